This is an optimization exercise on Yosys and OpenROAD, whose aim is small area and a short achievable clock period, not a production implementation. At most, simulation tests tie the RTL to the original design; equivalence was not proved. Order is by start time. A run may have started before the one above it ended, and the first run may already hold edits. Some runs may be left out. An edit can pass the tests and still lose a function that they never use. Function not checked in runs 10 to 13, 18, 19, 25, 26, 28, 30, 31, 34, 41, 42 and 47: the RTL went through the layout flow alone. Power is estimated from default activity; no workload was simulated.

==> design/flow/design.v <==
module gf16_rs_codec (
    input  wire        decode,      
    input  wire [31:0] dq,          
    input  wire [7:0]  cb,          
    output reg  [31:0] dq_out,
    output reg  [7:0]  cb_out,
    output reg  [1:0]  status,
    output reg  [7:0]  syndrome,
    output reg  [3:0]  pos
);
    function [3:0] gf_mul;
        input [3:0] a;
        input [3:0] b;
        reg   [3:0] p;
        reg   [3:0] aa;
        integer     i;
        begin
            p  = 4'h0;
            aa = a;
            for (i = 0; i < 4; i = i + 1) begin
                if (b[i]) p = p ^ aa;
                aa = {aa[2:0], 1'b0} ^ (aa[3] ? 4'h3 : 4'h0);
            end
            gf_mul = p;
        end
    endfunction
    function [3:0] gf_alpha;   
        input [3:0] i;
        case (i)
            4'd0:  gf_alpha = 4'h1;  4'd1:  gf_alpha = 4'h2;
            4'd2:  gf_alpha = 4'h4;  4'd3:  gf_alpha = 4'h8;
            4'd4:  gf_alpha = 4'h3;  4'd5:  gf_alpha = 4'h6;
            4'd6:  gf_alpha = 4'hC;  4'd7:  gf_alpha = 4'hB;
            4'd8:  gf_alpha = 4'h5;  4'd9:  gf_alpha = 4'hA;
            4'd10: gf_alpha = 4'h7;  4'd11: gf_alpha = 4'hE;
            4'd12: gf_alpha = 4'hF;  4'd13: gf_alpha = 4'hD;
            4'd14: gf_alpha = 4'h9;  default: gf_alpha = 4'h0;
        endcase
    endfunction
    function [3:0] gf_log;   
        input [3:0] x;
        case (x)
            4'h1: gf_log = 4'd0;   4'h2: gf_log = 4'd1;
            4'h4: gf_log = 4'd2;   4'h8: gf_log = 4'd3;
            4'h3: gf_log = 4'd4;   4'h6: gf_log = 4'd5;
            4'hC: gf_log = 4'd6;   4'hB: gf_log = 4'd7;
            4'h5: gf_log = 4'd8;   4'hA: gf_log = 4'd9;
            4'h7: gf_log = 4'd10;  4'hE: gf_log = 4'd11;
            4'hF: gf_log = 4'd12;  4'hD: gf_log = 4'd13;
            4'h9: gf_log = 4'd14;  default: gf_log = 4'd0;
        endcase
    endfunction
    reg [3:0] x [0:9];
    reg [3:0] A, B, S0, S1, x8, x9;
    reg [4:0] diff;
    reg [3:0] j;
    integer   k;
    always @* begin
        for (k = 0; k < 8; k = k + 1)
            x[k] = dq[4*k +: 4];
        x[8] = cb[3:0];
        x[9] = cb[7:4];
        A = 4'h0;
        B = 4'h0;
        for (k = 0; k < 8; k = k + 1) begin
            A = A ^ x[k];
            B = B ^ gf_mul(gf_alpha(k[3:0]), x[k]);
        end
        dq_out   = dq;
        cb_out   = cb;
        status   = 2'd0;
        syndrome = 8'h00;
        pos      = 4'd0;
        diff     = 5'd0;
        j        = 4'd0;
        S0       = 4'h0;
        S1       = 4'h0;
        x8       = 4'h0;
        x9       = 4'h0;
        if (!decode) begin
            x9     = gf_mul(gf_alpha(3), B ^ gf_mul(gf_alpha(8), A));
            x8     = A ^ x9;
            cb_out = {x9, x8};
        end else begin
            S0 = A ^ x[8] ^ x[9];
            S1 = B ^ gf_mul(gf_alpha(8), x[8]) ^ gf_mul(gf_alpha(9), x[9]);
            syndrome = {S1, S0};
            if (S0 == 4'h0 && S1 == 4'h0) begin
                status = 2'd0;
            end else if (S0 != 4'h0 && S1 != 4'h0) begin
                diff = {1'b0, gf_log(S1)} + 5'd15 - {1'b0, gf_log(S0)};
                if (diff >= 5'd15) diff = diff - 5'd15;
                j = diff[3:0];
                if (j <= 4'd9) begin
                    status = 2'd1;
                    pos    = j;
                    if (j <= 4'd7) dq_out[4*j +: 4] = dq[4*j +: 4] ^ S0;
                    else if (j == 4'd8) cb_out[3:0] = cb[3:0] ^ S0;
                    else cb_out[7:4] = cb[7:4] ^ S0;
                end else begin
                    status = 2'd2;
                end
            end else begin
                status = 2'd2;
            end
        end
    end
endmodule
module hsiao_sram_codec (
    input  wire        decode,      
    input  wire [63:0] data,
    input  wire [7:0]  check,
    output reg  [63:0] data_out,
    output reg  [7:0]  check_out,
    output reg  [1:0]  status,
    output reg  [7:0]  syndrome,
    output reg  [6:0]  pos
);
    localparam [511:0] HCOL = {
        8'h57,8'h4F,8'h3E,8'h3D,8'h3B,8'h37,8'h2F,8'h1F,8'hE0,8'hD0,8'hC8,8'hC4,8'hC2,8'hC1,8'hB0,8'hA8,
        8'hA4,8'hA2,8'hA1,8'h98,8'h94,8'h92,8'h91,8'h8C,8'h8A,8'h89,8'h86,8'h85,8'h83,8'h70,8'h68,8'h64,
        8'h62,8'h61,8'h58,8'h54,8'h52,8'h51,8'h4C,8'h4A,8'h49,8'h46,8'h45,8'h43,8'h38,8'h34,8'h32,8'h31,
        8'h2C,8'h2A,8'h29,8'h26,8'h25,8'h23,8'h1C,8'h1A,8'h19,8'h16,8'h15,8'h13,8'h0E,8'h0D,8'h0B,8'h07};
    reg [7:0] calc;
    reg [7:0] s;
    reg [3:0] weight;
    reg       matched;
    integer   i, k;
    always @* begin
        calc = 8'h00;
        for (k = 0; k < 64; k = k + 1)
            if (data[k]) calc = calc ^ HCOL[8*k +: 8];
        data_out  = data;
        check_out = check;
        status    = 2'd0;
        syndrome  = 8'h00;
        pos       = 7'd0;
        s         = 8'h00;
        weight    = 4'd0;
        matched   = 1'b0;
        if (!decode) begin
            check_out = calc;
        end else begin
            s        = check ^ calc;
            syndrome = s;
            weight   = 4'd0;
            for (i = 0; i < 8; i = i + 1)
                weight = weight + {3'b000, s[i]};
            if (s == 8'h00) begin
                status = 2'd0;
            end else begin
                for (k = 0; k < 64; k = k + 1) begin
                    if (s == HCOL[8*k +: 8]) begin
                        matched     = 1'b1;
                        data_out[k] = ~data[k];
                        pos         = k[6:0];
                    end
                end
                if (matched) begin
                    status = 2'd1;
                end else if (weight == 4'd1) begin
                    status    = 2'd1;
                    check_out = check ^ s;
                    for (i = 0; i < 8; i = i + 1)
                        if (s[i]) pos = 7'd64 + i[6:0];
                end else begin
                    status = 2'd2;
                end
            end
        end
    end
endmodule
module mem_ecc_codec (
    input  wire        clk,
    input  wire        rst_n,
    input  wire        in_valid,
    input  wire [1:0]  in_op,
    input  wire [63:0] in_data,
    input  wire [7:0]  in_check,
    output reg         out_valid,
    output reg  [63:0] out_data,
    output reg  [7:0]  out_check,
    output reg  [1:0]  out_status,
    output reg  [7:0]  out_syndrome,
    output reg  [6:0]  out_pos
);
    reg        v_q;
    reg [1:0]  op_q;
    reg [63:0] data_q;
    reg [7:0]  check_q;
    always @(posedge clk) begin
        if (!rst_n) v_q <= 1'b0;
        else        v_q <= in_valid;
        op_q    <= in_op;
        data_q  <= in_data;
        check_q <= in_check;
    end
    wire [31:0] rs_dq;
    wire [7:0]  rs_cb;
    wire [1:0]  rs_status;
    wire [7:0]  rs_syndrome;
    wire [3:0]  rs_pos;
    gf16_rs_codec u_rs (
        .decode   (op_q[0]),
        .dq       (data_q[31:0]),
        .cb       (check_q),
        .dq_out   (rs_dq),
        .cb_out   (rs_cb),
        .status   (rs_status),
        .syndrome (rs_syndrome),
        .pos      (rs_pos)
    );
    wire [63:0] hs_data;
    wire [7:0]  hs_check;
    wire [1:0]  hs_status;
    wire [7:0]  hs_syndrome;
    wire [6:0]  hs_pos;
    hsiao_sram_codec u_hs (
        .decode    (op_q[0]),
        .data      (data_q),
        .check     (check_q),
        .data_out  (hs_data),
        .check_out (hs_check),
        .status    (hs_status),
        .syndrome  (hs_syndrome),
        .pos       (hs_pos)
    );
    always @(posedge clk) begin
        if (!rst_n) out_valid <= 1'b0;
        else        out_valid <= v_q;
        if (op_q[1]) begin
            out_data     <= hs_data;
            out_check    <= hs_check;
            out_status   <= hs_status;
            out_syndrome <= hs_syndrome;
            out_pos      <= hs_pos;
        end else begin
            out_data     <= {32'h0000_0000, rs_dq};
            out_check    <= rs_cb;
            out_status   <= rs_status;
            out_syndrome <= rs_syndrome;
            out_pos      <= {3'b000, rs_pos};
        end
    end
endmodule
==> design/flow/run.sh <==
#!/bin/bash
# synth_recipe.tcl (not shown) runs the flow's synth.tcl, then flattens the netlist and writes it again
# the make line also repeats each setting of config.mk as NAME=value (left out here)
make -C /OpenROAD-flow-scripts/flow DESIGN_CONFIG=/design/flow/config.mk WORK_HOME=/design/flow/orfs CLKGATE_MAP_FILE= SYNTH_SCRIPT=/design/flow/synth_recipe.tcl finish
==> design/flow/config.mk <==
export PLATFORM = sky130hd
export DESIGN_NAME = mem_ecc_codec
export DESIGN_NICKNAME = mem_ecc_codec
export VERILOG_FILES = /design/flow/design.v
export SDC_FILE = /design/flow/constraint.sdc
export NUM_CORES = 4
export LEC_CHECK = 0
export CAP_MARGIN = 20
export CORE_MARGIN = 2
export CORE_UTILIZATION = 40
export SLEW_MARGIN = 20
==> design/flow/constraint.sdc <==
create_clock -name core_clock -period 8.0 [get_ports {clk}]
set_input_delay 1.6000 -clock core_clock [delete_from_list [all_inputs] [get_ports {clk}]]
set_output_delay 1.6000 -clock core_clock [all_outputs]
set_load 0.01 [all_outputs]
==> impl_results.md, run 1 <==
- Status: finished clean
- Via density per instance: 5.92
- Yosys warning total: 4
- Min Hold Slack: between 0.4 and 0.5 ns
- Post-cts resize count: 0
- Crit share post-route: 88.0%
- Register bit count reported by yosys: 165
- Buf/Inv on CP: 3
- # H-tree levels: 4
- GP Congestion: ~1
- Global-route wire length before repair: around 61 mm
- Antenna cells: 0
- Clock root cell: clkbuf_16
- Hold Path Class: flop to flop
- Largest net degree at the start of global routing: 43
- Initial antenna violation count: 0
- Register area share after synthesis: 30.8%
- DP HPWL: ~31 mm
- Mean post-synth cell area: 9.12 µm²
- Arr. time, crit path: 7.34 ns
- Final hold viol count: 0
- Synth unique cells: 77
- Slew Limit Fails: 0
- Post-route clock skew: roughly 0.019 ns
- Worst setup EP type: flop
- DR WL/cell: around 25 µm
- Drt drc: 0
- Max-cap violations: 0
- Worst Setup SP: data_q[25]$_DFF_P_
- Cell family with most CP delay: XOR/XNOR gates
- Die ar.: roughly 28000 µm²
- Share of layout cells above drive strength 1: under 10%
- Reg-to-Reg Start: data_q[25]$_DFF_P_
- Clk latency of the worst-skew pair: around 0.45 ns
- Actual slew at the worst max-slew pin: 1.14 ns
- Hold Startpoint: v_q$_SDFF_PN0_
- 1st-pass router iterations: 6
- Clock sinks: ~170
- Register Area: around 3300 µm²
- Post-synth EDFFs: 0
- Highest clock rate: around 140 MHz
- Die X-Extent: 168 µm
- Setup Buffers After CTS: 0
- Critical path class: flop to flop
- CTS max path bufs: 2
- Synth area leader: dfxtp_1
- Core area: around 26000 µm²
- Via count: around 9800
- Port bufs: ~170
- Share of the synthesized area in the top cell type: 30.8%
- Clock slew at reported path FFs: about 0.08 ns
- WL final: approximately 41 mm
- Initial Util: 41.0%
- Cell mode on critical path: ha_1
- Post-DRT Antenna Nets: 0
- Critical Path, Cell by Cell: xnor3_1 > xnor2_1 > xor2_1 > xor2_1 > inv_1 > ha_1 > a211oi_1 > a21oi_1 > ha_1 > fa_1 > ha_1 > a21oi_1 > o31a_1 > xnor2_1 > buf_4 > inv_1 > ha_1 > nor3b_1 > nand3_1 > mux2_2 > a211oi_1 > a21oi_1
- I/O pin count: 167
- Number of cells on the worst reg-to-reg path: 22
- # nets final: roughly 1400
- Synth Instances: ~1200
- RSZ-0062 raised after global routing: no
- Drt first-iter violations: approximately 1300
- Slowest-stage cell, CP: dfxtp_1
- Top_reg_cell synth: dfxtp_1
- Netlist Area Pre-Place: about 11000 µm²
- Num rows: 59
- Syn_nets: between 1000 and 1500
- Final Setup Violations: 0
- Hold path depth: 1
- CTS Hold Bufs: 0
- Asr flop ratio synth: 0%
- Vias in the first global route: about 9500
- Filler instances: 2433
- Max FO, Critical Path: 13
- Area growth syn-to-layout: 23.6%
- Global-route usage over all layers: 29.0%
- Crit-path max cell delay: approximately 0.66 ns
- TritonCTS clock tree: done
- Multi-input gate area: roughly 7000 µm²
- Critical Path Source Type: flop
- Total gr overflow: 0
- Num CTS Buffers: 17
- Slew HR: between 20% and 30%
- Synth area leaders: dfxtp_1, xnor2_1, xnor3_1, xor2_1, nor2_1
- WP depth: 22
- Die H: approximately 170 µm
- Req. time, crit path: 8.30 ns
- Setup TNS: 0 ns
- Post-route minimum period: between 7 and 8 ns
-- per-layer routing --
metal | vias to the layer above | global-route usage, % | part of all wire, %
li1 | 4419 | - | -
met1 | 4588 | 38.2 | 40
met2 | 676 | 45.3 | 45
met3 | 155 | 6.63 | 10
met4 | 0 | 13.7 | 4.8
met5 | - | 0 | 0
-- cell type report --
cell class / count / area share (%)
multi-input cells: 915 / 52.9
flip-flops and latches: 165 / 24.9
repair buffers: 192 / 14.0
clock buffers: 18 / 3.31
well taps: 335 / 3.16
clock inverters: 14 / 1.04
inverters: 23 / 0.651
-- metrics by stage --
stage	worst slack, ns	cells	cell area, µm²	utilization (%)
floorplan	1.93	1177	10700	-
global placement	1.11	1630	12700	48.4
detailed placement	1.10	1630	12700	48.4
CTS	1.06	1662	13300	50.6
global route	0.579	1662	13300	50.6
finish	0.961	1662	13300	50.6
-- cells by family (layout without fill, tap and decap cells) --
| group | Yosys count | in the layout | share of synthesized area [%] |
|---|---|---|---|
| xor gates and xnor gates | 254 | 254 | 28.1 |
| and+or+nand+nor | 363 | 363 | 15.4 |
| AOI/OAI and AO/OA | 245 | 245 | 15.3 |
| buffers and inverters | 97 | 247 | 3.85 |
| adders and majority gates | 28 | 28 | 3.54 |
| DFF | 165 | 165 | 30.8 |
| muxes | 25 | 25 | 3.11 |
-- placed cells by master, fill, tap and decap left out, types with 5 or more instances in the layout --
cell type | Yosys | layout
clkdlybuf4s50_1 | 0 | 166
dfxtp_1 | 165 | 164
xnor2_1 | 135 | 135
nor2_1 | 120 | 120
nand2_1 | 115 | 115
a21oi_1 | 75 | 75
xor2_1 | 60 | 60
xnor3_1 | 39 | 39
o21ai_0 | 38 | 38
nand3_1 | 34 | 34
buf_4 | 5 | 26
ha_1 | 24 | 24
nand4_1 | 23 | 23
nor3_1 | 21 | 21
inv_1 | 18 | 18
clkbuf_16 | 0 | 17
a31oi_1 | 15 | 15
a21o_1 | 14 | 14
mux2i_1 | 12 | 12
and3_1 | 12 | 12
and2_1 | 11 | 11
o311ai_0 | 11 | 11
nor4_1 | 10 | 10
xor3_1 | 8 | 8
o211ai_1 | 8 | 8
o22ai_1 | 8 | 8
a211oi_1 | 7 | 7
mux2_2 | 7 | 7
mux4_2 | 6 | 6
o21a_1 | 6 | 6
xnor2_2 | 5 | 5
inv_2 | 5 | 5
a22oi_1 | 5 | 5
o221a_2 | 5 | 5
inv_8 | 0 | 5
-- final timing paths --
path,endpoint,slack [ns]
worst max-delay path,out_check[4]$_DFF_P_,0.96
worst min-delay path,out_valid$_SDFF_PN0_,0.44
worst max register to register,out_check[4]$_DFF_P_,0.96
worst min register to register,out_valid$_SDFF_PN0_,0.44
-- worst reg2reg max path: stages (launching register included) --
cell and delay (ns):
dfxtp_1 0.66, xnor3_1 0.56, xnor2_1 0.27, xor2_1 0.46
xor2_1 0.45, inv_1 0.20, ha_1 0.22, a211oi_1 0.19
a21oi_1 0.08, ha_1 0.27, fa_1 0.59, ha_1 0.20
a21oi_1 0.05, o31a_1 0.29, xnor2_1 0.14, buf_4 0.25
inv_1 0.24, ha_1 0.39, nor3b_1 0.26, nand3_1 0.34
mux2_2 0.39, a211oi_1 0.32, a21oi_1 0.07
-- Yosys cell counts (12+ instances only) --
master,number
nand2_1,115
mux2i_1,12
ha_1,24
clkbuf_1,49
dfxtp_1,165
a31oi_1,15
xnor3_1,39
nand3_1,34
buf_2,12
a21o_1,14
nor2_1,120
xor2_1,60
o21ai_0,38
xnor2_1,135
nor3_1,21
a21oi_1,75
nand4_1,23
inv_1,18
and3_1,12
-- state kept, by name (all words and copies together), names as in the netlist --
name and cells:
out_syndrome 8, out_data 64, v_q 1, out_check 8, op_q 2, check_q 8, out_valid 1, out_pos 7
out_status 2, data_q 64
Power of run 1 is not shown: default switching activity piles up to over one toggle a cycle in this logic, so the estimate is an artifact.
==> inputs of run 2 (changes only) <==
==> design/flow/design.v (replaced) <==
module mem_ecc_codec (
    input  wire        clk,
    input  wire        rst_n,
    input  wire        in_valid,
    input  wire [1:0]  in_op,
    input  wire [63:0] in_data,
    input  wire [7:0]  in_check,
    output reg         out_valid,
    output wire [63:0] out_data,
    output wire [7:0]  out_check,
    output wire [1:0]  out_status,
    output wire [7:0]  out_syndrome,
    output wire [6:0]  out_pos
);
    localparam [511:0] HCOL = {
        8'h57,8'h4F,8'h3E,8'h3D,8'h3B,8'h37,8'h2F,8'h1F,8'hE0,8'hD0,8'hC8,8'hC4,8'hC2,8'hC1,8'hB0,8'hA8,
        8'hA4,8'hA2,8'hA1,8'h98,8'h94,8'h92,8'h91,8'h8C,8'h8A,8'h89,8'h86,8'h85,8'h83,8'h70,8'h68,8'h64,
        8'h62,8'h61,8'h58,8'h54,8'h52,8'h51,8'h4C,8'h4A,8'h49,8'h46,8'h45,8'h43,8'h38,8'h34,8'h32,8'h31,
        8'h2C,8'h2A,8'h29,8'h26,8'h25,8'h23,8'h1C,8'h1A,8'h19,8'h16,8'h15,8'h13,8'h0E,8'h0D,8'h0B,8'h07};
    function [3:0] mul_a;
        input [3:0] x;
        input [3:0] n;
        reg   [3:0] p;
        integer     i;
        begin
            p = x;
            for (i = 0; i < 15; i = i + 1)
                if (i < n) p = {p[2:0], 1'b0} ^ (p[3] ? 4'h3 : 4'h0);
            mul_a = p;
        end
    endfunction
    wire dec = in_op[0];
    wire [7:0] cm = in_check & {8{dec}};
    wire [7:0] hs;
    wire [3:0] s0, s1;
    wire xg0 = in_data[22] ^ in_data[25];
    wire xg1 = in_data[7] ^ in_data[19];
    wire xg2 = in_data[28] ^ xg0;
    wire xg3 = in_data[56] ^ in_data[63];
    wire xg4 = in_data[23] ^ in_data[26];
    wire xg5 = in_data[11] ^ in_data[15];
    wire xg6 = in_data[59] ^ in_data[61];
    wire xg7 = in_data[10] ^ in_data[30];
    wire xg8 = in_data[57] ^ in_data[60];
    wire xg9 = in_data[13] ^ in_data[16];
    wire xg10 = in_data[20] ^ in_data[24];
    wire xg11 = in_data[14] ^ in_data[31];
    wire xg12 = in_data[6] ^ in_data[18];
    wire xg13 = cm[3] ^ cm[7];
    wire xg14 = in_data[5] ^ in_data[21];
    wire xg15 = in_data[17] ^ cm[5];
    wire xg16 = in_data[58] ^ xg3;
    wire xg17 = in_data[27] ^ cm[1];
    wire xg18 = in_data[3] ^ in_data[12];
    wire xg19 = in_data[0] ^ in_data[62];
    wire xg20 = in_data[1] ^ in_data[4];
    wire xg21 = cm[2] ^ cm[6];
    wire xg22 = in_data[9] ^ in_data[29];
    wire xg23 = cm[0] ^ xg4;
    wire xg24 = in_data[2] ^ xg14;
    wire xg25 = in_data[8] ^ xg10;
    wire xg26 = xg7 ^ xg9;
    wire xg27 = xg11 ^ xg15;
    wire xg28 = xg16 ^ xg19;
    wire xg29 = in_data[2] ^ in_data[14];
    wire xg30 = in_data[35] ^ in_data[41];
    wire xg31 = in_data[53] ^ in_data[55];
    wire xg32 = in_data[1] ^ in_data[25];
    wire xg33 = in_data[47] ^ in_data[49];
    wire xg34 = in_data[33] ^ in_data[62];
    wire xg35 = in_data[37] ^ in_data[46];
    wire xg36 = in_data[4] ^ cm[4];
    wire xg37 = in_data[34] ^ in_data[54];
    wire xg38 = in_data[43] ^ in_data[52];
    wire xg39 = in_data[17] ^ in_data[42];
    wire xg40 = in_data[39] ^ in_data[48];
    wire xg41 = in_data[40] ^ in_data[44];
    wire xg42 = in_data[38] ^ in_data[50];
    wire xg43 = in_data[15] ^ in_data[24];
    wire xg44 = in_data[21] ^ cm[6];
    wire xg45 = in_data[11] ^ in_data[20];
    wire xg46 = in_data[36] ^ in_data[45];
    wire xg47 = in_data[29] ^ in_data[31];
    wire xg48 = in_data[16] ^ in_data[28];
    wire xg49 = in_data[3] ^ in_data[23];
    wire xg50 = in_data[32] ^ xg5;
    wire xg51 = in_data[27] ^ xg1;
    wire xg52 = cm[4] ^ xg17;
    wire xg53 = xg12 ^ xg18;
    wire xg54 = xg22 ^ xg32;
    wire xg55 = xg13 ^ xg21;
    wire xg56 = xg40 ^ xg41;
    wire xg57 = in_data[30] ^ xg44;
    wire xg58 = in_data[51] ^ xg31;
    wire xg59 = xg30 ^ xg46;
    wire xg60 = xg6 ^ xg39;
    wire xg61 = xg6 ^ xg8;
    wire xg62 = in_data[26] ^ xg12;
    wire xg63 = xg20 ^ xg45;
    wire xg64 = xg36 ^ xg48;
    wire xg65 = xg8 ^ xg24;
    wire xg66 = in_data[9] ^ xg53;
    wire xg67 = in_data[13] ^ xg54;
    wire xg68 = xg26 ^ xg63;
    wire xg69 = xg1 ^ xg2;
    wire xg70 = xg2 ^ xg57;
    wire xg71 = xg27 ^ xg55;
    wire xg72 = xg42 ^ xg59;
    wire xg73 = xg28 ^ xg65;
    wire xg74 = in_data[7] ^ in_data[59];
    wire xg75 = xg74 ^ xg23;
    wire xg76 = xg68 ^ xg72;
    wire xg77 = xg75 ^ xg73;
    wire xg78 = xg76 ^ xg77;
    wire xg79 = in_data[6] ^ in_data[10];
    wire xg80 = in_data[22] ^ in_data[35];
    wire xg81 = in_data[39] ^ in_data[51];
    wire xg82 = in_data[57] ^ xg11;
    wire xg83 = xg17 ^ xg18;
    wire xg84 = xg20 ^ xg35;
    wire xg85 = xg79 ^ xg80;
    wire xg86 = xg81 ^ xg25;
    wire xg87 = xg60 ^ xg82;
    wire xg88 = xg83 ^ xg84;
    wire xg89 = xg85 ^ xg28;
    wire xg90 = xg86 ^ xg87;
    wire xg91 = xg88 ^ xg89;
    wire xg92 = xg90 ^ xg91;
    wire xg93 = in_data[36] ^ in_data[37];
    wire xg94 = in_data[40] ^ in_data[47];
    wire xg95 = in_data[61] ^ cm[2];
    wire xg96 = xg38 ^ xg93;
    wire xg97 = xg94 ^ xg95;
    wire xg98 = xg2 ^ xg50;
    wire xg99 = xg96 ^ xg97;
    wire xg100 = xg66 ^ xg98;
    wire xg101 = xg99 ^ xg73;
    wire xg102 = xg100 ^ xg101;
    wire xg103 = in_data[8] ^ in_data[38];
    wire xg104 = in_data[53] ^ in_data[56];
    wire xg105 = cm[3] ^ xg1;
    wire xg106 = xg29 ^ xg34;
    wire xg107 = xg43 ^ xg49;
    wire xg108 = xg103 ^ xg104;
    wire xg109 = xg56 ^ xg61;
    wire xg110 = xg105 ^ xg106;
    wire xg111 = xg107 ^ xg108;
    wire xg112 = xg67 ^ xg109;
    wire xg113 = xg110 ^ xg111;
    wire xg114 = xg112 ^ xg113;
    wire xg115 = in_data[5] ^ in_data[8];
    wire xg116 = in_data[41] ^ in_data[43];
    wire xg117 = in_data[44] ^ in_data[49];
    wire xg118 = in_data[60] ^ xg22;
    wire xg119 = xg37 ^ xg115;
    wire xg120 = xg116 ^ xg117;
    wire xg121 = xg16 ^ xg51;
    wire xg122 = xg60 ^ xg62;
    wire xg123 = xg64 ^ xg118;
    wire xg124 = xg119 ^ xg120;
    wire xg125 = xg121 ^ xg122;
    wire xg126 = xg123 ^ xg124;
    wire xg127 = xg125 ^ xg126;
    wire xg128 = in_data[12] ^ in_data[18];
    wire xg129 = in_data[19] ^ in_data[33];
    wire xg130 = in_data[34] ^ in_data[45];
    wire xg131 = in_data[46] ^ in_data[48];
    wire xg132 = in_data[55] ^ in_data[58];
    wire xg133 = xg33 ^ xg128;
    wire xg134 = xg129 ^ xg130;
    wire xg135 = xg131 ^ xg132;
    wire xg136 = xg26 ^ xg27;
    wire xg137 = xg50 ^ xg61;
    wire xg138 = xg133 ^ xg134;
    wire xg139 = xg135 ^ xg136;
    wire xg140 = xg137 ^ xg138;
    wire xg141 = xg139 ^ xg140;
    wire xg142 = in_data[27] ^ in_data[32];
    wire xg143 = in_data[50] ^ in_data[52];
    wire xg144 = in_data[63] ^ xg4;
    wire xg145 = xg10 ^ xg34;
    wire xg146 = xg37 ^ xg47;
    wire xg147 = xg142 ^ xg143;
    wire xg148 = xg58 ^ xg144;
    wire xg149 = xg145 ^ xg146;
    wire xg150 = xg147 ^ xg70;
    wire xg151 = xg148 ^ xg149;
    wire xg152 = xg150 ^ xg151;
    wire xg153 = in_data[42] ^ in_data[54];
    wire xg154 = cm[7] ^ xg33;
    wire xg155 = xg35 ^ xg38;
    wire xg156 = xg153 ^ xg56;
    wire xg157 = xg58 ^ xg154;
    wire xg158 = xg155 ^ xg72;
    wire xg159 = xg156 ^ xg157;
    wire xg160 = xg158 ^ xg159;
    wire xg161 = in_data[0] ^ in_data[12];
    wire xg162 = cm[0] ^ xg161;
    wire xg163 = xg25 ^ xg64;
    wire xg164 = xg162 ^ xg163;
    wire xg165 = cm[1] ^ xg14;
    wire xg166 = xg15 ^ xg165;
    wire xg167 = xg67 ^ xg166;
    wire xg168 = in_data[22] ^ xg7;
    wire xg169 = xg21 ^ xg29;
    wire xg170 = xg62 ^ xg168;
    wire xg171 = xg169 ^ xg170;
    wire xg172 = in_data[31] ^ xg5;
    wire xg173 = xg13 ^ xg49;
    wire xg174 = xg51 ^ xg172;
    wire xg175 = xg173 ^ xg174;
    wire xg176 = in_data[0] ^ in_data[10];
    wire xg177 = cm[2] ^ cm[5];
    wire xg178 = cm[7] ^ xg9;
    wire xg179 = xg47 ^ xg176;
    wire xg180 = xg177 ^ xg23;
    wire xg181 = xg178 ^ xg179;
    wire xg182 = xg69 ^ xg180;
    wire xg183 = xg181 ^ xg182;
    wire xg184 = xg52 ^ xg68;
    wire xg185 = xg69 ^ xg71;
    wire xg186 = xg184 ^ xg185;
    wire xg187 = in_data[18] ^ in_data[29];
    wire xg188 = xg5 ^ xg187;
    wire xg189 = xg23 ^ xg24;
    wire xg190 = xg25 ^ xg188;
    wire xg191 = xg71 ^ xg189;
    wire xg192 = xg190 ^ xg191;
    wire xg193 = in_data[19] ^ xg13;
    wire xg194 = xg43 ^ xg52;
    wire xg195 = xg193 ^ xg66;
    wire xg196 = xg70 ^ xg194;
    wire xg197 = xg195 ^ xg196;
    assign hs[0] = xg78;
    assign hs[1] = xg92;
    assign hs[2] = xg102;
    assign hs[3] = xg114;
    assign hs[4] = xg127;
    assign hs[5] = xg141;
    assign hs[6] = xg152;
    assign hs[7] = xg160;
    assign s0[0] = xg164;
    assign s0[1] = xg167;
    assign s0[2] = xg171;
    assign s0[3] = xg175;
    assign s1[0] = xg183;
    assign s1[1] = xg186;
    assign s1[2] = xg192;
    assign s1[3] = xg197;
    wire [7:0] t_d = in_op[1] ? hs : {s1, s0};
    reg [1:0]  op_q;
    reg [63:0] d_q;
    reg [7:0]  c_q;
    reg [7:0]  t_q;
    always @(posedge clk) begin
        if (!rst_n) out_valid <= 1'b0;
        else        out_valid <= in_valid;
        op_q <= in_op;
        d_q  <= {in_data[63:32] & {32{in_op[1]}}, in_data[31:0]};
        c_q  <= cm;
        t_q  <= t_d;
    end
    wire hdec = op_q[1] & op_q[0];
    wire rdec = ~op_q[1] & op_q[0];
    reg [63:0] flip;
    reg [7:0]  cflip;
    reg [7:0]  enc;
    reg [1:0]  st;
    reg [6:0]  ps;
    reg [3:0]  ra, rb, x9;
    reg [4:0]  wt;
    reg [3:0]  j;
    reg        hit;
    integer    i, k;
    always @* begin
        flip  = 64'h0;
        cflip = 8'h00;
        st    = 2'd0;
        ps    = 7'd0;
        hit   = 1'b0;
        j     = 4'd0;
        ra = t_q[3:0];
        rb = t_q[7:4];
        x9 = mul_a(rb, 4'd3) ^ mul_a(ra, 4'd11);
        enc = op_q[1] ? t_q : {x9, ra ^ x9};
        if (hdec && t_q != 8'h00) begin
            for (k = 0; k < 64; k = k + 1)
                if (t_q == HCOL[8*k +: 8]) begin
                    flip[k] = 1'b1;
                    ps      = k[6:0];
                    hit     = 1'b1;
                end
            for (i = 0; i < 8; i = i + 1)
                if (t_q == (8'h01 << i)) begin
                    cflip[i] = 1'b1;
                    ps       = 7'd64 + i[6:0];
                    hit      = 1'b1;
                end
            st = hit ? 2'd1 : 2'd2;
        end
        if (rdec && t_q != 8'h00) begin
            st = 2'd2;
            for (i = 0; i < 10; i = i + 1)
                if (ra != 4'h0 && rb == mul_a(ra, i[3:0])) begin
                    st = 2'd1;
                    ps = i[6:0];
                    if (i < 8) flip[4*i +: 4] = ra;
                    else       cflip[4*(i-8) +: 4] = ra;
                end
        end
    end
    assign out_data     = d_q ^ flip;
    assign out_check    = op_q[0] ? (c_q ^ cflip) : enc;
    assign out_status   = st;
    assign out_syndrome = t_q & {8{op_q[0]}};
    assign out_pos      = ps;
endmodule
==> impl_results.md, run 2 <==
- Max IR drop VDD: between 0.15 and 0.2 mV
- Via count: between 7000 and 8000
- Largest net degree at the start of global routing: 47
- Antenna cells: 0
- Hold Startpoint: in_data[4]
- Crit path capture: out_data[20]
- Synth area leader: xnor2_1
- CTS max path bufs: 2
- Via density per instance: 5.61
- Post-cts resize count: 0
- Pwr Density: about 360 nW/µm²
- Vias in the first global route: between 7000 and 8000
- Worst setup EP type: output port
- Max FFs per register: 64
- I/O pin count: about 170
- Max FO, Critical Path: 23
- Port bufs: ~170
- Top sig layer: met4
- Register area share after synthesis: a little over a fifth
- Worst Setup SP: t_q[2]$_DFF_P_
- WL met3: between 1.5 and 2 mm
- Post-DRT Antenna Nets: 0
- Initial Util: between 40% and 50%
- Most frequent cells in the layout: xnor2_1, clkdlybuf4s50_1, xor2_1
- Drt drc: 0
- Synth cell count leaders: xnor2_1, xor2_1, dfxtp_1, nand2_1, nor2_1
- Core area: between 15000 and 20000 µm²
- Critical path class: flop to output port
- Req. time, crit path: between 6 and 7 ns
- Register bit count reported by yosys: between 80 and 90
- Status: finished clean
- Area growth syn-to-layout: 25.4%
- Syn_nets: approximately 1000
- DR WL/cell: 22.9 µm
- 1st-pass router iterations: 5
- Biggest register: d_q
- Setup TNS: 0 ns
- Leakage: between 3 and 4 nW
- Max-cap violations: 0
- Highest clock rate: between 150 and 200 MHz
- Post-route minimum period: roughly 6.5 ns
- Synth unique cells: 82
- Actual slew at the worst max-slew pin: around 0.90 ns
- Mean post-synth cell area: 8.21 µm²
- Clock slew at reported path FFs: roughly 0.07 ns
- Die H: between 100 and 150 µm
- Clock root cell: clkbuf_16
- # nets final: approximately 1200
- Die ar.: slightly above 20000 µm²
- Post-synth EDFFs: 0
- Critical Path Source Type: flop
- DR WL met2: between 10 and 15 mm
- WL final: 30.9 mm
- Largest regs: d_q (64), c_q (8), t_q (8)
- Total gr overflow: 0
- Crit share post-route: about four fifths
- Yosys warning total: 1
- Final Setup Violations: 0
- Commonest non-fill, non-tap cell in the layout: xnor2_1
- Synth area leaders: xnor2_1, dfxtp_1, xor2_1, and2_1, nand2_1
- Share of layout cells above drive strength 1: between 5 and 6%
- Top_reg_cell synth: dfxtp_1
- Global-route usage over all layers: around 29%
- Drt first-iter violations: roughly 800
- Die X-Extent: around 140 µm
- Share of the synthesized area in the top cell type: roughly 22%
- CTS Hold Bufs: 0
- Slew HR: roughly two fifths
- Arr. time, crit path: slightly below 5 ns
- Setup Buffers After CTS: 0
- Initial antenna violation count: 0
- Hold Path Class: input pin to flop
- Most common cell in the synthesized netlist: xnor2_1
- Num rows: between 50 and 60
- Final Util: a little over 50%
- Slew Limit Fails: 0
- Synth Instances: ~950
- Netlist Area Pre-Place: between 7000 and 8000 µm²
- DP HPWL: about 24 mm
- GP Congestion: about 0.98
- Clock sinks: 83
- M1 wire length: approximately 13 mm
- Global-route wire length before repair: 44.7 mm
- Asr flop ratio synth: 0%
- TritonCTS clock tree: done
- Num CTS Buffers: 9
- Filler instances: 1880
- # H-tree levels: 3
- RSZ-0062 raised after global routing: no
- Final hold viol count: 0
[run 2: critical path, stage by stage, from the launching register on]
cell and delay [ns]:
dfxtp_1 0.77, inv_1 0.29, ha_1 0.60, nor3b_1 0.28
buf_4 0.20, a31oi_1 0.73, nand2_1 0.48, o22ai_1 0.39
xor2_1 0.22, clkdlybuf4s50_1 0.57
[run 2: report_power, final]
group          switching (W)  internal (W)
clock network       0.000196      0.000217
registers           0.000101      0.000458
logic                0.00153       0.00101
[run 2: logic make-up after synthesis]
logic type / after synthesis / synth area share, %
buffers and inverters: 76 / 5.59
multiplexers: 15 / 1.96
adder cells (fa/ha/maj): 8 / 1.28
AND/OR/NAND/NOR: 286 / 19.2
flip-flops: 83 / 21.3
XOR/XNOR: 312 / 35.2
AO/OA/AOI/OAI: 171 / 15.4
[run 2: area by class of cell]
type                    instances  area [µm²]  share of cell area, %
clock inverters                 7        60.1                  0.613
flip-flops and latches         83        1660                   17.0
inverters                      18        67.6                  0.690
multi-input cells             792        5710                   58.3
repair buffers                176        1740                   17.7
well taps                     265         332                   3.39
clock buffers                   9         225                   2.30
[run 2: metrics by stage]
stage	power, W	cell area [µm²]	hold WS (ns)	std cells	setup WS, ns
2_1_floorplan	0.00235	7800	1.63	951	3.75
4_1_cts	0.00346	9790	1.80	1350	1.60
3_5_place_dp	0.00304	9510	2.17	1334	1.97
3_3_place_gp	0.00306	9510	2.16	1334	2.18
6_report	0.00352	9790	1.80	1350	1.51
5_1_grt	0.00369	9790	1.80	1350	1.22
[run 2: layer usage]
metal | vias to the layer above | track usage (%)
met2 | 391 | 48.1
met4 | 0 | 12.7
met5 | - | 0
met1 | 3590 | 38.1
li1 | 3501 | -
met3 | 92 | 4.20
[run 2: worst min path at each step]
stage	end	slack (ns)	cells past startpoint
4_1_cts	d_q[28]$_DFF_P_	1.80	1
6_report	d_q[4]$_DFF_P_	1.80	1
3_5_place_dp	d_q[28]$_DFF_P_	2.17	1
2_1_floorplan	d_q[0]$_DFF_P_	1.63	0
5_1_grt	d_q[4]$_DFF_P_	1.80	1
3_3_place_gp	d_q[8]$_DFF_P_	2.16	1
==> inputs of run 3 (changes only) <==
--- a/design/flow/design.v
+++ b/design/flow/design.v
@@ -30,6 +30,7 @@
         end
     endfunction
-    wire dec = in_op[0];
-    wire [7:0] cm = in_check & {8{dec}};
+    wire       dec  = in_op[0];
+    wire       rdec = ~in_op[1] & in_op[0];
+    wire [7:0] cm   = in_check & {8{dec}};
     wire [7:0] hs;
     wire [3:0] s0, s1;
@@ -248,5 +249,29 @@
     assign s1[2] = xg192;
     assign s1[3] = xg197;
-    wire [7:0] t_d = in_op[1] ? hs : {s1, s0};
+    wire [3:0] x9 = mul_a(s1, 4'd3) ^ mul_a(s0, 4'd11);
+    wire [3:0] x8 = s0 ^ x9;
+    reg [9:0] re;
+    reg [1:0] rst;
+    reg [3:0] rps;
+    integer   j;
+    always @* begin
+        re  = 10'h0;
+        rps = 4'd0;
+        rst = 2'd0;
+        if (s0 != 4'h0 || s1 != 4'h0) begin
+            rst = 2'd2;
+            for (j = 0; j < 10; j = j + 1)
+                if (s0 != 4'h0 && s1 == mul_a(s0, j[3:0])) begin
+                    re[j] = 1'b1;
+                    rps   = j[3:0];
+                    rst   = 2'd1;
+                end
+        end
+        if (!rdec) begin
+            re  = 10'h0;
+            rps = 4'd0;
+            rst = 2'd0;
+        end
+    end
     reg [1:0]  op_q;
     reg [63:0] d_q;
@@ -257,61 +282,45 @@
         else        out_valid <= in_valid;
         op_q <= in_op;
-        d_q  <= {in_data[63:32] & {32{in_op[1]}}, in_data[31:0]};
-        c_q  <= cm;
-        t_q  <= t_d;
+        d_q  <= in_op[1] ? in_data : {16'h0, rst, rps, re, in_data[31:0]};
+        c_q  <= dec ? in_check : (in_op[1] ? 8'h00 : {x9, x8});
+        t_q  <= in_op[1] ? hs : {s1, s0};
     end
     wire hdec = op_q[1] & op_q[0];
-    wire rdec = ~op_q[1] & op_q[0];
-    reg [63:0] flip;
-    reg [7:0]  cflip;
-    reg [7:0]  enc;
-    reg [1:0]  st;
-    reg [6:0]  ps;
-    reg [3:0]  ra, rb, x9;
-    reg [4:0]  wt;
-    reg [3:0]  j;
-    reg        hit;
-    integer    i, k;
+    wire [3:0] s0r = t_q[3:0] & {4{~op_q[1]}};    
+    wire [9:0] rer = d_q[41:32];                   
+    reg [15:0] lo, hi;
+    integer    v, k, i;
     always @* begin
-        flip  = 64'h0;
-        cflip = 8'h00;
-        st    = 2'd0;
-        ps    = 7'd0;
-        hit   = 1'b0;
-        j     = 4'd0;
-        ra = t_q[3:0];
-        rb = t_q[7:4];
-        x9 = mul_a(rb, 4'd3) ^ mul_a(ra, 4'd11);
-        enc = op_q[1] ? t_q : {x9, ra ^ x9};
-        if (hdec && t_q != 8'h00) begin
-            for (k = 0; k < 64; k = k + 1)
-                if (t_q == HCOL[8*k +: 8]) begin
-                    flip[k] = 1'b1;
-                    ps      = k[6:0];
-                    hit     = 1'b1;
-                end
-            for (i = 0; i < 8; i = i + 1)
-                if (t_q == (8'h01 << i)) begin
-                    cflip[i] = 1'b1;
-                    ps       = 7'd64 + i[6:0];
-                    hit      = 1'b1;
-                end
-            st = hit ? 2'd1 : 2'd2;
-        end
-        if (rdec && t_q != 8'h00) begin
-            st = 2'd2;
-            for (i = 0; i < 10; i = i + 1)
-                if (ra != 4'h0 && rb == mul_a(ra, i[3:0])) begin
-                    st = 2'd1;
-                    ps = i[6:0];
-                    if (i < 8) flip[4*i +: 4] = ra;
-                    else       cflip[4*(i-8) +: 4] = ra;
-                end
+        for (v = 0; v < 16; v = v + 1) begin
+            lo[v] = (t_q[3:0] == v[3:0]);
+            hi[v] = (t_q[7:4] == v[3:0]) & hdec;
         end
     end
-    assign out_data     = d_q ^ flip;
-    assign out_check    = op_q[0] ? (c_q ^ cflip) : enc;
-    assign out_status   = st;
-    assign out_syndrome = t_q & {8{op_q[0]}};
-    assign out_pos      = ps;
+    wire [63:0] hm;
+    genvar g;
+    generate for (g = 0; g < 64; g = g + 1) begin : g_hm
+        assign hm[g] = lo[HCOL[8*g +: 4]] & hi[HCOL[8*g+4 +: 4]];
+    end endgenerate
+    wire [7:0] hcf = {hi[8] & lo[0], hi[4] & lo[0], hi[2] & lo[0], hi[1] & lo[0],
+                      lo[8] & hi[0], lo[4] & hi[0], lo[2] & hi[0], lo[1] & hi[0]};
+    wire       hit = |hm | |hcf;
+    wire [1:0] hst = {hdec & ~(lo[0] & hi[0]) & ~hit, hit};
+    reg  [6:0] hps;
+    always @* begin
+        hps = 7'd0;
+        for (k = 0; k < 64; k = k + 1) if (hm[k]) hps = hps | k[6:0];
+        for (i = 0; i < 8; i = i + 1) if (hcf[i]) hps = hps | (7'd64 + i[6:0]);
+    end
+    reg [31:0] rflip;
+    always @* begin
+        for (k = 0; k < 8; k = k + 1)
+            rflip[4*k +: 4] = s0r & {4{rer[k]}};
+    end
+    assign out_data[31:0]  = d_q[31:0] ^ (hm[31:0] | rflip);
+    assign out_data[63:32] = (d_q[63:32] ^ hm[63:32]) & {32{op_q[1]}};
+    assign out_check       = c_q ^ (hcf | (op_q[0] ? {s0r & {4{rer[9]}}, s0r & {4{rer[8]}}}
+                                                  : (op_q[1] ? t_q : 8'h00)));
+    assign out_status      = op_q[1] ? hst : d_q[47:46];
+    assign out_syndrome    = t_q & {8{op_q[0]}};
+    assign out_pos         = op_q[1] ? hps : {3'b000, d_q[45:42]};
 endmodule
==> impl_results.md, run 3 <==
- Status: finished clean
- CTS max path bufs: 2
- Hold Path Class: input pin to flop
- Register area share after synthesis: 22.0%
- Overall Power: about 0.0037 W
- Req. time, crit path: 6.40 ns
- Cell mode on critical path: nor3_1
- Num rows: 50
- Total gr overflow: 0
- DP HPWL: approximately 24 mm
- Via count: approximately 7300
- Min Hold Slack: around 1.8 ns
- Die ar.: between 15000 and 20000 µm²
- Max FFs per register: 64
- Post-cts resize count: 0
- Yosys warning total: 1
- WL met3: between 2 and 2.5 mm
- Asr flop ratio synth: 0%
- Arr. time, crit path: 4.23 ns
- Crit share post-route: between 70% and 80%
- WL final: between 20 and 30 mm
- DR WL/cell: roughly 23 µm
- Clock root cell: clkbuf_16
- Post-DRT Antenna Nets: 0
- Filler instances: roughly 1800
- Largest net degree at the start of global routing: approximately 50
- Global-route usage over all layers: between 20 and 30%
- Die X-Extent: 141 µm
- Clock slew at reported path FFs: roughly 0.070 ns
- Critical Path Source Type: flop
- Post-synth EDFFs: 0
- Buf/Inv on CP: 1
- Register bit count reported by yosys: 83
- M1 wire length: between 10 and 15 mm
- Via density per instance: between 5 and 6
- Cell family with most CP delay: simple AND/OR/NAND/NOR gates
- Share of the synthesized area in the top cell type: about 25%
- Largest regs: d_q (64), c_q (8), t_q (8)
- Critical Path, Cell by Cell: nand2_1 > nor3_1 > nand3_1 > nor3_1 > nor2_1 > and3_1 > nand4_1 > nand4b_1 > a21o_1 > clkdlybuf4s50_1
- Worst setup EP type: output port
- Leakage: 3.45 nW
- Most frequent cells in the layout: xnor2_1, clkdlybuf4s50_1, nor2_1, dfxtp_1, nand2_1
- Setup TNS: 0 ns
- WP depth: 10
- Mean post-synth cell area: around 8.3 µm²
- Slew Limit Fails: 0
- Max-cap violations: 0
- Synth cell count leaders: xnor2_1, dfxtp_1, nor2_1, nand2_1, xor2_1
- Slowest-stage cell, CP: dfxtp_1
- Drt first-iter violations: 829
- Num CTS Buffers: 9
- DP Worst Slack: 2.28 ns
- Initial antenna violation count: 0
- Biggest register: d_q
- Final hold viol count: 0
- Final Util: between 50% and 60%
- Synth area leader: xnor2_1
- Clock sinks: 83
- Top_reg_cell synth: dfxtp_1
- Port bufs: roughly 170
- I/O pin count: between 150 and 200
- # H-tree levels: 3
- Commonest non-fill, non-tap cell in the layout: xnor2_1
- Synth area leaders: xnor2_1, dfxtp_1, xor2_1, xnor3_1, nor2_1
- # nets final: 1125
- RSZ-0062 raised after global routing: no
- Actual slew at the worst max-slew pin: around 1.1 ns
- Crit-path max cell delay: roughly 0.73 ns
- Die H: roughly 140 µm
- Top sig layer: met4
- Netlist Area Pre-Place: 7550 µm²
- Final Setup Violations: 0
- Max FO, Critical Path: 15
- GP Congestion: 0.975
- Synth Instances: ~910
- 1st-pass router iterations: 8
- Post-route minimum period: approximately 6 ns
- Slew HR: between 20% and 30%
- Vias in the first global route: 7047
- Pwr Density: approximately 380 nW/µm²
- Highest clock rate: about 170 MHz
- Drt drc: 0
- Setup Buffers After CTS: 0
- Most common cell in the synthesized netlist: xnor2_1
- Max IR drop VDD: slightly below 0.3 mV
- Syn_nets: between 900 and 1000
- Core area: ~19000 µm²
- CTS Hold Bufs: 0
- Synth unique cells: 71
- Critical path class: flop to output port
- Slack of the critical path: 2.17 ns
- Area growth syn-to-layout: 28.4%
- Share of layout cells above drive strength 1: under 10%
- Global-route wire length before repair: around 44 mm
- Initial Util: 40.5%
- Hold path depth: 1
- TritonCTS clock tree: done
- DR WL met2: 14.3 mm
-- run 3: cell count changes after synthesis, sizes merged, moves of 24 or more --
cell / previous run / this run
a22oi: 7 / 32
xnor2: 192 / 217
buf: 39 / 9
o22ai: 33 / 2
clkbuf: 19 / 43
xor2: 120 / 62
nor2: 58 / 83
-- run 3: through the flow --
stage	instance area [µm²]	instances
6_report	9700	1286
5_1_grt	9700	1285
4_1_cts	9690	1285
3_5_place_dp	9380	1269
3_3_place_gp	9380	1269
2_1_floorplan	7550	911
-- run 3: kinds of logic after synthesis --
kind of cell	after synthesis	share of synthesized area, %
buffers and inverters	55	2.90
AOI/OAI and AO/OA	164	14.1
and+or+nand+nor	302	20.0
muxes	4	0.547
xor gates and xnor gates	301	40.1
adders and majority gates	2	0.331
DFF	83	22.0
-- run 3: report_power, final --
part	internal, W	leakage, nW	switching [W]
registers	0.000498	0.697	0.000104
logic	0.00117	2.60	0.00150
clock network	0.000253	0.146	0.000183
-- run 3: cell type report --
cell class                 count  area (µm²)  area share (%)
antenna                        1        2.50          0.0258
clock buffer                  10         239            2.46
clock inverter                 6        71.3           0.735
inverter                       3        11.3           0.116
multi-input combinational    773        5680            58.6
sequential                    83        1660            17.1
tap                          234         293            3.02
timing repair buffer         176        1740            17.9
-- run 3: path summary, 6_finish.rpt --
path / start / end / slack (ns)
max: op_q[1]$_DFF_P_ / out_status[0] / 2.17
min: in_data[16] / d_q[16]$_DFF_P_ / 1.81
-- run 3: layer usage --
layer / vias to the layer above / track usage [%]
met5: - / 0
met4: 0 / 9.42
met1: 3441 / 38.3
met3: 58 / 3.95
li1: 3383 / -
met2: 422 / 50.1
==> inputs of run 4 (changes only) <==
==> design/flow/design.v: back to that of run 2 <==
--- a/design/flow/config.mk
+++ b/design/flow/config.mk
@@ -9,3 +9,4 @@
 export CORE_MARGIN = 2
 export CORE_UTILIZATION = 40
+export SETUP_SLACK_MARGIN = 5
 export SLEW_MARGIN = 20
==> impl_results.md, run 4 <==
- Status: finished clean
- Req. time, crit path: roughly 6.4 ns
- Synth area leader: xnor2_1
- Placed instance area: between 10000 and 15000 µm²
- Slowest-stage cell, CP: nor3b_4
- Asr flop ratio synth: 0%
- Most common cell in the synthesized netlist: xnor2_1
- Top_reg_cell synth: dfxtp_1
- Actual slew at the worst max-slew pin: 0.829 ns
- Max-cap violations: 0
- Mean post-synth cell area: 8.21 µm²
- Hold path depth: 1
- Global-route wire length before repair: between 50 and 60 mm
- Filler instances: 1279
- Drt drc: 0
- Netlist Area Pre-Place: about 7800 µm²
- Overall Power: ~0.006 W
- Pwr Density: 410 nW/µm²
- Slew HR: between 40% and 50%
- Clock share of power: 7.7%
- # H-tree levels: 3
- Synth Instances: between 900 and 1000
- Post-route minimum period: between 4 and 5 ns
- Post-synth EDFFs: 0
- Syn_nets: 1036
- Largest regs: d_q (64), c_q (8), t_q (8)
- Via density per instance: between 6 and 7
- Critical Path Source Type: flop
- Switching power share of the total: 49.1%
- RSZ-0062 raised after global routing: yes
- Crit share post-route: roughly three fifths
- Register bit count reported by yosys: slightly above 80
- Clock sinks: between 80 and 90
- Initial antenna violation count: 2
- Global-route usage over all layers: roughly 38%
- Worst Hold End: d_q[10]$_DFF_P_
- GP Congestion: about 0.97
- CTS max path bufs: 2
- Area growth syn-to-layout: 86.2%
- Worst setup EP type: output port
- Synth cell count leaders: xnor2_1, xor2_1, dfxtp_1, nand2_1, nor2_1
- Biggest register: d_q
- Hold Path Class: input pin to flop
- Num rows: 51
- Worst Setup SP: t_q[2]$_DFF_P_
- Max IR drop VDD: around 0.21 mV
- Clock slew at reported path FFs: approximately 0.070 ns
- Die X-Extent: between 100 and 150 µm
- P_sw: between 0.002 and 0.003 W
- Flop pwr share: around a tenth
- Register Area: around 1700 µm²
- Commonest non-fill, non-tap cell in the layout: buf_4
- Internal: between 0.003 and 0.004 W
- Fin area: about 15000 µm²
- Arr. time, crit path: between 3 and 4 ns
- Largest net degree at the start of global routing: 45
- TritonCTS clock tree: done
- I/O pin count: between 150 and 200
- Port bufs: 166
- DR WL/cell: around 27 µm
- Max FO, Critical Path: 4
- Final hold viol count: 0
- Drt first-iter violations: slightly above 1000
- # nets final: around 1400
- Critical path class: flop to output port
- Setup TNS: 0 ns
- Share of layout cells above drive strength 1: 56.8%
- 1st-pass router iterations: 8
- Initial Util: 40.4%
- Synth unique cells: between 80 and 90
- Comb pwr share: just over 80%
- Crit-path max cell delay: approximately 0.55 ns
- Leakage: between 6 and 7 nW
- Die ar.: slightly above 20000 µm²
- Critical Path, Cell by Cell: inv_8 > ha_4 > xor2_4 > xnor2_2 > nor3b_4 > o22ai_4 > buf_6 > buf_6 > o22ai_4 > xor2_2 > buf_2
- CTS Hold Bufs: 0
- Hold Startpoint: in_data[10]
- Vias in the first global route: approximately 9000
- Die H: approximately 140 µm
- DP HPWL: between 20 and 25 mm
- Yosys warning total: 1
- Register area share after synthesis: between 20% and 30%
- Slew Limit Fails: 0
- Multi-input gate area: 8330 µm²
- Most frequent cells in the layout: buf_4, xnor2_1, buf_2
- Highest clock rate: between 200 and 250 MHz
- Synth area leaders: xnor2_1, dfxtp_1, xor2_1, and2_1, nand2_1
- Max FFs per register: 64
- Clock root cell: clkbuf_16
- Final Setup Violations: 0
- Total gr overflow: 0
- Num CTS Buffers: 9
- Post-DRT Antenna Nets: 0
- Core area: 19300 µm²
- Share of the synthesized area in the top cell type: 21.5%
- WL final: between 40 and 50 mm
- Via count: just under 10000
[run 4: changes by cell type in the layout (fill, tap and decap cells not counted), moves of 29 or more]
cell | before | now
clkdlybuf4s50_1 | 166 | 4
buf_4 | 10 | 162
xnor2_1 | 212 | 105
buf_2 | 0 | 88
xnor2_2 | 4 | 81
buf_6 | 0 | 60
nor2_1 | 83 | 25
xor2_2 | 1 | 45
clkbuf_2 | 0 | 32
a22oi_1 | 32 | 2
nand2_1 | 65 | 35
dlygate4sd2_1 | 0 | 29
[run 4: power by group through the flow]
stage	Clock, W	Combinational (W)	Sequential, W
6_report	0.000457	0.00494	0.000556
3_5_place_dp	0	0.00264	0.000618
2_1_floorplan	0	0.00207	0.000506
5_1_grt	0.000477	0.00505	0.000554
4_1_cts	0.000456	0.00403	0.000538
3_3_place_gp	0	0.00267	0.000614
[run 4: layout make-up]
class                           instances  area share, %
Multi-Input combinational cell        792           57.3
Timing Repair Buffer                  426           25.8
Sequential cell                        83           11.7
Tap cell                              265           2.28
Clock buffer                           10           1.58
Inverter                               18          0.672
Clock inverter                          6          0.611
Antenna cell                            1         0.0172
[run 4: what timing repair did]
| action | CTS | global route |
|---|---|---|
| pin swaps | 157 | 146 |
| setup endpoints to repair | 97 | 94 |
| setup buffers | 168 | 78 |
| cloned | 6 | 2 |
| resized for setup | 688 | 256 |
[run 4: worst max-delay path by stage]
stage / end / slack, ns / cells past startpoint
2_1_floorplan: out_pos[0] / 3.98 / 10
3_3_place_gp: out_pos[0] / 2.67 / 8
3_5_place_dp: out_pos[0] / 2.70 / 8
4_1_cts: out_status[1] / 3.56 / 12
5_1_grt: out_data[31] / 3.05 / 11
6_report: out_data[29] / 3.05 / 11
[run 4: stage by stage]
| stage | hold WS, ns | worst slack [ns] | utilization [%] | std cells |
|---|---|---|---|---|
| final | 1.44 | 3.05 | 75.2 | 1601 |
| after global routing | 1.44 | 3.05 | 75.2 | 1601 |
| after CTS | 1.54 | 3.56 | 69.5 | 1520 |
| after detailed placement | 2.16 | 2.70 | 52.1 | 1330 |
| after global placement | 2.15 | 2.67 | 52.1 | 1330 |
| after floorplan | 1.63 | 3.98 | - | 951 |
[run 4: cell families (layout without fill, tap and decap cells)]
| family | Yosys count | count (layout) | share of synthesized area (%) |
|---|---|---|---|
| buf+inv | 76 | 460 | 5.59 |
| mux | 15 | 15 | 1.96 |
| simple gates | 286 | 286 | 19.2 |
| other cells | 0 | 1 | 0 |
| xor+xnor | 312 | 312 | 35.2 |
| fa+ha+maj | 8 | 8 | 1.28 |
| compound gates | 171 | 171 | 15.4 |
| flops | 83 | 83 | 21.3 |
[run 4: metal layers]
| metal | part of all wire (%) | up-vias | GRT usage (%) |
|---|---|---|---|
| li1 | - | 3981 | - |
| met1 | 35 | 4627 | 46.5 |
| met2 | 47 | 744 | 63.9 |
| met3 | 9.6 | 286 | 7.73 |
| met4 | 8.0 | 0 | 17.9 |
| met5 | 0 | - | 0 |
[run 4: critical path, delay by kind of cell, from the launching register on]
family          cells  cell delay [ns]
buf+inv             4             0.52
compound gates      2             0.33
xor+xnor            3             0.82
flops               1             0.43
fa+ha+maj           1             0.33
simple gates        1             0.55
==> inputs of run 5 (changes only) <==
==> design/flow/design.v: back to that of run 3 <==
==> design/flow/flow/run.sh (new file) <==
#!/bin/bash
# Standard layout, with plain buffers on the ports instead of the delay cells
# buffer_ports picks by default.
set -euo pipefail
bash standard.sh BUFFER_PORTS_ARGS="-buffer_cell sky130_fd_sc_hd__buf_1" finish > make_finish.log 2>&1
==> design/flow/standard.sh (new file) <==
#!/bin/bash
# synth_recipe.tcl (not shown) runs the flow's synth.tcl, then flattens the netlist and writes it again
# the make line also repeats each setting of config.mk as NAME=value (left out here)
make -C /OpenROAD-flow-scripts/flow DESIGN_CONFIG=/design/flow/config.mk WORK_HOME=/design/flow/orfs CLKGATE_MAP_FILE= SYNTH_SCRIPT=/design/flow/synth_recipe.tcl "${@:-finish}"
--- a/design/flow/config.mk
+++ b/design/flow/config.mk
@@ -9,4 +9,3 @@
 export CORE_MARGIN = 2
 export CORE_UTILIZATION = 40
-export SETUP_SLACK_MARGIN = 5
 export SLEW_MARGIN = 20
removed: design/flow/run.sh
==> impl_results.md, run 5 <==
- Register bit count reported by yosys: between 80 and 90
- Max FFs per register: 64
- Drt drc: 0
- Die H: 141 µm
- Commonest non-fill, non-tap cell in the layout: xnor2_1
- Max FO, Critical Path: 15
- Via count: roughly 7200
- Share of the synthesized area in the top cell type: 24.6%
- Largest net degree at the start of global routing: roughly 50
- Synth area leader: xnor2_1
- Yosys warning total: 1
- Max IR drop VDD: 0.283 mV
- Netlist Area Pre-Place: about 7600 µm²
- DR WL/cell: about 22 µm
- Total gr overflow: 0
- Highest clock rate: between 150 and 200 MHz
- Top_reg_cell synth: dfxtp_1
- Num CTS Buffers: 9
- Setup Buffers After CTS: 0
- Synth Instances: about 910
- Arr. time, crit path: 3.84 ns
- Vias in the first global route: 6836
- Post-cts resize count: 0
- Initial antenna violation count: 0
- Global-route wire length before repair: roughly 42 mm
- Asr flop ratio synth: 0%
- CTS max path bufs: 2
- Post-synth EDFFs: 0
- Largest regs: d_q (64), c_q (8), t_q (8)
- # H-tree levels: 3
- Leakage: roughly 3 nW
- Initial Util: about 40%
- Syn_nets: just under 1000
- RSZ-0062 raised after global routing: no
- Num rows: 50
- GP Congestion: approximately 0.97
- Critical Path Source Type: flop
- Critical path class: flop to output port
- Hold Path Class: input pin to flop
- Pwr Density: slightly above 400 nW/µm²
- I/O pin count: between 150 and 200
- Status: finished clean
- Setup TNS: 0 ns
- CTS Hold Bufs: 0
- Crit share post-route: about two thirds
- Clock slew at reported path FFs: roughly 0.07 ns
- Fin area: 8620 µm²
- Final hold viol count: 0
- Synth cell count leaders: xnor2_1, dfxtp_1, nor2_1, nand2_1, xor2_1
- Antenna cells: 0
- Worst setup EP type: output port
- Actual slew at the worst max-slew pin: about 1 ns
- # nets final: 1124
- Port bufs: between 150 and 200
- Slew Limit Fails: 0
- Die X-Extent: 141 µm
- Biggest register: d_q
- Most frequent cells in the layout: xnor2_1, buf_1, nor2_1, dfxtp_1, nand2_1
- Clock root cell: clkbuf_16
- Post-DRT Antenna Nets: 0
- Placed instance area: approximately 8300 µm²
- TritonCTS clock tree: done
- Synth area leaders: xnor2_1, dfxtp_1, xor2_1, xnor3_1, nor2_1
- Clock sinks: 83
- Core area: 18600 µm²
- Area growth syn-to-layout: 14.1%
- Die ar.: roughly 20000 µm²
- Synth unique cells: 71
- Register area share after synthesis: between 20% and 30%
- DP HPWL: 23.3 mm
- Drt first-iter violations: ~740
- Post-route minimum period: ~5.4 ns
- Max-cap violations: 0
- Final Util: a little under half
- Share of layout cells above drive strength 1: between 4 and 5%
- Global-route usage over all layers: approximately 28%
- Req. time, crit path: about 6.4 ns
- Hold path depth: 1
- Final Setup Violations: 0
- 1st-pass router iterations: 7
- Mean post-synth cell area: approximately 8.3 µm²
- Most common cell in the synthesized netlist: xnor2_1
- Slew HR: between 30% and 40%
- WL final: between 20 and 30 mm
- Via density per instance: 5.60
- Overall Power: roughly 0.0035 W
- Min Hold Slack: around 1.4 ns
## run 5: cell count changes in the layout (fill, tap and decap cells not counted), sizes merged, moves of 17 or more
cell / previous run / this run
buf: 346 / 174
xor2: 120 / 62
clkbuf: 45 / 10
o22ai: 33 / 2
dlygate4sd2: 29 / 0
a22oi: 7 / 32
nor2: 58 / 83
xnor2: 192 / 217
nand3: 30 / 8
xnor3: 0 / 18
and2: 50 / 33
o21ai: 30 / 47
## run 5: cell type report
cell class,instances,area [µm²]
Timing Repair Buffer,175,692
Multi-Input combinational cell,773,5680
Sequential cell,83,1660
Clock inverter,7,58.8
Inverter,3,11.3
Clock buffer,9,225
Tap cell,234,293
Fill cell,1900,10000
## run 5: worst max-delay path, cell delays in order, from the launching register on
cell       delay (ns)
dfxtp_1          0.72
nand2_1          0.18
nor3_1           0.62
nand3_1          0.42
nor3_1           0.54
nor2_1           0.16
and3_1           0.23
nand4_1          0.10
nand4b_1         0.23
o2bb2ai_1        0.14
buf_1            0.14
## run 5: path summary, 6_finish.rpt
path,from,to,slack [ns]
worst min-delay path,in_data[16],d_q[16]$_DFF_P_,1.43
worst max-delay path,op_q[1]$_DFF_P_,out_status[1],2.56
## run 5: routing by layer
| metal | GRT usage, % | share of wire, % |
|---|---|---|
| met4 | 11.6 | 3.6 |
| met2 | 46.8 | 47 |
| met5 | 0 | 0 |
| met1 | 38.1 | 42 |
| met3 | 3.41 | 7.3 |
## run 5: power breakdown
part	switching (W)	internal (W)
clock network	0.000187	0.000216
registers	0.000100	0.000498
logic	0.00148	0.00102
total	0.00177	0.00173
## run 5: kinds of logic after synthesis
kind of cell	count (synthesis)	share of synthesized area, %
xor gates and xnor gates	301	40.1
muxes	4	0.547
AOI/OAI and AO/OA	164	14.1
DFF	83	22.0
adders and majority gates	2	0.331
buffers and inverters	55	2.90
and+or+nand+nor	302	20.0
## run 5: metrics by stage
stage / std cells / setup slack, ns
after detailed placement: 1268 / 2.66
after CTS: 1284 / 2.76
after floorplan: 911 / 3.16
after global placement: 1268 / 2.73
final: 1284 / 2.56
after global routing: 1284 / 2.43
==> inputs of run 6 (changes only) <==
--- a/design/flow/design.v
+++ b/design/flow/design.v
@@ -30,7 +30,24 @@
         end
     endfunction
-    wire       dec  = in_op[0];
-    wire       rdec = ~in_op[1] & in_op[0];
-    wire [7:0] cm   = in_check & {8{dec}};
+    function [2:0] lg3;
+        input [3:0] x;
+        begin
+            lg3[0] = (x == 4'h1) | (x == 4'h8) | (x == 4'hA) | (x == 4'hC) | (x == 4'hF);
+            lg3[1] = (x == 4'h2) | (x == 4'h3) | (x == 4'h7) | (x == 4'hB) | (x == 4'hD);
+            lg3[2] = (x == 4'h4) | (x == 4'h5) | (x == 4'h6) | (x == 4'h9) | (x == 4'hE);
+        end
+    endfunction
+    function [4:0] lg5;
+        input [3:0] x;
+        begin
+            lg5[0] = (x == 4'h1) | (x == 4'h6) | (x == 4'h7);
+            lg5[1] = (x == 4'h2) | (x == 4'hC) | (x == 4'hE);
+            lg5[2] = (x == 4'h4) | (x == 4'hB) | (x == 4'hF);
+            lg5[3] = (x == 4'h5) | (x == 4'h8) | (x == 4'hD);
+            lg5[4] = (x == 4'h3) | (x == 4'h9) | (x == 4'hA);
+        end
+    endfunction
+    wire       dec = in_op[0];
+    wire [7:0] cm  = in_check & {8{dec}};
     wire [7:0] hs;
     wire [3:0] s0, s1;
@@ -251,28 +268,20 @@
     wire [3:0] x9 = mul_a(s1, 4'd3) ^ mul_a(s0, 4'd11);
     wire [3:0] x8 = s0 ^ x9;
-    reg [9:0] re;
-    reg [1:0] rst;
-    reg [3:0] rps;
-    integer   j;
+    wire [2:0] a0 = lg3(s0), a1 = lg3(s1);
+    wire [4:0] b0 = lg5(s0), b1 = lg5(s1);
+    reg  [2:0] jm3;
+    reg  [4:0] jm5;
+    integer    r, q;
     always @* begin
-        re  = 10'h0;
-        rps = 4'd0;
-        rst = 2'd0;
-        if (s0 != 4'h0 || s1 != 4'h0) begin
-            rst = 2'd2;
-            for (j = 0; j < 10; j = j + 1)
-                if (s0 != 4'h0 && s1 == mul_a(s0, j[3:0])) begin
-                    re[j] = 1'b1;
-                    rps   = j[3:0];
-                    rst   = 2'd1;
-                end
+        for (r = 0; r < 3; r = r + 1) begin
+            jm3[r] = 1'b0;
+            for (q = 0; q < 3; q = q + 1) jm3[r] = jm3[r] | (a0[q] & a1[(q + r) % 3]);
         end
-        if (!rdec) begin
-            re  = 10'h0;
-            rps = 4'd0;
-            rst = 2'd0;
+        for (r = 0; r < 5; r = r + 1) begin
+            jm5[r] = 1'b0;
+            for (q = 0; q < 5; q = q + 1) jm5[r] = jm5[r] | (b0[q] & b1[(q + r) % 5]);
         end
     end
-    reg [1:0]  op_q;
+    reg        op1_q, dec_q, hdec_q, rdec_q;
     reg [63:0] d_q;
     reg [7:0]  c_q;
@@ -281,18 +290,18 @@
         if (!rst_n) out_valid <= 1'b0;
         else        out_valid <= in_valid;
-        op_q <= in_op;
-        d_q  <= in_op[1] ? in_data : {16'h0, rst, rps, re, in_data[31:0]};
-        c_q  <= dec ? in_check : (in_op[1] ? 8'h00 : {x9, x8});
-        t_q  <= in_op[1] ? hs : {s1, s0};
+        op1_q  <= in_op[1];
+        dec_q  <= in_op[0];
+        hdec_q <= in_op[1] & in_op[0];
+        rdec_q <= ~in_op[1] & in_op[0];
+        d_q    <= in_op[1] ? in_data : {24'h0, jm5, jm3, in_data[31:0]};
+        c_q    <= dec ? in_check : {x9, x8};
+        t_q    <= in_op[1] ? hs : {s1, s0};
     end
-    wire hdec = op_q[1] & op_q[0];
-    wire [3:0] s0r = t_q[3:0] & {4{~op_q[1]}};    
-    wire [9:0] rer = d_q[41:32];                   
     reg [15:0] lo, hi;
-    integer    v, k, i;
+    integer    v;
     always @* begin
         for (v = 0; v < 16; v = v + 1) begin
             lo[v] = (t_q[3:0] == v[3:0]);
-            hi[v] = (t_q[7:4] == v[3:0]) & hdec;
+            hi[v] = (t_q[7:4] == v[3:0]) & hdec_q;
         end
     end
@@ -304,23 +313,46 @@
     wire [7:0] hcf = {hi[8] & lo[0], hi[4] & lo[0], hi[2] & lo[0], hi[1] & lo[0],
                       lo[8] & hi[0], lo[4] & hi[0], lo[2] & hi[0], lo[1] & hi[0]};
-    wire       hit = |hm | |hcf;
-    wire [1:0] hst = {hdec & ~(lo[0] & hi[0]) & ~hit, hit};
-    reg  [6:0] hps;
+    reg [6:0] hps;
+    reg       hit;
+    integer   k, i;
     always @* begin
         hps = 7'd0;
-        for (k = 0; k < 64; k = k + 1) if (hm[k]) hps = hps | k[6:0];
-        for (i = 0; i < 8; i = i + 1) if (hcf[i]) hps = hps | (7'd64 + i[6:0]);
+        hit = 1'b0;
+        for (k = 0; k < 64; k = k + 1)
+            if (t_q == HCOL[8*k +: 8]) begin
+                hps = k[6:0];
+                hit = 1'b1;
+            end
+        for (i = 0; i < 8; i = i + 1)
+            if (t_q == (8'h01 << i)) begin
+                hps = 7'd64 + i[6:0];
+                hit = 1'b1;
+            end
+    end
+    wire [1:0] hst = {hdec_q & (t_q != 8'h00) & ~hit, hdec_q & hit};
+    wire [2:0] jm3q = d_q[34:32];
+    wire [4:0] jm5q = d_q[39:35];
+    reg  [9:0] re;
+    integer    j;
+    always @* begin
+        for (j = 0; j < 10; j = j + 1) re[j] = jm3q[j % 3] & jm5q[j % 5];
     end
-    reg [31:0] rflip;
+    wire [3:0] s0g = t_q[3:0] & {4{rdec_q}};
+    reg [31:0] rfl;
     always @* begin
-        for (k = 0; k < 8; k = k + 1)
-            rflip[4*k +: 4] = s0r & {4{rer[k]}};
+        for (k = 0; k < 8; k = k + 1) rfl[4*k +: 4] = s0g & {4{re[k]}};
     end
-    assign out_data[31:0]  = d_q[31:0] ^ (hm[31:0] | rflip);
-    assign out_data[63:32] = (d_q[63:32] ^ hm[63:32]) & {32{op_q[1]}};
-    assign out_check       = c_q ^ (hcf | (op_q[0] ? {s0r & {4{rer[9]}}, s0r & {4{rer[8]}}}
-                                                  : (op_q[1] ? t_q : 8'h00)));
-    assign out_status      = op_q[1] ? hst : d_q[47:46];
-    assign out_syndrome    = t_q & {8{op_q[0]}};
-    assign out_pos         = op_q[1] ? hps : {3'b000, d_q[45:42]};
+    wire [7:0] rcf = {s0g & {4{re[9]}}, s0g & {4{re[8]}}};
+    wire       rhit = |re;
+    wire [3:0] rps  = {re[8] | re[9], re[4] | re[5] | re[6] | re[7],
+                       re[2] | re[3] | re[6] | re[7], re[1] | re[3] | re[5] | re[7] | re[9]};
+    wire [1:0] rst  = {rdec_q & (t_q != 8'h00) & ~rhit, rdec_q & rhit};
+    wire senc = op1_q & ~dec_q;
+    assign out_data[31:0]  = d_q[31:0] ^ (hm[31:0] | rfl);
+    assign out_data[39:32] = (d_q[39:32] ^ hm[39:32]) & {8{op1_q}};
+    assign out_data[63:40] = d_q[63:40] ^ hm[63:40];
+    assign out_check       = senc ? t_q : (c_q ^ (hcf | rcf));
+    assign out_status      = op1_q ? hst : rst;
+    assign out_syndrome    = t_q & {8{dec_q}};
+    assign out_pos         = op1_q ? (hps & {7{hdec_q}}) : {3'b000, rps & {4{rdec_q}}};
 endmodule
--- a/design/flow/config.mk
+++ b/design/flow/config.mk
@@ -9,3 +9,4 @@
 export CORE_MARGIN = 2
 export CORE_UTILIZATION = 40
+export SETUP_SLACK_MARGIN = 0
 export SLEW_MARGIN = 20
==> impl_results.md, run 6 <==
- Status: finished clean
- Core area: about 19000 µm²
- Register bit count reported by yosys: 85
- Simple-gate share of the synthesized area: 19.5%
- Overall Power: 0.00354 W
- Share of layout cells above drive strength 1: under 10%
- Placed instance area: between 8000 and 9000 µm²
- Leakage: ~3.3 nW
- Synth area leaders: dfxtp_1, xnor2_1, xor2_1, nand2_1, and2_1
- Initial Util: roughly two fifths
- I/O pin count: 167
- Largest regs: d_q (64), c_q (8), t_q (8)
- Clock root cell: clkbuf_16
- 1st-pass router iterations: 8
- Worst setup EP type: flop
- Drt drc: 0
- Slowest-stage cell, CP: buf_1
- Hold Path Class: input pin to flop
- Num rows: between 50 and 60
- Asr flop ratio synth: 0%
- Antenna cells: 0
- Max IR drop VDD: 0.218 mV
- Most frequent cells in the layout: buf_1, xnor2_1, nand2_1
- Syn_nets: roughly 1100
- Drt first-iter violations: ~940
- Top_reg_cell synth: dfxtp_1
- Critical path class: input pin to flop
- Clock sinks: 85
- Share of the synthesized area in the top cell type: a little over a fifth
- Pwr Density: approximately 390 nW/µm²
- Via count: 7727
- DR WL/cell: approximately 21 µm
- Most common cell in the synthesized netlist: xnor2_1
- Complex-gate fraction of the synthesized area: about 17%
- Clock slew at reported path FFs: ~0.07 ns
- # H-tree levels: 3
- Max FO, Critical Path: 26
- Die H: around 140 µm
- Critical Path Source Type: input pin
- Register area share after synthesis: 21.6%
- Final Setup Violations: 0
- GP Congestion: about 0.96
- Slew Limit Fails: 0
- Synth unique cells: 74
- Global-route usage over all layers: 27.7%
- Commonest non-fill, non-tap cell in the layout: buf_1
- Max FFs per register: 64
- RSZ-0062 raised after global routing: no
- Slew HR: just under 30%
- Biggest register: d_q
- DP HPWL: approximately 23 mm
- Post-route minimum period: a little over 5 ns
- Dpl cells: 1358
- Die ar.: roughly 21000 µm²
- Vias in the first global route: around 7000
- Num CTS Buffers: 9
- Initial antenna violation count: 0
- Crit share post-route: 63.1%
- Via density per instance: around 5.6
- WL final: 29.1 mm
- Req. time, crit path: about 8.2 ns
- Synth cell count leaders: xnor2_1, nand2_1, xor2_1, dfxtp_1, nor2_1
- Global-route wire length before repair: 42.8 mm
- Adder-cell area share of the yosys netlist: approximately 1.3%
- Synth Instances: approximately 970
- Post-synth EDFFs: 0
- Arr. time, crit path: around 5.3 ns
- CTS max path bufs: 2
- Post-DRT Antenna Nets: 0
- Critical Path, Cell by Cell: buf_1 > and2_1 > xnor3_1 > xnor2_1 > xnor2_1 > xnor2_1 > inv_1 > ha_1 > nor2_1 > nor2_1 > mux2i_1 > o22ai_1 > a311oi_1 > a2bb2oi_1
- Netlist Area Pre-Place: 7860 µm²
- Yosys warning total: 1
- Fin area: 8980 µm²
- Post-synthesis mux area share: less than 1%
- Total gr overflow: 0
- Actual slew at the worst max-slew pin: 1.06 ns
- XOR/XNOR share of the synthesized area: a little over a third
- Mean post-synth cell area: 8.14 µm²
- Final hold viol count: 0
- Largest family of logic cells by synthesized area: XOR/XNOR gates
- Synth area leader: dfxtp_1
- Setup Buffers After CTS: 0
- Non-Filler Instances: 1374
- Area growth syn-to-layout: 14.2%
- CTS Hold Bufs: 0
- Largest net degree at the start of global routing: around 50
- Die X-Extent: 144 µm
- Cell family with most CP delay: XOR/XNOR gates
- Max-cap violations: 0
- # nets final: about 1200
- Highest clock rate: between 150 and 200 MHz
- Post-cts resize count: 0
- Buf/Inv on CP: 2
- Setup TNS: 0 ns
- Crit-path max cell delay: around 0.76 ns
- TritonCTS clock tree: done
- Cell mode on critical path: xnor2_1
- Port bufs: around 170
[run 6: worst paths after layout]
path               startpoint              end  slack, ns  cells past startpoint
setup / recovery     in_op[0]  d_q[38]$_DFF_P_       2.96                     14
hold / removal    in_data[16]  d_q[16]$_DFF_P_       1.43                      1
[run 6: cells by family after synthesis]
kind of cell / after synthesis
xor+xnor: 285
buf+inv: 64
flops: 85
simple gates: 315
mux: 6
fa+ha+maj: 8
compound gates: 203
[run 6: final cells by class]
class,instances,area [µm²]
fillers,2033,10400
multi-input cells,817,5870
flip-flops and latches,85,1700
repair buffers,177,707
well taps,265,332
clock buffers,9,225
clock inverters,7,91.3
inverters,14,52.6
[run 6: power by group]
part | internal (W) | switching, W
sequential | 0.000512 | 0.0000730
clock | 0.000224 | 0.000204
combinational | 0.000934 | 0.00159
total | 0.00167 | 0.00187
[run 6: stage by stage]
stage	setup slack [ns]	hold slack, ns	util [%]
3_3_place_gp	2.79	1.79	44.6
4_1_cts	3.04	1.42	46.3
5_1_grt	2.63	1.43	46.3
6_report	2.96	1.43	46.3
2_1_floorplan	3.91	1.63	-
3_5_place_dp	2.66	1.79	44.6
[run 6: layer usage]
| layer | share of wire, % | vias to the layer above | track usage (%) |
|---|---|---|---|
| li1 | - | 3582 | - |
| met4 | 4.1 | 0 | 11.7 |
| met1 | 41 | 3628 | 36.9 |
| met3 | 7.9 | 81 | 3.25 |
| met5 | 0 | - | 0 |
| met2 | 47 | 436 | 45.4 |
==> inputs of run 7 (changes only) <==
--- a/design/flow/config.mk
+++ b/design/flow/config.mk
@@ -9,4 +9,4 @@
 export CORE_MARGIN = 2
 export CORE_UTILIZATION = 40
-export SETUP_SLACK_MARGIN = 0
+export SETUP_SLACK_MARGIN = 2.5
 export SLEW_MARGIN = 20
==> impl_results.md, run 7 <==
- Status: finished clean
- Initial Util: approximately two fifths
- DP HPWL: around 23 mm
- GP Congestion: between 0.9 and 1
- Hold Path Class: input pin to flop
- CTS max path bufs: 2
- Worst setup EP type: flop
- # nets final: around 1200
- DP Worst Slack: about 2.7 ns
- Cell family with most CP delay: XOR/XNOR gates
- I/O pin count: ~170
- Non-Filler Instances: around 1400
- Buf/Inv on CP: 2
- Top Usage Layer GRT: met2
- Yosys warning total: 1
- Die X-Extent: 144 µm
- Max IR drop VDD: 0.218 mV
- Slew HR: a little under 30%
- Biggest register: d_q
- Cell mode on critical path: xnor2_1
- Clock slew at reported path FFs: around 0.07 ns
- Total gr overflow: 0
- Final Util: a little under half
- Drt first-iter violations: around 940
- Synth unique cells: 74
- Num rows: just over 50
- Crit share post-route: 63.1%
- Synth area leaders: dfxtp_1, xnor2_1, xor2_1, nand2_1, and2_1
- Synth Instances: 966
- WL final: 29.1 mm
- M3 GR Usage: 3.25%
- Share of the synthesized area in the top cell type: a little over a fifth
- Asr flop ratio synth: 0%
- Met2 Use GR: between 40% and 50%
- Req. time, crit path: roughly 8 ns
- Slew Limit Fails: 0
- Syn_nets: 1051
- Num CTS Buffers: 9
- Register bit count reported by yosys: 85
- Clock sinks: 85
- Global-route wire length before repair: between 40 and 50 mm
- Area growth syn-to-layout: 14.2%
- Crit-path max cell delay: ~0.76 ns
- Actual slew at the worst max-slew pin: around 1.1 ns
- Synth area leader: dfxtp_1
- Leakage: between 3 and 4 nW
- Vias in the first global route: 7124
- Post-cts resize count: 0
- Share of layout cells above drive strength 1: roughly 6%
- Clock root cell: clkbuf_16
- Port bufs: roughly 170
- Via density per instance: 5.62
- Top_reg_cell synth: dfxtp_1
- Largest net degree at the start of global routing: around 50
- Largest regs: d_q (64), c_q (8), t_q (8)
- TritonCTS clock tree: done
- Max-cap violations: 0
- Mean post-synth cell area: ~8 µm²
- Post-DRT Antenna Nets: 0
- Slowest-stage cell, CP: buf_1
- # H-tree levels: 3
- Die H: ~140 µm
- Max FFs per register: 64
- Pwr Density: 394 nW/µm²
- Critical path class: input pin to flop
- Critical Path, Cell by Cell: buf_1 > and2_1 > xnor3_1 > xnor2_1 > xnor2_1 > xnor2_1 > inv_1 > ha_1 > nor2_1 > nor2_1 > mux2i_1 > o22ai_1 > a311oi_1 > a2bb2oi_1
- Post-synth EDFFs: 0
- Drt drc: 0
- Dpl cells: between 1000 and 1500
- Setup Buffers After CTS: 0
- Most common cell in the synthesized netlist: xnor2_1
- Antenna cells: 0
- Commonest non-fill, non-tap cell in the layout: buf_1
- Global-route usage over all layers: 27.7%
- Final hold viol count: 0
- Setup TNS: 0 ns
- Netlist Area Pre-Place: 7860 µm²
- Core area: roughly 19000 µm²
- Most frequent cells in the layout: buf_1, xnor2_1, nand2_1
- DR WL/cell: 21.2 µm
- Max FO, Critical Path: 26
- Synth cell count leaders: xnor2_1, nand2_1, xor2_1, dfxtp_1, nor2_1
- RSZ-0062 raised after global routing: no
- GRT met1 Usage: between 30% and 40%
- Highest clock rate: just under 200 MHz
- 1st-pass router iterations: 8
- CTS Hold Bufs: 0
- Final Setup Violations: 0
- Register area share after synthesis: 21.6%
- Slack of the critical path: around 3.0 ns
- Arr. time, crit path: ~5.3 ns
- Post-route minimum period: 5.04 ns
- Critical Path Source Type: input pin
- Initial antenna violation count: 0
- Via count: 7727
- Die ar.: between 20000 and 25000 µm²
==> run 7: cells by family after synthesis <==
logic type                 synth area share, %
and+or+nand+nor                           19.5
xor gates and xnor gates                  36.1
AOI/OAI and AO/OA                         16.9
DFF                                       21.6
buffers and inverters                     3.69
adders and majority gates                 1.27
muxes                                    0.844
==> run 7: area by class of cell <==
type / count / area (µm²)
well taps: 265 / 332
inverters: 14 / 52.6
flip-flops and latches: 85 / 1700
fillers: 2033 / 10400
clock buffers: 9 / 225
repair buffers: 177 / 707
clock inverters: 7 / 91.3
multi-input cells: 817 / 5870
==> run 7: final timing paths <==
check | start | end | slack (ns) | cells past startpoint
hold / removal | in_data[16] | d_q[16]$_DFF_P_ | 1.43 | 1
setup / recovery | in_op[0] | d_q[38]$_DFF_P_ | 2.96 | 14
==> run 7: routing by layer <==
metal	vias to the layer above	wire length (µm)
li1	3582	-
met1	3628	12000
met2	436	13700
met3	81	2290
met4	0	1200
met5	-	0
==> run 7: stage by stage <==
step                      hold slack, ns  cell area [µm²]  total power [W]
after CTS                           1.42             8980          0.00349
after detailed placement            1.79             8660          0.00306
after global placement              1.79             8660          0.00306
after floorplan                     1.63             7860          0.00245
final                               1.43             8980          0.00354
after global routing                1.43             8980          0.00377
==> run 7: power by group <==
group,internal (W),switching [W]
sequential,0.000512,0.0000730
combinational,0.000934,0.00159
clock,0.000224,0.000204
==> inputs of run 8 (changes only) <==
--- a/design/flow/config.mk
+++ b/design/flow/config.mk
@@ -9,4 +9,4 @@
 export CORE_MARGIN = 2
 export CORE_UTILIZATION = 40
-export SETUP_SLACK_MARGIN = 2.5
+export SETUP_SLACK_MARGIN = 4.2
 export SLEW_MARGIN = 20
==> impl_results.md, run 8 <==
- Status: finished clean
- Global-route wire length before repair: 49.0 mm
- Antenna cells: 0
- Die H: 144 µm
- Worst Hold End: d_q[13]$_DFF_P_
- Initial antenna violation count: 0
- Filler instances: approximately 1700
- Clock slew at reported path FFs: about 0.070 ns
- Slew HR: 53.1%
- Mean post-synth cell area: just over 8 µm²
- Die X-Extent: ~140 µm
- Clock sinks: 85
- Biggest register: d_q
- WL final: 35.3 mm
- Most common cell in the synthesized netlist: xnor2_1
- CTS max path bufs: 2
- Non-Filler Instances: around 1500
- # nets final: around 1300
- TritonCTS clock tree: done
- Cell family with most CP delay: buffers and inverters
- Register Area: 1730 µm²
- Hold Path Class: input pin to flop
- Initial Util: between 40% and 50%
- Global-route usage over all layers: 31.7%
- Worst setup EP type: output port
- Core area: 19400 µm²
- Critical Path Source Type: flop
- Final hold viol count: 0
- Crit-path max cell delay: approximately 0.36 ns
- Setup TNS: 0 ns
- Netlist Area Pre-Place: 7860 µm²
- Asr flop ratio synth: 0%
- Clock root cell: clkbuf_16
- Crit share post-route: a little over half
- Commonest non-fill, non-tap cell in the layout: xnor2_1
- 1st-pass router iterations: 6
- Max FO, Critical Path: 6
- DR WL/cell: between 20 and 25 µm
- Yosys warning total: 1
- Leakage: 4.50 nW
- Top_reg_cell synth: dfxtp_1
- Share of the synthesized area in the top cell type: a little over a fifth
- Final Setup Violations: 0
- DP HPWL: between 20 and 25 mm
- Synth cell count leaders: xnor2_1, nand2_1, xor2_1, dfxtp_1, nor2_1
- Slowest-stage cell, CP: dfxtp_4
- Share of layout cells above drive strength 1: 31.5%
- Drt drc: 0
- Synth area leaders: dfxtp_1, xnor2_1, xor2_1, nand2_1, and2_1
- Buf/Inv on CP: 5
- Most frequent cells in the layout: xnor2_1, buf_1, buf_4
- Max-cap violations: 0
- Dpl cells: about 1400
- Highest clock rate: 233 MHz
- Total gr overflow: 0
- Actual slew at the worst max-slew pin: approximately 0.70 ns
- Register area share after synthesis: between 20% and 30%
- Hold path depth: 1
- RSZ-0062 raised after global routing: yes
- Num rows: between 50 and 60
- Register bit count reported by yosys: between 80 and 90
- Arr. time, crit path: about 2.7 ns
- Largest regs: d_q (64), c_q (8), t_q (8)
- Via count: roughly 8800
- Syn_nets: 1051
- Post-route minimum period: ~4.3 ns
- Drt first-iter violations: ~1200
- Multi-input gate area: about 6900 µm²
- Area growth syn-to-layout: 46.5%
- CTS Hold Bufs: 0
- Synth Instances: ~970
- GP Congestion: 0.967
- Max IR drop VDD: ~0.22 mV
- Max FFs per register: 64
- Die ar.: approximately 21000 µm²
- I/O pin count: 167
- Port bufs: about 170
- Hold Startpoint: in_data[13]
- Critical Path, Cell by Cell: buf_12 > buf_6 > nor2b_4 > buf_8 > buf_4 > nand2_4 > a211oi_2 > a21oi_1 > nor2_2 > a2111oi_4 > o22ai_1 > buf_2
- Pwr Density: about 430 nW/µm²
- Req. time, crit path: between 6 and 7 ns
- Critical path class: flop to output port
- Num CTS Buffers: 9
- Slew Limit Fails: 0
- Post-synth EDFFs: 0
- # H-tree levels: 3
- Post-DRT Antenna Nets: 0
- Synth area leader: dfxtp_1
- Synth unique cells: 74
- Via density per instance: approximately 6
- Largest net degree at the start of global routing: 51
- Vias in the first global route: just over 8000
## run 8: cell counts after synthesis
Identical to the previous run, type by type.
## run 8: how the worst max path moves through the flow
stage,startpoint,end,slack (ns),cells after the start
after floorplan,in_data[8],d_q[36]$_DFF_P_,4.12,13
after global placement,in_op[0],d_q[33]$_DFF_P_,3.11,9
after detailed placement,in_op[0],d_q[33]$_DFF_P_,3.02,9
after CTS,t_q[7]$_DFF_P_,out_status[0],3.78,11
after global routing,t_q[0]$_DFF_P_,out_status[1],3.67,11
final,t_q[5]$_DFF_P_,out_pos[0],3.71,12
## run 8: repair_timing
item	CTS	global route
gates cloned	7	1
resized for setup	208	107
setup buffers	85	29
setup endpoints to repair	95	91
pin swaps	55	47
## run 8: cell type report
class | count | share of cell area, %
Timing Repair Buffer | 300 | 18.5
Tap cell | 265 | 2.88
Inverter | 14 | 0.522
Sequential cell | 85 | 15.0
Multi-Input combinational cell | 817 | 60.3
Clock inverter | 6 | 0.652
Clock buffer | 10 | 2.08
## run 8: report_power, final
part	switching (W)	internal, W
clock network	0.000182	0.000256
registers	0.0000898	0.000526
logic	0.00216	0.00179
total	0.00243	0.00257
## run 8: stage by stage
| step | worst slack (ns) | power, W | utilization (%) | hold slack (ns) | cell area (µm²) |
|---|---|---|---|---|---|
| 5_1_grt | 3.67 | 0.00519 | 59.4 | 1.36 | 11500 |
| 3_3_place_gp | 3.11 | 0.00311 | 45.1 | 1.79 | 8750 |
| 2_1_floorplan | 4.12 | 0.00253 | - | 1.63 | 7950 |
| 6_report | 3.71 | 0.00500 | 59.4 | 1.38 | 11500 |
| 4_1_cts | 3.78 | 0.00445 | 55.5 | 1.37 | 10800 |
| 3_5_place_dp | 3.02 | 0.00312 | 45.1 | 1.78 | 8750 |
## run 8: logic make-up after synthesis
| group | Yosys count | share of synthesized area (%) |
|---|---|---|
| AO/OA/AOI/OAI | 203 | 16.9 |
| flip-flops | 85 | 21.6 |
| AND/OR/NAND/NOR | 315 | 19.5 |
| XOR/XNOR | 285 | 36.1 |
| multiplexers | 6 | 0.844 |
| buffers and inverters | 64 | 3.69 |
| adder cells (fa/ha/maj) | 8 | 1.27 |
## run 8: metal layers
layer  wire length (µm)  track usage (%)
met5                  0                0
met4               2200             15.7
met3               3480             6.23
met2              16600             52.7
met1              13000             39.2
==> inputs of run 9 (changes only) <==
--- a/design/flow/config.mk
+++ b/design/flow/config.mk
@@ -9,4 +9,4 @@
 export CORE_MARGIN = 2
 export CORE_UTILIZATION = 40
-export SETUP_SLACK_MARGIN = 4.2
+export SETUP_SLACK_MARGIN = 3.5
 export SLEW_MARGIN = 20
==> impl_results.md, run 9 <==
- Via density per instance: around 5.6
- Crit share post-route: between 50% and 60%
- Synth area leaders: dfxtp_1, xnor2_1, xor2_1, nand2_1, and2_1
- Antenna cells: 0
- Post-route minimum period: 4.46 ns
- Num rows: ~50
- Yosys warning total: 1
- Final Setup Violations: 0
- Status: finished clean
- Max-cap violations: 0
- Clock sinks: 85
- # nets final: 1203
- Area growth syn-to-layout: 18.2%
- Largest net degree at the start of global routing: 51
- Die H: around 140 µm
- Post-synth EDFFs: 0
- Total gr overflow: 0
- I/O pin count: approximately 170
- Port bufs: roughly 170
- Die X-Extent: approximately 140 µm
- Drt first-iter violations: between 900 and 1000
- Netlist Area Pre-Place: approximately 8000 µm²
- Initial Util: 40.5%
- Max FO, Critical Path: 35
- WL final: 29.5 mm
- Via count: about 7800
- Most common cell in the synthesized netlist: xnor2_1
- Critical path class: flop to output port
- Slack of the critical path: 3.54 ns
- Drt drc: 0
- Max IR drop VDD: 0.205 mV
- Setup TNS: 0 ns
- Syn_nets: roughly 1100
- Register area share after synthesis: 21.6%
- Highest clock rate: about 220 MHz
- Synth unique cells: 74
- Synth area leader: dfxtp_1
- Top_reg_cell synth: dfxtp_1
- Num CTS Buffers: 9
- Global-route wire length before repair: approximately 43 mm
- TritonCTS clock tree: done
- Leakage: roughly 3.4 nW
- Synth cell count leaders: xnor2_1, nand2_1, xor2_1, dfxtp_1, nor2_1
- Vias in the first global route: 7097
- Slew HR: 41.2%
- Global-route usage over all layers: 27.8%
- Largest regs: d_q (64), c_q (8), t_q (8)
- RSZ-0062 raised after global routing: yes
- Pwr Density: just over 400 nW/µm²
- GP Congestion: 0.955
- Commonest non-fill, non-tap cell in the layout: buf_1
- Most frequent cells in the layout: buf_1, xnor2_1, xor2_1
- Clock root cell: clkbuf_16
- Die ar.: ~21000 µm²
- Fin area: roughly 9300 µm²
- Req. time, crit path: roughly 6.4 ns
- Biggest register: d_q
- Worst setup EP type: output port
- Critical Path Source Type: flop
- CTS Hold Bufs: 0
- Asr flop ratio synth: 0%
- Register bit count reported by yosys: 85
- Max FFs per register: 64
- DP HPWL: 23.0 mm
- Synth Instances: 966
- Mean post-synth cell area: around 8 µm²
- DP Worst Slack: 2.66 ns
- Slew Limit Fails: 0
- Post-DRT Antenna Nets: 0
- Final hold viol count: 0
- Arr. time, crit path: about 2.9 ns
- CTS max path bufs: 2
- Clock slew at reported path FFs: 0.08 ns
- DR WL/cell: roughly 21 µm
- # H-tree levels: 3
- Actual slew at the worst max-slew pin: roughly 0.88 ns
- Share of the synthesized area in the top cell type: a little over a fifth
- 1st-pass router iterations: 6
- Filler instances: 2014
- Hold Path Class: input pin to flop
- Share of layout cells above drive strength 1: under 10%
- Initial antenna violation count: 0
- Core area: slightly below 20000 µm²
- Placed instance area: 8660 µm²
## run 9: cell counts after synthesis
Identical to the previous run, type by type.
## run 9: logic make-up after synthesis
logic type	after synthesis	synth area share (%)
AOI/OAI and AO/OA	203	16.9
xor gates and xnor gates	285	36.1
adders and majority gates	8	1.27
buffers and inverters	64	3.69
DFF	85	21.6
muxes	6	0.844
and+or+nand+nor	315	19.5
## run 9: final cells by class
class	count	area, µm²	share of cell area [%]
multi-input cells	817	6010	64.6
flip-flops and latches	85	1700	18.3
repair buffers	191	880	9.46
well taps	265	332	3.57
clock buffers	9	225	2.42
clock inverters	7	91.3	0.983
inverters	14	56.3	0.606
## run 9: layer usage
metal / GRT usage [%] / wire length [µm] / up-vias
met1: 37.4 / 12000 / 3596
li1: - / - / 3619
met3: 3.15 / 2430 / 91
met5: 0 / 0 / -
met4: 10.2 / 1220 / 0
met2: 46.1 / 13800 / 502
## run 9: path summary, 6_finish.rpt
| path | startpoint | slack (ns) | cells past startpoint | end |
|---|---|---|---|---|
| max | t_q[5]$_DFF_P_ | 3.54 | 8 | out_data[1] |
| min | in_valid | 1.43 | 2 | out_valid$_SDFF_PN0_ |
## run 9: power breakdown
part           internal (W)  total (W)  leakage (nW)  switching, W
logic               0.00107    0.00274          2.56       0.00166
clock network      0.000224   0.000428         0.152      0.000204
registers          0.000513   0.000594         0.714     0.0000814
## run 9: what timing repair did
item	CTS	global route
gates resized for setup	23	32
endpoints found under the setup margin	43	26
setup buffers	0	14
pin swaps	0	4
endpoints found under the hold margin	0	0
gates cloned	0	0
## run 9: metrics by stage
step	total power, W	hold WS [ns]	instances	util [%]
5_1_grt	0.00398	1.43	1388	47.9
6_report	0.00376	1.43	1388	47.9
4_1_cts	0.00353	1.42	1374	46.7
3_3_place_gp	0.00306	1.79	1358	44.6
3_5_place_dp	0.00306	1.79	1358	44.6
2_1_floorplan	0.00245	1.63	966	-
## run 9: worst max-delay path, stage by stage, from the launching register on
cell and delay [ns]:
dfxtp_1 0.33, buf_8 0.19, or2_2 0.37, nor3_2 0.32
buf_4 0.22, nand2_1 0.20, o32ai_1 0.53, xor2_1 0.19
buf_1 0.16
--- run 10: outline of the changes from run 9 ---
design/flow/design.v: 358 -> 336 lines; modules unchanged: 0
  mem_ecc_codec: edited, 358 -> 336 lines, shown in part
==> module mem_ecc_codec as of run 10, first 27 of 336 lines <==
module mem_ecc_codec (
    input  wire        clk,
    input  wire        rst_n,
    input  wire        in_valid,
    input  wire [1:0]  in_op,
    input  wire [63:0] in_data,
    input  wire [7:0]  in_check,
    output reg         out_valid,
    output wire [63:0] out_data,
    output wire [7:0]  out_check,
    output wire [1:0]  out_status,
    output wire [7:0]  out_syndrome,
    output wire [6:0]  out_pos
);
    localparam [511:0] HCOL = {
        8'h57,8'h4F,8'h3E,8'h3D,8'h3B,8'h37,8'h2F,8'h1F,8'hE0,8'hD0,8'hC8,8'hC4,8'hC2,8'hC1,8'hB0,8'hA8,
        8'hA4,8'hA2,8'hA1,8'h98,8'h94,8'h92,8'h91,8'h8C,8'h8A,8'h89,8'h86,8'h85,8'h83,8'h70,8'h68,8'h64,
        8'h62,8'h61,8'h58,8'h54,8'h52,8'h51,8'h4C,8'h4A,8'h49,8'h46,8'h45,8'h43,8'h38,8'h34,8'h32,8'h31,
        8'h2C,8'h2A,8'h29,8'h26,8'h25,8'h23,8'h1C,8'h1A,8'h19,8'h16,8'h15,8'h13,8'h0E,8'h0D,8'h0B,8'h07};
    function [3:0] mul_a;
        input [3:0] x;
        input [3:0] n;
        reg   [3:0] p;
        integer     i;
        begin
            p = x;
            for (i = 0; i < 15; i = i + 1)
==> impl_results.md, run 10 <==
- Status: finished clean
- Flop pwr share: ~18%
- Synth area leaders: dfxtp_1, xnor2_1, xor2_1, nand2_1, o22ai_1
- Via density per instance: roughly 5.7
- Area growth syn-to-layout: 16.9%
- Clock slew at reported path FFs: around 0.060 ns
- Switching power share of the total: a little over half
- Register bit count reported by yosys: 85
- Top_reg_cell synth: dfxtp_1
- Register area share after synthesis: 21.4%
- Worst setup EP type: output port
- Slew Limit Fails: 0
- Arr. time, crit path: around 2.8 ns
- Post-route minimum period: about 4.4 ns
- Biggest register: d_q
- Global-route usage over all layers: ~29%
- Most frequent cells in the layout: xnor2_1, buf_1, nand2_1
- Placed instance area: around 9000 µm²
- Final Setup Violations: 0
- Num CTS Buffers: 9
- Most common cell in the synthesized netlist: xnor2_1
- GP Congestion: 1.01
- Max IR drop VDD: 0.191 mV
- RSZ-0062 raised after global routing: yes
- Yosys warning total: 1
- Critical Path Source Type: flop
- Antenna cells: 0
- WL final: 30.5 mm
- Internal: around 0.0018 W
- Max-cap violations: 0
- Clock sinks: 85
- Crit-path max cell delay: 0.49 ns
- Die H: approximately 140 µm
- TritonCTS clock tree: done
- Die ar.: between 20000 and 25000 µm²
- CTS max path bufs: 2
- Port bufs: 166
- Max FFs per register: 64
- Share of layout cells above drive strength 1: approximately 7%
- P_sw: slightly below 0.002 W
- Synth unique cells: 68
- Total gr overflow: 0
- Actual slew at the worst max-slew pin: 0.969 ns
- Buf/Inv on CP: 1
- Largest net degree at the start of global routing: 59
- Worst Setup SP: t_q[7]$_DFF_P_
- Initial Util: between 40 and 50%
- Comb pwr share: just over 70%
- Slowest-stage cell, CP: dfxtp_4
- Req. time, crit path: between 6 and 7 ns
- Drt first-iter violations: ~890
- Mean post-synth cell area: about 8.0 µm²
- Synth Instances: 995
- I/O pin count: ~170
- Netlist Area Pre-Place: slightly below 8000 µm²
- Clock root cell: clkbuf_16
- Clock share of power: 10.7%
- Max FO, Critical Path: 22
- Largest regs: d_q (64), c_q (8), t_q (8)
- Slew HR: 35.4%
- Leakage: ~3.3 nW
- Post-DRT Antenna Nets: 0
- Die X-Extent: 145 µm
- WP depth: 5
- Share of the synthesized area in the top cell type: a little over a fifth
- DR WL/cell: around 22 µm
- Pwr Density: between 400 and 500 nW/µm²
- Final hold viol count: 0
- Asr flop ratio synth: 0%
- Global-route wire length before repair: roughly 45 mm
- DP HPWL: approximately 24 mm
- Crit path capture: out_data[37]
- Setup TNS: 0 ns
- 1st-pass router iterations: 8
- # H-tree levels: 3
- Synth area leader: dfxtp_1
- Cell family with most CP delay: simple AND/OR/NAND/NOR gates
- Vias in the first global route: 7428
- Critical path class: flop to output port
- Via count: 8064
- Post-synth EDFFs: 0
- Syn_nets: 1080
- Fin area: between 9000 and 10000 µm²
- Crit share post-route: roughly 55%
- # nets final: approximately 1200
- Critical Path, Cell by Cell: nor2b_1 > nand3_1 > or3_1 > a21boi_0 > buf_1
- Commonest non-fill, non-tap cell in the layout: xnor2_1
- Core area: around 19000 µm²
- Synth cell count leaders: xnor2_1, nand2_1, xor2_1, dfxtp_1, nor2_1
- Drt drc: 0
- Initial antenna violation count: 0
- Hold Path Class: input pin to flop
- Highest clock rate: 229 MHz
- Num rows: 51
## run 10: cell types whose count changed after synthesis, sizes merged, moves of 7 or more
cell | previous run | this run
or3 | 3 | 13
o21ai | 54 | 61
nand2 | 94 | 108
and2 | 47 | 36
nor2 | 69 | 59
a21boi | 2 | 11
nand2b | 11 | 19
nand3 | 31 | 19
## run 10: routing by layer
metal	global-route usage, %	vias to the layer above	wire (µm)
li1	-	3766	-
met1	38.4	3753	12800
met2	45.8	465	13900
met3	4.31	80	2360
met4	12.9	0	1380
met5	0	-	0
## run 10: metrics by stage
step                      instances  hold WS, ns  utilization [%]  power, W  setup slack (ns)
after global placement         1383         1.79             45.0   0.00313              3.43
after global routing           1409         1.43             47.7   0.00393              3.43
after detailed placement       1383         1.80             45.0   0.00313              3.38
after CTS                      1399         1.43             46.6   0.00355              3.39
final                          1409         1.44             47.7   0.00371              3.63
after floorplan                 995         1.63                -   0.00245              3.86
## run 10: worst min-delay path by stage
stage | start | endpoint | slack, ns | cells past startpoint
after floorplan | in_data[0] | d_q[0]$_DFF_P_ | 1.63 | 0
after global placement | in_data[26] | d_q[26]$_DFF_P_ | 1.79 | 1
after detailed placement | in_data[18] | d_q[18]$_DFF_P_ | 1.80 | 1
after CTS | in_data[18] | d_q[18]$_DFF_P_ | 1.43 | 1
after global routing | in_data[23] | d_q[23]$_DFF_P_ | 1.43 | 1
final | in_data[18] | d_q[18]$_DFF_P_ | 1.44 | 1
## run 10: logic make-up after synthesis
logic type	Yosys count	share of synthesized area (%)
AOI/OAI and AO/OA	222	18.0
xor gates and xnor gates	283	34.8
adders and majority gates	8	1.26
buffers and inverters	66	3.17
DFF	85	21.4
muxes	11	1.50
and+or+nand+nor	320	19.8
## run 10: power groups by stage
| stage | combinational, W | sequential (W) | clock, W |
|---|---|---|---|
| 2_1_floorplan | 0.00185 | 0.000591 | 0 |
| 3_3_place_gp | 0.00248 | 0.000651 | 0 |
| 3_5_place_dp | 0.00248 | 0.000650 | 0 |
| 4_1_cts | 0.00250 | 0.000643 | 0.000403 |
| 5_1_grt | 0.00284 | 0.000661 | 0.000423 |
| 6_report | 0.00266 | 0.000651 | 0.000399 |
## run 10: cell type report
type / count / area (µm²)
Clock buffer: 11 / 233
Clock inverter: 5 / 42.5
Fill cell: 1976 / 10200
Inverter: 13 / 48.8
Multi-Input combinational cell: 844 / 6090
Sequential cell: 85 / 1710
Tap cell: 265 / 332
Timing Repair Buffer: 186 / 826
## run 10: repair_timing
action | in CTS | in global routing
endpoints found under the setup margin | 20 | 21
hold buffers | 0 | 0
setup buffers | 0 | 10
resized for setup | 11 | 35
==> inputs of run 11 (changes only) <==
--- a/design/flow/design.v
+++ b/design/flow/design.v
@@ -279,21 +279,12 @@
                       lo[8] & hi[0], lo[4] & hi[0], lo[2] & hi[0], lo[1] & hi[0]};
     reg [6:0] hps;
-    reg       hit;
     integer   k, i;
     always @* begin
         hps = 7'd0;
-        hit = 1'b0;
-        for (k = 0; k < 64; k = k + 1)
-            if (t_q == HCOL[8*k +: 8]) begin
-                hps = k[6:0];
-                hit = 1'b1;
-            end
-        for (i = 0; i < 8; i = i + 1)
-            if (t_q == (8'h01 << i)) begin
-                hps = 7'd64 + i[6:0];
-                hit = 1'b1;
-            end
+        for (k = 0; k < 64; k = k + 1) if (hm[k]) hps = hps | k[6:0];
+        for (i = 0; i < 8; i = i + 1) if (hcf[i]) hps = hps | (7'd64 + i[6:0]);
     end
-    wire [1:0] hst = {hdec_q & (t_q != 8'h00) & ~hit, hdec_q & hit};
+    wire hit = |hm | |hcf;
+    wire [1:0] hst = {hdec_q & (t_q != 8'h00) & ~hit, hit};
     wire [2:0] a0q = d_q[34:32], a1q = d_q[37:35];
     wire [4:0] b0q = d_q[42:38], b1q = d_q[47:43];
@@ -333,4 +324,4 @@
     assign out_status      = op1_q ? hst : rst;
     assign out_syndrome    = t_q & {8{dec_q}};
-    assign out_pos         = op1_q ? (hps & {7{hdec_q}}) : {3'b000, rps & {4{rdec_q}}};
+    assign out_pos         = op1_q ? hps : {3'b000, rps & {4{rdec_q}}};
 endmodule
==> impl_results.md, run 11 <==
- Clock root cell: clkbuf_16
- Overall Power: around 0.0034 W
- Commonest non-fill, non-tap cell in the layout: xnor2_1
- Yosys warning total: 1
- Die X-Extent: between 100 and 150 µm
- Share of the synthesized area in the top cell type: between 20% and 30%
- Synth area leaders: xnor2_1, dfxtp_1, xor2_1, nand2_1, nor2_1
- Arr. time, crit path: around 2.8 ns
- Largest regs: d_q (64), c_q (8), t_q (8)
- WL final: approximately 30 mm
- Global-route wire length before repair: about 44 mm
- TritonCTS clock tree: done
- Worst setup EP type: output port
- Final Setup Violations: 0
- Switching power share of the total: approximately 50%
- 1st-pass router iterations: 6
- Netlist Area Pre-Place: a little under 8000 µm²
- Actual slew at the worst max-slew pin: approximately 0.79 ns
- Hold Path Class: input pin to flop
- Most frequent cells in the layout: xnor2_1, buf_1, nand2_1
- Flop pwr share: between 20 and 25%
- Crit share post-route: 55.1%
- Status: finished clean
- Fin area: approximately 9000 µm²
- Setup TNS: 0 ns
- Most common cell in the synthesized netlist: xnor2_1
- Core area: about 19000 µm²
- Initial antenna violation count: 0
- Final hold viol count: 0
- Internal: approximately 0.0017 W
- Max IR drop VDD: ~0.15 mV
- Synth cell count leaders: xnor2_1, nand2_1, nor2_1, dfxtp_1, xor2_1
- Simple-gate share of the synthesized area: 20.4%
- Req. time, crit path: ~6.4 ns
- Total gr overflow: 0
- Register bit count reported by yosys: 85
- Critical Path Source Type: flop
- Synth Instances: 958
- Biggest register: d_q
- Critical path class: flop to output port
- Pwr Density: between 300 and 400 nW/µm²
- Largest net degree at the start of global routing: 55
- GP Congestion: 0.987
- Slew Limit Fails: 0
- Register area share after synthesis: roughly 22%
- Post-synthesis mux area share: less than 1%
- Placed instance area: roughly 8400 µm²
- Post-route minimum period: 4.41 ns
- Post-synth EDFFs: 0
- Clock share of power: 12.2%
- Num CTS Buffers: 9
- Die ar.: 20400 µm²
- Via count: about 7600
- Antenna cells: 0
- Share of layout cells above drive strength 1: under 10%
- Drt first-iter violations: 811
- Mean post-synth cell area: 8.03 µm²
- Initial Util: roughly two fifths
- Top_reg_cell synth: dfxtp_1
- Via density per instance: between 5 and 6
- Synth unique cells: 69
- DR WL/cell: around 23 µm
- I/O pin count: approximately 170
- Worst Setup SP: d_q[47]$_DFF_P_
- CTS max path bufs: 2
- Largest family of logic cells by synthesized area: XOR/XNOR gates
- Max FO, Critical Path: 6
- Slew HR: 46.7%
- Highest clock rate: 227 MHz
- Clock slew at reported path FFs: about 0.070 ns
- DP HPWL: ~24 mm
- Complex-gate fraction of the synthesized area: about 16%
- Crit path capture: out_status[0]
- # nets final: 1187
- Vias in the first global route: around 7000
- Port bufs: ~170
- Comb pwr share: approximately two thirds
- RSZ-0062 raised after global routing: no
- CTS Hold Bufs: 0
- Asr flop ratio synth: 0%
- Num rows: 50
- Synth area leader: xnor2_1
- Die H: about 140 µm
- Post-DRT Antenna Nets: 0
- Max FFs per register: 64
- Leakage: roughly 3.2 nW
- Max-cap violations: 0
- Clock sinks: between 80 and 90
- XOR/XNOR share of the synthesized area: a little under two fifths
- Global-route usage over all layers: ~29%
- Area growth syn-to-layout: 17.3%
- Syn_nets: ~1000
- Adder-cell area share of the yosys netlist: under 10%
- # H-tree levels: 3
- P_sw: 0.00172 W
- Drt drc: 0
-- run 11: cell count changes after synthesis, moves of 10 or more --
cell / delta
a22oi_1: +24
o21ai_0: -14
xnor2_1: +22
xor2_1: -18
o22ai_1: -33
a21boi_0: -10
nor2_1: +27
-- run 11: cells by family (layout without fill, tap and decap cells) --
logic type	after synthesis	in the layout
and+or+nand+nor	325	325
xor gates and xnor gates	288	288
AOI/OAI and AO/OA	186	186
DFF	85	85
buffers and inverters	63	212
adders and majority gates	8	8
muxes	3	3
-- run 11: what timing repair did --
| action | in CTS | in global routing |
|---|---|---|
| cloned | 0 | 0 |
| setup endpoints to repair | 35 | 4 |
| setup buffers | 3 | 7 |
| pin swaps | 3 | 5 |
| resized for setup | 26 | 33 |
-- run 11: worst max-delay path, stage by stage, from the launching register on --
cell      delay (ns)
dfxtp_1         0.39
a222oi_1        0.36
inv_1           0.10
a221oi_2        0.25
nor2_1          0.22
nor4_1          0.39
nor4b_4         0.36
buf_4           0.17
o22ai_1         0.06
buf_1           0.16
-- run 11: worst min-delay path by stage --
stage                     start  depth (start not counted)              endpoint
detailed placement     in_valid                          2  out_valid$_SDFF_PN0_
CTS                 in_data[13]                          1       d_q[13]$_DFF_P_
global placement       in_valid                          2  out_valid$_SDFF_PN0_
finish                 in_valid                          2  out_valid$_SDFF_PN0_
global route         in_data[9]                          1        d_q[9]$_DFF_P_
floorplan            in_data[0]                          0        d_q[0]$_DFF_P_
-- run 11: cell type report --
class / count / area, µm²
multi-input combinational: 810 / 5890
clock inverter: 5 / 41.3
clock buffer: 11 / 253
sequential: 85 / 1720
tap: 234 / 293
fill: 1930 / 9740
inverter: 12 / 45.0
timing repair buffer: 184 / 779
-- run 11: power by group through the flow --
stage | sequential, W | combinational [W] | clock, W
final | 0.000738 | 0.00225 | 0.000415
after global routing | 0.000748 | 0.00243 | 0.000436
after CTS | 0.000719 | 0.00216 | 0.000420
after detailed placement | 0.000713 | 0.00211 | 0
after global placement | 0.000711 | 0.00212 | 0
after floorplan | 0.000594 | 0.00166 | 0
-- run 11: stage by stage --
stage          util (%)  instances  hold WS (ns)  setup WS (ns)
2_1_floorplan         -        958          1.63           3.93
3_3_place_gp       45.0       1315          1.79           3.36
3_5_place_dp       45.0       1315          1.80           3.23
4_1_cts            47.2       1334          1.43           3.51
5_1_grt            48.1       1341          1.44           3.46
6_report           48.1       1341          1.44           3.59
-- run 11: routing by layer --
metal | GRT usage (%) | vias up | part of all wire, %
met5 | 0 | - | 0
met4 | 11.4 | 0 | 3.7
met3 | 3.39 | 58 | 6.9
met2 | 48.7 | 421 | 48
met1 | 38.1 | 3589 | 41
li1 | - | 3558 | -
==> inputs of run 12 (changes only) <==
--- a/design/flow/config.mk
+++ b/design/flow/config.mk
@@ -8,5 +8,5 @@
 export CAP_MARGIN = 20
 export CORE_MARGIN = 2
-export CORE_UTILIZATION = 40
+export CORE_UTILIZATION = 60
 export SETUP_SLACK_MARGIN = 3.5
 export SLEW_MARGIN = 20
==> impl_results.md, run 12 <==
- Commonest non-fill, non-tap cell in the layout: xnor2_1
- Register bit count reported by yosys: 85
- Actual slew at the worst max-slew pin: around 1.1 ns
- Global-route wire length before repair: between 40 and 50 mm
- Vias in the first global route: around 7100
- GP Congestion: between 1 and 1.5
- Max IR drop VDD: ~0.24 mV
- Max-cap violations: 0
- Setup TNS: 0 ns
- # nets final: around 1200
- Num rows: slightly above 40
- Share of the synthesized area in the top cell type: between 20% and 30%
- Antenna cells: 0
- CTS max path bufs: 2
- Top_reg_cell synth: dfxtp_1
- Slew HR: a little over a quarter
- Via density per instance: about 6.3
- Clock slew at reported path FFs: ~0.070 ns
- Hold Path Class: input pin to flop
- TritonCTS clock tree: done
- Initial antenna violation count: 0
- Slew Limit Fails: 0
- Port bufs: 166
- 1st-pass router iterations: 7
- Critical Path Source Type: flop
- Register Area: 1710 µm²
- Post-DRT Antenna Nets: 0
- Synth Instances: around 960
- Highest clock rate: ~220 MHz
- Critical path class: flop to output port
- Req. time, crit path: 6.40 ns
- Non-Filler Instances: between 1000 and 1500
- Worst setup EP type: output port
- Synth cell count leaders: xnor2_1, nand2_1, nor2_1, dfxtp_1, xor2_1
- CTS Hold Bufs: 0
- WL final: 29.7 mm
- Netlist Area Pre-Place: about 7700 µm²
- Register area share after synthesis: between 20% and 30%
- Largest regs: d_q (64), c_q (8), t_q (8)
- Drt first-iter violations: ~1300
- Die H: 117 µm
- Global-route usage over all layers: between 40% and 50%
- Post-synthesis mux area share: less than 1%
- Total gr overflow: 0
- Simple-gate share of the synthesized area: 20.4%
- Mean post-synth cell area: 8.03 µm²
- Filler instances: about 1100
- Max FFs per register: 64
- Synth area leaders: xnor2_1, dfxtp_1, xor2_1, nand2_1, nor2_1
- Post-route minimum period: between 4 and 5 ns
- Complex-gate fraction of the synthesized area: approximately 16%
- # H-tree levels: 3
- Crit share post-route: 56.5%
- Yosys warning total: 1
- Biggest register: d_q
- Clock sinks: 85
- Largest net degree at the start of global routing: 55
- Core area: 12600 µm²
- DP HPWL: approximately 23 mm
- Status: finished clean
- XOR/XNOR share of the synthesized area: between 30% and 40%
- Most frequent cells in the layout: xnor2_1, buf_1, nand2_1
- Arr. time, crit path: 2.92 ns
- Share of layout cells above drive strength 1: around 6.2%
- Most common cell in the synthesized netlist: xnor2_1
- Via count: 8025
- Num CTS Buffers: 9
- Die X-Extent: roughly 120 µm
- Area growth syn-to-layout: 15.7%
- Leakage: about 3.2 nW
- Max FO, Critical Path: 6
- Largest family of logic cells by synthesized area: XOR/XNOR gates
- Multi-input gate area: between 5000 and 6000 µm²
- Dpl cells: roughly 1300
- Syn_nets: 1043
- Clock root cell: clkbuf_16
- Final hold viol count: 0
- Post-synth EDFFs: 0
- Asr flop ratio synth: 0%
- Pwr Density: 395 nW/µm²
- Die ar.: between 10000 and 15000 µm²
- I/O pin count: 167
- Synth area leader: xnor2_1
- Adder-cell area share of the yosys netlist: 1.30%
- Drt drc: 0
- RSZ-0062 raised after global routing: yes
- Final Setup Violations: 0
- DR WL/cell: about 23 µm
- Initial Util: 61.2%
- Synth unique cells: slightly below 70
[run 12: cell types whose count changed in the layout (fill, tap and decap cells not counted), moves of 3 or more]
| cell | before | now |
|---|---|---|
| bufinv_16 | 0 | 3 |
| buf_4 | 14 | 11 |
| nor2_1 | 79 | 82 |
| dfxtp_1 | 75 | 79 |
[run 12: logic make-up after synthesis]
kind of cell,count (synthesis)
and+or+nand+nor,325
xor gates and xnor gates,288
AOI/OAI and AO/OA,186
DFF,85
buffers and inverters,63
adders and majority gates,8
muxes,3
[run 12: per-stage QoR]
stage                     setup slack (ns)  hold WS [ns]  cell area [µm²]  power, W  utilization, %
after floorplan                       3.93          1.63             7690   0.00225               -
after CTS                             3.49          1.43             8810   0.00335            70.1
after global routing                  3.38          1.45             8900   0.00368            70.8
after detailed placement              3.33          1.79             8390   0.00283            66.7
final                                 3.48          1.43             8900   0.00352            70.8
after global placement                3.39          1.79             8390   0.00281            66.7
[run 12: worst max-delay path, cell delays in order, from the launching register on]
cell      delay [ns]
dfxtp_1         0.39
a222oi_1        0.37
inv_1           0.07
a221oi_1        0.32
nor2_1          0.27
nor4_1          0.43
nor4b_4         0.29
a32oi_1         0.07
a31oi_1         0.20
clkbuf_2        0.17
[run 12: repair_timing]
action                     4_1_cts  5_1_grt
setup buffers                    2        3
setup endpoints to repair       13        6
pin swaps                        2        4
resized for setup               16       21
cloned                           0        0
[run 12: per-layer routing]
metal | part of all wire (%) | up-vias | global-route usage [%]
met5 | 0 | - | 0
met4 | 6.8 | 0 | 23.6
met3 | 11 | 151 | 8.91
met2 | 45 | 643 | 66.9
met1 | 36 | 3671 | 54.5
li1 | - | 3560 | -
[run 12: cell type report]
class | instances | area share [%]
multi-input cells | 810 | 65.4
flip-flops and latches | 85 | 19.3
repair buffers | 181 | 8.51
clock buffers | 11 | 2.73
well taps | 172 | 2.42
clock inverters | 5 | 1.21
inverters | 12 | 0.506
[run 12: path summary, 6_finish.rpt]
path	from	end	slack, ns	depth (start not counted)
worst max-delay path	d_q[47]$_DFF_P_	out_status[1]	3.48	9
worst min-delay path	in_valid	out_valid$_SDFF_PN0_	1.43	2
[run 12: power by group]
part           total [W]  switching, W  internal [W]
combinational    0.00232       0.00140      0.000923
sequential      0.000709      0.000181      0.000528
clock           0.000489      0.000175      0.000315
total            0.00352       0.00175       0.00177
==> inputs of run 13 (changes only) <==
==> design/flow/flow/run.sh (replaced) <==
#!/bin/bash
# Own flow: the standard synthesis, then the combinational logic between
# the registers re-mapped by ABC with an area-oriented script (registers,
# their names and cell types untouched), then the standard layout with plain
# buffers on the ports instead of the delay cells buffer_ports picks by default.
set -euo pipefail
HERE=$(pwd)
R=$HERE/orfs/results/$FLOW_PLATFORM/mem_ecc_codec/base
bash standard.sh synth > make_synth.log 2>&1
cp $R/1_2_yosys.v $HERE/synth_standard.v
yosys -c flow/resyn.tcl > yosys_resyn.log 2>&1
cp $HERE/synth_resyn.v $R/1_2_yosys.v
rm -f $R/1_synth.odb $R/1_synth.sdc
bash standard.sh BUFFER_PORTS_ARGS="-buffer_cell sky130_fd_sc_hd__buf_1" finish > make_finish.log 2>&1
==> design/flow/flow/abc.script (new file) <==
strash; dch -f; balance; rewrite; refactor; balance; rewrite; rewrite -z; balance; refactor -z; rewrite -z; balance; dch -f; balance; rewrite; refactor; balance; rewrite; rewrite -z; balance; refactor -z; rewrite -z; balance; dch -f; amap; mfs2; strash; dch -f; map -a; topo
==> design/flow/flow/resyn.tcl (new file) <==
# Re-map the combinational logic of the standard synthesis; the flip-flops
# stay as they are (blackboxed during the re-map).
yosys -import
set lib $::env(FLOW_HOME)/platforms/sky130hd/lib/sky130_fd_sc_hd__tt_025C_1v80.lib
set dont_use {}
foreach c [split [exec sh -c "grep -o 'sky130_fd_sc_hd__\[a-z0-9_\]*' $::env(FLOW_HOME)/platforms/sky130hd/config.mk | sort -u"] "\n"] {
  lappend dont_use -dont_use $c
}
read_liberty -ignore_miss_func $lib
read_verilog synth_standard.v
hierarchy -top $::env(FLOW_TOP)
foreach m [split [exec sh -c "grep -o 'sky130_fd_sc_hd__df\[a-z0-9_\]*' synth_standard.v | sort -u"] "\n"] {
  blackbox $m
}
flatten
opt_clean -purge
set script [file normalize flow/abc.script]
abc -liberty $lib {*}$dont_use -script $script
opt_clean -purge
yosys rename -hide w:*.*
opt_clean -purge
tee -o resyn_stat.txt stat -liberty $lib
select $::env(FLOW_TOP)
write_verilog -noattr -selected synth_resyn.v
--- a/design/flow/config.mk
+++ b/design/flow/config.mk
@@ -8,5 +8,5 @@
 export CAP_MARGIN = 20
 export CORE_MARGIN = 2
-export CORE_UTILIZATION = 60
+export CORE_UTILIZATION = 40
 export SETUP_SLACK_MARGIN = 3.5
 export SLEW_MARGIN = 20
==> impl_results.md, run 13 <==
- Clock root cell: clkbuf_16
- Die ar.: between 15000 and 20000 µm²
- Max-cap violations: 0
- Max FO, Critical Path: 7
- Largest regs: d_q (64), c_q (8), t_q (8)
- DP HPWL: roughly 27 mm
- Min Hold Slack: ~1.4 ns
- Share of layout cells above drive strength 1: between 10 and 15%
- Slew Limit Fails: 0
- Core area: 17100 µm²
- RSZ-0062 raised after global routing: yes
- Die H: between 100 and 150 µm
- Worst setup EP type: output port
- Num rows: 48
- Num CTS Buffers: 9
- Syn_nets: roughly 1100
- Biggest register: d_q
- GP Congestion: 1.04
- Initial Util: between 40 and 50%
- CTS max path bufs: 2
- Global-route usage over all layers: 35.3%
- Final Util: between 50% and 60%
- Most frequent cells in the layout: buf_1, xor2_1, nand2_1
- TritonCTS clock tree: done
- Actual slew at the worst max-slew pin: about 0.87 ns
- Commonest non-fill, non-tap cell in the layout: buf_1
- Crit share post-route: between 50% and 60%
- Yosys warning total: 1
- Mean post-synth cell area: just under 7 µm²
- Req. time, crit path: about 6.4 ns
- Pwr Density: around 320 nW/µm²
- M1 wire length: approximately 13 mm
- Top sig layer: met4
- Antenna cells: 0
- Arr. time, crit path: approximately 2.9 ns
- Vias in the first global route: about 7600
- Largest net degree at the start of global routing: 31
- Non-Filler Instances: about 1400
- Leakage: approximately 3.2 nW
- Post-DRT Antenna Nets: 0
- WL final: ~33 mm
- Drt drc: 0
- Max IR drop VDD: between 0.15 and 0.2 mV
- Critical path class: flop to output port
- DR WL/cell: between 20 and 25 µm
- Clock sinks: 85
- Slew HR: 41.6%
- Dpl cells: roughly 1400
- Total gr overflow: 0
- Final Setup Violations: 0
- DR WL met2: 15.5 mm
- Highest clock rate: approximately 220 MHz
- Slack of the critical path: roughly 3.5 ns
- Port bufs: 166
- Final hold viol count: 0
- I/O pin count: ~170
- Synth Instances: around 1000
- Netlist Area Pre-Place: 6940 µm²
- Area growth syn-to-layout: 26.6%
- Hold Path Class: input pin to flop
- Initial antenna violation count: 0
- Drt first-iter violations: 857
- Status: finished clean
- Post-route minimum period: roughly 4.5 ns
- Global-route wire length before repair: about 47 mm
- 1st-pass router iterations: 5
- Via count: between 7000 and 8000
- WL met3: ~2.2 mm
- Clock slew at reported path FFs: roughly 0.070 ns
- Max FFs per register: 64
- Critical Path Source Type: flop
- Die X-Extent: between 100 and 150 µm
- # H-tree levels: 3
- Via density per instance: around 5.5
- DP Worst Slack: approximately 2.6 ns
- # nets final: 1278
- Setup TNS: 0 ns
==> run 13: worst paths after layout <==
check,startpoint,to,depth (start not counted)
worst max-delay path,t_q[4]$_DFF_P_,out_check[4],9
worst min-delay path,in_data[8],d_q[8]$_DFF_P_,1
==> run 13: stage by stage <==
stage               area, µm²  power, W
floorplan                6940   0.00159
global placement         7880   0.00219
detailed placement       7880   0.00215
CTS                      8530   0.00267
global route             8790   0.00299
finish                   8790   0.00285
==> run 13: layout make-up <==
type                            instances  area (µm²)
Clock buffer                            9         225
Clock inverter                          7        56.3
Fill cell                            1827        8330
Inverter                              135         578
Multi-Input combinational cell        779        5100
Sequential cell                        85        1730
Tap cell                              225         282
Timing Repair Buffer                  191         820
==> run 13: worst max-delay path, cell delays in order, from the launching register on <==
cell and delay (ns):
dfxtp_4 0.43, clkinvlp_4 0.19, nor2_4 0.18, clkinv_2 0.20
nor2_4 0.27, clkinv_1 0.28, o22ai_1 0.24, xnor2_1 0.10
o21ai_0 0.43, buf_1 0.22
==> run 13: layer usage <==
layer / vias up / track usage [%]
met5: - / 0
met4: 0 / 20.4
met3: 129 / 6.25
met2: 419 / 60.0
met1: 3629 / 41.7
li1: 3656 / -
==> run 13: report_power, final <==
part / leakage [nW] / internal, W / switching (W)
registers: 0.717 / 0.000524 / 0.000128
clock network: 0.130 / 0.000214 / 0.000195
logic: 2.39 / 0.000563 / 0.00122
==> run 13: timing repair <==
| action | 4_1_cts | 5_1_grt |
|---|---|---|
| endpoints found under the setup margin | 60 | 16 |
| resized for setup | 106 | 52 |
| pin swaps | 6 | 14 |
| gates cloned | 0 | 0 |
| setup buffers | 7 | 14 |
| hold endpoints to repair | 0 | 0 |
| hold buffers | 0 | 0 |
==> inputs of run 14 (changes only) <==
--- a/design/flow/design.v
+++ b/design/flow/design.v
@@ -49,5 +49,4 @@
     endfunction
     wire       dec = in_op[0];
-    wire [7:0] cm  = in_check & {8{dec}};
     wire [7:0] hd;
     wire [3:0] sd0, sd1;
@@ -241,9 +240,9 @@
     assign sd1[2] = xg169;
     assign sd1[3] = xg172;
-    wire [7:0] hs = hd ^ cm;
-    wire [3:0] s0 = sd0 ^ cm[3:0] ^ cm[7:4];
-    wire [3:0] s1 = sd1 ^ mul_a(cm[3:0], 4'd8) ^ mul_a(cm[7:4], 4'd9);
-    wire [3:0] x9 = mul_a(s1, 4'd3) ^ mul_a(s0, 4'd11);
-    wire [3:0] x8 = s0 ^ x9;
+    wire [7:0] hs = hd ^ in_check;
+    wire [3:0] s0 = sd0 ^ in_check[3:0] ^ in_check[7:4];
+    wire [3:0] s1 = sd1 ^ mul_a(in_check[3:0], 4'd8) ^ mul_a(in_check[7:4], 4'd9);
+    wire [3:0] x9 = mul_a(sd1, 4'd3) ^ mul_a(sd0, 4'd11);
+    wire [3:0] x8 = sd0 ^ x9;
     wire [2:0] a0 = lg3(s0), a1 = lg3(s1);
     wire [4:0] b0 = lg5(s0), b1 = lg5(s1);
@@ -260,5 +259,5 @@
         rdec_q <= ~in_op[1] & in_op[0];
         d_q    <= in_op[1] ? in_data : {16'h0, b1, b0, a1, a0, in_data[31:0]};
-        c_q    <= dec ? in_check : {x9, x8};
+        c_q    <= (in_op[1] | dec) ? in_check : {x9, x8};
         t_q    <= in_op[1] ? hs : {s1, s0};
     end
@@ -285,5 +284,16 @@
         for (i = 0; i < 8; i = i + 1) if (hcf[i]) hps = hps | (7'd64 + i[6:0]);
     end
-    wire hit = |hm | |hcf;
+    function [4:0] wcls;   
+        input [3:0] x;
+        reg   [2:0] w;
+        begin
+            w    = x[0] + x[1] + x[2] + x[3];
+            wcls = 5'b00001 << w;
+        end
+    endfunction
+    wire [4:0] wl = wcls(t_q[3:0]);
+    wire [4:0] wh = wcls(t_q[7:4]);
+    wire hit = hdec_q & ((wl[0] & (wh[1] | wh[3])) | (wl[1] & (wh[0] | wh[2])) |
+                         (wl[2] & wh[1]) | (wl[3] & wh[0]) | (|hm[63:56]));
     wire [1:0] hst = {hdec_q & (t_q != 8'h00) & ~hit, hit};
     wire [2:0] a0q = d_q[34:32], a1q = d_q[37:35];
@@ -313,5 +323,7 @@
     end
     wire [7:0] rcf = {s0g & {4{re[9]}}, s0g & {4{re[8]}}};
-    wire       rhit = |re;
+    wire       rbad = (jm3q[1] & jm5q[0]) | (jm3q[2] & jm5q[1]) | (jm3q[0] & jm5q[2]) |
+                      (jm3q[1] & jm5q[3]) | (jm3q[2] & jm5q[4]);
+    wire       rhit = (|jm3q) & ~rbad;
     wire [3:0] rps  = {re[8] | re[9], re[4] | re[5] | re[6] | re[7],
                        re[2] | re[3] | re[6] | re[7], re[1] | re[3] | re[5] | re[7] | re[9]};
@@ -321,5 +333,5 @@
     assign out_data[47:32] = (d_q[47:32] ^ hm[47:32]) & {16{op1_q}};
     assign out_data[63:48] = d_q[63:48] ^ hm[63:48];
-    assign out_check       = senc ? t_q : (c_q ^ (hcf | rcf));
+    assign out_check       = c_q ^ (senc ? t_q : (hcf | rcf));
     assign out_status      = op1_q ? hst : rst;
     assign out_syndrome    = t_q & {8{dec_q}};
==> design/flow/flow/run.sh (replaced) <==
#!/bin/bash
# Standard layout, with plain buffers on the ports instead of the delay cells
# buffer_ports picks by default.
set -euo pipefail
bash standard.sh BUFFER_PORTS_ARGS="-buffer_cell sky130_fd_sc_hd__buf_1" finish > make_finish.log 2>&1
removed: design/flow/flow/abc.script
removed: design/flow/flow/resyn.tcl
==> impl_results.md, run 14 <==
- Largest regs: d_q (64), c_q (8), t_q (8)
- Leakage: around 3.3 nW
- Drt first-iter violations: around 740
- Final hold viol count: 0
- Drt drc: 0
- WL final: 29.1 mm
- Die X-Extent: between 100 and 150 µm
- Slew Limit Fails: 0
- Synth cell count leaders: xnor2_1, dfxtp_1, xor2_1, nor2_1, nand2_1
- Biggest register: d_q
- Min Hold Slack: about 1.4 ns
- Syn_nets: between 900 and 1000
- Total gr overflow: 0
- TritonCTS clock tree: done
- Asr flop ratio synth: 0%
- # H-tree levels: 3
- Most common cell in the synthesized netlist: xnor2_1
- Synth Instances: 870
- RSZ-0062 raised after global routing: yes
- # nets final: around 1100
- Initial Util: 40.5%
- Slew HR: around 41%
- Via count: a little over 7000
- Num CTS Buffers: 9
- Global-route usage over all layers: 28.9%
- Post-DRT Antenna Nets: 0
- Synth unique cells: a little under 70
- Max FO, Critical Path: 6
- Most frequent cells in the layout: buf_1, xnor2_1, dfxtp_1
- Mean post-synth cell area: 8.65 µm²
- Synth area leader: dfxtp_1
- Register bit count reported by yosys: 85
- Max FFs per register: 64
- Clock root cell: clkbuf_16
- Critical Path Source Type: flop
- CTS max path bufs: 2
- Share of layout cells above drive strength 1: 7.75%
- Synth area leaders: dfxtp_1, xnor2_1, xor2_1, nor2_1, and2_1
- Largest net degree at the start of global routing: roughly 60
- Netlist Area Pre-Place: ~7500 µm²
- Register area share after synthesis: between 20% and 30%
- Area growth syn-to-layout: 16.6%
- 1st-pass router iterations: 7
- Crit share post-route: a little under three fifths
- Yosys warning total: 1
- Final Util: between 40% and 50%
- Filler instances: 1913
- Post-route minimum period: about 4.5 ns
- DR WL/cell: between 20 and 25 µm
- DP HPWL: 23.8 mm
- Multi-input gate area: 5730 µm²
- Max IR drop VDD: ~0.15 mV
- Hold Path Class: input pin to flop
- GP Congestion: 0.993
- Clock sinks: 85
- Actual slew at the worst max-slew pin: ~0.9 ns
- Max-cap violations: 0
- Post-synth EDFFs: 0
- Critical path class: flop to output port
- Pwr Density: 358 nW/µm²
- Core area: between 15000 and 20000 µm²
- Share of the synthesized area in the top cell type: approximately 23%
- Final Setup Violations: 0
- Vias in the first global route: 6720
- Hold path depth: 1
- Top_reg_cell synth: dfxtp_1
- Setup TNS: 0 ns
- Highest clock rate: 221 MHz
- Die H: approximately 140 µm
- Num rows: 50
- Global-route wire length before repair: about 43 mm
- Req. time, crit path: around 6.4 ns
- Arr. time, crit path: a little under 3 ns
- Via density per instance: around 5.7
- Initial antenna violation count: 1
- Status: finished clean
- Die ar.: between 15000 and 20000 µm²
- Clock slew at reported path FFs: about 0.06 ns
- Register Area: 1720 µm²
- Worst setup EP type: output port
- Commonest non-fill, non-tap cell in the layout: buf_1
- I/O pin count: ~170
- Port bufs: ~170
[run 14: critical path, cell delays in order (launching register included)]
cell      delay, ns
dfxtp_1        0.36
a222oi_1       0.79
or2_2          0.33
or4b_2         0.65
a21oi_1        0.21
a31oi_1        0.07
buf_1          0.16
[run 14: stage by stage]
step / setup slack (ns) / instances / total power, W / cell area, µm²
final: 3.47 / 1255 / 0.00314 / 8770
after CTS: 3.48 / 1254 / 0.00310 / 8720
after floorplan: 4.26 / 870 / 0.00208 / 7520
after global placement: 3.36 / 1236 / 0.00266 / 8340
after detailed placement: 3.34 / 1236 / 0.00265 / 8340
after global routing: 3.34 / 1254 / 0.00334 / 8760
[run 14: repair_timing]
| item | CTS | global route |
|---|---|---|
| pin swaps | 1 | 0 |
| gates resized for setup | 20 | 16 |
| cloned | 0 | 0 |
| setup buffers | 3 | 0 |
| hold buffers | 0 | 0 |
| setup endpoints to repair | 22 | 16 |
[run 14: kinds of logic (layout without fill, tap and decap cells)]
group / Yosys count / in the layout / synth area share, %
xor gates and xnor gates: 269 / 269 / 37.6
AOI/OAI and AO/OA: 183 / 183 / 15.8
and+or+nand+nor: 263 / 263 / 17.9
DFF: 85 / 85 / 22.6
buffers and inverters: 48 / 198 / 2.43
muxes: 7 / 7 / 1.01
adders and majority gates: 15 / 15 / 2.66
other: 0 / 1 / 0
[run 14: layout make-up]
class,count,area share (%)
multi-input combinational,737,65.4
sequential,85,19.6
timing repair buffer,175,7.99
tap,234,3.34
clock buffer,11,2.77
clock inverter,4,0.557
inverter,8,0.343
antenna,1,0.0285
[run 14: per-layer routing]
metal / up-vias / wire [µm] / GRT usage [%]
met4: 0 / 963 / 10.4
met5: - / 0 / 0
met3: 55 / 1850 / 3.63
met1: 3422 / 12200 / 37.9
met2: 333 / 14100 / 48.8
li1: 3314 / - / -
[run 14: where the power goes]
part           internal [W]  leakage, nW  switching (W)
clock              0.000248        0.145       0.000171
combinational      0.000842         2.42        0.00119
sequential         0.000522        0.715       0.000167
total               0.00161         3.28        0.00153
[run 14: final timing paths]
kind / to / start
max: out_pos[2] / d_q[35]$_DFF_P_
min: d_q[23]$_DFF_P_ / in_data[23]
==> inputs of run 15 (changes only) <==
==> design/flow/flow/run.sh (replaced) <==
#!/bin/bash
# Own flow: the standard synthesis, then the combinational logic between
# the registers re-mapped by ABC with an area-oriented script (registers,
# their names and cell types untouched), then the standard layout with plain
# buffers on the ports instead of the delay cells buffer_ports picks by default.
set -euo pipefail
HERE=$(pwd)
R=$HERE/orfs/results/$FLOW_PLATFORM/mem_ecc_codec/base
bash standard.sh synth > make_synth.log 2>&1
cp $R/1_2_yosys.v $HERE/synth_standard.v
yosys -c flow/resyn.tcl > yosys_resyn.log 2>&1
cp $HERE/synth_resyn.v $R/1_2_yosys.v
rm -f $R/1_synth.odb $R/1_synth.sdc
bash standard.sh BUFFER_PORTS_ARGS="-buffer_cell sky130_fd_sc_hd__buf_1" finish > make_finish.log 2>&1
==> design/flow/flow/abc.script (new file) <==
strash; dch -f; balance; rewrite; refactor; balance; rewrite; rewrite -z; balance; refactor -z; rewrite -z; balance; dch -f; map -D 1500; topo
==> design/flow/flow/resyn.tcl (new file) <==
# Re-map the combinational logic of the standard synthesis; the flip-flops
# stay as they are (blackboxed during the re-map).
yosys -import
set lib $::env(FLOW_HOME)/platforms/sky130hd/lib/sky130_fd_sc_hd__tt_025C_1v80.lib
set dont_use {}
foreach c [split [exec sh -c "grep -o 'sky130_fd_sc_hd__\[a-z0-9_\]*' $::env(FLOW_HOME)/platforms/sky130hd/config.mk | sort -u"] "\n"] {
  lappend dont_use -dont_use $c
}
read_liberty -ignore_miss_func $lib
read_verilog synth_standard.v
hierarchy -top $::env(FLOW_TOP)
foreach m [split [exec sh -c "grep -o 'sky130_fd_sc_hd__df\[a-z0-9_\]*' synth_standard.v | sort -u"] "\n"] {
  blackbox $m
}
flatten
opt_clean -purge
set script [file normalize flow/abc.script]
abc -liberty $lib {*}$dont_use -script $script
opt_clean -purge
yosys rename -hide w:*.*
opt_clean -purge
tee -o resyn_stat.txt stat -liberty $lib
select $::env(FLOW_TOP)
write_verilog -noattr -selected synth_resyn.v
==> impl_results.md, run 15 <==
- Die ar.: ~19000 µm²
- Die H: between 100 and 150 µm
- Most frequent cells in the layout: nand2_1, buf_1, xor2_1
- Mean post-synth cell area: slightly below 7 µm²
- Final Setup Violations: 0
- Pwr Density: slightly below 300 nW/µm²
- Clock slew at reported path FFs: around 0.07 ns
- Drt first-iter violations: between 800 and 900
- DP HPWL: ~28 mm
- Global-route wire length before repair: approximately 50 mm
- Worst Setup SP: t_q[5]$_DFF_P_
- # nets final: approximately 1300
- I/O pin count: between 150 and 200
- Initial antenna violation count: 1
- Share of layout cells above drive strength 1: 7.43%
- Max FFs per register: 64
- Req. time, crit path: ~6.4 ns
- Largest net degree at the start of global routing: 32
- Global-route usage over all layers: between 30% and 40%
- Post-route minimum period: around 4.5 ns
- Drt drc: 0
- Max FO, Critical Path: 6
- Slew HR: 41.6%
- # H-tree levels: 3
- Core area: approximately 18000 µm²
- Commonest non-fill, non-tap cell in the layout: nand2_1
- Vias in the first global route: between 7000 and 8000
- Max IR drop VDD: roughly 0.13 mV
- Num CTS Buffers: 9
- Clock root cell: clkbuf_16
- Crit share post-route: a little under three fifths
- RSZ-0062 raised after global routing: yes
- Highest clock rate: 223 MHz
- Post-DRT Antenna Nets: 0
- Crit path capture: out_pos[3]
- Port bufs: ~170
- DR WL/cell: between 20 and 25 µm
- Worst setup EP type: output port
- Setup TNS: 0 ns
- Antenna cells: 0
- Initial Util: 40.5%
- Max-cap violations: 0
- Biggest register: d_q
- Clock sinks: 85
- CTS max path bufs: 2
- 1st-pass router iterations: 5
- Total gr overflow: 0
- Via density per instance: 5.57
- Area growth syn-to-layout: 20.0%
- Critical path class: flop to output port
- Dpl cells: around 1500
- Slew Limit Fails: 0
- Syn_nets: between 1000 and 1500
- Actual slew at the worst max-slew pin: roughly 0.87 ns
- GP Congestion: between 1 and 1.5
- Largest regs: d_q (64), c_q (8), t_q (8)
- Non-Filler Instances: between 1000 and 1500
- Hold Path Class: input pin to flop
- Via count: approximately 8200
- Num rows: 49
- Die X-Extent: around 140 µm
- Arr. time, crit path: 2.89 ns
- TritonCTS clock tree: done
- WL final: around 34 mm
- Critical Path Source Type: flop
- Leakage: 3.33 nW
- Yosys warning total: 1
- Status: finished clean
- Final hold viol count: 0
- Synth Instances: between 1000 and 1500
- Netlist Area Pre-Place: 7230 µm²
## run 15: changes by cell type in the layout (fill, tap and decap cells not counted), sizes merged, moves of 11 or more
| cell | change |
|---|---|
| xnor3 | -15 |
| o21ai | +18 |
| nand2 | +117 |
| xor2 | +65 |
| and3 | -13 |
| ha | -12 |
| clkinv | +124 |
| xnor2 | -72 |
| and2 | -35 |
| a21boi | -11 |
| nand3 | +28 |
| nor2 | +82 |
## run 15: repair_timing
item,4_1_cts,5_1_grt
pin swaps,0,2
endpoints found under the hold margin,0,0
hold buffers,0,0
resized for setup,36,31
setup buffers,0,6
endpoints found under the setup margin,21,17
## run 15: critical path, cell delays in order, from the launching register on
cell and delay, ns:
dfxtp_1 0.45, clkinv_1 0.16, nor2_1 0.15, clkinv_1 0.20, nor2_1 0.30, nand3_1 0.27
nand2_1 0.14, nor3_1 0.09, o21ai_2 0.12, nor4_1 0.07, nand3_1 0.10, nand2_1 0.06
a21oi_1 0.23, buf_1 0.19
## run 15: where the power goes
part,switching [W],internal [W]
logic,0.00108,0.000472
registers,0.000116,0.000498
clock network,0.000185,0.000221
## run 15: layout make-up
cell class	instances	area, µm²
multi-input cells	840	5180
flip-flops and latches	85	1710
clock inverters	6	43.8
inverters	134	526
repair buffers	176	698
clock buffers	10	239
fillers	1900	9170
well taps	229	287
## run 15: layer usage
| layer | track usage, % | wire length (µm) | up-vias |
|---|---|---|---|
| met3 | 4.30 | 2000 | 91 |
| met4 | 14.9 | 1620 | 0 |
| met1 | 45.5 | 14300 | 3889 |
| met5 | 0 | 0 | - |
| met2 | 57.0 | 15600 | 404 |
| li1 | - | - | 3853 |
## run 15: worst min path at each step
stage / from / to / slack (ns) / cells after the start
after floorplan: in_data[0] / d_q[0]$_DFF_P_ / 1.63 / 0
after global placement: in_data[9] / d_q[9]$_DFF_P_ / 1.78 / 1
after detailed placement: in_data[9] / d_q[9]$_DFF_P_ / 1.78 / 1
after CTS: in_data[9] / d_q[9]$_DFF_P_ / 1.42 / 1
after global routing: in_data[9] / d_q[9]$_DFF_P_ / 1.43 / 1
final: in_data[9] / d_q[9]$_DFF_P_ / 1.43 / 1
## run 15: per-stage QoR
stage	power (W)	area, µm²	utilization [%]	hold WS (ns)	setup WS (ns)
3_5_place_dp	0.00206	8170	45.8	1.78	3.25
6_report	0.00257	8680	48.6	1.43	3.51
2_1_floorplan	0.00155	7230	-	1.63	4.48
5_1_grt	0.00273	8680	48.6	1.43	3.42
4_1_cts	0.00250	8550	47.9	1.42	3.47
3_3_place_gp	0.00209	8170	45.8	1.78	3.01
==> inputs of run 16 (changes only) <==
==> design/flow/flow/abc.script (replaced) <==
strash; dch -f; balance; rewrite; refactor; balance; rewrite; rewrite -z; balance; refactor -z; rewrite -z; balance; dch -f; balance; rewrite; refactor; balance; rewrite; rewrite -z; balance; refactor -z; rewrite -z; balance; dch -f; amap; mfs2; strash; dch -f; map -a; topo
==> impl_results.md, run 16 <==
- Pwr Density: about 310 nW/µm²
- Syn_nets: 1083
- Req. time, crit path: between 6 and 7 ns
- Max FO, Critical Path: 6
- Leakage: approximately 3.1 nW
- Total gr overflow: 0
- Final Util: 48.4%
- Vias in the first global route: just over 7000
- Hold Path Class: input pin to flop
- Via count: roughly 7600
- Max IR drop VDD: 0.123 mV
- 1st-pass router iterations: 5
- CTS max path bufs: 2
- Die H: 136 µm
- DR WL met2: ~14 mm
- Yosys warning total: 1
- Port bufs: between 150 and 200
- Final hold viol count: 0
- Cell mode on critical path: clkinv_1
- Synth Instances: ~1000
- Drt drc: 0
- Setup Buffers After CTS: 0
- Commonest non-fill, non-tap cell in the layout: buf_1
- Largest regs: d_q (64), c_q (8), t_q (8)
- Highest clock rate: ~230 MHz
- # nets final: 1263
- DR WL/cell: between 20 and 25 µm
- Area growth syn-to-layout: 19.7%
- RSZ-0062 raised after global routing: yes
- Clock slew at reported path FFs: around 0.070 ns
- Comb pwr share: 60.1%
- CTS Hold Bufs: 0
- Cell family with most CP delay: buffers and inverters
- Slew Limit Fails: 0
- Post-DRT Antenna Nets: 0
- Setup TNS: 0 ns
- Core area: 17100 µm²
- Clock sinks: 85
- Arr. time, crit path: 2.81 ns
- Most frequent cells in the layout: buf_1, xor2_1, nand2_1
- Switching power share of the total: 52.4%
- DP HPWL: ~25 mm
- Via density per instance: between 5 and 6
- Drt first-iter violations: 684
- Netlist Area Pre-Place: 6920 µm²
- Flop pwr share: a little under a quarter
- Global-route wire length before repair: ~44 mm
- Internal: approximately 0.0012 W
- GP Congestion: a little over 1
- Top sig layer: met4
- Largest net degree at the start of global routing: 37
- Initial Util: between 40% and 50%
- Max-cap violations: 0
- Critical path class: flop to output port
- Max FFs per register: 64
- TritonCTS clock tree: done
- P_sw: ~0.0014 W
- Crit-path max cell delay: roughly 0.46 ns
- WL met3: around 1.9 mm
- Buf/Inv on CP: 5
- Critical Path, Cell by Cell: clkinv_1 > nor2_1 > clkinv_1 > nor2_4 > clkinv_1 > nor2_1 > clkinv_1 > nand2_1 > nor4_1 > a41oi_1 > buf_1
- Initial antenna violation count: 2
- Antenna cells: 0
- Final Setup Violations: 0
- Crit share post-route: 55.2%
- Status: finished clean
- Post-route minimum period: ~4.4 ns
- Clock share of power: between 10% and 20%
- Share of layout cells above drive strength 1: under 10%
- Biggest register: d_q
- Clock root cell: clkbuf_16
- Slowest-stage cell, CP: dfxtp_1
- Num rows: 48
- Num CTS Buffers: 9
- WL final: 29.9 mm
- Slew HR: between 40 and 50%
- Mean post-synth cell area: 6.88 µm²
- Critical Path Source Type: flop
- Worst setup EP type: output port
- Die ar.: about 18000 µm²
- Overall Power: ~0.0026 W
- # H-tree levels: 3
- Die X-Extent: 136 µm
- M1 wire length: ~13 mm
- Actual slew at the worst max-slew pin: 0.881 ns
- I/O pin count: approximately 170
- Global-route usage over all layers: 32.6%
run 16: worst paths after layout:
path                      startpoint              to  slack (ns)  cells after the start
worst max-delay path  t_q[5]$_DFF_P_      out_pos[1]        3.59                     11
worst min-delay path      in_data[9]  d_q[9]$_DFF_P_        1.39                      1
run 16: area by class of cell:
cell class	instances	area [µm²]
multi-input cells	783	4830
repair buffers	169	646
inverters	138	532
well taps	225	282
clock inverters	4	31.3
fillers	1862	8830
clock buffers	12	256
flip-flops and latches	85	1710
run 16: power groups by stage:
stage                     sequential (W)  combinational [W]  clock (W)
after floorplan                 0.000570            0.00103          0
after global placement          0.000617            0.00149          0
after detailed placement        0.000617            0.00148          0
after CTS                       0.000610            0.00150   0.000416
after global routing            0.000627            0.00169   0.000435
final                           0.000620            0.00156   0.000411
run 16: layer usage:
layer	up-vias	track usage [%]
met3	91	4.90
met1	3477	42.2
li1	3621	-
met4	0	15.1
met5	-	0
met2	362	53.6
run 16: metrics by stage:
step	hold WS, ns	instance area, µm²	instances	setup slack (ns)
after detailed placement	1.75	7850	1400	3.27
after global routing	1.39	8280	1416	3.45
after global placement	1.73	7850	1400	3.39
after CTS	1.38	8190	1416	3.45
final	1.39	8280	1416	3.59
after floorplan	1.63	6920	1006	3.87
run 16: timing repair:
item,CTS,global route
cloned,0,0
endpoints found under the setup margin,21,23
resized for setup,20,40
==> inputs of run 17 (changes only) <==
==> design/flow/flow/abc.script (replaced) <==
strash; &get -n; &dch -f; &nf -p -a; &put; topo
==> impl_results.md, run 17 <==
- Status: finished clean
- Most frequent cells in the layout: xnor2_1, buf_1, xor2_1
- Critical path class: flop to output port
- Initial antenna violation count: 0
- Share of layout cells above drive strength 1: between 4 and 5%
- I/O pin count: 167
- Slowest-stage cell, CP: nor2_1
- Vias in the first global route: 6775
- Post-route minimum period: 4.48 ns
- Pwr Density: roughly 360 nW/µm²
- Num rows: 48
- WL final: roughly 28 mm
- Filler instances: approximately 1800
- DR WL/cell: around 23 µm
- Synth Instances: a little over 800
- Final Util: between 40% and 50%
- Crit-path max cell delay: about 0.58 ns
- Antenna cells: 0
- Slew Limit Fails: 0
- Clock slew at reported path FFs: roughly 0.07 ns
- Netlist Area Pre-Place: 6910 µm²
- Arr. time, crit path: about 2.9 ns
- Global-route wire length before repair: roughly 42 mm
- CTS Hold Bufs: 0
- Drt first-iter violations: around 940
- Syn_nets: about 900
- # nets final: 1080
- Area growth syn-to-layout: 19.3%
- Num CTS Buffers: 9
- TritonCTS clock tree: done
- Die H: roughly 140 µm
- Overall Power: approximately 0.0029 W
- Core area: around 17000 µm²
- Yosys warning total: 1
- Worst setup EP type: output port
- Largest regs: d_q (64), c_q (8), t_q (8)
- Biggest register: d_q
- Cell mode on critical path: nor2_1
- Max FFs per register: 64
- 1st-pass router iterations: 6
- Buf/Inv on CP: 2
- # H-tree levels: 3
- Max-cap violations: 0
- Min Hold Slack: about 1.4 ns
- Final hold viol count: 0
- Multi-input gate area: roughly 5300 µm²
- Register Area: between 1500 and 2000 µm²
- Commonest non-fill, non-tap cell in the layout: xnor2_1
- Cell family with most CP delay: simple AND/OR/NAND/NOR gates
- Hold Path Class: input pin to flop
- RSZ-0062 raised after global routing: yes
- CTS max path bufs: 2
- Max IR drop VDD: 0.296 mV
- Slew HR: between 40 and 50%
- Post-DRT Antenna Nets: 0
- Drt drc: 0
- Via density per instance: about 5.8
- Max FO, Critical Path: 17
- Req. time, crit path: between 6 and 7 ns
- Mean post-synth cell area: between 8 and 9 µm²
- Setup TNS: 0 ns
- GP Congestion: ~1.1
- DP HPWL: 22.6 mm
- Die ar.: 18300 µm²
- Initial Util: between 40% and 50%
- Final Setup Violations: 0
- Global-route usage over all layers: between 30% and 40%
- Clock sinks: 85
- Critical Path Source Type: flop
- Port bufs: around 170
- Crit share post-route: roughly 56%
- Leakage: ~3.0 nW
- Critical Path, Cell by Cell: buf_4 > nor2_1 > nand2_1 > nor2_1 > nor2_1 > o21ai_0 > nor4b_2 > a31oi_1 > buf_1
- Die X-Extent: 135 µm
- Clock root cell: clkbuf_16
- Highest clock rate: between 200 and 250 MHz
- Actual slew at the worst max-slew pin: a little over 0.8 ns
- Total gr overflow: 0
- Largest net degree at the start of global routing: approximately 60
- Via count: 7093
==> run 17: what timing repair did <==
item / in CTS / in global routing
setup buffers: 0 / 0
setup endpoints to repair: 7 / 9
gates resized for setup: 6 / 16
==> run 17: per-layer routing <==
layer	share of wire, %	vias to the layer above	GRT usage, %	wire length (µm)
met5	0	-	0	0
met4	4.6	0	13.2	1310
met3	8.0	90	4.90	2260
met2	47	446	50.9	13200
met1	41	3310	39.8	11600
li1	-	3247	-	-
==> run 17: final cells by class <==
class                      instances  share of cell area [%]
tap                              225                    3.42
sequential                        85                    20.7
clock inverter                     7                    1.17
clock buffer                       9                    2.73
multi-input combinational        732                    63.8
inverter                           4                   0.182
timing repair buffer             171                    8.03
==> run 17: final timing paths <==
check | from | endpoint | cells past startpoint
worst min-delay path | in_data[6] | d_q[6]$_DFF_P_ | 1
worst max-delay path | t_q[3]$_DFF_P_ | out_pos[1] | 9
==> run 17: through the flow <==
stage / worst slack [ns] / cells / area [µm²]
2_1_floorplan: 4.13 / 821 / 6910
3_3_place_gp: 3.54 / 1217 / 7850
5_1_grt: 3.47 / 1233 / 8240
3_5_place_dp: 3.43 / 1217 / 7850
6_report: 3.52 / 1233 / 8240
4_1_cts: 3.53 / 1233 / 8190
==> run 17: report_power, final <==
group	switching [W]	internal, W
logic	0.00108	0.000724
clock network	0.000192	0.000276
registers	0.000146	0.000519
==> inputs of run 18 (changes only) <==
--- a/design/flow/design.v
+++ b/design/flow/design.v
@@ -7,9 +7,9 @@
     input  wire [7:0]  in_check,
     output reg         out_valid,
-    output wire [63:0] out_data,
-    output wire [7:0]  out_check,
-    output wire [1:0]  out_status,
-    output wire [7:0]  out_syndrome,
-    output wire [6:0]  out_pos
+    output reg  [63:0] out_data,
+    output reg  [7:0]  out_check,
+    output reg  [1:0]  out_status,
+    output reg  [7:0]  out_syndrome,
+    output reg  [6:0]  out_pos
 );
     localparam [511:0] HCOL = {
@@ -247,11 +247,11 @@
     wire [2:0] a0 = lg3(s0), a1 = lg3(s1);
     wire [4:0] b0 = lg5(s0), b1 = lg5(s1);
-    reg        op1_q, dec_q, hdec_q, rdec_q;
+    reg        v_q, op1_q, dec_q, hdec_q, rdec_q;
     reg [63:0] d_q;
     reg [7:0]  c_q;
     reg [7:0]  t_q;
     always @(posedge clk) begin
-        if (!rst_n) out_valid <= 1'b0;
-        else        out_valid <= in_valid;
+        if (!rst_n) v_q <= 1'b0;
+        else        v_q <= in_valid;
         op1_q  <= in_op[1];
         dec_q  <= in_op[0];
@@ -330,10 +330,14 @@
     wire [1:0] rst  = {rdec_q & (t_q != 8'h00) & ~rhit, rdec_q & rhit};
     wire senc = op1_q & ~dec_q;
-    assign out_data[31:0]  = d_q[31:0] ^ (hm[31:0] | rfl);
-    assign out_data[47:32] = (d_q[47:32] ^ hm[47:32]) & {16{op1_q}};
-    assign out_data[63:48] = d_q[63:48] ^ hm[63:48];
-    assign out_check       = c_q ^ (senc ? t_q : (hcf | rcf));
-    assign out_status      = op1_q ? hst : rst;
-    assign out_syndrome    = t_q & {8{dec_q}};
-    assign out_pos         = op1_q ? hps : {3'b000, rps & {4{rdec_q}}};
+    always @(posedge clk) begin
+        if (!rst_n) out_valid <= 1'b0;
+        else        out_valid <= v_q;
+        out_data[31:0]  <= d_q[31:0] ^ (hm[31:0] | rfl);
+        out_data[47:32] <= (d_q[47:32] ^ hm[47:32]) & {16{op1_q}};
+        out_data[63:48] <= d_q[63:48] ^ hm[63:48];
+        out_check       <= c_q ^ (senc ? t_q : (hcf | rcf));
+        out_status      <= op1_q ? hst : rst;
+        out_syndrome    <= t_q & {8{dec_q}};
+        out_pos         <= op1_q ? hps : {3'b000, rps & {4{rdec_q}}};
+    end
 endmodule
==> design/flow/flow/abc.script (replaced) <==
strash; dch -f; balance; rewrite; refactor; balance; rewrite; rewrite -z; balance; refactor -z; rewrite -z; balance; dch -f; balance; rewrite; refactor; balance; rewrite; rewrite -z; balance; refactor -z; rewrite -z; balance; dch -f; amap; mfs2; strash; dch -f; map -a; topo
--- a/design/flow/config.mk
+++ b/design/flow/config.mk
@@ -9,4 +9,4 @@
 export CORE_MARGIN = 2
 export CORE_UTILIZATION = 40
-export SETUP_SLACK_MARGIN = 3.5
+export SETUP_SLACK_MARGIN = 5.0
 export SLEW_MARGIN = 20
==> impl_results.md, run 18 <==
- Status: finished clean
- Initial antenna violation count: 1
- Req. time, crit path: roughly 8.4 ns
- Max IR drop VDD: 0.187 mV
- Antenna cells: 0
- Internal: roughly 0.0024 W
- Clock slew at reported path FFs: 0.08 ns
- Final Setup Violations: 0
- Crit share post-route: a little over two fifths
- Non-Filler Instances: approximately 1600
- # H-tree levels: 4
- Die ar.: roughly 23000 µm²
- Area growth syn-to-layout: 39.3%
- DR WL/cell: 22.1 µm
- Crit-path max cell delay: around 0.25 ns
- Placed instance area: just over 10000 µm²
- Post-route clock skew: roughly 0.019 ns
- Setup TNS: 0 ns
- Clock sinks: between 150 and 200
- Switching power share of the total: between 40% and 50%
- FF-to-FF setup slack: ~5.2 ns
- Share of layout cells above drive strength 1: 21.6%
- I/O pin count: around 170
- Hold Path Class: flop to flop
- Reg-to-Reg Start: t_q[0]$_DFF_P_
- TritonCTS clock tree: done
- Total gr overflow: 0
- # nets final: 1401
- Global-route wire length before repair: around 50 mm
- Num CTS Buffers: 17
- Syn_nets: ~1200
- Flop pwr share: roughly 28%
- Drt drc: 0
- Post-route minimum period: approximately 3.4 ns
- Number of cells on the worst reg-to-reg path: 8
- DP HPWL: between 20 and 30 mm
- Max FO, Critical Path: 3
- Core area: roughly 22000 µm²
- R2R Path End: out_pos[4]$_SDFF_PN0_
- CTS Hold Bufs: 0
- Yosys warning total: 1
- M3 GR Usage: about 6.6%
- Via density per instance: about 5.3
- Clock share of power: between 20% and 30%
- Met2 Use GR: between 40% and 50%
- Top Usage Layer GRT: met2
- Cell family with most CP delay: XOR/XNOR gates
- Most frequent cells in the layout: dfxtp_1, nor2_1, buf_1
- Worst Hold End: out_valid$_SDFF_PN0_
- Mean post-synth cell area: 8.12 µm²
- WL final: 35.7 mm
- Dpl cells: approximately 1500
- Global-route usage over all layers: between 30% and 40%
- Clk latency of the worst-skew pair: between 0.4 and 0.5 ns
- Hold Startpoint: v_q$_SDFF_PN0_
- Via count: around 8600
- Slew Limit Fails: 0
- Die X-Extent: between 150 and 200 µm
- Max-cap violations: 0
- Critical Path Source Type: input pin
- Synth Instances: approximately 1100
- Comb pwr share: between 50% and 60%
- Slowest-stage cell, CP: or2_4
- Clock root cell: clkbuf_16
- Critical Path, Cell by Cell: buf_12 > clkinv_8 > or2_4 > nand2_4 > xnor2_4 > xor2_2 > xor2_2 > xor2_2 > buf_6 > buf_12 > xnor2_4 > xor2_1 > nor2_1 > inv_2 > o22ai_2 > a31oi_1
- P_sw: 0.00191 W
- Post-DRT Antenna Nets: 0
- Port bufs: 166
- Min Hold Slack: 0.409 ns
- Arr. time, crit path: 3.80 ns
- Cell mode on critical path: xor2_2
- Drt first-iter violations: 849
- Largest net degree at the start of global routing: 34
- RSZ-0062 raised after global routing: yes
- Die H: 152 µm
- Final hold viol count: 0
- Actual slew at the worst max-slew pin: ~0.79 ns
- Worst setup EP type: flop
- GRT met1 Usage: 39.2%
- Final Util: between 50% and 60%
- GP Congestion: ~1.0
- Commonest non-fill, non-tap cell in the layout: dfxtp_1
- Highest clock rate: between 200 and 300 MHz
- Largest regs: d_q (64), out_data (64)
- Leakage: approximately 4.7 nW
- 1st-pass router iterations: 6
- Critical path class: input pin to flop
- CTS max path bufs: 2
- Pwr Density: roughly 360 nW/µm²
- Fin area: 12200 µm²
- Initial Util: between 40% and 50%
- Vias in the first global route: 8204
- Num rows: 54
- Slew HR: between 40% and 50%
- Netlist Area Pre-Place: ~8700 µm²
- Buf/Inv on CP: 5
- Hold path depth: 2
-- run 18: cell count changes in the layout (fill, tap and decap cells not counted), moves of 16 or more --
cell,before,now
clkinv_1,4,108
dfxtp_1,80,174
xnor2_1,168,100
nor2_1,76,139
buf_4,5,47
and2_0,41,0
buf_1,165,131
xor2_2,0,26
buf_2,0,24
xor2_1,85,105
buf_6,0,18
nand2_1,63,81
xnor3_1,16,0
-- run 18: power groups by stage --
| stage | registers [W] | logic, W | clock network, W |
|---|---|---|---|
| after floorplan | 0.00120 | 0.00113 | 0 |
| after global placement | 0.00121 | 0.00167 | 0 |
| after detailed placement | 0.00121 | 0.00165 | 0 |
| after CTS | 0.00119 | 0.00202 | 0.000915 |
| after global routing | 0.00121 | 0.00239 | 0.000954 |
| final | 0.00120 | 0.00224 | 0.000909 |
-- run 18: metrics by stage --
step	setup WS, ns	power, W
floorplan	4.43	0.00233
global placement	3.78	0.00287
detailed placement	3.69	0.00286
CTS	4.66	0.00412
global route	4.48	0.00455
finish	4.58	0.00435
-- run 18: tightest hold or removal path: stages, from the launching register on --
cell and delay (ns):
dfxtp_1 0.31, clkinv_1 0.04, nor2_1 0.03
-- run 18: area by class of cell --
cell class	count	area, µm²
Clock buffer	17	425
Clock inverter	15	218
Fill cell	1941	9450
Inverter	136	594
Multi-Input combinational cell	765	5760
Sequential cell	175	3500
Tap cell	280	350
Timing Repair Buffer	229	1320
-- run 18: timing repair --
action | CTS | global route
gates resized for setup | 140 | 72
pin swaps | 64 | 26
setup buffers | 47 | 15
setup endpoints to repair | 50 | 45
gates cloned | 0 | 0
-- run 18: metal layers --
metal  vias to the layer above  routed length (µm)
met4                         0                2290
met2                       502               16400
li1                       3949                   -
met5                         -                   0
met1                      3986               14200
met3                       117                2910
-- run 18: worst max-delay path by stage --
stage,to,from,cells after the start
floorplan,d_q[36]$_DFF_P_,in_data[15],14
detailed placement,d_q[36]$_DFF_P_,in_data[15],15
CTS,d_q[47]$_DFF_P_,in_data[15],14
finish,c_q[7]$_DFF_P_,in_data[15],16
global route,c_q[7]$_DFF_P_,in_data[15],16
global placement,d_q[36]$_DFF_P_,in_data[15],15
==> inputs of run 19 (changes only) <==
--- a/design/flow/config.mk
+++ b/design/flow/config.mk
@@ -9,4 +9,4 @@
 export CORE_MARGIN = 2
 export CORE_UTILIZATION = 40
-export SETUP_SLACK_MARGIN = 5.0
+export SETUP_SLACK_MARGIN = 4.5
 export SLEW_MARGIN = 20
==> impl_results.md, run 19 <==
- Slew HR: between 30 and 40%
- Critical path class: input pin to flop
- Max IR drop VDD: approximately 0.16 mV
- Multi-input gate area: between 5000 and 6000 µm²
- Syn_nets: between 1000 and 1500
- Area growth syn-to-layout: 26.2%
- Final Setup Violations: 0
- Worst Hold End: out_valid$_SDFF_PN0_
- Total gr overflow: 0
- Register Area: around 3500 µm²
- I/O pin count: between 150 and 200
- Num rows: 54
- Placed instance area: approximately 10000 µm²
- Share of layout cells above drive strength 1: about an eighth
- Actual slew at the worst max-slew pin: between 0.8 and 0.9 ns
- DP HPWL: about 27 mm
- Hold path depth: 2
- Top Usage Layer GRT: met2
- # nets final: around 1400
- Drt first-iter violations: between 600 and 700
- Slew Limit Fails: 0
- Initial antenna violation count: 0
- Clock root cell: clkbuf_16
- R2R Path End: out_pos[3]$_DFF_P_
- Worst setup EP type: flop
- WL final: about 33 mm
- Clk latency of the worst-skew pair: roughly 0.45 ns
- Die H: around 150 µm
- Post-route clock skew: between 0.01 and 0.015 ns
- Yosys warning total: 1
- CTS max path bufs: 2
- Synth Instances: approximately 1100
- Max FO, Critical Path: 4
- Num CTS Buffers: 17
- Global-route wire length before repair: between 40 and 50 mm
- Via count: between 8000 and 9000
- Largest net degree at the start of global routing: 34
- GRT met1 Usage: 37.5%
- Req. time, crit path: between 8 and 9 ns
- GP Congestion: roughly 1.0
- Largest regs: d_q (64), out_data (64)
- Port bufs: 166
- DR WL/cell: ~21 µm
- Reg-to-Reg Start: t_q[3]$_DFF_P_
- Critical Path Source Type: input pin
- TritonCTS clock tree: done
- Most frequent cells in the layout: dfxtp_1, nor2_1, buf_1
- Highest clock rate: slightly below 300 MHz
- Clock slew at reported path FFs: approximately 0.070 ns
- Post-DRT Antenna Nets: 0
- Clock sinks: around 180
- Global-route usage over all layers: just under 30%
- 1st-pass router iterations: 5
- Initial Util: roughly two fifths
- # H-tree levels: 4
- Die ar.: between 20000 and 25000 µm²
- Post-route minimum period: 3.47 ns
- FF-to-FF setup slack: between 4 and 5 ns
- Via density per instance: 5.20
- Max-cap violations: 0
- Final Util: about half
- Vias in the first global route: between 7000 and 8000
- Netlist Area Pre-Place: 8730 µm²
- Mean post-synth cell area: between 8 and 9 µm²
- Crit share post-route: 43.3%
- Fin area: about 11000 µm²
- Antenna cells: 0
- Number of cells on the worst reg-to-reg path: 10
- Die X-Extent: 152 µm
- Core area: between 20000 and 25000 µm²
- Status: finished clean
- M3 GR Usage: approximately 5.6%
- Pwr Density: roughly 350 nW/µm²
- Hold Path Class: flop to flop
- Setup TNS: 0 ns
- Drt drc: 0
- Filler instances: roughly 2100
- Met2 Use GR: around 47%
- Arr. time, crit path: approximately 3.8 ns
- CTS Hold Bufs: 0
- RSZ-0062 raised after global routing: no
- Leakage: 4.20 nW
- Commonest non-fill, non-tap cell in the layout: dfxtp_1
- Hold Startpoint: v_q$_SDFF_PN0_
- Final hold viol count: 0
==> run 19: routing by layer <==
layer,vias to the layer above,wire [µm]
met5,-,0
met4,0,1760
met3,102,2360
met2,419,15200
met1,3792,13900
li1,3900,-
==> run 19: worst max-delay path by stage <==
stage	start	endpoint	slack [ns]	cells past startpoint
after global placement	in_data[15]	c_q[7]$_DFF_P_	3.80	14
after detailed placement	in_data[15]	c_q[7]$_DFF_P_	3.79	14
final	in_data[13]	c_q[0]$_DFF_P_	4.53	13
after floorplan	in_data[15]	d_q[47]$_DFF_P_	4.42	12
after CTS	in_data[13]	c_q[7]$_DFF_P_	4.42	12
after global routing	in_data[13]	c_q[0]$_DFF_P_	4.40	13
==> run 19: power by group <==
group	total [W]	internal (W)	switching, W
registers	0.00119	0.00105	0.000140
logic	0.00180	0.000632	0.00116
clock network	0.000814	0.000439	0.000375
==> run 19: repair_timing <==
action / 4_1_cts / 5_1_grt
setup buffers: 6 / 18
pin swaps: 6 / 30
resized for setup: 27 / 54
setup endpoints to repair: 21 / 21
==> run 19: stage by stage <==
step           total power, W  std cells  setup slack [ns]  hold slack (ns)
2_1_floorplan         0.00226       1076              4.42            0.383
3_3_place_gp          0.00280       1523              3.80            0.386
3_5_place_dp          0.00278       1523              3.79            0.394
4_1_cts               0.00365       1561              4.42            0.403
5_1_grt               0.00401       1579              4.40            0.431
6_report              0.00380       1579              4.53            0.398
==> run 19: layout make-up <==
class / count / share of cell area (%)
Multi-Input combinational cell: 765 / 47.5
Sequential cell: 175 / 31.8
Timing Repair Buffer: 191 / 7.59
Inverter: 136 / 4.78
Clock buffer: 17 / 3.86
Tap cell: 280 / 3.18
Clock inverter: 15 / 1.35
==> run 19: worst max-delay path: stages <==
cell	delay (ns)
buf_1	0.20
xnor2_1	0.20
xor2_1	0.28
xnor2_2	0.20
xor2_2	0.16
buf_4	0.18
xor2_2	0.23
buf_4	0.16
xor2_1	0.16
xor2_1	0.16
nand2_1	0.10
nor2_1	0.13
a21oi_1	0.05
==> inputs of run 20 (changes only) <==
--- a/design/flow/design.v
+++ b/design/flow/design.v
@@ -7,9 +7,9 @@
     input  wire [7:0]  in_check,
     output reg         out_valid,
-    output reg  [63:0] out_data,
-    output reg  [7:0]  out_check,
-    output reg  [1:0]  out_status,
-    output reg  [7:0]  out_syndrome,
-    output reg  [6:0]  out_pos
+    output wire [63:0] out_data,
+    output wire [7:0]  out_check,
+    output wire [1:0]  out_status,
+    output wire [7:0]  out_syndrome,
+    output wire [6:0]  out_pos
 );
     localparam [511:0] HCOL = {
@@ -247,11 +247,11 @@
     wire [2:0] a0 = lg3(s0), a1 = lg3(s1);
     wire [4:0] b0 = lg5(s0), b1 = lg5(s1);
-    reg        v_q, op1_q, dec_q, hdec_q, rdec_q;
+    reg        op1_q, dec_q, hdec_q, rdec_q;
     reg [63:0] d_q;
     reg [7:0]  c_q;
     reg [7:0]  t_q;
     always @(posedge clk) begin
-        if (!rst_n) v_q <= 1'b0;
-        else        v_q <= in_valid;
+        if (!rst_n) out_valid <= 1'b0;
+        else        out_valid <= in_valid;
         op1_q  <= in_op[1];
         dec_q  <= in_op[0];
@@ -330,14 +330,10 @@
     wire [1:0] rst  = {rdec_q & (t_q != 8'h00) & ~rhit, rdec_q & rhit};
     wire senc = op1_q & ~dec_q;
-    always @(posedge clk) begin
-        if (!rst_n) out_valid <= 1'b0;
-        else        out_valid <= v_q;
-        out_data[31:0]  <= d_q[31:0] ^ (hm[31:0] | rfl);
-        out_data[47:32] <= (d_q[47:32] ^ hm[47:32]) & {16{op1_q}};
-        out_data[63:48] <= d_q[63:48] ^ hm[63:48];
-        out_check       <= c_q ^ (senc ? t_q : (hcf | rcf));
-        out_status      <= op1_q ? hst : rst;
-        out_syndrome    <= t_q & {8{dec_q}};
-        out_pos         <= op1_q ? hps : {3'b000, rps & {4{rdec_q}}};
-    end
+    assign out_data[31:0]  = d_q[31:0] ^ (hm[31:0] | rfl);
+    assign out_data[47:32] = (d_q[47:32] ^ hm[47:32]) & {16{op1_q}};
+    assign out_data[63:48] = d_q[63:48] ^ hm[63:48];
+    assign out_check       = c_q ^ (senc ? t_q : (hcf | rcf));
+    assign out_status      = op1_q ? hst : rst;
+    assign out_syndrome    = t_q & {8{dec_q}};
+    assign out_pos         = op1_q ? hps : {3'b000, rps & {4{rdec_q}}};
 endmodule
==> design/flow/flow/abc.script (replaced) <==
strash; dch -f; balance; rewrite; refactor; balance; rewrite; rewrite -z; balance; refactor -z; rewrite -z; balance; dch -f; balance; rewrite; refactor; balance; rewrite; rewrite -z; balance; refactor -z; rewrite -z; balance; dch -f; amap; mfs2; strash; dch -f; amap; topo
--- a/design/flow/config.mk
+++ b/design/flow/config.mk
@@ -9,4 +9,4 @@
 export CORE_MARGIN = 2
 export CORE_UTILIZATION = 40
-export SETUP_SLACK_MARGIN = 4.5
+export SETUP_SLACK_MARGIN = 3.9
 export SLEW_MARGIN = 20
==> impl_results.md, run 20 <==
- Die X-Extent: ~130 µm
- TritonCTS clock tree: done
- Num CTS Buffers: 9
- Netlist Area Pre-Place: between 6000 and 7000 µm²
- Final hold viol count: 0
- Global-route wire length before repair: about 50 mm
- Die ar.: approximately 18000 µm²
- Worst Setup SP: t_q[3]$_DFF_P_
- Critical Path, Cell by Cell: buf_4 > nor2_4 > nand3_4 > nor2_2 > or4_1 > or4_1 > or4_4 > o21a_1 > buf_2
- GP Congestion: a little over 1
- Clock slew at reported path FFs: approximately 0.060 ns
- Critical path class: flop to output port
- Overall Power: 0.00213 W
- Fin area: 9670 µm²
- Syn_nets: 1174
- Via density per instance: roughly 6
- Synth Instances: 1097
- Crit share post-route: ~58%
- Core area: between 15000 and 20000 µm²
- Pwr Density: about 220 nW/µm²
- # nets final: approximately 1400
- Top Usage Layer GRT: met2
- Max IR drop VDD: ~0.12 mV
- Filler instances: between 1500 and 2000
- Yosys warning total: 1
- Via count: between 9000 and 10000
- Placed instance area: 7620 µm²
- Status: finished clean
- Num rows: between 40 and 50
- Initial Util: around two fifths
- CTS max path bufs: 2
- P_sw: roughly 0.001 W
- Clock root cell: clkbuf_16
- Clock share of power: approximately 20%
- Hold Path Class: input pin to flop
- Req. time, crit path: about 6.4 ns
- Met2 Use GR: 60.3%
- Switching power share of the total: 46.7%
- Area growth syn-to-layout: 44.9%
- # H-tree levels: 3
- Antenna cells: 0
- M3 GR Usage: 6.51%
- Slew HR: between 40% and 50%
- WL final: 34.6 mm
- Clock sinks: 85
- RSZ-0062 raised after global routing: yes
- Total gr overflow: 0
- DP HPWL: about 26 mm
- Most frequent cells in the layout: nor2_1, buf_1, clkinv_1
- Die H: 133 µm
- Critical Path Source Type: flop
- Vias in the first global route: approximately 8300
- GRT met1 Usage: around half
- Flop pwr share: between 20% and 30%
- Commonest non-fill, non-tap cell in the layout: nor2_1
- Max FO, Critical Path: 9
- Largest net degree at the start of global routing: 44
- Max-cap violations: 0
- Actual slew at the worst max-slew pin: about 0.76 ns
- Share of layout cells above drive strength 1: between 20% and 30%
- Global-route usage over all layers: 37.2%
- Biggest register: d_q
- Leakage: 3.50 nW
- CTS Hold Bufs: 0
- Worst setup EP type: output port
- Crit-path max cell delay: approximately 0.52 ns
- Highest clock rate: ~220 MHz
- Final Setup Violations: 0
- Slew Limit Fails: 0
- Post-route minimum period: around 4.6 ns
- Setup TNS: 0 ns
- Arr. time, crit path: approximately 3 ns
- Post-DRT Antenna Nets: 0
- Comb pwr share: about 53%
- Mean post-synth cell area: slightly above 6 µm²
- I/O pin count: ~170
- Max FFs per register: 64
- Hold Startpoint: in_data[1]
- Initial antenna violation count: 0
- Drt first-iter violations: roughly 1200
- Internal: 0.00113 W
- 1st-pass router iterations: 5
- Cell mode on critical path: or4_1
- Port bufs: 166
- DR WL/cell: 21.8 µm
- Largest regs: d_q (64), c_q (8), t_q (8)
- Slowest-stage cell, CP: or4_4
- Drt drc: 0
## run 20: cell count changes in the layout (fill, tap and decap cells not counted), moves of 24 or more
cell and change:
nor2_2 +27, buf_4 +55, o22ai_1 +57, dfxtp_1 -105, nor2_1 +75, clkinv_1 -25
xor2_1 -108, inv_2 +24, a21oi_1 +32, xnor2_1 -108
## run 20: path summary, 6_finish.rpt
| check | to | slack [ns] | depth (start not counted) |
|---|---|---|---|
| worst min-delay path | d_q[1]$_DFF_P_ | 1.43 | 1 |
| worst max-delay path | out_pos[1] | 3.37 | 9 |
## run 20: timing repair
item                                    CTS  global route
endpoints found under the setup margin  106            73
gates resized for setup                 195           132
pin swaps                                17            27
setup buffers                            48            35
## run 20: cell type report
class / count / area, µm² / area share (%)
Clock buffer: 12 / 246 / 2.55
Inverter: 154 / 669 / 6.92
Clock inverter: 4 / 47.5 / 0.492
Sequential cell: 85 / 1740 / 18.0
Tap cell: 220 / 275 / 2.85
Timing Repair Buffer: 253 / 1330 / 13.8
Multi-Input combinational cell: 858 / 5360 / 55.4
## run 20: layer usage
layer | part of all wire (%) | vias to the layer above
li1 | - | 4547
met1 | 41 | 4242
met2 | 45 | 601
met3 | 8.7 | 143
met4 | 5.3 | 0
met5 | 0 | -
## run 20: power groups by stage
stage          clock (W)  combinational [W]  sequential, W
3_5_place_dp           0           0.000775       0.000556
6_report        0.000426            0.00114       0.000565
5_1_grt         0.000446            0.00120       0.000569
3_3_place_gp           0           0.000780       0.000556
2_1_floorplan          0           0.000520       0.000525
4_1_cts         0.000429           0.000962       0.000557
## run 20: worst max-delay path, delay by kind of cell (launching register included)
family / cells / cell delay [ns]
buffers and inverters: 2 / 0.30
DFF: 1 / 0.42
and+or+nand+nor: 6 / 1.83
AOI/OAI and AO/OA: 1 / 0.14
## run 20: per-stage QoR
| stage | instances | setup slack [ns] | utilization (%) | hold slack [ns] |
|---|---|---|---|---|
| after floorplan | 1097 | 3.86 | - | 1.63 |
| after global placement | 1487 | 2.81 | 46.3 | 1.77 |
| after detailed placement | 1487 | 2.83 | 46.3 | 1.77 |
| after CTS | 1551 | 3.43 | 54.7 | 1.42 |
| after global routing | 1586 | 3.32 | 58.7 | 1.42 |
| final | 1586 | 3.37 | 58.7 | 1.43 |
==> inputs of run 21 (changes only) <==
==> design/flow/flow/abc.script (replaced) <==
strash; dch -f; balance; rewrite; refactor; balance; rewrite; rewrite -z; balance; refactor -z; rewrite -z; balance; dch -f; balance; rewrite; refactor; balance; rewrite; rewrite -z; balance; refactor -z; rewrite -z; balance; dch -f; amap; mfs2; strash; dch -f; map -a; topo
==> impl_results.md, run 21 <==
- Status: finished clean
- Actual slew at the worst max-slew pin: ~0.95 ns
- Global-route wire length before repair: about 45 mm
- Area growth syn-to-layout: 29.2%
- Filler instances: roughly 1800
- Setup TNS: 0 ns
- Critical Path, Cell by Cell: nor2_2 > bufinv_8 > nor2_4 > buf_4 > buf_4 > nand2_1 > o21ai_0 > nor4_1 > a31oi_1 > clkbuf_2
- Req. time, crit path: approximately 6.4 ns
- TritonCTS clock tree: done
- WP depth: 10
- Crit-path max cell delay: around 0.45 ns
- Final hold viol count: 0
- Die ar.: 18400 µm²
- Critical path class: flop to output port
- Cell mode on critical path: buf_4
- Post-DRT Antenna Nets: 0
- Largest regs: d_q (64), c_q (8), t_q (8)
- Yosys warning total: 1
- Synth Instances: ~1000
- Top Usage Layer GRT: met2
- WL final: between 30 and 40 mm
- Max IR drop VDD: around 0.15 mV
- Core area: 17100 µm²
- Slew Limit Fails: 0
- Vias in the first global route: between 7000 and 8000
- RSZ-0062 raised after global routing: yes
- Min Hold Slack: 1.38 ns
- Slowest-stage cell, CP: dfxtp_2
- Crit path capture: out_pos[2]
- DR WL/cell: approximately 22 µm
- Final Setup Violations: 0
- Clock slew at reported path FFs: 0.08 ns
- Global-route usage over all layers: between 30 and 40%
- Max FO, Critical Path: 5
- Clock sinks: 85
- Arr. time, crit path: 2.49 ns
- Antenna cells: 0
- Critical Path Source Type: flop
- CTS Hold Bufs: 0
- Slew HR: approximately 36%
- 1st-pass router iterations: 5
- Commonest non-fill, non-tap cell in the layout: buf_1
- Max FFs per register: 64
- Hold Startpoint: in_data[9]
- GP Congestion: 1.04
- Met2 Use GR: approximately 56%
- Die X-Extent: roughly 140 µm
- Multi-input gate area: about 5200 µm²
- Worst setup EP type: output port
- Num CTS Buffers: 9
- Netlist Area Pre-Place: slightly below 7000 µm²
- Die H: roughly 140 µm
- Initial Util: between 40 and 50%
- # nets final: around 1300
- Initial antenna violation count: 0
- Register Area: 1720 µm²
- Most frequent cells in the layout: buf_1, xor2_1, nand2_1
- Syn_nets: ~1100
- Cell family with most CP delay: buffers and inverters
- Via density per instance: ~5.4
- Post-route minimum period: a little over 4 ns
- Hold Path Class: input pin to flop
- Port bufs: around 170
- # H-tree levels: 3
- GRT met1 Usage: a little over two fifths
- Leakage: 3.36 nW
- Num rows: 48
- Biggest register: d_q
- Mean post-synth cell area: slightly below 7 µm²
- Total gr overflow: 0
- Worst Setup SP: t_q[0]$_DFF_P_
- Pwr Density: roughly 320 nW/µm²
- Drt drc: 0
- DP HPWL: about 26 mm
- M3 GR Usage: around 4.6%
- Buf/Inv on CP: 4
- Via count: a little under 8000
- CTS max path bufs: 2
- Highest clock rate: between 200 and 250 MHz
- I/O pin count: 167
- Share of layout cells above drive strength 1: ~18%
- Clock root cell: clkbuf_16
- Max-cap violations: 0
- Largest net degree at the start of global routing: 37
- Drt first-iter violations: 643
- Crit share post-route: 51.1%
==> run 21: cell count changes in the layout (fill, tap and decap cells not counted), moves of 16 or more <==
cell / before / now
nand3_1: 5 / 26
a21oi_2: 21 / 2
buf_1: 141 / 158
xnor2_1: 2 / 106
o22ai_1: 87 / 21
o22ai_2: 19 / 1
nand2_1: 81 / 129
nor2_1: 235 / 96
a21oi_1: 92 / 50
inv_2: 26 / 10
a31oi_1: 23 / 3
buf_4: 81 / 27
xor2_1: 5 / 131
==> run 21: area by class of cell <==
class / count / area share (%)
Clock buffer: 9 / 2.52
Clock inverter: 7 / 0.951
Inverter: 138 / 6.56
Multi-Input combinational cell: 783 / 58.2
Sequential cell: 85 / 19.2
Tap cell: 225 / 3.15
Timing Repair Buffer: 193 / 9.35
==> run 21: worst min-delay path by stage <==
stage / end / depth (start not counted)
2_1_floorplan: d_q[0]$_DFF_P_ / 0
6_report: d_q[9]$_DFF_P_ / 1
4_1_cts: d_q[9]$_DFF_P_ / 1
5_1_grt: d_q[9]$_DFF_P_ / 1
3_3_place_gp: d_q[9]$_DFF_P_ / 1
3_5_place_dp: d_q[9]$_DFF_P_ / 1
==> run 21: metal layers <==
| metal | share of wire, % | wire length, µm | vias to the layer above |
|---|---|---|---|
| li1 | - | - | 3650 |
| met1 | 40 | 12600 | 3610 |
| met2 | 47 | 15000 | 440 |
| met3 | 7.9 | 2490 | 96 |
| met4 | 5.2 | 1650 | 0 |
| met5 | 0 | 0 | - |
==> run 21: per-stage QoR <==
stage          util [%]  power [W]  cells  setup slack (ns)  cell area [µm²]
6_report           52.2    0.00285   1440              3.91             8940
5_1_grt            52.2    0.00301   1440              3.84             8940
4_1_cts            49.8    0.00267   1424              3.87             8530
3_5_place_dp       45.9    0.00210   1400              3.30             7850
3_3_place_gp       45.9    0.00212   1400              3.33             7850
2_1_floorplan         -    0.00160   1006              3.90             6930
==> run 21: timing repair <==
action                                  in CTS  in global routing
gates resized for setup                    108                100
setup buffers                                8                 16
pin swaps                                    4                 12
endpoints found under the setup margin      71                 55
gates cloned                                 0                  0
==> run 21: where the power goes <==
part	leakage, nW	internal (W)	switching (W)
clock network	0.154	0.000250	0.000196
registers	0.715	0.000513	0.000124
logic	2.49	0.000589	0.00118
total	3.36	0.00135	0.00150
==> inputs of run 22 (changes only) <==
--- a/design/flow/config.mk
+++ b/design/flow/config.mk
@@ -9,4 +9,5 @@
 export CORE_MARGIN = 2
 export CORE_UTILIZATION = 40
+export CTS_BUF_LIST = sky130_fd_sc_hd__clkbuf_8
 export SETUP_SLACK_MARGIN = 3.9
 export SLEW_MARGIN = 20
==> impl_results.md, run 22 <==
- DR WL/cell: roughly 22 µm
- RSZ-0062 raised after global routing: yes
- Actual slew at the worst max-slew pin: around 0.8 ns
- Netlist Area Pre-Place: around 6900 µm²
- Slew Limit Fails: 0
- Max-cap violations: 0
- Flop pwr share: between 20% and 30%
- GP Congestion: ~1.0
- Final Setup Violations: 0
- Mean post-synth cell area: 6.88 µm²
- Post-DRT Antenna Nets: 0
- Slew HR: a little under half
- Synth Instances: approximately 1000
- Clock sinks: 85
- Die X-Extent: 136 µm
- # H-tree levels: 3
- Comb pwr share: between 60% and 70%
- Die ar.: ~18000 µm²
- Internal: approximately 0.0013 W
- Max FFs per register: 64
- Port bufs: approximately 170
- Max FO, Critical Path: 5
- Crit share post-route: between 50% and 60%
- TritonCTS clock tree: done
- Critical path class: flop to output port
- Total gr overflow: 0
- Leakage: about 3.4 nW
- Status: finished clean
- Drt drc: 0
- Highest clock rate: approximately 240 MHz
- Placed instance area: approximately 7900 µm²
- Largest net degree at the start of global routing: 37
- Worst Setup SP: t_q[4]$_DFF_P_
- Antenna cells: 0
- WL final: around 32 mm
- Min Hold Slack: between 1 and 1.5 ns
- CTS Hold Bufs: 0
- CTS max path bufs: 2
- Global-route wire length before repair: about 46 mm
- Pwr Density: around 310 nW/µm²
- Post-route minimum period: 4.13 ns
- Hold Path Class: input pin to flop
- Register Area: about 1700 µm²
- Core area: about 17000 µm²
- Yosys warning total: 1
- Initial antenna violation count: 1
- Final hold viol count: 0
- Via count: ~7900
- Most frequent cells in the layout: buf_1, xor2_1, nand2_1
- P_sw: approximately 0.0015 W
- Biggest register: d_q
- Clock root cell: clkbuf_8
- Slack of the critical path: 3.87 ns
- Vias in the first global route: 7418
- Dpl cells: 1400
- DP Worst Slack: 3.30 ns
- Syn_nets: 1083
- Initial Util: between 40% and 50%
- Drt first-iter violations: roughly 570
- Max IR drop VDD: 0.139 mV
- Die H: around 140 µm
- Multi-input gate area: about 5300 µm²
- Via density per instance: between 5 and 6
- Largest regs: d_q (64), c_q (8), t_q (8)
- Non-Filler Instances: around 1400
- Req. time, crit path: about 6.4 ns
- I/O pin count: between 150 and 200
- Num CTS Buffers: 9
- # nets final: 1291
- Share of layout cells above drive strength 1: 18.3%
- Global-route usage over all layers: 34.1%
- Switching power share of the total: 54.0%
- Commonest non-fill, non-tap cell in the layout: buf_1
- Clock share of power: around an eighth
- 1st-pass router iterations: 6
- Area growth syn-to-layout: 29.7%
- Setup TNS: 0 ns
- Fin area: ~9000 µm²
- Filler instances: 1839
- Worst setup EP type: output port
- Clock slew at reported path FFs: 0.10 ns
- Critical Path Source Type: flop
- Num rows: 48
- Arr. time, crit path: about 2.5 ns
- DP HPWL: 26.3 mm
- Hold Startpoint: in_data[9]
run 22: critical path, cell delays in order (launching register included):
cell and delay [ns]:
dfxtp_4 0.40, clkinv_1 0.13, nor2_2 0.20, nor2_2 0.13, nor2_2 0.24, o21ai_1 0.17, a21oi_2 0.26, o21a_1 0.19
nand3_1 0.09, a21oi_1 0.15, buf_1 0.18
run 22: area by class of cell:
class / instances / area share [%]
clock buffers: 9 / 1.38
clock inverters: 7 / 0.948
inverters: 138 / 6.79
multi-input cells: 783 / 58.7
flip-flops and latches: 85 / 19.3
well taps: 225 / 3.14
repair buffers: 197 / 9.79
run 22: what timing repair did:
item                                    in CTS  in global routing
resized for setup                          129                104
pin swaps                                    5                 13
setup buffers                               10                 18
endpoints found under the setup margin      70                 50
run 22: power groups by stage:
| stage | sequential [W] | clock, W | combinational [W] |
|---|---|---|---|
| 6_report | 0.000641 | 0.000332 | 0.00181 |
| 5_1_grt | 0.000646 | 0.000353 | 0.00194 |
| 4_1_cts | 0.000622 | 0.000338 | 0.00163 |
| 3_5_place_dp | 0.000613 | 0 | 0.00149 |
| 3_3_place_gp | 0.000614 | 0 | 0.00151 |
| 2_1_floorplan | 0.000570 | 0 | 0.00103 |
run 22: per-layer routing:
| layer | global-route usage, % | part of all wire [%] | routed length, µm |
|---|---|---|---|
| met5 | 0 | 0 | 0 |
| met4 | 16.8 | 5.2 | 1650 |
| met3 | 5.05 | 7.0 | 2220 |
| met2 | 56.5 | 47 | 14900 |
| met1 | 43.4 | 41 | 13000 |
run 22: stage by stage:
step | util, % | total power (W)
CTS | 49.7 | 0.00259
finish | 52.4 | 0.00278
detailed placement | 45.9 | 0.00210
global placement | 45.9 | 0.00212
global route | 52.4 | 0.00294
floorplan | - | 0.00160
run 22: worst paths after layout:
path,endpoint,cells past startpoint
hold / removal,d_q[9]$_DFF_P_,1
setup / recovery,out_status[1],10
## Run 23: large edit since run 22, in outline
changed, not shown: design/flow/flow/run.sh
new, not shown: design/flow/flow/netgen.py
new, not shown: design/flow/flow/paar.py
removed: design/flow/flow/abc.script
removed: design/flow/flow/resyn.tcl
--- a/design/flow/design.v
+++ b/design/flow/design.v
@@ -258,5 +258,5 @@
         hdec_q <= in_op[1] & in_op[0];
         rdec_q <= ~in_op[1] & in_op[0];
-        d_q    <= in_op[1] ? in_data : {16'h0, b1, b0, a1, a0, in_data[31:0]};
+        d_q    <= in_op[1] ? in_data : {in_data[63:48], b1, b0, a1, a0, in_data[31:0]};
         c_q    <= (in_op[1] | dec) ? in_check : {x9, x8};
         t_q    <= in_op[1] ? hs : {s1, s0};
@@ -331,9 +331,9 @@
     wire senc = op1_q & ~dec_q;
     assign out_data[31:0]  = d_q[31:0] ^ (hm[31:0] | rfl);
-    assign out_data[47:32] = (d_q[47:32] ^ hm[47:32]) & {16{op1_q}};
-    assign out_data[63:48] = d_q[63:48] ^ hm[63:48];
+    assign out_data[63:32] = (d_q[63:32] ^ hm[63:32]) & {32{op1_q}};
     assign out_check       = c_q ^ (senc ? t_q : (hcf | rcf));
-    assign out_status      = op1_q ? hst : rst;
+    wire   anyhit          = hst[0] | rst[0];
+    assign out_status      = {dec_q & (t_q != 8'h00) & ~anyhit, anyhit};
     assign out_syndrome    = t_q & {8{dec_q}};
-    assign out_pos         = op1_q ? hps : {3'b000, rps & {4{rdec_q}}};
+    assign out_pos         = hps | {3'b000, rps & {4{rdec_q}}};
 endmodule
--- a/design/flow/config.mk
+++ b/design/flow/config.mk
@@ -9,5 +9,4 @@
 export CORE_MARGIN = 2
 export CORE_UTILIZATION = 40
-export CTS_BUF_LIST = sky130_fd_sc_hd__clkbuf_8
 export SETUP_SLACK_MARGIN = 3.9
 export SLEW_MARGIN = 20
==> impl_results.md, run 23 <==
- Post-DRT Antenna Nets: 0
- Pwr Density: between 300 and 400 nW/µm²
- Antenna cells: 0
- Flop pwr share: 22.0%
- Max-cap violations: 0
- Comb pwr share: 64.1%
- Switching power share of the total: between 40% and 50%
- RSZ-0062 raised after global routing: yes
- I/O pin count: between 150 and 200
- Slew Limit Fails: 0
- Largest net degree at the start of global routing: 33
- Core area: about 16000 µm²
- Final hold viol count: 0
- Clock share of power: between 10% and 20%
- Commonest non-fill, non-tap cell in the layout: xor2_1
- CTS max path bufs: 2
- GP Congestion: 0.979
- Yosys warning total: 1
- Slew HR: 33.4%
- Global-route usage over all layers: about 29%
- Num rows: 47
- Netlist Area Pre-Place: 6650 µm²
- Total gr overflow: 0
- Req. time, crit path: around 6.4 ns
- Arr. time, crit path: 2.51 ns
- DR WL met2: 12.7 mm
- Drt first-iter violations: 683
- Dpl cells: around 1300
- Initial antenna violation count: 0
- Final Util: 53.8%
- TritonCTS clock tree: done
- P_sw: around 0.0016 W
- Num CTS Buffers: 9
- Share of layout cells above drive strength 1: approximately 18%
- Max IR drop VDD: approximately 0.18 mV
- Clock root cell: clkbuf_16
- Via density per instance: 5.31
- Worst setup EP type: output port
- Via count: a little under 7000
- CTS Hold Bufs: 0
- Final Setup Violations: 0
- Top sig layer: met4
- # nets final: 1155
- Clock sinks: between 80 and 90
- Filler instances: ~1600
- Mean post-synth cell area: approximately 7.7 µm²
- Critical Path Source Type: flop
- Largest regs: d_q (64), c_q (8), t_q (8)
- Post-route minimum period: 4.11 ns
- Setup TNS: 0 ns
- Die ar.: roughly 18000 µm²
- Status: finished clean
- WL final: around 27 mm
- Non-Filler Instances: 1303
- Clock slew at reported path FFs: around 0.060 ns
- Initial Util: 40.5%
- Hold Path Class: input pin to flop
- Drt drc: 0
- DR WL/cell: roughly 21 µm
- Port bufs: around 170
- Internal: roughly 0.0017 W
- Crit share post-route: 51.3%
- Critical path class: flop to output port
- Most frequent cells in the layout: xor2_1, buf_1, nor2_1
- Leakage: around 3.4 nW
- DP HPWL: between 20 and 25 mm
- Vias in the first global route: roughly 6600
- Area growth syn-to-layout: 32.8%
- Actual slew at the worst max-slew pin: around 1 ns
- Die H: around 130 µm
- Global-route wire length before repair: 39.1 mm
- Die X-Extent: approximately 130 µm
- Max FFs per register: 64
- Syn_nets: ~950
- Highest clock rate: around 240 MHz
- # H-tree levels: 3
- M1 wire length: between 10 and 15 mm
- Synth Instances: 869
- Max FO, Critical Path: 5
- Biggest register: d_q
- WL met3: just under 2 mm
- 1st-pass router iterations: 5
## run 23: stage by stage
step	worst slack, ns	total power, W	instance area (µm²)	hold WS, ns
CTS	3.80	0.00295	8350	1.43
finish	3.89	0.00322	8830	1.44
detailed placement	3.33	0.00225	7560	1.78
global placement	3.45	0.00226	7560	1.78
floorplan	4.05	0.00176	6650	1.63
global route	3.76	0.00340	8830	1.43
## run 23: power by group through the flow
stage | Sequential [W] | Combinational [W] | Clock, W
2_1_floorplan | 0.000606 | 0.00115 | 0
3_3_place_gp | 0.000666 | 0.00159 | 0
3_5_place_dp | 0.000664 | 0.00159 | 0
4_1_cts | 0.000687 | 0.00181 | 0.000451
5_1_grt | 0.000720 | 0.00221 | 0.000469
6_report | 0.000710 | 0.00206 | 0.000448
## run 23: what timing repair did
item,in CTS,in global routing
pin swaps,13,29
endpoints found under the setup margin,20,35
setup buffers,19,11
resized for setup,87,87
## run 23: layout make-up
| class | count | area [µm²] | area share [%] |
|---|---|---|---|
| Inverter | 46 | 184 | 2.08 |
| Multi-Input combinational cell | 738 | 5370 | 60.9 |
| Clock buffer | 11 | 243 | 2.75 |
| Clock inverter | 5 | 82.6 | 0.936 |
| Tap cell | 220 | 275 | 3.12 |
| Sequential cell | 85 | 1750 | 19.8 |
| Timing Repair Buffer | 198 | 920 | 10.4 |
## run 23: final timing paths
| kind | startpoint | endpoint | slack, ns | cells after the start |
|---|---|---|---|---|
| setup / recovery | t_q[1]$_DFF_P_ | out_status[1] | 3.89 | 14 |
| hold / removal | in_data[19] | d_q[19]$_DFF_P_ | 1.44 | 1 |
## run 23: metal layers
layer	up-vias	global-route usage, %
met5	-	0
li1	3263	-
met2	358	49.5
met1	3223	37.5
met3	81	4.52
met4	0	13.0
## run 23: worst max-delay path, stage by stage (launching register included)
cell and delay (ns):
dfxtp_4 0.40, inv_4 0.05, nor2_4 0.09, nor2_2 0.04
or2_4 0.25, nand2_4 0.07, inv_4 0.03, or2_4 0.22
a22o_4 0.21, o211ai_1 0.09, a31oi_1 0.11, or2_1 0.30
inv_1 0.07, o211a_1 0.15, buf_6 0.10
==> inputs of run 24 (changes only) <==
--- a/design/flow/config.mk
+++ b/design/flow/config.mk
@@ -9,4 +9,4 @@
 export CORE_MARGIN = 2
 export CORE_UTILIZATION = 40
-export SETUP_SLACK_MARGIN = 3.9
+export SETUP_SLACK_MARGIN = 4.2
 export SLEW_MARGIN = 20
==> impl_results.md, run 24 <==
- Status: finished clean
- Filler instances: 1458
- Port bufs: 166
- Initial Util: approximately 41%
- Actual slew at the worst max-slew pin: 1.04 ns
- Yosys warning total: 1
- Die X-Extent: 133 µm
- Mean post-synth cell area: approximately 7.7 µm²
- Largest net degree at the start of global routing: 33
- Initial antenna violation count: 0
- Vias in the first global route: around 6800
- Num CTS Buffers: 9
- Antenna cells: 0
- Req. time, crit path: about 6.4 ns
- Leakage: ~4.0 nW
- Max-cap violations: 0
- Pwr Density: about 360 nW/µm²
- Worst setup EP type: output port
- Final Setup Violations: 0
- Final hold viol count: 0
- RSZ-0062 raised after global routing: yes
- DR WL/cell: just over 20 µm
- Core area: roughly 16000 µm²
- 1st-pass router iterations: 5
- Highest clock rate: around 250 MHz
- Global-route usage over all layers: 29.5%
- I/O pin count: ~170
- Area growth syn-to-layout: 49.2%
- Post-DRT Antenna Nets: 0
- Largest regs: d_q (64), c_q (8), t_q (8)
- Max IR drop VDD: between 0.15 and 0.2 mV
- Critical Path Source Type: flop
- Slew HR: between 30% and 40%
- Via count: between 7000 and 8000
- Netlist Area Pre-Place: 6650 µm²
- Drt drc: 0
- DP HPWL: 22.0 mm
- Slew Limit Fails: 0
- Clock slew at reported path FFs: 0.06 ns
- Setup TNS: 0 ns
- Max FO, Critical Path: 5
- Share of layout cells above drive strength 1: around 34%
- Arr. time, crit path: approximately 2.5 ns
- Fin area: approximately 10000 µm²
- Synth Instances: a little under 900
- Syn_nets: approximately 950
- # H-tree levels: 3
- Most frequent cells in the layout: xor2_1, nor2_1, buf_1
- Max FFs per register: 64
- CTS max path bufs: 2
- Clock sinks: 85
- Die ar.: about 18000 µm²
- Crit share post-route: approximately 51%
- # nets final: approximately 1200
- WL final: 28.1 mm
- Critical path class: flop to output port
- TritonCTS clock tree: done
- Die H: between 100 and 150 µm
- Placed instance area: approximately 7600 µm²
- Total gr overflow: 0
- Drt first-iter violations: about 760
- Num rows: 47
- Biggest register: d_q
- CTS Hold Bufs: 0
- Via density per instance: between 5 and 6
- Clock root cell: clkbuf_16
- Hold Path Class: input pin to flop
- Post-route minimum period: 4.07 ns
- Global-route wire length before repair: 39.4 mm
- GP Congestion: 1.02
- Commonest non-fill, non-tap cell in the layout: xor2_1
==> run 24: worst max-delay path: stages, from the launching register on <==
cell and delay (ns):
dfxtp_4 0.39, clkinv_4 0.06, nor2_4 0.09, nor2_2 0.05, or2_4 0.22, nand2_2 0.06
clkinv_2 0.05, or2_4 0.23, a22o_2 0.20, o211ai_1 0.09, a31oi_1 0.09, or2_1 0.26
inv_1 0.06, o211a_1 0.15, buf_2 0.13
==> run 24: path summary, 6_finish.rpt <==
check | startpoint | end | slack [ns] | cells after the start
hold / removal | in_data[16] | d_q[16]$_DFF_P_ | 1.44 | 1
setup / recovery | t_q[0]$_DFF_P_ | out_status[1] | 3.93 | 14
==> run 24: timing repair <==
action                                  CTS  global route
setup buffers                            52            33
endpoints found under the setup margin   91            68
pin swaps                                58            73
gates resized for setup                 202           172
==> run 24: metrics by stage <==
step           cells  util [%]  power, W  setup slack [ns]  hold slack (ns)
6_report        1355      60.5   0.00358              3.93             1.44
4_1_cts         1322      54.8   0.00315              3.93             1.43
3_3_place_gp    1256      46.3   0.00227              3.55             1.79
5_1_grt         1355      60.5   0.00376              3.80             1.44
3_5_place_dp    1256      46.3   0.00226              3.51             1.79
2_1_floorplan    869         -   0.00177              4.20             1.63
==> run 24: final cells by class <==
| type | count | area (µm²) | area share (%) |
|---|---|---|---|
| multi-input cells | 738 | 6030 | 60.8 |
| flip-flops and latches | 85 | 1780 | 17.9 |
| repair buffers | 252 | 1380 | 13.9 |
| well taps | 220 | 275 | 2.77 |
| clock buffers | 10 | 239 | 2.41 |
| inverters | 46 | 198 | 1.99 |
| clock inverters | 4 | 26.3 | 0.265 |
==> run 24: routing by layer <==
metal	track usage (%)	share of wire, %	vias up
met5	0	0	-
met4	11.1	4.3	0
met3	2.64	7.2	95
met2	48.8	47	423
met1	40.1	42	3399
li1	-	-	3372
==> run 24: where the power goes <==
part,internal (W),switching [W],total (W)
Sequential,0.000552,0.000174,0.000726
Clock,0.000214,0.000158,0.000372
Combinational,0.00107,0.00141,0.00248
Total,0.00183,0.00174,0.00358
## Run 25: large edit since run 24, in outline
changed, not shown: design/flow/flow/netgen.py
--- a/design/flow/design.v
+++ b/design/flow/design.v
@@ -323,7 +323,5 @@
     end
     wire [7:0] rcf = {s0g & {4{re[9]}}, s0g & {4{re[8]}}};
-    wire       rbad = (jm3q[1] & jm5q[0]) | (jm3q[2] & jm5q[1]) | (jm3q[0] & jm5q[2]) |
-                      (jm3q[1] & jm5q[3]) | (jm3q[2] & jm5q[4]);
-    wire       rhit = (|jm3q) & ~rbad;
+    wire       rhit = |re;
     wire [3:0] rps  = {re[8] | re[9], re[4] | re[5] | re[6] | re[7],
                        re[2] | re[3] | re[6] | re[7], re[1] | re[3] | re[5] | re[7] | re[9]};
--- a/design/flow/config.mk
+++ b/design/flow/config.mk
@@ -9,4 +9,4 @@
 export CORE_MARGIN = 2
 export CORE_UTILIZATION = 40
-export SETUP_SLACK_MARGIN = 4.2
+export SETUP_SLACK_MARGIN = 3.5
 export SLEW_MARGIN = 20
==> impl_results.md, run 25 <==
- Area growth syn-to-layout: 17.8%
- 1st-pass router iterations: 13
- # nets final: 1124
- Total gr overflow: 0
- Drt first-iter violations: around 820
- P_sw: between 0.001 and 0.0015 W
- Share of layout cells above drive strength 1: about 2.4%
- Non-Filler Instances: about 1300
- Pwr Density: roughly 320 nW/µm²
- GP Congestion: ~1
- Largest regs: d_q (64), c_q (8), t_q (8)
- Port bufs: around 170
- Clock share of power: 16.3%
- Setup TNS: 0 ns
- Initial Util: between 40 and 50%
- Dpl cells: 1256
- Highest clock rate: approximately 220 MHz
- Most frequent cells in the layout: xor2_1, buf_1, nor2_1
- Commonest non-fill, non-tap cell in the layout: xor2_1
- Post-route minimum period: roughly 4.5 ns
- Mean post-synth cell area: approximately 7.8 µm²
- Flop pwr share: 26.6%
- Die X-Extent: 134 µm
- Max FO, Critical Path: 14
- Req. time, crit path: between 6 and 7 ns
- Global-route wire length before repair: between 30 and 40 mm
- Max FFs per register: 64
- Leakage: between 3 and 4 nW
- Drt drc: 0
- Final hold viol count: 0
- RSZ-0062 raised after global routing: yes
- Arr. time, crit path: between 2 and 3 ns
- CTS max path bufs: 2
- DP HPWL: 22.2 mm
- Max-cap violations: 0
- Antenna cells: 0
- WL final: 26.8 mm
- Switching power share of the total: 49.8%
- I/O pin count: between 150 and 200
- Num rows: 47
- Die ar.: around 18000 µm²
- Internal: between 0.001 and 0.0015 W
- TritonCTS clock tree: done
- Clock sinks: between 80 and 90
- Synth Instances: roughly 870
- Num CTS Buffers: 9
- Global-route usage over all layers: slightly below 30%
- Max IR drop VDD: ~0.17 mV
- Comb pwr share: a little under three fifths
- # H-tree levels: 3
- Largest net degree at the start of global routing: 37
- Biggest register: d_q
- Slew HR: 34.2%
- Initial antenna violation count: 0
- Hold Path Class: input pin to flop
- Actual slew at the worst max-slew pin: 0.979 ns
- Critical path class: flop to output port
- Core area: around 17000 µm²
- Final Setup Violations: 0
- DR WL/cell: 21.1 µm
- Netlist Area Pre-Place: approximately 6800 µm²
- Die H: between 100 and 150 µm
- Critical Path Source Type: flop
- Clock slew at reported path FFs: around 0.070 ns
- Via count: between 6000 and 7000
- Syn_nets: 946
- CTS Hold Bufs: 0
- Status: finished clean
- Slew Limit Fails: 0
- Worst setup EP type: output port
- Yosys warning total: 1
- Vias in the first global route: between 6000 and 7000
- Via density per instance: 5.49
- Clock root cell: clkbuf_16
- Crit share post-route: between 50 and 60%
- Post-DRT Antenna Nets: 0
## run 25: per-stage QoR
step	power (W)	hold slack [ns]	cell area, µm²	worst slack [ns]	util [%]
6_report	0.00253	1.41	7980	3.55	48.1
3_5_place_dp	0.00209	1.79	7680	3.36	46.3
2_1_floorplan	0.00164	1.63	6780	4.03	-
4_1_cts	0.00250	1.41	7970	3.51	48.0
3_3_place_gp	0.00208	1.78	7680	3.40	46.3
5_1_grt	0.00269	1.42	7980	3.45	48.1
## run 25: layout make-up
| type | count | area (µm²) |
|---|---|---|
| inverters | 26 | 97.6 |
| multi-input cells | 758 | 4990 |
| repair buffers | 167 | 631 |
| well taps | 220 | 275 |
| clock inverters | 7 | 55.1 |
| fillers | 1790 | 8600 |
| flip-flops and latches | 85 | 1710 |
| clock buffers | 9 | 225 |
## run 25: worst paths after layout
check	start	to	slack, ns	cells past startpoint
worst min-delay path	in_data[4]	d_q[4]$_DFF_P_	1.41	1
worst max-delay path	t_q[2]$_DFF_P_	out_status[1]	3.55	9
## run 25: critical path, cell delays in order (launching register included)
cell and delay [ns]:
dfxtp_2 0.41, inv_1 0.19, nor2_1 0.11, nand2_1 0.26
nor2_1 0.19, nor4_1 0.33, nand3_1 0.19, nor3_1 0.37
and4_1 0.28, buf_1 0.16
## run 25: timing repair
| item | 4_1_cts | 5_1_grt |
|---|---|---|
| setup buffers | 0 | 0 |
| endpoints found under the setup margin | 1 | 16 |
| hold endpoints to repair | 0 | 0 |
| resized for setup | 2 | 6 |
## run 25: power groups by stage
| stage | sequential [W] | combinational (W) | clock, W |
|---|---|---|---|
| finish | 0.000672 | 0.00144 | 0.000412 |
| CTS | 0.000660 | 0.00142 | 0.000411 |
| global placement | 0.000669 | 0.00141 | 0 |
| floorplan | 0.000619 | 0.00102 | 0 |
| global route | 0.000680 | 0.00157 | 0.000431 |
| detailed placement | 0.000669 | 0.00142 | 0 |
## run 25: per-layer routing
layer  vias to the layer above  routed length, µm  track usage [%]
met5                         -                  0                0
met4                         0                557             7.89
met3                        41               1940             4.69
met2                       349              12800             49.7
met1                      3246              11500             39.1
li1                       3345                  -                -
==> inputs of run 26 (changes only) <==
--- a/design/flow/config.mk
+++ b/design/flow/config.mk
@@ -9,4 +9,4 @@
 export CORE_MARGIN = 2
 export CORE_UTILIZATION = 40
-export SETUP_SLACK_MARGIN = 3.5
+export SETUP_SLACK_MARGIN = 3.9
 export SLEW_MARGIN = 20
==> impl_results.md, run 26 <==
- Status: finished clean
- Post-DRT Antenna Nets: 0
- Max FO, Critical Path: 8
- Netlist Area Pre-Place: 6780 µm²
- Drt drc: 0
- Via density per instance: 5.55
- Num rows: between 40 and 50
- Max-cap violations: 0
- Via count: roughly 7100
- Setup TNS: 0 ns
- Comb pwr share: slightly above 60%
- Crit share post-route: 52.3%
- Multi-input gate area: approximately 5700 µm²
- Min Hold Slack: ~1.4 ns
- DP HPWL: ~22 mm
- Final Util: 52.9%
- Max FFs per register: 64
- Antenna cells: 0
- Drt first-iter violations: approximately 900
- Core area: 16600 µm²
- Final hold viol count: 0
- Non-Filler Instances: 1285
- Largest net degree at the start of global routing: 37
- Clock root cell: clkbuf_16
- Largest regs: d_q (64), c_q (8), t_q (8)
- Commonest non-fill, non-tap cell in the layout: xor2_1
- Pwr Density: ~320 nW/µm²
- Hold Path Class: input pin to flop
- Req. time, crit path: 6.40 ns
- Die ar.: between 15000 and 20000 µm²
- 1st-pass router iterations: 9
- # H-tree levels: 3
- Die X-Extent: about 130 µm
- Filler instances: ~1700
- Leakage: around 3.3 nW
- Clock share of power: between 10% and 20%
- Syn_nets: between 900 and 1000
- Share of layout cells above drive strength 1: ~16%
- Final Setup Violations: 0
- Mean post-synth cell area: 7.80 µm²
- TritonCTS clock tree: done
- I/O pin count: approximately 170
- GP Congestion: 0.986
- Highest clock rate: roughly 240 MHz
- RSZ-0062 raised after global routing: yes
- Register Area: 1720 µm²
- Num CTS Buffers: 9
- Most frequent cells in the layout: xor2_1, buf_1, dfxtp_1
- Global-route wire length before repair: approximately 40 mm
- Post-route minimum period: approximately 4.2 ns
- Initial Util: about two fifths
- Actual slew at the worst max-slew pin: 0.964 ns
- Critical path class: flop to output port
- Yosys warning total: 1
- Internal: 0.00137 W
- Clock slew at reported path FFs: 0.07 ns
- Overall Power: 0.00279 W
- Port bufs: between 150 and 200
- Slew HR: a little over a third
- WL final: between 20 and 30 mm
- DR WL/cell: around 21 µm
- P_sw: 0.00142 W
- Max IR drop VDD: between 0.15 and 0.2 mV
- Clock sinks: 85
- Slew Limit Fails: 0
- Synth Instances: roughly 870
- Critical Path Source Type: flop
- Worst setup EP type: output port
- Arr. time, crit path: 2.58 ns
- Area growth syn-to-layout: 29.4%
- CTS Hold Bufs: 0
- Dpl cells: 1256
- Biggest register: d_q
- Switching power share of the total: slightly above 50%
- Flop pwr share: between 20% and 30%
- Total gr overflow: 0
- Global-route usage over all layers: slightly below 30%
- # nets final: between 1000 and 1500
- Die H: 134 µm
- CTS max path bufs: 2
- Vias in the first global route: 6647
- Initial antenna violation count: 0
==> run 26: critical path, cell delays in order, from the launching register on <==
cell,delay [ns]
dfxtp_1,0.37
inv_1,0.18
nor2_2,0.09
nand2_2,0.20
buf_4,0.16
nor2_2,0.06
nor4_1,0.27
nand3_1,0.19
nor3_2,0.29
and4_1,0.25
buf_1,0.16
==> run 26: path summary, 6_finish.rpt <==
| kind | startpoint | endpoint | slack [ns] | cells past startpoint |
|---|---|---|---|---|
| hold / removal | in_data[4] | d_q[4]$_DFF_P_ | 1.42 | 1 |
| setup / recovery | t_q[5]$_DFF_P_ | out_status[1] | 3.82 | 10 |
==> run 26: timing repair <==
action,in CTS,in global routing
setup buffers,1,12
pin swaps,2,8
gates resized for setup,45,135
endpoints found under the setup margin,54,64
==> run 26: through the flow <==
step	instance area (µm²)	setup WS, ns
finish	8770	3.82
global route	8770	3.73
CTS	8130	3.80
detailed placement	7680	3.36
global placement	7680	3.40
floorplan	6780	4.03
==> run 26: power groups by stage <==
stage,Sequential [W],Combinational [W],Clock [W]
floorplan,0.000619,0.00102,0
global placement,0.000669,0.00141,0
detailed placement,0.000669,0.00142,0
CTS,0.000663,0.00148,0.000411
global route,0.000699,0.00182,0.000432
finish,0.000690,0.00169,0.000409
==> run 26: cell type report <==
type | instances | share of cell area, %
Clock buffer | 9 | 2.57
Clock inverter | 7 | 0.628
Inverter | 26 | 1.11
Multi-Input combinational cell | 758 | 64.7
Tap cell | 220 | 3.14
Sequential cell | 85 | 19.6
Timing Repair Buffer | 180 | 8.30
==> run 26: layer usage <==
metal,share of wire [%],track usage (%)
met1,41,39.4
met2,48,49.6
met3,7.2,5.25
met4,2.9,9.30
met5,0,0
==> inputs of run 27 (changes only) <==
--- a/design/flow/design.v
+++ b/design/flow/design.v
@@ -323,5 +323,7 @@
     end
     wire [7:0] rcf = {s0g & {4{re[9]}}, s0g & {4{re[8]}}};
-    wire       rhit = |re;
+    wire       rbad = (jm3q[1] & jm5q[0]) | (jm3q[2] & jm5q[1]) | (jm3q[0] & jm5q[2]) |
+                      (jm3q[1] & jm5q[3]) | (jm3q[2] & jm5q[4]);
+    wire       rhit = (|jm3q) & ~rbad;
     wire [3:0] rps  = {re[8] | re[9], re[4] | re[5] | re[6] | re[7],
                        re[2] | re[3] | re[6] | re[7], re[1] | re[3] | re[5] | re[7] | re[9]};
==> design/flow/flow/netgen.py: back to that of run 23 <==
--- a/design/flow/config.mk
+++ b/design/flow/config.mk
@@ -9,4 +9,4 @@
 export CORE_MARGIN = 2
 export CORE_UTILIZATION = 40
-export SETUP_SLACK_MARGIN = 3.9
+export SETUP_SLACK_MARGIN = 3.5
 export SLEW_MARGIN = 20
==> impl_results.md, run 27 <==
- CTS max path bufs: 2
- Hold path depth: 1
- Initial antenna violation count: 0
- Largest regs: d_q (64), c_q (8), t_q (8)
- Global-route wire length before repair: between 30 and 40 mm
- Drt drc: 0
- Crit share post-route: between 50% and 60%
- DR WL/cell: between 20 and 25 µm
- Final hold viol count: 0
- Comb pwr share: approximately 60%
- Overall Power: roughly 0.0028 W
- Worst setup EP type: output port
- Syn_nets: 946
- Port bufs: between 150 and 200
- Final Setup Violations: 0
- Filler instances: between 1500 and 2000
- Clock slew at reported path FFs: around 0.060 ns
- Commonest non-fill, non-tap cell in the layout: xor2_1
- WL met3: around 1.7 mm
- Die X-Extent: 133 µm
- DR WL met2: roughly 12 mm
- Most frequent cells in the layout: xor2_1, nor2_1, buf_1
- Multi-input gate area: ~4900 µm²
- Flop pwr share: about a quarter
- Leakage: just over 3 nW
- Clock share of power: 15.8%
- Register Area: around 1700 µm²
- Drt first-iter violations: 713
- Num rows: 47
- CTS Hold Bufs: 0
- Post-DRT Antenna Nets: 0
- Max FO, Critical Path: 7
- P_sw: 0.00139 W
- I/O pin count: between 150 and 200
- Num CTS Buffers: 9
- Top sig layer: met4
- Total gr overflow: 0
- Status: finished clean
- Biggest register: d_q
- RSZ-0062 raised after global routing: yes
- Highest clock rate: around 230 MHz
- Post-route minimum period: about 4.4 ns
- Max IR drop VDD: approximately 0.17 mV
- Setup TNS: 0 ns
- Slew Limit Fails: 0
- Core area: about 16000 µm²
- Die H: between 100 and 150 µm
- # H-tree levels: 3
- Netlist Area Pre-Place: between 6000 and 7000 µm²
- Via count: around 6700
- Req. time, crit path: 6.40 ns
- Max FFs per register: 64
- Pwr Density: approximately 350 nW/µm²
- Slew HR: approximately a third
- Clock root cell: clkbuf_16
- Antenna cells: 0
- Yosys warning total: 1
- M1 wire length: around 11 mm
- Vias in the first global route: approximately 6400
- Placed instance area: roughly 7600 µm²
- Fin area: just over 8000 µm²
- Clock sinks: between 80 and 90
- Actual slew at the worst max-slew pin: ~0.99 ns
- DP HPWL: around 22 mm
- Critical path class: flop to output port
- Mean post-synth cell area: 7.65 µm²
- TritonCTS clock tree: done
- Share of layout cells above drive strength 1: about 5%
- Final Util: 49.0%
- Global-route usage over all layers: between 20% and 30%
- Switching power share of the total: 49.3%
- Hold Path Class: input pin to flop
- Internal: 0.00143 W
- Max-cap violations: 0
- # nets final: 1127
- Area growth syn-to-layout: 21.0%
- Arr. time, crit path: approximately 2.8 ns
- Initial Util: between 40% and 50%
- Critical Path Source Type: flop
- WL final: ~26 mm
- 1st-pass router iterations: 6
- Largest net degree at the start of global routing: 33
- Die ar.: between 15000 and 20000 µm²
- GP Congestion: 0.979
- Synth Instances: between 800 and 900
- Via density per instance: approximately 5.3
[run 27: worst max-delay path, stage by stage, from the launching register on]
cell and delay [ns]:
dfxtp_1 0.39, inv_1 0.17, nor2_1 0.13, nand2_1 0.34, nor2_1 0.20, or4_2 0.70, nor4_1 0.21, nand4_1 0.15
buf_1 0.17
[run 27: stage by stage]
stage               setup slack [ns]  instances  hold slack (ns)
floorplan                       4.05        869             1.63
global placement                3.45       1257             1.78
detailed placement              3.33       1257             1.78
CTS                             3.55       1273             1.43
global route                    3.46       1275             1.43
finish                          3.62       1275             1.44
[run 27: cell type report]
cell class                 instances  share of cell area [%]
clock inverter                     5                    1.03
multi-input combinational        738                    61.0
inverter                          46                    2.15
tap                              220                    3.42
sequential                        85                    21.3
clock buffer                      11                    3.02
timing repair buffer             170                    8.12
[run 27: path summary, 6_finish.rpt]
path | start | endpoint | slack [ns]
max | t_q[2]$_DFF_P_ | out_pos[1] | 3.62
min | in_data[19] | d_q[19]$_DFF_P_ | 1.44
[run 27: what timing repair did]
action                                  4_1_cts  5_1_grt
resized for setup                             7       19
pin swaps                                     0        0
endpoints found under the setup margin        1        8
setup buffers                                 0        2
[run 27: power by group through the flow]
stage	logic (W)	clock network, W	registers [W]
floorplan	0.00115	0	0.000606
finish	0.00167	0.000445	0.000696
global placement	0.00159	0	0.000666
global route	0.00183	0.000469	0.000708
CTS	0.00161	0.000451	0.000664
detailed placement	0.00159	0	0.000664
[run 27: metal layers]
| layer | up-vias | global-route usage, % |
|---|---|---|
| met5 | - | 0 |
| met4 | 0 | 11.5 |
| met3 | 65 | 4.41 |
| met2 | 360 | 47.9 |
| met1 | 3087 | 36.8 |
| li1 | 3219 | - |
## Run 28: large edit since run 27, in outline
design/flow/design.v: 339 -> 308 lines; modules unchanged: 0
  mem_ecc_codec: edited, 339 -> 308 lines, shown in part
==> module mem_ecc_codec, changes in run 28, first 15 of 179 lines <==
@@ -7,9 +7,9 @@
     input  wire [7:0]  in_check,
     output reg         out_valid,
-    output wire [63:0] out_data,
-    output wire [7:0]  out_check,
-    output wire [1:0]  out_status,
-    output wire [7:0]  out_syndrome,
-    output wire [6:0]  out_pos
+    output reg  [63:0] out_data,
+    output reg  [7:0]  out_check,
+    output reg  [1:0]  out_status,
+    output reg  [7:0]  out_syndrome,
+    output reg  [6:0]  out_pos
 );
     localparam [511:0] HCOL = {
new, not shown: design/flow/flow/joint.py
changed, not shown: design/flow/flow/netgen.py
--- a/design/flow/flow/run.sh
+++ b/design/flow/flow/run.sh
@@ -13,4 +13,6 @@
 cp $R/1_2_yosys.v $HERE/synth_standard.v
 USE=synth_standard.v
+# generator options (structure and drive strengths), if any
+set -a; [ -f flow/netgen.env ] && . flow/netgen.env; set +a
 if LIB=$LIB python3 flow/netgen.py $HERE/net_gen.v > netgen.log 2>&1; then
   yosys -p "read_liberty -lib $LIB; read_verilog net_gen.v; hierarchy -top $FLOW_TOP; opt_clean -purge; write_verilog -noattr -noexpr net_norm.v" > yosys_norm.log 2>&1
--- a/design/flow/config.mk
+++ b/design/flow/config.mk
@@ -9,4 +9,4 @@
 export CORE_MARGIN = 2
 export CORE_UTILIZATION = 40
-export SETUP_SLACK_MARGIN = 3.5
+export SETUP_SLACK_MARGIN = 4.4
 export SLEW_MARGIN = 20
==> impl_results.md, run 28 <==
- Initial antenna violation count: 1
- GP Congestion: 0.976
- Post-synth EDFFs: 0
- Total gr overflow: 0
- Register Area: 3510 µm²
- Most frequent cells in the layout: xnor2_1, dfxtp_1, buf_1
- Via count: 7833
- Buf/Inv on CP: 1
- Register bit count reported by yosys: ~180
- Post-route minimum period: 3.51 ns
- Hold Path Class: flop to flop
- I/O pin count: between 150 and 200
- Post-route clock skew: between 0.015 and 0.02 ns
- Num CTS Buffers: 17
- RSZ-0062 raised after global routing: no
- Die ar.: between 20000 and 25000 µm²
- DP Worst Slack: approximately 4 ns
- Arr. time, crit path: roughly 3.8 ns
- Global-route usage over all layers: 28.2%
- Vias in the first global route: 7579
- Asr flop ratio synth: 0%
- Cell family with most CP delay: XOR/XNOR gates
- Multi-input gate area: between 5000 and 6000 µm²
- Via density per instance: between 5 and 6
- Yosys warning total: 1
- Syn_nets: around 1000
- TritonCTS clock tree: done
- Status: finished clean
- Req. time, crit path: about 8.3 ns
- Share of the synthesized area in the top cell type: between 30% and 40%
- Min Hold Slack: between 0.4 and 0.5 ns
- WP depth: 9
- Clk latency of the worst-skew pair: between 0.4 and 0.5 ns
- Number of cells on the worst reg-to-reg path: 8
- Drt drc: 0
- Commonest non-fill, non-tap cell in the layout: xnor2_1
- Flop pwr share: roughly 29%
- Worst Setup SP: in_data[8]
- Synth area leaders: dfxtp_1, xnor2_1, xor2_1, and2_1, nand2_1
- DR WL/cell: about 24 µm
- Global-route wire length before repair: a little under 50 mm
- Largest regs: d_q (64), out_data (64)
- Filler instances: between 2000 and 2500
- Most common cell in the synthesized netlist: xnor2_1
- Slew HR: 28.3%
- Comb pwr share: a little under half
- Worst setup EP type: flop
- Hold Startpoint: c_q[6]$_DFF_P_
- Post-DRT Antenna Nets: 0
- Reg-to-Reg Start: t_q[1]$_DFF_P_
- Placed instance area: about 9900 µm²
- 1st-pass router iterations: 5
- Final Setup Violations: 0
- Top_reg_cell synth: dfxtp_1
- DP HPWL: between 20 and 30 mm
- Netlist Area Pre-Place: just over 9000 µm²
- # H-tree levels: 4
- Final hold viol count: 0
- WL final: ~34 mm
- CTS max path bufs: 2
- # nets final: 1189
- Clock root cell: clkbuf_16
- Critical Path, Cell by Cell: buf_1 > xnor3_1 > xnor3_1 > xnor2_4 > xor2_1 > xnor2_1 > xor2_1 > xnor2_1 > o21ai_1
- Max FO, Critical Path: 4
- Initial Util: about two fifths
- Register area share after synthesis: 38.4%
- Slack of the critical path: between 4 and 5 ns
- Fin area: between 10000 and 15000 µm²
- Switching power share of the total: 43.6%
- Synth area leader: dfxtp_1
- Num rows: 55
- Largest net degree at the start of global routing: 42
- Crit share post-route: a little over two fifths
- Highest clock rate: 285 MHz
- Slew Limit Fails: 0
- Core area: approximately 23000 µm²
- Crit-path max cell delay: 0.50 ns
- Mean post-synth cell area: ~9.5 µm²
- Share of layout cells above drive strength 1: 6.76%
- Port bufs: between 150 and 200
- Critical path class: input pin to flop
- Hold path depth: 1
- Pwr Density: ~360 nW/µm²
- Clock share of power: a little under a quarter
- Clock slew at reported path FFs: about 0.070 ns
- Setup TNS: 0 ns
- Max-cap violations: 0
- Die X-Extent: approximately 160 µm
- Drt first-iter violations: between 700 and 800
- Area growth syn-to-layout: 16.3%
- Internal: about 0.0022 W
- Die H: 155 µm
- Slowest-stage cell, CP: xnor3_1
- Synth Instances: between 900 and 1000
- Critical Path Source Type: input pin
- Max IR drop VDD: around 0.18 mV
- Clock sinks: 175
- Synth cell count leaders: xnor2_1, dfxtp_1, nand2_1, xor2_1, nor2_1
- P_sw: roughly 0.0017 W
- Actual slew at the worst max-slew pin: roughly 1.1 ns
- Leakage: a little under 4 nW
- Synth unique cells: 70
==> run 28: power by group through the flow <==
stage	Sequential [W]	Combinational [W]	Clock [W]
2_1_floorplan	0.00112	0.00129	0
3_3_place_gp	0.00112	0.00179	0
3_5_place_dp	0.00112	0.00177	0
4_1_cts	0.00110	0.00178	0.000889
5_1_grt	0.00112	0.00195	0.000921
6_report	0.00111	0.00183	0.000880
==> run 28: final timing paths <==
kind,to,slack [ns]
max reg2reg,out_status[1]$_DFF_P_,4.52
min reg2reg,out_check[6]$_DFF_P_,0.43
min,out_check[6]$_DFF_P_,0.43
max,c_q[7]$_DFF_P_,4.49
==> run 28: what timing repair did <==
item,CTS,global route
gates resized for setup,1,5
setup endpoints to repair,2,8
hold buffers,0,0
setup buffers,0,1
pin swaps,0,2
==> run 28: routing by layer <==
metal	up-vias	track usage (%)	part of all wire [%]
met5	-	0	0
met4	0	10.9	3.5
met3	72	5.65	7.0
met2	411	46.0	46
met1	3768	36.8	43
li1	3582	-	-
==> run 28: cell type report <==
class / instances / share of cell area [%]
multi-input combinational: 732 / 50.6
sequential: 175 / 33.0
timing repair buffer: 179 / 6.82
clock buffer: 18 / 4.14
tap: 285 / 3.36
clock inverter: 14 / 1.74
inverter: 7 / 0.247
antenna: 1 / 0.0236
==> run 28: worst register-to-register path, delay by kind of cell, from the launching register on <==
kind,cells,cell delay [ns]
flip-flops,1,0.67
AND/OR/NAND/NOR,4,1.42
AO/OA/AOI/OAI,4,1.27
==> run 28: metrics by stage <==
stage	util [%]	power, W	std cells
4_1_cts	47.0	0.00377	1409
5_1_grt	47.2	0.00399	1410
3_5_place_dp	44.2	0.00289	1377
3_3_place_gp	44.2	0.00291	1377
2_1_floorplan	-	0.00242	964
6_report	47.2	0.00382	1411
==> run 28: logic make-up (layout without fill, tap and decap cells) <==
kind of cell    Yosys count  count (layout)  synth area share (%)
other cells               0               1                     0
simple gates            278             278                  16.1
compound gates          172             172                  12.5
mux                       4               4                 0.466
buf+inv                  57             218                  3.29
xor+xnor                278             278                  29.2
flops                   175             175                  38.4
--- run 29: outline of the changes from run 28 ---
design/flow/design.v: 308 -> 384 lines; modules unchanged: 0
  mem_ecc_codec: edited, 308 -> 384 lines, shown in part
==> module mem_ecc_codec as of run 29, first 27 of 384 lines <==
module mem_ecc_codec (
    input  wire        clk,
    input  wire        rst_n,
    input  wire        in_valid,
    input  wire [1:0]  in_op,
    input  wire [63:0] in_data,
    input  wire [7:0]  in_check,
    output reg         out_valid,
    output reg  [63:0] out_data,
    output reg  [7:0]  out_check,
    output reg  [1:0]  out_status,
    output reg  [7:0]  out_syndrome,
    output reg  [6:0]  out_pos
);
    localparam [511:0] HCOL = {
        8'h57,8'h4F,8'h3E,8'h3D,8'h3B,8'h37,8'h2F,8'h1F,8'hE0,8'hD0,8'hC8,8'hC4,8'hC2,8'hC1,8'hB0,8'hA8,
        8'hA4,8'hA2,8'hA1,8'h98,8'h94,8'h92,8'h91,8'h8C,8'h8A,8'h89,8'h86,8'h85,8'h83,8'h70,8'h68,8'h64,
        8'h62,8'h61,8'h58,8'h54,8'h52,8'h51,8'h4C,8'h4A,8'h49,8'h46,8'h45,8'h43,8'h38,8'h34,8'h32,8'h31,
        8'h2C,8'h2A,8'h29,8'h26,8'h25,8'h23,8'h1C,8'h1A,8'h19,8'h16,8'h15,8'h13,8'h0E,8'h0D,8'h0B,8'h07};
    function [3:0] mul_a;
        input [3:0] x;
        input [3:0] n;
        reg   [3:0] p;
        integer     i;
        begin
            p = x;
            for (i = 0; i < 15; i = i + 1)
changed, not shown: design/flow/flow/run.sh
==> impl_results.md, run 29 <==
- Vias in the first global route: between 7000 and 8000
- Die ar.: 22700 µm²
- Post-route minimum period: 3.43 ns
- Pwr Density: between 300 and 400 nW/µm²
- Cell mode on critical path: xor2_1
- Global-route usage over all layers: between 20% and 30%
- Largest regs: d_q (64), out_data (64)
- FF-to-FF setup slack: about 4.6 ns
- Hold Path Class: flop to flop
- Via count: roughly 7500
- Crit path capture: c_q[0]$_DFF_P_
- Switching power share of the total: 40.9%
- Status: finished clean
- Crit share post-route: between 40% and 50%
- Slew HR: about 30%
- 1st-pass router iterations: 8
- Highest clock rate: approximately 290 MHz
- Via density per instance: 5.35
- Global-route wire length before repair: ~44 mm
- # nets final: approximately 1200
- Top sig layer: met4
- GP Congestion: between 0.9 and 1
- Req. time, crit path: 8.32 ns
- Netlist Area Pre-Place: roughly 8600 µm²
- Port bufs: about 170
- Die H: 151 µm
- Initial antenna violation count: 0
- Num rows: between 50 and 60
- R2R Path End: out_data[11]$_DFF_P_
- Syn_nets: approximately 1000
- Initial Util: 40.8%
- WL final: 29.6 mm
- DR WL met2: roughly 14 mm
- Final Setup Violations: 0
- Post-route clock skew: 0.0154 ns
- Area growth syn-to-layout: 18.5%
- WL met3: 1.88 mm
- Critical path class: input pin to flop
- Clock share of power: between 20 and 30%
- Leakage: 4.04 nW
- Max IR drop VDD: roughly 0.16 mV
- Flop pwr share: between 30 and 40%
- Share of layout cells above drive strength 1: roughly 3.5%
- Crit-path max cell delay: roughly 0.44 ns
- Worst setup EP type: flop
- Drt first-iter violations: between 700 and 800
- Most frequent cells in the layout: xor2_1, dfxtp_1, buf_1
- Num CTS Buffers: 17
- Comb pwr share: between 30 and 40%
- Clock sinks: between 150 and 200
- Final hold viol count: 0
- Critical Path Source Type: input pin
- CTS Hold Bufs: 0
- Max FO, Critical Path: 5
- Commonest non-fill, non-tap cell in the layout: xor2_1
- Total gr overflow: 0
- Critical Path, Cell by Cell: buf_1 > xor2_1 > xor2_1 > xor2_1 > xor2_1 > xor2_1 > mux2_1
- Post-DRT Antenna Nets: 0
- Mean post-synth cell area: between 9 and 10 µm²
- Slowest-stage cell, CP: xor2_1
- Reg-to-Reg Start: t_q[0]$_DFF_P_
- Clock root cell: clkbuf_16
- P_sw: between 0.001 and 0.0015 W
- Setup TNS: 0 ns
- Worst Setup SP: in_data[23]
- DP HPWL: 23.6 mm
- Internal: 0.00183 W
- Arr. time, crit path: 3.76 ns
- Max-cap violations: 0
- Core area: around 21000 µm²
- Actual slew at the worst max-slew pin: between 1 and 1.5 ns
- # H-tree levels: 4
- Overall Power: slightly above 0.003 W
- I/O pin count: 167
- Clock slew at reported path FFs: approximately 0.080 ns
- Synth Instances: approximately 930
- DR WL/cell: ~21 µm
- CTS max path bufs: 2
- M1 wire length: between 10 and 15 mm
- TritonCTS clock tree: done
- RSZ-0062 raised after global routing: no
- Antenna cells: 0
- Yosys warning total: 1
- Slew Limit Fails: 0
- Die X-Extent: around 150 µm
- Number of cells on the worst reg-to-reg path: 9
- Drt drc: 0
- Clk latency of the worst-skew pair: 0.45 ns
- Largest net degree at the start of global routing: 73
==> run 29: cell count changes in the layout (fill, tap and decap cells not counted), moves of 31 or more <==
cell	previous run	this run
a22oi_1	36	5
and2_1	48	8
nand2_1	76	34
nor3_1	3	156
o21ai_0	42	0
xnor2_1	202	80
xor2_1	55	238
==> run 29: power groups by stage <==
stage	Combinational, W	Clock [W]	Sequential [W]
floorplan	0.000753	0	0.00112
global placement	0.00111	0	0.00113
detailed placement	0.00112	0	0.00112
CTS	0.00112	0.000853	0.00110
global route	0.00125	0.000885	0.00112
finish	0.00115	0.000840	0.00111
==> run 29: cell type report <==
class | count | area, µm²
fillers | 2126 | 10900
clock buffers | 17 | 425
well taps | 275 | 344
flip-flops and latches | 175 | 3510
inverters | 18 | 67.6
clock inverters | 15 | 173
multi-input cells | 739 | 5050
repair buffers | 168 | 638
==> run 29: worst min path at each step <==
stage	to	start	slack (ns)	depth (start not counted)
after floorplan	out_check[0]$_DFF_P_	c_q[0]$_DFF_P_	0.41	1
after detailed placement	out_data[27]$_DFF_P_	d_q[27]$_DFF_P_	0.42	1
after CTS	out_data[27]$_DFF_P_	d_q[27]$_DFF_P_	0.43	1
after global routing	out_data[9]$_DFF_P_	d_q[9]$_DFF_P_	0.44	1
after global placement	out_data[9]$_DFF_P_	d_q[9]$_DFF_P_	0.42	1
final	out_data[15]$_DFF_P_	d_q[15]$_DFF_P_	0.43	1
==> run 29: metal layers <==
layer	global-route usage (%)	vias up
li1	-	3576
met1	35.6	3495
met2	43.0	386
met3	4.67	64
met4	10.1	0
met5	0	-
==> run 29: through the flow <==
| stage | util, % | cells | hold WS (ns) | cell area (µm²) | setup slack [ns] |
|---|---|---|---|---|---|
| after global placement | 45.5 | 1374 | 0.417 | 9590 | 4.19 |
| after detailed placement | 45.5 | 1374 | 0.419 | 9590 | 4.19 |
| after global routing | 48.4 | 1407 | 0.443 | 10200 | 4.42 |
| after CTS | 48.3 | 1406 | 0.430 | 10200 | 4.47 |
| after floorplan | - | 932 | 0.409 | 8610 | 4.76 |
| final | 48.4 | 1407 | 0.426 | 10200 | 4.57 |
==> run 29: worst max-delay path: cells and delay by family <==
family                    cells  cell delay (ns)
xor gates and xnor gates      5             1.54
buffers and inverters         1             0.31
muxes                         1             0.30
==> run 29: what timing repair did <==
| action | CTS | global route |
|---|---|---|
| endpoints found under the setup margin | 0 | 31 |
| resized for setup | 0 | 5 |
| setup buffers | 0 | 1 |
==> inputs of run 30 (changes only) <==
==> design/flow/design.v: back to that of run 25 <==
==> design/flow/flow/netgen.env (new file) <==
JOINT=0
FO_MIN=6
--- a/design/flow/flow/netgen.py
+++ b/design/flow/flow/netgen.py
@@ -122,5 +122,5 @@
 OP = ['in_op[0]', 'in_op[1]']
 
-def emit_tree(R, innets, tries=None, inv=None):
+def emit_tree(R, innets, tries=None, inv=None, key_count_first=False):
     """XOR network for rows R (sets of input indices); inv[i]: output i inverted."""
     tries = tries or int(os.environ.get('TRIES', '60'))
@@ -129,4 +129,5 @@
         g, o, d = paar(R, len(innets), 20, s)
         key = (max(d[x] for x in o), len(g))
+        if key_count_first: key = key[::-1]
         if best is None or key < best[0]:
             best = (key, g, o)
@@ -147,5 +148,5 @@
     return res
 
-SC = int(os.environ.get('SC', '0'))   # the RS tree computes S1' = alpha^-SC * S1 (fewer terms)
+SC = int(os.environ.get('SC', '2'))   # the RS tree computes S1' = alpha^-SC * S1 (fewer terms)
 
 def build():
@@ -158,5 +159,37 @@
         x9, x8 = outs[16:20], outs[20:24]
     else:
-        raise SystemExit('JOINT=0 no longer supported')
+        R = rows()
+        Rd = [set(x for x in r if x < 64) for r in R]
+        for b in range(4):
+            sset = set()
+            for j in range(8):
+                for bb in range(4):
+                    if mula(1 << bb, (j - SC) % 15) >> b & 1: sset.add(4 * j + bb)
+            Rd[12 + b] = sset
+        out16 = emit_tree(Rd, D, key_count_first=True)
+        hd, sd0, sd1 = out16[0:8], out16[8:12], out16[12:16]
+        hs_n = [XNOR(hd[i], C[i]) for i in range(8)]
+        cc0 = [XOR(C[b], C[4 + b]) for b in range(4)]
+        s0_n = [XNOR(sd0[b], cc0[b]) for b in range(4)]
+        rc1 = []
+        for b in range(4):
+            sset = set()
+            for bb in range(4):
+                if mula(1 << bb, (8 - SC) % 15) >> b & 1: sset.add(bb)
+                if mula(1 << bb, (9 - SC) % 15) >> b & 1: sset.add(4 + bb)
+            rc1.append(sset)
+        cc1 = emit_tree(rc1, C, key_count_first=True)
+        s1p_n = [XNOR(sd1[b], cc1[b]) for b in range(4)]
+        rx = []
+        for b in range(4):
+            sset = set()
+            for bb in range(4):
+                if mula(1 << bb, 11) >> b & 1: sset.add(bb)
+                if mula(1 << bb, (3 + SC) % 15) >> b & 1: sset.add(4 + bb)
+            rx.append(sset)
+        for b in range(4):
+            rx.append(set(rx[b]) ^ {b})
+        x98 = emit_tree(rx[0:4] + rx[4:8], sd0 + sd1, key_count_first=True)
+        x9, x8 = x98[0:4], x98[4:8]
     s1_n = []                                              # ~S1 = ~(alpha^SC * S1')
     for b in range(4):
@@ -169,5 +202,42 @@
     cD = [MUX2(x8[i] if i < 4 else x9[i - 4], C[i], sel_c) for i in range(8)]
     tD = [MUX2I(s0_n[i] if i < 4 else s1_n[i - 4], hs_n[i], op1) for i in range(8)]
-    slotD = D[32:48]
+    # residue lines with the slot mux folded in: slot = op1 ? d : line, where a
+    # line is an OR of 3 or 5 minterms of a syndrome nibble (pairs predecoded)
+    LG = {}
+    x = 1
+    for i in range(15): LG[x] = i; x = mula(x, 1)
+    op1_n = INV(op1)
+    def nib_lines(sn, scale):
+        # sn: inverted nibble bits; value used is alpha^scale * nibble
+        sp = [INV(z) for z in sn]
+        lit = lambda b, v: sp[b] if v else sn[b]      # true when bit b == v
+        nlit = lambda b, v: sn[b] if v else sp[b]
+        plo = [NOR2(nlit(0, w & 1), nlit(1, w >> 1)) for w in range(4)]
+        phi = [NOR3(nlit(2, w & 1), nlit(3, w >> 1), op1) for w in range(4)]   # gated by ~op1
+        def minterms(vals):
+            return [(plo[v & 3], phi[v >> 2]) for v in vals]
+        res3, res5 = [], []
+        for mod, res in ((3, res3), (5, res5)):
+            for r in range(mod):
+                vals = [v for v in range(1, 16) if LG[mula(v, scale)] % mod == r]
+                res.append(minterms(vals))
+        return res3, res5
+    def slot(ms, dbit):
+        z = NAND2(op1, dbit)
+        parts = []
+        for i in range(0, len(ms), 3):
+            g = ms[i:i + 3]
+            if len(g) == 3:
+                parts.append(N.g('a222oi_1', A1=g[0][0], A2=g[0][1], B1=g[1][0], B2=g[1][1], C1=g[2][0], C2=g[2][1]))
+            elif len(g) == 2:
+                parts.append(N.g('a22oi_1', A1=g[0][0], A2=g[0][1], B1=g[1][0], B2=g[1][1]))
+            else:
+                parts.append(NAND2(g[0][0], g[0][1]))
+        parts.append(z)
+        return N.g(f'nand{len(parts)}_1', **dict(zip('ABCD', parts)))
+    a0m, b0m = nib_lines(s0_n, 0)
+    a1m, b1m = nib_lines(s1p_n, SC)
+    lm = a0m + a1m + b0m + b1m
+    slotD = [slot(lm[i], D[32 + i]) for i in range(16)]
     upD = D[48:64]
     dD = D[0:32] + slotD + upD
@@ -177,9 +247,7 @@
         nm = f'{name}[{idx}]' if idx is not None else name
         qn = '\\' + nm + ' '
-        kind = '$_SDFF_PN0_' if name in ('out_valid', 'v_q') else '$_DFF_P_'
-        isport = name.startswith('out_')
-        q = nm if isport else qn
-        N.inst(P + 'dfxtp_1', '\\' + nm + kind + ' ', {'CLK': 'clk', 'D': d, 'Q': q})
-        return q
+        kind = '$_SDFF_PN0_' if name == 'out_valid' else '$_DFF_P_'
+        N.inst(P + 'dfxtp_1', '\\' + nm + kind + ' ', {'CLK': 'clk', 'D': d, 'Q': qn if name != 'out_valid' else 'out_valid'})
+        return qn if name != 'out_valid' else 'out_valid'
     dq = [reg('d_q', k, dD[k]) for k in range(64)]
     cq = [reg('c_q', i, cD[i]) for i in range(8)]
@@ -189,5 +257,5 @@
     hdecq = reg('hdec_q', None, AND2(op0, op1))
     rdecq = reg('rdec_q', None, NOR2B(op1, op0))
-    vq = reg('v_q', None, AND2('rst_n', 'in_valid'))
+    reg('out_valid', None, AND2('rst_n', 'in_valid'))
 
     # ---------------- output side
@@ -200,22 +268,11 @@
     hdec_n = INV(hdecq)
     p54 = [NOR2(nlit(4, w & 1), nlit(5, w >> 1 & 1)) for w in range(4)]
-    p76 = [NOR2(nlit(6, w & 1), nlit(7, w >> 1 & 1)) for w in range(4)]
+    p76 = [NOR3(hdec_n, nlit(6, w & 1), nlit(7, w >> 1 & 1)) for w in range(4)]
     hi_n = [NAND2(p54[u & 3], p76[u >> 2]) for u in range(16)]
-    hm = [NOR3(lo_n[HC[k] & 15], hi_n[HC[k] >> 4], hdec_n) for k in range(64)]
-    hcf = [NOR3(lo_n[1 << i], hi_n[0], hdec_n) for i in range(4)] + [NOR3(lo_n[0], hi_n[1 << i], hdec_n) for i in range(4)]
-    # RS residue lines from the predecoded nibbles: OR of the one-hot lines
-    LG = {}
-    x = 1
-    for i in range(15): LG[x] = i; x = mula(x, 1)
-    def or_of_neg(ns):
-        if len(ns) <= 4: return N.g(f'nand{len(ns)}_1', **dict(zip('ABCD', ns)))
-        assert len(ns) == 5
-        return N.g('or2b_1', A=N.g('nand4_1', A=ns[0], B=ns[1], C=ns[2], D=ns[3]), B_N=ns[4])
-    def res_lines(nl, mod):
-        return [or_of_neg([nl[v] for v in range(1, 16) if LG[v] % mod == r]) for r in range(mod)]
-    a0, a1 = res_lines(lo_n, 3), res_lines(hi_n, 3)
-    b0, b1 = res_lines(lo_n, 5), res_lines(hi_n, 5)
+    hm = [NOR2(lo_n[HC[k] & 15], hi_n[HC[k] >> 4]) for k in range(64)]
+    hcf = [NOR2(lo_n[1 << i], hi_n[0]) for i in range(4)] + [NOR2(lo_n[0], hi_n[1 << i]) for i in range(4)]
     # RS locator: jm3 / jm5 = one-hot of j mod 3 / j mod 5 (from the residue
     # lines in d_q[47:32]); e[j] = rdec & jm3[j % 3] & jm5[j % 5]
+    a0 = dq[32:35]; a1 = dq[35:38]; b0 = dq[38:43]; b1 = dq[43:48]
     jm3_n = [N.g('a222oi_1', A1=a0[0], A2=a1[r % 3], B1=a0[1], B2=a1[(1 + r) % 3], C1=a0[2], C2=a1[(2 + r) % 3])
              for r in range(3)]
@@ -292,9 +349,4 @@
     for b in range(7):
         out[f'out_pos[{b}]'] = pos[b]
-    # output registers
-    for o, n in out.items():
-        m = re.match(r'(\w+)\[(\d+)\]', o)
-        reg(m.group(1), int(m.group(2)), n)
-    reg('out_valid', None, AND2('rst_n', vq))
     return out
 
@@ -364,5 +416,5 @@
         op1 = op >> 1; op0 = op & 1
         exp = {}
-        dq = d
+        dq = d if op1 else (d & 0xFFFF0000FFFFFFFF) | lines << 32
         for k in range(64): exp[f'\\d_q[{k}]$_DFF_P_ '] = dq >> k & 1
         cqv = c if (op1 or op0) else (x9 << 4 | x8)
@@ -372,7 +424,6 @@
         exp['\\op1_q$_DFF_P_ '] = op1; exp['\\dec_q$_DFF_P_ '] = op0
         exp['\\hdec_q$_DFF_P_ '] = op1 & op0; exp['\\rdec_q$_DFF_P_ '] = (1 - op1) & op0
-        exp['\\v_q$_SDFF_PN0_ '] = bit(inputs['rst_n'], v) & bit(inputs['in_valid'], v)
+        exp['\\out_valid$_SDFF_PN0_ '] = bit(inputs['rst_n'], v) & bit(inputs['in_valid'], v)
         for inst, n in regD.items():
-            if inst not in exp: continue
             if bit(val[n], v) != exp[inst]:
                 errs += 1
@@ -393,5 +444,5 @@
             def lg5(x): return 0 if x == 0 else 1 << (LG[x] % 5)
             lines = lg3(s0) | lg3(s1) << 3 | lg5(s0) << 6 | lg5(s1) << 11
-            pass
+            dv[v] = (dv[v] & 0xFFFF0000FFFFFFFF) | lines << 32
     def pack(f):
         x = 0
@@ -410,6 +461,5 @@
         elif nm == 'hdec_q': inputs[qn] = pack(lambda v: opv[v] == 3)
         elif nm == 'rdec_q': inputs[qn] = pack(lambda v: opv[v] == 1)
-        elif nm == 'v_q': inputs[qn] = pack(lambda v: 1)
-        elif nm.startswith('out_'): inputs[qn] = 0
+        elif nm == 'out_valid': inputs[qn] = pack(lambda v: 1)
     for n in D + C + OP + ['in_valid', 'rst_n']: inputs[n] = 0
     val = simulate(out, inputs, M)
@@ -456,5 +506,5 @@
 
 def write(out, path):
-    L = ['// Generated by netgen13.py: gate-level netlist of mem_ecc_codec (sky130hd).',
+    L = ['// Generated by gen/netgen.py: gate-level netlist of mem_ecc_codec (sky130hd).',
          'module mem_ecc_codec(clk, rst_n, in_valid, in_op, in_data, in_check, out_valid, out_data, out_check, out_status, out_syndrome, out_pos);',
          '  input clk; input rst_n; input in_valid; input [1:0] in_op; input [63:0] in_data; input [7:0] in_check;',
@@ -468,5 +518,6 @@
     for typ, inst, pins in N.cells:
         L.append(f'  {typ} {inst} (' + ', '.join(f'.{p}({n})' for p, n in pins.items()) + ');')
-
+    for o, n in out.items():
+        L.append(f'  assign {o} = {n};')
     L.append('endmodule')
     open(path, 'w').write('\n'.join(L) + '\n')
--- a/design/flow/config.mk
+++ b/design/flow/config.mk
@@ -9,4 +9,4 @@
 export CORE_MARGIN = 2
 export CORE_UTILIZATION = 40
-export SETUP_SLACK_MARGIN = 4.4
+export SETUP_SLACK_MARGIN = 3.5
 export SLEW_MARGIN = 20
==> impl_results.md, run 30 <==
- Area growth syn-to-layout: 18.1%
- DR WL/cell: 20.9 µm
- Slew Limit Fails: 0
- Worst Setup SP: t_q[2]$_DFF_P_
- Crit-path max cell delay: 0.52 ns
- Post-DRT Antenna Nets: 0
- Critical Path Source Type: flop
- # H-tree levels: 3
- Die ar.: roughly 18000 µm²
- Largest regs: d_q (64), c_q (8), t_q (8)
- Max FFs per register: 64
- Global-route wire length before repair: 39.7 mm
- Cell family with most CP delay: simple AND/OR/NAND/NOR gates
- Critical path class: flop to output port
- Clock root cell: clkbuf_16
- Share of layout cells above drive strength 1: ~8.3%
- Slew HR: a little over half
- Critical Path, Cell by Cell: nor2_1 > nand2_2 > nor2_1 > nor4_1 > nand3_1 > nor3_1 > and4_1 > buf_1
- Actual slew at the worst max-slew pin: between 0.6 and 0.7 ns
- Max-cap violations: 0
- Vias in the first global route: 6680
- Worst setup EP type: output port
- TritonCTS clock tree: done
- Slowest-stage cell, CP: dfxtp_2
- GP Congestion: between 0.9 and 1
- Filler instances: 1806
- Total gr overflow: 0
- Global-route usage over all layers: around 29%
- Initial antenna violation count: 0
- Drt first-iter violations: 1041
- Highest clock rate: ~230 MHz
- Clock slew at reported path FFs: roughly 0.070 ns
- CTS max path bufs: 2
- Pwr Density: approximately 320 nW/µm²
- Num rows: 48
- Num CTS Buffers: 9
- I/O pin count: between 150 and 200
- Antenna cells: 0
- Leakage: roughly 3.1 nW
- Slack of the critical path: 3.56 ns
- 1st-pass router iterations: 9
- Port bufs: ~170
- Post-route minimum period: about 4.4 ns
- Clock sinks: 85
- Final hold viol count: 0
- Die H: between 100 and 150 µm
- Via count: between 7000 and 8000
- Syn_nets: 946
- Max IR drop VDD: about 0.17 mV
- Setup TNS: 0 ns
- Max FO, Critical Path: 14
- Drt drc: 0
- Buf/Inv on CP: 1
- Hold Path Class: input pin to flop
- Biggest register: d_q
- Yosys warning total: 1
- Final Util: between 40% and 50%
- Arr. time, crit path: around 2.8 ns
- WL final: 26.7 mm
- Via density per instance: 5.56
- Largest net degree at the start of global routing: 37
- Mean post-synth cell area: approximately 8 µm²
- Status: finished clean
- RSZ-0062 raised after global routing: no
- Crit share post-route: 55.5%
- Hold Startpoint: in_op[0]
- Core area: between 15000 and 20000 µm²
- Req. time, crit path: ~6.4 ns
- Die X-Extent: ~140 µm
- Most frequent cells in the layout: xor2_1, buf_1, nor2_1
- DP HPWL: roughly 22 mm
- DP Worst Slack: 3.51 ns
- Commonest non-fill, non-tap cell in the layout: xor2_1
- Initial Util: 40.6%
- Final Setup Violations: 0
- Netlist Area Pre-Place: about 7000 µm²
- Cell mode on critical path: nor2_1
- Synth Instances: ~870
- # nets final: about 1100
-- run 30: final cells by class --
type / instances / area, µm² / share of cell area (%)
multi-input cells: 758 / 5170 / 62.8
flip-flops and latches: 85 / 1710 / 20.7
repair buffers: 170 / 654 / 7.95
well taps: 225 / 282 / 3.42
clock buffers: 10 / 229 / 2.78
inverters: 26 / 97.6 / 1.19
clock inverters: 6 / 93.8 / 1.14
-- run 30: per-layer routing --
layer | up-vias | global-route usage, % | share of wire [%]
li1 | 3352 | - | -
met1 | 3322 | 37.3 | 42
met2 | 385 | 48.7 | 49
met3 | 62 | 3.28 | 6.4
met4 | 0 | 9.66 | 3.2
met5 | - | 0 | 0
-- run 30: timing repair --
action | CTS | global route
setup endpoints to repair | 1 | 3
hold buffers | 0 | 0
pin swaps | 1 | 2
resized for setup | 3 | 1
setup buffers | 1 | 2
cloned | 0 | 0
-- run 30: path summary, 6_finish.rpt --
check / end / slack, ns / cells after the start
worst min-delay path: dec_q$_DFF_P_ / 1.42 / 1
worst max-delay path: out_status[1] / 3.56 / 8
-- run 30: power breakdown --
part / internal, W / switching [W]
registers: 0.000525 / 0.000167
clock network: 0.000277 / 0.000183
logic: 0.000558 / 0.000949
-- run 30: stage by stage --
stage	cells	cell area [µm²]	hold slack [ns]	total power, W
2_1_floorplan	869	6970	1.63	0.00170
3_3_place_gp	1261	7880	1.77	0.00215
3_5_place_dp	1261	7880	1.77	0.00215
4_1_cts	1278	8220	1.41	0.00262
5_1_grt	1280	8230	1.42	0.00282
6_report	1280	8230	1.42	0.00266
==> inputs of run 31 (changes only) <==
==> design/flow/flow/netgen.env (replaced) <==
JOINT=0
FO_MIN=5
==> impl_results.md, run 31 <==
- Largest regs: d_q (64), c_q (8), t_q (8)
- Core area: 17200 µm²
- Cell mode on critical path: nor3_1
- Global-route usage over all layers: between 20 and 30%
- Actual slew at the worst max-slew pin: about 0.66 ns
- Post-DRT Antenna Nets: 0
- Critical Path Source Type: flop
- Synth Instances: slightly below 900
- RSZ-0062 raised after global routing: yes
- Post-route minimum period: around 4.4 ns
- Final hold viol count: 0
- M1 wire length: ~11 mm
- Clock slew at reported path FFs: roughly 0.070 ns
- Slew HR: a little under three fifths
- Die X-Extent: about 140 µm
- Clock sinks: 85
- Drt first-iter violations: 897
- Initial Util: about two fifths
- Via count: 7169
- Highest clock rate: ~230 MHz
- 1st-pass router iterations: 9
- Worst setup EP type: output port
- Area growth syn-to-layout: 17.8%
- DP HPWL: 22.3 mm
- Num CTS Buffers: 9
- Initial antenna violation count: 0
- Die ar.: ~19000 µm²
- DR WL met2: 12.8 mm
- Max-cap violations: 0
- Most frequent cells in the layout: xor2_1, buf_1, nor2_1
- GP Congestion: about 1.0
- Max IR drop VDD: 0.143 mV
- Cell family with most CP delay: simple AND/OR/NAND/NOR gates
- Final Setup Violations: 0
- Global-route wire length before repair: roughly 40 mm
- Pwr Density: roughly 320 nW/µm²
- Crit share post-route: 54.8%
- Slew Limit Fails: 0
- Yosys warning total: 1
- Vias in the first global route: around 6600
- Top sig layer: met4
- Share of layout cells above drive strength 1: 11.1%
- Arr. time, crit path: 2.79 ns
- Commonest non-fill, non-tap cell in the layout: xor2_1
- Biggest register: d_q
- Status: finished clean
- Syn_nets: 946
- CTS max path bufs: 2
- Slowest-stage cell, CP: nor3_1
- Crit-path max cell delay: around 0.52 ns
- Critical path class: flop to output port
- Setup TNS: 0 ns
- Drt drc: 0
- DR WL/cell: 20.8 µm
- Hold Path Class: input pin to flop
- WL met3: between 2 and 2.5 mm
- Buf/Inv on CP: 2
- WL final: ~27 mm
- Total gr overflow: 0
- Largest net degree at the start of global routing: 37
- Filler instances: around 1700
- Port bufs: around 170
- # nets final: around 1100
- Dpl cells: approximately 1300
- Max FO, Critical Path: 8
- Via density per instance: around 5.6
- Num rows: 48
- Max FFs per register: 64
- TritonCTS clock tree: done
- I/O pin count: ~170
- Antenna cells: 0
- Critical Path, Cell by Cell: inv_1 > nor3_1 > nand2_2 > nor2_2 > nor4_1 > nand3_1 > nor3_1 > and4_1 > buf_1
- Non-Filler Instances: approximately 1300
- Final Util: 48.2%
- Mean post-synth cell area: between 8 and 9 µm²
- # H-tree levels: 3
- Netlist Area Pre-Place: a little over 7000 µm²
- Leakage: 3.15 nW
- Req. time, crit path: 6.40 ns
- Die H: between 100 and 150 µm
- Clock root cell: clkbuf_16
==> run 31: worst paths after layout <==
path | from | end | depth (start not counted)
worst max-delay path | t_q[6]$_DFF_P_ | out_status[1] | 9
worst min-delay path | in_op[0] | dec_q$_DFF_P_ | 1
==> run 31: what timing repair did <==
action,in CTS,in global routing
setup endpoints to repair,0,4
setup buffers,0,3
hold buffers,0,0
resized for setup,0,6
==> run 31: per-stage QoR <==
step           hold slack (ns)  setup slack, ns  total power, W  cell area (µm²)
2_1_floorplan             1.63             3.97         0.00172             7050
3_3_place_gp              1.78             3.57         0.00216             7960
3_5_place_dp              1.78             3.49         0.00217             7960
4_1_cts                   1.42             3.51         0.00259             8260
5_1_grt                   1.43             3.51         0.00279             8300
6_report                  1.42             3.61         0.00263             8300
==> run 31: per-layer routing <==
layer / GRT usage [%] / vias up
li1: - / 3354
met1: 37.6 / 3353
met2: 47.4 / 403
met3: 3.52 / 59
met4: 9.90 / 0
met5: 0 / -
==> run 31: area by class of cell <==
class / count / area [µm²] / share of cell area (%)
inverters: 26 / 97.6 / 1.18
flip-flops and latches: 85 / 1710 / 20.6
clock buffers: 10 / 229 / 2.76
repair buffers: 170 / 654 / 7.88
multi-input cells: 758 / 5260 / 63.4
well taps: 225 / 282 / 3.39
clock inverters: 6 / 71.3 / 0.859
==> run 31: power by group <==
group          switching (W)  total [W]  internal (W)
Combinational       0.000954    0.00152      0.000565
Sequential          0.000161   0.000687      0.000525
Clock               0.000181   0.000426      0.000244
Total                0.00130    0.00263       0.00133
==> inputs of run 32 (changes only) <==
--- a/design/flow/design.v
+++ b/design/flow/design.v
@@ -323,5 +323,7 @@
     end
     wire [7:0] rcf = {s0g & {4{re[9]}}, s0g & {4{re[8]}}};
-    wire       rhit = |re;
+    wire       rbad = (jm3q[1] & jm5q[0]) | (jm3q[2] & jm5q[1]) | (jm3q[0] & jm5q[2]) |
+                      (jm3q[1] & jm5q[3]) | (jm3q[2] & jm5q[4]);
+    wire       rhit = (|jm3q) & ~rbad;
     wire [3:0] rps  = {re[8] | re[9], re[4] | re[5] | re[6] | re[7],
                        re[2] | re[3] | re[6] | re[7], re[1] | re[3] | re[5] | re[7] | re[9]};
==> design/flow/flow/run.sh (replaced) <==
#!/bin/bash
# Own flow: the standard synthesis, then the combinational logic replaced
# by the gate-level netlist of flow/netgen.py (same registers: names and cell
# type), checked equivalent to the standard synthesis by yosys; then the
# standard layout, with plain buffers on the ports instead of the delay cells
# buffer_ports picks by default. If the generated netlist fails a check, the
# standard synthesis's netlist is laid out instead.
set -euo pipefail
HERE=$(pwd)
R=$HERE/orfs/results/$FLOW_PLATFORM/mem_ecc_codec/base
LIB=$FLOW_HOME/platforms/$FLOW_PLATFORM/lib/sky130_fd_sc_hd__tt_025C_1v80.lib
bash standard.sh synth > make_synth.log 2>&1
cp $R/1_2_yosys.v $HERE/synth_standard.v
USE=synth_standard.v
if LIB=$LIB python3 flow/netgen.py $HERE/net_gen.v > netgen.log 2>&1; then
  yosys -p "read_liberty -lib $LIB; read_verilog net_gen.v; hierarchy -top $FLOW_TOP; opt_clean -purge; write_verilog -noattr -noexpr net_norm.v" > yosys_norm.log 2>&1
  yosys -p "read_liberty -ignore_miss_func $LIB; read_verilog synth_standard.v; rename $FLOW_TOP gold; read_verilog net_norm.v; rename $FLOW_TOP gate; flatten gold gate; opt_clean; equiv_make gold gate equiv; hierarchy -top equiv; equiv_simple; equiv_status -assert" > yosys_equiv.log 2>&1 \
    && python3 - <<'PY' > regcheck.log 2>&1 && USE=net_norm.v
import re, sys
def regs(p):
    return sorted(re.findall(r'(sky130_fd_sc_hd__df\w+)\s+(\\\S+)', open(p).read()))
a, b = regs('synth_standard.v'), regs('net_norm.v')
print(len(a), len(b))
sys.exit(0 if a == b and a else 1)
PY
fi
echo "laying out $USE" > netlist_choice.log
cp $HERE/$USE $R/1_2_yosys.v
rm -f $R/1_synth.odb $R/1_synth.sdc
bash standard.sh BUFFER_PORTS_ARGS="-buffer_cell sky130_fd_sc_hd__buf_1" finish > make_finish.log 2>&1
==> design/flow/flow/netgen.py: back to that of run 23 <==
--- a/design/flow/config.mk
+++ b/design/flow/config.mk
@@ -9,4 +9,5 @@
 export CORE_MARGIN = 2
 export CORE_UTILIZATION = 40
-export SETUP_SLACK_MARGIN = 3.5
+export SETUP_SLACK_MARGIN = 3.9
 export SLEW_MARGIN = 20
+export TNS_END_PERCENT = 20
removed: design/flow/flow/joint.py
removed: design/flow/flow/netgen.env
==> impl_results.md, run 32 <==
- Initial Util: just over 40%
- WP depth: 8
- Drt first-iter violations: about 700
- Vias in the first global route: 6578
- DP Worst Slack: approximately 3.3 ns
- Final Setup Violations: 0
- Initial antenna violation count: 0
- Die X-Extent: ~130 µm
- DP HPWL: ~22 mm
- WL final: between 20 and 30 mm
- Multi-input gate area: 5220 µm²
- # H-tree levels: 3
- Netlist Area Pre-Place: 6650 µm²
- Slowest-stage cell, CP: or4_2
- Syn_nets: approximately 950
- Crit path capture: out_pos[1]
- P_sw: around 0.0015 W
- Post-route minimum period: 4.14 ns
- Crit share post-route: ~52%
- Yosys warning total: 1
- Status: finished clean
- Worst Setup SP: t_q[0]$_DFF_P_
- Req. time, crit path: between 6 and 7 ns
- Mean post-synth cell area: approximately 7.7 µm²
- DR WL/cell: between 20 and 25 µm
- I/O pin count: ~170
- GP Congestion: approximately 1
- Actual slew at the worst max-slew pin: 1.01 ns
- Max FFs per register: 64
- Clock share of power: between 10% and 20%
- Max-cap violations: 0
- Clock sinks: 85
- Crit-path max cell delay: slightly below 0.7 ns
- Critical path class: flop to output port
- Commonest non-fill, non-tap cell in the layout: xor2_1
- Area growth syn-to-layout: 29.1%
- # nets final: approximately 1100
- Die H: approximately 130 µm
- Clock slew at reported path FFs: 0.06 ns
- Num CTS Buffers: 9
- Pwr Density: between 300 and 400 nW/µm²
- Switching power share of the total: between 40% and 50%
- Post-DRT Antenna Nets: 0
- TritonCTS clock tree: done
- Arr. time, crit path: roughly 2.5 ns
- Most frequent cells in the layout: xor2_1, buf_1, nor2_1
- Max IR drop VDD: about 0.17 mV
- Critical Path, Cell by Cell: buf_4 > nor2_1 > nand2_2 > nor2_1 > or4_2 > nor4_1 > nand4_1 > buf_1
- Largest net degree at the start of global routing: 33
- Setup TNS: 0 ns
- Synth Instances: between 800 and 900
- Final hold viol count: 0
- Hold Path Class: input pin to flop
- Via density per instance: roughly 5.3
- Slew Limit Fails: 0
- Port bufs: 166
- Internal: 0.00159 W
- Via count: about 6900
- Overall Power: 0.00310 W
- Die ar.: between 15000 and 20000 µm²
- Cell mode on critical path: nor2_1
- Share of layout cells above drive strength 1: 14.5%
- Largest regs: d_q (64), c_q (8), t_q (8)
- Antenna cells: 0
- Slew HR: between 30% and 40%
- Total gr overflow: 0
- Cell family with most CP delay: simple AND/OR/NAND/NOR gates
- Critical Path Source Type: flop
- Leakage: around 3.3 nW
- Worst setup EP type: output port
- CTS max path bufs: 2
- Comb pwr share: approximately 63%
- RSZ-0062 raised after global routing: yes
- Biggest register: d_q
- Max FO, Critical Path: 7
- Global-route wire length before repair: a little under 40 mm
- Highest clock rate: roughly 240 MHz
- Register Area: ~1700 µm²
- Flop pwr share: around 23%
- 1st-pass router iterations: 5
- Buf/Inv on CP: 2
- Core area: about 16000 µm²
- Num rows: 47
- Filler instances: 1604
- Global-route usage over all layers: between 20 and 30%
- Drt drc: 0
- Slack of the critical path: 3.86 ns
- Clock root cell: clkbuf_16
-- run 32: how the worst min path moves through the flow --
stage | endpoint | startpoint | slack (ns) | depth (start not counted)
final | d_q[19]$_DFF_P_ | in_data[19] | 1.44 | 1
after floorplan | d_q[0]$_DFF_P_ | in_data[0] | 1.63 | 0
after detailed placement | d_q[19]$_DFF_P_ | in_data[19] | 1.78 | 1
after global routing | d_q[19]$_DFF_P_ | in_data[19] | 1.43 | 1
after global placement | d_q[19]$_DFF_P_ | in_data[19] | 1.78 | 1
after CTS | d_q[19]$_DFF_P_ | in_data[19] | 1.43 | 1
-- run 32: stage by stage --
stage | hold WS, ns | cells | instance area [µm²] | util [%]
2_1_floorplan | 1.63 | 869 | 6650 | -
3_3_place_gp | 1.78 | 1257 | 7560 | 46.1
3_5_place_dp | 1.78 | 1257 | 7560 | 46.1
4_1_cts | 1.43 | 1288 | 8290 | 50.5
5_1_grt | 1.43 | 1297 | 8580 | 52.3
6_report | 1.44 | 1297 | 8580 | 52.3
-- run 32: power by group through the flow --
stage	registers, W	clock network (W)	logic [W]
after global routing	0.000717	0.000469	0.00210
after global placement	0.000666	0	0.00159
after CTS	0.000685	0.000451	0.00179
final	0.000705	0.000446	0.00195
after floorplan	0.000606	0	0.00115
after detailed placement	0.000664	0	0.00159
-- run 32: cell type report --
class	instances	area share, %
Inverter	46	2.14
Tap cell	220	3.21
Sequential cell	85	20.3
Clock buffer	11	2.83
Multi-Input combinational cell	738	60.8
Clock inverter	5	0.962
Timing Repair Buffer	192	9.74
-- run 32: what timing repair did --
action,4_1_cts,5_1_grt
gates resized for setup,78,54
setup buffers,15,9
endpoints found under the setup margin,20,35
gates cloned,0,0
hold buffers,0,0
pin swaps,11,15
-- run 32: routing by layer --
layer	GRT usage, %	share of wire [%]	vias up
li1	-	-	3264
met1	37.3	41	3143
met2	49.2	47	383
met3	4.41	7.2	73
met4	13.1	4.6	0
met5	0	0	-
==> inputs of run 33 (changes only) <==
--- a/design/flow/config.mk
+++ b/design/flow/config.mk
@@ -11,3 +11,3 @@
 export SETUP_SLACK_MARGIN = 3.9
 export SLEW_MARGIN = 20
-export TNS_END_PERCENT = 20
+export TNS_END_PERCENT = 5
==> impl_results.md, run 33 <==
- RSZ-0062 raised after global routing: yes
- Critical path class: flop to output port
- DR WL/cell: between 20 and 25 µm
- Commonest non-fill, non-tap cell in the layout: xor2_1
- Global-route wire length before repair: about 39 mm
- Final Util: 52.5%
- Port bufs: 166
- Final Setup Violations: 0
- Critical Path, Cell by Cell: buf_4 > buf_4 > nor2_1 > nand2_2 > buf_4 > nor2_1 > nor2_1 > clkinv_1 > nor4_1 > or3b_4 > buf_6
- Pwr Density: around 360 nW/µm²
- Req. time, crit path: 6.40 ns
- Clock root cell: clkbuf_16
- # nets final: 1154
- Die ar.: approximately 18000 µm²
- Area growth syn-to-layout: 29.6%
- Most frequent cells in the layout: xor2_1, buf_1, nor2_1
- Syn_nets: approximately 950
- Global-route usage over all layers: between 20 and 30%
- Actual slew at the worst max-slew pin: between 1 and 1.5 ns
- Max IR drop VDD: around 0.17 mV
- Setup TNS: 0 ns
- # H-tree levels: 3
- Netlist Area Pre-Place: roughly 6600 µm²
- Status: finished clean
- Drt first-iter violations: approximately 720
- Vias in the first global route: ~6600
- Buf/Inv on CP: 5
- Mean post-synth cell area: roughly 7.7 µm²
- Total gr overflow: 0
- 1st-pass router iterations: 6
- CTS max path bufs: 2
- Max FFs per register: 64
- Final hold viol count: 0
- DP HPWL: ~22 mm
- Leakage: between 3 and 4 nW
- Largest regs: d_q (64), c_q (8), t_q (8)
- Via density per instance: around 5.3
- Slowest-stage cell, CP: dfxtp_4
- Crit share post-route: between 50% and 60%
- DP Worst Slack: 3.33 ns
- I/O pin count: around 170
- CTS Hold Bufs: 0
- Num rows: between 40 and 50
- Via count: 6953
- Largest net degree at the start of global routing: 33
- Initial antenna violation count: 0
- Slack of the critical path: 3.85 ns
- Antenna cells: 0
- Worst setup EP type: output port
- WL final: 26.6 mm
- GP Congestion: a little under 1
- Die X-Extent: approximately 130 µm
- Die H: between 100 and 150 µm
- Synth Instances: about 870
- Max-cap violations: 0
- Post-route minimum period: 4.15 ns
- Slew HR: between 30% and 40%
- Max FO, Critical Path: 7
- Cell family with most CP delay: simple AND/OR/NAND/NOR gates
- Post-DRT Antenna Nets: 0
- Yosys warning total: 1
- Crit-path max cell delay: between 0.3 and 0.4 ns
- Clock slew at reported path FFs: ~0.060 ns
- Highest clock rate: about 240 MHz
- Core area: ~16000 µm²
- TritonCTS clock tree: done
- Min Hold Slack: roughly 1.4 ns
- Critical Path Source Type: flop
- Initial Util: about two fifths
- Biggest register: d_q
- Arr. time, crit path: around 2.6 ns
- Drt drc: 0
- Num CTS Buffers: 9
- Slew Limit Fails: 0
- Share of layout cells above drive strength 1: 15.2%
- Clock sinks: 85
- Hold Path Class: input pin to flop
-- run 33: cell types whose count changed in the layout (fill, tap and decap cells not counted), sizes merged --
cell / delta
buf: +6
clkbuf: -1
clkinv: +1
inv: -1
-- run 33: path summary, 6_finish.rpt --
check             slack [ns]         endpoint  cells after the start            from
setup / recovery        3.85       out_pos[0]                     11  t_q[1]$_DFF_P_
hold / removal          1.44  d_q[19]$_DFF_P_                      1     in_data[19]
-- run 33: timing repair --
action	4_1_cts	5_1_grt
resized for setup	58	76
setup endpoints to repair	20	45
pin swaps	8	13
endpoints found under the hold margin	0	0
setup buffers	13	16
-- run 33: final cells by class --
| class | count | area [µm²] |
|---|---|---|
| tap | 220 | 275 |
| clock inverter | 5 | 82.6 |
| inverter | 46 | 175 |
| timing repair buffer | 197 | 872 |
| fill | 1612 | 7790 |
| clock buffer | 11 | 243 |
| multi-input combinational | 738 | 5230 |
| sequential | 85 | 1740 |
-- run 33: metal layers --
metal	up-vias	part of all wire, %	global-route usage, %
met5	-	0	0
met4	0	4.8	14.0
met3	85	7.7	4.75
met2	382	47	48.5
met1	3201	41	36.9
li1	3285	-	-
-- run 33: metrics by stage --
stage	cell area, µm²	instances	power [W]
3_3_place_gp	7560	1257	0.00226
5_1_grt	8620	1302	0.00329
4_1_cts	8210	1286	0.00290
2_1_floorplan	6650	869	0.00176
6_report	8620	1302	0.00310
3_5_place_dp	7560	1257	0.00225
-- run 33: power breakdown --
part	internal (W)	switching [W]
registers	0.000539	0.000160
clock network	0.000283	0.000163
logic	0.000766	0.00119
total	0.00159	0.00151
--- run 34: outline of the changes from run 33 ---
design/flow/design.v: 339 -> 314 lines; modules unchanged: 0
  mem_ecc_codec: edited, 339 -> 314 lines, shown in part
==> module mem_ecc_codec, changes in run 34, first 22 of 167 lines <==
@@ -30,23 +30,5 @@
         end
     endfunction
-    function [2:0] lg3;
-        input [3:0] x;
-        begin
-            lg3[0] = (x == 4'h1) | (x == 4'h8) | (x == 4'hA) | (x == 4'hC) | (x == 4'hF);
-            lg3[1] = (x == 4'h2) | (x == 4'h3) | (x == 4'h7) | (x == 4'hB) | (x == 4'hD);
-            lg3[2] = (x == 4'h4) | (x == 4'h5) | (x == 4'h6) | (x == 4'h9) | (x == 4'hE);
-        end
-    endfunction
-    function [4:0] lg5;
-        input [3:0] x;
-        begin
-            lg5[0] = (x == 4'h1) | (x == 4'h6) | (x == 4'h7);
-            lg5[1] = (x == 4'h2) | (x == 4'hC) | (x == 4'hE);
-            lg5[2] = (x == 4'h4) | (x == 4'hB) | (x == 4'hF);
-            lg5[3] = (x == 4'h5) | (x == 4'h8) | (x == 4'hD);
-            lg5[4] = (x == 4'h3) | (x == 4'h9) | (x == 4'hA);
-        end
-    endfunction
-    wire       dec = in_op[0];
changed, not shown: design/flow/flow/run.sh
new, not shown: design/flow/flow/joint.py
changed, not shown: design/flow/flow/netgen.py
--- a/design/flow/config.mk
+++ b/design/flow/config.mk
@@ -9,5 +9,4 @@
 export CORE_MARGIN = 2
 export CORE_UTILIZATION = 40
-export SETUP_SLACK_MARGIN = 3.9
+export SETUP_SLACK_MARGIN = 3.5
 export SLEW_MARGIN = 20
-export TNS_END_PERCENT = 5
==> impl_results.md, run 34 <==
- Status: finished clean
- Via count: 7010
- Via density per instance: roughly 5.6
- Setup TNS: 0 ns
- Share of layout cells above drive strength 1: a little over a tenth
- Die H: roughly 130 µm
- # nets final: between 1000 and 1500
- Num rows: 47
- CTS max path bufs: 2
- DR WL/cell: 22.0 µm
- Num CTS Buffers: 9
- Commonest non-fill, non-tap cell in the layout: xor2_1
- Synth Instances: about 830
- Die ar.: roughly 18000 µm²
- Critical Path Source Type: flop
- DP HPWL: between 20 and 25 mm
- Total gr overflow: 0
- Post-route minimum period: between 4 and 5 ns
- Register Area: 1910 µm²
- Drt first-iter violations: 675
- Hold Startpoint: in_data[3]
- Initial antenna violation count: 0
- Filler instances: 1685
- Clock root cell: clkbuf_16
- Netlist Area Pre-Place: 6750 µm²
- Largest net degree at the start of global routing: 73
- Area growth syn-to-layout: 27.0%
- Syn_nets: 906
- Clock sinks: 93
- Core area: around 17000 µm²
- GP Congestion: between 0.9 and 1
- 1st-pass router iterations: 5
- Global-route wire length before repair: between 30 and 40 mm
- TritonCTS clock tree: done
- Critical path class: flop to output port
- Arr. time, crit path: about 2.8 ns
- Biggest register: d_q
- Die X-Extent: approximately 130 µm
- Actual slew at the worst max-slew pin: ~1.1 ns
- Final Setup Violations: 0
- Max-cap violations: 0
- Req. time, crit path: 6.40 ns
- Initial Util: between 40% and 50%
- Pwr Density: between 300 and 400 nW/µm²
- Port bufs: between 150 and 200
- Slew HR: a little over a quarter
- Highest clock rate: roughly 230 MHz
- Hold Path Class: input pin to flop
- WL final: 27.7 mm
- I/O pin count: roughly 170
- Most frequent cells in the layout: xor2_1, buf_1, nor3_1
- Vias in the first global route: approximately 6600
- Max FFs per register: between 60 and 70
- Final hold viol count: 0
- Mean post-synth cell area: ~8 µm²
- Largest regs: d_q (64), tp_q (16), c_q (8)
- Yosys warning total: 1
- Max FO, Critical Path: 7
- RSZ-0062 raised after global routing: yes
- Antenna cells: 0
- Hold path depth: 1
- # H-tree levels: 3
- Global-route usage over all layers: 30.1%
- Slew Limit Fails: 0
- Worst Hold End: d_q[3]$_DFF_P_
- Placed instance area: slightly below 8000 µm²
- Drt drc: 0
- Leakage: approximately 3.5 nW
- Final Util: approximately half
- Max IR drop VDD: around 0.13 mV
- Crit share post-route: between 50% and 60%
- Fin area: around 8600 µm²
- Worst setup EP type: output port
- Multi-input gate area: between 5000 and 6000 µm²
- Clock slew at reported path FFs: approximately 0.08 ns
- Post-DRT Antenna Nets: 0
## run 34: worst max-delay path by stage
stage,from,endpoint,cells past startpoint
after floorplan,hdec_q$_DFF_P_,out_status[1],6
after global placement,tp_q[12]$_DFF_P_,out_status[1],10
after detailed placement,tp_q[6]$_DFF_P_,out_status[1],10
after CTS,tp_q[7]$_DFF_P_,out_status[1],11
after global routing,tp_q[15]$_DFF_P_,out_status[1],10
final,tp_q[14]$_DFF_P_,out_status[1],12
## run 34: through the flow
stage                     hold slack (ns)  setup WS, ns  instances  power (W)
after floorplan                      1.63          3.91        829    0.00150
after global placement               1.77          3.36       1220    0.00193
after detailed placement             1.78          3.36       1220    0.00193
after CTS                            1.40          3.39       1239    0.00242
after global routing                 1.41          3.42       1262    0.00275
final                                1.40          3.57       1262    0.00261
## run 34: layout make-up
class	instances	area share, %
Clock buffer	10	2.67
Timing Repair Buffer	197	10.0
Sequential cell	93	22.3
Clock inverter	6	0.833
Inverter	18	0.818
Tap cell	220	3.21
Multi-Input combinational cell	718	60.1
## run 34: report_power, final
part / internal (W) / switching (W) / leakage [nW]
combinational: 0.000533 / 0.000924 / 2.52
sequential: 0.000562 / 0.000135 / 0.791
clock: 0.000246 / 0.000210 / 0.145
total: 0.00134 / 0.00127 / 3.46
## run 34: what timing repair did
action                     in CTS  in global routing
setup endpoints to repair      41                 42
resized for setup              18                 89
hold buffers                    0                  0
cloned                          0                  0
pin swaps                       3                 22
setup buffers                   3                 23
## run 34: routing by layer
layer,GRT usage [%],wire (µm),share of wire [%]
met1,39.7,11500,41
met2,50.3,13400,48
met3,5.03,1860,6.7
met4,9.93,973,3.5
met5,0,0,0
## run 34: worst max-delay path: stages (launching register included)
cell	delay, ns
dfxtp_4	0.38
nand2_2	0.10
nand4_1	0.09
or2b_1	0.27
a222oi_1	0.34
buf_4	0.21
buf_4	0.12
nor3_2	0.09
nor3_2	0.17
nand3_1	0.11
nor3_2	0.25
and4_1	0.22
buf_2	0.13
==> inputs of run 35 (changes only) <==
==> design/flow/design.v: back to that of run 29 <==
==> design/flow/flow/netgen.py: back to that of run 28 <==
--- a/design/flow/config.mk
+++ b/design/flow/config.mk
@@ -9,4 +9,4 @@
 export CORE_MARGIN = 2
 export CORE_UTILIZATION = 40
-export SETUP_SLACK_MARGIN = 3.5
+export SETUP_SLACK_MARGIN = 4.0
 export SLEW_MARGIN = 20
==> impl_results.md, run 35 <==
- Via count: about 7500
- Die ar.: 22700 µm²
- Synth Instances: between 900 and 1000
- Critical Path Source Type: flop
- Max-cap violations: 0
- Pwr Density: 303 nW/µm²
- Slew HR: about 28%
- Core area: approximately 21000 µm²
- Mean post-synth cell area: 9.24 µm²
- Share of layout cells above drive strength 1: ~3%
- Num rows: between 50 and 60
- Post-DRT Antenna Nets: 0
- Clock sinks: around 180
- DR WL/cell: 21.1 µm
- Cell family with most CP delay: simple AND/OR/NAND/NOR gates
- Placed instance area: 9590 µm²
- # H-tree levels: 4
- Syn_nets: approximately 1000
- Netlist Area Pre-Place: 8610 µm²
- # nets final: ~1200
- Clk latency of the worst-skew pair: between 0.4 and 0.5 ns
- Global-route usage over all layers: a little over a quarter
- Via density per instance: 5.32
- Slowest-stage cell, CP: nor3_1
- Initial antenna violation count: 0
- Highest clock rate: ~270 MHz
- Largest net degree at the start of global routing: 73
- Total gr overflow: 0
- Actual slew at the worst max-slew pin: 1.07 ns
- Critical path class: flop to flop
- Final hold viol count: 0
- Most frequent cells in the layout: xor2_1, dfxtp_1, buf_1
- Post-route minimum period: around 3.7 ns
- Status: finished clean
- Drt drc: 0
- Die X-Extent: around 150 µm
- Flop pwr share: a little over a third
- Slew Limit Fails: 0
- Fin area: roughly 10000 µm²
- CTS Hold Bufs: 0
- Dpl cells: 1374
- Crit share post-route: a little under half
- Arr. time, crit path: around 4 ns
- Non-Filler Instances: approximately 1400
- GP Congestion: approximately 0.97
- WL final: roughly 30 mm
- Filler instances: between 2000 and 2500
- 1st-pass router iterations: 8
- Max FO, Critical Path: 14
- Vias in the first global route: 7206
- Port bufs: about 170
- Req. time, crit path: ~8.3 ns
- Yosys warning total: 1
- Register Area: between 3000 and 4000 µm²
- Clock slew at reported path FFs: roughly 0.08 ns
- Final Setup Violations: 0
- Die H: ~150 µm
- Global-route wire length before repair: 44.1 mm
- Post-cts resize count: 0
- P_sw: 0.00127 W
- Hold Path Class: flop to flop
- TritonCTS clock tree: done
- Clock share of power: about 27%
- Buf/Inv on CP: 1
- Internal: 0.00182 W
- Worst setup EP type: flop
- Initial Util: 40.8%
- Post-route clock skew: about 0.015 ns
- Setup Buffers After CTS: 0
- Max IR drop VDD: between 0.15 and 0.2 mV
- Final Util: 48.3%
- Crit-path max cell delay: approximately 0.85 ns
- Antenna cells: 0
- Num CTS Buffers: 17
- Drt first-iter violations: 739
- Commonest non-fill, non-tap cell in the layout: xor2_1
- Setup TNS: 0 ns
- Largest regs: d_q (64), out_data (64)
- Leakage: 4.04 nW
- RSZ-0062 raised after global routing: no
- Switching power share of the total: about two fifths
- I/O pin count: roughly 170
- DP HPWL: 23.6 mm
- Clock root cell: clkbuf_16
- Min Hold Slack: 0.425 ns
- CTS max path bufs: 2
- Critical Path, Cell by Cell: inv_1 > nor2_1 > nand2_1 > nand3_1 > a222oi_1 > and2_1 > nor3_1 > a21oi_1 > xnor2_1
- Comb pwr share: between 30% and 40%
- Multi-input gate area: approximately 5000 µm²
- Area growth syn-to-layout: 18.3%
run 35: per-layer routing:
| metal | up-vias | track usage [%] | wire [µm] |
|---|---|---|---|
| met5 | - | 0 | 0 |
| li1 | 3578 | - | - |
| met2 | 378 | 43.0 | 13900 |
| met1 | 3476 | 35.6 | 12900 |
| met3 | 48 | 4.67 | 1830 |
| met4 | 0 | 10.1 | 941 |
run 35: final timing paths:
path,cells past startpoint,end,slack [ns],start
worst max-delay path,9,out_data[12]$_DFF_P_,4.30,t_q[0]$_DFF_P_
worst min-delay path,1,out_data[15]$_DFF_P_,0.42,d_q[15]$_DFF_P_
worst max register to register,9,out_data[12]$_DFF_P_,4.30,t_q[0]$_DFF_P_
worst min register to register,1,out_data[15]$_DFF_P_,0.42,d_q[15]$_DFF_P_
run 35: final cells by class:
class | instances | area share, %
clock inverters | 15 | 1.69
well taps | 275 | 3.38
multi-input cells | 739 | 49.5
clock buffers | 17 | 4.18
inverters | 18 | 0.663
flip-flops and latches | 175 | 34.4
repair buffers | 167 | 6.19
run 35: stage by stage:
step	power, W	worst slack, ns
floorplan	0.00188	4.76
detailed placement	0.00224	4.19
global route	0.00324	4.08
CTS	0.00308	4.47
finish	0.00309	4.30
global placement	0.00224	4.19
run 35: power groups by stage:
stage                     registers, W  logic, W  clock network, W
after floorplan                0.00112  0.000753                 0
after global placement         0.00113   0.00111                 0
after detailed placement       0.00112   0.00112                 0
after CTS                      0.00110   0.00112          0.000853
after global routing           0.00112   0.00124          0.000885
final                          0.00111   0.00114          0.000840
==> inputs of run 36 (changes only) <==
==> design/flow/design.v: back to that of run 23 <==
==> design/flow/flow/run.sh (replaced) <==
#!/bin/bash
# Own flow: the standard synthesis, then the combinational logic replaced
# by the gate-level netlist of flow/netgen.py (same registers: names and cell
# type), checked equivalent to the standard synthesis by yosys; then the
# standard layout, with plain buffers on the ports instead of the delay cells
# buffer_ports picks by default. If the generated netlist fails a check, the
# standard synthesis's netlist is laid out instead.
set -euo pipefail
HERE=$(pwd)
R=$HERE/orfs/results/$FLOW_PLATFORM/mem_ecc_codec/base
LIB=$FLOW_HOME/platforms/$FLOW_PLATFORM/lib/sky130_fd_sc_hd__tt_025C_1v80.lib
bash standard.sh synth > make_synth.log 2>&1
cp $R/1_2_yosys.v $HERE/synth_standard.v
USE=synth_standard.v
if LIB=$LIB python3 flow/netgen.py $HERE/net_gen.v > netgen.log 2>&1; then
  yosys -p "read_liberty -lib $LIB; read_verilog net_gen.v; hierarchy -top $FLOW_TOP; opt_clean -purge; write_verilog -noattr -noexpr net_norm.v" > yosys_norm.log 2>&1
  yosys -p "read_liberty -ignore_miss_func $LIB; read_verilog synth_standard.v; rename $FLOW_TOP gold; read_verilog net_norm.v; rename $FLOW_TOP gate; flatten gold gate; opt_clean; equiv_make gold gate equiv; hierarchy -top equiv; equiv_simple; equiv_status -assert" > yosys_equiv.log 2>&1 \
    && python3 - <<'PY' > regcheck.log 2>&1 && USE=net_norm.v
import re, sys
def regs(p):
    return sorted(re.findall(r'(sky130_fd_sc_hd__df\w+)\s+(\\\S+)', open(p).read()))
a, b = regs('synth_standard.v'), regs('net_norm.v')
print(len(a), len(b))
sys.exit(0 if a == b and a else 1)
PY
fi
echo "laying out $USE" > netlist_choice.log
cp $HERE/$USE $R/1_2_yosys.v
rm -f $R/1_synth.odb $R/1_synth.sdc
bash standard.sh BUFFER_PORTS_ARGS="-buffer_cell sky130_fd_sc_hd__buf_1" finish > make_finish.log 2>&1
==> design/flow/flow/netgen.py: back to that of run 23 <==
--- a/design/flow/config.mk
+++ b/design/flow/config.mk
@@ -9,4 +9,6 @@
 export CORE_MARGIN = 2
 export CORE_UTILIZATION = 40
-export SETUP_SLACK_MARGIN = 4.0
+export CTS_BUF_LIST = sky130_fd_sc_hd__clkbuf_8
+export CTS_CLUSTER_SIZE = 30
+export SETUP_SLACK_MARGIN = 3.5
 export SLEW_MARGIN = 20
removed: design/flow/flow/joint.py
==> impl_results.md, run 36 <==
- Biggest register: d_q
- Max-cap violations: 0
- Register Area: between 1500 and 2000 µm²
- Arr. time, crit path: roughly 2.8 ns
- Filler instances: around 1700
- # H-tree levels: 3
- Top Usage Layer GRT: met2
- Global-route usage over all layers: about 28%
- Post-route minimum period: around 4.4 ns
- WL final: approximately 26 mm
- Critical path class: flop to output port
- I/O pin count: 167
- Largest regs: d_q (64), c_q (8), t_q (8)
- Clock slew at reported path FFs: 0.08 ns
- Hold Path Class: input pin to flop
- Leakage: approximately 3.1 nW
- Most frequent cells in the layout: xor2_1, nor2_1, buf_1
- DP Worst Slack: around 3.3 ns
- Die X-Extent: 133 µm
- # nets final: about 1100
- Final hold viol count: 0
- GRT met1 Usage: 37.0%
- Clock sinks: 85
- Worst setup EP type: output port
- Final Setup Violations: 0
- Drt drc: 0
- Commonest non-fill, non-tap cell in the layout: xor2_1
- Post-DRT Antenna Nets: 0
- RSZ-0062 raised after global routing: yes
- Highest clock rate: around 230 MHz
- Clock root cell: clkbuf_8
- Met2 Use GR: between 40% and 50%
- Slew Limit Fails: 0
- 1st-pass router iterations: 5
- Largest net degree at the start of global routing: 33
- Initial antenna violation count: 0
- Status: finished clean
- Req. time, crit path: 6.40 ns
- GP Congestion: 0.979
- CTS max path bufs: 2
- Global-route wire length before repair: around 38 mm
- Synth Instances: 869
- Pwr Density: between 300 and 400 nW/µm²
- Die ar.: 17700 µm²
- Drt first-iter violations: just under 700
- Critical Path Source Type: flop
- Vias in the first global route: between 6000 and 7000
- Crit share post-route: a little over half
- Mean post-synth cell area: 7.65 µm²
- Num rows: 47
- Max IR drop VDD: around 0.17 mV
- DP HPWL: ~22 mm
- Multi-input gate area: 4930 µm²
- Area growth syn-to-layout: 20.0%
- Slew HR: between 30% and 40%
- Core area: between 15000 and 20000 µm²
- Die H: between 100 and 150 µm
- Actual slew at the worst max-slew pin: around 1 ns
- Via count: 6729
- Setup TNS: 0 ns
- Yosys warning total: 1
- Port bufs: approximately 170
- Max FFs per register: 64
- Via density per instance: 5.27
- Share of layout cells above drive strength 1: under 10%
- Initial Util: 40.5%
- Num CTS Buffers: 9
- CTS Hold Bufs: 0
- Antenna cells: 0
- DR WL/cell: 20.2 µm
- Netlist Area Pre-Place: 6650 µm²
- TritonCTS clock tree: done
- M3 GR Usage: slightly above 4%
- Max FO, Critical Path: 8
- Slack of the critical path: around 3.6 ns
- Total gr overflow: 0
- Syn_nets: approximately 950
==> run 36: cell count changes in the layout (fill, tap and decap cells not counted), sizes merged, moves of 12 or more <==
cell and delta:
a21oi +15, clkinv +26, dfxtp -90, nand2 +30
nand3 -16, nand4 -16, nor2 +116, nor3 -142
o21ai +12, xor2 -29
==> run 36: final cells by class <==
class | count | share of cell area, %
Clock buffer | 10 | 1.72
Clock inverter | 6 | 1.08
Inverter | 46 | 2.16
Multi-Input combinational cell | 738 | 61.7
Sequential cell | 85 | 21.6
Tap cell | 220 | 3.45
Timing Repair Buffer | 171 | 8.28
==> run 36: final timing paths <==
check | startpoint | end | slack, ns | cells after the start
setup / recovery | t_q[4]$_DFF_P_ | out_pos[5] | 3.62 | 12
hold / removal | in_data[19] | d_q[19]$_DFF_P_ | 1.42 | 1
==> run 36: what timing repair did <==
item	4_1_cts	5_1_grt
setup buffers	0	3
setup endpoints to repair	1	9
resized for setup	7	30
pin swaps	0	0
==> run 36: report_power, final <==
part	internal [W]	leakage (nW)	switching, W
registers	0.000530	0.719	0.000170
logic	0.000620	2.24	0.00106
clock network	0.000184	0.118	0.000149
total	0.00133	3.07	0.00138
==> run 36: worst max-delay path, cell delays in order, from the launching register on <==
cell      delay, ns
dfxtp_1        0.40
inv_1          0.17
nor2_1         0.10
nand2_1        0.28
nor2_1         0.17
nor2_1         0.14
clkinv_1       0.09
nor3_1         0.21
clkinv_1       0.12
nor4_2         0.23
and3_2         0.26
nand3_1        0.08
buf_1          0.16
==> run 36: metrics by stage <==
stage / hold slack, ns / total power [W] / instance area [µm²] / util [%] / instances
global route: 1.40 / 0.00291 / 7980 / 48.6 / 1276
CTS: 1.40 / 0.00261 / 7830 / 47.7 / 1273
global placement: 1.78 / 0.00226 / 7560 / 46.1 / 1257
finish: 1.42 / 0.00272 / 7980 / 48.6 / 1276
floorplan: 1.63 / 0.00176 / 6650 / - / 869
detailed placement: 1.78 / 0.00225 / 7560 / 46.1 / 1257
==> run 36: per-layer routing <==
metal	wire length [µm]	up-vias
li1	-	3225
met1	10900	3089
met2	12100	361
met3	1850	54
met4	978	0
met5	0	-
==> inputs of run 37 (changes only) <==
==> design/flow/design.v: back to that of run 29 <==
--- a/design/flow/flow/run.sh
+++ b/design/flow/flow/run.sh
@@ -13,12 +13,25 @@
 cp $R/1_2_yosys.v $HERE/synth_standard.v
 USE=synth_standard.v
+# generator options (structure and drive strengths), if any
+set -a; [ -f flow/netgen.env ] && . flow/netgen.env; set +a
 if LIB=$LIB python3 flow/netgen.py $HERE/net_gen.v > netgen.log 2>&1; then
   yosys -p "read_liberty -lib $LIB; read_verilog net_gen.v; hierarchy -top $FLOW_TOP; opt_clean -purge; write_verilog -noattr -noexpr net_norm.v" > yosys_norm.log 2>&1
-  yosys -p "read_liberty -ignore_miss_func $LIB; read_verilog synth_standard.v; rename $FLOW_TOP gold; read_verilog net_norm.v; rename $FLOW_TOP gate; flatten gold gate; opt_clean; equiv_make gold gate equiv; hierarchy -top equiv; equiv_simple; equiv_status -assert" > yosys_equiv.log 2>&1 \
-    && python3 - <<'PY' > regcheck.log 2>&1 && USE=net_norm.v
+  timeout 900 yosys -p "read_liberty -ignore_miss_func $LIB; read_verilog synth_standard.v; rename $FLOW_TOP gold; read_verilog net_norm.v; rename $FLOW_TOP gate; flatten gold gate; opt_clean; equiv_make gold gate equiv; hierarchy -top equiv; equiv_simple; equiv_status -assert" > yosys_equiv.log 2>&1 \
+    && python3 - <<'PY' > regcheck.log 2>&1 && USE=net_final.v
+# give each flip-flop the instance name the standard synthesis gave the same
+# register (the suffix after '$' depends on how yosys read its reset/enable),
+# then require the same names and cell types
 import re, sys
-def regs(p):
-    return sorted(re.findall(r'(sky130_fd_sc_hd__df\w+)\s+(\\\S+)', open(p).read()))
-a, b = regs('synth_standard.v'), regs('net_norm.v')
+pat = re.compile(r'(sky130_fd_sc_hd__df\w+)\s+\\([^\s$]+)(\$\S*)?\s')
+std = {m.group(2): (m.group(1), m.group(2) + (m.group(3) or '')) for m in pat.finditer(open('synth_standard.v').read())}
+txt = open('net_norm.v').read()
+def ren(m):
+    base = m.group(2)
+    if base not in std: sys.exit('no standard register ' + base)
+    return m.group(1) + ' \\' + std[base][1] + ' '
+txt2 = pat.sub(ren, txt)
+open('net_final.v', 'w').write(txt2)
+a = sorted(std.values())
+b = sorted((m.group(1), m.group(2) + (m.group(3) or '')) for m in pat.finditer(txt2))
 print(len(a), len(b))
 sys.exit(0 if a == b and a else 1)
==> design/flow/flow/joint.py (new file) <==
from paar import *
import sys
SC=2
def mk_rows(SC):
    R=[]
    for i in range(8):
        R.append(set([k for k in range(64) if HC[k]>>i&1]+[64+i]))
    for b in range(4):
        R.append(set([4*j+b for j in range(8)]+[64+b,68+b]))
    for b in range(4):
        s=set()
        for j in range(8):
            for bb in range(4):
                if mula(1<<bb,(j-SC)%15)>>b&1: s^={4*j+bb}
        for bb in range(4):
            if mula(1<<bb,(8-SC)%15)>>b&1: s^={64+bb}
            if mula(1<<bb,(9-SC)%15)>>b&1: s^={68+bb}
        R.append(s)
    # x9 = a^3 B + a^11 A ; x8 = A + x9 (data only)
    A=[set(4*j+b for j in range(8)) for b in range(4)]
    B=[]
    for b in range(4):
        s=set()
        for j in range(8):
            for bb in range(4):
                if mula(1<<bb,j)>>b&1: s^={4*j+bb}
        B.append(s)
    def mul(vec,n):
        res=[set() for _ in range(4)]
        for bb in range(4):
            y=mula(1<<bb,n)
            for b in range(4):
                if y>>b&1: res[b]^=vec[bb]
        return res
    x9=[a^b for a,b in zip(mul(B,3),mul(A,11))]
    x8=[a^b for a,b in zip(A,x9)]
    return R+x9+x8
if __name__=='__main__':
    for SC in [0,1,2,3]:
        R=mk_rows(SC)
        res=[]
        for seed in range(30):
            g,o,d=paar(R,72,20,seed)
            dep=[d[x] for x in o]
            res.append((len(g), max(dep[:8]), max(dep[8:12]), max(dep[12:16]), max(dep[16:24]), seed))
        res.sort()
        ok=[r for r in res if r[2]<=5 and r[3]<=5 and r[1]<=5]
        print(SC, res[0], ok[:2])
==> design/flow/flow/netgen.py: back to that of run 28 <==
--- a/design/flow/config.mk
+++ b/design/flow/config.mk
@@ -9,6 +9,4 @@
 export CORE_MARGIN = 2
 export CORE_UTILIZATION = 40
-export CTS_BUF_LIST = sky130_fd_sc_hd__clkbuf_8
-export CTS_CLUSTER_SIZE = 30
-export SETUP_SLACK_MARGIN = 3.5
+export SETUP_SLACK_MARGIN = 5.0
 export SLEW_MARGIN = 20
==> impl_results.md, run 37 <==
- Final Util: between 50% and 60%
- Clk latency of the worst-skew pair: roughly 0.43 ns
- Global-route usage over all layers: 26.5%
- Reg-to-Reg Start: t_q[1]$_DFF_P_
- DR WL/cell: around 21 µm
- Antenna cells: 0
- Critical path class: input pin to flop
- Largest net degree at the start of global routing: between 70 and 80
- Req. time, crit path: roughly 8.3 ns
- Highest clock rate: roughly 340 MHz
- Max-cap violations: 0
- Actual slew at the worst max-slew pin: between 1 and 1.5 ns
- Slew Limit Fails: 0
- Synth Instances: just over 900
- Pwr Density: approximately 300 nW/µm²
- GP Congestion: 0.967
- Worst setup EP type: flop
- Yosys warning total: 1
- Initial Util: between 40% and 50%
- Clock slew at reported path FFs: roughly 0.07 ns
- DR WL met2: 14.3 mm
- Critical Path, Cell by Cell: buf_2 > xor2_2 > xor2_1 > xor2_1 > xor2_1 > xor2_1 > mux2_1
- Final hold viol count: 0
- Area growth syn-to-layout: 25.6%
- DP HPWL: approximately 24 mm
- Global-route wire length before repair: approximately 44 mm
- Status: finished clean
- Syn_nets: between 1000 and 1500
- Overall Power: ~0.0032 W
- RSZ-0062 raised after global routing: yes
- Cell mode on critical path: xor2_1
- Max IR drop VDD: ~0.15 mV
- Netlist Area Pre-Place: roughly 8600 µm²
- WL met3: ~1.4 mm
- I/O pin count: 167
- Total gr overflow: 0
- M1 wire length: 13.2 mm
- Share of layout cells above drive strength 1: about an eighth
- WL final: 29.9 mm
- Hold Path Class: flop to flop
- Number of cells on the worst reg-to-reg path: 11
- Top sig layer: met4
- TritonCTS clock tree: done
- Arr. time, crit path: between 3 and 4 ns
- Crit-path max cell delay: between 0.3 and 0.4 ns
- 1st-pass router iterations: 7
- Clock root cell: clkbuf_16
- Largest regs: d_q (64), out_data (64)
- # H-tree levels: 4
- Clock sinks: 175
- Post-DRT Antenna Nets: 0
- Die X-Extent: between 150 and 200 µm
- Post-route clock skew: 0.0126 ns
- Initial antenna violation count: 1
- Drt drc: 0
- CTS max path bufs: 2
- Vias in the first global route: slightly above 7000
- Die H: 151 µm
- Slack of the critical path: 5.03 ns
- Leakage: 4.29 nW
- Port bufs: 166
- Die ar.: approximately 23000 µm²
- Mean post-synth cell area: slightly above 9 µm²
- Crit path capture: c_q[2]$_DFF_P_
- Min Hold Slack: approximately 0.43 ns
- Final Setup Violations: 0
- # nets final: 1211
- Num CTS Buffers: 17
- Drt first-iter violations: between 600 and 700
- Worst Setup SP: in_data[3]
- Post-route minimum period: between 2 and 3 ns
- Via count: around 7500
- Commonest non-fill, non-tap cell in the layout: xor2_1
- Crit share post-route: 37.1%
- DP Worst Slack: 4.28 ns
- Via density per instance: around 5.3
- Core area: about 21000 µm²
- Num rows: 53
- Critical Path Source Type: input pin
- Setup TNS: 0 ns
- Slew HR: ~28%
- Most frequent cells in the layout: xor2_1, dfxtp_1, nor3_1
- FF-to-FF setup slack: about 5.1 ns
- Max FO, Critical Path: 5
- Slowest-stage cell, CP: mux2_1
- R2R Path End: out_status[1]$_DFF_P_
[run 37: per-layer routing]
| layer | GRT usage (%) | up-vias |
|---|---|---|
| met1 | 35.7 | 3575 |
| met2 | 43.7 | 311 |
| met4 | 9.49 | 0 |
| li1 | - | 3574 |
| met3 | 3.52 | 49 |
| met5 | 0 | - |
[run 37: worst min-delay path by stage]
stage	depth (start not counted)	slack (ns)	endpoint	from
after floorplan	1	0.41	out_check[0]$_DFF_P_	c_q[0]$_DFF_P_
after global placement	1	0.42	out_check[5]$_DFF_P_	c_q[5]$_DFF_P_
after detailed placement	1	0.42	out_data[19]$_DFF_P_	d_q[19]$_DFF_P_
after CTS	1	0.43	out_data[19]$_DFF_P_	d_q[19]$_DFF_P_
after global routing	1	0.44	out_data[19]$_DFF_P_	d_q[19]$_DFF_P_
final	1	0.43	out_check[5]$_DFF_P_	c_q[5]$_DFF_P_
[run 37: through the flow]
step	std cells	cell area, µm²
after floorplan	932	8750
after global placement	1374	9730
after detailed placement	1374	9730
after CTS	1415	10600
after global routing	1422	10800
final	1422	10800
[run 37: area by class of cell]
cell class	instances	area, µm²
clock inverters	15	149
flip-flops and latches	175	3510
repair buffers	183	785
inverters	18	67.6
multi-input cells	739	5530
well taps	275	344
fillers	2014	10300
clock buffers	17	425
[run 37: what timing repair did]
action / 4_1_cts / 5_1_grt
pin swaps: 8 / 6
setup endpoints to repair: 61 / 48
setup buffers: 9 / 7
hold buffers: 0 / 0
resized for setup: 42 / 53
[run 37: report_power, final]
part / total, W / internal (W) / switching [W]
Clock: 0.000831 / 0.000441 / 0.000390
Combinational: 0.00130 / 0.000482 / 0.000822
Sequential: 0.00111 / 0.00101 / 0.000108
Total: 0.00325 / 0.00193 / 0.00132
[run 37: worst max-delay path: cells and delay by family]
family	cells	cell delay, ns
XOR/XNOR	5	1.13
buffers and inverters	1	0.22
multiplexers	1	0.32
==> inputs of run 38 (changes only) <==
--- a/design/flow/config.mk
+++ b/design/flow/config.mk
@@ -9,4 +9,4 @@
 export CORE_MARGIN = 2
 export CORE_UTILIZATION = 40
-export SETUP_SLACK_MARGIN = 5.0
+export SETUP_SLACK_MARGIN = 4.8
 export SLEW_MARGIN = 20
==> impl_results.md, run 38 <==
- Slew Limit Fails: 0
- Largest regs: d_q (64), out_data (64)
- Critical Path Source Type: input pin
- Area growth syn-to-layout: 20.2%
- Initial Util: around two fifths
- Cell mode on critical path: xor2_1
- Max IR drop VDD: roughly 0.18 mV
- Pwr Density: 300 nW/µm²
- Post-DRT Antenna Nets: 0
- Overall Power: between 0.003 and 0.004 W
- Vias in the first global route: 7232
- Non-Filler Instances: roughly 1400
- Clock sinks: 175
- Most frequent cells in the layout: xor2_1, dfxtp_1, buf_1
- Buf/Inv on CP: 1
- Via count: 7526
- Core area: roughly 21000 µm²
- Number of cells on the worst reg-to-reg path: 12
- DR WL/cell: just over 20 µm
- I/O pin count: 167
- Synth Instances: roughly 930
- Yosys warning total: 1
- DP Worst Slack: 4.03 ns
- Critical Path, Cell by Cell: buf_1 > xor2_2 > xor2_2 > xor2_1 > xor2_1 > xor2_1 > mux2_1
- # H-tree levels: 4
- Initial antenna violation count: 0
- Setup TNS: 0 ns
- Share of layout cells above drive strength 1: between 6 and 7%
- Max FO, Critical Path: 4
- Crit-path max cell delay: a little under 0.4 ns
- Slowest-stage cell, CP: xor2_2
- 1st-pass router iterations: 9
- Slew HR: between 20% and 30%
- Hold Startpoint: c_q[5]$_DFF_P_
- CTS Hold Bufs: 0
- Clk latency of the worst-skew pair: between 0.4 and 0.5 ns
- GP Congestion: between 1 and 1.5
- Commonest non-fill, non-tap cell in the layout: xor2_1
- Actual slew at the worst max-slew pin: about 1.1 ns
- Cell family with most CP delay: XOR/XNOR gates
- Die X-Extent: 151 µm
- Global-route wire length before repair: around 43 mm
- Crit share post-route: 39.1%
- CTS max path bufs: 2
- Status: finished clean
- Critical path class: input pin to flop
- Req. time, crit path: approximately 8.3 ns
- Netlist Area Pre-Place: 8610 µm²
- Placed instance area: about 9600 µm²
- Dpl cells: approximately 1400
- Fin area: slightly above 10000 µm²
- Slack of the critical path: just under 5 ns
- Die ar.: between 20000 and 25000 µm²
- Drt first-iter violations: around 720
- Hold Path Class: flop to flop
- WL final: between 20 and 30 mm
- Worst setup EP type: flop
- Global-route usage over all layers: between 20% and 30%
- Clock slew at reported path FFs: roughly 0.070 ns
- Arr. time, crit path: around 3.4 ns
- Mean post-synth cell area: 9.24 µm²
- Leakage: a little over 4 nW
- Num CTS Buffers: 17
- Antenna cells: 0
- Post-route clock skew: roughly 0.011 ns
- Hold path depth: 1
- Num rows: 53
- Port bufs: between 150 and 200
- Max-cap violations: 0
- Die H: about 150 µm
- Via density per instance: between 5 and 6
- Post-route minimum period: between 3 and 4 ns
- Total gr overflow: 0
- RSZ-0062 raised after global routing: yes
- Highest clock rate: approximately 320 MHz
- Reg-to-Reg Start: t_q[5]$_DFF_P_
- Largest net degree at the start of global routing: 73
- DP HPWL: about 23 mm
- FF-to-FF setup slack: slightly below 5 ns
- Syn_nets: 1009
- Final hold viol count: 0
- Drt drc: 0
- TritonCTS clock tree: done
- Worst Hold End: out_check[5]$_DFF_P_
- Clock root cell: clkbuf_16
- Final Setup Violations: 0
- R2R Path End: out_status[1]$_DFF_P_
- # nets final: between 1000 and 1500
- Filler instances: 2142
run 38: cell count changes in the layout (fill, tap and decap cells not counted), sizes merged:
cell | before | now
clkbuf | 30 | 23
buf | 170 | 169
bufinv | 1 | 0
clkinvlp | 2 | 1
inv | 25 | 24
run 38: timing repair:
item | in CTS | in global routing
setup buffers | 1 | 4
resized for setup | 15 | 25
setup endpoints to repair | 42 | 43
pin swaps | 1 | 5
gates cloned | 0 | 0
run 38: report_power, final:
| part | switching (W) | total [W] | internal, W |
|---|---|---|---|
| clock | 0.000366 | 0.000778 | 0.000412 |
| sequential | 0.000107 | 0.00111 | 0.00100 |
| combinational | 0.000776 | 0.00121 | 0.000438 |
| total | 0.00125 | 0.00310 | 0.00185 |
run 38: layout make-up:
| type | instances | area (µm²) | area share [%] |
|---|---|---|---|
| clock buffer | 19 | 443 | 4.28 |
| clock inverter | 12 | 98.8 | 0.955 |
| inverter | 18 | 67.6 | 0.653 |
| multi-input combinational | 739 | 5210 | 50.3 |
| sequential | 175 | 3510 | 33.9 |
| tap | 275 | 344 | 3.32 |
| timing repair buffer | 173 | 681 | 6.58 |
run 38: how the worst max path moves through the flow:
stage | from | end | slack, ns | depth (start not counted)
3_5_place_dp | in_data[19] | c_q[5]$_DFF_P_ | 4.03 | 7
4_1_cts | t_q[1]$_DFF_P_ | out_status[1]$_DFF_P_ | 4.75 | 11
2_1_floorplan | in_data[5] | c_q[4]$_DFF_P_ | 4.82 | 6
6_report | in_data[27] | c_q[5]$_DFF_P_ | 4.87 | 7
5_1_grt | t_q[6]$_DFF_P_ | out_status[1]$_DFF_P_ | 4.71 | 11
3_3_place_gp | in_data[19] | c_q[5]$_DFF_P_ | 3.99 | 7
run 38: metrics by stage:
step / util (%) / hold slack, ns
after floorplan: - / 0.409
after global placement: 45.5 / 0.415
after detailed placement: 45.5 / 0.417
after CTS: 48.4 / 0.426
after global routing: 49.1 / 0.440
final: 49.1 / 0.423
run 38: metal layers:
metal | wire [µm] | part of all wire (%) | global-route usage (%)
met5 | 0 | 0 | 0
met4 | 935 | 3.2 | 9.44
met3 | 2030 | 7.0 | 4.76
met2 | 13700 | 47 | 42.5
met1 | 12500 | 43 | 33.9
==> inputs of run 39 (changes only) <==
--- a/design/flow/config.mk
+++ b/design/flow/config.mk
@@ -9,4 +9,6 @@
 export CORE_MARGIN = 2
 export CORE_UTILIZATION = 40
-export SETUP_SLACK_MARGIN = 4.8
+export CTS_BUF_LIST = sky130_fd_sc_hd__clkbuf_8
+export CTS_CLUSTER_SIZE = 30
+export SETUP_SLACK_MARGIN = 5.0
 export SLEW_MARGIN = 20
==> impl_results.md, run 39 <==
- Critical Path Source Type: input pin
- Clock share of power: between 20% and 30%
- Clock root cell: clkbuf_8
- Final Setup Violations: 0
- Via density per instance: 5.32
- Crit share post-route: a little under two fifths
- Setup TNS: 0 ns
- Largest regs: d_q (64), out_data (64)
- Area growth syn-to-layout: 22.5%
- Filler instances: ~2100
- FF-to-FF setup slack: 5.08 ns
- Initial Util: just over 40%
- GRT met1 Usage: 35.4%
- Die ar.: ~23000 µm²
- Switching power share of the total: ~43%
- Antenna cells: 0
- Arr. time, crit path: approximately 3.3 ns
- Status: finished clean
- Syn_nets: between 1000 and 1500
- # H-tree levels: 4
- Min Hold Slack: roughly 0.43 ns
- # nets final: roughly 1200
- Via count: about 7500
- Global-route wire length before repair: ~44 mm
- Share of layout cells above drive strength 1: 11.4%
- Critical path class: input pin to flop
- Worst Setup SP: in_data[57]
- Slew HR: a little under a third
- Flop pwr share: a little under two fifths
- Slew Limit Fails: 0
- Final hold viol count: 0
- Comb pwr share: about 43%
- Max-cap violations: 0
- Port bufs: between 150 and 200
- Commonest non-fill, non-tap cell in the layout: xor2_1
- Req. time, crit path: 8.32 ns
- Drt first-iter violations: 753
- Clock slew at reported path FFs: approximately 0.1 ns
- Synth Instances: slightly above 900
- RSZ-0062 raised after global routing: yes
- Met2 Use GR: between 40% and 50%
- Die H: roughly 150 µm
- Post-route clock skew: around 0.019 ns
- Total gr overflow: 0
- Worst setup EP type: flop
- Number of cells on the worst reg-to-reg path: 12
- Max IR drop VDD: roughly 0.14 mV
- Post-DRT Antenna Nets: 0
- Reg-to-Reg Start: t_q[0]$_DFF_P_
- Num CTS Buffers: 17
- Crit path capture: t_q[2]$_DFF_P_
- Drt drc: 0
- R2R Path End: out_status[1]$_DFF_P_
- Clk latency of the worst-skew pair: 0.49 ns
- Clock sinks: 175
- Overall Power: about 0.003 W
- Die X-Extent: about 150 µm
- GP Congestion: between 0.9 and 1
- Largest net degree at the start of global routing: 73
- Yosys warning total: 1
- Vias in the first global route: approximately 7200
- Leakage: a little over 4 nW
- Top Usage Layer GRT: met2
- CTS max path bufs: 2
- Max FO, Critical Path: 3
- Final Util: around half
- Hold Path Class: flop to flop
- I/O pin count: roughly 170
- Most frequent cells in the layout: xor2_1, dfxtp_1, nor3_1
- Mean post-synth cell area: a little over 9 µm²
- Core area: 21100 µm²
- Netlist Area Pre-Place: approximately 8600 µm²
- WL final: between 20 and 30 mm
- Pwr Density: 287 nW/µm²
- Num rows: between 50 and 60
- Actual slew at the worst max-slew pin: 1.02 ns
- Highest clock rate: approximately 340 MHz
- Internal: 0.00173 W
- Initial antenna violation count: 1
- 1st-pass router iterations: 7
- DP HPWL: about 24 mm
- Post-route minimum period: 2.98 ns
- M3 GR Usage: 3.67%
- P_sw: about 0.0013 W
- DR WL/cell: 21.1 µm
- TritonCTS clock tree: done
- Global-route usage over all layers: between 20% and 30%
-- run 39: how the worst min path moves through the flow --
stage | depth (start not counted) | start | endpoint | slack (ns)
after floorplan | 1 | c_q[0]$_DFF_P_ | out_check[0]$_DFF_P_ | 0.41
after global placement | 1 | c_q[5]$_DFF_P_ | out_check[5]$_DFF_P_ | 0.42
after detailed placement | 1 | d_q[19]$_DFF_P_ | out_data[19]$_DFF_P_ | 0.42
after CTS | 1 | d_q[19]$_DFF_P_ | out_data[19]$_DFF_P_ | 0.43
after global routing | 1 | d_q[12]$_DFF_P_ | out_data[12]$_DFF_P_ | 0.44
final | 1 | d_q[19]$_DFF_P_ | out_data[19]$_DFF_P_ | 0.43
-- run 39: final cells by class --
| type | count | area (µm²) | area share (%) |
|---|---|---|---|
| clock buffers | 17 | 234 | 2.22 |
| clock inverters | 15 | 149 | 1.41 |
| inverters | 18 | 67.6 | 0.641 |
| multi-input cells | 739 | 5520 | 52.3 |
| flip-flops and latches | 175 | 3510 | 33.3 |
| well taps | 275 | 344 | 3.26 |
| repair buffers | 176 | 723 | 6.86 |
-- run 39: per-stage QoR --
stage | setup slack (ns) | cell area, µm² | std cells
after floorplan | 5.00 | 8750 | 932
after global routing | 4.96 | 10500 | 1415
after global placement | 4.20 | 9730 | 1374
final | 5.02 | 10500 | 1415
after CTS | 4.97 | 10300 | 1409
after detailed placement | 4.28 | 9730 | 1374
-- run 39: power groups by stage --
| stage | clock, W | sequential [W] | combinational, W |
|---|---|---|---|
| 2_1_floorplan | 0 | 0.00112 | 0.000758 |
| 5_1_grt | 0.000667 | 0.00112 | 0.00140 |
| 4_1_cts | 0.000636 | 0.00111 | 0.00118 |
| 3_5_place_dp | 0 | 0.00112 | 0.00112 |
| 3_3_place_gp | 0 | 0.00112 | 0.00113 |
| 6_report | 0.000623 | 0.00111 | 0.00129 |
-- run 39: per-layer routing --
| layer | vias up | part of all wire [%] |
|---|---|---|
| met5 | - | 0 |
| met4 | 0 | 3.2 |
| met3 | 51 | 5.5 |
| met2 | 321 | 48 |
| met1 | 3584 | 44 |
| li1 | 3567 | - |
-- run 39: repair_timing --
item | 4_1_cts | 5_1_grt
endpoints found under the setup margin | 56 | 49
pin swaps | 4 | 6
resized for setup | 33 | 51
setup buffers | 3 | 6
hold buffers | 0 | 0
-- run 39: worst max-delay path, stage by stage --
cell     delay [ns]
buf_1          0.26
xor2_1         0.35
xor2_2         0.32
xor2_1         0.34
xor2_1         0.21
xnor2_1        0.13
mux2i_1        0.09
==> inputs of run 40 (changes only) <==
--- a/design/flow/config.mk
+++ b/design/flow/config.mk
@@ -9,6 +9,6 @@
 export CORE_MARGIN = 2
 export CORE_UTILIZATION = 40
-export CTS_BUF_LIST = sky130_fd_sc_hd__clkbuf_8
-export CTS_CLUSTER_SIZE = 30
+export CTS_BUF_LIST = sky130_fd_sc_hd__clkbuf_4 sky130_fd_sc_hd__clkbuf_8
+export CTS_CLUSTER_SIZE = 20
 export SETUP_SLACK_MARGIN = 5.0
 export SLEW_MARGIN = 20
==> impl_results.md, run 40 <==
- Status: finished clean
- Crit share post-route: 37.2%
- # H-tree levels: 4
- DR WL/cell: 21.1 µm
- Critical Path, Cell by Cell: buf_1 > xor2_1 > xor2_2 > xor2_1 > xor2_1 > xnor2_1 > mux2i_1
- Critical Path Source Type: input pin
- Slew HR: between 30% and 40%
- Max-cap violations: 0
- Post-route clock skew: about 0.019 ns
- Highest clock rate: roughly 340 MHz
- Drt drc: 0
- Worst Setup SP: in_data[57]
- Leakage: around 4.1 nW
- Largest regs: d_q (64), out_data (64)
- Post-route minimum period: a little under 3 ns
- Max IR drop VDD: around 0.14 mV
- TritonCTS clock tree: done
- Port bufs: 166
- Total gr overflow: 0
- Buf/Inv on CP: 1
- GP Congestion: 0.967
- P_sw: 0.00129 W
- Clock share of power: approximately a fifth
- Internal: around 0.0017 W
- I/O pin count: approximately 170
- Clock root cell: clkbuf_8
- Global-route wire length before repair: about 44 mm
- Initial Util: about two fifths
- Core area: about 21000 µm²
- Dpl cells: around 1400
- Pwr Density: 287 nW/µm²
- Via density per instance: between 5 and 6
- Global-route usage over all layers: 26.4%
- Num rows: 53
- Antenna cells: 0
- Synth Instances: slightly above 900
- Min Hold Slack: roughly 0.43 ns
- Die ar.: between 20000 and 25000 µm²
- Yosys warning total: 1
- Hold Path Class: flop to flop
- Share of layout cells above drive strength 1: between 10 and 15%
- CTS max path bufs: 2
- Req. time, crit path: roughly 8.3 ns
- FF-to-FF setup slack: 5.08 ns
- Clock sinks: around 180
- Critical path class: input pin to flop
- Drt first-iter violations: 753
- Initial antenna violation count: 1
- Hold path depth: 1
- Number of cells on the worst reg-to-reg path: 12
- Largest net degree at the start of global routing: 73
- Post-DRT Antenna Nets: 0
- Reg-to-Reg Start: t_q[0]$_DFF_P_
- Arr. time, crit path: 3.30 ns
- Max FO, Critical Path: 3
- Most frequent cells in the layout: xor2_1, dfxtp_1, nor3_1
- Cell family with most CP delay: XOR/XNOR gates
- Syn_nets: 1009
- Num CTS Buffers: 17
- Die H: between 150 and 200 µm
- DP HPWL: between 20 and 25 mm
- Mean post-synth cell area: about 9.2 µm²
- 1st-pass router iterations: 7
- Hold Startpoint: d_q[19]$_DFF_P_
- Crit-path max cell delay: 0.35 ns
- Setup TNS: 0 ns
- Netlist Area Pre-Place: about 8600 µm²
- CTS Hold Bufs: 0
- Area growth syn-to-layout: 22.5%
- R2R Path End: out_status[1]$_DFF_P_
- Flop pwr share: around 37%
- Slew Limit Fails: 0
- Switching power share of the total: between 40% and 50%
- Via count: roughly 7500
- Slowest-stage cell, CP: xor2_1
- DP Worst Slack: roughly 4.3 ns
- Cell mode on critical path: xor2_1
- RSZ-0062 raised after global routing: yes
- Actual slew at the worst max-slew pin: between 1 and 1.5 ns
- Worst Hold End: out_data[19]$_DFF_P_
- Clock slew at reported path FFs: roughly 0.10 ns
- Die X-Extent: 151 µm
- Worst setup EP type: flop
- Clk latency of the worst-skew pair: 0.49 ns
- # nets final: about 1200
- Final hold viol count: 0
- Slack of the critical path: roughly 5.0 ns
- Non-Filler Instances: approximately 1400
- WL final: around 30 mm
- Comb pwr share: ~43%
- Vias in the first global route: between 7000 and 8000
- Commonest non-fill, non-tap cell in the layout: xor2_1
- Final Setup Violations: 0
[run 40: cell counts in the layout (fill, tap and decap cells not counted)]
Identical to the previous run, type by type.
[run 40: worst max-delay path by stage]
stage                             to  slack [ns]  depth (start not counted)
2_1_floorplan         c_q[2]$_DFF_P_        5.00                          6
3_3_place_gp          c_q[5]$_DFF_P_        4.20                          7
3_5_place_dp          c_q[5]$_DFF_P_        4.28                          7
4_1_cts               c_q[4]$_DFF_P_        4.97                          7
5_1_grt        out_status[1]$_DFF_P_        4.96                         11
6_report              t_q[2]$_DFF_P_        5.02                          7
[run 40: final cells by class]
class / count / area, µm²
fill: 2063 / 10500
multi-input combinational: 739 / 5520
sequential: 175 / 3510
timing repair buffer: 176 / 723
tap: 275 / 344
clock buffer: 17 / 234
clock inverter: 15 / 149
inverter: 18 / 67.6
[run 40: through the flow]
step	total power, W	area [µm²]	util, %
after floorplan	0.00188	8750	-
after global placement	0.00225	9730	46.1
after detailed placement	0.00224	9730	46.1
after CTS	0.00292	10300	48.7
after global routing	0.00319	10500	50.0
final	0.00303	10500	50.0
[run 40: what timing repair did]
action	in CTS	in global routing
pin swaps	4	6
gates resized for setup	33	51
setup buffers	3	6
setup endpoints to repair	56	49
[run 40: power by group through the flow]
stage / Combinational, W / Sequential, W / Clock [W]
floorplan: 0.000758 / 0.00112 / 0
global placement: 0.00113 / 0.00112 / 0
detailed placement: 0.00112 / 0.00112 / 0
CTS: 0.00118 / 0.00111 / 0.000636
global route: 0.00140 / 0.00112 / 0.000667
finish: 0.00129 / 0.00111 / 0.000623
[run 40: per-layer routing]
layer	vias up	part of all wire (%)	global-route usage, %
met3	51	5.5	3.67
met4	0	3.2	9.35
met1	3584	44	35.4
li1	3567	-	-
met2	321	48	43.4
met5	-	0	0
==> inputs of run 41 (changes only) <==
--- a/design/flow/design.v
+++ b/design/flow/design.v
@@ -303,5 +303,5 @@
     assign x8[2] = xj242;
     assign x8[3] = xj245;
-    reg        v_q, op1_q, dec_q, hdec_q, rdec_q;
+    reg        v_q, op1_q, dec_q;
     reg [63:0] d_q;
     reg [7:0]  c_q;
@@ -312,10 +312,10 @@
         op1_q  <= in_op[1];
         dec_q  <= in_op[0];
-        hdec_q <= in_op[1] & in_op[0];
-        rdec_q <= ~in_op[1] & in_op[0];
         d_q    <= in_data;
         c_q    <= (in_op[1] | dec) ? in_check : {x9, x8};
         t_q    <= in_op[1] ? hs : {s1, s0};
     end
+    wire hdec_q = op1_q & dec_q;      
+    wire rdec_q = ~op1_q & dec_q;     
     reg [15:0] lo, hi;
     integer    v;
--- a/design/flow/flow/run.sh
+++ b/design/flow/flow/run.sh
@@ -41,3 +41,6 @@
 cp $HERE/$USE $R/1_2_yosys.v
 rm -f $R/1_synth.odb $R/1_synth.sdc
-bash standard.sh BUFFER_PORTS_ARGS="-buffer_cell sky130_fd_sc_hd__buf_1" finish > make_finish.log 2>&1
+# extra make variables for the layout, if any (one VAR=value per line)
+EXTRA=()
+if [ -f flow/make.args ]; then mapfile -t EXTRA < flow/make.args; fi
+bash standard.sh BUFFER_PORTS_ARGS="-buffer_cell sky130_fd_sc_hd__buf_1" "${EXTRA[@]}" finish > make_finish.log 2>&1
--- a/design/flow/flow/netgen.py
+++ b/design/flow/flow/netgen.py
@@ -187,6 +187,5 @@
     op1q = reg('op1_q', None, op1)
     decq = reg('dec_q', None, op0)
-    hdecq = reg('hdec_q', None, AND2(op0, op1))
-    rdecq = reg('rdec_q', None, NOR2B(op1, op0))
+    hdecq = rdecq = None
     vq = reg('v_q', None, AND2('rst_n', 'in_valid'))
 
@@ -198,5 +197,5 @@
     ph = [NOR2(nlit(2, w & 1), nlit(3, w >> 1 & 1)) for w in range(4)]   # t[3:2] == w
     lo_n = [NAND2(pl[v & 3], ph[v >> 2]) for v in range(16)]
-    hdec_n = INV(hdecq)
+    hdec_n = NAND2(op1q, decq)
     p54 = [NOR2(nlit(4, w & 1), nlit(5, w >> 1 & 1)) for w in range(4)]
     p76 = [NOR2(nlit(6, w & 1), nlit(7, w >> 1 & 1)) for w in range(4)]
@@ -225,5 +224,5 @@
         y = N.g('a22oi_1', A1=b0[3], A2=b1[(3 + r) % 5], B1=b0[4], B2=b1[(4 + r) % 5])
         jm5_n.append(AND2(x, y))
-    rdec_n = INV(rdecq)
+    rdec_n = N.g('nand2b_1', A_N=op1q, B=decq)
     e = [NOR3(jm3_n[j % 3], jm5_n[j % 5], rdec_n) for j in range(10)]
     s0g = tq[0:4]
@@ -371,5 +370,5 @@
         for i in range(8): exp[f'\\t_q[{i}]$_DFF_P_ '] = tqv >> i & 1
         exp['\\op1_q$_DFF_P_ '] = op1; exp['\\dec_q$_DFF_P_ '] = op0
-        exp['\\hdec_q$_DFF_P_ '] = op1 & op0; exp['\\rdec_q$_DFF_P_ '] = (1 - op1) & op0
+
         exp['\\v_q$_SDFF_PN0_ '] = bit(inputs['rst_n'], v) & bit(inputs['in_valid'], v)
         for inst, n in regD.items():
--- a/design/flow/config.mk
+++ b/design/flow/config.mk
@@ -8,7 +8,7 @@
 export CAP_MARGIN = 20
 export CORE_MARGIN = 2
-export CORE_UTILIZATION = 40
-export CTS_BUF_LIST = sky130_fd_sc_hd__clkbuf_4 sky130_fd_sc_hd__clkbuf_8
-export CTS_CLUSTER_SIZE = 20
+export CORE_UTILIZATION = 55
+export CTS_BUF_LIST = sky130_fd_sc_hd__clkbuf_8
+export CTS_CLUSTER_SIZE = 30
 export SETUP_SLACK_MARGIN = 5.0
 export SLEW_MARGIN = 20
==> impl_results.md, run 41 <==
- Status: finished clean
- Die ar.: 16600 µm²
- DR WL/cell: around 21 µm
- Slew Limit Fails: 0
- # H-tree levels: 4
- Hold path depth: 1
- Post-DRT Antenna Nets: 0
- Final Util: just under 70%
- Commonest non-fill, non-tap cell in the layout: xor2_1
- Area growth syn-to-layout: 21.1%
- Synth Instances: between 900 and 1000
- Arr. time, crit path: 3.40 ns
- Vias in the first global route: around 7100
- Via density per instance: 5.74
- Max-cap violations: 0
- Most frequent cells in the layout: xor2_1, dfxtp_1, buf_1
- M3 GR Usage: 5.78%
- DP HPWL: roughly 22 mm
- Leakage: 4.13 nW
- Filler instances: ~1300
- Via count: 7593
- Number of cells on the worst reg-to-reg path: 10
- CTS max path bufs: 2
- Netlist Area Pre-Place: roughly 8600 µm²
- Die H: 129 µm
- GRT met1 Usage: ~46%
- Slew HR: between 30% and 40%
- # nets final: around 1200
- Initial Util: between 50% and 60%
- Worst setup EP type: flop
- I/O pin count: approximately 170
- Critical Path Source Type: input pin
- Core area: approximately 15000 µm²
- Top Usage Layer GRT: met2
- Pwr Density: roughly 290 nW/µm²
- Antenna cells: 0
- Non-Filler Instances: between 1000 and 1500
- Critical path class: input pin to flop
- Register Area: 3480 µm²
- Highest clock rate: ~330 MHz
- Dpl cells: 1284
- TritonCTS clock tree: done
- Final hold viol count: 0
- RSZ-0062 raised after global routing: yes
- Actual slew at the worst max-slew pin: roughly 1 ns
- Clock sinks: about 170
- Multi-input gate area: between 5000 and 6000 µm²
- Largest net degree at the start of global routing: between 70 and 80
- Global-route wire length before repair: roughly 42 mm
- CTS Hold Bufs: 0
- Clk latency of the worst-skew pair: about 0.48 ns
- Setup TNS: 0 ns
- Post-route clock skew: roughly 0.021 ns
- Final Setup Violations: 0
- Hold Path Class: flop to flop
- 1st-pass router iterations: 10
- Req. time, crit path: about 8.4 ns
- Port bufs: approximately 170
- Drt drc: 0
- Num rows: 45
- Met2 Use GR: 55.7%
- Clock root cell: clkbuf_8
- Post-route minimum period: 3.02 ns
- Max FO, Critical Path: 3
- Clock slew at reported path FFs: 0.11 ns
- Yosys warning total: 1
- WL final: 28.3 mm
- Crit share post-route: between 30% and 40%
- Die X-Extent: ~130 µm
- Total gr overflow: 0
- Mean post-synth cell area: slightly above 9 µm²
- Num CTS Buffers: 17
- Initial antenna violation count: 1
- Share of layout cells above drive strength 1: 10.0%
- Largest regs: d_q (64), out_data (64)
- Syn_nets: between 1000 and 1500
- Max IR drop VDD: roughly 0.17 mV
- Drt first-iter violations: 740
- Global-route usage over all layers: between 30% and 40%
- GP Congestion: slightly below 1
-- run 41: cell types whose count changed in the layout (fill, tap and decap cells not counted), moves of 4 or more --
| cell | change |
|---|---|
| dfxtp_4 | +4 |
| buf_1 | +8 |
| clkbuf_2 | -5 |
| xor2_1 | +6 |
| clkinv_8 | +5 |
| nand3_1 | -4 |
| dfxtp_2 | -4 |
| nand3_2 | +4 |
-- run 41: repair_timing --
| item | in CTS | in global routing |
|---|---|---|
| cloned | 0 | 0 |
| gates resized for setup | 24 | 44 |
| pin swaps | 2 | 3 |
| setup buffers | 4 | 3 |
| endpoints found under the setup margin | 54 | 59 |
-- run 41: layout make-up --
cell class                      count  share of cell area (%)
Clock inverter                     15                    2.11
Multi-Input combinational cell    739                    52.4
Timing Repair Buffer              175                    6.81
Inverter                           16                   0.579
Clock buffer                       17                    2.26
Sequential cell                   173                    33.5
Tap cell                          188                    2.27
-- run 41: critical path, stage by stage --
cell	delay, ns
buf_1	0.23
xor2_2	0.28
xor2_1	0.44
xor2_1	0.29
xor2_1	0.20
xor2_1	0.08
mux2_1	0.29
-- run 41: final timing paths --
kind,end,slack [ns],start
max,c_q[4]$_DFF_P_,4.98,in_data[4]
min,out_data[19]$_DFF_P_,0.43,d_q[19]$_DFF_P_
max reg2reg,out_data[12]$_DFF_P_,5.07,t_q[2]$_DFF_P_
min reg2reg,out_data[19]$_DFF_P_,0.43,d_q[19]$_DFF_P_
-- run 41: through the flow --
stage	hold WS [ns]	power [W]	area [µm²]	setup slack [ns]
floorplan	0.409	0.00187	8700	5.00
global placement	0.417	0.00222	9580	4.42
detailed placement	0.419	0.00222	9580	4.36
CTS	0.428	0.00294	10100	4.95
global route	0.434	0.00320	10400	4.95
finish	0.428	0.00305	10400	4.98
-- run 41: power by group --
part           leakage (nW)  switching, W  total (W)  internal (W)
clock network         0.226      0.000373   0.000674      0.000301
logic                  2.45      0.000809    0.00127      0.000462
registers              1.45      0.000112    0.00111      0.000997
-- run 41: layer usage --
layer,vias to the layer above,wire length (µm)
met2,419,13400
li1,3564,-
met5,-,0
met3,84,2080
met4,0,1040
met1,3526,11800
==> inputs of run 42 (changes only) <==
==> design/flow/flow/make.args (new file) <==
SETUP_SLACK_MARGIN=5.4
==> impl_results.md, run 42 <==
- Worst Hold End: out_data[4]$_DFF_P_
- Share of layout cells above drive strength 1: between 30% and 40%
- Status: finished clean
- DR WL/cell: roughly 28 µm
- Setup TNS: 0 ns
- Initial Util: between 50% and 60%
- Global-route usage over all layers: between 30% and 40%
- Hold Startpoint: d_q[4]$_DFF_P_
- # H-tree levels: 4
- Hold Path Class: flop to flop
- WL final: 39.6 mm
- Reg-to-Reg Start: dec_q$_DFF_P_
- 1st-pass router iterations: 9
- Clk latency of the worst-skew pair: between 0.4 and 0.5 ns
- Final Setup Violations: 0
- Die X-Extent: approximately 130 µm
- Critical Path Source Type: flop
- Max FO, Critical Path: ~70
- Post-route minimum period: ~2.9 ns
- RSZ-0062 raised after global routing: yes
- Global-route wire length before repair: approximately 49 mm
- Vias in the first global route: 8068
- Clock root cell: clkbuf_8
- Most frequent cells in the layout: dfxtp_1, nor3_1, xor2_1
- # nets final: between 1000 and 1500
- Slew HR: 23.1%
- Highest clock rate: between 300 and 400 MHz
- FF-to-FF setup slack: between 5 and 6 ns
- Register Area: 3480 µm²
- Area growth syn-to-layout: 49.4%
- R2R Path End: out_status[1]$_DFF_P_
- CTS Hold Bufs: 0
- Buf/Inv on CP: 0
- Cell family with most CP delay: simple AND/OR/NAND/NOR gates
- Final Util: approximately 84%
- Leakage: approximately 5.2 nW
- Slowest-stage cell, CP: nand2_4
- Post-route clock skew: 0.0210 ns
- DP Worst Slack: between 4 and 5 ns
- Filler instances: roughly 760
- DP HPWL: roughly 23 mm
- Final hold viol count: 0
- CTS max path bufs: 2
- Crit-path max cell delay: between 0.6 and 0.7 ns
- I/O pin count: approximately 170
- Clock sinks: 173
- Largest regs: d_q (64), out_data (64)
- Drt first-iter violations: between 1000 and 1500
- Die ar.: 16600 µm²
- Crit share post-route: 36.6%
- Syn_nets: approximately 1000
- Via count: 9301
- Antenna cells: 0
- Critical Path, Cell by Cell: nand2_4 > nor3_1 > nor4_1 > nand4_1 > nor3_1 > and4_1
- Actual slew at the worst max-slew pin: 1.14 ns
- Netlist Area Pre-Place: between 8000 and 9000 µm²
- Die H: 129 µm
- Cell mode on critical path: nor3_1
- Clock slew at reported path FFs: between 0.1 and 0.15 ns
- Core area: between 15000 and 20000 µm²
- Post-DRT Antenna Nets: 0
- Multi-input gate area: 6640 µm²
- Number of cells on the worst reg-to-reg path: 6
- Min Hold Slack: approximately 0.43 ns
- Hold path depth: 1
- TritonCTS clock tree: done
- Largest net degree at the start of global routing: 73
- Critical path class: flop to flop
- Max IR drop VDD: 0.185 mV
- Worst setup EP type: flop
- Num rows: 45
- Overall Power: roughly 0.0037 W
- Num CTS Buffers: 17
- Via density per instance: ~6.5
- Slack of the critical path: a little over 5 ns
- Drt drc: 0
- Port bufs: 166
- Arr. time, crit path: between 3 and 4 ns
- Total gr overflow: 0
- Req. time, crit path: about 8.4 ns
- Synth Instances: about 930
- Slew Limit Fails: 0
- Max-cap violations: 0
- Pwr Density: about 290 nW/µm²
- Yosys warning total: 1
- Initial antenna violation count: 1
- Mean post-synth cell area: between 9 and 10 µm²
- GP Congestion: roughly 1.1
- Commonest non-fill, non-tap cell in the layout: dfxtp_1
## run 42: routing by layer
metal | GRT usage [%] | up-vias | share of wire, %
li1 | - | 3716 | -
met1 | 50.4 | 4346 | 33
met2 | 67.4 | 892 | 46
met3 | 6.32 | 345 | 11
met4 | 18.1 | 2 | 9.8
met5 | 0 | - | 0.033
## run 42: metrics by stage
stage | instances | cell area (µm²)
global placement | 1285 | 9870
floorplan | 928 | 8990
global route | 1430 | 12800
finish | 1430 | 12800
CTS | 1382 | 11600
detailed placement | 1285 | 9870
## run 42: worst max-delay path by stage
stage,startpoint,to,slack (ns),depth (start not counted)
after global placement,in_data[19],c_q[2]$_DFF_P_,4.43,7
after CTS,in_data[16],c_q[2]$_DFF_P_,5.32,7
final,dec_q$_DFF_P_,out_status[1]$_DFF_P_,5.07,6
after floorplan,in_data[23],c_q[4]$_DFF_P_,5.01,6
after detailed placement,in_data[20],c_q[7]$_DFF_P_,4.39,7
after global routing,in_data[35],t_q[0]$_DFF_P_,5.06,7
## run 42: final cells by class
| type | instances | area share (%) |
|---|---|---|
| clock buffer | 18 | 1.94 |
| clock inverter | 14 | 1.29 |
| inverter | 16 | 0.548 |
| multi-input combinational | 739 | 51.9 |
| sequential | 173 | 27.2 |
| tap | 188 | 1.84 |
| timing repair buffer | 282 | 15.2 |
## run 42: what timing repair did
action | 4_1_cts | 5_1_grt
endpoints found under the setup margin | 68 | 64
pin swaps | 66 | 83
setup buffers | 65 | 48
hold endpoints to repair | 0 | 0
gates resized for setup | 213 | 148
## run 42: where the power goes
part	internal (W)	leakage [nW]	switching [W]
combinational	0.000771	3.50	0.00113
clock	0.000248	0.209	0.000393
sequential	0.000999	1.45	0.000109
total	0.00202	5.16	0.00163
==> inputs of run 43 (changes only) <==
--- a/design/flow/design.v
+++ b/design/flow/design.v
@@ -303,5 +303,5 @@
     assign x8[2] = xj242;
     assign x8[3] = xj245;
-    reg        v_q, op1_q, dec_q;
+    reg        v_q, op1_q, dec_q, hdec_q, rdec_q;
     reg [63:0] d_q;
     reg [7:0]  c_q;
@@ -312,10 +312,10 @@
         op1_q  <= in_op[1];
         dec_q  <= in_op[0];
+        hdec_q <= in_op[1] & in_op[0];
+        rdec_q <= ~in_op[1] & in_op[0];
         d_q    <= in_data;
         c_q    <= (in_op[1] | dec) ? in_check : {x9, x8};
         t_q    <= in_op[1] ? hs : {s1, s0};
     end
-    wire hdec_q = op1_q & dec_q;      
-    wire rdec_q = ~op1_q & dec_q;     
     reg [15:0] lo, hi;
     integer    v;
--- a/design/flow/flow/run.sh
+++ b/design/flow/flow/run.sh
@@ -41,6 +41,3 @@
 cp $HERE/$USE $R/1_2_yosys.v
 rm -f $R/1_synth.odb $R/1_synth.sdc
-# extra make variables for the layout, if any (one VAR=value per line)
-EXTRA=()
-if [ -f flow/make.args ]; then mapfile -t EXTRA < flow/make.args; fi
-bash standard.sh BUFFER_PORTS_ARGS="-buffer_cell sky130_fd_sc_hd__buf_1" "${EXTRA[@]}" finish > make_finish.log 2>&1
+bash standard.sh BUFFER_PORTS_ARGS="-buffer_cell sky130_fd_sc_hd__buf_1" finish > make_finish.log 2>&1
--- a/design/flow/flow/netgen.py
+++ b/design/flow/flow/netgen.py
@@ -187,5 +187,6 @@
     op1q = reg('op1_q', None, op1)
     decq = reg('dec_q', None, op0)
-    hdecq = rdecq = None
+    hdecq = reg('hdec_q', None, AND2(op0, op1))
+    rdecq = reg('rdec_q', None, NOR2B(op1, op0))
     vq = reg('v_q', None, AND2('rst_n', 'in_valid'))
 
@@ -197,5 +198,5 @@
     ph = [NOR2(nlit(2, w & 1), nlit(3, w >> 1 & 1)) for w in range(4)]   # t[3:2] == w
     lo_n = [NAND2(pl[v & 3], ph[v >> 2]) for v in range(16)]
-    hdec_n = NAND2(op1q, decq)
+    hdec_n = INV(hdecq)
     p54 = [NOR2(nlit(4, w & 1), nlit(5, w >> 1 & 1)) for w in range(4)]
     p76 = [NOR2(nlit(6, w & 1), nlit(7, w >> 1 & 1)) for w in range(4)]
@@ -224,5 +225,5 @@
         y = N.g('a22oi_1', A1=b0[3], A2=b1[(3 + r) % 5], B1=b0[4], B2=b1[(4 + r) % 5])
         jm5_n.append(AND2(x, y))
-    rdec_n = N.g('nand2b_1', A_N=op1q, B=decq)
+    rdec_n = INV(rdecq)
     e = [NOR3(jm3_n[j % 3], jm5_n[j % 5], rdec_n) for j in range(10)]
     s0g = tq[0:4]
@@ -370,5 +371,5 @@
         for i in range(8): exp[f'\\t_q[{i}]$_DFF_P_ '] = tqv >> i & 1
         exp['\\op1_q$_DFF_P_ '] = op1; exp['\\dec_q$_DFF_P_ '] = op0
-
+        exp['\\hdec_q$_DFF_P_ '] = op1 & op0; exp['\\rdec_q$_DFF_P_ '] = (1 - op1) & op0
         exp['\\v_q$_SDFF_PN0_ '] = bit(inputs['rst_n'], v) & bit(inputs['in_valid'], v)
         for inst, n in regD.items():
removed: design/flow/flow/make.args
==> impl_results.md, run 43 <==
- Status: finished clean
- Slowest-stage cell, CP: nor3_2
- GP Congestion: approximately 0.96
- Clock slew at reported path FFs: roughly 0.10 ns
- Clk latency of the worst-skew pair: 0.49 ns
- Setup TNS: 0 ns
- Most frequent cells in the layout: xor2_1, dfxtp_1, buf_1
- Die H: about 130 µm
- Dpl cells: 1311
- Die X-Extent: 129 µm
- Post-route minimum period: just under 3 ns
- Netlist Area Pre-Place: roughly 8600 µm²
- Worst Setup SP: t_q[4]$_DFF_P_
- CTS max path bufs: 2
- Pwr Density: 291 nW/µm²
- Reg-to-Reg Start: t_q[4]$_DFF_P_
- Crit path capture: out_status[1]$_DFF_P_
- Share of layout cells above drive strength 1: under 10%
- Post-DRT Antenna Nets: 0
- Critical Path Source Type: flop
- Critical path class: flop to flop
- Synth Instances: 932
- Drt drc: 0
- Max FO, Critical Path: 6
- Crit-path max cell delay: 0.48 ns
- Total gr overflow: 0
- Antenna cells: 0
- Area growth syn-to-layout: 20.1%
- Worst setup EP type: flop
- # H-tree levels: 4
- Max IR drop VDD: roughly 0.15 mV
- Vias in the first global route: a little over 7000
- Filler instances: around 1300
- FF-to-FF setup slack: between 5 and 6 ns
- Syn_nets: a little over 1000
- Slew HR: 27.8%
- Via density per instance: roughly 5.7
- Hold Startpoint: d_q[8]$_DFF_P_
- Number of cells on the worst reg-to-reg path: 11
- Die ar.: 16700 µm²
- Placed instance area: between 9000 and 10000 µm²
- Mean post-synth cell area: just over 9 µm²
- Leakage: between 4 and 5 nW
- 1st-pass router iterations: 7
- Fin area: between 10000 and 15000 µm²
- Largest net degree at the start of global routing: 73
- DP HPWL: approximately 23 mm
- Arr. time, crit path: 3.33 ns
- Req. time, crit path: approximately 8.4 ns
- Yosys warning total: 1
- Clock root cell: clkbuf_8
- Commonest non-fill, non-tap cell in the layout: xor2_1
- Initial Util: between 50% and 60%
- Largest regs: d_q (64), out_data (64)
- Via count: just under 8000
- R2R Path End: out_status[1]$_DFF_P_
- WL final: 29.0 mm
- Min Hold Slack: 0.431 ns
- Crit share post-route: a little under two fifths
- Initial antenna violation count: 0
- Actual slew at the worst max-slew pin: ~1.1 ns
- Clock sinks: about 180
- Drt first-iter violations: between 700 and 800
- Core area: roughly 15000 µm²
- Port bufs: roughly 170
- Hold Path Class: flop to flop
- DR WL/cell: ~22 µm
- I/O pin count: 167
- Num rows: 45
- Post-route clock skew: 0.0169 ns
- Critical Path, Cell by Cell: inv_1 > nor2_1 > nand2_1 > nand3_1 > a222oi_1 > and2_1 > nor3_2 > nor3_1 > nand3_1 > nor3_2 > and4_1
- Slew Limit Fails: 0
- Non-Filler Instances: 1351
- RSZ-0062 raised after global routing: yes
- Max-cap violations: 0
- Highest clock rate: roughly 340 MHz
- TritonCTS clock tree: done
- Global-route usage over all layers: 34.9%
- Num CTS Buffers: 17
- Final hold viol count: 0
- # nets final: 1204
- Global-route wire length before repair: roughly 43 mm
- Final Setup Violations: 0
==> run 43: changes by cell type in the layout (fill, tap and decap cells not counted), sizes merged <==
cell,before,now
clkbuf,45,21
nand2b,1,0
inv,24,27
buf,254,172
clkdlybuf4s18,1,0
nand2,35,34
and2,7,8
nor2b,1,2
dfxtp,173,175
==> run 43: per-layer routing <==
metal / share of wire [%] / GRT usage (%)
met4: 4.3 / 14.4
met1: 42 / 47.7
met3: 7.1 / 5.62
met5: 0 / 0
met2: 46 / 55.2
==> run 43: how the worst min path moves through the flow <==
stage                      endpoint  slack [ns]  cells after the start
2_1_floorplan  out_check[0]$_DFF_P_        0.41                      1
3_3_place_gp   out_valid$_SDFF_PN0_        0.41                      1
3_5_place_dp   out_data[28]$_DFF_P_        0.42                      1
4_1_cts         out_data[8]$_DFF_P_        0.43                      1
5_1_grt         out_data[6]$_DFF_P_        0.44                      1
6_report        out_data[8]$_DFF_P_        0.43                      1
==> run 43: timing repair <==
item,4_1_cts,5_1_grt
hold buffers,0,0
pin swaps,3,2
gates resized for setup,28,34
setup buffers,3,5
setup endpoints to repair,56,52
gates cloned,0,0
==> run 43: layout make-up <==
type | count | area, µm² | area share, %
tap | 211 | 264 | 2.55
clock buffer | 17 | 234 | 2.26
inverter | 18 | 67.6 | 0.653
sequential | 175 | 3520 | 34.0
multi-input combinational | 739 | 5380 | 52.1
timing repair buffer | 176 | 716 | 6.92
clock inverter | 15 | 158 | 1.52
==> run 43: worst max-delay path: cells and delay by family, from the launching register on <==
family	cells	cell delay (ns)
AOI/OAI and AO/OA	1	0.15
and+or+nand+nor	9	2.12
DFF	1	0.44
buffers and inverters	1	0.13
==> run 43: through the flow <==
stage / total power, W / setup WS, ns / util [%]
finish: 0.00301 / 5.05 / 67.8
global route: 0.00315 / 4.89 / 67.8
CTS: 0.00292 / 4.95 / 66.6
detailed placement: 0.00225 / 4.32 / 63.3
global placement: 0.00225 / 4.37 / 63.3
floorplan: 0.00188 / 5.00 / -
==> run 43: where the power goes <==
part	total, W	switching (W)	internal, W
Clock	0.000623	0.000387	0.000236
Combinational	0.00126	0.000810	0.000452
Sequential	0.00112	0.000117	0.00101
Total	0.00301	0.00131	0.00170
==> inputs of run 44 (changes only) <==
--- a/design/flow/config.mk
+++ b/design/flow/config.mk
@@ -8,5 +8,5 @@
 export CAP_MARGIN = 20
 export CORE_MARGIN = 2
-export CORE_UTILIZATION = 55
+export CORE_UTILIZATION = 65
 export CTS_BUF_LIST = sky130_fd_sc_hd__clkbuf_8
 export CTS_CLUSTER_SIZE = 30
==> impl_results.md, run 44 <==
- Area growth syn-to-layout: 20.4%
- Critical path class: input pin to flop
- Antenna cells: 0
- Actual slew at the worst max-slew pin: approximately 1.0 ns
- Max-cap violations: 0
- Clock slew at reported path FFs: roughly 0.1 ns
- Drt drc: 0
- Synth Instances: 932
- Crit share post-route: 38.9%
- Clock sinks: 175
- Highest clock rate: 321 MHz
- Multi-input gate area: 5430 µm²
- Global-route usage over all layers: between 30 and 40%
- Vias in the first global route: 7289
- Largest regs: d_q (64), out_data (64)
- Leakage: 4.17 nW
- Slew Limit Fails: 0
- Final hold viol count: 0
- WL final: roughly 28 mm
- Num CTS Buffers: 17
- # nets final: between 1000 and 1500
- Req. time, crit path: approximately 8.4 ns
- Slew HR: between 30% and 40%
- Max FO, Critical Path: 3
- Mean post-synth cell area: roughly 9 µm²
- Slowest-stage cell, CP: xor2_1
- Die H: around 120 µm
- Share of layout cells above drive strength 1: about 11%
- Fin area: ~10000 µm²
- Core area: approximately 13000 µm²
- Critical Path Source Type: input pin
- I/O pin count: between 150 and 200
- Status: finished clean
- Via density per instance: about 6.1
- DP HPWL: roughly 21 mm
- Slack of the critical path: ~4.9 ns
- GP Congestion: ~1.1
- Clk latency of the worst-skew pair: 0.49 ns
- Largest net degree at the start of global routing: 73
- Setup TNS: 0 ns
- TritonCTS clock tree: done
- Post-DRT Antenna Nets: 0
- Placed instance area: 9630 µm²
- Crit-path max cell delay: around 0.38 ns
- Global-route wire length before repair: 41.5 mm
- Post-route minimum period: ~3.1 ns
- Syn_nets: around 1000
- Total gr overflow: 0
- Register Area: between 3000 and 4000 µm²
- Netlist Area Pre-Place: approximately 8600 µm²
- Via count: 8001
- DR WL/cell: around 22 µm
- Filler instances: ~900
- Max IR drop VDD: between 0.2 and 0.25 mV
- Num rows: 42
- Commonest non-fill, non-tap cell in the layout: xor2_1
- Post-route clock skew: approximately 0.011 ns
- 1st-pass router iterations: 13
- Yosys warning total: 1
- DP Worst Slack: about 4.4 ns
- Arr. time, crit path: between 3 and 4 ns
- RSZ-0062 raised after global routing: yes
- # H-tree levels: 4
- Hold Path Class: flop to flop
- Die X-Extent: around 120 µm
- Worst setup EP type: flop
- Critical Path, Cell by Cell: buf_1 > xor2_2 > xor2_2 > xor2_1 > xor2_1 > xnor2_1 > mux2i_1
- Most frequent cells in the layout: xor2_1, dfxtp_1, nor3_1, buf_1, xnor2_1
- Drt first-iter violations: between 1000 and 1500
- Port bufs: 166
- Pwr Density: 294 nW/µm²
- Final Setup Violations: 0
- Initial Util: approximately two thirds
- Initial antenna violation count: 1
- Die ar.: about 14000 µm²
- Clock root cell: clkbuf_8
- CTS max path bufs: 2
## run 44: where the power goes
| part | internal, W | switching, W |
|---|---|---|
| sequential | 0.00100 | 0.000117 |
| clock | 0.000245 | 0.000366 |
| combinational | 0.000470 | 0.000847 |
## run 44: layout make-up
| type | instances | area share [%] |
|---|---|---|
| multi-input cells | 739 | 52.3 |
| flip-flops and latches | 175 | 33.8 |
| repair buffers | 182 | 7.37 |
| clock buffers | 19 | 2.52 |
| well taps | 176 | 2.12 |
| clock inverters | 13 | 1.17 |
| inverters | 18 | 0.652 |
## run 44: stage by stage
stage | utilization (%) | hold WS, ns | instances | total power [W]
floorplan | - | 0.409 | 932 | 0.00188
global placement | 73.6 | 0.417 | 1278 | 0.00222
detailed placement | 73.6 | 0.421 | 1278 | 0.00223
CTS | 77.4 | 0.433 | 1314 | 0.00290
global route | 79.2 | 0.439 | 1322 | 0.00316
finish | 79.2 | 0.432 | 1322 | 0.00305
## run 44: per-layer routing
metal	wire, µm	up-vias	global-route usage (%)
met1	10600	3678	50.5
met2	13400	598	62.8
met4	1520	0	18.8
li1	-	3582	-
met5	0	-	0
met3	2940	143	8.00
## run 44: path summary, 6_finish.rpt
path                   from                   end  slack (ns)  cells past startpoint
max             in_data[61]        t_q[1]$_DFF_P_        4.89                      7
min          d_q[9]$_DFF_P_   out_data[9]$_DFF_P_        0.43                      1
max reg2reg  t_q[2]$_DFF_P_  out_data[24]$_DFF_P_        4.93                     10
min reg2reg  d_q[9]$_DFF_P_   out_data[9]$_DFF_P_        0.43                      1
## run 44: timing repair
| action | 4_1_cts | 5_1_grt |
|---|---|---|
| hold buffers | 0 | 0 |
| resized for setup | 27 | 44 |
| setup endpoints to repair | 51 | 45 |
| pin swaps | 3 | 7 |
| setup buffers | 4 | 8 |
## run 44: worst max-delay path: cells and delay by family
family	cells	cell delay, ns
xor+xnor	5	1.43
mux	1	0.10
buf+inv	1	0.32
==> inputs of run 45 (changes only) <==
--- a/design/flow/config.mk
+++ b/design/flow/config.mk
@@ -8,7 +8,8 @@
 export CAP_MARGIN = 20
 export CORE_MARGIN = 2
-export CORE_UTILIZATION = 65
+export CORE_UTILIZATION = 55
 export CTS_BUF_LIST = sky130_fd_sc_hd__clkbuf_8
 export CTS_CLUSTER_SIZE = 30
+export PLACE_DENSITY = 0.75
 export SETUP_SLACK_MARGIN = 5.0
 export SLEW_MARGIN = 20
==> impl_results.md, run 45 <==
- Hold Path Class: flop to flop
- Initial antenna violation count: 0
- Actual slew at the worst max-slew pin: between 1 and 1.5 ns
- Post-DRT Antenna Nets: 0
- I/O pin count: 167
- Num rows: 45
- Highest clock rate: between 300 and 400 MHz
- Post-route minimum period: 3.02 ns
- Clock root cell: clkbuf_8
- Global-route wire length before repair: between 40 and 50 mm
- Critical path class: flop to flop
- Max-cap violations: 0
- Clock sinks: about 180
- # nets final: 1207
- Filler instances: 1217
- Arr. time, crit path: ~3.4 ns
- Status: finished clean
- Leakage: roughly 4.2 nW
- Slew Limit Fails: 0
- Non-Filler Instances: around 1400
- 1st-pass router iterations: 5
- Critical Path Source Type: flop
- Post-route clock skew: approximately 0.013 ns
- Yosys warning total: 1
- # H-tree levels: 4
- Largest regs: d_q (64), out_data (64)
- Core area: around 15000 µm²
- DP HPWL: 22.6 mm
- Slew HR: between 20% and 30%
- Area growth syn-to-layout: 21.0%
- Largest net degree at the start of global routing: 73
- Mean post-synth cell area: just over 9 µm²
- Initial Util: 56.4%
- Most frequent cells in the layout: xor2_1, dfxtp_1, buf_1
- Via density per instance: ~5.8
- Antenna cells: 0
- CTS Hold Bufs: 0
- Max IR drop VDD: around 0.17 mV
- Worst setup EP type: flop
- CTS max path bufs: 2
- Drt first-iter violations: around 900
- Die X-Extent: between 100 and 150 µm
- WL final: a little under 30 mm
- Netlist Area Pre-Place: between 8000 and 9000 µm²
- TritonCTS clock tree: done
- Syn_nets: ~1000
- Port bufs: 166
- Pwr Density: around 290 nW/µm²
- Die ar.: between 15000 and 20000 µm²
- Max FO, Critical Path: 14
- Share of layout cells above drive strength 1: under 10%
- Drt drc: 0
- Dpl cells: around 1300
- Setup TNS: 0 ns
- Final Setup Violations: 0
- Vias in the first global route: between 7000 and 8000
- Final hold viol count: 0
- Req. time, crit path: 8.38 ns
- Synth Instances: about 930
- DR WL/cell: between 20 and 25 µm
- RSZ-0062 raised after global routing: yes
- GP Congestion: about 1
- Global-route usage over all layers: 35.0%
- Clock slew at reported path FFs: 0.11 ns
- Num CTS Buffers: 17
- Commonest non-fill, non-tap cell in the layout: xor2_1
- Crit share post-route: 37.8%
- Total gr overflow: 0
- Via count: around 7900
- Die H: ~130 µm
- Clk latency of the worst-skew pair: approximately 0.50 ns
==> run 45: cell types whose count changed in the layout (fill, tap and decap cells not counted), sizes merged <==
cell and delta:
buf -1, clkbuf -4, inv -1, clkinv +2, bufinv +1
==> run 45: worst max-delay path, cell delays in order, from the launching register on <==
cell and delay, ns:
dfxtp_4 0.43, inv_1 0.14, nor2_1 0.11, nand2_2 0.23, nand4_1 0.16, or2b_1 0.28, a222oi_1 0.35, buf_4 0.19
nor3_1 0.06, buf_4 0.21, nor2_1 0.11, nand3_1 0.10, nor4_1 0.41, inv_1 0.12
==> run 45: stage by stage <==
stage	hold slack (ns)	worst slack, ns	power (W)	area [µm²]	utilization [%]
finish	0.438	4.98	0.00307	10400	68.3
detailed placement	0.419	4.32	0.00224	9660	63.3
CTS	0.437	4.98	0.00295	10200	66.9
floorplan	0.409	5.00	0.00188	8750	-
global route	0.449	4.92	0.00320	10400	68.3
global placement	0.418	4.34	0.00224	9660	63.3
==> run 45: what timing repair did <==
| item | CTS | global route |
|---|---|---|
| setup buffers | 8 | 2 |
| setup endpoints to repair | 54 | 50 |
| gates resized for setup | 26 | 42 |
| endpoints found under the hold margin | 0 | 0 |
| pin swaps | 8 | 2 |
==> run 45: routing by layer <==
layer  global-route usage (%)  share of wire (%)
met5                        0                  0
met4                     13.9                4.2
met3                     5.99                7.3
met2                     57.7                 47
met1                     45.9                 41
==> run 45: final cells by class <==
class / count / area [µm²] / area share [%]
tap: 211 / 264 / 2.53
clock inverter: 15 / 173 / 1.66
multi-input combinational: 739 / 5410 / 52.0
sequential: 175 / 3520 / 33.8
inverter: 18 / 67.6 / 0.649
clock buffer: 17 / 234 / 2.25
timing repair buffer: 179 / 746 / 7.16
==> run 45: final timing paths <==
kind / from / depth (start not counted) / to / slack, ns
worst max-delay path: t_q[3]$_DFF_P_ / 13 / out_pos[0]$_SDFF_PP1_ / 4.98
worst min register to register: d_q[16]$_DFF_P_ / 1 / out_data[16]$_DFF_P_ / 0.44
worst min-delay path: d_q[16]$_DFF_P_ / 1 / out_data[16]$_DFF_P_ / 0.44
worst max register to register: t_q[3]$_DFF_P_ / 13 / out_pos[0]$_SDFF_PP1_ / 4.98
==> run 45: power by group <==
part	switching (W)	total [W]	internal (W)
registers	0.000114	0.00112	0.00101
clock network	0.000378	0.000641	0.000263
logic	0.000838	0.00130	0.000467
==> inputs of run 46 (changes only) <==
--- a/design/flow/flow/netgen.py
+++ b/design/flow/flow/netgen.py
@@ -154,7 +154,7 @@
         from joint import mk_rows
         R24 = mk_rows(SC)
-        outs = emit_tree(R24, D + C, inv=[True] * 16 + [False] * 8)
+        outs = emit_tree(R24, D + C, inv=[True] * 24)
         hs_n, s0_n, s1p_n = outs[0:8], outs[8:12], outs[12:16]
-        x9, x8 = outs[16:20], outs[20:24]
+        x9, x8 = outs[16:20], outs[20:24]       # inverted
     else:
         raise SystemExit('JOINT=0 no longer supported')
@@ -167,5 +167,5 @@
     op0, op1 = OP
     sel_c = N.g('or2_1', A=op0, B=op1)
-    cD = [MUX2(x8[i] if i < 4 else x9[i - 4], C[i], sel_c) for i in range(8)]
+    cD = [MUX2I(x8[i] if i < 4 else x9[i - 4], INV(C[i]), sel_c) for i in range(8)]   # inverted inputs
     tD = [MUX2I(s0_n[i] if i < 4 else s1_n[i - 4], hs_n[i], op1) for i in range(8)]
     slotD = D[32:48]
--- a/design/flow/config.mk
+++ b/design/flow/config.mk
@@ -11,5 +11,4 @@
 export CTS_BUF_LIST = sky130_fd_sc_hd__clkbuf_8
 export CTS_CLUSTER_SIZE = 30
-export PLACE_DENSITY = 0.75
 export SETUP_SLACK_MARGIN = 5.0
 export SLEW_MARGIN = 20
==> impl_results.md, run 46 <==
- Num CTS Buffers: 17
- Final Setup Violations: 0
- Switching power share of the total: a little over two fifths
- Initial antenna violation count: 0
- Via density per instance: around 5.7
- Largest regs: d_q (64), out_data (64)
- Via count: 7716
- Internal: ~0.0018 W
- # nets final: between 1000 and 1500
- Actual slew at the worst max-slew pin: between 1 and 1.5 ns
- Fin area: 10400 µm²
- TritonCTS clock tree: done
- Most frequent cells in the layout: xor2_1, dfxtp_1, buf_1
- Highest clock rate: between 300 and 400 MHz
- Initial Util: between 50% and 60%
- Reg-to-Reg Start: t_q[0]$_DFF_P_
- Clock slew at reported path FFs: ~0.10 ns
- Number of cells on the worst reg-to-reg path: 13
- Mean post-synth cell area: approximately 9 µm²
- Core area: ~15000 µm²
- Register Area: roughly 3500 µm²
- P_sw: 0.00130 W
- Global-route usage over all layers: approximately 34%
- Max IR drop VDD: ~0.18 mV
- I/O pin count: 167
- Global-route wire length before repair: 42.1 mm
- Post-route clock skew: 0.0142 ns
- Arr. time, crit path: around 3.4 ns
- Leakage: around 4.2 nW
- Flop pwr share: between 30% and 40%
- 1st-pass router iterations: 9
- Synth Instances: 940
- Share of layout cells above drive strength 1: a little under a tenth
- Worst setup EP type: flop
- # H-tree levels: 4
- DP HPWL: approximately 22 mm
- Comb pwr share: 42.7%
- Clk latency of the worst-skew pair: around 0.47 ns
- Pwr Density: just under 300 nW/µm²
- Area growth syn-to-layout: 20.2%
- RSZ-0062 raised after global routing: yes
- CTS max path bufs: 2
- Critical path class: input pin to flop
- Crit share post-route: between 30% and 40%
- Netlist Area Pre-Place: 8630 µm²
- Die X-Extent: 129 µm
- Largest net degree at the start of global routing: 73
- Drt first-iter violations: slightly below 900
- Placed instance area: approximately 9600 µm²
- Post-route minimum period: between 3 and 4 ns
- Final hold viol count: 0
- DR WL/cell: about 21 µm
- Yosys warning total: 1
- Post-DRT Antenna Nets: 0
- Die H: approximately 130 µm
- Req. time, crit path: approximately 8.3 ns
- Setup TNS: 0 ns
- Hold path depth: 1
- Clock root cell: clkbuf_8
- Min Hold Slack: between 0.4 and 0.5 ns
- Clock sinks: 175
- CTS Hold Bufs: 0
- Antenna cells: 0
- Max-cap violations: 0
- Hold Path Class: flop to flop
- Port bufs: about 170
- Max FO, Critical Path: 4
- WL final: approximately 29 mm
- Filler instances: 1298
- Status: finished clean
- Drt drc: 0
- Worst Hold End: out_data[6]$_DFF_P_
- Total gr overflow: 0
- Syn_nets: 1017
- Hold Startpoint: d_q[6]$_DFF_P_
- Slew Limit Fails: 0
- Num rows: 45
- Clock share of power: between 20% and 30%
- Commonest non-fill, non-tap cell in the layout: xor2_1
- Slew HR: ~30%
- FF-to-FF setup slack: between 4 and 5 ns
- GP Congestion: 0.971
- Vias in the first global route: roughly 7200
- R2R Path End: out_status[1]$_DFF_P_
- Die ar.: between 15000 and 20000 µm²
- Critical Path Source Type: input pin
- Multi-input gate area: approximately 5400 µm²
run 46: cell types whose count changed in the layout (fill, tap and decap cells not counted), sizes merged:
cell,before,now
buf,174,172
clkinv,7,4
clkinvlp,1,0
inv,24,35
mux2,8,0
mux2i,16,24
xnor2,80,88
xor2,238,230
run 46: layout make-up:
cell class	instances	area share (%)
clock buffer	18	2.39
clock inverter	14	1.44
inverter	26	0.941
multi-input combinational	739	51.9
sequential	175	33.9
tap	211	2.55
timing repair buffer	176	6.90
run 46: worst max-delay path by stage:
stage / from / to / slack (ns) / cells after the start
after floorplan: in_data[17] / c_q[3]$_DFF_P_ / 5.02 / 6
after global placement: in_data[3] / c_q[2]$_DFF_P_ / 4.29 / 7
after detailed placement: in_data[3] / c_q[2]$_DFF_P_ / 4.28 / 7
after CTS: in_data[19] / c_q[5]$_DFF_P_ / 4.96 / 7
after global routing: t_q[0]$_DFF_P_ / out_status[1]$_DFF_P_ / 4.87 / 12
final: in_data[12] / t_q[1]$_DFF_P_ / 4.92 / 7
run 46: timing repair:
action,4_1_cts,5_1_grt
resized for setup,29,47
setup buffers,3,4
hold endpoints to repair,0,0
endpoints found under the setup margin,56,51
pin swaps,2,4
run 46: critical path, cell delays in order:
cell and delay [ns]:
buf_1 0.35, xor2_2 0.32, xor2_1 0.44, xor2_1 0.27, xor2_1 0.20, xnor2_1 0.14, mux2i_1 0.09
run 46: routing by layer:
metal,GRT usage (%),wire [µm],vias to the layer above
met5,0,0,-
met4,11.8,1050,0
met3,6.32,2180,84
met2,56.7,13600,434
met1,45.4,12000,3615
li1,-,-,3583
run 46: power by group through the flow:
stage               sequential [W]  combinational, W  clock (W)
global route               0.00113           0.00139   0.000667
detailed placement         0.00113           0.00111          0
floorplan                  0.00112          0.000764          0
CTS                        0.00111           0.00117   0.000625
finish                     0.00113           0.00130   0.000623
global placement           0.00113           0.00111          0
run 46: metrics by stage:
step | setup slack [ns] | power [W] | cells | utilization (%)
CTS | 4.96 | 0.00290 | 1354 | 66.2
global placement | 4.29 | 0.00223 | 1319 | 62.6
finish | 4.92 | 0.00305 | 1359 | 68.0
global route | 4.87 | 0.00319 | 1359 | 68.0
detailed placement | 4.28 | 0.00224 | 1319 | 62.6
floorplan | 5.02 | 0.00189 | 940 | -
==> inputs of run 47 (changes only) <==
--- a/design/flow/design.v
+++ b/design/flow/design.v
@@ -303,5 +303,5 @@
     assign x8[2] = xj242;
     assign x8[3] = xj245;
-    reg        v_q, op1_q, dec_q, hdec_q, rdec_q;
+    reg        v_q, op1_q, dec_q;
     reg [63:0] d_q;
     reg [7:0]  c_q;
@@ -312,10 +312,10 @@
         op1_q  <= in_op[1];
         dec_q  <= in_op[0];
-        hdec_q <= in_op[1] & in_op[0];
-        rdec_q <= ~in_op[1] & in_op[0];
         d_q    <= in_data;
         c_q    <= (in_op[1] | dec) ? in_check : {x9, x8};
         t_q    <= in_op[1] ? hs : {s1, s0};
     end
+    wire hdec_q = op1_q & dec_q;      
+    wire rdec_q = ~op1_q & dec_q;     
     reg [15:0] lo, hi;
     integer    v;
--- a/design/flow/flow/netgen.py
+++ b/design/flow/flow/netgen.py
@@ -156,5 +156,5 @@
         outs = emit_tree(R24, D + C, inv=[True] * 24)
         hs_n, s0_n, s1p_n = outs[0:8], outs[8:12], outs[12:16]
-        x9, x8 = outs[16:20], outs[20:24]       # inverted
+        x9, x8 = outs[16:20], outs[20:24]
     else:
         raise SystemExit('JOINT=0 no longer supported')
@@ -167,5 +167,5 @@
     op0, op1 = OP
     sel_c = N.g('or2_1', A=op0, B=op1)
-    cD = [MUX2I(x8[i] if i < 4 else x9[i - 4], INV(C[i]), sel_c) for i in range(8)]   # inverted inputs
+    cD = [MUX2I(x8[i] if i < 4 else x9[i - 4], INV(C[i]), sel_c) for i in range(8)]   # x9, x8 inverted
     tD = [MUX2I(s0_n[i] if i < 4 else s1_n[i - 4], hs_n[i], op1) for i in range(8)]
     slotD = D[32:48]
@@ -187,6 +187,5 @@
     op1q = reg('op1_q', None, op1)
     decq = reg('dec_q', None, op0)
-    hdecq = reg('hdec_q', None, AND2(op0, op1))
-    rdecq = reg('rdec_q', None, NOR2B(op1, op0))
+    hdecq = rdecq = None
     vq = reg('v_q', None, AND2('rst_n', 'in_valid'))
 
@@ -198,5 +197,5 @@
     ph = [NOR2(nlit(2, w & 1), nlit(3, w >> 1 & 1)) for w in range(4)]   # t[3:2] == w
     lo_n = [NAND2(pl[v & 3], ph[v >> 2]) for v in range(16)]
-    hdec_n = INV(hdecq)
+    hdec_n = NAND2(op1q, decq)
     p54 = [NOR2(nlit(4, w & 1), nlit(5, w >> 1 & 1)) for w in range(4)]
     p76 = [NOR2(nlit(6, w & 1), nlit(7, w >> 1 & 1)) for w in range(4)]
@@ -225,5 +224,5 @@
         y = N.g('a22oi_1', A1=b0[3], A2=b1[(3 + r) % 5], B1=b0[4], B2=b1[(4 + r) % 5])
         jm5_n.append(AND2(x, y))
-    rdec_n = INV(rdecq)
+    rdec_n = N.g('nand2b_1', A_N=op1q, B=decq)
     e = [NOR3(jm3_n[j % 3], jm5_n[j % 5], rdec_n) for j in range(10)]
     s0g = tq[0:4]
@@ -371,5 +370,5 @@
         for i in range(8): exp[f'\\t_q[{i}]$_DFF_P_ '] = tqv >> i & 1
         exp['\\op1_q$_DFF_P_ '] = op1; exp['\\dec_q$_DFF_P_ '] = op0
-        exp['\\hdec_q$_DFF_P_ '] = op1 & op0; exp['\\rdec_q$_DFF_P_ '] = (1 - op1) & op0
+
         exp['\\v_q$_SDFF_PN0_ '] = bit(inputs['rst_n'], v) & bit(inputs['in_valid'], v)
         for inst, n in regD.items():
==> impl_results.md, run 47 <==
- Worst setup EP type: flop
- Drt first-iter violations: 833
- WL final: approximately 28 mm
- Actual slew at the worst max-slew pin: a little over 1 ns
- Area growth syn-to-layout: 20.7%
- Initial Util: between 50% and 60%
- Hold Path Class: flop to flop
- Final Util: between 60% and 70%
- Global-route usage over all layers: 34.1%
- Commonest non-fill, non-tap cell in the layout: xor2_1
- Setup TNS: 0 ns
- GP Congestion: between 1 and 1.5
- Yosys warning total: 1
- I/O pin count: between 150 and 200
- Hold path depth: 1
- Slew Limit Fails: 0
- R2R Path End: out_status[1]$_DFF_P_
- Share of layout cells above drive strength 1: approximately 11%
- Via density per instance: around 5.8
- Final hold viol count: 0
- Largest regs: d_q (64), out_data (64)
- Synth Instances: approximately 940
- Post-route minimum period: ~3 ns
- Clk latency of the worst-skew pair: roughly 0.47 ns
- Reg-to-Reg Start: t_q[0]$_DFF_P_
- Pwr Density: slightly below 300 nW/µm²
- RSZ-0062 raised after global routing: yes
- Largest net degree at the start of global routing: 73
- # H-tree levels: 4
- Post-DRT Antenna Nets: 0
- Total gr overflow: 0
- Core area: about 15000 µm²
- Filler instances: 1275
- Num rows: 45
- Clock root cell: clkbuf_8
- Clock sinks: between 150 and 200
- Final Setup Violations: 0
- Max-cap violations: 0
- Via count: ~8000
- Syn_nets: 1013
- 1st-pass router iterations: 8
- Status: finished clean
- Die H: roughly 130 µm
- CTS max path bufs: 2
- Port bufs: between 150 and 200
- Hold Startpoint: d_q[6]$_DFF_P_
- Req. time, crit path: 8.37 ns
- Antenna cells: 0
- DP HPWL: around 22 mm
- Multi-input gate area: 5390 µm²
- FF-to-FF setup slack: about 5.1 ns
- Clock slew at reported path FFs: 0.10 ns
- Number of cells on the worst reg-to-reg path: 12
- Worst Hold End: out_data[6]$_DFF_P_
- Netlist Area Pre-Place: 8580 µm²
- Die X-Extent: ~130 µm
- Global-route wire length before repair: ~42 mm
- Drt drc: 0
- Post-route clock skew: ~0.018 ns
- Highest clock rate: approximately 330 MHz
- Initial antenna violation count: 0
- Critical Path Source Type: input pin
- Max IR drop VDD: around 0.16 mV
- Critical path class: input pin to flop
- Num CTS Buffers: 17
- Slew HR: about a third
- DR WL/cell: between 20 and 25 µm
- Die ar.: ~17000 µm²
- Most frequent cells in the layout: xor2_1, dfxtp_1, buf_1
- Mean post-synth cell area: 9.17 µm²
- Leakage: around 4.2 nW
- CTS Hold Bufs: 0
- Arr. time, crit path: roughly 3.4 ns
- Vias in the first global route: 7130
- # nets final: 1215
- TritonCTS clock tree: done
- Crit share post-route: 37.5%
- Max FO, Critical Path: 3
- Register Area: 3480 µm²
==> run 47: worst max-delay path by stage <==
stage,endpoint,startpoint,slack (ns),cells after the start
after floorplan,c_q[3]$_DFF_P_,in_data[17],5.02,6
after global placement,c_q[2]$_DFF_P_,in_data[3],4.31,7
after detailed placement,c_q[2]$_DFF_P_,in_data[3],4.36,7
after CTS,c_q[0]$_DFF_P_,in_data[5],5.00,7
after global routing,c_q[6]$_DFF_P_,in_data[4],4.98,7
final,c_q[2]$_DFF_P_,in_data[6],5.00,7
==> run 47: through the flow <==
stage	cell area, µm²	power (W)	worst slack (ns)	hold WS, ns	instances
2_1_floorplan	8610	0.00188	5.02	0.409	936
3_3_place_gp	9480	0.00222	4.31	0.414	1291
3_5_place_dp	9480	0.00223	4.36	0.420	1291
4_1_cts	10100	0.00290	5.00	0.429	1328
5_1_grt	10400	0.00318	4.98	0.437	1339
6_report	10400	0.00304	5.00	0.431	1339
==> run 47: final cells by class <==
type | instances | area share [%]
Clock inverter | 15 | 1.66
Sequential cell | 173 | 33.6
Inverter | 24 | 0.870
Tap cell | 188 | 2.27
Multi-Input combinational cell | 739 | 52.0
Clock buffer | 17 | 2.26
Timing Repair Buffer | 183 | 7.35
==> run 47: metal layers <==
metal	part of all wire [%]	GRT usage (%)	up-vias
met3	7.9	5.32	77
met1	41	45.8	3646
met5	0	0	-
met2	47	55.1	458
met4	3.6	13.7	0
li1	-	-	3599
==> run 47: report_power, final <==
| group | switching (W) | internal (W) | total [W] |
|---|---|---|---|
| registers | 0.000113 | 0.000997 | 0.00111 |
| logic | 0.000839 | 0.000490 | 0.00133 |
| clock network | 0.000364 | 0.000237 | 0.000601 |
==> run 47: critical path: stages <==
cell and delay [ns]:
buf_1 0.25, xor2_1 0.42, xor2_1 0.34, xor2_1 0.21, xor2_1 0.19, xnor2_1 0.10, mux2i_2 0.26
==> run 47: repair_timing <==
action	CTS	global route
endpoints found under the setup margin	55	52
setup buffers	5	11
pin swaps	5	9
resized for setup	29	54

==> static timing again, ports no longer ideal <==
How much do the figures lean on ideal ports? The routed layouts below were timed once more, with nothing changed but the port constraints.
Step 1: set_driving_cell puts a clkbuf_16 on clk and a buf_2 on each other input, an assumption about the parent block.
Step 2, shift: input delay + t, output delay - t, t = (earliest + latest rising clock arrival at the registers) / 2. This alone moves slack from input paths to output paths.
Three values: ideal ports, drivers, drivers and shift; two values: the first two.
run | shift t [ns] | slack for setup (ns) | worst setup path after step 2 | worst register clock-pin slew, ns | pins driven straight from the clock port
run 1 | 0.489 | 0.961 / 0.961 / 0.961 | register to register | 0.08 / 0.08 | 1
run 2 | 0.387 | 1.507 / 1.468 / 1.854 | register to output | 0.07 / 0.07 | 1
run 3 | 0.383 | 2.172 / 2.131 / 2.218 | input to register | 0.07 / 0.07 | 1
run 4 | 0.391 | 3.053 / 3.008 / 3.399 | register to output | 0.07 / 0.07 | 1
run 5 | 0.381 | 2.556 / 2.514 / 2.598 | input to register | 0.07 / 0.07 | 1
run 6 | 0.381 | 2.956 / 2.957 / 2.576 | input to register | 0.08 / 0.08 | 1
run 7 | 0.381 | 2.956 / 2.957 / 2.576 | input to register | 0.08 / 0.08 | 1
run 8 | 0.372 | 3.710 / 3.669 / 3.595 | input to register | 0.07 / 0.07 | 1
run 9 | 0.382 | 3.536 / 3.496 / 3.272 | input to register | 0.08 / 0.08 | 1
run 10 | 0.380 | 3.630 / 3.591 / 3.458 | input to register | 0.07 / 0.07 | 1
run 11 | 0.389 | 3.589 / 3.543 / 3.377 | input to register | 0.07 / 0.07 | 1
run 12 | 0.391 | 3.478 / 3.436 / 3.237 | input to register | 0.07 / 0.07 | 1
run 13 | 0.396 | 3.513 / 3.469 / 3.328 | input to register | 0.08 / 0.08 | 1
run 14 | 0.380 | 3.470 / 3.433 / 3.396 | input to register | 0.06 / 0.06 | 1
run 15 | 0.385 | 3.514 / 3.468 / 3.612 | input to register | 0.07 / 0.07 | 1
run 16 | 0.384 | 3.586 / 3.544 / 3.370 | input to register | 0.07 / 0.07 | 1
run 17 | 0.393 | 3.516 / 3.474 / 3.438 | input to register | 0.07 / 0.07 | 1
run 18 | 0.484 | 4.582 / 4.561 / 4.077 | input to register | 0.08 / 0.08 | 1
run 19 | 0.485 | 4.532 / 4.558 / 4.073 | input to register | 0.07 / 0.07 | 1
run 20 | 0.379 | 3.370 / 3.333 / 3.610 | input to register | 0.07 / 0.07 | 1
run 21 | 0.389 | 3.913 / 3.872 / 3.664 | input to register | 0.08 / 0.08 | 1
run 22 | 0.412 | 3.873 / 3.833 / 3.580 | input to register | 0.10 / 0.10 | 1
run 23 | 0.369 | 3.894 / 3.853 / 3.657 | input to register | 0.06 / 0.06 | 1
run 24 | 0.362 | 3.928 / 3.893 / 3.838 | input to register | 0.06 / 0.06 | 1
run 25 | 0.402 | 3.549 / 3.501 / 3.418 | input to register | 0.07 / 0.07 | 1
run 26 | 0.401 | 3.817 / 3.769 / 3.640 | input to register | 0.07 / 0.07 | 1
run 27 | 0.367 | 3.624 / 3.585 / 3.340 | input to register | 0.06 / 0.06 | 1
run 28 | 0.494 | 4.494 / 4.519 / 4.025 | input to register | 0.08 / 0.08 | 1
run 29 | 0.489 | 4.568 / 4.595 / 4.106 | input to register | 0.08 / 0.08 | 1
run 30 | 0.379 | 3.559 / 3.521 / 3.511 | input to register | 0.07 / 0.07 | 1
run 31 | 0.383 | 3.614 / 3.574 / 3.488 | input to register | 0.07 / 0.07 | 1
run 32 | 0.369 | 3.855 / 3.815 / 3.591 | input to register | 0.06 / 0.06 | 1
run 33 | 0.368 | 3.854 / 3.814 / 3.542 | input to register | 0.06 / 0.06 | 1
run 34 | 0.403 | 3.568 / 3.523 / 3.539 | input to register | 0.08 / 0.08 | 1
run 35 | 0.490 | 4.301 / 4.301 / 4.128 | input to register | 0.08 / 0.08 | 1
run 36 | 0.377 | 3.623 / 3.588 / 3.356 | input to register | 0.09 / 0.09 | 1
run 37 | 0.475 | 5.030 / 5.054 / 4.579 | input to register | 0.07 / 0.07 | 1
run 38 | 0.468 | 4.873 / 4.880 / 4.429 | input to register | 0.07 / 0.07 | 1
run 39 | 0.518 | 5.023 / 5.041 / 4.523 | input to register | 0.11 / 0.11 | 1
run 40 | 0.518 | 5.023 / 5.041 / 4.523 | input to register | 0.11 / 0.11 | 1
run 41 | 0.513 | 4.975 / 4.993 / 4.480 | input to register | 0.11 / 0.11 | 1
run 42 | 0.512 | 5.073 / 5.073 / 4.590 | input to register | 0.12 / 0.12 | 1
run 43 | 0.520 | 5.054 / 5.054 / 4.553 | input to register | 0.11 / 0.11 | 1
run 44 | 0.524 | 4.885 / 4.904 / 4.381 | input to register | 0.10 / 0.10 | 1
run 45 | 0.530 | 4.975 / 4.975 / 4.504 | input to register | 0.11 / 0.11 | 1
run 46 | 0.507 | 4.921 / 4.939 / 4.432 | input to register | 0.10 / 0.10 | 1
run 47 | 0.499 | 5.003 / 5.021 / 4.522 | input to register | 0.11 / 0.11 | 1
After both steps every run listed still meets setup and hold. For run 18, which loses most, drivers alone change the setup slack by -0.021 ns; drivers and shift together by -0.505 ns.
